Context: an optimization exercise on an open-source flow, tuned for small area, a short achievable clock period and few clock cycles per item. The choices shown serve that exercise and are no tape-out recipe.
In this exercise RTL edits were held to simulation tests only and were not proved equivalent to the original.
Order is by start time. A run may have started before the one above it ended, and the first run may already hold edits.
Not every run is shown, and edits may drop behaviour that the tests do not exercise.

**flow/design.v**
```verilog
module seq_divider #(
    parameter NW = 42,
    parameter DW = 16
) (
    input  wire          clk,
    input  wire          rst,
    input  wire          start,
    input  wire [NW-1:0] num,
    input  wire [DW-1:0] den,
    output reg  [NW-1:0] q,
    output reg           done
);
    reg [DW-1:0]  d;
    reg [DW:0]    rem;
    reg [NW-1:0]  n;
    reg [6:0]     cnt;
    reg           busy;
    wire [DW:0] trial = {rem[DW-1:0], n[NW-1]};
    wire        ge    = trial >= {1'b0, d};
    always @(posedge clk) begin
        if (rst) begin
            busy <= 1'b0;
            done <= 1'b0;
            cnt  <= 7'd0;
            rem  <= {(DW+1){1'b0}};
            q    <= {NW{1'b0}};
            n    <= {NW{1'b0}};
            d    <= {DW{1'b0}};
        end else begin
            done <= 1'b0;
            if (start) begin
                busy <= 1'b1;
                cnt  <= NW[6:0];
                rem  <= {(DW+1){1'b0}};
                n    <= num;
                d    <= den;
                q    <= {NW{1'b0}};
            end else if (busy) begin
                rem <= ge ? (trial - {1'b0, d}) : trial;
                q   <= {q[NW-2:0], ge};
                n   <= {n[NW-2:0], 1'b0};
                cnt <= cnt - 7'd1;
                if (cnt == 7'd1) begin
                    busy <= 1'b0;
                    done <= 1'b1;
                end
            end
        end
    end
endmodule
module dose_pulse_engine (
    input  wire        clk,
    input  wire        rst,
    input  wire        in_valid,
    output wire        in_ready,
    input  wire [15:0] dose,         
    input  wire [16:0] stitch,       
    input  wire        lead,         
    input  wire        last,         
    input  wire [7:0]  weight,       
    input  wire [15:0] w_lead,       
    input  wire [15:0] w_trim,       
    input  wire [6:0]  lead_share,   
    input  wire [15:0] trim_f,       
    input  wire [23:0] carry_in,     
    input  wire [31:0] cal,          
    input  wire [13:0] gain0,        
    input  wire [13:0] gain1,
    input  wire [13:0] gain2,
    input  wire [13:0] cap,          
    input  wire [7:0]  min_width,    
    output wire        out_valid,
    input  wire        out_ready,
    output reg  [15:0] word,         
    output reg  [23:0] carry_out,    
    output reg  [29:0] delivered,    
    output reg  [34:0] deficit,      
    output reg         cap_hit       
);
    localparam S_IDLE     = 4'd0;
    localparam S_PRE      = 4'd1;    
    localparam S_LEAD_GO  = 4'd2;    
    localparam S_LEAD     = 4'd3;
    localparam S_TRIM     = 4'd4;    
    localparam S_SHARE_GO = 4'd5;    
    localparam S_SHARE    = 4'd6;
    localparam S_LVL      = 4'd7;    
    localparam S_WID      = 4'd8;    
    localparam S_FIN1     = 4'd9;    
    localparam S_FIN2     = 4'd10;   
    localparam S_FIN3     = 4'd11;   
    localparam S_OUT      = 4'd12;
    reg [3:0] state;
    reg [15:0] r_dose;
    reg [16:0] r_stitch;
    reg        r_lead, r_last;
    reg [7:0]  r_weight;
    reg [15:0] r_wl, r_wt;
    reg [6:0]  r_ls;
    reg [15:0] r_f;
    reg [23:0] r_carry;
    reg [31:0] r_cal;
    reg [13:0] r_g0, r_g1, r_g2;
    reg [13:0] r_cap;
    reg [7:0]  r_mw;
    reg [31:0] d_u;
    reg [31:0] d_lead;
    reg [33:0] t_trim;
    reg [34:0] e;
    reg [15:0] rate0, rate1, rate2;
    reg [2:0]  lvl_try;      
    reg [13:0] wid_q;
    reg [13:0] wid;
    reg [15:0] rate_sel;     
    reg        half_mw_r;
    reg         div_start;
    reg  [41:0] div_num;
    reg  [15:0] div_den;
    wire [41:0] div_q;
    wire        div_done;
    seq_divider #(.NW(42), .DW(16)) u_div (
        .clk(clk), .rst(rst), .start(div_start),
        .num(div_num), .den(div_den), .q(div_q), .done(div_done)
    );
    wire [6:0]  ls_eff = (r_wt == 16'd0) ? 7'd100 :
                         (r_wl == 16'd0) ? 7'd0 : r_ls;
    wire [15:0] f_eff  = (r_wl == 16'd0) ? 16'h4000 : r_f;
    wire [31:0] d_trim = d_u - d_lead;
    wire [47:0] t_full = {16'd0, d_trim} * {32'd0, f_eff};
    wire [15:0] rate_raw = r_cal[15:0];
    wire [7:0]  ton_raw  = r_cal[23:16];
    wire        retired  = r_cal[25];
    wire [29:0] rate0_full = {14'd0, rate_raw} * {16'd0, r_g0};
    wire [29:0] rate1_full = {14'd0, rate_raw} * {16'd0, r_g1};
    wire [29:0] rate2_full = {14'd0, rate_raw} * {16'd0, r_g2};
    reg [15:0] rate_try;
    always @(*) begin
        case (lvl_try)
            3'd0:    rate_try = rate0;
            3'd1:    rate_try = rate1;
            3'd2:    rate_try = rate2;
            default: rate_try = rate_raw;
        endcase
    end
    wire [8:0]  ton_r = {1'b0, ton_raw} + 9'd2;
    wire [6:0]  ton   = ton_r[8:2];    
    wire [13:0] wmax  = (r_cap > {7'd0, ton}) ? (r_cap - {7'd0, ton}) : 14'd0;
    wire        suppressed = retired || (rate_raw == 16'd0);
    wire        capped_lvl = (lvl_try == 3'd4);
    wire [1:0]  lvl        = capped_lvl ? 2'd3 : lvl_try[1:0];
    wire [13:0] wid_fit    = capped_lvl ? wmax : wid_q;
    wire [35:0] two_e      = {e, 1'b0};
    wire [23:0] mw_rate    = r_mw * rate_try;
    wire        half_mw    = two_e >= {12'd0, mw_rate};    
    wire        below_mw   = wid_fit < {6'd0, r_mw};
    wire [13:0] wid_next   = !below_mw ? wid_fit :
                             (r_last && half_mw && wmax >= {6'd0, r_mw}) ? {6'd0, r_mw} : 14'd0;
    wire [29:0] used     = wid * rate_sel;
    wire [35:0] left     = {1'b0, e} - {6'd0, delivered};    
    wire        left_neg = left[35];
    wire        def_cond = capped_lvl || (wid == 14'd0 && half_mw_r);
    function [23:0] to_carry;
        input [35:0] u;
        reg   [35:0] c;
        begin
            c = (u + 36'd128) >> 8;
            to_carry = (c > 36'hFF_FFFF) ? 24'hFF_FFFF : c[23:0];
        end
    endfunction
    assign in_ready  = (state == S_IDLE);
    assign out_valid = (state == S_OUT);
    always @(posedge clk) begin
        if (rst) begin
            state     <= S_IDLE;
            div_start <= 1'b0;
            div_num   <= 42'd0;
            div_den   <= 16'd0;
            d_u       <= 32'd0;
            d_lead    <= 32'd0;
            t_trim    <= 34'd0;
            e         <= 35'd0;
            rate0     <= 16'd0;
            rate1     <= 16'd0;
            rate2     <= 16'd0;
            lvl_try   <= 3'd0;
            wid_q     <= 14'd0;
            wid       <= 14'd0;
            rate_sel  <= 16'd0;
            half_mw_r <= 1'b0;
            word      <= 16'd0;
            carry_out <= 24'd0;
            delivered <= 30'd0;
            deficit   <= 35'd0;
            cap_hit   <= 1'b0;
        end else begin
            div_start <= 1'b0;
            case (state)
                S_IDLE: begin
                    if (in_valid) begin
                        r_dose   <= dose;
                        r_stitch <= stitch;
                        r_lead   <= lead;
                        r_last   <= last;
                        r_weight <= weight;
                        r_wl     <= w_lead;
                        r_wt     <= w_trim;
                        r_ls     <= lead_share;
                        r_f      <= trim_f;
                        r_carry  <= carry_in;
                        r_cal    <= cal;
                        r_g0     <= gain0;
                        r_g1     <= gain1;
                        r_g2     <= gain2;
                        r_cap    <= cap;
                        r_mw     <= min_width;
                        state    <= S_PRE;
                    end
                end
                S_PRE: begin
                    d_u   <= r_dose * r_stitch;
                    rate0 <= rate0_full[29:14];
                    rate1 <= rate1_full[29:14];
                    rate2 <= rate2_full[29:14];
                    state <= S_LEAD_GO;
                end
                S_LEAD_GO: begin
                    div_start <= 1'b1;
                    div_num   <= {10'd0, d_u} * {35'd0, ls_eff};
                    div_den   <= 16'd100;
                    state     <= S_LEAD;
                end
                S_LEAD: begin
                    if (div_done) begin
                        d_lead <= div_q[31:0];
                        state  <= S_TRIM;
                    end
                end
                S_TRIM: begin
                    t_trim <= t_full[47:14];
                    state  <= S_SHARE_GO;
                end
                S_SHARE_GO: begin
                    div_start <= 1'b1;
                    if (r_lead) begin
                        div_num <= {10'd0, d_lead} * {34'd0, r_weight} + {27'd0, r_wl[15:1]};
                        div_den <= r_wl;
                    end else begin
                        div_num <= {8'd0, t_trim} * {34'd0, r_weight} + {27'd0, r_wt[15:1]};
                        div_den <= r_wt;
                    end
                    state <= S_SHARE;
                end
                S_SHARE: begin
                    if (div_done) begin
                        e       <= div_q[34:0] + {3'd0, r_carry, 8'd0};
                        lvl_try <= 3'd0;
                        state   <= S_LVL;
                    end
                end
                S_LVL: begin
                    if (suppressed) begin
                        word      <= 16'd0;
                        delivered <= 30'd0;
                        cap_hit   <= 1'b0;
                        if (r_last) begin
                            carry_out <= 24'd0;
                            deficit   <= e;
                        end else begin
                            carry_out <= to_carry({1'b0, e});
                            deficit   <= 35'd0;
                        end
                        state <= S_OUT;
                    end else if (lvl_try == 3'd4) begin
                        state <= S_FIN1;
                    end else if (rate_try == 16'd0) begin
                        lvl_try <= lvl_try + 3'd1;
                    end else begin
                        div_start <= 1'b1;
                        div_num   <= {7'd0, e};
                        div_den   <= rate_try;
                        state     <= S_WID;
                    end
                end
                S_WID: begin
                    if (div_done) begin
                        wid_q <= div_q[13:0];
                        if (div_q <= {28'd0, wmax})
                            state <= S_FIN1;
                        else begin
                            lvl_try <= lvl_try + 3'd1;
                            state   <= S_LVL;
                        end
                    end
                end
                S_FIN1: begin
                    wid       <= wid_next;
                    rate_sel  <= rate_try;
                    half_mw_r <= half_mw;
                    state     <= S_FIN2;
                end
                S_FIN2: begin
                    word      <= (wid == 14'd0) ? 16'd0 : {lvl, wid + {7'd0, ton}};
                    delivered <= used;
                    state     <= S_FIN3;
                end
                S_FIN3: begin
                    if (r_last) begin
                        carry_out <= 24'd0;
                        cap_hit   <= def_cond;
                        deficit   <= def_cond ? left[34:0] : 35'd0;
                    end else begin
                        carry_out <= to_carry(left_neg ? 36'd0 : left);
                        cap_hit   <= 1'b0;
                        deficit   <= 35'd0;
                    end
                    state <= S_OUT;
                end
                S_OUT: begin
                    if (out_ready)
                        state <= S_IDLE;
                end
                default: state <= S_IDLE;
            endcase
        end
    end
endmodule
```
**flow/run.sh**
```bash
#!/bin/bash
# synth_recipe.tcl (not shown) runs the flow's synth.tcl, then flattens the netlist and writes it again
# the make line also repeats each setting of config.mk as NAME=value (left out here)
make -C /OpenROAD-flow-scripts/flow DESIGN_CONFIG=/design/flow/config.mk WORK_HOME=/design/flow/orfs CLKGATE_MAP_FILE= SYNTH_SCRIPT=/design/flow/synth_recipe.tcl finish
```
**flow/config.mk**
```make
export PLATFORM = sky130hd
export DESIGN_NAME = dose_pulse_engine
export DESIGN_NICKNAME = dose_pulse_engine
export VERILOG_FILES = /design/flow/design.v
export SDC_FILE = /design/flow/constraint.sdc
export NUM_CORES = 4
export LEC_CHECK = 0
export CAP_MARGIN = 20
export CORE_MARGIN = 2
export CORE_UTILIZATION = 40
export PLACE_DENSITY = 0.6
export SLEW_MARGIN = 20
```
**flow/constraint.sdc**
```tcl
create_clock -name core_clock -period 12.0 [get_ports {clk}]
set_input_delay 2.4000 -clock core_clock [delete_from_list [all_inputs] [get_ports {clk}]]
set_output_delay 2.4000 -clock core_clock [all_outputs]
set_load 0.01 [all_outputs]
```
==> run notes, run 1 <==
- Count of maximum capacitance violations: 0
- Slowest stage delay, CP: 710 ps
- Number of search-and-repair iterations in the first detailed-routing pass: 8
- Data arrival time of the critical path: 11660 ps
- Setup clock skew after layout: 108 ps
- Total GRT Usage: 0.240
- Number of vias per cell after detailed routing: 5.29
- Cell area after synthesis: 0.115 mm2
- Period minus WS final: 10870 ps
- Wire length per cell: 20.5 um
- Dpl hpwl: 269000 um
- Least-Margin Pin Slew: 1160 ps
- Number of port buffers: 321
- Core footprint: 0.286 mm2
- Number of distinct library cells after synthesis: 99
- Number of I/O pins: 330
- Final hold violations: 0
- Worst rel slew slack: 0.224
- Grt ovf: 0
- Number of global-route vias before repair: 91400
- Clock network latency to the later pin of the worst-skew pair: 870 ps
- X dimension of the die: 540 um
- Final routed DRC violation total: 0
- Number of levels in the clock H-tree: 3
- Cell at the slowest stage of the critical path: sky130_fd_sc_hd__dfxtp_1
- Total die area: 0.292 mm2
- Count of flip-flops with a built-in enable after synthesis: 210
- Tightest hold margin: 449 ps
- Kind of start point of the critical path: flop
- Clock buffer count from CTS: 100
- Number of design-rule violations left by the first detailed-router iteration: 6983
- Timing-limited maximum frequency: 92.0 MHz
- Result of the run: finished clean
- Wire length reported by the detailed router: 348000 um
- Register-to-register setup slack: 1130 ps
- Clock Path Buffers: 4
- Minimum setup slack after placement: 1260 ps
- Final Wtd Congestion: 0.930
- Required time of the critical path: 12790 ps
- Effective utilization at floorplan: 0.403
- Setup repair bufs after CTS: 0
- Chip Height: 540 um
- CTS tree: done
- CTS Root Cell: sky130_fd_sc_hd__clkbuf_16
- Total of warnings raised by yosys: 2
- Total via count in the routed design: 89700
- Global-route wire length before repair: 548000 um
- Final net count: 16300
- Count of nets left with antenna violations after detail routing: 0
- Proportion of synthesized chip area in sequential cells: 0.146
- Post-cts gate resize count: 0
- Kind of end point of the critical path: flop
- Clock transition at the registers of the reported paths: 60 ps
- Beginning of the worst register-to-register path: d_lead[0]
- Crit Reg-Reg Endpoint: t_trim[32]
- Layout overhead on the synthesized area: 8.91%
- Number of max-slew violations in the final report: 0
- Ratio of cells with drive above 1 in the final layout: 0.0343
- Reg2reg path depth: 37
- Most prevalent standard cell on the critical path: sky130_fd_sc_hd__fa_1
- Pin count of the biggest net entering global routing: 163
- Hold_buf cts: 0
- Total nets after synthesis: 16400
- Count of endpoints failing setup in the final report: 0
- Worst-path maximum fanout: 10
- Number of flip-flops and latches in the synthesized netlist: 733
- Clock Sink Count: 733
- Number of antenna violations at the first check in global routing: 27
- Final cycle utilization of the critical path: 0.906
- Kind of critical path: reg -> reg
- Syn Inst Count: 13200
- CP endpoint: t_trim[32]
- Mean cell area of the mapped netlist: 8.73 um2
- Worst Hold Class: reg -> reg
- Row cnt: 196
- Setup repair after global routing missed its margin: no
- Most used DFF post-synth: sky130_fd_sc_hd__dfxtp_1
- Crit path from: d_lead[0]
- Worst Setup Slack, final: 1130 ps
- Share of flip-flops with an asynchronous set or reset: 0
- Setup total negative slack: 0 ps
registers in the layout (all words and copies together), names as in the netlist, 17 cells and up:
| register | count |
|---|---|
| div_num | 42 |
| u_div.n | 42 |
| u_div.q | 42 |
| deficit | 35 |
| e | 35 |
| t_trim | 34 |
| d_lead | 32 |
| d_u | 32 |
| delivered | 30 |
| carry_out | 24 |
| r_cal | 24 |
| r_carry | 24 |
| r_stitch | 17 |
cell families after synthesis:
logic type / share of synthesized area
multiplexers: 0.0102
flip-flops: 0.146
XOR/XNOR: 0.0303
AO/OA/AOI/OAI: 0.0962
adder cells (fa/ha/maj): 0.446
AND/OR/NAND/NOR: 0.178
buffers and inverters: 0.0937
layout by cell type (no fill, tap or decap), drive strengths merged, types with 137 or more instances in the layout:
master | Yosys | routed
xor2 | 137 | 137
inv | 2152 | 2167
nor2 | 626 | 626
a21o | 181 | 181
and2 | 873 | 873
dfxtp | 523 | 523
fa | 1922 | 1922
edfxtp | 210 | 210
nand2 | 2171 | 2171
buf | 68 | 198
clkdlybuf4s50 | 0 | 320
ha | 1027 | 1027
a21oi | 617 | 617
o21ai | 288 | 288
xnor2 | 261 | 261
metal layers:
layer	up-vias	GRT usage	wire [um]
met5	-	0	103
met4	14	0.0851	13900
met3	542	0.0474	28100
met2	3089	0.365	149000
met1	44700	0.339	157000
li1	41300	-	-
metrics by stage:
stage                     instances  cell area, um2  utilization
after floorplan               13200          115000            -
after global placement        16700          122000        0.427
after detailed placement      16700          122000        0.427
after CTS                     16900          125000        0.438
after global routing          16900          125000        0.439
final                         16900          125000        0.439
area by class of cell:
cell class | instances | area (um2)
inverter | 2152 | 8080
antenna | 10 | 25.0
clock inverter | 49 | 449
multi-input combinational | 9585 | 87700
clock buffer | 133 | 2880
timing repair buffer | 518 | 4730
tap | 3762 | 4710
fill | 28200 | 160000
sequential | 733 | 16800
synthesized netlist by cell type, drive strengths merged, types with 14 or more instances:
master | number | area, um2
nor4 | 45 | 294
a21o | 181 | 1360
o21bai | 50 | 375
or3 | 45 | 287
a2111oi | 16 | 149
a21oi | 617 | 3100
o31a | 14 | 123
nor3 | 132 | 666
and3 | 105 | 657
a211oi | 56 | 425
nand2b | 55 | 344
and2 | 873 | 5460
a221oi | 67 | 593
buf | 68 | 275
inv | 2152 | 8080
a222oi | 24 | 240
o21a | 67 | 503
nor2b | 109 | 682
mux2i | 114 | 1140
ha | 1027 | 12800
xor2 | 137 | 1200
dfxtp | 523 | 10500
o21ai | 288 | 1440
a21boi | 18 | 139
nand2 | 2171 | 8150
xnor2 | 261 | 2290
o31ai | 24 | 194
nand4 | 56 | 350
nand3 | 112 | 561
or2 | 20 | 125
and4 | 16 | 140
a22oi | 39 | 293
nor2 | 626 | 2350
edfxtp | 210 | 6310
clkbuf | 648 | 2430
o221ai | 15 | 194
o211ai | 37 | 278
a31oi | 39 | 244
o22ai | 15 | 108
fa | 1922 | 38500
nand3b | 15 | 113
worst min-delay path by stage:
| stage | startpoint | to | cells after the start |
|---|---|---|---|
| 3_5_place_dp | carry_out[9] | carry_out[9] | 2 |
| 5_1_grt | carry_out[9] | carry_out[9] | 2 |
| 2_1_floorplan | rate0[1] | rate0[1] | 2 |
| 4_1_cts | carry_out[9] | carry_out[9] | 2 |
| 3_3_place_gp | carry_out[23] | carry_out[23] | 2 |
| 6_report | carry_out[9] | carry_out[9] | 2 |
critical path: cells and delay by family (launching register included):
kind                       cells  cell delay [ps]
buffers and inverters          4              230
adders and majority gates      9             4060
DFF                            1              710
and+or+nand+nor                3              480
AOI/OAI and AO/OA             19             4910
xor gates and xnor gates       2              400
Testbench counts, summed over its fixed seeds: cycles 576,542, items 3,200.
Power of run 1 is not shown: default switching activity piles up to over one toggle a cycle in this logic, so the estimate is an artifact.
==> run 2, diff against run 1 <==
==> flow/design.v (replaced) <==
module seq_divider (
    input  wire [15:0] r,
    input  wire [1:0]  b,
    input  wire [15:0] d,
    input  wire [17:0] d3,
    output wire [1:0]  q,
    output wire [15:0] r_next
);
    wire [17:0] t  = {r, b};
    wire [18:0] s1 = {1'b0, t} - {3'd0, d};
    wire [18:0] s2 = {1'b0, t} - {2'd0, d, 1'b0};
    wire [18:0] s3 = {1'b0, t} - {1'b0, d3};
    assign q = !s3[18] ? 2'd3 : !s2[18] ? 2'd2 : !s1[18] ? 2'd1 : 2'd0;
    assign r_next = !s3[18] ? s3[15:0] : !s2[18] ? s2[15:0] : !s1[18] ? s1[15:0] : t[15:0];
endmodule
module dose_pulse_engine (
    input  wire        clk,
    input  wire        rst,
    input  wire        in_valid,
    output wire        in_ready,
    input  wire [15:0] dose,
    input  wire [16:0] stitch,
    input  wire        lead,
    input  wire        last,
    input  wire [7:0]  weight,
    input  wire [15:0] w_lead,
    input  wire [15:0] w_trim,
    input  wire [6:0]  lead_share,
    input  wire [15:0] trim_f,
    input  wire [23:0] carry_in,
    input  wire [31:0] cal,
    input  wire [13:0] gain0,
    input  wire [13:0] gain1,
    input  wire [13:0] gain2,
    input  wire [13:0] cap,
    input  wire [7:0]  min_width,
    output wire        out_valid,
    input  wire        out_ready,
    output reg  [15:0] word,
    output reg  [23:0] carry_out,
    output reg  [29:0] delivered,
    output reg  [34:0] deficit,
    output reg         cap_hit
);
    reg  h_valid, s_valid;               
    wire en = !s_valid;                  
    assign in_ready  = !s_valid;
    assign out_valid = h_valid;
    function [23:0] to_carry;
        input [35:0] u;
        reg   [35:0] c;
        begin
            c = (u + 36'd128) >> 8;
            to_carry = (c > 36'hFF_FFFF) ? 24'hFF_FFFF : c[23:0];
        end
    endfunction
    wire [15:0] r_word;
    wire [23:0] r_carry;
    wire [29:0] r_del;
    wire [34:0] r_def;
    wire        r_chit;
    reg [15:0] s0_dose;
    reg [16:0] s0_stitch;
    reg [0:0] s0_lead;
    reg [0:0] s0_last;
    reg [7:0] s0_w;
    reg [15:0] s0_W;
    reg [0:0] s0_zl;
    reg [0:0] s0_zt;
    reg [6:0] s0_ls;
    reg [15:0] s0_f;
    reg [23:0] s0_c;
    reg [15:0] s0_rate;
    reg [7:0] s0_ton_raw;
    reg [0:0] s0_ret;
    reg [13:0] s0_g0;
    reg [13:0] s0_g1;
    reg [13:0] s0_g2;
    reg [13:0] s0_cap;
    reg [7:0] s0_mw;
    always @(posedge clk) if (en) begin
        s0_dose <= dose;
        s0_stitch <= stitch;
        s0_lead <= lead;
        s0_last <= last;
        s0_w <= weight;
        s0_W <= lead ? w_lead : w_trim;
        s0_zl <= (w_lead == 16'd0);
        s0_zt <= (w_trim == 16'd0);
        s0_ls <= lead_share;
        s0_f <= trim_f;
        s0_c <= carry_in;
        s0_rate <= cal[15:0];
        s0_ton_raw <= cal[23:16];
        s0_ret <= cal[25];
        s0_g0 <= gain0;
        s0_g1 <= gain1;
        s0_g2 <= gain2;
        s0_cap <= cap;
        s0_mw <= min_width;
    end
    wire [6:0]  c1_m   = s0_lead ? (s0_zt ? 7'd100 : s0_ls) : (s0_zl ? 7'd100 : 7'd100 - s0_ls);
    wire [32:0] c1_dqf = s0_dose * 17'd83887;              
    wire [9:0]  c1_dq  = c1_dqf[32:23];
    wire [8:0]  c1_tr  = {1'b0, s0_ton_raw} + 9'd2;
    wire [6:0]  c1_ton = c1_tr[8:2];
    reg [0:0] s1_last;
    reg [13:0] s1_wmax;
    reg [13:0] s1_g0;
    reg [9:0] s1_dq;
    reg [15:0] s1_rate;
    reg [6:0] s1_ton;
    reg [13:0] s1_g1;
    reg [6:0] s1_dr;
    reg [0:0] s1_supp;
    reg [7:0] s1_mw;
    reg [0:0] s1_c99;
    reg [23:0] s1_c;
    reg [15:0] s1_W;
    reg [15:0] s1_FF;
    reg [13:0] s1_g2;
    reg [15:0] s1_dose;
    reg [7:0] s1_w;
    reg [23:0] s1_A;
    always @(posedge clk) if (en) begin
        s1_last <= s0_last;
        s1_wmax <= (s0_cap > {7'd0, c1_ton}) ? s0_cap - {7'd0, c1_ton} : 14'd0;
        s1_g0 <= s0_g0;
        s1_dq <= c1_dq;
        s1_rate <= s0_rate;
        s1_ton <= c1_ton;
        s1_g1 <= s0_g1;
        s1_dr <= s0_dose[6:0] - c1_dq[6:0] * 7'd100;
        s1_supp <= s0_ret | (s0_rate == 16'd0);
        s1_mw <= s0_mw;
        s1_c99 <= !s0_lead;
        s1_c <= s0_c;
        s1_W <= s0_W;
        s1_FF <= (s0_lead | s0_zl) ? 16'h4000 : s0_f;
        s1_g2 <= s0_g2;
        s1_dose <= s0_dose;
        s1_w <= s0_w;
        s1_A <= s0_stitch * c1_m;
    end
    wire [47:0] c2_aqf = s1_A * 24'd10737419;               
    wire [16:0] c2_aq  = c2_aqf[46:30];
    reg [0:0] s2_last;
    reg [13:0] s2_wmax;
    reg [13:0] s2_g0;
    reg [9:0] s2_dq;
    reg [15:0] s2_rate;
    reg [6:0] s2_ton;
    reg [13:0] s2_g1;
    reg [6:0] s2_dr;
    reg [0:0] s2_supp;
    reg [7:0] s2_mw;
    reg [0:0] s2_c99;
    reg [23:0] s2_c;
    reg [15:0] s2_W;
    reg [6:0] s2_Ar;
    reg [15:0] s2_FF;
    reg [16:0] s2_Aq;
    reg [13:0] s2_g2;
    reg [15:0] s2_dose;
    reg [7:0] s2_w;
    always @(posedge clk) if (en) begin
        s2_last <= s1_last;
        s2_wmax <= s1_wmax;
        s2_g0 <= s1_g0;
        s2_dq <= s1_dq;
        s2_rate <= s1_rate;
        s2_ton <= s1_ton;
        s2_g1 <= s1_g1;
        s2_dr <= s1_dr;
        s2_supp <= s1_supp;
        s2_mw <= s1_mw;
        s2_c99 <= s1_c99;
        s2_c <= s1_c;
        s2_W <= s1_W;
        s2_Ar <= s1_A[6:0] - c2_aq[6:0] * 7'd100;
        s2_FF <= s1_FF;
        s2_Aq <= c2_aq;
        s2_g2 <= s1_g2;
        s2_dose <= s1_dose;
        s2_w <= s1_w;
    end
    reg [0:0] s3_last;
    reg [13:0] s3_wmax;
    reg [13:0] s3_g0;
    reg [15:0] s3_rate;
    reg [6:0] s3_ton;
    reg [13:0] s3_g1;
    reg [0:0] s3_supp;
    reg [7:0] s3_mw;
    reg [31:0] s3_X;
    reg [23:0] s3_c;
    reg [15:0] s3_W;
    reg [13:0] s3_y;
    reg [15:0] s3_FF;
    reg [13:0] s3_g2;
    reg [7:0] s3_w;
    always @(posedge clk) if (en) begin
        s3_last <= s2_last;
        s3_wmax <= s2_wmax;
        s3_g0 <= s2_g0;
        s3_rate <= s2_rate;
        s3_ton <= s2_ton;
        s3_g1 <= s2_g1;
        s3_supp <= s2_supp;
        s3_mw <= s2_mw;
        s3_X <= s2_dose * s2_Aq + s2_dq * s2_Ar;
        s3_c <= s2_c;
        s3_W <= s2_W;
        s3_y <= s2_dr * s2_Ar + (s2_c99 ? 14'd99 : 14'd0);
        s3_FF <= s2_FF;
        s3_g2 <= s2_g2;
        s3_w <= s2_w;
    end
    wire [28:0] c4_yqf = s3_y * 15'd20972;                  
    reg [0:0] s4_last;
    reg [13:0] s4_wmax;
    reg [13:0] s4_g0;
    reg [15:0] s4_rate;
    reg [6:0] s4_ton;
    reg [13:0] s4_g1;
    reg [0:0] s4_supp;
    reg [7:0] s4_mw;
    reg [23:0] s4_c;
    reg [15:0] s4_W;
    reg [15:0] s4_FF;
    reg [31:0] s4_x1;
    reg [13:0] s4_g2;
    reg [7:0] s4_w;
    always @(posedge clk) if (en) begin
        s4_last <= s3_last;
        s4_wmax <= s3_wmax;
        s4_g0 <= s3_g0;
        s4_rate <= s3_rate;
        s4_ton <= s3_ton;
        s4_g1 <= s3_g1;
        s4_supp <= s3_supp;
        s4_mw <= s3_mw;
        s4_c <= s3_c;
        s4_W <= s3_W;
        s4_FF <= s3_FF;
        s4_x1 <= s3_X + {25'd0, c4_yqf[27:21]};
        s4_g2 <= s3_g2;
        s4_w <= s3_w;
    end
    wire [47:0] c5_xf = s4_x1 * s4_FF;
    reg [0:0] s5_last;
    reg [13:0] s5_wmax;
    reg [13:0] s5_g0;
    reg [15:0] s5_rate;
    reg [6:0] s5_ton;
    reg [13:0] s5_g1;
    reg [0:0] s5_supp;
    reg [7:0] s5_mw;
    reg [23:0] s5_c;
    reg [15:0] s5_W;
    reg [13:0] s5_g2;
    reg [7:0] s5_w;
    reg [33:0] s5_x;
    always @(posedge clk) if (en) begin
        s5_last <= s4_last;
        s5_wmax <= s4_wmax;
        s5_g0 <= s4_g0;
        s5_rate <= s4_rate;
        s5_ton <= s4_ton;
        s5_g1 <= s4_g1;
        s5_supp <= s4_supp;
        s5_mw <= s4_mw;
        s5_c <= s4_c;
        s5_W <= s4_W;
        s5_g2 <= s4_g2;
        s5_w <= s4_w;
        s5_x <= c5_xf[47:14];
    end
    wire [41:0] c6_n = s5_x * s5_w + {27'd0, s5_W[15:1]};
    reg [0:0] s6_last;
    reg [13:0] s6_wmax;
    reg [13:0] s6_g0;
    reg [17:0] s6_D3;
    reg [15:0] s6_rate;
    reg [6:0] s6_ton;
    reg [33:0] s6_Z;
    reg [13:0] s6_g1;
    reg [0:0] s6_supp;
    reg [7:0] s6_mw;
    reg [23:0] s6_c;
    reg [15:0] s6_D;
    reg [13:0] s6_g2;
    reg [15:0] s6_R;
    always @(posedge clk) if (en) begin
        s6_last <= s5_last;
        s6_wmax <= s5_wmax;
        s6_g0 <= s5_g0;
        s6_D3 <= {2'b0, s5_W} + {1'b0, s5_W, 1'b0};
        s6_rate <= s5_rate;
        s6_ton <= s5_ton;
        s6_Z <= c6_n[33:0];
        s6_g1 <= s5_g1;
        s6_supp <= s5_supp;
        s6_mw <= s5_mw;
        s6_c <= s5_c;
        s6_D <= s5_W;
        s6_g2 <= s5_g2;
        s6_R <= {8'd0, c6_n[41:34]};
    end
    wire [15:0] c7_r0; wire [1:0] c7_q0;
    seq_divider c7_u0 (.r(s6_R), .b(s6_Z[33:32]), .d(s6_D), .d3(s6_D3), .q(c7_q0), .r_next(c7_r0));
    wire [15:0] c7_r1; wire [1:0] c7_q1;
    seq_divider c7_u1 (.r(c7_r0), .b(s6_Z[31:30]), .d(s6_D), .d3(s6_D3), .q(c7_q1), .r_next(c7_r1));
    reg [0:0] s7_last;
    reg [13:0] s7_wmax;
    reg [13:0] s7_g0;
    reg [17:0] s7_D3;
    reg [15:0] s7_rate;
    reg [6:0] s7_ton;
    reg [33:0] s7_Z;
    reg [13:0] s7_g1;
    reg [0:0] s7_supp;
    reg [7:0] s7_mw;
    reg [23:0] s7_c;
    reg [15:0] s7_D;
    reg [13:0] s7_g2;
    reg [15:0] s7_R;
    always @(posedge clk) if (en) begin
        s7_last <= s6_last;
        s7_wmax <= s6_wmax;
        s7_g0 <= s6_g0;
        s7_D3 <= s6_D3;
        s7_rate <= s6_rate;
        s7_ton <= s6_ton;
        s7_Z <= {s6_Z[29:0], c7_q0, c7_q1};
        s7_g1 <= s6_g1;
        s7_supp <= s6_supp;
        s7_mw <= s6_mw;
        s7_c <= s6_c;
        s7_D <= s6_D;
        s7_g2 <= s6_g2;
        s7_R <= c7_r1;
    end
    wire [15:0] c8_r0; wire [1:0] c8_q0;
    seq_divider c8_u0 (.r(s7_R), .b(s7_Z[33:32]), .d(s7_D), .d3(s7_D3), .q(c8_q0), .r_next(c8_r0));
    wire [15:0] c8_r1; wire [1:0] c8_q1;
    seq_divider c8_u1 (.r(c8_r0), .b(s7_Z[31:30]), .d(s7_D), .d3(s7_D3), .q(c8_q1), .r_next(c8_r1));
    reg [0:0] s8_last;
    reg [13:0] s8_wmax;
    reg [13:0] s8_g0;
    reg [17:0] s8_D3;
    reg [15:0] s8_rate;
    reg [6:0] s8_ton;
    reg [33:0] s8_Z;
    reg [13:0] s8_g1;
    reg [0:0] s8_supp;
    reg [7:0] s8_mw;
    reg [23:0] s8_c;
    reg [15:0] s8_D;
    reg [13:0] s8_g2;
    reg [15:0] s8_R;
    always @(posedge clk) if (en) begin
        s8_last <= s7_last;
        s8_wmax <= s7_wmax;
        s8_g0 <= s7_g0;
        s8_D3 <= s7_D3;
        s8_rate <= s7_rate;
        s8_ton <= s7_ton;
        s8_Z <= {s7_Z[29:0], c8_q0, c8_q1};
        s8_g1 <= s7_g1;
        s8_supp <= s7_supp;
        s8_mw <= s7_mw;
        s8_c <= s7_c;
        s8_D <= s7_D;
        s8_g2 <= s7_g2;
        s8_R <= c8_r1;
    end
    wire [15:0] c9_r0; wire [1:0] c9_q0;
    seq_divider c9_u0 (.r(s8_R), .b(s8_Z[33:32]), .d(s8_D), .d3(s8_D3), .q(c9_q0), .r_next(c9_r0));
    wire [15:0] c9_r1; wire [1:0] c9_q1;
    seq_divider c9_u1 (.r(c9_r0), .b(s8_Z[31:30]), .d(s8_D), .d3(s8_D3), .q(c9_q1), .r_next(c9_r1));
    reg [0:0] s9_last;
    reg [13:0] s9_wmax;
    reg [13:0] s9_g0;
    reg [17:0] s9_D3;
    reg [15:0] s9_rate;
    reg [6:0] s9_ton;
    reg [33:0] s9_Z;
    reg [13:0] s9_g1;
    reg [0:0] s9_supp;
    reg [7:0] s9_mw;
    reg [23:0] s9_c;
    reg [15:0] s9_D;
    reg [13:0] s9_g2;
    reg [15:0] s9_R;
    always @(posedge clk) if (en) begin
        s9_last <= s8_last;
        s9_wmax <= s8_wmax;
        s9_g0 <= s8_g0;
        s9_D3 <= s8_D3;
        s9_rate <= s8_rate;
        s9_ton <= s8_ton;
        s9_Z <= {s8_Z[29:0], c9_q0, c9_q1};
        s9_g1 <= s8_g1;
        s9_supp <= s8_supp;
        s9_mw <= s8_mw;
        s9_c <= s8_c;
        s9_D <= s8_D;
        s9_g2 <= s8_g2;
        s9_R <= c9_r1;
    end
    wire [15:0] c10_r0; wire [1:0] c10_q0;
    seq_divider c10_u0 (.r(s9_R), .b(s9_Z[33:32]), .d(s9_D), .d3(s9_D3), .q(c10_q0), .r_next(c10_r0));
    wire [15:0] c10_r1; wire [1:0] c10_q1;
    seq_divider c10_u1 (.r(c10_r0), .b(s9_Z[31:30]), .d(s9_D), .d3(s9_D3), .q(c10_q1), .r_next(c10_r1));
    reg [0:0] s10_last;
    reg [13:0] s10_wmax;
    reg [13:0] s10_g0;
    reg [17:0] s10_D3;
    reg [15:0] s10_rate;
    reg [6:0] s10_ton;
    reg [33:0] s10_Z;
    reg [13:0] s10_g1;
    reg [0:0] s10_supp;
    reg [7:0] s10_mw;
    reg [23:0] s10_c;
    reg [15:0] s10_D;
    reg [13:0] s10_g2;
    reg [15:0] s10_R;
    always @(posedge clk) if (en) begin
        s10_last <= s9_last;
        s10_wmax <= s9_wmax;
        s10_g0 <= s9_g0;
        s10_D3 <= s9_D3;
        s10_rate <= s9_rate;
        s10_ton <= s9_ton;
        s10_Z <= {s9_Z[29:0], c10_q0, c10_q1};
        s10_g1 <= s9_g1;
        s10_supp <= s9_supp;
        s10_mw <= s9_mw;
        s10_c <= s9_c;
        s10_D <= s9_D;
        s10_g2 <= s9_g2;
        s10_R <= c10_r1;
    end
    wire [15:0] c11_r0; wire [1:0] c11_q0;
    seq_divider c11_u0 (.r(s10_R), .b(s10_Z[33:32]), .d(s10_D), .d3(s10_D3), .q(c11_q0), .r_next(c11_r0));
    wire [15:0] c11_r1; wire [1:0] c11_q1;
    seq_divider c11_u1 (.r(c11_r0), .b(s10_Z[31:30]), .d(s10_D), .d3(s10_D3), .q(c11_q1), .r_next(c11_r1));
    reg [0:0] s11_last;
    reg [13:0] s11_wmax;
    reg [13:0] s11_g0;
    reg [17:0] s11_D3;
    reg [15:0] s11_rate;
    reg [6:0] s11_ton;
    reg [33:0] s11_Z;
    reg [13:0] s11_g1;
    reg [0:0] s11_supp;
    reg [7:0] s11_mw;
    reg [23:0] s11_c;
    reg [15:0] s11_D;
    reg [13:0] s11_g2;
    reg [15:0] s11_R;
    always @(posedge clk) if (en) begin
        s11_last <= s10_last;
        s11_wmax <= s10_wmax;
        s11_g0 <= s10_g0;
        s11_D3 <= s10_D3;
        s11_rate <= s10_rate;
        s11_ton <= s10_ton;
        s11_Z <= {s10_Z[29:0], c11_q0, c11_q1};
        s11_g1 <= s10_g1;
        s11_supp <= s10_supp;
        s11_mw <= s10_mw;
        s11_c <= s10_c;
        s11_D <= s10_D;
        s11_g2 <= s10_g2;
        s11_R <= c11_r1;
    end
    wire [15:0] c12_r0; wire [1:0] c12_q0;
    seq_divider c12_u0 (.r(s11_R), .b(s11_Z[33:32]), .d(s11_D), .d3(s11_D3), .q(c12_q0), .r_next(c12_r0));
    wire [15:0] c12_r1; wire [1:0] c12_q1;
    seq_divider c12_u1 (.r(c12_r0), .b(s11_Z[31:30]), .d(s11_D), .d3(s11_D3), .q(c12_q1), .r_next(c12_r1));
    reg [0:0] s12_last;
    reg [13:0] s12_wmax;
    reg [13:0] s12_g0;
    reg [17:0] s12_D3;
    reg [15:0] s12_rate;
    reg [6:0] s12_ton;
    reg [33:0] s12_Z;
    reg [13:0] s12_g1;
    reg [0:0] s12_supp;
    reg [7:0] s12_mw;
    reg [23:0] s12_c;
    reg [15:0] s12_D;
    reg [13:0] s12_g2;
    reg [15:0] s12_R;
    always @(posedge clk) if (en) begin
        s12_last <= s11_last;
        s12_wmax <= s11_wmax;
        s12_g0 <= s11_g0;
        s12_D3 <= s11_D3;
        s12_rate <= s11_rate;
        s12_ton <= s11_ton;
        s12_Z <= {s11_Z[29:0], c12_q0, c12_q1};
        s12_g1 <= s11_g1;
        s12_supp <= s11_supp;
        s12_mw <= s11_mw;
        s12_c <= s11_c;
        s12_D <= s11_D;
        s12_g2 <= s11_g2;
        s12_R <= c12_r1;
    end
    wire [15:0] c13_r0; wire [1:0] c13_q0;
    seq_divider c13_u0 (.r(s12_R), .b(s12_Z[33:32]), .d(s12_D), .d3(s12_D3), .q(c13_q0), .r_next(c13_r0));
    wire [15:0] c13_r1; wire [1:0] c13_q1;
    seq_divider c13_u1 (.r(c13_r0), .b(s12_Z[31:30]), .d(s12_D), .d3(s12_D3), .q(c13_q1), .r_next(c13_r1));
    wire [29:0] c13_r0f = s12_rate * s12_g0;
    wire [29:0] c13_r1f = s12_rate * s12_g1;
    wire [29:0] c13_r2f = s12_rate * s12_g2;
    reg [0:0] s13_last;
    reg [13:0] s13_wmax;
    reg [17:0] s13_D3;
    reg [15:0] s13_rate;
    reg [6:0] s13_ton;
    reg [33:0] s13_Z;
    reg [15:0] s13_r2;
    reg [0:0] s13_supp;
    reg [7:0] s13_mw;
    reg [23:0] s13_c;
    reg [15:0] s13_D;
    reg [15:0] s13_r1;
    reg [15:0] s13_r0;
    reg [15:0] s13_R;
    always @(posedge clk) if (en) begin
        s13_last <= s12_last;
        s13_wmax <= s12_wmax;
        s13_D3 <= s12_D3;
        s13_rate <= s12_rate;
        s13_ton <= s12_ton;
        s13_Z <= {s12_Z[29:0], c13_q0, c13_q1};
        s13_r2 <= c13_r2f[29:14];
        s13_supp <= s12_supp;
        s13_mw <= s12_mw;
        s13_c <= s12_c;
        s13_D <= s12_D;
        s13_r1 <= c13_r1f[29:14];
        s13_r0 <= c13_r0f[29:14];
        s13_R <= c13_r1;
    end
    wire [15:0] c14_r0; wire [1:0] c14_q0;
    seq_divider c14_u0 (.r(s13_R), .b(s13_Z[33:32]), .d(s13_D), .d3(s13_D3), .q(c14_q0), .r_next(c14_r0));
    wire [15:0] c14_r1; wire [1:0] c14_q1;
    seq_divider c14_u1 (.r(c14_r0), .b(s13_Z[31:30]), .d(s13_D), .d3(s13_D3), .q(c14_q1), .r_next(c14_r1));
    wire [14:0] c14_wm1 = {1'b0, s13_wmax} + 15'd1;
    reg [0:0] s14_last;
    reg [13:0] s14_wmax;
    reg [17:0] s14_D3;
    reg [30:0] s14_T2;
    reg [15:0] s14_rate;
    reg [6:0] s14_ton;
    reg [33:0] s14_Z;
    reg [15:0] s14_r2;
    reg [0:0] s14_supp;
    reg [7:0] s14_mw;
    reg [30:0] s14_T3;
    reg [23:0] s14_c;
    reg [15:0] s14_D;
    reg [15:0] s14_r1;
    reg [30:0] s14_T0;
    reg [15:0] s14_r0;
    reg [15:0] s14_R;
    reg [30:0] s14_T1;
    always @(posedge clk) if (en) begin
        s14_last <= s13_last;
        s14_wmax <= s13_wmax;
        s14_D3 <= s13_D3;
        s14_T2 <= c14_wm1 * s13_r2;
        s14_rate <= s13_rate;
        s14_ton <= s13_ton;
        s14_Z <= {s13_Z[29:0], c14_q0, c14_q1};
        s14_r2 <= s13_r2;
        s14_supp <= s13_supp;
        s14_mw <= s13_mw;
        s14_T3 <= c14_wm1 * s13_rate;
        s14_c <= s13_c;
        s14_D <= s13_D;
        s14_r1 <= s13_r1;
        s14_T0 <= c14_wm1 * s13_r0;
        s14_r0 <= s13_r0;
        s14_R <= c14_r1;
        s14_T1 <= c14_wm1 * s13_r1;
    end
    wire [15:0] c15_r0; wire [1:0] c15_q0;
    seq_divider c15_u0 (.r(s14_R), .b(s14_Z[33:32]), .d(s14_D), .d3(s14_D3), .q(c15_q0), .r_next(c15_r0));
    reg [0:0] s15_last;
    reg [13:0] s15_wmax;
    reg [30:0] s15_T2;
    reg [15:0] s15_rate;
    reg [6:0] s15_ton;
    reg [15:0] s15_r2;
    reg [33:0] s15_share;
    reg [0:0] s15_supp;
    reg [17:0] s15_q2;
    reg [17:0] s15_q0;
    reg [7:0] s15_mw;
    reg [30:0] s15_T3;
    reg [23:0] s15_c;
    reg [17:0] s15_q3;
    reg [17:0] s15_q1;
    reg [15:0] s15_r1;
    reg [30:0] s15_T0;
    reg [15:0] s15_r0;
    reg [29:0] s15_dcap;
    reg [30:0] s15_T1;
    always @(posedge clk) if (en) begin
        s15_last <= s14_last;
        s15_wmax <= s14_wmax;
        s15_T2 <= s14_T2;
        s15_rate <= s14_rate;
        s15_ton <= s14_ton;
        s15_r2 <= s14_r2;
        s15_share <= {s14_Z[31:0], c15_q0};
        s15_supp <= s14_supp;
        s15_q2 <= {2'b0, s14_r2} + {1'b0, s14_r2, 1'b0};
        s15_q0 <= {2'b0, s14_r0} + {1'b0, s14_r0, 1'b0};
        s15_mw <= s14_mw;
        s15_T3 <= s14_T3;
        s15_c <= s14_c;
        s15_q3 <= {2'b0, s14_rate} + {1'b0, s14_rate, 1'b0};
        s15_q1 <= {2'b0, s14_r1} + {1'b0, s14_r1, 1'b0};
        s15_r1 <= s14_r1;
        s15_T0 <= s14_T0;
        s15_r0 <= s14_r0;
        s15_dcap <= s14_T3[29:0] - {14'd0, s14_rate};
        s15_T1 <= s14_T1;
    end
    wire [35:0] c16_d0 = {2'b0, s15_share} + {4'd0, s15_c, 8'd0} - {5'd0, s15_T0};
    wire [35:0] c16_d1 = {2'b0, s15_share} + {4'd0, s15_c, 8'd0} - {5'd0, s15_T1};
    wire [35:0] c16_d2 = {2'b0, s15_share} + {4'd0, s15_c, 8'd0} - {5'd0, s15_T2};
    wire [35:0] c16_d3 = {2'b0, s15_share} + {4'd0, s15_c, 8'd0} - {5'd0, s15_T3};
    wire c16_f0 = c16_d0[35];
    wire c16_f1 = c16_d1[35];
    wire c16_f2 = c16_d2[35];
    wire c16_f3 = c16_d3[35];
    wire [15:0] c16_r = c16_f0 ? s15_r0 : c16_f1 ? s15_r1 : c16_f2 ? s15_r2 : s15_rate;
    reg [0:0] s16_last;
    reg [15:0] s16_rs;
    reg [13:0] s16_wmax;
    reg [34:0] s16_e;
    reg [6:0] s16_ton;
    reg [17:0] s16_rs3;
    reg [0:0] s16_capd;
    reg [0:0] s16_supp;
    reg [7:0] s16_mw;
    reg [29:0] s16_dcap;
    reg [1:0] s16_lv;
    always @(posedge clk) if (en) begin
        s16_last <= s15_last;
        s16_rs <= c16_r;
        s16_wmax <= s15_wmax;
        s16_e <= {1'b0, s15_share} + {3'd0, s15_c, 8'd0};
        s16_ton <= s15_ton;
        s16_rs3 <= c16_f0 ? s15_q0 : c16_f1 ? s15_q1 : c16_f2 ? s15_q2 : s15_q3;
        s16_capd <= !(c16_f0 | c16_f1 | c16_f2 | c16_f3);
        s16_supp <= s15_supp;
        s16_mw <= s15_mw;
        s16_dcap <= s15_dcap;
        s16_lv <= c16_f0 ? 2'd0 : c16_f1 ? 2'd1 : c16_f2 ? 2'd2 : 2'd3;
    end
    wire [15:0] c17_r0; wire [1:0] c17_q0;
    seq_divider c17_u0 (.r(s16_e[29:14]), .b(s16_e[13:12]), .d(s16_rs), .d3(s16_rs3), .q(c17_q0), .r_next(c17_r0));
    wire [15:0] c17_r1; wire [1:0] c17_q1;
    seq_divider c17_u1 (.r(c17_r0), .b(s16_e[11:10]), .d(s16_rs), .d3(s16_rs3), .q(c17_q1), .r_next(c17_r1));
    wire [23:0] c17_mwr = s16_mw * s16_rs;
    reg [0:0] s17_last;
    reg [15:0] s17_rs;
    reg [13:0] s17_wmax;
    reg [34:0] s17_e;
    reg [29:0] s17_alt;
    reg [13:0] s17_wZ;
    reg [6:0] s17_ton;
    reg [17:0] s17_rs3;
    reg [0:0] s17_capd;
    reg [15:0] s17_wR;
    reg [0:0] s17_supp;
    reg [7:0] s17_mw;
    reg [0:0] s17_half;
    reg [1:0] s17_lv;
    always @(posedge clk) if (en) begin
        s17_last <= s16_last;
        s17_rs <= s16_rs;
        s17_wmax <= s16_wmax;
        s17_e <= s16_e;
        s17_alt <= s16_capd ? s16_dcap : {6'd0, c17_mwr};
        s17_wZ <= {s16_e[9:0], c17_q0, c17_q1};
        s17_ton <= s16_ton;
        s17_rs3 <= s16_rs3;
        s17_capd <= s16_capd;
        s17_wR <= c17_r1;
        s17_supp <= s16_supp;
        s17_mw <= s16_mw;
        s17_half <= {s16_e, 1'b0} >= {12'd0, c17_mwr};
        s17_lv <= s16_lv;
    end
    wire [15:0] c18_r0; wire [1:0] c18_q0;
    seq_divider c18_u0 (.r(s17_wR), .b(s17_wZ[13:12]), .d(s17_rs), .d3(s17_rs3), .q(c18_q0), .r_next(c18_r0));
    wire [15:0] c18_r1; wire [1:0] c18_q1;
    seq_divider c18_u1 (.r(c18_r0), .b(s17_wZ[11:10]), .d(s17_rs), .d3(s17_rs3), .q(c18_q1), .r_next(c18_r1));
    reg [0:0] s18_last;
    reg [15:0] s18_rs;
    reg [13:0] s18_wmax;
    reg [34:0] s18_e;
    reg [29:0] s18_alt;
    reg [13:0] s18_wZ;
    reg [6:0] s18_ton;
    reg [17:0] s18_rs3;
    reg [0:0] s18_capd;
    reg [15:0] s18_wR;
    reg [0:0] s18_supp;
    reg [7:0] s18_mw;
    reg [0:0] s18_half;
    reg [1:0] s18_lv;
    always @(posedge clk) if (en) begin
        s18_last <= s17_last;
        s18_rs <= s17_rs;
        s18_wmax <= s17_wmax;
        s18_e <= s17_e;
        s18_alt <= s17_alt;
        s18_wZ <= {s17_wZ[9:0], c18_q0, c18_q1};
        s18_ton <= s17_ton;
        s18_rs3 <= s17_rs3;
        s18_capd <= s17_capd;
        s18_wR <= c18_r1;
        s18_supp <= s17_supp;
        s18_mw <= s17_mw;
        s18_half <= s17_half;
        s18_lv <= s17_lv;
    end
    wire [15:0] c19_r0; wire [1:0] c19_q0;
    seq_divider c19_u0 (.r(s18_wR), .b(s18_wZ[13:12]), .d(s18_rs), .d3(s18_rs3), .q(c19_q0), .r_next(c19_r0));
    wire [15:0] c19_r1; wire [1:0] c19_q1;
    seq_divider c19_u1 (.r(c19_r0), .b(s18_wZ[11:10]), .d(s18_rs), .d3(s18_rs3), .q(c19_q1), .r_next(c19_r1));
    reg [0:0] s19_last;
    reg [15:0] s19_rs;
    reg [13:0] s19_wmax;
    reg [34:0] s19_e;
    reg [29:0] s19_alt;
    reg [13:0] s19_wZ;
    reg [6:0] s19_ton;
    reg [17:0] s19_rs3;
    reg [0:0] s19_capd;
    reg [15:0] s19_wR;
    reg [0:0] s19_supp;
    reg [7:0] s19_mw;
    reg [0:0] s19_half;
    reg [1:0] s19_lv;
    always @(posedge clk) if (en) begin
        s19_last <= s18_last;
        s19_rs <= s18_rs;
        s19_wmax <= s18_wmax;
        s19_e <= s18_e;
        s19_alt <= s18_alt;
        s19_wZ <= {s18_wZ[9:0], c19_q0, c19_q1};
        s19_ton <= s18_ton;
        s19_rs3 <= s18_rs3;
        s19_capd <= s18_capd;
        s19_wR <= c19_r1;
        s19_supp <= s18_supp;
        s19_mw <= s18_mw;
        s19_half <= s18_half;
        s19_lv <= s18_lv;
    end
    wire [15:0] c20_r0; wire [1:0] c20_q0;
    seq_divider c20_u0 (.r(s19_wR), .b(s19_wZ[13:12]), .d(s19_rs), .d3(s19_rs3), .q(c20_q0), .r_next(c20_r0));
    wire [13:0] c20_wq   = {s19_wZ[11:0], c20_q0};
    wire [13:0] c20_wfit = s19_capd ? s19_wmax : c20_wq;
    wire        c20_blw  = c20_wfit < {6'd0, s19_mw};
    wire        c20_useF = !s19_supp & !s19_capd & !c20_blw;
    wire        c20_rais = s19_last & s19_half & (s19_wmax >= {6'd0, s19_mw});
    wire        c20_useA = !s19_supp & (c20_blw ? c20_rais : s19_capd);
    wire [35:0] c20_ea  = {1'b0, s19_e} - {6'd0, s19_alt};
    wire [35:0] c20_eap = c20_ea[35] ? 36'd0 : c20_ea;
    reg [0:0] s20_capd;
    reg [0:0] s20_last;
    reg [0:0] s20_supp;
    reg [23:0] s20_cz;
    reg [34:0] s20_e;
    reg [34:0] s20_ea;
    reg [23:0] s20_ca;
    reg [29:0] s20_alt;
    reg [15:0] s20_rem;
    reg [6:0] s20_ton;
    reg [0:0] s20_useF;
    reg [13:0] s20_wid;
    reg [0:0] s20_half;
    reg [0:0] s20_useA;
    reg [1:0] s20_lv;
    always @(posedge clk) if (en) begin
        s20_capd <= s19_capd;
        s20_last <= s19_last;
        s20_supp <= s19_supp;
        s20_cz <= to_carry({1'b0, s19_e});
        s20_e <= s19_e;
        s20_ea <= c20_ea[34:0];
        s20_ca <= to_carry(c20_eap);
        s20_alt <= s19_alt;
        s20_rem <= c20_r0;
        s20_ton <= s19_ton;
        s20_useF <= c20_useF;
        s20_wid <= c20_useF ? c20_wq : c20_useA ? (s19_capd ? s19_wmax : {6'd0, s19_mw}) : 14'd0;
        s20_half <= s19_half;
        s20_useA <= c20_useA;
        s20_lv <= s19_lv;
    end
    wire [34:0] c21_del  = s20_e - {19'd0, s20_rem};
    wire [34:0] c21_left = s20_useF ? {19'd0, s20_rem} : s20_useA ? s20_ea : s20_e;
    wire        c21_w0   = (s20_wid == 14'd0);
    wire [13:0] c21_wt   = s20_wid + {7'd0, s20_ton};
    assign r_chit  = s20_last & !s20_supp & (s20_capd | (c21_w0 & s20_half));
    assign r_word  = c21_w0 ? 16'd0 : {s20_lv, c21_wt};
    assign r_carry = s20_last ? 24'd0 : s20_useF ? to_carry({20'd0, s20_rem}) : s20_useA ? s20_ca : s20_cz;
    assign r_del   = s20_useF ? c21_del[29:0] : s20_useA ? s20_alt[29:0] : 30'd0;
    assign r_def   = (s20_last & (s20_supp | r_chit)) ? c21_left : 35'd0;
    reg [20:0] v;
    always @(posedge clk) begin
        if (rst) v <= 21'd0;
        else if (en) v <= {v[19:0], in_valid};
    end
    wire r_valid = v[20];
    reg [15:0] b_word; reg [23:0] b_carry; reg [29:0] b_del; reg [34:0] b_def; reg b_chit;
    wire take = h_valid & out_ready;
    always @(posedge clk) begin
        if (rst) begin
            h_valid <= 1'b0;
            s_valid <= 1'b0;
        end else if (s_valid) begin
            if (take) s_valid <= 1'b0;
        end else begin
            if (h_valid & !take) s_valid <= r_valid;
            else h_valid <= r_valid;
        end
    end
    always @(posedge clk) begin
        if (s_valid) begin
            if (take) begin
                word <= b_word; carry_out <= b_carry; delivered <= b_del;
                deficit <= b_def; cap_hit <= b_chit;
            end
        end else if (!h_valid | take) begin
            word <= r_word; carry_out <= r_carry; delivered <= r_del;
            deficit <= r_def; cap_hit <= r_chit;
        end
        if (!s_valid) begin
            b_word <= r_word; b_carry <= r_carry; b_del <= r_del; b_def <= r_def; b_chit <= r_chit;
        end
    end
endmodule
--- a/flow/config.mk
+++ b/flow/config.mk
@@ -5,6 +5,7 @@
 export SDC_FILE = /design/flow/constraint.sdc
 export NUM_CORES = 4
 export LEC_CHECK = 0
+export ABC_CLOCK_PERIOD_IN_PS = 4000
 export CAP_MARGIN = 20
 export CORE_MARGIN = 2
 export CORE_UTILIZATION = 40
==> run notes, run 2 <==
- Kind of critical path: reg -> reg
- Final cycle utilization of the critical path: 0.764 (-0.141)
- Global-route wire length before repair: 1180000 um (+120%)
- Cell area after synthesis: 0.325 mm2 (+180%)
- Worst rel slew slack: 0.216 (-0.00771)
- Final net count: 34800 (+110%)
- Number of global-route vias before repair: 211000 (+130%)
- Number of max-slew violations in the final report: 0 (unchanged)
- Total of warnings raised by yosys: 1 (-1)
- Worst hold path startpoint: s6_Z[16]
- Post-synth top area cell: sky130_fd_sc_hd__edfxtp_1
- Setup repair bufs after CTS: 0 (unchanged)
- Crit path from: s7_D3[0]
- Clock Sink Count: 4467 (+510%)
- Number of design-rule violations left by the first detailed-router iteration: 13400 (+92%)
- Tightest hold margin: 312 ps (-138 ps)
- Count of endpoints failing setup in the final report: 0 (unchanged)
- Worst-path maximum fanout: 24 (+14)
- Final routed DRC violation total: 0 (unchanged)
- Syn Inst Count: 28300 (+110%)
- Kind of end point of the critical path: flop
- Setup repair after global routing missed its margin: no
- Final hold violations: 0 (unchanged)
- Count of maximum capacitance violations: 0 (unchanged)
- Share of flip-flops with an asynchronous set or reset: 0 (unchanged)
- Row cnt: 330 (+68%)
- Number of antenna violations at the first check in global routing: 46 (+70%)
- Total die area: 0.819 mm2 (+180%)
- X dimension of the die: 905 um (+67%)
- Commonest non-fill, non-tap cell in the layout: sky130_fd_sc_hd__edfxtp_1
- Number of distinct library cells after synthesis: 99 (unchanged)
- Layout overhead on the synthesized area: 10.2%
- Ratio of cells with drive above 1 in the final layout: 0.0489 (+0.0146)
- Hold_buf cts: 0 (unchanged)
- Most used DFF post-synth: sky130_fd_sc_hd__edfxtp_1
- Commonest cells after routing, fill and taps aside: sky130_fd_sc_hd__edfxtp_1, sky130_fd_sc_hd__inv_1, sky130_fd_sc_hd__ha_1, sky130_fd_sc_hd__fa_1, sky130_fd_sc_hd__nand2_1
- Kind of start point of the critical path: flop
- Required time of the critical path: 12810 ps (+20 ps)
- Beginning of the worst register-to-register path: s7_D3[0]
- Non-filler instance count after layout: 39900 (+140%)
- Number of vias per cell after detailed routing: 5.13 (-3.0%)
- Period minus WS final: 9170 ps (-1700 ps)
- Total via count in the routed design: 205000 (+130%)
- Filler Cells Inserted: 74400 (+160%)
- Grt ovf: 0 (unchanged)
- Number of search-and-repair iterations in the first detailed-routing pass: 5 (-3)
- Number of flip-flops and latches in the synthesized netlist: 4467 (+510%)
- Count of nets left with antenna violations after detail routing: 0 (unchanged)
- Pin count of the biggest net entering global routing: 189 (+16%)
- Most frequently used cell type in the post-synthesis netlist: sky130_fd_sc_hd__edfxtp_1
- Worst Hold Class: reg -> reg
- Core footprint: 0.808 mm2 (+180%)
- Result of the run: finished clean
- Wire length reported by the detailed router: 746000 um (+110%)
- Fraction of synthesized cell area taken by the top area cell type: 0.411 (+0.0768)
- Clock Path Buffers: 4 (unchanged)
- Post-cts gate resize count: 0 (unchanged)
- Least-Margin Pin Slew: 1160 ps (+5.13 ps)
- Total GRT Usage: 0.179 (-0.0610)
- Combined area of the multi-input logic cells: 0.172 mm2 (+96%)
- Placed cell count: 39000 (+130%)
- Chip Height: 905 um (+67%)
- Number of levels in the clock H-tree: 5 (+2)
- Number of I/O pins: 330 (unchanged)
- Most instantiated cells after synthesis: sky130_fd_sc_hd__edfxtp_1, sky130_fd_sc_hd__inv_1, sky130_fd_sc_hd__ha_1
- Setup clock skew after layout: 158 ps (+50.0 ps)
- Synth area leaders: sky130_fd_sc_hd__edfxtp_1, sky130_fd_sc_hd__fa_1, sky130_fd_sc_hd__ha_1
- Effective utilization at floorplan: 0.402 (-0.00114)
- Sequential Area: 0.134 mm2 (+700%)
- Clock transition at the registers of the reported paths: 60 ps (about the same)
- Number of port buffers: 321 (unchanged)
- CTS Root Cell: sky130_fd_sc_hd__clkbuf_16
- Proportion of synthesized chip area in sequential cells: 0.413 (+0.267)
- Count of flip-flops with a built-in enable after synthesis: 4444 (+2000%)
- Finished Core Util: 0.443 (+0.00396)
- Clock buffer count from CTS: 478 (+380%)
- Data arrival time of the critical path: 9980 ps (-1680 ps)
- Dpl hpwl: 570000 um (+110%)
- Final Wtd Congestion: 0.888 (-4.6%)
- CTS tree: done
- Timing-limited maximum frequency: 109 MHz (+19%)
- Mean cell area of the mapped netlist: 11.5 um2 (+32%)
- Total nets after synthesis: 34400 (+110%)
- Wire length per cell: 18.7 um (-8.8%)
- Clock network latency to the later pin of the worst-skew pair: 1140 ps (+270 ps)
[run 2: cell count changes after synthesis, moves of 500 or more]
cell / before / now
sky130_fd_sc_hd__inv_1: 2152 / 4317
sky130_fd_sc_hd__ha_1: 1027 / 3162
sky130_fd_sc_hd__fa_1: 1922 / 2763
sky130_fd_sc_hd__o21ai_0: 273 / 887
sky130_fd_sc_hd__dfxtp_1: 523 / 23
sky130_fd_sc_hd__xnor2_1: 261 / 873
sky130_fd_sc_hd__edfxtp_1: 210 / 4444
[run 2: metrics by stage]
step | TNS [ps] | setup WS (ps) | instance area (um2)
after floorplan | -2410 | -987 | 325000
after global placement | 0 | 2990 | 342000
after detailed placement | 0 | 2900 | 342000
after CTS | 0 | 2880 | 358000
after global routing | 0 | 2240 | 358000
final | 0 | 2830 | 358000
[run 2: critical path, stage by stage (launching register included)]
cell and delay (ps):
sky130_fd_sc_hd__edfxtp_1 480, sky130_fd_sc_hd__ha_1 230, sky130_fd_sc_hd__inv_1 100, sky130_fd_sc_hd__fa_1 410, sky130_fd_sc_hd__a21o_1 190, sky130_fd_sc_hd__a21oi_1 260
sky130_fd_sc_hd__o21bai_1 100, sky130_fd_sc_hd__a21oi_1 260, sky130_fd_sc_hd__o21ai_0 270, sky130_fd_sc_hd__a41oi_1 490, sky130_fd_sc_hd__nor2_1 130, sky130_fd_sc_hd__or3_1 590
sky130_fd_sc_hd__a21o_1 310, sky130_fd_sc_hd__a21oi_1 420, sky130_fd_sc_hd__ha_1 350, sky130_fd_sc_hd__nor2b_1 150, sky130_fd_sc_hd__o21ai_0 220, sky130_fd_sc_hd__a21boi_0 160
sky130_fd_sc_hd__o21ai_0 260, sky130_fd_sc_hd__a21o_1 190, sky130_fd_sc_hd__a21boi_0 130, sky130_fd_sc_hd__o311ai_0 640, sky130_fd_sc_hd__a21oi_1 260, sky130_fd_sc_hd__a41oi_1 340
sky130_fd_sc_hd__a21o_1 720, sky130_fd_sc_hd__nand3_1 730, sky130_fd_sc_hd__o221a_2 530
[run 2: per-layer routing]
metal  part of all wire  vias to the layer above  global-route usage  wire [um]
met2               0.46                     4356               0.296     346000
met4              0.032                       10              0.0525      23900
li1                   -                    96900                   -          -
met1               0.46                   102000               0.251     342000
met3              0.046                     1110              0.0191      34000
met5           0.000078                        -                   0         58
[run 2: logic make-up after synthesis]
group                      count (synthesis)  share of synthesized area
muxes                                    472                     0.0151
xor gates and xnor gates                1319                     0.0356
adders and majority gates               5925                      0.292
DFF                                     4467                      0.413
and+or+nand+nor                         6936                      0.103
buffers and inverters                   5018                     0.0582
AOI/OAI and AO/OA                       4129                     0.0830
[run 2: cell type report]
| type | instances | share of cell area |
|---|---|---|
| diodes | 14 | 0.0000980 |
| clock buffers | 553 | 0.0343 |
| clock inverters | 330 | 0.0107 |
| inverters | 4319 | 0.0454 |
| multi-input cells | 18800 | 0.482 |
| flip-flops and latches | 4467 | 0.374 |
| well taps | 10800 | 0.0377 |
| repair buffers | 622 | 0.0159 |
[run 2: final timing paths]
check                           endpoint  slack (ps)  cells past startpoint
worst max register to register  s8_R[15]        2830                     26
worst min register to register  s7_Z[20]         310                      0
worst max-delay path            s8_R[15]        2830                     26
worst min-delay path            s7_Z[20]         310                      0
Testbench counts for the RTL of run 2, summed over its fixed seeds: cycles 3,376, items 3,200.
Power of run 2 is left out for the same reason.
==> run 3, diff against run 2 <==
==> flow/design.v (replaced) <==
module seq_divider (
    input  wire [15:0] r,
    input  wire [1:0]  b,
    input  wire [15:0] d,
    input  wire [17:0] d3,
    output wire [1:0]  q,
    output wire [15:0] r_next
);
    wire [17:0] t  = {r, b};
    wire [18:0] s1 = {1'b0, t} - {3'd0, d};
    wire [18:0] s2 = {1'b0, t} - {2'd0, d, 1'b0};
    wire [18:0] s3 = {1'b0, t} - {1'b0, d3};
    assign q = !s3[18] ? 2'd3 : !s2[18] ? 2'd2 : !s1[18] ? 2'd1 : 2'd0;
    assign r_next = !s3[18] ? s3[15:0] : !s2[18] ? s2[15:0] : !s1[18] ? s1[15:0] : t[15:0];
endmodule
module dose_pulse_engine (
    input  wire        clk,
    input  wire        rst,
    input  wire        in_valid,
    output wire        in_ready,
    input  wire [15:0] dose,
    input  wire [16:0] stitch,
    input  wire        lead,
    input  wire        last,
    input  wire [7:0]  weight,
    input  wire [15:0] w_lead,
    input  wire [15:0] w_trim,
    input  wire [6:0]  lead_share,
    input  wire [15:0] trim_f,
    input  wire [23:0] carry_in,
    input  wire [31:0] cal,
    input  wire [13:0] gain0,
    input  wire [13:0] gain1,
    input  wire [13:0] gain2,
    input  wire [13:0] cap,
    input  wire [7:0]  min_width,
    output wire        out_valid,
    input  wire        out_ready,
    output reg  [15:0] word,
    output reg  [23:0] carry_out,
    output reg  [29:0] delivered,
    output reg  [34:0] deficit,
    output reg         cap_hit
);
    reg  h_valid, s_valid;               
    wire en = !s_valid;                  
    assign in_ready  = !s_valid;
    assign out_valid = h_valid;
    function [23:0] to_carry;
        input [35:0] u;
        reg   [35:0] c;
        begin
            c = (u + 36'd128) >> 8;
            to_carry = (c > 36'hFF_FFFF) ? 24'hFF_FFFF : c[23:0];
        end
    endfunction
    wire [15:0] r_word;
    wire [23:0] r_carry;
    wire [29:0] r_del;
    wire [34:0] r_def;
    wire        r_chit;
    reg [15:0] s0_dose;
    reg [16:0] s0_stitch;
    reg [0:0] s0_lead;
    reg [0:0] s0_last;
    reg [7:0] s0_w;
    reg [15:0] s0_W;
    reg [0:0] s0_zl;
    reg [0:0] s0_zt;
    reg [6:0] s0_ls;
    reg [15:0] s0_f;
    reg [23:0] s0_c;
    reg [15:0] s0_rate;
    reg [7:0] s0_ton_raw;
    reg [0:0] s0_ret;
    reg [13:0] s0_g0;
    reg [13:0] s0_g1;
    reg [13:0] s0_g2;
    reg [13:0] s0_cap;
    reg [7:0] s0_mw;
    always @(posedge clk) if (en) begin
        s0_dose <= dose;
        s0_stitch <= stitch;
        s0_lead <= lead;
        s0_last <= last;
        s0_w <= weight;
        s0_W <= lead ? w_lead : w_trim;
        s0_zl <= (w_lead == 16'd0);
        s0_zt <= (w_trim == 16'd0);
        s0_ls <= lead_share;
        s0_f <= trim_f;
        s0_c <= carry_in;
        s0_rate <= cal[15:0];
        s0_ton_raw <= cal[23:16];
        s0_ret <= cal[25];
        s0_g0 <= gain0;
        s0_g1 <= gain1;
        s0_g2 <= gain2;
        s0_cap <= cap;
        s0_mw <= min_width;
    end
    wire [6:0]  c1_m   = s0_lead ? (s0_zt ? 7'd100 : s0_ls) : (s0_zl ? 7'd100 : 7'd100 - s0_ls);
    wire [32:0] c1_dqf = s0_dose * 17'd83887;              
    wire [9:0]  c1_dq  = c1_dqf[32:23];
    wire [8:0]  c1_tr  = {1'b0, s0_ton_raw} + 9'd2;
    wire [6:0]  c1_ton = c1_tr[8:2];
    reg [7:0] s1_w;
    reg [9:0] s1_dq;
    reg [23:0] s1_c;
    reg [6:0] s1_ton;
    reg [15:0] s1_W;
    reg [15:0] s1_FF;
    reg [23:0] s1_A;
    reg [13:0] s1_g2;
    reg [7:0] s1_mw;
    reg [13:0] s1_g0;
    reg [13:0] s1_g1;
    reg [15:0] s1_rate;
    reg [0:0] s1_last;
    reg [15:0] s1_dose;
    reg [13:0] s1_wmax;
    reg [0:0] s1_supp;
    reg [0:0] s1_c99;
    always @(posedge clk) if (en) begin
        s1_w <= s0_w;
        s1_dq <= c1_dq;
        s1_c <= s0_c;
        s1_ton <= c1_ton;
        s1_W <= s0_W;
        s1_FF <= (s0_lead | s0_zl) ? 16'h4000 : s0_f;
        s1_A <= s0_stitch * c1_m;
        s1_g2 <= s0_g2;
        s1_mw <= s0_mw;
        s1_g0 <= s0_g0;
        s1_g1 <= s0_g1;
        s1_rate <= s0_rate;
        s1_last <= s0_last;
        s1_dose <= s0_dose;
        s1_wmax <= (s0_cap > {7'd0, c1_ton}) ? s0_cap - {7'd0, c1_ton} : 14'd0;
        s1_supp <= s0_ret | (s0_rate == 16'd0);
        s1_c99 <= !s0_lead;
    end
    wire [47:0] c2_aqf = s1_A * 24'd10737419;               
    reg [7:0] s2_w;
    reg [9:0] s2_dq;
    reg [23:0] s2_c;
    reg [6:0] s2_ton;
    reg [15:0] s2_W;
    reg [15:0] s2_FF;
    reg [6:0] s2_dr;
    reg [13:0] s2_g2;
    reg [7:0] s2_mw;
    reg [16:0] s2_Aq;
    reg [6:0] s2_Alo;
    reg [13:0] s2_g0;
    reg [13:0] s2_g1;
    reg [15:0] s2_rate;
    reg [0:0] s2_last;
    reg [15:0] s2_dose;
    reg [13:0] s2_wmax;
    reg [0:0] s2_supp;
    reg [0:0] s2_c99;
    always @(posedge clk) if (en) begin
        s2_w <= s1_w;
        s2_dq <= s1_dq;
        s2_c <= s1_c;
        s2_ton <= s1_ton;
        s2_W <= s1_W;
        s2_FF <= s1_FF;
        s2_dr <= s1_dose[6:0] - s1_dq[6:0] * 7'd100;
        s2_g2 <= s1_g2;
        s2_mw <= s1_mw;
        s2_Aq <= c2_aqf[46:30];
        s2_Alo <= s1_A[6:0];
        s2_g0 <= s1_g0;
        s2_g1 <= s1_g1;
        s2_rate <= s1_rate;
        s2_last <= s1_last;
        s2_dose <= s1_dose;
        s2_wmax <= s1_wmax;
        s2_supp <= s1_supp;
        s2_c99 <= s1_c99;
    end
    wire [6:0] c3_ar = s2_Alo - s2_Aq[6:0] * 7'd100;          
    reg [7:0] s3_w;
    reg [31:0] s3_X;
    reg [23:0] s3_c;
    reg [6:0] s3_ton;
    reg [15:0] s3_W;
    reg [15:0] s3_FF;
    reg [13:0] s3_g2;
    reg [7:0] s3_mw;
    reg [13:0] s3_y;
    reg [13:0] s3_g0;
    reg [13:0] s3_g1;
    reg [15:0] s3_rate;
    reg [0:0] s3_last;
    reg [16:0] s3_Y2;
    reg [13:0] s3_wmax;
    reg [0:0] s3_supp;
    always @(posedge clk) if (en) begin
        s3_w <= s2_w;
        s3_X <= s2_dose * s2_Aq;
        s3_c <= s2_c;
        s3_ton <= s2_ton;
        s3_W <= s2_W;
        s3_FF <= s2_FF;
        s3_g2 <= s2_g2;
        s3_mw <= s2_mw;
        s3_y <= s2_dr * c3_ar + (s2_c99 ? 14'd99 : 14'd0);
        s3_g0 <= s2_g0;
        s3_g1 <= s2_g1;
        s3_rate <= s2_rate;
        s3_last <= s2_last;
        s3_Y2 <= s2_dq * c3_ar;
        s3_wmax <= s2_wmax;
        s3_supp <= s2_supp;
    end
    wire [28:0] c4_yqf = s3_y * 15'd20972;                  
    reg [7:0] s4_w;
    reg [6:0] s4_yq;
    reg [23:0] s4_c;
    reg [6:0] s4_ton;
    reg [15:0] s4_W;
    reg [15:0] s4_FF;
    reg [13:0] s4_g2;
    reg [7:0] s4_mw;
    reg [13:0] s4_g0;
    reg [13:0] s4_g1;
    reg [15:0] s4_rate;
    reg [0:0] s4_last;
    reg [13:0] s4_wmax;
    reg [31:0] s4_XY;
    reg [0:0] s4_supp;
    always @(posedge clk) if (en) begin
        s4_w <= s3_w;
        s4_yq <= c4_yqf[27:21];
        s4_c <= s3_c;
        s4_ton <= s3_ton;
        s4_W <= s3_W;
        s4_FF <= s3_FF;
        s4_g2 <= s3_g2;
        s4_mw <= s3_mw;
        s4_g0 <= s3_g0;
        s4_g1 <= s3_g1;
        s4_rate <= s3_rate;
        s4_last <= s3_last;
        s4_wmax <= s3_wmax;
        s4_XY <= s3_X + {15'd0, s3_Y2};
        s4_supp <= s3_supp;
    end
    reg [7:0] s5_w;
    reg [23:0] s5_c;
    reg [6:0] s5_ton;
    reg [15:0] s5_W;
    reg [15:0] s5_FF;
    reg [13:0] s5_g2;
    reg [7:0] s5_mw;
    reg [13:0] s5_g0;
    reg [31:0] s5_x1;
    reg [13:0] s5_g1;
    reg [15:0] s5_rate;
    reg [0:0] s5_last;
    reg [13:0] s5_wmax;
    reg [0:0] s5_supp;
    always @(posedge clk) if (en) begin
        s5_w <= s4_w;
        s5_c <= s4_c;
        s5_ton <= s4_ton;
        s5_W <= s4_W;
        s5_FF <= s4_FF;
        s5_g2 <= s4_g2;
        s5_mw <= s4_mw;
        s5_g0 <= s4_g0;
        s5_x1 <= s4_XY + {25'd0, s4_yq};
        s5_g1 <= s4_g1;
        s5_rate <= s4_rate;
        s5_last <= s4_last;
        s5_wmax <= s4_wmax;
        s5_supp <= s4_supp;
    end
    wire [47:0] c6_xf = s5_x1 * s5_FF;
    reg [7:0] s6_w;
    reg [33:0] s6_x;
    reg [23:0] s6_c;
    reg [6:0] s6_ton;
    reg [15:0] s6_W;
    reg [13:0] s6_g2;
    reg [7:0] s6_mw;
    reg [13:0] s6_g0;
    reg [13:0] s6_g1;
    reg [15:0] s6_rate;
    reg [0:0] s6_last;
    reg [13:0] s6_wmax;
    reg [0:0] s6_supp;
    always @(posedge clk) if (en) begin
        s6_w <= s5_w;
        s6_x <= c6_xf[47:14];
        s6_c <= s5_c;
        s6_ton <= s5_ton;
        s6_W <= s5_W;
        s6_g2 <= s5_g2;
        s6_mw <= s5_mw;
        s6_g0 <= s5_g0;
        s6_g1 <= s5_g1;
        s6_rate <= s5_rate;
        s6_last <= s5_last;
        s6_wmax <= s5_wmax;
        s6_supp <= s5_supp;
    end
    wire [41:0] c7_n = s6_x * s6_w + {27'd0, s6_W[15:1]};
    reg [15:0] s7_D;
    reg [33:0] s7_Z;
    reg [17:0] s7_D3;
    reg [23:0] s7_c;
    reg [6:0] s7_ton;
    reg [13:0] s7_g2;
    reg [7:0] s7_mw;
    reg [13:0] s7_g0;
    reg [13:0] s7_g1;
    reg [15:0] s7_rate;
    reg [0:0] s7_last;
    reg [15:0] s7_R;
    reg [13:0] s7_wmax;
    reg [0:0] s7_supp;
    always @(posedge clk) if (en) begin
        s7_D <= s6_W;
        s7_Z <= c7_n[33:0];
        s7_D3 <= {2'b0, s6_W} + {1'b0, s6_W, 1'b0};
        s7_c <= s6_c;
        s7_ton <= s6_ton;
        s7_g2 <= s6_g2;
        s7_mw <= s6_mw;
        s7_g0 <= s6_g0;
        s7_g1 <= s6_g1;
        s7_rate <= s6_rate;
        s7_last <= s6_last;
        s7_R <= {8'd0, c7_n[41:34]};
        s7_wmax <= s6_wmax;
        s7_supp <= s6_supp;
    end
    wire [15:0] c8_r0; wire [1:0] c8_q0;
    seq_divider c8_u0 (.r(s7_R), .b(s7_Z[33:32]), .d(s7_D), .d3(s7_D3), .q(c8_q0), .r_next(c8_r0));
    wire [15:0] c8_r1; wire [1:0] c8_q1;
    seq_divider c8_u1 (.r(c8_r0), .b(s7_Z[31:30]), .d(s7_D), .d3(s7_D3), .q(c8_q1), .r_next(c8_r1));
    reg [15:0] s8_D;
    reg [33:0] s8_Z;
    reg [17:0] s8_D3;
    reg [23:0] s8_c;
    reg [6:0] s8_ton;
    reg [13:0] s8_g2;
    reg [7:0] s8_mw;
    reg [13:0] s8_g0;
    reg [13:0] s8_g1;
    reg [15:0] s8_rate;
    reg [0:0] s8_last;
    reg [15:0] s8_R;
    reg [13:0] s8_wmax;
    reg [0:0] s8_supp;
    always @(posedge clk) if (en) begin
        s8_D <= s7_D;
        s8_Z <= {s7_Z[29:0], c8_q0, c8_q1};
        s8_D3 <= s7_D3;
        s8_c <= s7_c;
        s8_ton <= s7_ton;
        s8_g2 <= s7_g2;
        s8_mw <= s7_mw;
        s8_g0 <= s7_g0;
        s8_g1 <= s7_g1;
        s8_rate <= s7_rate;
        s8_last <= s7_last;
        s8_R <= c8_r1;
        s8_wmax <= s7_wmax;
        s8_supp <= s7_supp;
    end
    wire [15:0] c9_r0; wire [1:0] c9_q0;
    seq_divider c9_u0 (.r(s8_R), .b(s8_Z[33:32]), .d(s8_D), .d3(s8_D3), .q(c9_q0), .r_next(c9_r0));
    wire [15:0] c9_r1; wire [1:0] c9_q1;
    seq_divider c9_u1 (.r(c9_r0), .b(s8_Z[31:30]), .d(s8_D), .d3(s8_D3), .q(c9_q1), .r_next(c9_r1));
    reg [15:0] s9_D;
    reg [33:0] s9_Z;
    reg [17:0] s9_D3;
    reg [23:0] s9_c;
    reg [6:0] s9_ton;
    reg [13:0] s9_g2;
    reg [7:0] s9_mw;
    reg [13:0] s9_g0;
    reg [13:0] s9_g1;
    reg [15:0] s9_rate;
    reg [0:0] s9_last;
    reg [15:0] s9_R;
    reg [13:0] s9_wmax;
    reg [0:0] s9_supp;
    always @(posedge clk) if (en) begin
        s9_D <= s8_D;
        s9_Z <= {s8_Z[29:0], c9_q0, c9_q1};
        s9_D3 <= s8_D3;
        s9_c <= s8_c;
        s9_ton <= s8_ton;
        s9_g2 <= s8_g2;
        s9_mw <= s8_mw;
        s9_g0 <= s8_g0;
        s9_g1 <= s8_g1;
        s9_rate <= s8_rate;
        s9_last <= s8_last;
        s9_R <= c9_r1;
        s9_wmax <= s8_wmax;
        s9_supp <= s8_supp;
    end
    wire [15:0] c10_r0; wire [1:0] c10_q0;
    seq_divider c10_u0 (.r(s9_R), .b(s9_Z[33:32]), .d(s9_D), .d3(s9_D3), .q(c10_q0), .r_next(c10_r0));
    wire [15:0] c10_r1; wire [1:0] c10_q1;
    seq_divider c10_u1 (.r(c10_r0), .b(s9_Z[31:30]), .d(s9_D), .d3(s9_D3), .q(c10_q1), .r_next(c10_r1));
    reg [15:0] s10_D;
    reg [33:0] s10_Z;
    reg [17:0] s10_D3;
    reg [23:0] s10_c;
    reg [6:0] s10_ton;
    reg [13:0] s10_g2;
    reg [7:0] s10_mw;
    reg [13:0] s10_g0;
    reg [13:0] s10_g1;
    reg [15:0] s10_rate;
    reg [0:0] s10_last;
    reg [15:0] s10_R;
    reg [13:0] s10_wmax;
    reg [0:0] s10_supp;
    always @(posedge clk) if (en) begin
        s10_D <= s9_D;
        s10_Z <= {s9_Z[29:0], c10_q0, c10_q1};
        s10_D3 <= s9_D3;
        s10_c <= s9_c;
        s10_ton <= s9_ton;
        s10_g2 <= s9_g2;
        s10_mw <= s9_mw;
        s10_g0 <= s9_g0;
        s10_g1 <= s9_g1;
        s10_rate <= s9_rate;
        s10_last <= s9_last;
        s10_R <= c10_r1;
        s10_wmax <= s9_wmax;
        s10_supp <= s9_supp;
    end
    wire [15:0] c11_r0; wire [1:0] c11_q0;
    seq_divider c11_u0 (.r(s10_R), .b(s10_Z[33:32]), .d(s10_D), .d3(s10_D3), .q(c11_q0), .r_next(c11_r0));
    wire [15:0] c11_r1; wire [1:0] c11_q1;
    seq_divider c11_u1 (.r(c11_r0), .b(s10_Z[31:30]), .d(s10_D), .d3(s10_D3), .q(c11_q1), .r_next(c11_r1));
    reg [15:0] s11_D;
    reg [33:0] s11_Z;
    reg [17:0] s11_D3;
    reg [23:0] s11_c;
    reg [6:0] s11_ton;
    reg [13:0] s11_g2;
    reg [7:0] s11_mw;
    reg [13:0] s11_g0;
    reg [13:0] s11_g1;
    reg [15:0] s11_rate;
    reg [0:0] s11_last;
    reg [15:0] s11_R;
    reg [13:0] s11_wmax;
    reg [0:0] s11_supp;
    always @(posedge clk) if (en) begin
        s11_D <= s10_D;
        s11_Z <= {s10_Z[29:0], c11_q0, c11_q1};
        s11_D3 <= s10_D3;
        s11_c <= s10_c;
        s11_ton <= s10_ton;
        s11_g2 <= s10_g2;
        s11_mw <= s10_mw;
        s11_g0 <= s10_g0;
        s11_g1 <= s10_g1;
        s11_rate <= s10_rate;
        s11_last <= s10_last;
        s11_R <= c11_r1;
        s11_wmax <= s10_wmax;
        s11_supp <= s10_supp;
    end
    wire [15:0] c12_r0; wire [1:0] c12_q0;
    seq_divider c12_u0 (.r(s11_R), .b(s11_Z[33:32]), .d(s11_D), .d3(s11_D3), .q(c12_q0), .r_next(c12_r0));
    wire [15:0] c12_r1; wire [1:0] c12_q1;
    seq_divider c12_u1 (.r(c12_r0), .b(s11_Z[31:30]), .d(s11_D), .d3(s11_D3), .q(c12_q1), .r_next(c12_r1));
    reg [15:0] s12_D;
    reg [33:0] s12_Z;
    reg [17:0] s12_D3;
    reg [23:0] s12_c;
    reg [6:0] s12_ton;
    reg [13:0] s12_g2;
    reg [7:0] s12_mw;
    reg [13:0] s12_g0;
    reg [13:0] s12_g1;
    reg [15:0] s12_rate;
    reg [0:0] s12_last;
    reg [15:0] s12_R;
    reg [13:0] s12_wmax;
    reg [0:0] s12_supp;
    always @(posedge clk) if (en) begin
        s12_D <= s11_D;
        s12_Z <= {s11_Z[29:0], c12_q0, c12_q1};
        s12_D3 <= s11_D3;
        s12_c <= s11_c;
        s12_ton <= s11_ton;
        s12_g2 <= s11_g2;
        s12_mw <= s11_mw;
        s12_g0 <= s11_g0;
        s12_g1 <= s11_g1;
        s12_rate <= s11_rate;
        s12_last <= s11_last;
        s12_R <= c12_r1;
        s12_wmax <= s11_wmax;
        s12_supp <= s11_supp;
    end
    wire [15:0] c13_r0; wire [1:0] c13_q0;
    seq_divider c13_u0 (.r(s12_R), .b(s12_Z[33:32]), .d(s12_D), .d3(s12_D3), .q(c13_q0), .r_next(c13_r0));
    wire [15:0] c13_r1; wire [1:0] c13_q1;
    seq_divider c13_u1 (.r(c13_r0), .b(s12_Z[31:30]), .d(s12_D), .d3(s12_D3), .q(c13_q1), .r_next(c13_r1));
    reg [15:0] s13_D;
    reg [33:0] s13_Z;
    reg [17:0] s13_D3;
    reg [23:0] s13_c;
    reg [6:0] s13_ton;
    reg [13:0] s13_g2;
    reg [7:0] s13_mw;
    reg [13:0] s13_g0;
    reg [13:0] s13_g1;
    reg [15:0] s13_rate;
    reg [0:0] s13_last;
    reg [15:0] s13_R;
    reg [13:0] s13_wmax;
    reg [0:0] s13_supp;
    always @(posedge clk) if (en) begin
        s13_D <= s12_D;
        s13_Z <= {s12_Z[29:0], c13_q0, c13_q1};
        s13_D3 <= s12_D3;
        s13_c <= s12_c;
        s13_ton <= s12_ton;
        s13_g2 <= s12_g2;
        s13_mw <= s12_mw;
        s13_g0 <= s12_g0;
        s13_g1 <= s12_g1;
        s13_rate <= s12_rate;
        s13_last <= s12_last;
        s13_R <= c13_r1;
        s13_wmax <= s12_wmax;
        s13_supp <= s12_supp;
    end
    wire [15:0] c14_r0; wire [1:0] c14_q0;
    seq_divider c14_u0 (.r(s13_R), .b(s13_Z[33:32]), .d(s13_D), .d3(s13_D3), .q(c14_q0), .r_next(c14_r0));
    wire [15:0] c14_r1; wire [1:0] c14_q1;
    seq_divider c14_u1 (.r(c14_r0), .b(s13_Z[31:30]), .d(s13_D), .d3(s13_D3), .q(c14_q1), .r_next(c14_r1));
    wire [29:0] c14_r0f = s13_rate * s13_g0;
    wire [29:0] c14_r1f = s13_rate * s13_g1;
    wire [29:0] c14_r2f = s13_rate * s13_g2;
    reg [15:0] s14_D;
    reg [33:0] s14_Z;
    reg [15:0] s14_r2;
    reg [17:0] s14_D3;
    reg [23:0] s14_c;
    reg [6:0] s14_ton;
    reg [14:0] s14_wm1;
    reg [7:0] s14_mw;
    reg [15:0] s14_r1;
    reg [0:0] s14_last;
    reg [15:0] s14_r0;
    reg [15:0] s14_rate;
    reg [15:0] s14_R;
    reg [13:0] s14_wmax;
    reg [0:0] s14_supp;
    always @(posedge clk) if (en) begin
        s14_D <= s13_D;
        s14_Z <= {s13_Z[29:0], c14_q0, c14_q1};
        s14_r2 <= c14_r2f[29:14];
        s14_D3 <= s13_D3;
        s14_c <= s13_c;
        s14_ton <= s13_ton;
        s14_wm1 <= {1'b0, s13_wmax} + 15'd1;
        s14_mw <= s13_mw;
        s14_r1 <= c14_r1f[29:14];
        s14_last <= s13_last;
        s14_r0 <= c14_r0f[29:14];
        s14_rate <= s13_rate;
        s14_R <= c14_r1;
        s14_wmax <= s13_wmax;
        s14_supp <= s13_supp;
    end
    wire [15:0] c15_r0; wire [1:0] c15_q0;
    seq_divider c15_u0 (.r(s14_R), .b(s14_Z[33:32]), .d(s14_D), .d3(s14_D3), .q(c15_q0), .r_next(c15_r0));
    wire [15:0] c15_r1; wire [1:0] c15_q1;
    seq_divider c15_u1 (.r(c15_r0), .b(s14_Z[31:30]), .d(s14_D), .d3(s14_D3), .q(c15_q1), .r_next(c15_r1));
    reg [15:0] s15_D;
    reg [33:0] s15_Z;
    reg [15:0] s15_r2;
    reg [17:0] s15_D3;
    reg [23:0] s15_c;
    reg [6:0] s15_ton;
    reg [7:0] s15_mw;
    reg [30:0] s15_T1;
    reg [30:0] s15_T2;
    reg [15:0] s15_r1;
    reg [0:0] s15_last;
    reg [15:0] s15_r0;
    reg [15:0] s15_rate;
    reg [15:0] s15_R;
    reg [13:0] s15_wmax;
    reg [0:0] s15_supp;
    reg [30:0] s15_T0;
    reg [30:0] s15_T3;
    always @(posedge clk) if (en) begin
        s15_D <= s14_D;
        s15_Z <= {s14_Z[29:0], c15_q0, c15_q1};
        s15_r2 <= s14_r2;
        s15_D3 <= s14_D3;
        s15_c <= s14_c;
        s15_ton <= s14_ton;
        s15_mw <= s14_mw;
        s15_T1 <= s14_wm1 * s14_r1;
        s15_T2 <= s14_wm1 * s14_r2;
        s15_r1 <= s14_r1;
        s15_last <= s14_last;
        s15_r0 <= s14_r0;
        s15_rate <= s14_rate;
        s15_R <= c15_r1;
        s15_wmax <= s14_wmax;
        s15_supp <= s14_supp;
        s15_T0 <= s14_wm1 * s14_r0;
        s15_T3 <= s14_wm1 * s14_rate;
    end
    wire [15:0] c16_r0; wire [1:0] c16_q0;
    seq_divider c16_u0 (.r(s15_R), .b(s15_Z[33:32]), .d(s15_D), .d3(s15_D3), .q(c16_q0), .r_next(c16_r0));
    reg [17:0] s16_q0;
    reg [33:0] s16_share;
    reg [29:0] s16_dcap;
    reg [15:0] s16_r2;
    reg [23:0] s16_c;
    reg [6:0] s16_ton;
    reg [17:0] s16_q3;
    reg [7:0] s16_mw;
    reg [30:0] s16_T1;
    reg [30:0] s16_T2;
    reg [15:0] s16_r1;
    reg [0:0] s16_last;
    reg [15:0] s16_r0;
    reg [15:0] s16_rate;
    reg [13:0] s16_wmax;
    reg [17:0] s16_q2;
    reg [0:0] s16_supp;
    reg [30:0] s16_T0;
    reg [17:0] s16_q1;
    reg [30:0] s16_T3;
    always @(posedge clk) if (en) begin
        s16_q0 <= {2'b0, s15_r0} + {1'b0, s15_r0, 1'b0};
        s16_share <= {s15_Z[31:0], c16_q0};
        s16_dcap <= s15_T3[29:0] - {14'd0, s15_rate};
        s16_r2 <= s15_r2;
        s16_c <= s15_c;
        s16_ton <= s15_ton;
        s16_q3 <= {2'b0, s15_rate} + {1'b0, s15_rate, 1'b0};
        s16_mw <= s15_mw;
        s16_T1 <= s15_T1;
        s16_T2 <= s15_T2;
        s16_r1 <= s15_r1;
        s16_last <= s15_last;
        s16_r0 <= s15_r0;
        s16_rate <= s15_rate;
        s16_wmax <= s15_wmax;
        s16_q2 <= {2'b0, s15_r2} + {1'b0, s15_r2, 1'b0};
        s16_supp <= s15_supp;
        s16_T0 <= s15_T0;
        s16_q1 <= {2'b0, s15_r1} + {1'b0, s15_r1, 1'b0};
        s16_T3 <= s15_T3;
    end
    wire [35:0] c17_d0 = {2'b0, s16_share} + {4'd0, s16_c, 8'd0} - {5'd0, s16_T0};
    wire [35:0] c17_d1 = {2'b0, s16_share} + {4'd0, s16_c, 8'd0} - {5'd0, s16_T1};
    wire [35:0] c17_d2 = {2'b0, s16_share} + {4'd0, s16_c, 8'd0} - {5'd0, s16_T2};
    wire [35:0] c17_d3 = {2'b0, s16_share} + {4'd0, s16_c, 8'd0} - {5'd0, s16_T3};
    wire c17_f0 = c17_d0[35];
    wire c17_f1 = c17_d1[35];
    wire c17_f2 = c17_d2[35];
    wire c17_f3 = c17_d3[35];
    wire [15:0] c17_r = c17_f0 ? s16_r0 : c17_f1 ? s16_r1 : c17_f2 ? s16_r2 : s16_rate;
    reg [7:0] s17_mw;
    reg [34:0] s17_e;
    reg [17:0] s17_rs3;
    reg [15:0] s17_rs;
    reg [0:0] s17_last;
    reg [29:0] s17_dcap;
    reg [0:0] s17_capd;
    reg [13:0] s17_wmax;
    reg [6:0] s17_ton;
    reg [0:0] s17_supp;
    reg [1:0] s17_lv;
    always @(posedge clk) if (en) begin
        s17_mw <= s16_mw;
        s17_e <= {1'b0, s16_share} + {3'd0, s16_c, 8'd0};
        s17_rs3 <= c17_f0 ? s16_q0 : c17_f1 ? s16_q1 : c17_f2 ? s16_q2 : s16_q3;
        s17_rs <= c17_r;
        s17_last <= s16_last;
        s17_dcap <= s16_dcap;
        s17_capd <= !(c17_f0 | c17_f1 | c17_f2 | c17_f3);
        s17_wmax <= s16_wmax;
        s17_ton <= s16_ton;
        s17_supp <= s16_supp;
        s17_lv <= c17_f0 ? 2'd0 : c17_f1 ? 2'd1 : c17_f2 ? 2'd2 : 2'd3;
    end
    wire [15:0] c18_r0; wire [1:0] c18_q0;
    seq_divider c18_u0 (.r(s17_e[29:14]), .b(s17_e[13:12]), .d(s17_rs), .d3(s17_rs3), .q(c18_q0), .r_next(c18_r0));
    wire [15:0] c18_r1; wire [1:0] c18_q1;
    seq_divider c18_u1 (.r(c18_r0), .b(s17_e[11:10]), .d(s17_rs), .d3(s17_rs3), .q(c18_q1), .r_next(c18_r1));
    wire [23:0] c18_mwr = s17_mw * s17_rs;
    reg [7:0] s18_mw;
    reg [34:0] s18_e;
    reg [17:0] s18_rs3;
    reg [15:0] s18_rs;
    reg [15:0] s18_wR;
    reg [0:0] s18_last;
    reg [13:0] s18_wZ;
    reg [29:0] s18_alt;
    reg [0:0] s18_capd;
    reg [0:0] s18_half;
    reg [13:0] s18_wmax;
    reg [6:0] s18_ton;
    reg [0:0] s18_supp;
    reg [1:0] s18_lv;
    always @(posedge clk) if (en) begin
        s18_mw <= s17_mw;
        s18_e <= s17_e;
        s18_rs3 <= s17_rs3;
        s18_rs <= s17_rs;
        s18_wR <= c18_r1;
        s18_last <= s17_last;
        s18_wZ <= {s17_e[9:0], c18_q0, c18_q1};
        s18_alt <= s17_capd ? s17_dcap : {6'd0, c18_mwr};
        s18_capd <= s17_capd;
        s18_half <= {s17_e, 1'b0} >= {12'd0, c18_mwr};
        s18_wmax <= s17_wmax;
        s18_ton <= s17_ton;
        s18_supp <= s17_supp;
        s18_lv <= s17_lv;
    end
    wire [15:0] c19_r0; wire [1:0] c19_q0;
    seq_divider c19_u0 (.r(s18_wR), .b(s18_wZ[13:12]), .d(s18_rs), .d3(s18_rs3), .q(c19_q0), .r_next(c19_r0));
    wire [15:0] c19_r1; wire [1:0] c19_q1;
    seq_divider c19_u1 (.r(c19_r0), .b(s18_wZ[11:10]), .d(s18_rs), .d3(s18_rs3), .q(c19_q1), .r_next(c19_r1));
    reg [7:0] s19_mw;
    reg [34:0] s19_e;
    reg [17:0] s19_rs3;
    reg [15:0] s19_rs;
    reg [15:0] s19_wR;
    reg [0:0] s19_last;
    reg [13:0] s19_wZ;
    reg [29:0] s19_alt;
    reg [0:0] s19_half;
    reg [0:0] s19_capd;
    reg [13:0] s19_wmax;
    reg [6:0] s19_ton;
    reg [0:0] s19_supp;
    reg [1:0] s19_lv;
    always @(posedge clk) if (en) begin
        s19_mw <= s18_mw;
        s19_e <= s18_e;
        s19_rs3 <= s18_rs3;
        s19_rs <= s18_rs;
        s19_wR <= c19_r1;
        s19_last <= s18_last;
        s19_wZ <= {s18_wZ[9:0], c19_q0, c19_q1};
        s19_alt <= s18_alt;
        s19_half <= s18_half;
        s19_capd <= s18_capd;
        s19_wmax <= s18_wmax;
        s19_ton <= s18_ton;
        s19_supp <= s18_supp;
        s19_lv <= s18_lv;
    end
    wire [15:0] c20_r0; wire [1:0] c20_q0;
    seq_divider c20_u0 (.r(s19_wR), .b(s19_wZ[13:12]), .d(s19_rs), .d3(s19_rs3), .q(c20_q0), .r_next(c20_r0));
    wire [15:0] c20_r1; wire [1:0] c20_q1;
    seq_divider c20_u1 (.r(c20_r0), .b(s19_wZ[11:10]), .d(s19_rs), .d3(s19_rs3), .q(c20_q1), .r_next(c20_r1));
    reg [7:0] s20_mw;
    reg [34:0] s20_e;
    reg [17:0] s20_rs3;
    reg [15:0] s20_rs;
    reg [15:0] s20_wR;
    reg [0:0] s20_last;
    reg [13:0] s20_wZ;
    reg [29:0] s20_alt;
    reg [0:0] s20_half;
    reg [0:0] s20_capd;
    reg [13:0] s20_wmax;
    reg [6:0] s20_ton;
    reg [0:0] s20_supp;
    reg [1:0] s20_lv;
    always @(posedge clk) if (en) begin
        s20_mw <= s19_mw;
        s20_e <= s19_e;
        s20_rs3 <= s19_rs3;
        s20_rs <= s19_rs;
        s20_wR <= c20_r1;
        s20_last <= s19_last;
        s20_wZ <= {s19_wZ[9:0], c20_q0, c20_q1};
        s20_alt <= s19_alt;
        s20_half <= s19_half;
        s20_capd <= s19_capd;
        s20_wmax <= s19_wmax;
        s20_ton <= s19_ton;
        s20_supp <= s19_supp;
        s20_lv <= s19_lv;
    end
    wire [15:0] c21_r0; wire [1:0] c21_q0;
    seq_divider c21_u0 (.r(s20_wR), .b(s20_wZ[13:12]), .d(s20_rs), .d3(s20_rs3), .q(c21_q0), .r_next(c21_r0));
    wire [13:0] c21_wq   = {s20_wZ[11:0], c21_q0};
    wire [13:0] c21_wfit = s20_capd ? s20_wmax : c21_wq;
    wire        c21_blw  = c21_wfit < {6'd0, s20_mw};
    wire        c21_useF = !s20_supp & !s20_capd & !c21_blw;
    wire        c21_rais = s20_last & s20_half & (s20_wmax >= {6'd0, s20_mw});
    wire        c21_useA = !s20_supp & (c21_blw ? c21_rais : s20_capd);
    wire [35:0] c21_ea  = {1'b0, s20_e} - {6'd0, s20_alt};
    wire [35:0] c21_eap = c21_ea[35] ? 36'd0 : c21_ea;
    reg [0:0] s21_useA;
    reg [34:0] s21_ea;
    reg [34:0] s21_e;
    reg [15:0] s21_rem;
    reg [6:0] s21_ton;
    reg [23:0] s21_ca;
    reg [0:0] s21_supp;
    reg [0:0] s21_last;
    reg [0:0] s21_half;
    reg [1:0] s21_lv;
    reg [23:0] s21_cz;
    reg [29:0] s21_alt;
    reg [0:0] s21_useF;
    reg [0:0] s21_capd;
    reg [13:0] s21_wid;
    always @(posedge clk) if (en) begin
        s21_useA <= c21_useA;
        s21_ea <= c21_ea[34:0];
        s21_e <= s20_e;
        s21_rem <= c21_r0;
        s21_ton <= s20_ton;
        s21_ca <= to_carry(c21_eap);
        s21_supp <= s20_supp;
        s21_last <= s20_last;
        s21_half <= s20_half;
        s21_lv <= s20_lv;
        s21_cz <= to_carry({1'b0, s20_e});
        s21_alt <= s20_alt;
        s21_useF <= c21_useF;
        s21_capd <= s20_capd;
        s21_wid <= c21_useF ? c21_wq : c21_useA ? (s20_capd ? s20_wmax : {6'd0, s20_mw}) : 14'd0;
    end
    wire [34:0] c22_del  = s21_e - {19'd0, s21_rem};
    wire [34:0] c22_left = s21_useF ? {19'd0, s21_rem} : s21_useA ? s21_ea : s21_e;
    wire        c22_w0   = (s21_wid == 14'd0);
    wire [13:0] c22_wt   = s21_wid + {7'd0, s21_ton};
    assign r_chit  = s21_last & !s21_supp & (s21_capd | (c22_w0 & s21_half));
    assign r_word  = c22_w0 ? 16'd0 : {s21_lv, c22_wt};
    assign r_carry = s21_last ? 24'd0 : s21_useF ? to_carry({20'd0, s21_rem}) : s21_useA ? s21_ca : s21_cz;
    assign r_del   = s21_useF ? c22_del[29:0] : s21_useA ? s21_alt[29:0] : 30'd0;
    assign r_def   = (s21_last & (s21_supp | r_chit)) ? c22_left : 35'd0;
    reg [21:0] v;
    always @(posedge clk) begin
        if (rst) v <= 22'd0;
        else if (en) v <= {v[20:0], in_valid};
    end
    wire r_valid = v[21];
    reg [15:0] b_word; reg [23:0] b_carry; reg [29:0] b_del; reg [34:0] b_def; reg b_chit;
    wire take = h_valid & out_ready;
    always @(posedge clk) begin
        if (rst) begin
            h_valid <= 1'b0;
            s_valid <= 1'b0;
        end else if (s_valid) begin
            if (take) s_valid <= 1'b0;
        end else begin
            if (h_valid & !take) s_valid <= r_valid;
            else h_valid <= r_valid;
        end
    end
    always @(posedge clk) begin
        if (s_valid) begin
            if (take) begin
                word <= b_word; carry_out <= b_carry; delivered <= b_del;
                deficit <= b_def; cap_hit <= b_chit;
            end
        end else if (!h_valid | take) begin
            word <= r_word; carry_out <= r_carry; delivered <= r_del;
            deficit <= r_def; cap_hit <= r_chit;
        end
        if (!s_valid) begin
            b_word <= r_word; b_carry <= r_carry; b_del <= r_del; b_def <= r_def; b_chit <= r_chit;
        end
    end
endmodule
--- a/flow/config.mk
+++ b/flow/config.mk
@@ -8,6 +8,7 @@
 export ABC_CLOCK_PERIOD_IN_PS = 4000
 export CAP_MARGIN = 20
 export CORE_MARGIN = 2
-export CORE_UTILIZATION = 40
-export PLACE_DENSITY = 0.6
+export CORE_UTILIZATION = 45
+export PLACE_DENSITY = 0.65
+export SETUP_SLACK_MARGIN = 5
 export SLEW_MARGIN = 20
==> run notes, run 3 <==
- Total GRT Usage: 0.209 (+0.0295)
- Total die area: 0.742 mm2 (-9.3%)
- Final net count: 35600 (+2.2%)
- Wire length per cell: 19.9 um (+6.6%)
- Worst Setup Slack, final: 5020 ps (+2190 ps)
- Worst rel slew slack: 0.203 (-0.0135)
- Final routed DRC violation total: 0 (unchanged)
- Mean cell area of the mapped netlist: 11.7 um2 (+1.6%)
- Filler Cells Inserted: 63600 (-14%)
- Most prevalent standard cell on the critical path: sky130_fd_sc_hd__fa_1
- Clock transition at the registers of the reported paths: 60 ps (about the same)
- Kind of start point of the critical path: flop
- Setup total negative slack: 0 ps (unchanged)
- Share of flip-flops with an asynchronous set or reset: 0 (unchanged)
- Number of I/O pins: 330 (unchanged)
- Layout overhead on the synthesized area: 12.8%
- Number of vias per cell after detailed routing: 5.36 (+4.5%)
- Pin count of the biggest net entering global routing: 186 (-1.6%)
- Clock Path Buffers: 4 (unchanged)
- Setup repair after global routing missed its margin: yes
- Ratio of cells with drive above 1 in the final layout: 0.0820 (+0.0331)
- Number of distinct library cells after synthesis: 125 (+26%)
- Result of the run: finished clean
- Count of endpoints failing setup in the final report: 0 (unchanged)
- Total nets after synthesis: 34500 (+0.22%)
- Kind of critical path: reg -> reg
- Fraction of synthesized cell area taken by the top area cell type: 0.423 (+0.0119)
- Most used DFF post-synth: sky130_fd_sc_hd__edfxtp_1
- Row cnt: 315 (-4.5%)
- Post-synth top area cell: sky130_fd_sc_hd__edfxtp_1
- Number of levels in the clock H-tree: 6 (+1)
- Number of port buffers: 321 (unchanged)
- Clock buffer count from CTS: 530 (+11%)
- Core footprint: 0.734 mm2 (-9.1%)
- Clock network latency to the later pin of the worst-skew pair: 1110 ps (-30 ps)
- Global-route wire length before repair: 1230000 um (+3.9%)
- Synth area leaders: sky130_fd_sc_hd__edfxtp_1, sky130_fd_sc_hd__fa_1, sky130_fd_sc_hd__ha_1
- Total via count in the routed design: 213000 (+4.2%)
- Number of global-route vias before repair: 218000 (+3.0%)
- Number of search-and-repair iterations in the first detailed-routing pass: 6 (+1)
- Count of flip-flops with a built-in enable after synthesis: 4663 (+4.9%)
- Tightest hold margin: 357 ps (+45.5 ps)
- Buf+Inv Stages, Crit Path: 5 (+4)
- Effective utilization at floorplan: 0.451 (+0.0491)
- Period minus WS final: 6980 ps (-2190 ps)
- Cell area after synthesis: 0.331 mm2 (+2.0%)
- Commonest cells after routing, fill and taps aside: sky130_fd_sc_hd__edfxtp_1, sky130_fd_sc_hd__inv_1, sky130_fd_sc_hd__ha_1, sky130_fd_sc_hd__fa_1, sky130_fd_sc_hd__nand2_1
- Setup clock skew after layout: 71.1 ps (-87.1 ps)
- Final hold violations: 0 (unchanged)
- Hold_buf cts: 0 (unchanged)
- Count of maximum capacitance violations: 0 (unchanged)
- Most instantiated cells after synthesis: sky130_fd_sc_hd__edfxtp_1, sky130_fd_sc_hd__inv_1, sky130_fd_sc_hd__ha_1
- Dpl hpwl: 577000 um (+1.3%)
- Clock Sink Count: 4687 (+4.9%)
- Proportion of synthesized chip area in sequential cells: 0.425 (+0.0119)
- Final cycle utilization of the critical path: 0.582 (-0.183)
- Timing-limited maximum frequency: 143 MHz (+31%)
- X dimension of the die: 862 um (-4.8%)
- Wire length reported by the detailed router: 793000 um (+6.2%)
- Number of max-slew violations in the final report: 0 (unchanged)
- Placed cell count: 38100 (-2.2%)
- Chip Height: 862 um (-4.8%)
- Cell at the slowest stage of the critical path: sky130_fd_sc_hd__fa_1
- Data arrival time of the critical path: 7800 ps (-2180 ps)
- Final Wtd Congestion: 0.907 (+2.2%)
- Required time of the critical path: 12820 ps (about the same)
- Commonest non-fill, non-tap cell in the layout: sky130_fd_sc_hd__edfxtp_1
- Number of antenna violations at the first check in global routing: 57 (+24%)
- Kind of end point of the critical path: flop
- Least-Margin Pin Slew: 1200 ps (+35.0 ps)
- Worst Hold Class: reg -> reg
- Count of nets left with antenna violations after detail routing: 0 (unchanged)
- Non-filler instance count after layout: 39700 (-0.36%)
- Number of design-rule violations left by the first detailed-router iteration: 15900 (+19%)
- Total of warnings raised by yosys: 1 (unchanged)
- Slowest stage delay, CP: 570 ps (-160 ps)
- Number of flip-flops and latches in the synthesized netlist: 4687 (+4.9%)
- Syn Inst Count: 28400 (+0.41%)
- Grt ovf: 0 (unchanged)
- Most frequently used cell type in the post-synthesis netlist: sky130_fd_sc_hd__edfxtp_1
- CTS tree: done
- Top cell family by delay on the critical path: adder cells
- Minimum setup slack after placement: 3210 ps (+309 ps)
- Worst-path maximum fanout: 7 (-71%)
- CTS Root Cell: sky130_fd_sc_hd__clkbuf_16
## run 3: cell count changes in the layout (fill, tap and decap cells not counted), moves of 75 or more
cell	previous run	this run
sky130_fd_sc_hd__and2_1	1367	1271
sky130_fd_sc_hd__buf_12	16	91
sky130_fd_sc_hd__buf_4	285	744
sky130_fd_sc_hd__edfxtp_1	4444	4663
sky130_fd_sc_hd__inv_1	4316	4001
sky130_fd_sc_hd__o21ai_0	881	764
## run 3: path summary, 6_finish.rpt
check | slack (ps) | from | cells after the start | endpoint
worst max-delay path | 5020 | s1_A[9] | 25 | s2_Aq[16]
worst min-delay path | 360 | s4_mw[6] | 0 | s5_mw[6]
worst max register to register | 5020 | s1_A[9] | 25 | s2_Aq[16]
worst min register to register | 360 | s4_mw[6] | 0 | s5_mw[6]
## run 3: routing by layer
metal  GRT usage  vias to the layer above  share of wire
li1            -                    99600              -
met1       0.287                   106000           0.43
met2       0.346                     5982           0.47
met3      0.0261                     1366          0.060
met4      0.0688                        8          0.036
met5           0                        -       0.000066
## run 3: what timing repair did
action                     in CTS  in global routing
pin swaps                      72                184
setup endpoints to repair     344                279
gates cloned                   16                 19
setup buffers                 407                200
resized for setup             385                389
## run 3: stage by stage
| stage | cell area [um2] | util |
|---|---|---|
| 2_1_floorplan | 331000 | - |
| 3_5_place_dp | 346000 | 0.472 |
| 6_report | 373000 | 0.508 |
| 5_1_grt | 373000 | 0.508 |
| 3_3_place_gp | 346000 | 0.472 |
| 4_1_cts | 369000 | 0.503 |
## run 3: kinds of logic (layout without fill, tap and decap cells)
logic type	Yosys count	count (layout)	synth area share
other	0	26	0
multiplexers	434	434	0.0136
buffers and inverters	4756	6251	0.0542
flip-flops	4687	4687	0.425
AO/OA/AOI/OAI	4296	4296	0.0855
adder cells (fa/ha/maj)	5885	5885	0.285
AND/OR/NAND/NOR	6937	6940	0.101
XOR/XNOR	1387	1387	0.0367
## run 3: layout make-up
cell class | count | area (um2) | area share
multi-input combinational | 18900 | 175000 | 0.470
sequential | 4687 | 141000 | 0.376
inverter | 4041 | 15200 | 0.0408
clock buffer | 627 | 13800 | 0.0369
timing repair buffer | 1257 | 12400 | 0.0333
tap | 9827 | 12300 | 0.0329
clock inverter | 326 | 3690 | 0.00988
antenna | 26 | 65.1 | 0.000174
Testbench counts for the RTL of run 3, summed over its fixed seeds: cycles 3,384, items 3,200.
Power of run 3 is left out for the same reason.
==> run 4, diff against run 3 <==
==> flow/design.v (replaced) <==
module seq_divider (
    input  wire [15:0] r,
    input  wire [1:0]  b,
    input  wire [15:0] d,
    input  wire [17:0] d3,
    output wire [1:0]  q,
    output wire [15:0] r_next
);
    wire [17:0] t  = {r, b};
    wire [18:0] s1 = {1'b0, t} - {3'd0, d};
    wire [18:0] s2 = {1'b0, t} - {2'd0, d, 1'b0};
    wire [18:0] s3 = {1'b0, t} - {1'b0, d3};
    assign q = !s3[18] ? 2'd3 : !s2[18] ? 2'd2 : !s1[18] ? 2'd1 : 2'd0;
    assign r_next = !s3[18] ? s3[15:0] : !s2[18] ? s2[15:0] : !s1[18] ? s1[15:0] : t[15:0];
endmodule
module dose_pulse_engine (
    input  wire        clk,
    input  wire        rst,
    input  wire        in_valid,
    output wire        in_ready,
    input  wire [15:0] dose,
    input  wire [16:0] stitch,
    input  wire        lead,
    input  wire        last,
    input  wire [7:0]  weight,
    input  wire [15:0] w_lead,
    input  wire [15:0] w_trim,
    input  wire [6:0]  lead_share,
    input  wire [15:0] trim_f,
    input  wire [23:0] carry_in,
    input  wire [31:0] cal,
    input  wire [13:0] gain0,
    input  wire [13:0] gain1,
    input  wire [13:0] gain2,
    input  wire [13:0] cap,
    input  wire [7:0]  min_width,
    output wire        out_valid,
    input  wire        out_ready,
    output reg  [15:0] word,
    output reg  [23:0] carry_out,
    output reg  [29:0] delivered,
    output reg  [34:0] deficit,
    output reg         cap_hit
);
    reg  h_valid, s_valid;               
    wire en = !s_valid;                  
    assign in_ready  = !s_valid;
    assign out_valid = h_valid;
    function [23:0] to_carry;
        input [35:0] u;
        reg   [35:0] c;
        begin
            c = (u + 36'd128) >> 8;
            to_carry = (c > 36'hFF_FFFF) ? 24'hFF_FFFF : c[23:0];
        end
    endfunction
    wire [15:0] r_word;
    wire [23:0] r_carry;
    wire [29:0] r_del;
    wire [34:0] r_def;
    wire        r_chit;
    reg [15:0] s0_dose;
    reg [16:0] s0_stitch;
    reg [0:0] s0_lead;
    reg [0:0] s0_last;
    reg [7:0] s0_w;
    reg [15:0] s0_W;
    reg [0:0] s0_zl;
    reg [0:0] s0_zt;
    reg [6:0] s0_ls;
    reg [15:0] s0_f;
    reg [23:0] s0_c;
    reg [15:0] s0_rate;
    reg [7:0] s0_ton_raw;
    reg [0:0] s0_ret;
    reg [13:0] s0_g0;
    reg [13:0] s0_g1;
    reg [13:0] s0_g2;
    reg [13:0] s0_cap;
    reg [7:0] s0_mw;
    always @(posedge clk) if (en) begin
        s0_dose <= dose;
        s0_stitch <= stitch;
        s0_lead <= lead;
        s0_last <= last;
        s0_w <= weight;
        s0_W <= lead ? w_lead : w_trim;
        s0_zl <= (w_lead == 16'd0);
        s0_zt <= (w_trim == 16'd0);
        s0_ls <= lead_share;
        s0_f <= trim_f;
        s0_c <= carry_in;
        s0_rate <= cal[15:0];
        s0_ton_raw <= cal[23:16];
        s0_ret <= cal[25];
        s0_g0 <= gain0;
        s0_g1 <= gain1;
        s0_g2 <= gain2;
        s0_cap <= cap;
        s0_mw <= min_width;
    end
    wire [6:0]  c1_m   = s0_lead ? (s0_zt ? 7'd100 : s0_ls) : (s0_zl ? 7'd100 : 7'd100 - s0_ls);
    wire [32:0] c1_dd  = {17'd0, s0_dose};
    wire [32:0] c1_dqf = (c1_dd << 16) + (c1_dd << 14) + (c1_dd << 11) - (c1_dd << 6) - (c1_dd << 4) - c1_dd;
    wire [9:0]  c1_dq  = c1_dqf[32:23];
    wire [8:0]  c1_tr  = {1'b0, s0_ton_raw} + 9'd2;
    wire [6:0]  c1_ton = c1_tr[8:2];
    reg [23:0] s1_A;
    reg [9:0] s1_dq;
    reg [13:0] s1_wmax;
    reg [13:0] s1_g2;
    reg [7:0] s1_mw;
    reg [0:0] s1_last;
    reg [7:0] s1_w;
    reg [23:0] s1_c;
    reg [0:0] s1_supp;
    reg [6:0] s1_ton;
    reg [0:0] s1_c99;
    reg [13:0] s1_g1;
    reg [15:0] s1_dose;
    reg [15:0] s1_FF;
    reg [15:0] s1_W;
    reg [15:0] s1_rate;
    reg [13:0] s1_g0;
    always @(posedge clk) if (en) begin
        s1_A <= s0_stitch * c1_m;
        s1_dq <= c1_dq;
        s1_wmax <= (s0_cap > {7'd0, c1_ton}) ? s0_cap - {7'd0, c1_ton} : 14'd0;
        s1_g2 <= s0_g2;
        s1_mw <= s0_mw;
        s1_last <= s0_last;
        s1_w <= s0_w;
        s1_c <= s0_c;
        s1_supp <= s0_ret | (s0_rate == 16'd0);
        s1_ton <= c1_ton;
        s1_c99 <= !s0_lead;
        s1_g1 <= s0_g1;
        s1_dose <= s0_dose;
        s1_FF <= (s0_lead | s0_zl) ? 16'h4000 : s0_f;
        s1_W <= s0_W;
        s1_rate <= s0_rate;
        s1_g0 <= s0_g0;
    end
    wire [47:0] c2_aa  = {24'd0, s1_A};
    wire [47:0] c2_aqf = (c2_aa << 23) + (c2_aa << 21) + (c2_aa << 18) - (c2_aa << 13) - (c2_aa << 11)
                     - (c2_aa << 8) + (c2_aa << 4) - (c2_aa << 2) - c2_aa;
    reg [9:0] s2_dq;
    reg [13:0] s2_wmax;
    reg [6:0] s2_dr;
    reg [13:0] s2_g2;
    reg [16:0] s2_Aq;
    reg [7:0] s2_mw;
    reg [0:0] s2_last;
    reg [7:0] s2_w;
    reg [23:0] s2_c;
    reg [0:0] s2_supp;
    reg [6:0] s2_ton;
    reg [0:0] s2_c99;
    reg [6:0] s2_Alo;
    reg [13:0] s2_g1;
    reg [15:0] s2_dose;
    reg [15:0] s2_FF;
    reg [15:0] s2_W;
    reg [15:0] s2_rate;
    reg [13:0] s2_g0;
    always @(posedge clk) if (en) begin
        s2_dq <= s1_dq;
        s2_wmax <= s1_wmax;
        s2_dr <= s1_dose[6:0] - s1_dq[6:0] * 7'd100;
        s2_g2 <= s1_g2;
        s2_Aq <= c2_aqf[46:30];
        s2_mw <= s1_mw;
        s2_last <= s1_last;
        s2_w <= s1_w;
        s2_c <= s1_c;
        s2_supp <= s1_supp;
        s2_ton <= s1_ton;
        s2_c99 <= s1_c99;
        s2_Alo <= s1_A[6:0];
        s2_g1 <= s1_g1;
        s2_dose <= s1_dose;
        s2_FF <= s1_FF;
        s2_W <= s1_W;
        s2_rate <= s1_rate;
        s2_g0 <= s1_g0;
    end
    wire [6:0] c3_ar = s2_Alo - s2_Aq[6:0] * 7'd100;          
    reg [31:0] s3_X;
    reg [13:0] s3_wmax;
    reg [16:0] s3_Y2;
    reg [13:0] s3_g2;
    reg [13:0] s3_y;
    reg [7:0] s3_mw;
    reg [0:0] s3_last;
    reg [7:0] s3_w;
    reg [23:0] s3_c;
    reg [0:0] s3_supp;
    reg [6:0] s3_ton;
    reg [13:0] s3_g1;
    reg [15:0] s3_FF;
    reg [15:0] s3_W;
    reg [15:0] s3_rate;
    reg [13:0] s3_g0;
    always @(posedge clk) if (en) begin
        s3_X <= s2_dose * s2_Aq;
        s3_wmax <= s2_wmax;
        s3_Y2 <= s2_dq * c3_ar;
        s3_g2 <= s2_g2;
        s3_y <= s2_dr * c3_ar + (s2_c99 ? 14'd99 : 14'd0);
        s3_mw <= s2_mw;
        s3_last <= s2_last;
        s3_w <= s2_w;
        s3_c <= s2_c;
        s3_supp <= s2_supp;
        s3_ton <= s2_ton;
        s3_g1 <= s2_g1;
        s3_FF <= s2_FF;
        s3_W <= s2_W;
        s3_rate <= s2_rate;
        s3_g0 <= s2_g0;
    end
    wire [28:0] c4_yy  = {15'd0, s3_y};
    wire [28:0] c4_yqf = (c4_yy << 14) + (c4_yy << 12) + (c4_yy << 9) - (c4_yy << 4) - (c4_yy << 2);
    reg [6:0] s4_yq;
    reg [13:0] s4_wmax;
    reg [13:0] s4_g2;
    reg [7:0] s4_mw;
    reg [0:0] s4_last;
    reg [31:0] s4_XY;
    reg [7:0] s4_w;
    reg [23:0] s4_c;
    reg [0:0] s4_supp;
    reg [6:0] s4_ton;
    reg [13:0] s4_g1;
    reg [15:0] s4_FF;
    reg [15:0] s4_W;
    reg [15:0] s4_rate;
    reg [13:0] s4_g0;
    always @(posedge clk) if (en) begin
        s4_yq <= c4_yqf[27:21];
        s4_wmax <= s3_wmax;
        s4_g2 <= s3_g2;
        s4_mw <= s3_mw;
        s4_last <= s3_last;
        s4_XY <= s3_X + {15'd0, s3_Y2};
        s4_w <= s3_w;
        s4_c <= s3_c;
        s4_supp <= s3_supp;
        s4_ton <= s3_ton;
        s4_g1 <= s3_g1;
        s4_FF <= s3_FF;
        s4_W <= s3_W;
        s4_rate <= s3_rate;
        s4_g0 <= s3_g0;
    end
    reg [31:0] s5_x1;
    reg [13:0] s5_wmax;
    reg [13:0] s5_g2;
    reg [7:0] s5_mw;
    reg [0:0] s5_last;
    reg [7:0] s5_w;
    reg [23:0] s5_c;
    reg [0:0] s5_supp;
    reg [6:0] s5_ton;
    reg [13:0] s5_g1;
    reg [15:0] s5_FF;
    reg [15:0] s5_W;
    reg [15:0] s5_rate;
    reg [13:0] s5_g0;
    always @(posedge clk) if (en) begin
        s5_x1 <= s4_XY + {25'd0, s4_yq};
        s5_wmax <= s4_wmax;
        s5_g2 <= s4_g2;
        s5_mw <= s4_mw;
        s5_last <= s4_last;
        s5_w <= s4_w;
        s5_c <= s4_c;
        s5_supp <= s4_supp;
        s5_ton <= s4_ton;
        s5_g1 <= s4_g1;
        s5_FF <= s4_FF;
        s5_W <= s4_W;
        s5_rate <= s4_rate;
        s5_g0 <= s4_g0;
    end
    wire [47:0] c6_xf = s5_x1 * s5_FF;
    reg [13:0] s6_wmax;
    reg [33:0] s6_x;
    reg [13:0] s6_g2;
    reg [7:0] s6_mw;
    reg [0:0] s6_last;
    reg [7:0] s6_w;
    reg [23:0] s6_c;
    reg [0:0] s6_supp;
    reg [6:0] s6_ton;
    reg [13:0] s6_g1;
    reg [15:0] s6_W;
    reg [15:0] s6_rate;
    reg [13:0] s6_g0;
    always @(posedge clk) if (en) begin
        s6_wmax <= s5_wmax;
        s6_x <= c6_xf[47:14];
        s6_g2 <= s5_g2;
        s6_mw <= s5_mw;
        s6_last <= s5_last;
        s6_w <= s5_w;
        s6_c <= s5_c;
        s6_supp <= s5_supp;
        s6_ton <= s5_ton;
        s6_g1 <= s5_g1;
        s6_W <= s5_W;
        s6_rate <= s5_rate;
        s6_g0 <= s5_g0;
    end
    wire [41:0] c7_n = s6_x * s6_w + {27'd0, s6_W[15:1]};
    reg [33:0] s7_Z;
    reg [13:0] s7_wmax;
    reg [13:0] s7_g2;
    reg [7:0] s7_mw;
    reg [15:0] s7_D;
    reg [17:0] s7_D3;
    reg [0:0] s7_last;
    reg [23:0] s7_c;
    reg [15:0] s7_R;
    reg [0:0] s7_supp;
    reg [6:0] s7_ton;
    reg [13:0] s7_g1;
    reg [15:0] s7_rate;
    reg [13:0] s7_g0;
    always @(posedge clk) if (en) begin
        s7_Z <= c7_n[33:0];
        s7_wmax <= s6_wmax;
        s7_g2 <= s6_g2;
        s7_mw <= s6_mw;
        s7_D <= s6_W;
        s7_D3 <= {2'b0, s6_W} + {1'b0, s6_W, 1'b0};
        s7_last <= s6_last;
        s7_c <= s6_c;
        s7_R <= {8'd0, c7_n[41:34]};
        s7_supp <= s6_supp;
        s7_ton <= s6_ton;
        s7_g1 <= s6_g1;
        s7_rate <= s6_rate;
        s7_g0 <= s6_g0;
    end
    wire [15:0] c8_r0; wire [1:0] c8_q0;
    seq_divider c8_u0 (.r(s7_R), .b(s7_Z[33:32]), .d(s7_D), .d3(s7_D3), .q(c8_q0), .r_next(c8_r0));
    wire [15:0] c8_r1; wire [1:0] c8_q1;
    seq_divider c8_u1 (.r(c8_r0), .b(s7_Z[31:30]), .d(s7_D), .d3(s7_D3), .q(c8_q1), .r_next(c8_r1));
    reg [33:0] s8_Z;
    reg [13:0] s8_wmax;
    reg [13:0] s8_g2;
    reg [7:0] s8_mw;
    reg [15:0] s8_D;
    reg [17:0] s8_D3;
    reg [0:0] s8_last;
    reg [23:0] s8_c;
    reg [15:0] s8_R;
    reg [0:0] s8_supp;
    reg [6:0] s8_ton;
    reg [13:0] s8_g1;
    reg [15:0] s8_rate;
    reg [13:0] s8_g0;
    always @(posedge clk) if (en) begin
        s8_Z <= {s7_Z[29:0], c8_q0, c8_q1};
        s8_wmax <= s7_wmax;
        s8_g2 <= s7_g2;
        s8_mw <= s7_mw;
        s8_D <= s7_D;
        s8_D3 <= s7_D3;
        s8_last <= s7_last;
        s8_c <= s7_c;
        s8_R <= c8_r1;
        s8_supp <= s7_supp;
        s8_ton <= s7_ton;
        s8_g1 <= s7_g1;
        s8_rate <= s7_rate;
        s8_g0 <= s7_g0;
    end
    wire [15:0] c9_r0; wire [1:0] c9_q0;
    seq_divider c9_u0 (.r(s8_R), .b(s8_Z[33:32]), .d(s8_D), .d3(s8_D3), .q(c9_q0), .r_next(c9_r0));
    wire [15:0] c9_r1; wire [1:0] c9_q1;
    seq_divider c9_u1 (.r(c9_r0), .b(s8_Z[31:30]), .d(s8_D), .d3(s8_D3), .q(c9_q1), .r_next(c9_r1));
    reg [33:0] s9_Z;
    reg [13:0] s9_wmax;
    reg [13:0] s9_g2;
    reg [7:0] s9_mw;
    reg [15:0] s9_D;
    reg [17:0] s9_D3;
    reg [0:0] s9_last;
    reg [23:0] s9_c;
    reg [15:0] s9_R;
    reg [0:0] s9_supp;
    reg [6:0] s9_ton;
    reg [13:0] s9_g1;
    reg [15:0] s9_rate;
    reg [13:0] s9_g0;
    always @(posedge clk) if (en) begin
        s9_Z <= {s8_Z[29:0], c9_q0, c9_q1};
        s9_wmax <= s8_wmax;
        s9_g2 <= s8_g2;
        s9_mw <= s8_mw;
        s9_D <= s8_D;
        s9_D3 <= s8_D3;
        s9_last <= s8_last;
        s9_c <= s8_c;
        s9_R <= c9_r1;
        s9_supp <= s8_supp;
        s9_ton <= s8_ton;
        s9_g1 <= s8_g1;
        s9_rate <= s8_rate;
        s9_g0 <= s8_g0;
    end
    wire [15:0] c10_r0; wire [1:0] c10_q0;
    seq_divider c10_u0 (.r(s9_R), .b(s9_Z[33:32]), .d(s9_D), .d3(s9_D3), .q(c10_q0), .r_next(c10_r0));
    wire [15:0] c10_r1; wire [1:0] c10_q1;
    seq_divider c10_u1 (.r(c10_r0), .b(s9_Z[31:30]), .d(s9_D), .d3(s9_D3), .q(c10_q1), .r_next(c10_r1));
    reg [33:0] s10_Z;
    reg [13:0] s10_wmax;
    reg [13:0] s10_g2;
    reg [7:0] s10_mw;
    reg [15:0] s10_D;
    reg [17:0] s10_D3;
    reg [0:0] s10_last;
    reg [23:0] s10_c;
    reg [15:0] s10_R;
    reg [0:0] s10_supp;
    reg [6:0] s10_ton;
    reg [13:0] s10_g1;
    reg [15:0] s10_rate;
    reg [13:0] s10_g0;
    always @(posedge clk) if (en) begin
        s10_Z <= {s9_Z[29:0], c10_q0, c10_q1};
        s10_wmax <= s9_wmax;
        s10_g2 <= s9_g2;
        s10_mw <= s9_mw;
        s10_D <= s9_D;
        s10_D3 <= s9_D3;
        s10_last <= s9_last;
        s10_c <= s9_c;
        s10_R <= c10_r1;
        s10_supp <= s9_supp;
        s10_ton <= s9_ton;
        s10_g1 <= s9_g1;
        s10_rate <= s9_rate;
        s10_g0 <= s9_g0;
    end
    wire [15:0] c11_r0; wire [1:0] c11_q0;
    seq_divider c11_u0 (.r(s10_R), .b(s10_Z[33:32]), .d(s10_D), .d3(s10_D3), .q(c11_q0), .r_next(c11_r0));
    wire [15:0] c11_r1; wire [1:0] c11_q1;
    seq_divider c11_u1 (.r(c11_r0), .b(s10_Z[31:30]), .d(s10_D), .d3(s10_D3), .q(c11_q1), .r_next(c11_r1));
    reg [33:0] s11_Z;
    reg [13:0] s11_wmax;
    reg [13:0] s11_g2;
    reg [7:0] s11_mw;
    reg [15:0] s11_D;
    reg [17:0] s11_D3;
    reg [0:0] s11_last;
    reg [23:0] s11_c;
    reg [15:0] s11_R;
    reg [0:0] s11_supp;
    reg [6:0] s11_ton;
    reg [13:0] s11_g1;
    reg [15:0] s11_rate;
    reg [13:0] s11_g0;
    always @(posedge clk) if (en) begin
        s11_Z <= {s10_Z[29:0], c11_q0, c11_q1};
        s11_wmax <= s10_wmax;
        s11_g2 <= s10_g2;
        s11_mw <= s10_mw;
        s11_D <= s10_D;
        s11_D3 <= s10_D3;
        s11_last <= s10_last;
        s11_c <= s10_c;
        s11_R <= c11_r1;
        s11_supp <= s10_supp;
        s11_ton <= s10_ton;
        s11_g1 <= s10_g1;
        s11_rate <= s10_rate;
        s11_g0 <= s10_g0;
    end
    wire [15:0] c12_r0; wire [1:0] c12_q0;
    seq_divider c12_u0 (.r(s11_R), .b(s11_Z[33:32]), .d(s11_D), .d3(s11_D3), .q(c12_q0), .r_next(c12_r0));
    wire [15:0] c12_r1; wire [1:0] c12_q1;
    seq_divider c12_u1 (.r(c12_r0), .b(s11_Z[31:30]), .d(s11_D), .d3(s11_D3), .q(c12_q1), .r_next(c12_r1));
    reg [33:0] s12_Z;
    reg [13:0] s12_wmax;
    reg [13:0] s12_g2;
    reg [7:0] s12_mw;
    reg [15:0] s12_D;
    reg [17:0] s12_D3;
    reg [0:0] s12_last;
    reg [23:0] s12_c;
    reg [15:0] s12_R;
    reg [0:0] s12_supp;
    reg [6:0] s12_ton;
    reg [13:0] s12_g1;
    reg [15:0] s12_rate;
    reg [13:0] s12_g0;
    always @(posedge clk) if (en) begin
        s12_Z <= {s11_Z[29:0], c12_q0, c12_q1};
        s12_wmax <= s11_wmax;
        s12_g2 <= s11_g2;
        s12_mw <= s11_mw;
        s12_D <= s11_D;
        s12_D3 <= s11_D3;
        s12_last <= s11_last;
        s12_c <= s11_c;
        s12_R <= c12_r1;
        s12_supp <= s11_supp;
        s12_ton <= s11_ton;
        s12_g1 <= s11_g1;
        s12_rate <= s11_rate;
        s12_g0 <= s11_g0;
    end
    wire [15:0] c13_r0; wire [1:0] c13_q0;
    seq_divider c13_u0 (.r(s12_R), .b(s12_Z[33:32]), .d(s12_D), .d3(s12_D3), .q(c13_q0), .r_next(c13_r0));
    wire [15:0] c13_r1; wire [1:0] c13_q1;
    seq_divider c13_u1 (.r(c13_r0), .b(s12_Z[31:30]), .d(s12_D), .d3(s12_D3), .q(c13_q1), .r_next(c13_r1));
    reg [33:0] s13_Z;
    reg [13:0] s13_wmax;
    reg [13:0] s13_g2;
    reg [7:0] s13_mw;
    reg [15:0] s13_D;
    reg [17:0] s13_D3;
    reg [0:0] s13_last;
    reg [23:0] s13_c;
    reg [15:0] s13_R;
    reg [0:0] s13_supp;
    reg [6:0] s13_ton;
    reg [13:0] s13_g1;
    reg [15:0] s13_rate;
    reg [13:0] s13_g0;
    always @(posedge clk) if (en) begin
        s13_Z <= {s12_Z[29:0], c13_q0, c13_q1};
        s13_wmax <= s12_wmax;
        s13_g2 <= s12_g2;
        s13_mw <= s12_mw;
        s13_D <= s12_D;
        s13_D3 <= s12_D3;
        s13_last <= s12_last;
        s13_c <= s12_c;
        s13_R <= c13_r1;
        s13_supp <= s12_supp;
        s13_ton <= s12_ton;
        s13_g1 <= s12_g1;
        s13_rate <= s12_rate;
        s13_g0 <= s12_g0;
    end
    wire [15:0] c14_r0; wire [1:0] c14_q0;
    seq_divider c14_u0 (.r(s13_R), .b(s13_Z[33:32]), .d(s13_D), .d3(s13_D3), .q(c14_q0), .r_next(c14_r0));
    wire [15:0] c14_r1; wire [1:0] c14_q1;
    seq_divider c14_u1 (.r(c14_r0), .b(s13_Z[31:30]), .d(s13_D), .d3(s13_D3), .q(c14_q1), .r_next(c14_r1));
    wire [29:0] c14_r0f = s13_rate * s13_g0;
    wire [29:0] c14_r1f = s13_rate * s13_g1;
    wire [29:0] c14_r2f = s13_rate * s13_g2;
    reg [15:0] s14_r0;
    reg [33:0] s14_Z;
    reg [13:0] s14_wmax;
    reg [7:0] s14_mw;
    reg [15:0] s14_D;
    reg [14:0] s14_wm1;
    reg [17:0] s14_D3;
    reg [15:0] s14_r2;
    reg [0:0] s14_last;
    reg [15:0] s14_r1;
    reg [23:0] s14_c;
    reg [15:0] s14_R;
    reg [0:0] s14_supp;
    reg [6:0] s14_ton;
    reg [15:0] s14_rate;
    always @(posedge clk) if (en) begin
        s14_r0 <= c14_r0f[29:14];
        s14_Z <= {s13_Z[29:0], c14_q0, c14_q1};
        s14_wmax <= s13_wmax;
        s14_mw <= s13_mw;
        s14_D <= s13_D;
        s14_wm1 <= {1'b0, s13_wmax} + 15'd1;
        s14_D3 <= s13_D3;
        s14_r2 <= c14_r2f[29:14];
        s14_last <= s13_last;
        s14_r1 <= c14_r1f[29:14];
        s14_c <= s13_c;
        s14_R <= c14_r1;
        s14_supp <= s13_supp;
        s14_ton <= s13_ton;
        s14_rate <= s13_rate;
    end
    wire [15:0] c15_r0; wire [1:0] c15_q0;
    seq_divider c15_u0 (.r(s14_R), .b(s14_Z[33:32]), .d(s14_D), .d3(s14_D3), .q(c15_q0), .r_next(c15_r0));
    wire [15:0] c15_r1; wire [1:0] c15_q1;
    seq_divider c15_u1 (.r(c15_r0), .b(s14_Z[31:30]), .d(s14_D), .d3(s14_D3), .q(c15_q1), .r_next(c15_r1));
    reg [15:0] s15_r0;
    reg [17:0] s15_q1;
    reg [17:0] s15_q2;
    reg [33:0] s15_Z;
    reg [30:0] s15_T3;
    reg [30:0] s15_T2;
    reg [13:0] s15_wmax;
    reg [17:0] s15_q3;
    reg [7:0] s15_mw;
    reg [15:0] s15_D;
    reg [17:0] s15_D3;
    reg [15:0] s15_r2;
    reg [30:0] s15_T0;
    reg [0:0] s15_last;
    reg [15:0] s15_r1;
    reg [0:0] s15_supp;
    reg [23:0] s15_c;
    reg [15:0] s15_R;
    reg [6:0] s15_ton;
    reg [17:0] s15_q0;
    reg [15:0] s15_rate;
    reg [30:0] s15_T1;
    always @(posedge clk) if (en) begin
        s15_r0 <= s14_r0;
        s15_q1 <= {2'b0, s14_r1} + {1'b0, s14_r1, 1'b0};
        s15_q2 <= {2'b0, s14_r2} + {1'b0, s14_r2, 1'b0};
        s15_Z <= {s14_Z[29:0], c15_q0, c15_q1};
        s15_T3 <= s14_wm1 * s14_rate;
        s15_T2 <= s14_wm1 * s14_r2;
        s15_wmax <= s14_wmax;
        s15_q3 <= {2'b0, s14_rate} + {1'b0, s14_rate, 1'b0};
        s15_mw <= s14_mw;
        s15_D <= s14_D;
        s15_D3 <= s14_D3;
        s15_r2 <= s14_r2;
        s15_T0 <= s14_wm1 * s14_r0;
        s15_last <= s14_last;
        s15_r1 <= s14_r1;
        s15_supp <= s14_supp;
        s15_c <= s14_c;
        s15_R <= c15_r1;
        s15_ton <= s14_ton;
        s15_q0 <= {2'b0, s14_r0} + {1'b0, s14_r0, 1'b0};
        s15_rate <= s14_rate;
        s15_T1 <= s14_wm1 * s14_r1;
    end
    wire [15:0] c16_rr; wire [1:0] c16_q;
    seq_divider c16_u (.r(s15_R), .b(s15_Z[33:32]), .d(s15_D), .d3(s15_D3), .q(c16_q), .r_next(c16_rr));
    wire [36:0] c16_x0 = {3'b0, s15_Z[31:0], 2'b0} + {5'd0, s15_c, 8'd0} - {6'd0, s15_T0};
    wire c16_cy0 = ({1'b0, c16_x0[1:0]} + {1'b0, c16_q}) >= 3'd4;
    wire c16_f0 = c16_cy0 ? (c16_x0[36] & ~&c16_x0[35:2]) : c16_x0[36];
    wire [36:0] c16_x1 = {3'b0, s15_Z[31:0], 2'b0} + {5'd0, s15_c, 8'd0} - {6'd0, s15_T1};
    wire c16_cy1 = ({1'b0, c16_x1[1:0]} + {1'b0, c16_q}) >= 3'd4;
    wire c16_f1 = c16_cy1 ? (c16_x1[36] & ~&c16_x1[35:2]) : c16_x1[36];
    wire [36:0] c16_x2 = {3'b0, s15_Z[31:0], 2'b0} + {5'd0, s15_c, 8'd0} - {6'd0, s15_T2};
    wire c16_cy2 = ({1'b0, c16_x2[1:0]} + {1'b0, c16_q}) >= 3'd4;
    wire c16_f2 = c16_cy2 ? (c16_x2[36] & ~&c16_x2[35:2]) : c16_x2[36];
    wire [36:0] c16_x3 = {3'b0, s15_Z[31:0], 2'b0} + {5'd0, s15_c, 8'd0} - {6'd0, s15_T3};
    wire c16_cy3 = ({1'b0, c16_x3[1:0]} + {1'b0, c16_q}) >= 3'd4;
    wire c16_f3 = c16_cy3 ? (c16_x3[36] & ~&c16_x3[35:2]) : c16_x3[36];
    wire [15:0] c16_r = c16_f0 ? s15_r0 : c16_f1 ? s15_r1 : c16_f2 ? s15_r2 : s15_rate;
    reg [0:0] s16_capd;
    reg [1:0] s16_lv;
    reg [13:0] s16_wmax;
    reg [29:0] s16_dcap;
    reg [34:0] s16_e;
    reg [7:0] s16_mw;
    reg [15:0] s16_rs;
    reg [17:0] s16_rs3;
    reg [0:0] s16_last;
    reg [0:0] s16_supp;
    reg [6:0] s16_ton;
    always @(posedge clk) if (en) begin
        s16_capd <= !(c16_f0 | c16_f1 | c16_f2 | c16_f3);
        s16_lv <= c16_f0 ? 2'd0 : c16_f1 ? 2'd1 : c16_f2 ? 2'd2 : 2'd3;
        s16_wmax <= s15_wmax;
        s16_dcap <= s15_T3[29:0] - {14'd0, s15_rate};
        s16_e <= {{1'b0, s15_Z[31:0]} + {9'd0, s15_c, 6'd0}, c16_q};
        s16_mw <= s15_mw;
        s16_rs <= c16_r;
        s16_rs3 <= c16_f0 ? s15_q0 : c16_f1 ? s15_q1 : c16_f2 ? s15_q2 : s15_q3;
        s16_last <= s15_last;
        s16_supp <= s15_supp;
        s16_ton <= s15_ton;
    end
    wire [15:0] c17_r0; wire [1:0] c17_q0;
    seq_divider c17_u0 (.r(s16_e[29:14]), .b(s16_e[13:12]), .d(s16_rs), .d3(s16_rs3), .q(c17_q0), .r_next(c17_r0));
    wire [15:0] c17_r1; wire [1:0] c17_q1;
    seq_divider c17_u1 (.r(c17_r0), .b(s16_e[11:10]), .d(s16_rs), .d3(s16_rs3), .q(c17_q1), .r_next(c17_r1));
    wire [23:0] c17_mwr = s16_mw * s16_rs;
    reg [0:0] s17_half;
    reg [0:0] s17_capd;
    reg [1:0] s17_lv;
    reg [13:0] s17_wmax;
    reg [29:0] s17_alt;
    reg [13:0] s17_wZ;
    reg [34:0] s17_e;
    reg [7:0] s17_mw;
    reg [15:0] s17_rs;
    reg [17:0] s17_rs3;
    reg [0:0] s17_last;
    reg [0:0] s17_supp;
    reg [6:0] s17_ton;
    reg [15:0] s17_wR;
    always @(posedge clk) if (en) begin
        s17_half <= {s16_e, 1'b0} >= {12'd0, c17_mwr};
        s17_capd <= s16_capd;
        s17_lv <= s16_lv;
        s17_wmax <= s16_wmax;
        s17_alt <= s16_capd ? s16_dcap : {6'd0, c17_mwr};
        s17_wZ <= {s16_e[9:0], c17_q0, c17_q1};
        s17_e <= s16_e;
        s17_mw <= s16_mw;
        s17_rs <= s16_rs;
        s17_rs3 <= s16_rs3;
        s17_last <= s16_last;
        s17_supp <= s16_supp;
        s17_ton <= s16_ton;
        s17_wR <= c17_r1;
    end
    wire [15:0] c18_r0; wire [1:0] c18_q0;
    seq_divider c18_u0 (.r(s17_wR), .b(s17_wZ[13:12]), .d(s17_rs), .d3(s17_rs3), .q(c18_q0), .r_next(c18_r0));
    wire [15:0] c18_r1; wire [1:0] c18_q1;
    seq_divider c18_u1 (.r(c18_r0), .b(s17_wZ[11:10]), .d(s17_rs), .d3(s17_rs3), .q(c18_q1), .r_next(c18_r1));
    reg [0:0] s18_half;
    reg [0:0] s18_capd;
    reg [1:0] s18_lv;
    reg [13:0] s18_wmax;
    reg [29:0] s18_alt;
    reg [13:0] s18_wZ;
    reg [34:0] s18_e;
    reg [7:0] s18_mw;
    reg [15:0] s18_rs;
    reg [17:0] s18_rs3;
    reg [0:0] s18_last;
    reg [0:0] s18_supp;
    reg [6:0] s18_ton;
    reg [15:0] s18_wR;
    always @(posedge clk) if (en) begin
        s18_half <= s17_half;
        s18_capd <= s17_capd;
        s18_lv <= s17_lv;
        s18_wmax <= s17_wmax;
        s18_alt <= s17_alt;
        s18_wZ <= {s17_wZ[9:0], c18_q0, c18_q1};
        s18_e <= s17_e;
        s18_mw <= s17_mw;
        s18_rs <= s17_rs;
        s18_rs3 <= s17_rs3;
        s18_last <= s17_last;
        s18_supp <= s17_supp;
        s18_ton <= s17_ton;
        s18_wR <= c18_r1;
    end
    wire [15:0] c19_r0; wire [1:0] c19_q0;
    seq_divider c19_u0 (.r(s18_wR), .b(s18_wZ[13:12]), .d(s18_rs), .d3(s18_rs3), .q(c19_q0), .r_next(c19_r0));
    wire [15:0] c19_r1; wire [1:0] c19_q1;
    seq_divider c19_u1 (.r(c19_r0), .b(s18_wZ[11:10]), .d(s18_rs), .d3(s18_rs3), .q(c19_q1), .r_next(c19_r1));
    reg [0:0] s19_half;
    reg [0:0] s19_capd;
    reg [1:0] s19_lv;
    reg [13:0] s19_wmax;
    reg [29:0] s19_alt;
    reg [13:0] s19_wZ;
    reg [34:0] s19_e;
    reg [7:0] s19_mw;
    reg [15:0] s19_rs;
    reg [17:0] s19_rs3;
    reg [0:0] s19_last;
    reg [0:0] s19_supp;
    reg [6:0] s19_ton;
    reg [15:0] s19_wR;
    always @(posedge clk) if (en) begin
        s19_half <= s18_half;
        s19_capd <= s18_capd;
        s19_lv <= s18_lv;
        s19_wmax <= s18_wmax;
        s19_alt <= s18_alt;
        s19_wZ <= {s18_wZ[9:0], c19_q0, c19_q1};
        s19_e <= s18_e;
        s19_mw <= s18_mw;
        s19_rs <= s18_rs;
        s19_rs3 <= s18_rs3;
        s19_last <= s18_last;
        s19_supp <= s18_supp;
        s19_ton <= s18_ton;
        s19_wR <= c19_r1;
    end
    wire [15:0] c20_r0; wire [1:0] c20_q0;
    seq_divider c20_u0 (.r(s19_wR), .b(s19_wZ[13:12]), .d(s19_rs), .d3(s19_rs3), .q(c20_q0), .r_next(c20_r0));
    wire [13:0] c20_wq   = {s19_wZ[11:0], c20_q0};
    wire [13:0] c20_wfit = s19_capd ? s19_wmax : c20_wq;
    wire        c20_blw  = c20_wfit < {6'd0, s19_mw};
    wire        c20_useF = !s19_supp & !s19_capd & !c20_blw;
    wire        c20_rais = s19_last & s19_half & (s19_wmax >= {6'd0, s19_mw});
    wire        c20_useA = !s19_supp & (c20_blw ? c20_rais : s19_capd);
    wire [35:0] c20_ea  = {1'b0, s19_e} - {6'd0, s19_alt};
    wire [35:0] c20_eap = c20_ea[35] ? 36'd0 : c20_ea;
    reg [34:0] s20_ea;
    reg [0:0] s20_half;
    reg [23:0] s20_cz;
    reg [0:0] s20_useF;
    reg [34:0] s20_e;
    reg [0:0] s20_capd;
    reg [23:0] s20_ca;
    reg [13:0] s20_wid;
    reg [1:0] s20_lv;
    reg [0:0] s20_last;
    reg [0:0] s20_useA;
    reg [29:0] s20_alt;
    reg [15:0] s20_rem;
    reg [0:0] s20_supp;
    reg [6:0] s20_ton;
    always @(posedge clk) if (en) begin
        s20_ea <= c20_ea[34:0];
        s20_half <= s19_half;
        s20_cz <= to_carry({1'b0, s19_e});
        s20_useF <= c20_useF;
        s20_e <= s19_e;
        s20_capd <= s19_capd;
        s20_ca <= to_carry(c20_eap);
        s20_wid <= c20_useF ? c20_wq : c20_useA ? (s19_capd ? s19_wmax : {6'd0, s19_mw}) : 14'd0;
        s20_lv <= s19_lv;
        s20_last <= s19_last;
        s20_useA <= c20_useA;
        s20_alt <= s19_alt;
        s20_rem <= c20_r0;
        s20_supp <= s19_supp;
        s20_ton <= s19_ton;
    end
    wire [34:0] c21_del  = s20_e - {19'd0, s20_rem};
    wire [34:0] c21_left = s20_useF ? {19'd0, s20_rem} : s20_useA ? s20_ea : s20_e;
    wire        c21_w0   = (s20_wid == 14'd0);
    wire [13:0] c21_wt   = s20_wid + {7'd0, s20_ton};
    assign r_chit  = s20_last & !s20_supp & (s20_capd | (c21_w0 & s20_half));
    assign r_word  = c21_w0 ? 16'd0 : {s20_lv, c21_wt};
    assign r_carry = s20_last ? 24'd0 : s20_useF ? to_carry({20'd0, s20_rem}) : s20_useA ? s20_ca : s20_cz;
    assign r_del   = s20_useF ? c21_del[29:0] : s20_useA ? s20_alt[29:0] : 30'd0;
    assign r_def   = (s20_last & (s20_supp | r_chit)) ? c21_left : 35'd0;
    reg [20:0] v;
    always @(posedge clk) begin
        if (rst) v <= 21'd0;
        else if (en) v <= {v[19:0], in_valid};
    end
    wire r_valid = v[20];
    reg [15:0] b_word; reg [23:0] b_carry; reg [29:0] b_del; reg [34:0] b_def; reg b_chit;
    wire take = h_valid & out_ready;
    always @(posedge clk) begin
        if (rst) begin
            h_valid <= 1'b0;
            s_valid <= 1'b0;
        end else if (s_valid) begin
            if (take) s_valid <= 1'b0;
        end else begin
            if (h_valid & !take) s_valid <= r_valid;
            else h_valid <= r_valid;
        end
    end
    always @(posedge clk) begin
        if (s_valid) begin
            if (take) begin
                word <= b_word; carry_out <= b_carry; delivered <= b_del;
                deficit <= b_def; cap_hit <= b_chit;
            end
        end else if (!h_valid | take) begin
            word <= r_word; carry_out <= r_carry; delivered <= r_del;
            deficit <= r_def; cap_hit <= r_chit;
        end
        if (!s_valid) begin
            b_word <= r_word; b_carry <= r_carry; b_del <= r_del; b_def <= r_def; b_chit <= r_chit;
        end
    end
endmodule
==> run notes, run 4 <==
- Result of the run: finished clean
- Most instantiated cells after synthesis: sky130_fd_sc_hd__edfxtp_1, sky130_fd_sc_hd__inv_1, sky130_fd_sc_hd__ha_1
- Kind of end point of the critical path: flop
- Grt ovf: 0 (unchanged)
- Finished Core Util: 0.510 (+0.00116)
- Number of flip-flops and latches in the synthesized netlist: 4379 (-6.6%)
- Worst Hold Class: reg -> reg
- Final hold violations: 0 (unchanged)
- Kind of critical path: reg -> reg
- Setup repair after global routing missed its margin: yes
- Kind of start point of the critical path: flop
- Total die area: 0.713 mm2 (-3.9%)
- Chip Height: 844 um (-2.0%)
- Number of design-rule violations left by the first detailed-router iteration: 15900 (-0.54%)
- Share of flip-flops with an asynchronous set or reset: 0 (unchanged)
- Clock Sink Count: 4379 (-6.6%)
- Total via count in the routed design: 211000 (-1.2%)
- Synth area leaders: sky130_fd_sc_hd__edfxtp_1, sky130_fd_sc_hd__fa_1, sky130_fd_sc_hd__ha_1
- Commonest cells after routing, fill and taps aside: sky130_fd_sc_hd__edfxtp_1, sky130_fd_sc_hd__inv_1, sky130_fd_sc_hd__ha_1, sky130_fd_sc_hd__nand2_1, sky130_fd_sc_hd__fa_1
- Post-synth top area cell: sky130_fd_sc_hd__edfxtp_1
- Register-to-register setup slack: 5050 ps (+30 ps)
- Tightest hold margin: 375 ps (+18.0 ps)
- Dpl hpwl: 574000 um (-0.58%)
- Number of port buffers: 321 (unchanged)
- Ratio of cells with drive above 1 in the final layout: 0.0861 (+0.00415)
- Period minus WS final: 6950 ps (-34.4 ps)
- Cell at the slowest stage of the critical path: sky130_fd_sc_hd__fa_1
- Count of endpoints failing setup in the final report: 0 (unchanged)
- Least-Margin Pin Slew: 1140 ps (-58.5 ps)
- Layout overhead on the synthesized area: 12.8% (about the same)
- Clock Path Buffers: 4 (unchanged)
- Wire length reported by the detailed router: 793000 um (about the same)
- Hold_buf cts: 0 (unchanged)
- Effective utilization at floorplan: 0.452 (+0.000963)
- Most frequently used cell type in the post-synthesis netlist: sky130_fd_sc_hd__edfxtp_1
- Most used DFF post-synth: sky130_fd_sc_hd__edfxtp_1
- Number of max-slew violations in the final report: 0 (unchanged)
- Slowest stage delay, CP: 540 ps (-30 ps)
- Clock network latency to the later pin of the worst-skew pair: 1140 ps (+30 ps)
- Number of distinct library cells after synthesis: 121 (-3.2%)
- Setup clock skew after layout: 127 ps (+55.7 ps)
- Global-route wire length before repair: 1230000 um (-0.11%)
- Pin count of the biggest net entering global routing: 190 (+2.2%)
- CTS Root Cell: sky130_fd_sc_hd__clkbuf_16
- Syn Inst Count: 28200 (-0.77%)
- Count of maximum capacitance violations: 0 (unchanged)
- Total of warnings raised by yosys: 1 (unchanged)
- Final net count: 34900 (-2.0%)
- Final routed DRC violation total: 0 (unchanged)
- Number of global-route vias before repair: 214000 (-1.9%)
- Worst rel slew slack: 0.237 (+0.0339)
- Number of vias per cell after detailed routing: 5.42 (+1.0%)
- Final Wtd Congestion: 0.907 (about the same)
- Clock buffer count from CTS: 471 (-11%)
- Proportion of synthesized chip area in sequential cells: 0.413 (-0.0116)
- Core footprint: 0.704 mm2 (-4.2%)
- Clock transition at the registers of the reported paths: 60 ps (about the same)
- Count of flip-flops with a built-in enable after synthesis: 4356 (-6.6%)
- Row cnt: 308 (-2.2%)
- Timing-limited maximum frequency: 144 MHz (+0.50%)
- Fraction of synthesized cell area taken by the top area cell type: 0.412 (-0.0116)
- Data arrival time of the critical path: 7750 ps (-50 ps)
- Worst-path maximum fanout: 6 (-1)
- Total GRT Usage: 0.218 (+0.00916)
- Number of levels in the clock H-tree: 5 (-1)
- Mean cell area of the mapped netlist: 11.3 um2 (-3.2%)
- Most prevalent standard cell on the critical path: sky130_fd_sc_hd__fa_1
- X dimension of the die: 844 um (-2.0%)
- Cell area after synthesis: 0.318 mm2 (-4.0%)
- Wire length per cell: 20.4 um (+2.3%)
- Number of search-and-repair iterations in the first detailed-routing pass: 8 (+2)
- CTS tree: done
- Number of antenna violations at the first check in global routing: 69 (+21%)
- Commonest non-fill, non-tap cell in the layout: sky130_fd_sc_hd__edfxtp_1
- Total nets after synthesis: 33800 (-1.9%)
- Number of I/O pins: 330 (unchanged)
- Final cycle utilization of the critical path: 0.579 (-0.00287)
- Count of nets left with antenna violations after detail routing: 0 (unchanged)
- Required time of the critical path: 12800 ps (-20 ps)
## run 4: path summary, 6_finish.rpt
kind | start | endpoint | depth (start not counted)
worst max register to register | s5_FF[5] | s6_x[33] | 27
worst max-delay path | s5_FF[5] | s6_x[33] | 27
worst min register to register | s8_Z[0] | s9_Z[4] | 0
worst min-delay path | s8_Z[0] | s9_Z[4] | 0
## run 4: kinds of logic (layout without fill, tap and decap cells)
logic type,Yosys count,after routing,synth area share
and+or+nand+nor,7362,7364,0.112
adders and majority gates,5453,5453,0.275
buffers and inverters,4573,5976,0.0544
AOI/OAI and AO/OA,4558,4558,0.0936
DFF,4379,4379,0.413
xor gates and xnor gates,1435,1435,0.0396
muxes,403,403,0.0132
other,0,9,0
## run 4: timing repair
action | 4_1_cts | 5_1_grt
setup endpoints to repair | 340 | 301
cloned | 26 | 15
gates resized for setup | 413 | 556
pin swaps | 82 | 232
setup buffers | 388 | 262
## run 4: per-layer routing
| metal | GRT usage | routed length [um] |
|---|---|---|
| met3 | 0.0300 | 50900 |
| met4 | 0.0787 | 35200 |
| met5 | 0 | 46 |
| met1 | 0.301 | 344000 |
| met2 | 0.354 | 363000 |
## run 4: cell type report
| class | instances | area, um2 |
|---|---|---|
| well taps | 9300 | 11600 |
| diodes | 9 | 22.5 |
| fillers | 61400 | 345000 |
| flip-flops and latches | 4379 | 131000 |
| multi-input cells | 19200 | 173000 |
| clock inverters | 323 | 3850 |
| clock buffers | 538 | 12100 |
| repair inverters | 1 | 8.76 |
| inverters | 3821 | 14400 |
| repair buffers | 1293 | 12700 |
## run 4: critical path: cells and delay by family, from the launching register on
| kind | cells | cell delay, ps |
|---|---|---|
| buf+inv | 6 | 400 |
| compound gates | 8 | 1570 |
| fa+ha+maj | 7 | 3250 |
| flops | 1 | 410 |
| simple gates | 5 | 960 |
| xor+xnor | 1 | 70 |
## run 4: through the flow
| stage | std cells | setup WS, ps | setup TNS (ps) | area, um2 |
|---|---|---|---|---|
| final | 38900 | 5050 | 0 | 359000 |
| after global routing | 38900 | 4780 | 0 | 359000 |
| after CTS | 38600 | 4880 | 0 | 354000 |
| after detailed placement | 37300 | 3280 | 0 | 332000 |
| after global placement | 37300 | 3330 | 0 | 332000 |
| after floorplan | 28200 | -785 | -785 | 318000 |
Testbench counts for the RTL of run 4, summed over its fixed seeds: cycles 3,376, items 3,200.
Power of run 4 is left out for the same reason.
==> run 5, diff against run 4 <==
==> flow/design.v (replaced) <==
module seq_divider (
    input  wire [15:0] r,
    input  wire [1:0]  b,
    input  wire [15:0] d,
    input  wire [17:0] d3,
    output wire [1:0]  q,
    output wire [15:0] r_next
);
    wire [17:0] t  = {r, b};
    wire [18:0] s1 = {1'b0, t} - {3'd0, d};
    wire [18:0] s2 = {1'b0, t} - {2'd0, d, 1'b0};
    wire [18:0] s3 = {1'b0, t} - {1'b0, d3};
    assign q = !s3[18] ? 2'd3 : !s2[18] ? 2'd2 : !s1[18] ? 2'd1 : 2'd0;
    assign r_next = !s3[18] ? s3[15:0] : !s2[18] ? s2[15:0] : !s1[18] ? s1[15:0] : t[15:0];
endmodule
module dose_pulse_engine (
    input  wire        clk,
    input  wire        rst,
    input  wire        in_valid,
    output wire        in_ready,
    input  wire [15:0] dose,
    input  wire [16:0] stitch,
    input  wire        lead,
    input  wire        last,
    input  wire [7:0]  weight,
    input  wire [15:0] w_lead,
    input  wire [15:0] w_trim,
    input  wire [6:0]  lead_share,
    input  wire [15:0] trim_f,
    input  wire [23:0] carry_in,
    input  wire [31:0] cal,
    input  wire [13:0] gain0,
    input  wire [13:0] gain1,
    input  wire [13:0] gain2,
    input  wire [13:0] cap,
    input  wire [7:0]  min_width,
    output wire        out_valid,
    input  wire        out_ready,
    output reg  [15:0] word,
    output reg  [23:0] carry_out,
    output reg  [29:0] delivered,
    output reg  [34:0] deficit,
    output reg         cap_hit
);
    reg  h_valid;                        
    wire en = !h_valid | out_ready;      
    assign in_ready  = en;
    assign out_valid = h_valid;
    function [23:0] to_carry;
        input [35:0] u;
        reg   [35:0] c;
        begin
            c = (u + 36'd128) >> 8;
            to_carry = (c > 36'hFF_FFFF) ? 24'hFF_FFFF : c[23:0];
        end
    endfunction
    wire [15:0] r_word;
    wire [23:0] r_carry;
    wire [29:0] r_del;
    wire [34:0] r_def;
    wire        r_chit;
    reg [15:0] s0_dose;
    reg [16:0] s0_stitch;
    reg [0:0] s0_lead;
    reg [0:0] s0_last;
    reg [7:0] s0_w;
    reg [15:0] s0_W;
    reg [0:0] s0_zl;
    reg [0:0] s0_zt;
    reg [6:0] s0_ls;
    reg [15:0] s0_f;
    reg [23:0] s0_c;
    reg [15:0] s0_rate;
    reg [7:0] s0_ton_raw;
    reg [0:0] s0_ret;
    reg [13:0] s0_g0;
    reg [13:0] s0_g1;
    reg [13:0] s0_g2;
    reg [13:0] s0_cap;
    reg [7:0] s0_mw;
    always @(posedge clk) if (en) begin
        s0_dose <= dose;
        s0_stitch <= stitch;
        s0_lead <= lead;
        s0_last <= last;
        s0_w <= weight;
        s0_W <= lead ? w_lead : w_trim;
        s0_zl <= (w_lead == 16'd0);
        s0_zt <= (w_trim == 16'd0);
        s0_ls <= lead_share;
        s0_f <= trim_f;
        s0_c <= carry_in;
        s0_rate <= cal[15:0];
        s0_ton_raw <= cal[23:16];
        s0_ret <= cal[25];
        s0_g0 <= gain0;
        s0_g1 <= gain1;
        s0_g2 <= gain2;
        s0_cap <= cap;
        s0_mw <= min_width;
    end
    wire [6:0]  c1_m   = s0_lead ? (s0_zt ? 7'd100 : s0_ls) : (s0_zl ? 7'd100 : 7'd100 - s0_ls);
    wire [32:0] c1_dd  = {17'd0, s0_dose};
    wire [32:0] c1_dqf = (c1_dd << 16) + (c1_dd << 14) + (c1_dd << 11) - (c1_dd << 6) - (c1_dd << 4) - c1_dd;
    wire [9:0]  c1_dq  = c1_dqf[32:23];
    wire [8:0]  c1_tr  = {1'b0, s0_ton_raw} + 9'd2;
    wire [6:0]  c1_ton = c1_tr[8:2];
    reg [6:0] s1_ton;
    reg [15:0] s1_W;
    reg [15:0] s1_FF;
    reg [7:0] s1_w;
    reg [13:0] s1_g2;
    reg [13:0] s1_g1;
    reg [23:0] s1_c;
    reg [7:0] s1_mw;
    reg [23:0] s1_A;
    reg [0:0] s1_c99;
    reg [0:0] s1_last;
    reg [15:0] s1_rate;
    reg [0:0] s1_supp;
    reg [15:0] s1_dose;
    reg [13:0] s1_wmax;
    reg [9:0] s1_dq;
    reg [13:0] s1_g0;
    always @(posedge clk) if (en) begin
        s1_ton <= c1_ton;
        s1_W <= s0_W;
        s1_FF <= (s0_lead | s0_zl) ? 16'h4000 : s0_f;
        s1_w <= s0_w;
        s1_g2 <= s0_g2;
        s1_g1 <= s0_g1;
        s1_c <= s0_c;
        s1_mw <= s0_mw;
        s1_A <= s0_stitch * c1_m;
        s1_c99 <= !s0_lead;
        s1_last <= s0_last;
        s1_rate <= s0_rate;
        s1_supp <= s0_ret | (s0_rate == 16'd0);
        s1_dose <= s0_dose;
        s1_wmax <= (s0_cap > {7'd0, c1_ton}) ? s0_cap - {7'd0, c1_ton} : 14'd0;
        s1_dq <= c1_dq;
        s1_g0 <= s0_g0;
    end
    wire [47:0] c2_aa  = {24'd0, s1_A};
    wire [47:0] c2_aqf = (c2_aa << 23) + (c2_aa << 21) + (c2_aa << 18) - (c2_aa << 13) - (c2_aa << 11)
                     - (c2_aa << 8) + (c2_aa << 4) - (c2_aa << 2) - c2_aa;
    reg [16:0] s2_Aq;
    reg [6:0] s2_ton;
    reg [15:0] s2_W;
    reg [15:0] s2_FF;
    reg [7:0] s2_w;
    reg [13:0] s2_g2;
    reg [13:0] s2_g1;
    reg [23:0] s2_c;
    reg [7:0] s2_mw;
    reg [0:0] s2_c99;
    reg [0:0] s2_last;
    reg [15:0] s2_rate;
    reg [0:0] s2_supp;
    reg [6:0] s2_Alo;
    reg [15:0] s2_dose;
    reg [13:0] s2_wmax;
    reg [6:0] s2_dr;
    reg [9:0] s2_dq;
    reg [13:0] s2_g0;
    always @(posedge clk) if (en) begin
        s2_Aq <= c2_aqf[46:30];
        s2_ton <= s1_ton;
        s2_W <= s1_W;
        s2_FF <= s1_FF;
        s2_w <= s1_w;
        s2_g2 <= s1_g2;
        s2_g1 <= s1_g1;
        s2_c <= s1_c;
        s2_mw <= s1_mw;
        s2_c99 <= s1_c99;
        s2_last <= s1_last;
        s2_rate <= s1_rate;
        s2_supp <= s1_supp;
        s2_Alo <= s1_A[6:0];
        s2_dose <= s1_dose;
        s2_wmax <= s1_wmax;
        s2_dr <= s1_dose[6:0] - s1_dq[6:0] * 7'd100;
        s2_dq <= s1_dq;
        s2_g0 <= s1_g0;
    end
    wire [6:0] c3_ar = s2_Alo - s2_Aq[6:0] * 7'd100;          
    reg [6:0] s3_ton;
    reg [15:0] s3_W;
    reg [15:0] s3_FF;
    reg [7:0] s3_w;
    reg [13:0] s3_g2;
    reg [13:0] s3_g1;
    reg [23:0] s3_c;
    reg [7:0] s3_mw;
    reg [0:0] s3_last;
    reg [15:0] s3_rate;
    reg [0:0] s3_supp;
    reg [16:0] s3_Y2;
    reg [31:0] s3_X;
    reg [13:0] s3_wmax;
    reg [13:0] s3_y;
    reg [13:0] s3_g0;
    always @(posedge clk) if (en) begin
        s3_ton <= s2_ton;
        s3_W <= s2_W;
        s3_FF <= s2_FF;
        s3_w <= s2_w;
        s3_g2 <= s2_g2;
        s3_g1 <= s2_g1;
        s3_c <= s2_c;
        s3_mw <= s2_mw;
        s3_last <= s2_last;
        s3_rate <= s2_rate;
        s3_supp <= s2_supp;
        s3_Y2 <= s2_dq * c3_ar;
        s3_X <= s2_dose * s2_Aq;
        s3_wmax <= s2_wmax;
        s3_y <= s2_dr * c3_ar + (s2_c99 ? 14'd99 : 14'd0);
        s3_g0 <= s2_g0;
    end
    wire [28:0] c4_yy  = {15'd0, s3_y};
    wire [28:0] c4_yqf = (c4_yy << 14) + (c4_yy << 12) + (c4_yy << 9) - (c4_yy << 4) - (c4_yy << 2);
    reg [6:0] s4_ton;
    reg [15:0] s4_W;
    reg [15:0] s4_FF;
    reg [7:0] s4_w;
    reg [13:0] s4_g2;
    reg [13:0] s4_g1;
    reg [23:0] s4_c;
    reg [6:0] s4_yq;
    reg [31:0] s4_XY;
    reg [7:0] s4_mw;
    reg [0:0] s4_last;
    reg [15:0] s4_rate;
    reg [0:0] s4_supp;
    reg [13:0] s4_wmax;
    reg [13:0] s4_g0;
    always @(posedge clk) if (en) begin
        s4_ton <= s3_ton;
        s4_W <= s3_W;
        s4_FF <= s3_FF;
        s4_w <= s3_w;
        s4_g2 <= s3_g2;
        s4_g1 <= s3_g1;
        s4_c <= s3_c;
        s4_yq <= c4_yqf[27:21];
        s4_XY <= s3_X + {15'd0, s3_Y2};
        s4_mw <= s3_mw;
        s4_last <= s3_last;
        s4_rate <= s3_rate;
        s4_supp <= s3_supp;
        s4_wmax <= s3_wmax;
        s4_g0 <= s3_g0;
    end
    reg [6:0] s5_ton;
    reg [15:0] s5_W;
    reg [15:0] s5_FF;
    reg [7:0] s5_w;
    reg [13:0] s5_g2;
    reg [13:0] s5_g1;
    reg [23:0] s5_c;
    reg [7:0] s5_mw;
    reg [0:0] s5_last;
    reg [15:0] s5_rate;
    reg [0:0] s5_supp;
    reg [13:0] s5_wmax;
    reg [31:0] s5_x1;
    reg [13:0] s5_g0;
    always @(posedge clk) if (en) begin
        s5_ton <= s4_ton;
        s5_W <= s4_W;
        s5_FF <= s4_FF;
        s5_w <= s4_w;
        s5_g2 <= s4_g2;
        s5_g1 <= s4_g1;
        s5_c <= s4_c;
        s5_mw <= s4_mw;
        s5_last <= s4_last;
        s5_rate <= s4_rate;
        s5_supp <= s4_supp;
        s5_wmax <= s4_wmax;
        s5_x1 <= s4_XY + {25'd0, s4_yq};
        s5_g0 <= s4_g0;
    end
    wire [47:0] c6_xf = s5_x1 * s5_FF;
    reg [6:0] s6_ton;
    reg [15:0] s6_W;
    reg [7:0] s6_w;
    reg [13:0] s6_g2;
    reg [13:0] s6_g1;
    reg [23:0] s6_c;
    reg [7:0] s6_mw;
    reg [0:0] s6_last;
    reg [15:0] s6_rate;
    reg [0:0] s6_supp;
    reg [13:0] s6_wmax;
    reg [33:0] s6_x;
    reg [13:0] s6_g0;
    always @(posedge clk) if (en) begin
        s6_ton <= s5_ton;
        s6_W <= s5_W;
        s6_w <= s5_w;
        s6_g2 <= s5_g2;
        s6_g1 <= s5_g1;
        s6_c <= s5_c;
        s6_mw <= s5_mw;
        s6_last <= s5_last;
        s6_rate <= s5_rate;
        s6_supp <= s5_supp;
        s6_wmax <= s5_wmax;
        s6_x <= c6_xf[47:14];
        s6_g0 <= s5_g0;
    end
    wire [41:0] c7_n = s6_x * s6_w + {27'd0, s6_W[15:1]};
    reg [15:0] s7_R;
    reg [17:0] s7_D3;
    reg [6:0] s7_ton;
    reg [13:0] s7_g2;
    reg [13:0] s7_g1;
    reg [23:0] s7_c;
    reg [7:0] s7_mw;
    reg [33:0] s7_Z;
    reg [0:0] s7_last;
    reg [15:0] s7_rate;
    reg [0:0] s7_supp;
    reg [15:0] s7_D;
    reg [13:0] s7_wmax;
    reg [13:0] s7_g0;
    always @(posedge clk) if (en) begin
        s7_R <= {8'd0, c7_n[41:34]};
        s7_D3 <= {2'b0, s6_W} + {1'b0, s6_W, 1'b0};
        s7_ton <= s6_ton;
        s7_g2 <= s6_g2;
        s7_g1 <= s6_g1;
        s7_c <= s6_c;
        s7_mw <= s6_mw;
        s7_Z <= c7_n[33:0];
        s7_last <= s6_last;
        s7_rate <= s6_rate;
        s7_supp <= s6_supp;
        s7_D <= s6_W;
        s7_wmax <= s6_wmax;
        s7_g0 <= s6_g0;
    end
    wire [15:0] c8_r0; wire [1:0] c8_q0;
    seq_divider c8_u0 (.r(s7_R), .b(s7_Z[33:32]), .d(s7_D), .d3(s7_D3), .q(c8_q0), .r_next(c8_r0));
    wire [15:0] c8_r1; wire [1:0] c8_q1;
    seq_divider c8_u1 (.r(c8_r0), .b(s7_Z[31:30]), .d(s7_D), .d3(s7_D3), .q(c8_q1), .r_next(c8_r1));
    reg [15:0] s8_R;
    reg [17:0] s8_D3;
    reg [6:0] s8_ton;
    reg [13:0] s8_g2;
    reg [13:0] s8_g1;
    reg [23:0] s8_c;
    reg [7:0] s8_mw;
    reg [33:0] s8_Z;
    reg [0:0] s8_last;
    reg [15:0] s8_rate;
    reg [0:0] s8_supp;
    reg [15:0] s8_D;
    reg [13:0] s8_wmax;
    reg [13:0] s8_g0;
    always @(posedge clk) if (en) begin
        s8_R <= c8_r1;
        s8_D3 <= s7_D3;
        s8_ton <= s7_ton;
        s8_g2 <= s7_g2;
        s8_g1 <= s7_g1;
        s8_c <= s7_c;
        s8_mw <= s7_mw;
        s8_Z <= {s7_Z[29:0], c8_q0, c8_q1};
        s8_last <= s7_last;
        s8_rate <= s7_rate;
        s8_supp <= s7_supp;
        s8_D <= s7_D;
        s8_wmax <= s7_wmax;
        s8_g0 <= s7_g0;
    end
    wire [15:0] c9_r0; wire [1:0] c9_q0;
    seq_divider c9_u0 (.r(s8_R), .b(s8_Z[33:32]), .d(s8_D), .d3(s8_D3), .q(c9_q0), .r_next(c9_r0));
    wire [15:0] c9_r1; wire [1:0] c9_q1;
    seq_divider c9_u1 (.r(c9_r0), .b(s8_Z[31:30]), .d(s8_D), .d3(s8_D3), .q(c9_q1), .r_next(c9_r1));
    reg [15:0] s9_R;
    reg [17:0] s9_D3;
    reg [6:0] s9_ton;
    reg [13:0] s9_g2;
    reg [13:0] s9_g1;
    reg [23:0] s9_c;
    reg [7:0] s9_mw;
    reg [33:0] s9_Z;
    reg [0:0] s9_last;
    reg [15:0] s9_rate;
    reg [0:0] s9_supp;
    reg [15:0] s9_D;
    reg [13:0] s9_wmax;
    reg [13:0] s9_g0;
    always @(posedge clk) if (en) begin
        s9_R <= c9_r1;
        s9_D3 <= s8_D3;
        s9_ton <= s8_ton;
        s9_g2 <= s8_g2;
        s9_g1 <= s8_g1;
        s9_c <= s8_c;
        s9_mw <= s8_mw;
        s9_Z <= {s8_Z[29:0], c9_q0, c9_q1};
        s9_last <= s8_last;
        s9_rate <= s8_rate;
        s9_supp <= s8_supp;
        s9_D <= s8_D;
        s9_wmax <= s8_wmax;
        s9_g0 <= s8_g0;
    end
    wire [15:0] c10_r0; wire [1:0] c10_q0;
    seq_divider c10_u0 (.r(s9_R), .b(s9_Z[33:32]), .d(s9_D), .d3(s9_D3), .q(c10_q0), .r_next(c10_r0));
    wire [15:0] c10_r1; wire [1:0] c10_q1;
    seq_divider c10_u1 (.r(c10_r0), .b(s9_Z[31:30]), .d(s9_D), .d3(s9_D3), .q(c10_q1), .r_next(c10_r1));
    reg [15:0] s10_R;
    reg [17:0] s10_D3;
    reg [6:0] s10_ton;
    reg [13:0] s10_g2;
    reg [13:0] s10_g1;
    reg [23:0] s10_c;
    reg [7:0] s10_mw;
    reg [33:0] s10_Z;
    reg [0:0] s10_last;
    reg [15:0] s10_rate;
    reg [0:0] s10_supp;
    reg [15:0] s10_D;
    reg [13:0] s10_wmax;
    reg [13:0] s10_g0;
    always @(posedge clk) if (en) begin
        s10_R <= c10_r1;
        s10_D3 <= s9_D3;
        s10_ton <= s9_ton;
        s10_g2 <= s9_g2;
        s10_g1 <= s9_g1;
        s10_c <= s9_c;
        s10_mw <= s9_mw;
        s10_Z <= {s9_Z[29:0], c10_q0, c10_q1};
        s10_last <= s9_last;
        s10_rate <= s9_rate;
        s10_supp <= s9_supp;
        s10_D <= s9_D;
        s10_wmax <= s9_wmax;
        s10_g0 <= s9_g0;
    end
    wire [15:0] c11_r0; wire [1:0] c11_q0;
    seq_divider c11_u0 (.r(s10_R), .b(s10_Z[33:32]), .d(s10_D), .d3(s10_D3), .q(c11_q0), .r_next(c11_r0));
    wire [15:0] c11_r1; wire [1:0] c11_q1;
    seq_divider c11_u1 (.r(c11_r0), .b(s10_Z[31:30]), .d(s10_D), .d3(s10_D3), .q(c11_q1), .r_next(c11_r1));
    reg [15:0] s11_R;
    reg [17:0] s11_D3;
    reg [6:0] s11_ton;
    reg [13:0] s11_g2;
    reg [13:0] s11_g1;
    reg [23:0] s11_c;
    reg [7:0] s11_mw;
    reg [33:0] s11_Z;
    reg [0:0] s11_last;
    reg [15:0] s11_rate;
    reg [0:0] s11_supp;
    reg [15:0] s11_D;
    reg [13:0] s11_wmax;
    reg [13:0] s11_g0;
    always @(posedge clk) if (en) begin
        s11_R <= c11_r1;
        s11_D3 <= s10_D3;
        s11_ton <= s10_ton;
        s11_g2 <= s10_g2;
        s11_g1 <= s10_g1;
        s11_c <= s10_c;
        s11_mw <= s10_mw;
        s11_Z <= {s10_Z[29:0], c11_q0, c11_q1};
        s11_last <= s10_last;
        s11_rate <= s10_rate;
        s11_supp <= s10_supp;
        s11_D <= s10_D;
        s11_wmax <= s10_wmax;
        s11_g0 <= s10_g0;
    end
    wire [15:0] c12_r0; wire [1:0] c12_q0;
    seq_divider c12_u0 (.r(s11_R), .b(s11_Z[33:32]), .d(s11_D), .d3(s11_D3), .q(c12_q0), .r_next(c12_r0));
    wire [15:0] c12_r1; wire [1:0] c12_q1;
    seq_divider c12_u1 (.r(c12_r0), .b(s11_Z[31:30]), .d(s11_D), .d3(s11_D3), .q(c12_q1), .r_next(c12_r1));
    reg [15:0] s12_R;
    reg [17:0] s12_D3;
    reg [6:0] s12_ton;
    reg [13:0] s12_g2;
    reg [13:0] s12_g1;
    reg [23:0] s12_c;
    reg [7:0] s12_mw;
    reg [33:0] s12_Z;
    reg [0:0] s12_last;
    reg [15:0] s12_rate;
    reg [0:0] s12_supp;
    reg [15:0] s12_D;
    reg [13:0] s12_wmax;
    reg [13:0] s12_g0;
    always @(posedge clk) if (en) begin
        s12_R <= c12_r1;
        s12_D3 <= s11_D3;
        s12_ton <= s11_ton;
        s12_g2 <= s11_g2;
        s12_g1 <= s11_g1;
        s12_c <= s11_c;
        s12_mw <= s11_mw;
        s12_Z <= {s11_Z[29:0], c12_q0, c12_q1};
        s12_last <= s11_last;
        s12_rate <= s11_rate;
        s12_supp <= s11_supp;
        s12_D <= s11_D;
        s12_wmax <= s11_wmax;
        s12_g0 <= s11_g0;
    end
    wire [15:0] c13_r0; wire [1:0] c13_q0;
    seq_divider c13_u0 (.r(s12_R), .b(s12_Z[33:32]), .d(s12_D), .d3(s12_D3), .q(c13_q0), .r_next(c13_r0));
    wire [15:0] c13_r1; wire [1:0] c13_q1;
    seq_divider c13_u1 (.r(c13_r0), .b(s12_Z[31:30]), .d(s12_D), .d3(s12_D3), .q(c13_q1), .r_next(c13_r1));
    reg [15:0] s13_R;
    reg [17:0] s13_D3;
    reg [6:0] s13_ton;
    reg [13:0] s13_g2;
    reg [13:0] s13_g1;
    reg [23:0] s13_c;
    reg [7:0] s13_mw;
    reg [33:0] s13_Z;
    reg [0:0] s13_last;
    reg [15:0] s13_rate;
    reg [0:0] s13_supp;
    reg [15:0] s13_D;
    reg [13:0] s13_wmax;
    reg [13:0] s13_g0;
    always @(posedge clk) if (en) begin
        s13_R <= c13_r1;
        s13_D3 <= s12_D3;
        s13_ton <= s12_ton;
        s13_g2 <= s12_g2;
        s13_g1 <= s12_g1;
        s13_c <= s12_c;
        s13_mw <= s12_mw;
        s13_Z <= {s12_Z[29:0], c13_q0, c13_q1};
        s13_last <= s12_last;
        s13_rate <= s12_rate;
        s13_supp <= s12_supp;
        s13_D <= s12_D;
        s13_wmax <= s12_wmax;
        s13_g0 <= s12_g0;
    end
    wire [15:0] c14_r0; wire [1:0] c14_q0;
    seq_divider c14_u0 (.r(s13_R), .b(s13_Z[33:32]), .d(s13_D), .d3(s13_D3), .q(c14_q0), .r_next(c14_r0));
    wire [15:0] c14_r1; wire [1:0] c14_q1;
    seq_divider c14_u1 (.r(c14_r0), .b(s13_Z[31:30]), .d(s13_D), .d3(s13_D3), .q(c14_q1), .r_next(c14_r1));
    wire [29:0] c14_r0f = s13_rate * s13_g0;
    wire [29:0] c14_r1f = s13_rate * s13_g1;
    wire [29:0] c14_r2f = s13_rate * s13_g2;
    reg [14:0] s14_wm1;
    reg [15:0] s14_R;
    reg [17:0] s14_D3;
    reg [15:0] s14_r2;
    reg [6:0] s14_ton;
    reg [15:0] s14_r1;
    reg [23:0] s14_c;
    reg [7:0] s14_mw;
    reg [33:0] s14_Z;
    reg [0:0] s14_last;
    reg [15:0] s14_rate;
    reg [0:0] s14_supp;
    reg [15:0] s14_D;
    reg [13:0] s14_wmax;
    reg [15:0] s14_r0;
    always @(posedge clk) if (en) begin
        s14_wm1 <= {1'b0, s13_wmax} + 15'd1;
        s14_R <= c14_r1;
        s14_D3 <= s13_D3;
        s14_r2 <= c14_r2f[29:14];
        s14_ton <= s13_ton;
        s14_r1 <= c14_r1f[29:14];
        s14_c <= s13_c;
        s14_mw <= s13_mw;
        s14_Z <= {s13_Z[29:0], c14_q0, c14_q1};
        s14_last <= s13_last;
        s14_rate <= s13_rate;
        s14_supp <= s13_supp;
        s14_D <= s13_D;
        s14_wmax <= s13_wmax;
        s14_r0 <= c14_r0f[29:14];
    end
    wire [15:0] c15_r0; wire [1:0] c15_q0;
    seq_divider c15_u0 (.r(s14_R), .b(s14_Z[33:32]), .d(s14_D), .d3(s14_D3), .q(c15_q0), .r_next(c15_r0));
    wire [15:0] c15_r1; wire [1:0] c15_q1;
    seq_divider c15_u1 (.r(c15_r0), .b(s14_Z[31:30]), .d(s14_D), .d3(s14_D3), .q(c15_q1), .r_next(c15_r1));
    reg [17:0] s15_q2;
    reg [15:0] s15_R;
    reg [17:0] s15_D3;
    reg [15:0] s15_r2;
    reg [6:0] s15_ton;
    reg [15:0] s15_r1;
    reg [23:0] s15_c;
    reg [7:0] s15_mw;
    reg [33:0] s15_Z;
    reg [17:0] s15_q1;
    reg [0:0] s15_last;
    reg [15:0] s15_rate;
    reg [0:0] s15_supp;
    reg [15:0] s15_D;
    reg [30:0] s15_T0;
    reg [30:0] s15_T3;
    reg [30:0] s15_T2;
    reg [17:0] s15_q0;
    reg [17:0] s15_q3;
    reg [13:0] s15_wmax;
    reg [30:0] s15_T1;
    reg [15:0] s15_r0;
    always @(posedge clk) if (en) begin
        s15_q2 <= {2'b0, s14_r2} + {1'b0, s14_r2, 1'b0};
        s15_R <= c15_r1;
        s15_D3 <= s14_D3;
        s15_r2 <= s14_r2;
        s15_ton <= s14_ton;
        s15_r1 <= s14_r1;
        s15_c <= s14_c;
        s15_mw <= s14_mw;
        s15_Z <= {s14_Z[29:0], c15_q0, c15_q1};
        s15_q1 <= {2'b0, s14_r1} + {1'b0, s14_r1, 1'b0};
        s15_last <= s14_last;
        s15_rate <= s14_rate;
        s15_supp <= s14_supp;
        s15_D <= s14_D;
        s15_T0 <= s14_wm1 * s14_r0;
        s15_T3 <= s14_wm1 * s14_rate;
        s15_T2 <= s14_wm1 * s14_r2;
        s15_q0 <= {2'b0, s14_r0} + {1'b0, s14_r0, 1'b0};
        s15_q3 <= {2'b0, s14_rate} + {1'b0, s14_rate, 1'b0};
        s15_wmax <= s14_wmax;
        s15_T1 <= s14_wm1 * s14_r1;
        s15_r0 <= s14_r0;
    end
    wire [15:0] c16_rr; wire [1:0] c16_q;
    seq_divider c16_u (.r(s15_R), .b(s15_Z[33:32]), .d(s15_D), .d3(s15_D3), .q(c16_q), .r_next(c16_rr));
    wire [36:0] c16_x0 = {3'b0, s15_Z[31:0], 2'b0} + {5'd0, s15_c, 8'd0} - {6'd0, s15_T0};
    wire c16_cy0 = ({1'b0, c16_x0[1:0]} + {1'b0, c16_q}) >= 3'd4;
    wire c16_f0 = c16_cy0 ? (c16_x0[36] & ~&c16_x0[35:2]) : c16_x0[36];
    wire [36:0] c16_x1 = {3'b0, s15_Z[31:0], 2'b0} + {5'd0, s15_c, 8'd0} - {6'd0, s15_T1};
    wire c16_cy1 = ({1'b0, c16_x1[1:0]} + {1'b0, c16_q}) >= 3'd4;
    wire c16_f1 = c16_cy1 ? (c16_x1[36] & ~&c16_x1[35:2]) : c16_x1[36];
    wire [36:0] c16_x2 = {3'b0, s15_Z[31:0], 2'b0} + {5'd0, s15_c, 8'd0} - {6'd0, s15_T2};
    wire c16_cy2 = ({1'b0, c16_x2[1:0]} + {1'b0, c16_q}) >= 3'd4;
    wire c16_f2 = c16_cy2 ? (c16_x2[36] & ~&c16_x2[35:2]) : c16_x2[36];
    wire [36:0] c16_x3 = {3'b0, s15_Z[31:0], 2'b0} + {5'd0, s15_c, 8'd0} - {6'd0, s15_T3};
    wire c16_cy3 = ({1'b0, c16_x3[1:0]} + {1'b0, c16_q}) >= 3'd4;
    wire c16_f3 = c16_cy3 ? (c16_x3[36] & ~&c16_x3[35:2]) : c16_x3[36];
    wire [15:0] c16_r = c16_f0 ? s15_r0 : c16_f1 ? s15_r1 : c16_f2 ? s15_r2 : s15_rate;
    reg [15:0] s16_rs;
    reg [0:0] s16_last;
    reg [0:0] s16_supp;
    reg [29:0] s16_dcap;
    reg [6:0] s16_ton;
    reg [1:0] s16_lv;
    reg [13:0] s16_wmax;
    reg [0:0] s16_capd;
    reg [7:0] s16_mw;
    reg [34:0] s16_e;
    reg [17:0] s16_rs3;
    always @(posedge clk) if (en) begin
        s16_rs <= c16_r;
        s16_last <= s15_last;
        s16_supp <= s15_supp;
        s16_dcap <= s15_T3[29:0] - {14'd0, s15_rate};
        s16_ton <= s15_ton;
        s16_lv <= c16_f0 ? 2'd0 : c16_f1 ? 2'd1 : c16_f2 ? 2'd2 : 2'd3;
        s16_wmax <= s15_wmax;
        s16_capd <= !(c16_f0 | c16_f1 | c16_f2 | c16_f3);
        s16_mw <= s15_mw;
        s16_e <= {{1'b0, s15_Z[31:0]} + {9'd0, s15_c, 6'd0}, c16_q};
        s16_rs3 <= c16_f0 ? s15_q0 : c16_f1 ? s15_q1 : c16_f2 ? s15_q2 : s15_q3;
    end
    wire [15:0] c17_r0; wire [1:0] c17_q0;
    seq_divider c17_u0 (.r(s16_e[29:14]), .b(s16_e[13:12]), .d(s16_rs), .d3(s16_rs3), .q(c17_q0), .r_next(c17_r0));
    wire [15:0] c17_r1; wire [1:0] c17_q1;
    seq_divider c17_u1 (.r(c17_r0), .b(s16_e[11:10]), .d(s16_rs), .d3(s16_rs3), .q(c17_q1), .r_next(c17_r1));
    wire [23:0] c17_mwr = s16_mw * s16_rs;
    reg [15:0] s17_rs;
    reg [0:0] s17_last;
    reg [0:0] s17_half;
    reg [13:0] s17_wZ;
    reg [0:0] s17_supp;
    reg [6:0] s17_ton;
    reg [29:0] s17_alt;
    reg [1:0] s17_lv;
    reg [13:0] s17_wmax;
    reg [0:0] s17_capd;
    reg [7:0] s17_mw;
    reg [15:0] s17_wR;
    reg [34:0] s17_e;
    reg [17:0] s17_rs3;
    always @(posedge clk) if (en) begin
        s17_rs <= s16_rs;
        s17_last <= s16_last;
        s17_half <= {s16_e, 1'b0} >= {12'd0, c17_mwr};
        s17_wZ <= {s16_e[9:0], c17_q0, c17_q1};
        s17_supp <= s16_supp;
        s17_ton <= s16_ton;
        s17_alt <= s16_capd ? s16_dcap : {6'd0, c17_mwr};
        s17_lv <= s16_lv;
        s17_wmax <= s16_wmax;
        s17_capd <= s16_capd;
        s17_mw <= s16_mw;
        s17_wR <= c17_r1;
        s17_e <= s16_e;
        s17_rs3 <= s16_rs3;
    end
    wire [15:0] c18_r0; wire [1:0] c18_q0;
    seq_divider c18_u0 (.r(s17_wR), .b(s17_wZ[13:12]), .d(s17_rs), .d3(s17_rs3), .q(c18_q0), .r_next(c18_r0));
    wire [15:0] c18_r1; wire [1:0] c18_q1;
    seq_divider c18_u1 (.r(c18_r0), .b(s17_wZ[11:10]), .d(s17_rs), .d3(s17_rs3), .q(c18_q1), .r_next(c18_r1));
    reg [15:0] s18_rs;
    reg [0:0] s18_last;
    reg [0:0] s18_half;
    reg [13:0] s18_wZ;
    reg [0:0] s18_supp;
    reg [6:0] s18_ton;
    reg [29:0] s18_alt;
    reg [1:0] s18_lv;
    reg [13:0] s18_wmax;
    reg [0:0] s18_capd;
    reg [7:0] s18_mw;
    reg [15:0] s18_wR;
    reg [34:0] s18_e;
    reg [17:0] s18_rs3;
    always @(posedge clk) if (en) begin
        s18_rs <= s17_rs;
        s18_last <= s17_last;
        s18_half <= s17_half;
        s18_wZ <= {s17_wZ[9:0], c18_q0, c18_q1};
        s18_supp <= s17_supp;
        s18_ton <= s17_ton;
        s18_alt <= s17_alt;
        s18_lv <= s17_lv;
        s18_wmax <= s17_wmax;
        s18_capd <= s17_capd;
        s18_mw <= s17_mw;
        s18_wR <= c18_r1;
        s18_e <= s17_e;
        s18_rs3 <= s17_rs3;
    end
    wire [15:0] c19_r0; wire [1:0] c19_q0;
    seq_divider c19_u0 (.r(s18_wR), .b(s18_wZ[13:12]), .d(s18_rs), .d3(s18_rs3), .q(c19_q0), .r_next(c19_r0));
    wire [15:0] c19_r1; wire [1:0] c19_q1;
    seq_divider c19_u1 (.r(c19_r0), .b(s18_wZ[11:10]), .d(s18_rs), .d3(s18_rs3), .q(c19_q1), .r_next(c19_r1));
    reg [15:0] s19_rs;
    reg [0:0] s19_last;
    reg [0:0] s19_half;
    reg [13:0] s19_wZ;
    reg [0:0] s19_supp;
    reg [6:0] s19_ton;
    reg [29:0] s19_alt;
    reg [1:0] s19_lv;
    reg [13:0] s19_wmax;
    reg [0:0] s19_capd;
    reg [7:0] s19_mw;
    reg [15:0] s19_wR;
    reg [34:0] s19_e;
    reg [17:0] s19_rs3;
    always @(posedge clk) if (en) begin
        s19_rs <= s18_rs;
        s19_last <= s18_last;
        s19_half <= s18_half;
        s19_wZ <= {s18_wZ[9:0], c19_q0, c19_q1};
        s19_supp <= s18_supp;
        s19_ton <= s18_ton;
        s19_alt <= s18_alt;
        s19_lv <= s18_lv;
        s19_wmax <= s18_wmax;
        s19_capd <= s18_capd;
        s19_mw <= s18_mw;
        s19_wR <= c19_r1;
        s19_e <= s18_e;
        s19_rs3 <= s18_rs3;
    end
    wire [15:0] c20_r0; wire [1:0] c20_q0;
    seq_divider c20_u0 (.r(s19_wR), .b(s19_wZ[13:12]), .d(s19_rs), .d3(s19_rs3), .q(c20_q0), .r_next(c20_r0));
    wire [13:0] c20_wq   = {s19_wZ[11:0], c20_q0};
    wire [13:0] c20_wfit = s19_capd ? s19_wmax : c20_wq;
    wire        c20_blw  = c20_wfit < {6'd0, s19_mw};
    wire        c20_useF = !s19_supp & !s19_capd & !c20_blw;
    wire        c20_rais = s19_last & s19_half & (s19_wmax >= {6'd0, s19_mw});
    wire        c20_useA = !s19_supp & (c20_blw ? c20_rais : s19_capd);
    wire [35:0] c20_ea  = {1'b0, s19_e} - {6'd0, s19_alt};
    wire [35:0] c20_eap = c20_ea[35] ? 36'd0 : c20_ea;
    reg [0:0] s20_useF;
    reg [29:0] s20_alt;
    reg [0:0] s20_last;
    reg [0:0] s20_half;
    reg [0:0] s20_supp;
    reg [0:0] s20_capd;
    reg [13:0] s20_wid;
    reg [6:0] s20_ton;
    reg [23:0] s20_cz;
    reg [0:0] s20_useA;
    reg [34:0] s20_e;
    reg [15:0] s20_rem;
    reg [23:0] s20_ca;
    reg [34:0] s20_ea;
    reg [1:0] s20_lv;
    always @(posedge clk) if (en) begin
        s20_useF <= c20_useF;
        s20_alt <= s19_alt;
        s20_last <= s19_last;
        s20_half <= s19_half;
        s20_supp <= s19_supp;
        s20_capd <= s19_capd;
        s20_wid <= c20_useF ? c20_wq : c20_useA ? (s19_capd ? s19_wmax : {6'd0, s19_mw}) : 14'd0;
        s20_ton <= s19_ton;
        s20_cz <= to_carry({1'b0, s19_e});
        s20_useA <= c20_useA;
        s20_e <= s19_e;
        s20_rem <= c20_r0;
        s20_ca <= to_carry(c20_eap);
        s20_ea <= c20_ea[34:0];
        s20_lv <= s19_lv;
    end
    wire [34:0] c21_del  = s20_e - {19'd0, s20_rem};
    wire [34:0] c21_left = s20_useF ? {19'd0, s20_rem} : s20_useA ? s20_ea : s20_e;
    wire        c21_w0   = (s20_wid == 14'd0);
    wire [13:0] c21_wt   = s20_wid + {7'd0, s20_ton};
    assign r_chit  = s20_last & !s20_supp & (s20_capd | (c21_w0 & s20_half));
    assign r_word  = c21_w0 ? 16'd0 : {s20_lv, c21_wt};
    assign r_carry = s20_last ? 24'd0 : s20_useF ? to_carry({20'd0, s20_rem}) : s20_useA ? s20_ca : s20_cz;
    assign r_del   = s20_useF ? c21_del[29:0] : s20_useA ? s20_alt[29:0] : 30'd0;
    assign r_def   = (s20_last & (s20_supp | r_chit)) ? c21_left : 35'd0;
    reg [20:0] v;
    always @(posedge clk) begin
        if (rst) v <= 21'd0;
        else if (en) v <= {v[19:0], in_valid};
    end
    wire r_valid = v[20];
    always @(posedge clk) begin
        if (rst) h_valid <= 1'b0;
        else if (en) h_valid <= r_valid;
    end
    always @(posedge clk) if (en) begin
        word <= r_word; carry_out <= r_carry; delivered <= r_del;
        deficit <= r_def; cap_hit <= r_chit;
    end
endmodule
==> flow/config.mk (replaced) <==
export PLATFORM = sky130hd
export DESIGN_NAME = dose_pulse_engine
export DESIGN_NICKNAME = dose_pulse_engine
export VERILOG_FILES = /design/flow/design.v
export SDC_FILE = /design/flow/constraint.sdc
export NUM_CORES = 4
export LEC_CHECK = 0
export CAP_MARGIN = 20
export CORE_MARGIN = 2
export CORE_UTILIZATION = 60
export PLACE_DENSITY = 0.75
export SETUP_SLACK_MARGIN = 5
export SLEW_MARGIN = 20
==> run notes, run 5 <==
- Core footprint: 0.522 mm2 (-26%)
- Cell-by-cell trace of the critical path: buf_6, nand2_2, fa_1, inv_1, fa_1, fa_1, inv_1, fa_1, fa_1, inv_1, fa_1, ha_1, a21o_1, a211o_1, a2111oi_4, o31ai_4, a2111oi_4, nor3_2, a2111oi_4, nor4b_4, o21a_1, o21ai_2, a21boi_1, xor2_1
- Number of I/O pins: 330 (unchanged)
- Row cnt: 265 (-14%)
- Data arrival time of the critical path: 7920 ps (+170 ps)
- Setup clock skew after layout: 98.0 ps (-28.8 ps)
- Ratio of cells with drive above 1 in the final layout: 0.0775 (-0.00865)
- Clock transition at the registers of the reported paths: 70 ps (about the same)
- Kind of end point of the critical path: flop
- Total of warnings raised by yosys: 1 (unchanged)
- Least-Margin Pin Slew: 1140 ps (+5.17 ps)
- Slowest stage delay, CP: 540 ps (about the same)
- Number of search-and-repair iterations in the first detailed-routing pass: 8 (unchanged)
- Most prevalent standard cell on the critical path: sky130_fd_sc_hd__fa_1
- Worst Hold Class: reg -> reg
- Final cycle utilization of the critical path: 0.592 (+0.0131)
- Final Wtd Congestion: 0.956 (+5.4%)
- CTS Root Cell: sky130_fd_sc_hd__clkbuf_16
- Pin count of the biggest net entering global routing: 218 (+15%)
- Finished Core Util: 0.672 (+0.162)
- Final hold violations: 0 (unchanged)
- Most instantiated cells after synthesis: sky130_fd_sc_hd__edfxtp_1, sky130_fd_sc_hd__inv_1, sky130_fd_sc_hd__ha_1
- Effective utilization at floorplan: 0.603 (+0.152)
- Filler Cells Inserted: 38000 (-38%)
- Commonest non-fill, non-tap cell in the layout: sky130_fd_sc_hd__edfxtp_1
- Number of vias per cell after detailed routing: 5.90 (+8.9%)
- Number of global-route vias before repair: 215000 (+0.44%)
- Clock Sink Count: 4272 (-2.4%)
- Count of maximum capacitance violations: 0 (unchanged)
- Number of design-rule violations left by the first detailed-router iteration: 18300 (+15%)
- Mean cell area of the mapped netlist: 11.2 um2 (-0.67%)
- X dimension of the die: 728 um (-14%)
- Number of flip-flops and latches in the synthesized netlist: 4272 (-2.4%)
- Total nets after synthesis: 33700 (-0.28%)
- Clock buffer count from CTS: 442 (-6.2%)
- Clock Path Buffers: 4 (unchanged)
- Dpl hpwl: 579000 um (+0.77%)
- Commonest cells after routing, fill and taps aside: sky130_fd_sc_hd__edfxtp_1, sky130_fd_sc_hd__inv_1, sky130_fd_sc_hd__ha_1, sky130_fd_sc_hd__nand2_1, sky130_fd_sc_hd__fa_1
- Final net count: 34600 (-0.59%)
- Period minus WS final: 7110 ps (+157 ps)
- Total GRT Usage: 0.295 (+0.0767)
- Grt ovf: 0 (unchanged)
- Layout overhead on the synthesized area: 11.3%
- Wire length reported by the detailed router: 803000 um (+1.2%)
- Number of port buffers: 321 (unchanged)
- Kind of start point of the critical path: flop
- Global-route wire length before repair: 1220000 um (-0.71%)
- Count of nets left with antenna violations after detail routing: 0 (unchanged)
- Number of max-slew violations in the final report: 0 (unchanged)
- Proportion of synthesized chip area in sequential cells: 0.407 (-0.00596)
- Number of distinct library cells after synthesis: 118 (-2.5%)
- Cell area after synthesis: 0.315 mm2 (-1.0%)
- Worst-path maximum fanout: 4 (-2)
- Result of the run: finished clean
- Setup repair after global routing missed its margin: yes
- Timing-limited maximum frequency: 141 MHz (-2.2%)
- Total via count in the routed design: 214000 (+1.7%)
- Fraction of synthesized cell area taken by the top area cell type: 0.406 (-0.00591)
- Wire length per cell: 22.1 um (+8.4%)
- Chip Height: 728 um (-14%)
- Hold_buf cts: 0 (unchanged)
- CTS tree: done
- Tightest hold margin: 350 ps (-25.7 ps)
- Most frequently used cell type in the post-synthesis netlist: sky130_fd_sc_hd__edfxtp_1
- Synth area leaders: sky130_fd_sc_hd__edfxtp_1, sky130_fd_sc_hd__fa_1, sky130_fd_sc_hd__ha_1
- Count of flip-flops with a built-in enable after synthesis: 4250 (-2.4%)
- Final routed DRC violation total: 0 (unchanged)
- Syn Inst Count: 28100 (-0.34%)
- Count of endpoints failing setup in the final report: 0 (unchanged)
- Number of antenna violations at the first check in global routing: 62 (-10%)
- Total die area: 0.530 mm2 (-26%)
- Share of flip-flops with an asynchronous set or reset: 0 (unchanged)
- Cell at the slowest stage of the critical path: sky130_fd_sc_hd__fa_1
- Clock network latency to the later pin of the worst-skew pair: 1080 ps (-60 ps)
- Worst rel slew slack: 0.234 (-0.00296)
- Kind of critical path: reg -> reg
- Number of levels in the clock H-tree: 5 (unchanged)
- Required time of the critical path: 12820 ps (+20 ps)
- Post-synth top area cell: sky130_fd_sc_hd__edfxtp_1
- Most used DFF post-synth: sky130_fd_sc_hd__edfxtp_1
[run 5: changes by cell type in the layout (fill, tap and decap cells not counted), sizes merged, moves of 39 or more]
| cell | change |
|---|---|
| a31oi | +83 |
| edfxtp | -106 |
| a211oi | -46 |
| a21oi | -39 |
| buf | -116 |
| nand2b | -52 |
[run 5: path summary, 6_finish.rpt]
| kind | start | to | slack (ps) | depth (start not counted) |
|---|---|---|---|---|
| worst max-delay path | s13_rate[7] | s14_r0[14] | 4890 | 24 |
| worst min-delay path | s9_ton[3] | s10_ton[3] | 350 | 0 |
| worst max register to register | s13_rate[7] | s14_r0[14] | 4890 | 24 |
| worst min register to register | s9_ton[3] | s10_ton[3] | 350 | 0 |
[run 5: cells by family (layout without fill, tap and decap cells)]
| kind of cell | count (synthesis) | in the layout | share of synthesized area |
|---|---|---|---|
| buf+inv | 4540 | 5801 | 0.0545 |
| compound gates | 4677 | 4682 | 0.0974 |
| other cells | 0 | 30 | 0 |
| xor+xnor | 1408 | 1408 | 0.0392 |
| simple gates | 7357 | 7358 | 0.113 |
| fa+ha+maj | 5453 | 5453 | 0.278 |
| mux | 360 | 360 | 0.0119 |
| flops | 4272 | 4272 | 0.407 |
[run 5: area by class of cell]
class	count	area, um2	share of cell area
Inverter	3801	14300	0.0408
Clock buffer	524	11400	0.0326
Timing Repair Buffer	1196	12300	0.0350
Sequential cell	4272	128000	0.366
Multi-Input combinational cell	19300	172000	0.492
Antenna cell	30	75.1	0.000214
Tap cell	6942	8690	0.0248
Clock inverter	280	3010	0.00858
[run 5: stage by stage]
stage               cell area (um2)  std cells  setup slack (ps)  setup TNS [ps]
finish                       350000      36300              4890               0
global route                 350000      36300              4580               0
CTS                          346000      36000              4960               0
detailed placement           326000      34900              3220               0
global placement             326000      34900              3300               0
floorplan                    315000      28100             -2850        -5570130
[run 5: worst max-delay path: cells and delay by family (launching register included)]
kind	cells	cell delay [ps]
xor gates and xnor gates	1	150
DFF	1	430
and+or+nand+nor	3	280
adders and majority gates	7	3210
buffers and inverters	4	290
AOI/OAI and AO/OA	9	2510
[run 5: timing repair]
action                                  4_1_cts  5_1_grt
gates resized for setup                     342      482
pin swaps                                    47      170
setup buffers                               319      216
endpoints found under the setup margin      346      290
gates cloned                                 21       34
[run 5: per-layer routing]
metal,global-route usage,vias up,wire length (um)
met3,0.0479,1941,65800
met1,0.401,105000,325000
met5,0,-,161
li1,-,98500,-
met4,0.130,24,44800
met2,0.472,8394,367000
Testbench counts for the RTL of run 5, summed over its fixed seeds: cycles 3,376, items 3,200.
Power of run 5 is left out for the same reason.
==> run 6, diff against run 5 <==
--- a/flow/config.mk
+++ b/flow/config.mk
@@ -8,6 +8,7 @@
 export CAP_MARGIN = 20
 export CORE_MARGIN = 2
 export CORE_UTILIZATION = 60
+export CTS_BUF_LIST = sky130_fd_sc_hd__clkbuf_8
 export PLACE_DENSITY = 0.75
 export SETUP_SLACK_MARGIN = 5
 export SLEW_MARGIN = 20
==> run notes, run 6 <==
- DR top layer: met5
- Setup clock skew after layout: 98.8 ps (+0.765 ps)
- Count of maximum capacitance violations: 0 (unchanged)
- Total GRT Usage: 0.294 (-0.00111)
- Effective utilization at floorplan: 0.603 (unchanged)
- Worst Hold Class: reg -> reg
- Kind of critical path: reg -> reg
- Required time of the critical path: 13080 ps (+260 ps)
- Count of flip-flops with a built-in enable after synthesis: 4250 (unchanged)
- CTS tree: done
- Total nets after synthesis: 33700 (unchanged)
- Grt ovf: 0 (unchanged)
- Kind of start point of the critical path: flop
- Synth area leaders: sky130_fd_sc_hd__edfxtp_1, sky130_fd_sc_hd__fa_1, sky130_fd_sc_hd__ha_1
- Buf+Inv Stages, Crit Path: 7 (+3)
- Hold_buf cts: 0 (unchanged)
- Non-filler instance count after layout: 36800 (+1.4%)
- Crit path from: s13_rate[6]
- Number of max-slew violations in the final report: 0 (unchanged)
- Number of I/O pins: 330 (unchanged)
- Top cell family by delay on the critical path: adder cells
- Clock buffer count from CTS: 701 (+59%)
- X dimension of the die: 728 um (unchanged)
- Syn Inst Count: 28100 (unchanged)
- Number of flip-flops and latches in the synthesized netlist: 4272 (unchanged)
- Most instantiated cells after synthesis: sky130_fd_sc_hd__edfxtp_1, sky130_fd_sc_hd__inv_1, sky130_fd_sc_hd__ha_1
- Total via count in the routed design: 216000 (+0.75%)
- Most frequently used cell type in the post-synthesis netlist: sky130_fd_sc_hd__edfxtp_1
- Least-Margin Pin Slew: 1120 ps (-24.4 ps)
- Number of vias per cell after detailed routing: 5.87 (-0.62%)
- Core footprint: 0.522 mm2 (unchanged)
- CTS Root Cell: sky130_fd_sc_hd__clkbuf_8
- Worst rel slew slack: 0.250 (+0.0164)
- Wire length per cell: 21.9 um (-0.97%)
- Proportion of synthesized chip area in sequential cells: 0.407 (unchanged)
- Most prevalent standard cell on the critical path: sky130_fd_sc_hd__fa_1
- Clock Sink Count: 4272 (unchanged)
- Number of port buffers: 321 (unchanged)
- Period minus WS final: 7100 ps (-8.85 ps)
- DR WL met2: 365000 um (-0.43%)
- Number of distinct library cells after synthesis: 118 (unchanged)
- Placed cell count: 34900 (unchanged)
- Final net count: 34900 (+0.86%)
- Mean cell area of the mapped netlist: 11.2 um2 (unchanged)
- Met3 WL post-DR: 68000 um (+3.5%)
- Post-synth top area cell: sky130_fd_sc_hd__edfxtp_1
- Clock transition at the registers of the reported paths: 50 ps (-20 ps)
- Count of nets left with antenna violations after detail routing: 0 (unchanged)
- Fraction of synthesized cell area taken by the top area cell type: 0.406 (unchanged)
- Pin count of the biggest net entering global routing: 218 (unchanged)
- Data arrival time of the critical path: 8180 ps (+260 ps)
- Most used DFF post-synth: sky130_fd_sc_hd__edfxtp_1
- Commonest cells after routing, fill and taps aside: sky130_fd_sc_hd__edfxtp_1, sky130_fd_sc_hd__inv_1, sky130_fd_sc_hd__ha_1, sky130_fd_sc_hd__nand2_1, sky130_fd_sc_hd__fa_1
- Final routed DRC violation total: 0 (unchanged)
- Wire length reported by the detailed router: 806000 um (+0.39%)
- Count of endpoints failing setup in the final report: 0 (unchanged)
- Worst-path maximum fanout: 4 (unchanged)
- Chip Height: 728 um (unchanged)
- Global-route wire length before repair: 1210000 um (-0.27%)
- Worst hold path startpoint: s11_g2[7]
- Filler Cells Inserted: 38200 (+0.38%)
- Timing-limited maximum frequency: 141 MHz (+0.12%)
- Final hold violations: 0 (unchanged)
- Clock network latency to the later pin of the worst-skew pair: 1360 ps (+280 ps)
- Final Wtd Congestion: 0.956 (unchanged)
- Number of global-route vias before repair: 216000 (+0.48%)
- Kind of end point of the critical path: flop
- Total of warnings raised by yosys: 1 (unchanged)
- Number of levels in the clock H-tree: 6 (+1)
- Layout overhead on the synthesized area: 11.4% (about the same)
- Routed length on met1: 327000 um (+0.48%)
- Setup repair after global routing missed its margin: yes
- Number of design-rule violations left by the first detailed-router iteration: 18100 (-1.3%)
- Cell area after synthesis: 0.315 mm2 (unchanged)
- Commonest non-fill, non-tap cell in the layout: sky130_fd_sc_hd__edfxtp_1
- Slowest stage delay, CP: 530 ps (about the same)
- Number of search-and-repair iterations in the first detailed-routing pass: 6 (-2)
- Dpl hpwl: 579000 um (unchanged)
- Clock Path Buffers: 4 (unchanged)
- Number of antenna violations at the first check in global routing: 73 (+18%)
- Cell at the slowest stage of the critical path: sky130_fd_sc_hd__fa_1
- Row cnt: 265 (unchanged)
- Result of the run: finished clean
- Share of flip-flops with an asynchronous set or reset: 0 (unchanged)
- Final cycle utilization of the critical path: 0.591 (-0.000738)
- Total die area: 0.530 mm2 (unchanged)
- Beginning of the worst register-to-register path: s13_rate[6]
- Ratio of cells with drive above 1 in the final layout: 0.0869 (+0.00940)
==> run 6: changes by cell type in the layout (fill, tap and decap cells not counted), sizes merged <==
cell,previous run,this run
a211o,63,62
bufbuf,14,16
clkbuf,549,740
bufinv,36,41
clkinvlp,36,24
diode,30,34
buf,835,867
inv,3828,4001
clkinv,181,288
==> run 6: cells by family (layout without fill, tap and decap cells) <==
family | after synthesis | after routing | synth area share
AO/OA/AOI/OAI | 4677 | 4681 | 0.0974
XOR/XNOR | 1408 | 1408 | 0.0392
adder cells (fa/ha/maj) | 5453 | 5453 | 0.278
buffers and inverters | 4540 | 6299 | 0.0545
flip-flops | 4272 | 4272 | 0.407
multiplexers | 360 | 360 | 0.0119
other | 0 | 34 | 0
AND/OR/NAND/NOR | 7357 | 7358 | 0.113
==> run 6: worst paths after layout <==
kind / end / slack [ps] / cells past startpoint
max: s14_r0[13] / 4900 / 27
min: s12_g2[7] / 350 / 0
max reg2reg: s14_r0[13] / 4900 / 27
min reg2reg: s12_g2[7] / 350 / 0
==> run 6: layout make-up <==
cell class / count / area [um2] / share of cell area
clock buffers: 709 / 9760 / 0.0279
diodes: 34 / 85.1 / 0.000243
multi-input cells: 19300 / 173000 / 0.493
well taps: 6942 / 8690 / 0.0248
repair buffers: 1236 / 12600 / 0.0361
clock inverters: 553 / 4130 / 0.0118
inverters: 3801 / 14300 / 0.0409
flip-flops and latches: 4272 / 128000 / 0.366
==> run 6: repair_timing <==
| item | in CTS | in global routing |
|---|---|---|
| gates resized for setup | 342 | 507 |
| endpoints found under the setup margin | 340 | 286 |
| gates cloned | 21 | 40 |
| setup buffers | 326 | 242 |
| pin swaps | 48 | 203 |
==> run 6: layer usage <==
metal  vias to the layer above  global-route usage
met3                      2018              0.0538
met4                        34               0.127
met1                    106000               0.399
met2                      8557               0.467
met5                         -                   0
li1                      99300                   -
==> run 6: stage by stage <==
stage	worst slack (ps)	TNS [ps]	hold slack, ps	cell area, um2	util
after detailed placement	3220	0	405	326000	0.626
after floorplan	-2850	-5570130	400	315000	-
final	4900	0	348	350000	0.672
after global routing	4550	0	357	350000	0.672
after global placement	3300	0	400	326000	0.626
after CTS	4970	0	343	345000	0.662
Power of run 6 is left out for the same reason.
==> run 7, diff against run 6 <==
==> flow/design.v (replaced) <==
module seq_divider (
    input  wire [15:0] r,
    input  wire [1:0]  b,
    input  wire [15:0] d,
    input  wire [17:0] d3,
    output wire [1:0]  q,
    output wire [15:0] r_next
);
    wire [17:0] t  = {r, b};
    wire [18:0] s1 = {1'b0, t} - {3'd0, d};
    wire [18:0] s2 = {1'b0, t} - {2'd0, d, 1'b0};
    wire [18:0] s3 = {1'b0, t} - {1'b0, d3};
    assign q = !s3[18] ? 2'd3 : !s2[18] ? 2'd2 : !s1[18] ? 2'd1 : 2'd0;
    assign r_next = !s3[18] ? s3[15:0] : !s2[18] ? s2[15:0] : !s1[18] ? s1[15:0] : t[15:0];
endmodule
module dose_pulse_engine (
    input  wire        clk,
    input  wire        rst,
    input  wire        in_valid,
    output wire        in_ready,
    input  wire [15:0] dose,
    input  wire [16:0] stitch,
    input  wire        lead,
    input  wire        last,
    input  wire [7:0]  weight,
    input  wire [15:0] w_lead,
    input  wire [15:0] w_trim,
    input  wire [6:0]  lead_share,
    input  wire [15:0] trim_f,
    input  wire [23:0] carry_in,
    input  wire [31:0] cal,
    input  wire [13:0] gain0,
    input  wire [13:0] gain1,
    input  wire [13:0] gain2,
    input  wire [13:0] cap,
    input  wire [7:0]  min_width,
    output wire        out_valid,
    input  wire        out_ready,
    output reg  [15:0] word,
    output reg  [23:0] carry_out,
    output reg  [29:0] delivered,
    output reg  [34:0] deficit,
    output reg         cap_hit
);
    reg  h_valid;                        
    wire en = !h_valid | out_ready;      
    assign in_ready  = en;
    assign out_valid = h_valid;
    function [23:0] to_carry;
        input [35:0] u;
        reg   [35:0] c;
        begin
            c = (u + 36'd128) >> 8;
            to_carry = (c > 36'hFF_FFFF) ? 24'hFF_FFFF : c[23:0];
        end
    endfunction
    wire [15:0] r_word;
    wire [23:0] r_carry;
    wire [29:0] r_del;
    wire [34:0] r_def;
    wire        r_chit;
    reg [15:0] s0_dose;
    reg [16:0] s0_stitch;
    reg [0:0] s0_lead;
    reg [0:0] s0_last;
    reg [7:0] s0_w;
    reg [15:0] s0_W;
    reg [0:0] s0_zl;
    reg [0:0] s0_zt;
    reg [6:0] s0_ls;
    reg [15:0] s0_f;
    reg [23:0] s0_c;
    reg [15:0] s0_rate;
    reg [7:0] s0_ton_raw;
    reg [0:0] s0_ret;
    reg [13:0] s0_g0;
    reg [13:0] s0_g1;
    reg [13:0] s0_g2;
    reg [13:0] s0_cap;
    reg [7:0] s0_mw;
    always @(posedge clk) if (en) begin
        s0_dose <= dose;
        s0_stitch <= stitch;
        s0_lead <= lead;
        s0_last <= last;
        s0_w <= weight;
        s0_W <= lead ? w_lead : w_trim;
        s0_zl <= (w_lead == 16'd0);
        s0_zt <= (w_trim == 16'd0);
        s0_ls <= lead_share;
        s0_f <= trim_f;
        s0_c <= carry_in;
        s0_rate <= cal[15:0];
        s0_ton_raw <= cal[23:16];
        s0_ret <= cal[25];
        s0_g0 <= gain0;
        s0_g1 <= gain1;
        s0_g2 <= gain2;
        s0_cap <= cap;
        s0_mw <= min_width;
    end
    wire [6:0]  c1_m   = s0_lead ? (s0_zt ? 7'd100 : s0_ls) : (s0_zl ? 7'd100 : 7'd100 - s0_ls);
    wire [32:0] c1_dd  = {17'd0, s0_dose};
    wire [32:0] c1_dqf = (c1_dd << 16) + (c1_dd << 14) + (c1_dd << 11) - (c1_dd << 6) - (c1_dd << 4) - c1_dd;
    wire [9:0]  c1_dq  = c1_dqf[32:23];
    wire [8:0]  c1_tr  = {1'b0, s0_ton_raw} + 9'd2;
    wire [6:0]  c1_ton = c1_tr[8:2];
    reg [0:0] s1_last;
    reg [15:0] s1_W;
    reg [13:0] s1_g0;
    reg [23:0] s1_A;
    reg [15:0] s1_dose;
    reg [0:0] s1_supp;
    reg [0:0] s1_c99;
    reg [15:0] s1_FF;
    reg [7:0] s1_mw;
    reg [15:0] s1_rate;
    reg [13:0] s1_g1;
    reg [13:0] s1_g2;
    reg [7:0] s1_w;
    reg [6:0] s1_ton;
    reg [9:0] s1_dq;
    reg [13:0] s1_wmax;
    reg [23:0] s1_c;
    always @(posedge clk) if (en) begin
        s1_last <= s0_last;
        s1_W <= s0_W;
        s1_g0 <= s0_g0;
        s1_A <= s0_stitch * c1_m;
        s1_dose <= s0_dose;
        s1_supp <= s0_ret | (s0_rate == 16'd0);
        s1_c99 <= !s0_lead;
        s1_FF <= (s0_lead | s0_zl) ? 16'h4000 : s0_f;
        s1_mw <= s0_mw;
        s1_rate <= s0_rate;
        s1_g1 <= s0_g1;
        s1_g2 <= s0_g2;
        s1_w <= s0_w;
        s1_ton <= c1_ton;
        s1_dq <= c1_dq;
        s1_wmax <= (s0_cap > {7'd0, c1_ton}) ? s0_cap - {7'd0, c1_ton} : 14'd0;
        s1_c <= s0_c;
    end
    wire [47:0] c2_aa  = {24'd0, s1_A};
    wire [47:0] c2_aqf = (c2_aa << 23) + (c2_aa << 21) + (c2_aa << 18) - (c2_aa << 13) - (c2_aa << 11)
                     - (c2_aa << 8) + (c2_aa << 4) - (c2_aa << 2) - c2_aa;
    reg [0:0] s2_last;
    reg [15:0] s2_W;
    reg [16:0] s2_Aq;
    reg [6:0] s2_dr;
    reg [13:0] s2_g0;
    reg [6:0] s2_Alo;
    reg [15:0] s2_dose;
    reg [0:0] s2_supp;
    reg [0:0] s2_c99;
    reg [15:0] s2_FF;
    reg [7:0] s2_mw;
    reg [15:0] s2_rate;
    reg [13:0] s2_g1;
    reg [13:0] s2_g2;
    reg [7:0] s2_w;
    reg [6:0] s2_ton;
    reg [9:0] s2_dq;
    reg [13:0] s2_wmax;
    reg [23:0] s2_c;
    always @(posedge clk) if (en) begin
        s2_last <= s1_last;
        s2_W <= s1_W;
        s2_Aq <= c2_aqf[46:30];
        s2_dr <= s1_dose[6:0] - s1_dq[6:0] * 7'd100;
        s2_g0 <= s1_g0;
        s2_Alo <= s1_A[6:0];
        s2_dose <= s1_dose;
        s2_supp <= s1_supp;
        s2_c99 <= s1_c99;
        s2_FF <= s1_FF;
        s2_mw <= s1_mw;
        s2_rate <= s1_rate;
        s2_g1 <= s1_g1;
        s2_g2 <= s1_g2;
        s2_w <= s1_w;
        s2_ton <= s1_ton;
        s2_dq <= s1_dq;
        s2_wmax <= s1_wmax;
        s2_c <= s1_c;
    end
    wire [6:0] c3_ar = s2_Alo - s2_Aq[6:0] * 7'd100;          
    reg [0:0] s3_last;
    reg [15:0] s3_W;
    reg [13:0] s3_g0;
    reg [0:0] s3_supp;
    reg [15:0] s3_FF;
    reg [7:0] s3_mw;
    reg [13:0] s3_y;
    reg [15:0] s3_rate;
    reg [13:0] s3_g1;
    reg [13:0] s3_g2;
    reg [16:0] s3_Y2;
    reg [7:0] s3_w;
    reg [6:0] s3_ton;
    reg [31:0] s3_X;
    reg [13:0] s3_wmax;
    reg [23:0] s3_c;
    always @(posedge clk) if (en) begin
        s3_last <= s2_last;
        s3_W <= s2_W;
        s3_g0 <= s2_g0;
        s3_supp <= s2_supp;
        s3_FF <= s2_FF;
        s3_mw <= s2_mw;
        s3_y <= s2_dr * c3_ar + (s2_c99 ? 14'd99 : 14'd0);
        s3_rate <= s2_rate;
        s3_g1 <= s2_g1;
        s3_g2 <= s2_g2;
        s3_Y2 <= s2_dq * c3_ar;
        s3_w <= s2_w;
        s3_ton <= s2_ton;
        s3_X <= s2_dose * s2_Aq;
        s3_wmax <= s2_wmax;
        s3_c <= s2_c;
    end
    wire [28:0] c4_yy  = {15'd0, s3_y};
    wire [28:0] c4_yqf = (c4_yy << 14) + (c4_yy << 12) + (c4_yy << 9) - (c4_yy << 4) - (c4_yy << 2);
    reg [0:0] s4_last;
    reg [15:0] s4_W;
    reg [13:0] s4_g0;
    reg [0:0] s4_supp;
    reg [15:0] s4_FF;
    reg [7:0] s4_mw;
    reg [15:0] s4_rate;
    reg [13:0] s4_g1;
    reg [13:0] s4_g2;
    reg [31:0] s4_x1;
    reg [7:0] s4_w;
    reg [6:0] s4_ton;
    reg [13:0] s4_wmax;
    reg [23:0] s4_c;
    always @(posedge clk) if (en) begin
        s4_last <= s3_last;
        s4_W <= s3_W;
        s4_g0 <= s3_g0;
        s4_supp <= s3_supp;
        s4_FF <= s3_FF;
        s4_mw <= s3_mw;
        s4_rate <= s3_rate;
        s4_g1 <= s3_g1;
        s4_g2 <= s3_g2;
        s4_x1 <= s3_X + {15'd0, s3_Y2} + {25'd0, c4_yqf[27:21]};
        s4_w <= s3_w;
        s4_ton <= s3_ton;
        s4_wmax <= s3_wmax;
        s4_c <= s3_c;
    end
    wire [47:0] c5_xf = s4_x1 * s4_FF;
    reg [0:0] s5_last;
    reg [15:0] s5_W;
    reg [13:0] s5_g0;
    reg [0:0] s5_supp;
    reg [7:0] s5_mw;
    reg [15:0] s5_rate;
    reg [13:0] s5_g1;
    reg [13:0] s5_g2;
    reg [7:0] s5_w;
    reg [6:0] s5_ton;
    reg [33:0] s5_x;
    reg [13:0] s5_wmax;
    reg [23:0] s5_c;
    always @(posedge clk) if (en) begin
        s5_last <= s4_last;
        s5_W <= s4_W;
        s5_g0 <= s4_g0;
        s5_supp <= s4_supp;
        s5_mw <= s4_mw;
        s5_rate <= s4_rate;
        s5_g1 <= s4_g1;
        s5_g2 <= s4_g2;
        s5_w <= s4_w;
        s5_ton <= s4_ton;
        s5_x <= c5_xf[47:14];
        s5_wmax <= s4_wmax;
        s5_c <= s4_c;
    end
    wire [41:0] c6_n = s5_x * s5_w + {27'd0, s5_W[15:1]};
    reg [0:0] s6_last;
    reg [13:0] s6_g0;
    reg [33:0] s6_Z;
    reg [15:0] s6_D;
    reg [0:0] s6_supp;
    reg [17:0] s6_D3;
    reg [7:0] s6_mw;
    reg [15:0] s6_rate;
    reg [13:0] s6_g1;
    reg [13:0] s6_g2;
    reg [15:0] s6_R;
    reg [6:0] s6_ton;
    reg [13:0] s6_wmax;
    reg [23:0] s6_c;
    always @(posedge clk) if (en) begin
        s6_last <= s5_last;
        s6_g0 <= s5_g0;
        s6_Z <= c6_n[33:0];
        s6_D <= s5_W;
        s6_supp <= s5_supp;
        s6_D3 <= {2'b0, s5_W} + {1'b0, s5_W, 1'b0};
        s6_mw <= s5_mw;
        s6_rate <= s5_rate;
        s6_g1 <= s5_g1;
        s6_g2 <= s5_g2;
        s6_R <= {8'd0, c6_n[41:34]};
        s6_ton <= s5_ton;
        s6_wmax <= s5_wmax;
        s6_c <= s5_c;
    end
    wire [15:0] c7_r0; wire [1:0] c7_q0;
    seq_divider c7_u0 (.r(s6_R), .b(s6_Z[33:32]), .d(s6_D), .d3(s6_D3), .q(c7_q0), .r_next(c7_r0));
    wire [15:0] c7_r1; wire [1:0] c7_q1;
    seq_divider c7_u1 (.r(c7_r0), .b(s6_Z[31:30]), .d(s6_D), .d3(s6_D3), .q(c7_q1), .r_next(c7_r1));
    reg [0:0] s7_last;
    reg [13:0] s7_g0;
    reg [33:0] s7_Z;
    reg [15:0] s7_D;
    reg [0:0] s7_supp;
    reg [17:0] s7_D3;
    reg [7:0] s7_mw;
    reg [15:0] s7_rate;
    reg [13:0] s7_g1;
    reg [13:0] s7_g2;
    reg [15:0] s7_R;
    reg [6:0] s7_ton;
    reg [13:0] s7_wmax;
    reg [23:0] s7_c;
    always @(posedge clk) if (en) begin
        s7_last <= s6_last;
        s7_g0 <= s6_g0;
        s7_Z <= {s6_Z[29:0], c7_q0, c7_q1};
        s7_D <= s6_D;
        s7_supp <= s6_supp;
        s7_D3 <= s6_D3;
        s7_mw <= s6_mw;
        s7_rate <= s6_rate;
        s7_g1 <= s6_g1;
        s7_g2 <= s6_g2;
        s7_R <= c7_r1;
        s7_ton <= s6_ton;
        s7_wmax <= s6_wmax;
        s7_c <= s6_c;
    end
    wire [15:0] c8_r0; wire [1:0] c8_q0;
    seq_divider c8_u0 (.r(s7_R), .b(s7_Z[33:32]), .d(s7_D), .d3(s7_D3), .q(c8_q0), .r_next(c8_r0));
    wire [15:0] c8_r1; wire [1:0] c8_q1;
    seq_divider c8_u1 (.r(c8_r0), .b(s7_Z[31:30]), .d(s7_D), .d3(s7_D3), .q(c8_q1), .r_next(c8_r1));
    reg [0:0] s8_last;
    reg [13:0] s8_g0;
    reg [33:0] s8_Z;
    reg [15:0] s8_D;
    reg [0:0] s8_supp;
    reg [17:0] s8_D3;
    reg [7:0] s8_mw;
    reg [15:0] s8_rate;
    reg [13:0] s8_g1;
    reg [13:0] s8_g2;
    reg [15:0] s8_R;
    reg [6:0] s8_ton;
    reg [13:0] s8_wmax;
    reg [23:0] s8_c;
    always @(posedge clk) if (en) begin
        s8_last <= s7_last;
        s8_g0 <= s7_g0;
        s8_Z <= {s7_Z[29:0], c8_q0, c8_q1};
        s8_D <= s7_D;
        s8_supp <= s7_supp;
        s8_D3 <= s7_D3;
        s8_mw <= s7_mw;
        s8_rate <= s7_rate;
        s8_g1 <= s7_g1;
        s8_g2 <= s7_g2;
        s8_R <= c8_r1;
        s8_ton <= s7_ton;
        s8_wmax <= s7_wmax;
        s8_c <= s7_c;
    end
    wire [15:0] c9_r0; wire [1:0] c9_q0;
    seq_divider c9_u0 (.r(s8_R), .b(s8_Z[33:32]), .d(s8_D), .d3(s8_D3), .q(c9_q0), .r_next(c9_r0));
    wire [15:0] c9_r1; wire [1:0] c9_q1;
    seq_divider c9_u1 (.r(c9_r0), .b(s8_Z[31:30]), .d(s8_D), .d3(s8_D3), .q(c9_q1), .r_next(c9_r1));
    reg [0:0] s9_last;
    reg [13:0] s9_g0;
    reg [33:0] s9_Z;
    reg [15:0] s9_D;
    reg [0:0] s9_supp;
    reg [17:0] s9_D3;
    reg [7:0] s9_mw;
    reg [15:0] s9_rate;
    reg [13:0] s9_g1;
    reg [13:0] s9_g2;
    reg [15:0] s9_R;
    reg [6:0] s9_ton;
    reg [13:0] s9_wmax;
    reg [23:0] s9_c;
    always @(posedge clk) if (en) begin
        s9_last <= s8_last;
        s9_g0 <= s8_g0;
        s9_Z <= {s8_Z[29:0], c9_q0, c9_q1};
        s9_D <= s8_D;
        s9_supp <= s8_supp;
        s9_D3 <= s8_D3;
        s9_mw <= s8_mw;
        s9_rate <= s8_rate;
        s9_g1 <= s8_g1;
        s9_g2 <= s8_g2;
        s9_R <= c9_r1;
        s9_ton <= s8_ton;
        s9_wmax <= s8_wmax;
        s9_c <= s8_c;
    end
    wire [15:0] c10_r0; wire [1:0] c10_q0;
    seq_divider c10_u0 (.r(s9_R), .b(s9_Z[33:32]), .d(s9_D), .d3(s9_D3), .q(c10_q0), .r_next(c10_r0));
    wire [15:0] c10_r1; wire [1:0] c10_q1;
    seq_divider c10_u1 (.r(c10_r0), .b(s9_Z[31:30]), .d(s9_D), .d3(s9_D3), .q(c10_q1), .r_next(c10_r1));
    reg [0:0] s10_last;
    reg [13:0] s10_g0;
    reg [33:0] s10_Z;
    reg [15:0] s10_D;
    reg [0:0] s10_supp;
    reg [17:0] s10_D3;
    reg [7:0] s10_mw;
    reg [15:0] s10_rate;
    reg [13:0] s10_g1;
    reg [13:0] s10_g2;
    reg [15:0] s10_R;
    reg [6:0] s10_ton;
    reg [13:0] s10_wmax;
    reg [23:0] s10_c;
    always @(posedge clk) if (en) begin
        s10_last <= s9_last;
        s10_g0 <= s9_g0;
        s10_Z <= {s9_Z[29:0], c10_q0, c10_q1};
        s10_D <= s9_D;
        s10_supp <= s9_supp;
        s10_D3 <= s9_D3;
        s10_mw <= s9_mw;
        s10_rate <= s9_rate;
        s10_g1 <= s9_g1;
        s10_g2 <= s9_g2;
        s10_R <= c10_r1;
        s10_ton <= s9_ton;
        s10_wmax <= s9_wmax;
        s10_c <= s9_c;
    end
    wire [15:0] c11_r0; wire [1:0] c11_q0;
    seq_divider c11_u0 (.r(s10_R), .b(s10_Z[33:32]), .d(s10_D), .d3(s10_D3), .q(c11_q0), .r_next(c11_r0));
    wire [15:0] c11_r1; wire [1:0] c11_q1;
    seq_divider c11_u1 (.r(c11_r0), .b(s10_Z[31:30]), .d(s10_D), .d3(s10_D3), .q(c11_q1), .r_next(c11_r1));
    reg [0:0] s11_last;
    reg [13:0] s11_g0;
    reg [33:0] s11_Z;
    reg [15:0] s11_D;
    reg [0:0] s11_supp;
    reg [17:0] s11_D3;
    reg [7:0] s11_mw;
    reg [15:0] s11_rate;
    reg [13:0] s11_g1;
    reg [13:0] s11_g2;
    reg [15:0] s11_R;
    reg [6:0] s11_ton;
    reg [13:0] s11_wmax;
    reg [23:0] s11_c;
    always @(posedge clk) if (en) begin
        s11_last <= s10_last;
        s11_g0 <= s10_g0;
        s11_Z <= {s10_Z[29:0], c11_q0, c11_q1};
        s11_D <= s10_D;
        s11_supp <= s10_supp;
        s11_D3 <= s10_D3;
        s11_mw <= s10_mw;
        s11_rate <= s10_rate;
        s11_g1 <= s10_g1;
        s11_g2 <= s10_g2;
        s11_R <= c11_r1;
        s11_ton <= s10_ton;
        s11_wmax <= s10_wmax;
        s11_c <= s10_c;
    end
    wire [15:0] c12_r0; wire [1:0] c12_q0;
    seq_divider c12_u0 (.r(s11_R), .b(s11_Z[33:32]), .d(s11_D), .d3(s11_D3), .q(c12_q0), .r_next(c12_r0));
    wire [15:0] c12_r1; wire [1:0] c12_q1;
    seq_divider c12_u1 (.r(c12_r0), .b(s11_Z[31:30]), .d(s11_D), .d3(s11_D3), .q(c12_q1), .r_next(c12_r1));
    reg [0:0] s12_last;
    reg [13:0] s12_g0;
    reg [33:0] s12_Z;
    reg [15:0] s12_D;
    reg [0:0] s12_supp;
    reg [17:0] s12_D3;
    reg [7:0] s12_mw;
    reg [15:0] s12_rate;
    reg [13:0] s12_g1;
    reg [13:0] s12_g2;
    reg [15:0] s12_R;
    reg [6:0] s12_ton;
    reg [13:0] s12_wmax;
    reg [23:0] s12_c;
    always @(posedge clk) if (en) begin
        s12_last <= s11_last;
        s12_g0 <= s11_g0;
        s12_Z <= {s11_Z[29:0], c12_q0, c12_q1};
        s12_D <= s11_D;
        s12_supp <= s11_supp;
        s12_D3 <= s11_D3;
        s12_mw <= s11_mw;
        s12_rate <= s11_rate;
        s12_g1 <= s11_g1;
        s12_g2 <= s11_g2;
        s12_R <= c12_r1;
        s12_ton <= s11_ton;
        s12_wmax <= s11_wmax;
        s12_c <= s11_c;
    end
    wire [15:0] c13_r0; wire [1:0] c13_q0;
    seq_divider c13_u0 (.r(s12_R), .b(s12_Z[33:32]), .d(s12_D), .d3(s12_D3), .q(c13_q0), .r_next(c13_r0));
    wire [15:0] c13_r1; wire [1:0] c13_q1;
    seq_divider c13_u1 (.r(c13_r0), .b(s12_Z[31:30]), .d(s12_D), .d3(s12_D3), .q(c13_q1), .r_next(c13_r1));
    wire [29:0] c13_r0f = s12_rate * s12_g0;
    wire [29:0] c13_r1f = s12_rate * s12_g1;
    wire [29:0] c13_r2f = s12_rate * s12_g2;
    reg [0:0] s13_last;
    reg [33:0] s13_Z;
    reg [15:0] s13_D;
    reg [15:0] s13_r2;
    reg [0:0] s13_supp;
    reg [17:0] s13_D3;
    reg [7:0] s13_mw;
    reg [15:0] s13_rate;
    reg [15:0] s13_R;
    reg [6:0] s13_ton;
    reg [14:0] s13_wm1;
    reg [13:0] s13_wmax;
    reg [23:0] s13_c;
    reg [15:0] s13_r1;
    reg [15:0] s13_r0;
    always @(posedge clk) if (en) begin
        s13_last <= s12_last;
        s13_Z <= {s12_Z[29:0], c13_q0, c13_q1};
        s13_D <= s12_D;
        s13_r2 <= c13_r2f[29:14];
        s13_supp <= s12_supp;
        s13_D3 <= s12_D3;
        s13_mw <= s12_mw;
        s13_rate <= s12_rate;
        s13_R <= c13_r1;
        s13_ton <= s12_ton;
        s13_wm1 <= {1'b0, s12_wmax} + 15'd1;
        s13_wmax <= s12_wmax;
        s13_c <= s12_c;
        s13_r1 <= c13_r1f[29:14];
        s13_r0 <= c13_r0f[29:14];
    end
    wire [15:0] c14_r0; wire [1:0] c14_q0;
    seq_divider c14_u0 (.r(s13_R), .b(s13_Z[33:32]), .d(s13_D), .d3(s13_D3), .q(c14_q0), .r_next(c14_r0));
    wire [15:0] c14_r1; wire [1:0] c14_q1;
    seq_divider c14_u1 (.r(c14_r0), .b(s13_Z[31:30]), .d(s13_D), .d3(s13_D3), .q(c14_q1), .r_next(c14_r1));
    reg [0:0] s14_last;
    reg [17:0] s14_q3;
    reg [30:0] s14_T2;
    reg [17:0] s14_q2;
    reg [33:0] s14_Z;
    reg [15:0] s14_D;
    reg [15:0] s14_r2;
    reg [0:0] s14_supp;
    reg [30:0] s14_T0;
    reg [17:0] s14_D3;
    reg [7:0] s14_mw;
    reg [15:0] s14_rate;
    reg [17:0] s14_q1;
    reg [17:0] s14_q0;
    reg [30:0] s14_T1;
    reg [15:0] s14_R;
    reg [6:0] s14_ton;
    reg [13:0] s14_wmax;
    reg [23:0] s14_c;
    reg [30:0] s14_T3;
    reg [15:0] s14_r1;
    reg [15:0] s14_r0;
    always @(posedge clk) if (en) begin
        s14_last <= s13_last;
        s14_q3 <= {2'b0, s13_rate} + {1'b0, s13_rate, 1'b0};
        s14_T2 <= s13_wm1 * s13_r2;
        s14_q2 <= {2'b0, s13_r2} + {1'b0, s13_r2, 1'b0};
        s14_Z <= {s13_Z[29:0], c14_q0, c14_q1};
        s14_D <= s13_D;
        s14_r2 <= s13_r2;
        s14_supp <= s13_supp;
        s14_T0 <= s13_wm1 * s13_r0;
        s14_D3 <= s13_D3;
        s14_mw <= s13_mw;
        s14_rate <= s13_rate;
        s14_q1 <= {2'b0, s13_r1} + {1'b0, s13_r1, 1'b0};
        s14_q0 <= {2'b0, s13_r0} + {1'b0, s13_r0, 1'b0};
        s14_T1 <= s13_wm1 * s13_r1;
        s14_R <= c14_r1;
        s14_ton <= s13_ton;
        s14_wmax <= s13_wmax;
        s14_c <= s13_c;
        s14_T3 <= s13_wm1 * s13_rate;
        s14_r1 <= s13_r1;
        s14_r0 <= s13_r0;
    end
    wire [15:0] c15_rr; wire [1:0] c15_q;
    seq_divider c15_u (.r(s14_R), .b(s14_Z[33:32]), .d(s14_D), .d3(s14_D3), .q(c15_q), .r_next(c15_rr));
    wire [36:0] c15_x0 = {3'b0, s14_Z[31:0], 2'b0} + {5'd0, s14_c, 8'd0} - {6'd0, s14_T0};
    wire c15_cy0 = ({1'b0, c15_x0[1:0]} + {1'b0, c15_q}) >= 3'd4;
    wire c15_f0 = c15_cy0 ? (c15_x0[36] & ~&c15_x0[35:2]) : c15_x0[36];
    wire [36:0] c15_x1 = {3'b0, s14_Z[31:0], 2'b0} + {5'd0, s14_c, 8'd0} - {6'd0, s14_T1};
    wire c15_cy1 = ({1'b0, c15_x1[1:0]} + {1'b0, c15_q}) >= 3'd4;
    wire c15_f1 = c15_cy1 ? (c15_x1[36] & ~&c15_x1[35:2]) : c15_x1[36];
    wire [36:0] c15_x2 = {3'b0, s14_Z[31:0], 2'b0} + {5'd0, s14_c, 8'd0} - {6'd0, s14_T2};
    wire c15_cy2 = ({1'b0, c15_x2[1:0]} + {1'b0, c15_q}) >= 3'd4;
    wire c15_f2 = c15_cy2 ? (c15_x2[36] & ~&c15_x2[35:2]) : c15_x2[36];
    wire [36:0] c15_x3 = {3'b0, s14_Z[31:0], 2'b0} + {5'd0, s14_c, 8'd0} - {6'd0, s14_T3};
    wire c15_cy3 = ({1'b0, c15_x3[1:0]} + {1'b0, c15_q}) >= 3'd4;
    wire c15_f3 = c15_cy3 ? (c15_x3[36] & ~&c15_x3[35:2]) : c15_x3[36];
    wire [15:0] c15_r = c15_f0 ? s14_r0 : c15_f1 ? s14_r1 : c15_f2 ? s14_r2 : s14_rate;
    reg [17:0] s15_rs3;
    reg [0:0] s15_last;
    reg [0:0] s15_capd;
    reg [15:0] s15_rs;
    reg [29:0] s15_dcap;
    reg [34:0] s15_e;
    reg [6:0] s15_ton;
    reg [0:0] s15_supp;
    reg [13:0] s15_wmax;
    reg [1:0] s15_lv;
    reg [7:0] s15_mw;
    always @(posedge clk) if (en) begin
        s15_rs3 <= c15_f0 ? s14_q0 : c15_f1 ? s14_q1 : c15_f2 ? s14_q2 : s14_q3;
        s15_last <= s14_last;
        s15_capd <= !(c15_f0 | c15_f1 | c15_f2 | c15_f3);
        s15_rs <= c15_r;
        s15_dcap <= s14_T3[29:0] - {14'd0, s14_rate};
        s15_e <= {{1'b0, s14_Z[31:0]} + {9'd0, s14_c, 6'd0}, c15_q};
        s15_ton <= s14_ton;
        s15_supp <= s14_supp;
        s15_wmax <= s14_wmax;
        s15_lv <= c15_f0 ? 2'd0 : c15_f1 ? 2'd1 : c15_f2 ? 2'd2 : 2'd3;
        s15_mw <= s14_mw;
    end
    wire [15:0] c16_r0; wire [1:0] c16_q0;
    seq_divider c16_u0 (.r(s15_e[29:14]), .b(s15_e[13:12]), .d(s15_rs), .d3(s15_rs3), .q(c16_q0), .r_next(c16_r0));
    wire [15:0] c16_r1; wire [1:0] c16_q1;
    seq_divider c16_u1 (.r(c16_r0), .b(s15_e[11:10]), .d(s15_rs), .d3(s15_rs3), .q(c16_q1), .r_next(c16_r1));
    wire [23:0] c16_mwr = s15_mw * s15_rs;
    reg [15:0] s16_wR;
    reg [17:0] s16_rs3;
    reg [0:0] s16_last;
    reg [0:0] s16_capd;
    reg [15:0] s16_rs;
    reg [13:0] s16_wZ;
    reg [0:0] s16_half;
    reg [34:0] s16_e;
    reg [6:0] s16_ton;
    reg [0:0] s16_supp;
    reg [13:0] s16_wmax;
    reg [29:0] s16_alt;
    reg [1:0] s16_lv;
    reg [7:0] s16_mw;
    always @(posedge clk) if (en) begin
        s16_wR <= c16_r1;
        s16_rs3 <= s15_rs3;
        s16_last <= s15_last;
        s16_capd <= s15_capd;
        s16_rs <= s15_rs;
        s16_wZ <= {s15_e[9:0], c16_q0, c16_q1};
        s16_half <= {s15_e, 1'b0} >= {12'd0, c16_mwr};
        s16_e <= s15_e;
        s16_ton <= s15_ton;
        s16_supp <= s15_supp;
        s16_wmax <= s15_wmax;
        s16_alt <= s15_capd ? s15_dcap : {6'd0, c16_mwr};
        s16_lv <= s15_lv;
        s16_mw <= s15_mw;
    end
    wire [15:0] c17_r0; wire [1:0] c17_q0;
    seq_divider c17_u0 (.r(s16_wR), .b(s16_wZ[13:12]), .d(s16_rs), .d3(s16_rs3), .q(c17_q0), .r_next(c17_r0));
    wire [15:0] c17_r1; wire [1:0] c17_q1;
    seq_divider c17_u1 (.r(c17_r0), .b(s16_wZ[11:10]), .d(s16_rs), .d3(s16_rs3), .q(c17_q1), .r_next(c17_r1));
    reg [15:0] s17_wR;
    reg [17:0] s17_rs3;
    reg [0:0] s17_last;
    reg [0:0] s17_capd;
    reg [15:0] s17_rs;
    reg [13:0] s17_wZ;
    reg [0:0] s17_half;
    reg [34:0] s17_e;
    reg [6:0] s17_ton;
    reg [0:0] s17_supp;
    reg [13:0] s17_wmax;
    reg [29:0] s17_alt;
    reg [1:0] s17_lv;
    reg [7:0] s17_mw;
    always @(posedge clk) if (en) begin
        s17_wR <= c17_r1;
        s17_rs3 <= s16_rs3;
        s17_last <= s16_last;
        s17_capd <= s16_capd;
        s17_rs <= s16_rs;
        s17_wZ <= {s16_wZ[9:0], c17_q0, c17_q1};
        s17_half <= s16_half;
        s17_e <= s16_e;
        s17_ton <= s16_ton;
        s17_supp <= s16_supp;
        s17_wmax <= s16_wmax;
        s17_alt <= s16_alt;
        s17_lv <= s16_lv;
        s17_mw <= s16_mw;
    end
    wire [15:0] c18_r0; wire [1:0] c18_q0;
    seq_divider c18_u0 (.r(s17_wR), .b(s17_wZ[13:12]), .d(s17_rs), .d3(s17_rs3), .q(c18_q0), .r_next(c18_r0));
    wire [15:0] c18_r1; wire [1:0] c18_q1;
    seq_divider c18_u1 (.r(c18_r0), .b(s17_wZ[11:10]), .d(s17_rs), .d3(s17_rs3), .q(c18_q1), .r_next(c18_r1));
    reg [15:0] s18_wR;
    reg [17:0] s18_rs3;
    reg [0:0] s18_last;
    reg [0:0] s18_capd;
    reg [15:0] s18_rs;
    reg [13:0] s18_wZ;
    reg [0:0] s18_half;
    reg [34:0] s18_e;
    reg [6:0] s18_ton;
    reg [0:0] s18_supp;
    reg [13:0] s18_wmax;
    reg [29:0] s18_alt;
    reg [1:0] s18_lv;
    reg [7:0] s18_mw;
    always @(posedge clk) if (en) begin
        s18_wR <= c18_r1;
        s18_rs3 <= s17_rs3;
        s18_last <= s17_last;
        s18_capd <= s17_capd;
        s18_rs <= s17_rs;
        s18_wZ <= {s17_wZ[9:0], c18_q0, c18_q1};
        s18_half <= s17_half;
        s18_e <= s17_e;
        s18_ton <= s17_ton;
        s18_supp <= s17_supp;
        s18_wmax <= s17_wmax;
        s18_alt <= s17_alt;
        s18_lv <= s17_lv;
        s18_mw <= s17_mw;
    end
    wire [15:0] c19_r0; wire [1:0] c19_q0;
    seq_divider c19_u0 (.r(s18_wR), .b(s18_wZ[13:12]), .d(s18_rs), .d3(s18_rs3), .q(c19_q0), .r_next(c19_r0));
    wire [13:0] c19_wq   = {s18_wZ[11:0], c19_q0};
    wire [13:0] c19_wfit = s18_capd ? s18_wmax : c19_wq;
    wire        c19_blw  = c19_wfit < {6'd0, s18_mw};
    wire        c19_useF = !s18_supp & !s18_capd & !c19_blw;
    wire        c19_rais = s18_last & s18_half & (s18_wmax >= {6'd0, s18_mw});
    wire        c19_useA = !s18_supp & (c19_blw ? c19_rais : s18_capd);
    wire [35:0] c19_ea  = {1'b0, s18_e} - {6'd0, s18_alt};
    wire [35:0] c19_eap = c19_ea[35] ? 36'd0 : c19_ea;
    reg [0:0] s19_half;
    reg [34:0] s19_e;
    reg [6:0] s19_ton;
    reg [0:0] s19_last;
    reg [34:0] s19_ea;
    reg [0:0] s19_supp;
    reg [0:0] s19_capd;
    reg [0:0] s19_useA;
    reg [0:0] s19_useF;
    reg [15:0] s19_rem;
    reg [1:0] s19_lv;
    reg [23:0] s19_ca;
    reg [23:0] s19_cz;
    reg [29:0] s19_alt;
    reg [13:0] s19_wid;
    always @(posedge clk) if (en) begin
        s19_half <= s18_half;
        s19_e <= s18_e;
        s19_ton <= s18_ton;
        s19_last <= s18_last;
        s19_ea <= c19_ea[34:0];
        s19_supp <= s18_supp;
        s19_capd <= s18_capd;
        s19_useA <= c19_useA;
        s19_useF <= c19_useF;
        s19_rem <= c19_r0;
        s19_lv <= s18_lv;
        s19_ca <= to_carry(c19_eap);
        s19_cz <= to_carry({1'b0, s18_e});
        s19_alt <= s18_alt;
        s19_wid <= c19_useF ? c19_wq : c19_useA ? (s18_capd ? s18_wmax : {6'd0, s18_mw}) : 14'd0;
    end
    wire [34:0] c20_del  = s19_e - {19'd0, s19_rem};
    wire [34:0] c20_left = s19_useF ? {19'd0, s19_rem} : s19_useA ? s19_ea : s19_e;
    wire        c20_w0   = (s19_wid == 14'd0);
    wire [13:0] c20_wt   = s19_wid + {7'd0, s19_ton};
    assign r_chit  = s19_last & !s19_supp & (s19_capd | (c20_w0 & s19_half));
    assign r_word  = c20_w0 ? 16'd0 : {s19_lv, c20_wt};
    assign r_carry = s19_last ? 24'd0 : s19_useF ? to_carry({20'd0, s19_rem}) : s19_useA ? s19_ca : s19_cz;
    assign r_del   = s19_useF ? c20_del[29:0] : s19_useA ? s19_alt[29:0] : 30'd0;
    assign r_def   = (s19_last & (s19_supp | r_chit)) ? c20_left : 35'd0;
    reg [19:0] v;
    always @(posedge clk) begin
        if (rst) v <= 20'd0;
        else if (en) v <= {v[18:0], in_valid};
    end
    wire r_valid = v[19];
    always @(posedge clk) begin
        if (rst) h_valid <= 1'b0;
        else if (en) h_valid <= r_valid;
    end
    always @(posedge clk) if (en) begin
        word <= r_word; carry_out <= r_carry; delivered <= r_del;
        deficit <= r_def; cap_hit <= r_chit;
    end
endmodule
--- a/flow/config.mk
+++ b/flow/config.mk
@@ -8,7 +8,6 @@
 export CAP_MARGIN = 20
 export CORE_MARGIN = 2
 export CORE_UTILIZATION = 60
-export CTS_BUF_LIST = sky130_fd_sc_hd__clkbuf_8
 export PLACE_DENSITY = 0.75
 export SETUP_SLACK_MARGIN = 5
 export SLEW_MARGIN = 20
==> run notes, run 7 <==
- Effective utilization at floorplan: 0.603 (-0.000617)
- Wire length per cell: 21.8 um (-0.56%)
- Finished Core Util: 0.674 (+0.00263)
- Clock network latency to the later pin of the worst-skew pair: 1090 ps (-270 ps)
- Count of endpoints failing setup in the final report: 0 (unchanged)
- Worst-path maximum fanout: 6 (+2)
- Area of all placed cells without fillers: 0.343 mm2 (-2.0%)
- Kind of start point of the critical path: flop
- Setup repair after global routing missed its margin: yes
- Commonest cells after routing, fill and taps aside: sky130_fd_sc_hd__edfxtp_1, sky130_fd_sc_hd__inv_1, sky130_fd_sc_hd__ha_1, sky130_fd_sc_hd__nand2_1, sky130_fd_sc_hd__fa_1
- Non-filler instance count after layout: 35700 (-3.0%)
- Number of levels in the clock H-tree: 5 (-1)
- Share of flip-flops with an asynchronous set or reset: 0 (unchanged)
- Number of distinct library cells after synthesis: 117 (-0.85%)
- Setup clock skew after layout: 102 ps (+3.49 ps)
- Number of port buffers: 321 (unchanged)
- Syn Inst Count: 27600 (-1.8%)
- Kind of critical path: reg -> reg
- Final hold violations: 0 (unchanged)
- Number of global-route vias before repair: 212000 (-1.8%)
- Fraction of synthesized cell area taken by the top area cell type: 0.397 (-0.00844)
- Total die area: 0.517 mm2 (-2.5%)
- Dpl hpwl: 562000 um (-2.8%)
- Worst rel slew slack: 0.183 (-0.0669)
- Data arrival time of the critical path: 8370 ps (+190 ps)
- Proportion of synthesized chip area in sequential cells: 0.399 (-0.00847)
- Placed cell count: 34200 (-2.0%)
- Final routed DRC violation total: 0 (unchanged)
- Minimum setup slack after placement: 3120 ps (-101 ps)
- Period minus WS final: 7580 ps (+484 ps)
- Number of search-and-repair iterations in the first detailed-routing pass: 6 (unchanged)
- Area post-placement: 0.318 mm2 (-2.5%)
- Filler Cells Inserted: 36800 (-3.5%)
- CTS tree: done
- Mean cell area of the mapped netlist: 11.1 um2 (-0.72%)
- Worst Setup Slack, final: 4420 ps (-484 ps)
- Wire length reported by the detailed router: 778000 um (-3.5%)
- Chip Height: 719 um (-1.2%)
- Most used DFF post-synth: sky130_fd_sc_hd__edfxtp_1
- Pin count of the biggest net entering global routing: 198 (-9.2%)
- Total GRT Usage: 0.295 (+0.00115)
- Row cnt: 262 (-1.1%)
- Final cycle utilization of the critical path: 0.632 (+0.0403)
- Most prevalent standard cell on the critical path: sky130_fd_sc_hd__a21o_1
- X dimension of the die: 719 um (-1.2%)
- Total via count in the routed design: 209000 (-3.1%)
- Required time of the critical path: 12790 ps (-290 ps)
- Ratio of cells with drive above 1 in the final layout: 0.0834 (-0.00348)
- Total of warnings raised by yosys: 1 (unchanged)
- Final net count: 34200 (-2.0%)
- Timing-limited maximum frequency: 132 MHz (-6.4%)
- Number of vias per cell after detailed routing: 5.86 (about the same)
- Least-Margin Pin Slew: 1220 ps (+107 ps)
- Synth area leaders: sky130_fd_sc_hd__edfxtp_1, sky130_fd_sc_hd__fa_1, sky130_fd_sc_hd__ha_1
- Most instantiated cells after synthesis: sky130_fd_sc_hd__edfxtp_1, sky130_fd_sc_hd__inv_1, sky130_fd_sc_hd__ha_1
- Clock Path Buffers: 4 (unchanged)
- Number of flip-flops and latches in the synthesized netlist: 4079 (-4.5%)
- Layout overhead on the synthesized area: 11.9%
- Total nets after synthesis: 33300 (-1.5%)
- Core footprint: 0.509 mm2 (-2.4%)
- Number of I/O pins: 330 (unchanged)
- Clock Sink Count: 4079 (-4.5%)
- Count of nets left with antenna violations after detail routing: 0 (unchanged)
- Worst Hold Class: reg -> reg
- Commonest non-fill, non-tap cell in the layout: sky130_fd_sc_hd__edfxtp_1
- Global-route wire length before repair: 1190000 um (-1.7%)
- Number of max-slew violations in the final report: 0 (unchanged)
- Cell at the slowest stage of the critical path: sky130_fd_sc_hd__fa_1
- Post-synth top area cell: sky130_fd_sc_hd__edfxtp_1
- Count of maximum capacitance violations: 0 (unchanged)
- Grt ovf: 0 (unchanged)
- Clock transition at the registers of the reported paths: 70 ps (+20 ps)
- Cell area after synthesis: 0.307 mm2 (-2.5%)
- Slowest stage delay, CP: 560 ps (+30 ps)
- Number of antenna violations at the first check in global routing: 53 (-27%)
- Kind of end point of the critical path: flop
- Count of flip-flops with a built-in enable after synthesis: 4058 (-4.5%)
- Clock buffer count from CTS: 419 (-40%)
- CTS Root Cell: sky130_fd_sc_hd__clkbuf_16
- Result of the run: finished clean
- Final Wtd Congestion: 0.950 (-0.67%)
- Number of design-rule violations left by the first detailed-router iteration: 17300 (-4.2%)
- Most frequently used cell type in the post-synthesis netlist: sky130_fd_sc_hd__edfxtp_1
run 7: worst paths after layout:
| kind | startpoint | cells past startpoint | slack [ps] | endpoint |
|---|---|---|---|---|
| worst max-delay path | s3_y[1] | 36 | 4420 | s4_x1[20] |
| worst max register to register | s3_y[1] | 36 | 4420 | s4_x1[20] |
| worst min register to register | s10_Z[23] | 0 | 340 | s11_Z[27] |
| worst min-delay path | s10_Z[23] | 0 | 340 | s11_Z[27] |
run 7: area by class of cell:
class                   count  area (um2)  share of cell area
inverters                3823       14400              0.0420
diodes                     76         190            0.000554
clock inverters           293        3680              0.0107
repair buffers           1283       12800              0.0374
well taps                6732        8420              0.0245
flip-flops and latches   4079      122000               0.356
multi-input cells       18900      171000               0.497
clock buffers             483       10800              0.0314
run 7: worst max-delay path, delay by kind of cell (launching register included):
kind | cells | cell delay [ps]
xor gates and xnor gates | 2 | 130
buffers and inverters | 7 | 620
adders and majority gates | 6 | 2480
and+or+nand+nor | 1 | 60
DFF | 1 | 410
AOI/OAI and AO/OA | 20 | 3580
run 7: logic make-up (layout without fill, tap and decap cells):
logic type	count (synthesis)	after routing	share of synthesized area
compound gates	4448	4448	0.0945
xor+xnor	1392	1392	0.0398
fa+ha+maj	5463	5463	0.285
buf+inv	4548	5882	0.0560
flops	4079	4079	0.399
mux	376	376	0.0127
other cells	0	76	0
simple gates	7261	7264	0.113
run 7: repair_timing:
item                                    CTS  global route
endpoints found under the setup margin  356           329
hold buffers                              0             0
pin swaps                               129           261
setup buffers                           334           296
gates cloned                             28            20
resized for setup                       503           489
run 7: through the flow:
| step | hold WS (ps) | TNS, ps |
|---|---|---|
| floorplan | 400 | -3292080 |
| global placement | 400 | 0 |
| detailed placement | 405 | 0 |
| CTS | 343 | 0 |
| global route | 342 | 0 |
| finish | 344 | 0 |
run 7: metal layers:
layer / up-vias / routed length [um] / share of wire / GRT usage
met5: - / 109 / 0.00014 / 0
li1: 96500 / - / - / -
met4: 12 / 49000 / 0.063 / 0.155
met3: 1835 / 58200 / 0.075 / 0.0467
met2: 7770 / 365000 / 0.47 / 0.483
met1: 103000 / 306000 / 0.39 / 0.380
Testbench counts for the RTL of run 7, summed over its fixed seeds: cycles 3,368, items 3,200.
Power of run 7 is left out for the same reason.
==> run 8, diff against run 7 <==
==> flow/design.v (replaced) <==
module seq_divider (
    input  wire [15:0] r,
    input  wire [1:0]  b,
    input  wire [15:0] d,
    input  wire [17:0] d3,
    output wire [1:0]  q,
    output wire [15:0] r_next
);
    wire [17:0] t  = {r, b};
    wire [18:0] s1 = {1'b0, t} - {3'd0, d};
    wire [18:0] s2 = {1'b0, t} - {2'd0, d, 1'b0};
    wire [18:0] s3 = {1'b0, t} - {1'b0, d3};
    assign q = !s3[18] ? 2'd3 : !s2[18] ? 2'd2 : !s1[18] ? 2'd1 : 2'd0;
    assign r_next = !s3[18] ? s3[15:0] : !s2[18] ? s2[15:0] : !s1[18] ? s1[15:0] : t[15:0];
endmodule
module dose_pulse_engine (
    input  wire        clk,
    input  wire        rst,
    input  wire        in_valid,
    output wire        in_ready,
    input  wire [15:0] dose,
    input  wire [16:0] stitch,
    input  wire        lead,
    input  wire        last,
    input  wire [7:0]  weight,
    input  wire [15:0] w_lead,
    input  wire [15:0] w_trim,
    input  wire [6:0]  lead_share,
    input  wire [15:0] trim_f,
    input  wire [23:0] carry_in,
    input  wire [31:0] cal,
    input  wire [13:0] gain0,
    input  wire [13:0] gain1,
    input  wire [13:0] gain2,
    input  wire [13:0] cap,
    input  wire [7:0]  min_width,
    output wire        out_valid,
    input  wire        out_ready,
    output reg  [15:0] word,
    output reg  [23:0] carry_out,
    output reg  [29:0] delivered,
    output reg  [34:0] deficit,
    output reg         cap_hit
);
    reg  h_valid;                        
    wire en = !h_valid | out_ready;      
    assign in_ready  = en;
    assign out_valid = h_valid;
    function [23:0] to_carry;
        input [35:0] u;
        reg   [35:0] c;
        begin
            c = (u + 36'd128) >> 8;
            to_carry = (c > 36'hFF_FFFF) ? 24'hFF_FFFF : c[23:0];
        end
    endfunction
    wire [15:0] r_word;
    wire [23:0] r_carry;
    wire [29:0] r_del;
    wire [34:0] r_def;
    wire        r_chit;
    reg [15:0] s0_dose;
    reg [16:0] s0_stitch;
    reg [0:0] s0_lead;
    reg [0:0] s0_last;
    reg [7:0] s0_w;
    reg [15:0] s0_W;
    reg [0:0] s0_zl;
    reg [0:0] s0_zt;
    reg [6:0] s0_ls;
    reg [15:0] s0_f;
    reg [23:0] s0_c;
    reg [15:0] s0_rate;
    reg [7:0] s0_ton_raw;
    reg [0:0] s0_ret;
    reg [13:0] s0_g0;
    reg [13:0] s0_g1;
    reg [13:0] s0_g2;
    reg [13:0] s0_cap;
    reg [7:0] s0_mw;
    always @(posedge clk) if (en) begin
        s0_dose <= dose;
        s0_stitch <= stitch;
        s0_lead <= lead;
        s0_last <= last;
        s0_w <= weight;
        s0_W <= lead ? w_lead : w_trim;
        s0_zl <= (w_lead == 16'd0);
        s0_zt <= (w_trim == 16'd0);
        s0_ls <= lead_share;
        s0_f <= trim_f;
        s0_c <= carry_in;
        s0_rate <= cal[15:0];
        s0_ton_raw <= cal[23:16];
        s0_ret <= cal[25];
        s0_g0 <= gain0;
        s0_g1 <= gain1;
        s0_g2 <= gain2;
        s0_cap <= cap;
        s0_mw <= min_width;
    end
    wire [6:0]  c1_m   = s0_lead ? (s0_zt ? 7'd100 : s0_ls) : (s0_zl ? 7'd100 : 7'd100 - s0_ls);
    wire [32:0] c1_dd  = {17'd0, s0_dose};
    wire [32:0] c1_dqf = (c1_dd << 16) + (c1_dd << 14) + (c1_dd << 11) - (c1_dd << 6) - (c1_dd << 4) - c1_dd;
    wire [9:0]  c1_dq  = c1_dqf[32:23];
    wire [8:0]  c1_tr  = {1'b0, s0_ton_raw} + 9'd2;
    wire [6:0]  c1_ton = c1_tr[8:2];
    reg [13:0] s1_g1;
    reg [15:0] s1_FF;
    reg [13:0] s1_g2;
    reg [15:0] s1_W;
    reg [23:0] s1_c;
    reg [13:0] s1_wmax;
    reg [23:0] s1_A;
    reg [0:0] s1_last;
    reg [15:0] s1_dose;
    reg [0:0] s1_c99;
    reg [13:0] s1_g0;
    reg [7:0] s1_w;
    reg [6:0] s1_ton;
    reg [0:0] s1_supp;
    reg [9:0] s1_dq;
    reg [15:0] s1_rate;
    reg [7:0] s1_mw;
    always @(posedge clk) if (en) begin
        s1_g1 <= s0_g1;
        s1_FF <= (s0_lead | s0_zl) ? 16'h4000 : s0_f;
        s1_g2 <= s0_g2;
        s1_W <= s0_W;
        s1_c <= s0_c;
        s1_wmax <= (s0_cap > {7'd0, c1_ton}) ? s0_cap - {7'd0, c1_ton} : 14'd0;
        s1_A <= s0_stitch * c1_m;
        s1_last <= s0_last;
        s1_dose <= s0_dose;
        s1_c99 <= !s0_lead;
        s1_g0 <= s0_g0;
        s1_w <= s0_w;
        s1_ton <= c1_ton;
        s1_supp <= s0_ret | (s0_rate == 16'd0);
        s1_dq <= c1_dq;
        s1_rate <= s0_rate;
        s1_mw <= s0_mw;
    end
    wire [47:0] c2_aa  = {24'd0, s1_A};
    wire [47:0] c2_aqf = (c2_aa << 23) + (c2_aa << 21) + (c2_aa << 18) - (c2_aa << 13) - (c2_aa << 11)
                     - (c2_aa << 8) + (c2_aa << 4) - (c2_aa << 2) - c2_aa;
    reg [16:0] s2_Aq;
    reg [13:0] s2_g1;
    reg [15:0] s2_FF;
    reg [13:0] s2_g2;
    reg [15:0] s2_W;
    reg [23:0] s2_c;
    reg [13:0] s2_wmax;
    reg [0:0] s2_last;
    reg [6:0] s2_dr;
    reg [15:0] s2_dose;
    reg [0:0] s2_c99;
    reg [13:0] s2_g0;
    reg [7:0] s2_w;
    reg [6:0] s2_ton;
    reg [0:0] s2_supp;
    reg [9:0] s2_dq;
    reg [15:0] s2_rate;
    reg [7:0] s2_mw;
    reg [6:0] s2_Alo;
    always @(posedge clk) if (en) begin
        s2_Aq <= c2_aqf[46:30];
        s2_g1 <= s1_g1;
        s2_FF <= s1_FF;
        s2_g2 <= s1_g2;
        s2_W <= s1_W;
        s2_c <= s1_c;
        s2_wmax <= s1_wmax;
        s2_last <= s1_last;
        s2_dr <= s1_dose[6:0] - s1_dq[6:0] * 7'd100;
        s2_dose <= s1_dose;
        s2_c99 <= s1_c99;
        s2_g0 <= s1_g0;
        s2_w <= s1_w;
        s2_ton <= s1_ton;
        s2_supp <= s1_supp;
        s2_dq <= s1_dq;
        s2_rate <= s1_rate;
        s2_mw <= s1_mw;
        s2_Alo <= s1_A[6:0];
    end
    wire [6:0] c3_ar = s2_Alo - s2_Aq[6:0] * 7'd100;          
    reg [13:0] s3_g1;
    reg [15:0] s3_FF;
    reg [13:0] s3_g2;
    reg [15:0] s3_W;
    reg [23:0] s3_c;
    reg [13:0] s3_wmax;
    reg [0:0] s3_last;
    reg [16:0] s3_Y2;
    reg [31:0] s3_X;
    reg [13:0] s3_g0;
    reg [7:0] s3_w;
    reg [6:0] s3_ton;
    reg [0:0] s3_supp;
    reg [13:0] s3_y;
    reg [15:0] s3_rate;
    reg [7:0] s3_mw;
    always @(posedge clk) if (en) begin
        s3_g1 <= s2_g1;
        s3_FF <= s2_FF;
        s3_g2 <= s2_g2;
        s3_W <= s2_W;
        s3_c <= s2_c;
        s3_wmax <= s2_wmax;
        s3_last <= s2_last;
        s3_Y2 <= s2_dq * c3_ar;
        s3_X <= s2_dose * s2_Aq;
        s3_g0 <= s2_g0;
        s3_w <= s2_w;
        s3_ton <= s2_ton;
        s3_supp <= s2_supp;
        s3_y <= s2_dr * c3_ar + (s2_c99 ? 14'd99 : 14'd0);
        s3_rate <= s2_rate;
        s3_mw <= s2_mw;
    end
    wire [28:0] c4_yy  = {15'd0, s3_y};
    wire [28:0] c4_yqf = (c4_yy << 14) + (c4_yy << 12) + (c4_yy << 9) - (c4_yy << 4) - (c4_yy << 2);
    wire [31:0] c4_s   = s3_X + {15'd0, s3_Y2};
    wire [24:0] c4_s1  = c4_s[31:7] + 25'd1;
    wire [7:0]  c4_lo  = {1'b0, c4_s[6:0]} + {1'b0, c4_yqf[27:21]};
    wire [24:0] c4_hi  = c4_lo[7] ? c4_s1 : c4_s[31:7];
    reg [13:0] s4_g1;
    reg [15:0] s4_FF;
    reg [13:0] s4_g2;
    reg [15:0] s4_W;
    reg [23:0] s4_c;
    reg [13:0] s4_wmax;
    reg [31:0] s4_x1;
    reg [0:0] s4_last;
    reg [13:0] s4_g0;
    reg [7:0] s4_w;
    reg [6:0] s4_ton;
    reg [0:0] s4_supp;
    reg [15:0] s4_rate;
    reg [7:0] s4_mw;
    always @(posedge clk) if (en) begin
        s4_g1 <= s3_g1;
        s4_FF <= s3_FF;
        s4_g2 <= s3_g2;
        s4_W <= s3_W;
        s4_c <= s3_c;
        s4_wmax <= s3_wmax;
        s4_x1 <= {c4_hi, c4_lo[6:0]};
        s4_last <= s3_last;
        s4_g0 <= s3_g0;
        s4_w <= s3_w;
        s4_ton <= s3_ton;
        s4_supp <= s3_supp;
        s4_rate <= s3_rate;
        s4_mw <= s3_mw;
    end
    wire [47:0] c5_xf = s4_x1 * s4_FF;
    reg [13:0] s5_g1;
    reg [13:0] s5_g2;
    reg [15:0] s5_W;
    reg [23:0] s5_c;
    reg [13:0] s5_wmax;
    reg [0:0] s5_last;
    reg [13:0] s5_g0;
    reg [7:0] s5_w;
    reg [6:0] s5_ton;
    reg [0:0] s5_supp;
    reg [15:0] s5_rate;
    reg [33:0] s5_x;
    reg [7:0] s5_mw;
    always @(posedge clk) if (en) begin
        s5_g1 <= s4_g1;
        s5_g2 <= s4_g2;
        s5_W <= s4_W;
        s5_c <= s4_c;
        s5_wmax <= s4_wmax;
        s5_last <= s4_last;
        s5_g0 <= s4_g0;
        s5_w <= s4_w;
        s5_ton <= s4_ton;
        s5_supp <= s4_supp;
        s5_rate <= s4_rate;
        s5_x <= c5_xf[47:14];
        s5_mw <= s4_mw;
    end
    wire [41:0] c6_n = s5_x * s5_w + {27'd0, s5_W[15:1]};
    reg [13:0] s6_g1;
    reg [15:0] s6_R;
    reg [13:0] s6_g2;
    reg [23:0] s6_c;
    reg [17:0] s6_D3;
    reg [13:0] s6_wmax;
    reg [15:0] s6_D;
    reg [0:0] s6_last;
    reg [13:0] s6_g0;
    reg [6:0] s6_ton;
    reg [0:0] s6_supp;
    reg [15:0] s6_rate;
    reg [33:0] s6_Z;
    reg [7:0] s6_mw;
    always @(posedge clk) if (en) begin
        s6_g1 <= s5_g1;
        s6_R <= {8'd0, c6_n[41:34]};
        s6_g2 <= s5_g2;
        s6_c <= s5_c;
        s6_D3 <= {2'b0, s5_W} + {1'b0, s5_W, 1'b0};
        s6_wmax <= s5_wmax;
        s6_D <= s5_W;
        s6_last <= s5_last;
        s6_g0 <= s5_g0;
        s6_ton <= s5_ton;
        s6_supp <= s5_supp;
        s6_rate <= s5_rate;
        s6_Z <= c6_n[33:0];
        s6_mw <= s5_mw;
    end
    wire [15:0] c7_r0; wire [1:0] c7_q0;
    seq_divider c7_u0 (.r(s6_R), .b(s6_Z[33:32]), .d(s6_D), .d3(s6_D3), .q(c7_q0), .r_next(c7_r0));
    wire [15:0] c7_r1; wire [1:0] c7_q1;
    seq_divider c7_u1 (.r(c7_r0), .b(s6_Z[31:30]), .d(s6_D), .d3(s6_D3), .q(c7_q1), .r_next(c7_r1));
    reg [13:0] s7_g1;
    reg [15:0] s7_R;
    reg [13:0] s7_g2;
    reg [23:0] s7_c;
    reg [17:0] s7_D3;
    reg [13:0] s7_wmax;
    reg [15:0] s7_D;
    reg [0:0] s7_last;
    reg [13:0] s7_g0;
    reg [6:0] s7_ton;
    reg [0:0] s7_supp;
    reg [15:0] s7_rate;
    reg [33:0] s7_Z;
    reg [7:0] s7_mw;
    always @(posedge clk) if (en) begin
        s7_g1 <= s6_g1;
        s7_R <= c7_r1;
        s7_g2 <= s6_g2;
        s7_c <= s6_c;
        s7_D3 <= s6_D3;
        s7_wmax <= s6_wmax;
        s7_D <= s6_D;
        s7_last <= s6_last;
        s7_g0 <= s6_g0;
        s7_ton <= s6_ton;
        s7_supp <= s6_supp;
        s7_rate <= s6_rate;
        s7_Z <= {s6_Z[29:0], c7_q0, c7_q1};
        s7_mw <= s6_mw;
    end
    wire [15:0] c8_r0; wire [1:0] c8_q0;
    seq_divider c8_u0 (.r(s7_R), .b(s7_Z[33:32]), .d(s7_D), .d3(s7_D3), .q(c8_q0), .r_next(c8_r0));
    wire [15:0] c8_r1; wire [1:0] c8_q1;
    seq_divider c8_u1 (.r(c8_r0), .b(s7_Z[31:30]), .d(s7_D), .d3(s7_D3), .q(c8_q1), .r_next(c8_r1));
    reg [13:0] s8_g1;
    reg [15:0] s8_R;
    reg [13:0] s8_g2;
    reg [23:0] s8_c;
    reg [17:0] s8_D3;
    reg [13:0] s8_wmax;
    reg [15:0] s8_D;
    reg [0:0] s8_last;
    reg [13:0] s8_g0;
    reg [6:0] s8_ton;
    reg [0:0] s8_supp;
    reg [15:0] s8_rate;
    reg [33:0] s8_Z;
    reg [7:0] s8_mw;
    always @(posedge clk) if (en) begin
        s8_g1 <= s7_g1;
        s8_R <= c8_r1;
        s8_g2 <= s7_g2;
        s8_c <= s7_c;
        s8_D3 <= s7_D3;
        s8_wmax <= s7_wmax;
        s8_D <= s7_D;
        s8_last <= s7_last;
        s8_g0 <= s7_g0;
        s8_ton <= s7_ton;
        s8_supp <= s7_supp;
        s8_rate <= s7_rate;
        s8_Z <= {s7_Z[29:0], c8_q0, c8_q1};
        s8_mw <= s7_mw;
    end
    wire [15:0] c9_r0; wire [1:0] c9_q0;
    seq_divider c9_u0 (.r(s8_R), .b(s8_Z[33:32]), .d(s8_D), .d3(s8_D3), .q(c9_q0), .r_next(c9_r0));
    wire [15:0] c9_r1; wire [1:0] c9_q1;
    seq_divider c9_u1 (.r(c9_r0), .b(s8_Z[31:30]), .d(s8_D), .d3(s8_D3), .q(c9_q1), .r_next(c9_r1));
    reg [13:0] s9_g1;
    reg [15:0] s9_R;
    reg [13:0] s9_g2;
    reg [23:0] s9_c;
    reg [17:0] s9_D3;
    reg [13:0] s9_wmax;
    reg [15:0] s9_D;
    reg [0:0] s9_last;
    reg [13:0] s9_g0;
    reg [6:0] s9_ton;
    reg [0:0] s9_supp;
    reg [15:0] s9_rate;
    reg [33:0] s9_Z;
    reg [7:0] s9_mw;
    always @(posedge clk) if (en) begin
        s9_g1 <= s8_g1;
        s9_R <= c9_r1;
        s9_g2 <= s8_g2;
        s9_c <= s8_c;
        s9_D3 <= s8_D3;
        s9_wmax <= s8_wmax;
        s9_D <= s8_D;
        s9_last <= s8_last;
        s9_g0 <= s8_g0;
        s9_ton <= s8_ton;
        s9_supp <= s8_supp;
        s9_rate <= s8_rate;
        s9_Z <= {s8_Z[29:0], c9_q0, c9_q1};
        s9_mw <= s8_mw;
    end
    wire [15:0] c10_r0; wire [1:0] c10_q0;
    seq_divider c10_u0 (.r(s9_R), .b(s9_Z[33:32]), .d(s9_D), .d3(s9_D3), .q(c10_q0), .r_next(c10_r0));
    wire [15:0] c10_r1; wire [1:0] c10_q1;
    seq_divider c10_u1 (.r(c10_r0), .b(s9_Z[31:30]), .d(s9_D), .d3(s9_D3), .q(c10_q1), .r_next(c10_r1));
    reg [13:0] s10_g1;
    reg [15:0] s10_R;
    reg [13:0] s10_g2;
    reg [23:0] s10_c;
    reg [17:0] s10_D3;
    reg [13:0] s10_wmax;
    reg [15:0] s10_D;
    reg [0:0] s10_last;
    reg [13:0] s10_g0;
    reg [6:0] s10_ton;
    reg [0:0] s10_supp;
    reg [15:0] s10_rate;
    reg [33:0] s10_Z;
    reg [7:0] s10_mw;
    always @(posedge clk) if (en) begin
        s10_g1 <= s9_g1;
        s10_R <= c10_r1;
        s10_g2 <= s9_g2;
        s10_c <= s9_c;
        s10_D3 <= s9_D3;
        s10_wmax <= s9_wmax;
        s10_D <= s9_D;
        s10_last <= s9_last;
        s10_g0 <= s9_g0;
        s10_ton <= s9_ton;
        s10_supp <= s9_supp;
        s10_rate <= s9_rate;
        s10_Z <= {s9_Z[29:0], c10_q0, c10_q1};
        s10_mw <= s9_mw;
    end
    wire [15:0] c11_r0; wire [1:0] c11_q0;
    seq_divider c11_u0 (.r(s10_R), .b(s10_Z[33:32]), .d(s10_D), .d3(s10_D3), .q(c11_q0), .r_next(c11_r0));
    wire [15:0] c11_r1; wire [1:0] c11_q1;
    seq_divider c11_u1 (.r(c11_r0), .b(s10_Z[31:30]), .d(s10_D), .d3(s10_D3), .q(c11_q1), .r_next(c11_r1));
    reg [13:0] s11_g1;
    reg [15:0] s11_R;
    reg [13:0] s11_g2;
    reg [23:0] s11_c;
    reg [17:0] s11_D3;
    reg [13:0] s11_wmax;
    reg [15:0] s11_D;
    reg [0:0] s11_last;
    reg [13:0] s11_g0;
    reg [6:0] s11_ton;
    reg [0:0] s11_supp;
    reg [15:0] s11_rate;
    reg [33:0] s11_Z;
    reg [7:0] s11_mw;
    always @(posedge clk) if (en) begin
        s11_g1 <= s10_g1;
        s11_R <= c11_r1;
        s11_g2 <= s10_g2;
        s11_c <= s10_c;
        s11_D3 <= s10_D3;
        s11_wmax <= s10_wmax;
        s11_D <= s10_D;
        s11_last <= s10_last;
        s11_g0 <= s10_g0;
        s11_ton <= s10_ton;
        s11_supp <= s10_supp;
        s11_rate <= s10_rate;
        s11_Z <= {s10_Z[29:0], c11_q0, c11_q1};
        s11_mw <= s10_mw;
    end
    wire [15:0] c12_r0; wire [1:0] c12_q0;
    seq_divider c12_u0 (.r(s11_R), .b(s11_Z[33:32]), .d(s11_D), .d3(s11_D3), .q(c12_q0), .r_next(c12_r0));
    wire [15:0] c12_r1; wire [1:0] c12_q1;
    seq_divider c12_u1 (.r(c12_r0), .b(s11_Z[31:30]), .d(s11_D), .d3(s11_D3), .q(c12_q1), .r_next(c12_r1));
    reg [13:0] s12_g1;
    reg [15:0] s12_R;
    reg [13:0] s12_g2;
    reg [23:0] s12_c;
    reg [17:0] s12_D3;
    reg [13:0] s12_wmax;
    reg [15:0] s12_D;
    reg [0:0] s12_last;
    reg [13:0] s12_g0;
    reg [6:0] s12_ton;
    reg [0:0] s12_supp;
    reg [15:0] s12_rate;
    reg [33:0] s12_Z;
    reg [7:0] s12_mw;
    always @(posedge clk) if (en) begin
        s12_g1 <= s11_g1;
        s12_R <= c12_r1;
        s12_g2 <= s11_g2;
        s12_c <= s11_c;
        s12_D3 <= s11_D3;
        s12_wmax <= s11_wmax;
        s12_D <= s11_D;
        s12_last <= s11_last;
        s12_g0 <= s11_g0;
        s12_ton <= s11_ton;
        s12_supp <= s11_supp;
        s12_rate <= s11_rate;
        s12_Z <= {s11_Z[29:0], c12_q0, c12_q1};
        s12_mw <= s11_mw;
    end
    wire [15:0] c13_r0; wire [1:0] c13_q0;
    seq_divider c13_u0 (.r(s12_R), .b(s12_Z[33:32]), .d(s12_D), .d3(s12_D3), .q(c13_q0), .r_next(c13_r0));
    wire [15:0] c13_r1; wire [1:0] c13_q1;
    seq_divider c13_u1 (.r(c13_r0), .b(s12_Z[31:30]), .d(s12_D), .d3(s12_D3), .q(c13_q1), .r_next(c13_r1));
    wire [29:0] c13_r0f = s12_rate * s12_g0;
    wire [29:0] c13_r1f = s12_rate * s12_g1;
    wire [29:0] c13_r2f = s12_rate * s12_g2;
    reg [15:0] s13_r2;
    reg [15:0] s13_R;
    reg [23:0] s13_c;
    reg [17:0] s13_D3;
    reg [15:0] s13_r0;
    reg [13:0] s13_wmax;
    reg [14:0] s13_wm1;
    reg [15:0] s13_D;
    reg [0:0] s13_last;
    reg [15:0] s13_r1;
    reg [6:0] s13_ton;
    reg [0:0] s13_supp;
    reg [15:0] s13_rate;
    reg [33:0] s13_Z;
    reg [7:0] s13_mw;
    always @(posedge clk) if (en) begin
        s13_r2 <= c13_r2f[29:14];
        s13_R <= c13_r1;
        s13_c <= s12_c;
        s13_D3 <= s12_D3;
        s13_r0 <= c13_r0f[29:14];
        s13_wmax <= s12_wmax;
        s13_wm1 <= {1'b0, s12_wmax} + 15'd1;
        s13_D <= s12_D;
        s13_last <= s12_last;
        s13_r1 <= c13_r1f[29:14];
        s13_ton <= s12_ton;
        s13_supp <= s12_supp;
        s13_rate <= s12_rate;
        s13_Z <= {s12_Z[29:0], c13_q0, c13_q1};
        s13_mw <= s12_mw;
    end
    wire [15:0] c14_r0; wire [1:0] c14_q0;
    seq_divider c14_u0 (.r(s13_R), .b(s13_Z[33:32]), .d(s13_D), .d3(s13_D3), .q(c14_q0), .r_next(c14_r0));
    wire [15:0] c14_r1; wire [1:0] c14_q1;
    seq_divider c14_u1 (.r(c14_r0), .b(s13_Z[31:30]), .d(s13_D), .d3(s13_D3), .q(c14_q1), .r_next(c14_r1));
    reg [15:0] s14_r2;
    reg [15:0] s14_R;
    reg [17:0] s14_q1;
    reg [17:0] s14_q2;
    reg [30:0] s14_T0;
    reg [23:0] s14_c;
    reg [17:0] s14_D3;
    reg [15:0] s14_r0;
    reg [13:0] s14_wmax;
    reg [30:0] s14_T1;
    reg [15:0] s14_D;
    reg [17:0] s14_q3;
    reg [0:0] s14_last;
    reg [15:0] s14_r1;
    reg [6:0] s14_ton;
    reg [0:0] s14_supp;
    reg [17:0] s14_q0;
    reg [30:0] s14_T2;
    reg [15:0] s14_rate;
    reg [33:0] s14_Z;
    reg [7:0] s14_mw;
    reg [30:0] s14_T3;
    always @(posedge clk) if (en) begin
        s14_r2 <= s13_r2;
        s14_R <= c14_r1;
        s14_q1 <= {2'b0, s13_r1} + {1'b0, s13_r1, 1'b0};
        s14_q2 <= {2'b0, s13_r2} + {1'b0, s13_r2, 1'b0};
        s14_T0 <= s13_wm1 * s13_r0;
        s14_c <= s13_c;
        s14_D3 <= s13_D3;
        s14_r0 <= s13_r0;
        s14_wmax <= s13_wmax;
        s14_T1 <= s13_wm1 * s13_r1;
        s14_D <= s13_D;
        s14_q3 <= {2'b0, s13_rate} + {1'b0, s13_rate, 1'b0};
        s14_last <= s13_last;
        s14_r1 <= s13_r1;
        s14_ton <= s13_ton;
        s14_supp <= s13_supp;
        s14_q0 <= {2'b0, s13_r0} + {1'b0, s13_r0, 1'b0};
        s14_T2 <= s13_wm1 * s13_r2;
        s14_rate <= s13_rate;
        s14_Z <= {s13_Z[29:0], c14_q0, c14_q1};
        s14_mw <= s13_mw;
        s14_T3 <= s13_wm1 * s13_rate;
    end
    wire [15:0] c15_rr; wire [1:0] c15_q;
    seq_divider c15_u (.r(s14_R), .b(s14_Z[33:32]), .d(s14_D), .d3(s14_D3), .q(c15_q), .r_next(c15_rr));
    wire [36:0] c15_x0 = {3'b0, s14_Z[31:0], 2'b0} + {5'd0, s14_c, 8'd0} - {6'd0, s14_T0};
    wire c15_cy0 = ({1'b0, c15_x0[1:0]} + {1'b0, c15_q}) >= 3'd4;
    wire c15_f0 = c15_cy0 ? (c15_x0[36] & ~&c15_x0[35:2]) : c15_x0[36];
    wire [36:0] c15_x1 = {3'b0, s14_Z[31:0], 2'b0} + {5'd0, s14_c, 8'd0} - {6'd0, s14_T1};
    wire c15_cy1 = ({1'b0, c15_x1[1:0]} + {1'b0, c15_q}) >= 3'd4;
    wire c15_f1 = c15_cy1 ? (c15_x1[36] & ~&c15_x1[35:2]) : c15_x1[36];
    wire [36:0] c15_x2 = {3'b0, s14_Z[31:0], 2'b0} + {5'd0, s14_c, 8'd0} - {6'd0, s14_T2};
    wire c15_cy2 = ({1'b0, c15_x2[1:0]} + {1'b0, c15_q}) >= 3'd4;
    wire c15_f2 = c15_cy2 ? (c15_x2[36] & ~&c15_x2[35:2]) : c15_x2[36];
    wire [36:0] c15_x3 = {3'b0, s14_Z[31:0], 2'b0} + {5'd0, s14_c, 8'd0} - {6'd0, s14_T3};
    wire c15_cy3 = ({1'b0, c15_x3[1:0]} + {1'b0, c15_q}) >= 3'd4;
    wire c15_f3 = c15_cy3 ? (c15_x3[36] & ~&c15_x3[35:2]) : c15_x3[36];
    wire [15:0] c15_r = c15_f0 ? s14_r0 : c15_f1 ? s14_r1 : c15_f2 ? s14_r2 : s14_rate;
    reg [17:0] s15_rs3;
    reg [6:0] s15_ton;
    reg [0:0] s15_supp;
    reg [13:0] s15_wmax;
    reg [0:0] s15_capd;
    reg [15:0] s15_rs;
    reg [29:0] s15_dcap;
    reg [1:0] s15_lv;
    reg [0:0] s15_last;
    reg [34:0] s15_e;
    reg [7:0] s15_mw;
    always @(posedge clk) if (en) begin
        s15_rs3 <= c15_f0 ? s14_q0 : c15_f1 ? s14_q1 : c15_f2 ? s14_q2 : s14_q3;
        s15_ton <= s14_ton;
        s15_supp <= s14_supp;
        s15_wmax <= s14_wmax;
        s15_capd <= !(c15_f0 | c15_f1 | c15_f2 | c15_f3);
        s15_rs <= c15_r;
        s15_dcap <= s14_T3[29:0] - {14'd0, s14_rate};
        s15_lv <= c15_f0 ? 2'd0 : c15_f1 ? 2'd1 : c15_f2 ? 2'd2 : 2'd3;
        s15_last <= s14_last;
        s15_e <= {{1'b0, s14_Z[31:0]} + {9'd0, s14_c, 6'd0}, c15_q};
        s15_mw <= s14_mw;
    end
    wire [15:0] c16_r0; wire [1:0] c16_q0;
    seq_divider c16_u0 (.r(s15_e[29:14]), .b(s15_e[13:12]), .d(s15_rs), .d3(s15_rs3), .q(c16_q0), .r_next(c16_r0));
    wire [15:0] c16_r1; wire [1:0] c16_q1;
    seq_divider c16_u1 (.r(c16_r0), .b(s15_e[11:10]), .d(s15_rs), .d3(s15_rs3), .q(c16_q1), .r_next(c16_r1));
    wire [23:0] c16_mwr = s15_mw * s15_rs;
    reg [29:0] s16_alt;
    reg [17:0] s16_rs3;
    reg [6:0] s16_ton;
    reg [0:0] s16_supp;
    reg [13:0] s16_wmax;
    reg [0:0] s16_capd;
    reg [0:0] s16_half;
    reg [15:0] s16_wR;
    reg [15:0] s16_rs;
    reg [1:0] s16_lv;
    reg [0:0] s16_last;
    reg [34:0] s16_e;
    reg [7:0] s16_mw;
    reg [13:0] s16_wZ;
    always @(posedge clk) if (en) begin
        s16_alt <= s15_capd ? s15_dcap : {6'd0, c16_mwr};
        s16_rs3 <= s15_rs3;
        s16_ton <= s15_ton;
        s16_supp <= s15_supp;
        s16_wmax <= s15_wmax;
        s16_capd <= s15_capd;
        s16_half <= {s15_e, 1'b0} >= {12'd0, c16_mwr};
        s16_wR <= c16_r1;
        s16_rs <= s15_rs;
        s16_lv <= s15_lv;
        s16_last <= s15_last;
        s16_e <= s15_e;
        s16_mw <= s15_mw;
        s16_wZ <= {s15_e[9:0], c16_q0, c16_q1};
    end
    wire [15:0] c17_r0; wire [1:0] c17_q0;
    seq_divider c17_u0 (.r(s16_wR), .b(s16_wZ[13:12]), .d(s16_rs), .d3(s16_rs3), .q(c17_q0), .r_next(c17_r0));
    wire [15:0] c17_r1; wire [1:0] c17_q1;
    seq_divider c17_u1 (.r(c17_r0), .b(s16_wZ[11:10]), .d(s16_rs), .d3(s16_rs3), .q(c17_q1), .r_next(c17_r1));
    reg [29:0] s17_alt;
    reg [17:0] s17_rs3;
    reg [6:0] s17_ton;
    reg [0:0] s17_supp;
    reg [13:0] s17_wmax;
    reg [0:0] s17_capd;
    reg [0:0] s17_half;
    reg [15:0] s17_wR;
    reg [15:0] s17_rs;
    reg [1:0] s17_lv;
    reg [0:0] s17_last;
    reg [34:0] s17_e;
    reg [7:0] s17_mw;
    reg [13:0] s17_wZ;
    always @(posedge clk) if (en) begin
        s17_alt <= s16_alt;
        s17_rs3 <= s16_rs3;
        s17_ton <= s16_ton;
        s17_supp <= s16_supp;
        s17_wmax <= s16_wmax;
        s17_capd <= s16_capd;
        s17_half <= s16_half;
        s17_wR <= c17_r1;
        s17_rs <= s16_rs;
        s17_lv <= s16_lv;
        s17_last <= s16_last;
        s17_e <= s16_e;
        s17_mw <= s16_mw;
        s17_wZ <= {s16_wZ[9:0], c17_q0, c17_q1};
    end
    wire [15:0] c18_r0; wire [1:0] c18_q0;
    seq_divider c18_u0 (.r(s17_wR), .b(s17_wZ[13:12]), .d(s17_rs), .d3(s17_rs3), .q(c18_q0), .r_next(c18_r0));
    wire [15:0] c18_r1; wire [1:0] c18_q1;
    seq_divider c18_u1 (.r(c18_r0), .b(s17_wZ[11:10]), .d(s17_rs), .d3(s17_rs3), .q(c18_q1), .r_next(c18_r1));
    reg [29:0] s18_alt;
    reg [17:0] s18_rs3;
    reg [6:0] s18_ton;
    reg [0:0] s18_supp;
    reg [13:0] s18_wmax;
    reg [0:0] s18_capd;
    reg [0:0] s18_half;
    reg [15:0] s18_wR;
    reg [15:0] s18_rs;
    reg [1:0] s18_lv;
    reg [0:0] s18_last;
    reg [34:0] s18_e;
    reg [7:0] s18_mw;
    reg [13:0] s18_wZ;
    always @(posedge clk) if (en) begin
        s18_alt <= s17_alt;
        s18_rs3 <= s17_rs3;
        s18_ton <= s17_ton;
        s18_supp <= s17_supp;
        s18_wmax <= s17_wmax;
        s18_capd <= s17_capd;
        s18_half <= s17_half;
        s18_wR <= c18_r1;
        s18_rs <= s17_rs;
        s18_lv <= s17_lv;
        s18_last <= s17_last;
        s18_e <= s17_e;
        s18_mw <= s17_mw;
        s18_wZ <= {s17_wZ[9:0], c18_q0, c18_q1};
    end
    wire [15:0] c19_r0; wire [1:0] c19_q0;
    seq_divider c19_u0 (.r(s18_wR), .b(s18_wZ[13:12]), .d(s18_rs), .d3(s18_rs3), .q(c19_q0), .r_next(c19_r0));
    wire [13:0] c19_wq   = {s18_wZ[11:0], c19_q0};
    wire [13:0] c19_wfit = s18_capd ? s18_wmax : c19_wq;
    wire        c19_blw  = c19_wfit < {6'd0, s18_mw};
    wire        c19_useF = !s18_supp & !s18_capd & !c19_blw;
    wire        c19_rais = s18_last & s18_half & (s18_wmax >= {6'd0, s18_mw});
    wire        c19_useA = !s18_supp & (c19_blw ? c19_rais : s18_capd);
    wire [35:0] c19_ea  = {1'b0, s18_e} - {6'd0, s18_alt};
    wire [35:0] c19_eap = c19_ea[35] ? 36'd0 : c19_ea;
    reg [0:0] s19_capd;
    reg [0:0] s19_useF;
    reg [0:0] s19_half;
    reg [23:0] s19_cz;
    reg [1:0] s19_lv;
    reg [23:0] s19_ca;
    reg [13:0] s19_wid;
    reg [34:0] s19_e;
    reg [0:0] s19_last;
    reg [29:0] s19_alt;
    reg [6:0] s19_ton;
    reg [15:0] s19_rem;
    reg [0:0] s19_supp;
    reg [0:0] s19_useA;
    reg [34:0] s19_ea;
    always @(posedge clk) if (en) begin
        s19_capd <= s18_capd;
        s19_useF <= c19_useF;
        s19_half <= s18_half;
        s19_cz <= to_carry({1'b0, s18_e});
        s19_lv <= s18_lv;
        s19_ca <= to_carry(c19_eap);
        s19_wid <= c19_useF ? c19_wq : c19_useA ? (s18_capd ? s18_wmax : {6'd0, s18_mw}) : 14'd0;
        s19_e <= s18_e;
        s19_last <= s18_last;
        s19_alt <= s18_alt;
        s19_ton <= s18_ton;
        s19_rem <= c19_r0;
        s19_supp <= s18_supp;
        s19_useA <= c19_useA;
        s19_ea <= c19_ea[34:0];
    end
    wire [34:0] c20_del  = s19_e - {19'd0, s19_rem};
    wire [34:0] c20_left = s19_useF ? {19'd0, s19_rem} : s19_useA ? s19_ea : s19_e;
    wire        c20_w0   = (s19_wid == 14'd0);
    wire [13:0] c20_wt   = s19_wid + {7'd0, s19_ton};
    assign r_chit  = s19_last & !s19_supp & (s19_capd | (c20_w0 & s19_half));
    assign r_word  = c20_w0 ? 16'd0 : {s19_lv, c20_wt};
    assign r_carry = s19_last ? 24'd0 : s19_useF ? to_carry({20'd0, s19_rem}) : s19_useA ? s19_ca : s19_cz;
    assign r_del   = s19_useF ? c20_del[29:0] : s19_useA ? s19_alt[29:0] : 30'd0;
    assign r_def   = (s19_last & (s19_supp | r_chit)) ? c20_left : 35'd0;
    reg [19:0] v;
    always @(posedge clk) begin
        if (rst) v <= 20'd0;
        else if (en) v <= {v[18:0], in_valid};
    end
    wire r_valid = v[19];
    always @(posedge clk) begin
        if (rst) h_valid <= 1'b0;
        else if (en) h_valid <= r_valid;
    end
    always @(posedge clk) if (en) begin
        word <= r_word; carry_out <= r_carry; delivered <= r_del;
        deficit <= r_def; cap_hit <= r_chit;
    end
endmodule
--- a/flow/config.mk
+++ b/flow/config.mk
@@ -5,9 +5,10 @@
 export SDC_FILE = /design/flow/constraint.sdc
 export NUM_CORES = 4
 export LEC_CHECK = 0
+export ABC_CLOCK_PERIOD_IN_PS = 4000
 export CAP_MARGIN = 20
 export CORE_MARGIN = 2
-export CORE_UTILIZATION = 60
-export PLACE_DENSITY = 0.75
+export CORE_UTILIZATION = 45
+export PLACE_DENSITY = 0.65
 export SETUP_SLACK_MARGIN = 5
 export SLEW_MARGIN = 20
==> run notes, run 8 <==
- Result of the run: finished clean
- Final Wtd Congestion: 0.920 (-3.1%)
- Number of design-rule violations left by the first detailed-router iteration: 14300 (-17%)
- Hold_buf cts: 0 (unchanged)
- Final hold violations: 0 (unchanged)
- Kind of critical path: reg -> reg
- Row cnt: 303 (+16%)
- Number of I/O pins: 330 (unchanged)
- Crit Reg-Reg Endpoint: s14_T3[29]
- Worst Hold Class: reg -> reg
- Count of flip-flops with a built-in enable after synthesis: 4058 (unchanged)
- Commonest non-fill, non-tap cell in the layout: sky130_fd_sc_hd__edfxtp_1
- Total of warnings raised by yosys: 1 (unchanged)
- Beginning of the worst register-to-register path: s13_wm1[2]
- Worst rel slew slack: 0.142 (-0.0413)
- Number of levels in the clock H-tree: 5 (unchanged)
- Grt ovf: 0 (unchanged)
- CTS Root Cell: sky130_fd_sc_hd__clkbuf_16
- Number of search-and-repair iterations in the first detailed-routing pass: 6 (unchanged)
- Synth area leaders: sky130_fd_sc_hd__edfxtp_1, sky130_fd_sc_hd__fa_1, sky130_fd_sc_hd__ha_1
- Layout overhead on the synthesized area: 13.0%
- Required time of the critical path: 12760 ps (-30 ps)
- Setup clock skew after layout: 90.4 ps (-11.8 ps)
- Worst-path maximum fanout: 5 (-1)
- Placed cell count: 36500 (+6.7%)
- Dpl hpwl: 547000 um (-2.7%)
- Total via count in the routed design: 206000 (-1.7%)
- Final routed DRC violation total: 0 (unchanged)
- Worst hold path startpoint: s12_c[23]
- Core footprint: 0.680 mm2 (+34%)
- Global-route wire length before repair: 1170000 um (-2.1%)
- Sequential Area: 0.122 mm2 (unchanged)
- Ratio of cells with drive above 1 in the final layout: 0.0818 (-0.00165)
- Non-filler instance count after layout: 38000 (+6.3%)
- Cells on Worst Hold Path: 0 (unchanged)
- Chip Height: 830 um (+15%)
- Proportion of synthesized chip area in sequential cells: 0.399 (about the same)
- Syn Inst Count: 27600 (+0.18%)
- Final cycle utilization of the critical path: 0.581 (-0.0504)
- Setup repair after global routing missed its margin: yes
- Filler Cells Inserted: 59500 (+62%)
- Most frequently used cell type in the post-synthesis netlist: sky130_fd_sc_hd__edfxtp_1
- Count of endpoints failing setup in the final report: 0 (unchanged)
- Cell area after synthesis: 0.307 mm2 (about the same)
- Data arrival time of the critical path: 7740 ps (-630 ps)
- Count of maximum capacitance violations: 0 (unchanged)
- Period minus WS final: 6980 ps (-605 ps)
- Clock Path Buffers: 4 (unchanged)
- Number of antenna violations at the first check in global routing: 46 (-13%)
- Clock network latency to the later pin of the worst-skew pair: 1080 ps (about the same)
- Most used DFF post-synth: sky130_fd_sc_hd__edfxtp_1
- Total nets after synthesis: 33300 (+0.13%)
- Reg2reg path depth: 23 (-36%)
- Count of nets left with antenna violations after detail routing: 0 (unchanged)
- Total die area: 0.688 mm2 (+33%)
- Wire length per cell: 20.0 um (-8.1%)
- Share of flip-flops with an asynchronous set or reset: 0 (unchanged)
- Fraction of synthesized cell area taken by the top area cell type: 0.397 (about the same)
- Final net count: 34300 (+0.12%)
- Number of max-slew violations in the final report: 0 (unchanged)
- Kind of start point of the critical path: flop
- CTS tree: done
- Commonest cells after routing, fill and taps aside: sky130_fd_sc_hd__edfxtp_1, sky130_fd_sc_hd__inv_1, sky130_fd_sc_hd__ha_1, sky130_fd_sc_hd__nand2_1, sky130_fd_sc_hd__fa_1
- Number of vias per cell after detailed routing: 5.42 (-7.5%)
- Register-to-register setup slack: 5020 ps (+600 ps)
- Clock transition at the registers of the reported paths: 70 ps (about the same)
- Wire length reported by the detailed router: 760000 um (-2.3%)
- Number of flip-flops and latches in the synthesized netlist: 4079 (unchanged)
- Least-Margin Pin Slew: 1280 ps (+51.1 ps)
- X dimension of the die: 830 um (+15%)
- Mean cell area of the mapped netlist: 11.1 um2 (-0.19%)
- Endpoint with the worst hold slack: s13_c[23]
- Number of port buffers: 321 (unchanged)
- Most instantiated cells after synthesis: sky130_fd_sc_hd__edfxtp_1, sky130_fd_sc_hd__inv_1, sky130_fd_sc_hd__ha_1
- Combined area of the multi-input logic cells: 0.170 mm2 (-0.20%)
- Number of global-route vias before repair: 210000 (-0.64%)
- Post-synth top area cell: sky130_fd_sc_hd__edfxtp_1
- Number of distinct library cells after synthesis: 101 (-14%)
- Effective utilization at floorplan: 0.451 (-0.152)
- Total GRT Usage: 0.213 (-0.0823)
- Pin count of the biggest net entering global routing: 213 (+7.6%)
- Clock buffer count from CTS: 432 (+3.1%)
- Clock Sink Count: 4079 (unchanged)
- Timing-limited maximum frequency: 143 MHz (+8.7%)
- Kind of end point of the critical path: flop
[run 8: per-layer routing]
layer	global-route usage	wire, um
met3	0.0309	49600
met2	0.356	355000
met1	0.283	321000
met5	0	27
met4	0.0750	33100
[run 8: worst max path at each step]
stage | depth (start not counted) | start | slack, ps | to
2_1_floorplan | 3 | out_ready | -2370 | in_ready
3_3_place_gp | 25 | s8_D3[0] | 2830 | s9_R[0]
3_5_place_dp | 25 | s8_D3[0] | 2700 | s9_R[0]
4_1_cts | 28 | s2_dose[4] | 4980 | s3_X[31]
5_1_grt | 23 | s13_wm1[2] | 4770 | s14_T3[29]
6_report | 23 | s13_wm1[2] | 5020 | s14_T3[29]
[run 8: repair_timing]
item,CTS,global route
pin swaps,56,227
resized for setup,429,496
setup endpoints to repair,328,300
endpoints found under the hold margin,0,0
gates cloned,25,42
setup buffers,337,271
[run 8: layout make-up]
cell class | instances | area share
flip-flops and latches | 4079 | 0.353
repair buffers | 1288 | 0.0391
multi-input cells | 19000 | 0.492
well taps | 8997 | 0.0325
clock inverters | 284 | 0.00986
clock buffers | 514 | 0.0321
diodes | 13 | 0.0000939
inverters | 3843 | 0.0418
[run 8: metrics by stage]
stage	util	cell area [um2]	hold slack [ps]	TNS (ps)	worst slack, ps
CTS	0.501	341000	355	0	4980
finish	0.510	347000	341	0	5020
floorplan	-	307000	400	-3292080	-2370
detailed placement	0.472	321000	405	0	2700
global route	0.509	347000	361	0	4770
global placement	0.472	321000	400	0	2830
[run 8: logic make-up (layout without fill, tap and decap cells)]
group	count (synthesis)	in the layout	share of synthesized area
AND/OR/NAND/NOR	7205	7209	0.112
adder cells (fa/ha/maj)	5455	5455	0.285
buffers and inverters	4589	5929	0.0564
AO/OA/AOI/OAI	4508	4510	0.0956
flip-flops	4079	4079	0.399
XOR/XNOR	1451	1451	0.0414
multiplexers	329	329	0.0110
other	0	13	0
[run 8: critical path: stages (launching register included)]
cell	delay [ps]
sky130_fd_sc_hd__edfxtp_1	510
sky130_fd_sc_hd__buf_12	200
sky130_fd_sc_hd__clkbuf_16	150
sky130_fd_sc_hd__buf_4	170
sky130_fd_sc_hd__and2_1	160
sky130_fd_sc_hd__fa_1	550
sky130_fd_sc_hd__fa_1	440
sky130_fd_sc_hd__fa_1	530
sky130_fd_sc_hd__fa_1	450
sky130_fd_sc_hd__fa_1	530
sky130_fd_sc_hd__fa_1	570
sky130_fd_sc_hd__ha_4	230
sky130_fd_sc_hd__and3_1	200
sky130_fd_sc_hd__a311oi_2	310
sky130_fd_sc_hd__o21ai_2	120
sky130_fd_sc_hd__o31a_1	330
sky130_fd_sc_hd__o21bai_2	220
sky130_fd_sc_hd__a21oi_4	100
sky130_fd_sc_hd__nor4_4	340
sky130_fd_sc_hd__o31ai_2	100
sky130_fd_sc_hd__o21ai_1	150
sky130_fd_sc_hd__nand2b_1	80
sky130_fd_sc_hd__a21oi_2	150
sky130_fd_sc_hd__xnor2_1	70
Testbench counts for the RTL of run 8, summed over its fixed seeds: cycles 3,368, items 3,200.
Power of run 8 is left out for the same reason.

-- what the ideal ports hide --
No port has a modelled driver above. Below, the same layouts with a new extraction and two added sets of constraints.
Step 1, drivers: a clkbuf_16 drives clk and a buf_2 each remaining input, both assumed.
Step 2 adds t to the input delays and takes it off the output delays; t is the mean of the earliest and latest rising clock arrival at the registers after step 1. Input paths then give back, and output paths get back, about the clock's delay inside the block.
Slacks: no drivers / after step 1 / after step 2; pairs: no drivers / after step 1.
run	shift t [ns]	slack for setup (ns)	hold WS [ns]	worst setup path after step 2
run 1	0.919	1.129 / 1.129 / 1.129	0.449 / 0.449 / 0.449	register to register
run 2	1.191	2.827 / 2.827 / 2.827	0.312 / 0.312 / 0.312	register to register
run 3	1.208	5.017 / 5.017 / 5.017	0.357 / 0.357 / 0.357	register to register
run 4	1.200	5.052 / 5.052 / 5.052	0.375 / 0.375 / 0.375	register to register
run 5	1.164	4.894 / 4.894 / 4.559	0.350 / 0.350 / 0.350	input to register
run 6	1.405	4.903 / 4.903 / 4.542	0.348 / 0.348 / 0.348	input to register
run 7	1.180	4.419 / 4.419 / 4.419	0.344 / 0.344 / 0.344	register to register
run 8	1.162	5.024 / 5.024 / 4.644	0.341 / 0.341 / 0.341	input to register
After both steps setup and hold are still met in every run listed. The setup slack of run 8, which loses most, moves by 0.000 ns with the drivers and by -0.380 ns with both steps.
